Background: an optimization exercise with open tools, aiming at small area and a short achievable clock period. Do not read the settings as production practice. At most, simulation tests tie the RTL to the original design; equivalence was not proved. Runs are listed by start time; runs that overlapped did not see each other's results, and the first one shown may already differ from the original design. Not every run is shown, and edits may drop behaviour that the tests do not exercise. For runs 2 to 11, 26 to 29, 43 and 44, only the layout was checked, not whether the RTL still works. The flow treats the clock pin as an ideal source, which a real chip does not have. No activity file was given, so power comes from the tool's default toggle rates.

==> design/flow/design.v <==
module dec8b10b (
    input  wire [9:0] code,
    input  wire       rd_in,      
    output reg  [7:0] data,
    output reg        k,
    output wire       cv,         
    output reg        rd_out
);
    reg       ok_m, ok_p;
    reg       rd6;
    wire [5:0] six  = code[5:0];
    wire [3:0] four = code[9:6];
    wire [2:0] ones6 = six[0] + six[1] + six[2] + six[3] + six[4] + six[5];
    wire [2:0] ones4 = four[0] + four[1] + four[2] + four[3];
    always @* begin
        if (ones6 > 3'd3 || six == 6'b111000) rd6 = 1'b1;
        else if (ones6 < 3'd3 || six == 6'b000111) rd6 = 1'b0;
        else rd6 = rd_in;
        if (ones4 > 3'd2 || four == 4'b1100) rd_out = 1'b1;
        else if (ones4 < 3'd2 || four == 4'b0011) rd_out = 1'b0;
        else rd_out = rd6;
    end
    always @* begin
        case (code)
            10'b0001001011: {ok_m, ok_p, k, data} = {1'b0, 1'b1, 1'b0, 8'hEB};
            10'b0001001101: {ok_m, ok_p, k, data} = {1'b0, 1'b1, 1'b0, 8'hED};
            10'b0001001110: {ok_m, ok_p, k, data} = {1'b0, 1'b1, 1'b0, 8'hEE};
            10'b0001010111: {ok_m, ok_p, k, data} = {1'b1, 1'b0, 1'b1, 8'hF7};
            10'b0001011011: {ok_m, ok_p, k, data} = {1'b1, 1'b0, 1'b1, 8'hFB};
            10'b0001011101: {ok_m, ok_p, k, data} = {1'b1, 1'b0, 1'b1, 8'hFD};
            10'b0001011110: {ok_m, ok_p, k, data} = {1'b1, 1'b0, 1'b1, 8'hFE};
            10'b0001111100: {ok_m, ok_p, k, data} = {1'b1, 1'b0, 1'b1, 8'hFC};
            10'b0010001011: {ok_m, ok_p, k, data} = {1'b0, 1'b1, 1'b0, 8'h0B};
            10'b0010001101: {ok_m, ok_p, k, data} = {1'b0, 1'b1, 1'b0, 8'h0D};
            10'b0010001110: {ok_m, ok_p, k, data} = {1'b0, 1'b1, 1'b0, 8'h0E};
            10'b0010010011: {ok_m, ok_p, k, data} = {1'b0, 1'b1, 1'b0, 8'h13};
            10'b0010010101: {ok_m, ok_p, k, data} = {1'b0, 1'b1, 1'b0, 8'h15};
            10'b0010010110: {ok_m, ok_p, k, data} = {1'b0, 1'b1, 1'b0, 8'h16};
            10'b0010010111: {ok_m, ok_p, k, data} = {1'b1, 1'b0, 1'b0, 8'h17};
            10'b0010011001: {ok_m, ok_p, k, data} = {1'b0, 1'b1, 1'b0, 8'h19};
            10'b0010011010: {ok_m, ok_p, k, data} = {1'b0, 1'b1, 1'b0, 8'h1A};
            10'b0010011011: {ok_m, ok_p, k, data} = {1'b1, 1'b0, 1'b0, 8'h1B};
            10'b0010011100: {ok_m, ok_p, k, data} = {1'b0, 1'b1, 1'b0, 8'h1C};
            10'b0010011101: {ok_m, ok_p, k, data} = {1'b1, 1'b0, 1'b0, 8'h1D};
            10'b0010011110: {ok_m, ok_p, k, data} = {1'b1, 1'b0, 1'b0, 8'h1E};
            10'b0010100011: {ok_m, ok_p, k, data} = {1'b0, 1'b1, 1'b0, 8'h03};
            10'b0010100101: {ok_m, ok_p, k, data} = {1'b0, 1'b1, 1'b0, 8'h05};
            10'b0010100110: {ok_m, ok_p, k, data} = {1'b0, 1'b1, 1'b0, 8'h06};
            10'b0010100111: {ok_m, ok_p, k, data} = {1'b1, 1'b0, 1'b0, 8'h08};
            10'b0010101001: {ok_m, ok_p, k, data} = {1'b0, 1'b1, 1'b0, 8'h09};
            10'b0010101010: {ok_m, ok_p, k, data} = {1'b0, 1'b1, 1'b0, 8'h0A};
            10'b0010101011: {ok_m, ok_p, k, data} = {1'b1, 1'b0, 1'b0, 8'h04};
            10'b0010101100: {ok_m, ok_p, k, data} = {1'b0, 1'b1, 1'b0, 8'h0C};
            10'b0010101101: {ok_m, ok_p, k, data} = {1'b1, 1'b0, 1'b0, 8'h02};
            10'b0010101110: {ok_m, ok_p, k, data} = {1'b1, 1'b0, 1'b0, 8'h01};
            10'b0010110001: {ok_m, ok_p, k, data} = {1'b0, 1'b1, 1'b0, 8'h11};
            10'b0010110010: {ok_m, ok_p, k, data} = {1'b0, 1'b1, 1'b0, 8'h12};
            10'b0010110011: {ok_m, ok_p, k, data} = {1'b1, 1'b0, 1'b0, 8'h18};
            10'b0010110100: {ok_m, ok_p, k, data} = {1'b0, 1'b1, 1'b0, 8'h14};
            10'b0010110101: {ok_m, ok_p, k, data} = {1'b1, 1'b0, 1'b0, 8'h1F};
            10'b0010110110: {ok_m, ok_p, k, data} = {1'b1, 1'b0, 1'b0, 8'h10};
            10'b0010111000: {ok_m, ok_p, k, data} = {1'b0, 1'b1, 1'b0, 8'h07};
            10'b0010111001: {ok_m, ok_p, k, data} = {1'b1, 1'b0, 1'b0, 8'h00};
            10'b0010111010: {ok_m, ok_p, k, data} = {1'b1, 1'b0, 1'b0, 8'h0F};
            10'b0010111100: {ok_m, ok_p, k, data} = {1'b1, 1'b0, 1'b1, 8'h1C};
            10'b0011000011: {ok_m, ok_p, k, data} = {1'b0, 1'b1, 1'b1, 8'h7C};
            10'b0011000101: {ok_m, ok_p, k, data} = {1'b0, 1'b1, 1'b0, 8'h6F};
            10'b0011000110: {ok_m, ok_p, k, data} = {1'b0, 1'b1, 1'b0, 8'h60};
            10'b0011000111: {ok_m, ok_p, k, data} = {1'b1, 1'b0, 1'b0, 8'h67};
            10'b0011001001: {ok_m, ok_p, k, data} = {1'b0, 1'b1, 1'b0, 8'h70};
            10'b0011001010: {ok_m, ok_p, k, data} = {1'b0, 1'b1, 1'b0, 8'h7F};
            10'b0011001011: {ok_m, ok_p, k, data} = {1'b1, 1'b0, 1'b0, 8'h6B};
            10'b0011001100: {ok_m, ok_p, k, data} = {1'b0, 1'b1, 1'b0, 8'h78};
            10'b0011001101: {ok_m, ok_p, k, data} = {1'b1, 1'b0, 1'b0, 8'h6D};
            10'b0011001110: {ok_m, ok_p, k, data} = {1'b1, 1'b0, 1'b0, 8'h6E};
            10'b0011010001: {ok_m, ok_p, k, data} = {1'b0, 1'b1, 1'b0, 8'h61};
            10'b0011010010: {ok_m, ok_p, k, data} = {1'b0, 1'b1, 1'b0, 8'h62};
            10'b0011010011: {ok_m, ok_p, k, data} = {1'b1, 1'b0, 1'b0, 8'h73};
            10'b0011010100: {ok_m, ok_p, k, data} = {1'b0, 1'b1, 1'b0, 8'h64};
            10'b0011010101: {ok_m, ok_p, k, data} = {1'b1, 1'b0, 1'b0, 8'h75};
            10'b0011010110: {ok_m, ok_p, k, data} = {1'b1, 1'b0, 1'b0, 8'h76};
            10'b0011011000: {ok_m, ok_p, k, data} = {1'b0, 1'b1, 1'b0, 8'h68};
            10'b0011011001: {ok_m, ok_p, k, data} = {1'b1, 1'b0, 1'b0, 8'h79};
            10'b0011011010: {ok_m, ok_p, k, data} = {1'b1, 1'b0, 1'b0, 8'h7A};
            10'b0011011100: {ok_m, ok_p, k, data} = {1'b1, 1'b0, 1'b0, 8'h7C};
            10'b0011100001: {ok_m, ok_p, k, data} = {1'b0, 1'b1, 1'b0, 8'h7E};
            10'b0011100010: {ok_m, ok_p, k, data} = {1'b0, 1'b1, 1'b0, 8'h7D};
            10'b0011100011: {ok_m, ok_p, k, data} = {1'b1, 1'b0, 1'b0, 8'h63};
            10'b0011100100: {ok_m, ok_p, k, data} = {1'b0, 1'b1, 1'b0, 8'h7B};
            10'b0011100101: {ok_m, ok_p, k, data} = {1'b1, 1'b0, 1'b0, 8'h65};
            10'b0011100110: {ok_m, ok_p, k, data} = {1'b1, 1'b0, 1'b0, 8'h66};
            10'b0011101000: {ok_m, ok_p, k, data} = {1'b0, 1'b1, 1'b0, 8'h77};
            10'b0011101001: {ok_m, ok_p, k, data} = {1'b1, 1'b0, 1'b0, 8'h69};
            10'b0011101010: {ok_m, ok_p, k, data} = {1'b1, 1'b0, 1'b0, 8'h6A};
            10'b0011101100: {ok_m, ok_p, k, data} = {1'b1, 1'b0, 1'b0, 8'h6C};
            10'b0011110001: {ok_m, ok_p, k, data} = {1'b1, 1'b0, 1'b0, 8'h71};
            10'b0011110010: {ok_m, ok_p, k, data} = {1'b1, 1'b0, 1'b0, 8'h72};
            10'b0011110100: {ok_m, ok_p, k, data} = {1'b1, 1'b0, 1'b0, 8'h74};
            10'b0100001011: {ok_m, ok_p, k, data} = {1'b0, 1'b1, 1'b0, 8'h8B};
            10'b0100001101: {ok_m, ok_p, k, data} = {1'b0, 1'b1, 1'b0, 8'h8D};
            10'b0100001110: {ok_m, ok_p, k, data} = {1'b0, 1'b1, 1'b0, 8'h8E};
            10'b0100010011: {ok_m, ok_p, k, data} = {1'b0, 1'b1, 1'b0, 8'h93};
            10'b0100010101: {ok_m, ok_p, k, data} = {1'b0, 1'b1, 1'b0, 8'h95};
            10'b0100010110: {ok_m, ok_p, k, data} = {1'b0, 1'b1, 1'b0, 8'h96};
            10'b0100010111: {ok_m, ok_p, k, data} = {1'b1, 1'b0, 1'b0, 8'h97};
            10'b0100011001: {ok_m, ok_p, k, data} = {1'b0, 1'b1, 1'b0, 8'h99};
            10'b0100011010: {ok_m, ok_p, k, data} = {1'b0, 1'b1, 1'b0, 8'h9A};
            10'b0100011011: {ok_m, ok_p, k, data} = {1'b1, 1'b0, 1'b0, 8'h9B};
            10'b0100011100: {ok_m, ok_p, k, data} = {1'b0, 1'b1, 1'b0, 8'h9C};
            10'b0100011101: {ok_m, ok_p, k, data} = {1'b1, 1'b0, 1'b0, 8'h9D};
            10'b0100011110: {ok_m, ok_p, k, data} = {1'b1, 1'b0, 1'b0, 8'h9E};
            10'b0100100011: {ok_m, ok_p, k, data} = {1'b0, 1'b1, 1'b0, 8'h83};
            10'b0100100101: {ok_m, ok_p, k, data} = {1'b0, 1'b1, 1'b0, 8'h85};
            10'b0100100110: {ok_m, ok_p, k, data} = {1'b0, 1'b1, 1'b0, 8'h86};
            10'b0100100111: {ok_m, ok_p, k, data} = {1'b1, 1'b0, 1'b0, 8'h88};
            10'b0100101001: {ok_m, ok_p, k, data} = {1'b0, 1'b1, 1'b0, 8'h89};
            10'b0100101010: {ok_m, ok_p, k, data} = {1'b0, 1'b1, 1'b0, 8'h8A};
            10'b0100101011: {ok_m, ok_p, k, data} = {1'b1, 1'b0, 1'b0, 8'h84};
            10'b0100101100: {ok_m, ok_p, k, data} = {1'b0, 1'b1, 1'b0, 8'h8C};
            10'b0100101101: {ok_m, ok_p, k, data} = {1'b1, 1'b0, 1'b0, 8'h82};
            10'b0100101110: {ok_m, ok_p, k, data} = {1'b1, 1'b0, 1'b0, 8'h81};
            10'b0100110001: {ok_m, ok_p, k, data} = {1'b0, 1'b1, 1'b0, 8'h91};
            10'b0100110010: {ok_m, ok_p, k, data} = {1'b0, 1'b1, 1'b0, 8'h92};
            10'b0100110011: {ok_m, ok_p, k, data} = {1'b1, 1'b0, 1'b0, 8'h98};
            10'b0100110100: {ok_m, ok_p, k, data} = {1'b0, 1'b1, 1'b0, 8'h94};
            10'b0100110101: {ok_m, ok_p, k, data} = {1'b1, 1'b0, 1'b0, 8'h9F};
            10'b0100110110: {ok_m, ok_p, k, data} = {1'b1, 1'b0, 1'b0, 8'h90};
            10'b0100111000: {ok_m, ok_p, k, data} = {1'b0, 1'b1, 1'b0, 8'h87};
            10'b0100111001: {ok_m, ok_p, k, data} = {1'b1, 1'b0, 1'b0, 8'h80};
            10'b0100111010: {ok_m, ok_p, k, data} = {1'b1, 1'b0, 1'b0, 8'h8F};
            10'b0100111100: {ok_m, ok_p, k, data} = {1'b1, 1'b0, 1'b1, 8'h9C};
            10'b0101000011: {ok_m, ok_p, k, data} = {1'b0, 1'b1, 1'b1, 8'h5C};
            10'b0101000101: {ok_m, ok_p, k, data} = {1'b0, 1'b1, 1'b0, 8'hAF};
            10'b0101000110: {ok_m, ok_p, k, data} = {1'b0, 1'b1, 1'b0, 8'hA0};
            10'b0101000111: {ok_m, ok_p, k, data} = {1'b1, 1'b0, 1'b0, 8'hA7};
            10'b0101001001: {ok_m, ok_p, k, data} = {1'b0, 1'b1, 1'b0, 8'hB0};
            10'b0101001010: {ok_m, ok_p, k, data} = {1'b0, 1'b1, 1'b0, 8'hBF};
            10'b0101001011: {ok_m, ok_p, k, data} = {1'b1, 1'b1, 1'b0, 8'hAB};
            10'b0101001100: {ok_m, ok_p, k, data} = {1'b0, 1'b1, 1'b0, 8'hB8};
            10'b0101001101: {ok_m, ok_p, k, data} = {1'b1, 1'b1, 1'b0, 8'hAD};
            10'b0101001110: {ok_m, ok_p, k, data} = {1'b1, 1'b1, 1'b0, 8'hAE};
            10'b0101010001: {ok_m, ok_p, k, data} = {1'b0, 1'b1, 1'b0, 8'hA1};
            10'b0101010010: {ok_m, ok_p, k, data} = {1'b0, 1'b1, 1'b0, 8'hA2};
            10'b0101010011: {ok_m, ok_p, k, data} = {1'b1, 1'b1, 1'b0, 8'hB3};
            10'b0101010100: {ok_m, ok_p, k, data} = {1'b0, 1'b1, 1'b0, 8'hA4};
            10'b0101010101: {ok_m, ok_p, k, data} = {1'b1, 1'b1, 1'b0, 8'hB5};
            10'b0101010110: {ok_m, ok_p, k, data} = {1'b1, 1'b1, 1'b0, 8'hB6};
            10'b0101010111: {ok_m, ok_p, k, data} = {1'b1, 1'b0, 1'b0, 8'hB7};
            10'b0101011000: {ok_m, ok_p, k, data} = {1'b0, 1'b1, 1'b0, 8'hA8};
            10'b0101011001: {ok_m, ok_p, k, data} = {1'b1, 1'b1, 1'b0, 8'hB9};
            10'b0101011010: {ok_m, ok_p, k, data} = {1'b1, 1'b1, 1'b0, 8'hBA};
            10'b0101011011: {ok_m, ok_p, k, data} = {1'b1, 1'b0, 1'b0, 8'hBB};
            10'b0101011100: {ok_m, ok_p, k, data} = {1'b1, 1'b1, 1'b0, 8'hBC};
            10'b0101011101: {ok_m, ok_p, k, data} = {1'b1, 1'b0, 1'b0, 8'hBD};
            10'b0101011110: {ok_m, ok_p, k, data} = {1'b1, 1'b0, 1'b0, 8'hBE};
            10'b0101100001: {ok_m, ok_p, k, data} = {1'b0, 1'b1, 1'b0, 8'hBE};
            10'b0101100010: {ok_m, ok_p, k, data} = {1'b0, 1'b1, 1'b0, 8'hBD};
            10'b0101100011: {ok_m, ok_p, k, data} = {1'b1, 1'b1, 1'b0, 8'hA3};
            10'b0101100100: {ok_m, ok_p, k, data} = {1'b0, 1'b1, 1'b0, 8'hBB};
            10'b0101100101: {ok_m, ok_p, k, data} = {1'b1, 1'b1, 1'b0, 8'hA5};
            10'b0101100110: {ok_m, ok_p, k, data} = {1'b1, 1'b1, 1'b0, 8'hA6};
            10'b0101100111: {ok_m, ok_p, k, data} = {1'b1, 1'b0, 1'b0, 8'hA8};
            10'b0101101000: {ok_m, ok_p, k, data} = {1'b0, 1'b1, 1'b0, 8'hB7};
            10'b0101101001: {ok_m, ok_p, k, data} = {1'b1, 1'b1, 1'b0, 8'hA9};
            10'b0101101010: {ok_m, ok_p, k, data} = {1'b1, 1'b1, 1'b0, 8'hAA};
            10'b0101101011: {ok_m, ok_p, k, data} = {1'b1, 1'b0, 1'b0, 8'hA4};
            10'b0101101100: {ok_m, ok_p, k, data} = {1'b1, 1'b1, 1'b0, 8'hAC};
            10'b0101101101: {ok_m, ok_p, k, data} = {1'b1, 1'b0, 1'b0, 8'hA2};
            10'b0101101110: {ok_m, ok_p, k, data} = {1'b1, 1'b0, 1'b0, 8'hA1};
            10'b0101110001: {ok_m, ok_p, k, data} = {1'b1, 1'b1, 1'b0, 8'hB1};
            10'b0101110010: {ok_m, ok_p, k, data} = {1'b1, 1'b1, 1'b0, 8'hB2};
            10'b0101110011: {ok_m, ok_p, k, data} = {1'b1, 1'b0, 1'b0, 8'hB8};
            10'b0101110100: {ok_m, ok_p, k, data} = {1'b1, 1'b1, 1'b0, 8'hB4};
            10'b0101110101: {ok_m, ok_p, k, data} = {1'b1, 1'b0, 1'b0, 8'hBF};
            10'b0101110110: {ok_m, ok_p, k, data} = {1'b1, 1'b0, 1'b0, 8'hB0};
            10'b0101111000: {ok_m, ok_p, k, data} = {1'b0, 1'b1, 1'b0, 8'hA7};
            10'b0101111001: {ok_m, ok_p, k, data} = {1'b1, 1'b0, 1'b0, 8'hA0};
            10'b0101111010: {ok_m, ok_p, k, data} = {1'b1, 1'b0, 1'b0, 8'hAF};
            10'b0101111100: {ok_m, ok_p, k, data} = {1'b1, 1'b0, 1'b1, 8'hBC};
            10'b0110000011: {ok_m, ok_p, k, data} = {1'b0, 1'b1, 1'b1, 8'h3C};
            10'b0110000101: {ok_m, ok_p, k, data} = {1'b0, 1'b1, 1'b0, 8'hCF};
            10'b0110000110: {ok_m, ok_p, k, data} = {1'b0, 1'b1, 1'b0, 8'hC0};
            10'b0110000111: {ok_m, ok_p, k, data} = {1'b1, 1'b0, 1'b0, 8'hC7};
            10'b0110001001: {ok_m, ok_p, k, data} = {1'b0, 1'b1, 1'b0, 8'hD0};
            10'b0110001010: {ok_m, ok_p, k, data} = {1'b0, 1'b1, 1'b0, 8'hDF};
            10'b0110001011: {ok_m, ok_p, k, data} = {1'b1, 1'b1, 1'b0, 8'hCB};
            10'b0110001100: {ok_m, ok_p, k, data} = {1'b0, 1'b1, 1'b0, 8'hD8};
            10'b0110001101: {ok_m, ok_p, k, data} = {1'b1, 1'b1, 1'b0, 8'hCD};
            10'b0110001110: {ok_m, ok_p, k, data} = {1'b1, 1'b1, 1'b0, 8'hCE};
            10'b0110010001: {ok_m, ok_p, k, data} = {1'b0, 1'b1, 1'b0, 8'hC1};
            10'b0110010010: {ok_m, ok_p, k, data} = {1'b0, 1'b1, 1'b0, 8'hC2};
            10'b0110010011: {ok_m, ok_p, k, data} = {1'b1, 1'b1, 1'b0, 8'hD3};
            10'b0110010100: {ok_m, ok_p, k, data} = {1'b0, 1'b1, 1'b0, 8'hC4};
            10'b0110010101: {ok_m, ok_p, k, data} = {1'b1, 1'b1, 1'b0, 8'hD5};
            10'b0110010110: {ok_m, ok_p, k, data} = {1'b1, 1'b1, 1'b0, 8'hD6};
            10'b0110010111: {ok_m, ok_p, k, data} = {1'b1, 1'b0, 1'b0, 8'hD7};
            10'b0110011000: {ok_m, ok_p, k, data} = {1'b0, 1'b1, 1'b0, 8'hC8};
            10'b0110011001: {ok_m, ok_p, k, data} = {1'b1, 1'b1, 1'b0, 8'hD9};
            10'b0110011010: {ok_m, ok_p, k, data} = {1'b1, 1'b1, 1'b0, 8'hDA};
            10'b0110011011: {ok_m, ok_p, k, data} = {1'b1, 1'b0, 1'b0, 8'hDB};
            10'b0110011100: {ok_m, ok_p, k, data} = {1'b1, 1'b1, 1'b0, 8'hDC};
            10'b0110011101: {ok_m, ok_p, k, data} = {1'b1, 1'b0, 1'b0, 8'hDD};
            10'b0110011110: {ok_m, ok_p, k, data} = {1'b1, 1'b0, 1'b0, 8'hDE};
            10'b0110100001: {ok_m, ok_p, k, data} = {1'b0, 1'b1, 1'b0, 8'hDE};
            10'b0110100010: {ok_m, ok_p, k, data} = {1'b0, 1'b1, 1'b0, 8'hDD};
            10'b0110100011: {ok_m, ok_p, k, data} = {1'b1, 1'b1, 1'b0, 8'hC3};
            10'b0110100100: {ok_m, ok_p, k, data} = {1'b0, 1'b1, 1'b0, 8'hDB};
            10'b0110100101: {ok_m, ok_p, k, data} = {1'b1, 1'b1, 1'b0, 8'hC5};
            10'b0110100110: {ok_m, ok_p, k, data} = {1'b1, 1'b1, 1'b0, 8'hC6};
            10'b0110100111: {ok_m, ok_p, k, data} = {1'b1, 1'b0, 1'b0, 8'hC8};
            10'b0110101000: {ok_m, ok_p, k, data} = {1'b0, 1'b1, 1'b0, 8'hD7};
            10'b0110101001: {ok_m, ok_p, k, data} = {1'b1, 1'b1, 1'b0, 8'hC9};
            10'b0110101010: {ok_m, ok_p, k, data} = {1'b1, 1'b1, 1'b0, 8'hCA};
            10'b0110101011: {ok_m, ok_p, k, data} = {1'b1, 1'b0, 1'b0, 8'hC4};
            10'b0110101100: {ok_m, ok_p, k, data} = {1'b1, 1'b1, 1'b0, 8'hCC};
            10'b0110101101: {ok_m, ok_p, k, data} = {1'b1, 1'b0, 1'b0, 8'hC2};
            10'b0110101110: {ok_m, ok_p, k, data} = {1'b1, 1'b0, 1'b0, 8'hC1};
            10'b0110110001: {ok_m, ok_p, k, data} = {1'b1, 1'b1, 1'b0, 8'hD1};
            10'b0110110010: {ok_m, ok_p, k, data} = {1'b1, 1'b1, 1'b0, 8'hD2};
            10'b0110110011: {ok_m, ok_p, k, data} = {1'b1, 1'b0, 1'b0, 8'hD8};
            10'b0110110100: {ok_m, ok_p, k, data} = {1'b1, 1'b1, 1'b0, 8'hD4};
            10'b0110110101: {ok_m, ok_p, k, data} = {1'b1, 1'b0, 1'b0, 8'hDF};
            10'b0110110110: {ok_m, ok_p, k, data} = {1'b1, 1'b0, 1'b0, 8'hD0};
            10'b0110111000: {ok_m, ok_p, k, data} = {1'b0, 1'b1, 1'b0, 8'hC7};
            10'b0110111001: {ok_m, ok_p, k, data} = {1'b1, 1'b0, 1'b0, 8'hC0};
            10'b0110111010: {ok_m, ok_p, k, data} = {1'b1, 1'b0, 1'b0, 8'hCF};
            10'b0110111100: {ok_m, ok_p, k, data} = {1'b1, 1'b0, 1'b1, 8'hDC};
            10'b0111000101: {ok_m, ok_p, k, data} = {1'b0, 1'b1, 1'b0, 8'hEF};
            10'b0111000110: {ok_m, ok_p, k, data} = {1'b0, 1'b1, 1'b0, 8'hE0};
            10'b0111000111: {ok_m, ok_p, k, data} = {1'b1, 1'b0, 1'b0, 8'hE7};
            10'b0111001001: {ok_m, ok_p, k, data} = {1'b0, 1'b1, 1'b0, 8'hF0};
            10'b0111001010: {ok_m, ok_p, k, data} = {1'b0, 1'b1, 1'b0, 8'hFF};
            10'b0111001011: {ok_m, ok_p, k, data} = {1'b1, 1'b0, 1'b0, 8'hEB};
            10'b0111001100: {ok_m, ok_p, k, data} = {1'b0, 1'b1, 1'b0, 8'hF8};
            10'b0111001101: {ok_m, ok_p, k, data} = {1'b1, 1'b0, 1'b0, 8'hED};
            10'b0111001110: {ok_m, ok_p, k, data} = {1'b1, 1'b0, 1'b0, 8'hEE};
            10'b0111010001: {ok_m, ok_p, k, data} = {1'b0, 1'b1, 1'b0, 8'hE1};
            10'b0111010010: {ok_m, ok_p, k, data} = {1'b0, 1'b1, 1'b0, 8'hE2};
            10'b0111010011: {ok_m, ok_p, k, data} = {1'b1, 1'b0, 1'b0, 8'hF3};
            10'b0111010100: {ok_m, ok_p, k, data} = {1'b0, 1'b1, 1'b0, 8'hE4};
            10'b0111010101: {ok_m, ok_p, k, data} = {1'b1, 1'b0, 1'b0, 8'hF5};
            10'b0111010110: {ok_m, ok_p, k, data} = {1'b1, 1'b0, 1'b0, 8'hF6};
            10'b0111011000: {ok_m, ok_p, k, data} = {1'b0, 1'b1, 1'b0, 8'hE8};
            10'b0111011001: {ok_m, ok_p, k, data} = {1'b1, 1'b0, 1'b0, 8'hF9};
            10'b0111011010: {ok_m, ok_p, k, data} = {1'b1, 1'b0, 1'b0, 8'hFA};
            10'b0111011100: {ok_m, ok_p, k, data} = {1'b1, 1'b0, 1'b0, 8'hFC};
            10'b0111100001: {ok_m, ok_p, k, data} = {1'b0, 1'b1, 1'b0, 8'hFE};
            10'b0111100010: {ok_m, ok_p, k, data} = {1'b0, 1'b1, 1'b0, 8'hFD};
            10'b0111100011: {ok_m, ok_p, k, data} = {1'b1, 1'b0, 1'b0, 8'hE3};
            10'b0111100100: {ok_m, ok_p, k, data} = {1'b0, 1'b1, 1'b0, 8'hFB};
            10'b0111100101: {ok_m, ok_p, k, data} = {1'b1, 1'b0, 1'b0, 8'hE5};
            10'b0111100110: {ok_m, ok_p, k, data} = {1'b1, 1'b0, 1'b0, 8'hE6};
            10'b0111101000: {ok_m, ok_p, k, data} = {1'b0, 1'b1, 1'b0, 8'hF7};
            10'b0111101001: {ok_m, ok_p, k, data} = {1'b1, 1'b0, 1'b0, 8'hE9};
            10'b0111101010: {ok_m, ok_p, k, data} = {1'b1, 1'b0, 1'b0, 8'hEA};
            10'b0111101100: {ok_m, ok_p, k, data} = {1'b1, 1'b0, 1'b0, 8'hEC};
            10'b1000010011: {ok_m, ok_p, k, data} = {1'b0, 1'b1, 1'b0, 8'hF3};
            10'b1000010101: {ok_m, ok_p, k, data} = {1'b0, 1'b1, 1'b0, 8'hF5};
            10'b1000010110: {ok_m, ok_p, k, data} = {1'b0, 1'b1, 1'b0, 8'hF6};
            10'b1000010111: {ok_m, ok_p, k, data} = {1'b1, 1'b0, 1'b0, 8'hF7};
            10'b1000011001: {ok_m, ok_p, k, data} = {1'b0, 1'b1, 1'b0, 8'hF9};
            10'b1000011010: {ok_m, ok_p, k, data} = {1'b0, 1'b1, 1'b0, 8'hFA};
            10'b1000011011: {ok_m, ok_p, k, data} = {1'b1, 1'b0, 1'b0, 8'hFB};
            10'b1000011100: {ok_m, ok_p, k, data} = {1'b0, 1'b1, 1'b0, 8'hFC};
            10'b1000011101: {ok_m, ok_p, k, data} = {1'b1, 1'b0, 1'b0, 8'hFD};
            10'b1000011110: {ok_m, ok_p, k, data} = {1'b1, 1'b0, 1'b0, 8'hFE};
            10'b1000100011: {ok_m, ok_p, k, data} = {1'b0, 1'b1, 1'b0, 8'hE3};
            10'b1000100101: {ok_m, ok_p, k, data} = {1'b0, 1'b1, 1'b0, 8'hE5};
            10'b1000100110: {ok_m, ok_p, k, data} = {1'b0, 1'b1, 1'b0, 8'hE6};
            10'b1000100111: {ok_m, ok_p, k, data} = {1'b1, 1'b0, 1'b0, 8'hE8};
            10'b1000101001: {ok_m, ok_p, k, data} = {1'b0, 1'b1, 1'b0, 8'hE9};
            10'b1000101010: {ok_m, ok_p, k, data} = {1'b0, 1'b1, 1'b0, 8'hEA};
            10'b1000101011: {ok_m, ok_p, k, data} = {1'b1, 1'b0, 1'b0, 8'hE4};
            10'b1000101100: {ok_m, ok_p, k, data} = {1'b0, 1'b1, 1'b0, 8'hEC};
            10'b1000101101: {ok_m, ok_p, k, data} = {1'b1, 1'b0, 1'b0, 8'hE2};
            10'b1000101110: {ok_m, ok_p, k, data} = {1'b1, 1'b0, 1'b0, 8'hE1};
            10'b1000110001: {ok_m, ok_p, k, data} = {1'b0, 1'b1, 1'b0, 8'hF1};
            10'b1000110010: {ok_m, ok_p, k, data} = {1'b0, 1'b1, 1'b0, 8'hF2};
            10'b1000110011: {ok_m, ok_p, k, data} = {1'b1, 1'b0, 1'b0, 8'hF8};
            10'b1000110100: {ok_m, ok_p, k, data} = {1'b0, 1'b1, 1'b0, 8'hF4};
            10'b1000110101: {ok_m, ok_p, k, data} = {1'b1, 1'b0, 1'b0, 8'hFF};
            10'b1000110110: {ok_m, ok_p, k, data} = {1'b1, 1'b0, 1'b0, 8'hF0};
            10'b1000111000: {ok_m, ok_p, k, data} = {1'b0, 1'b1, 1'b0, 8'hE7};
            10'b1000111001: {ok_m, ok_p, k, data} = {1'b1, 1'b0, 1'b0, 8'hE0};
            10'b1000111010: {ok_m, ok_p, k, data} = {1'b1, 1'b0, 1'b0, 8'hEF};
            10'b1001000011: {ok_m, ok_p, k, data} = {1'b0, 1'b1, 1'b1, 8'hDC};
            10'b1001000101: {ok_m, ok_p, k, data} = {1'b0, 1'b1, 1'b0, 8'h2F};
            10'b1001000110: {ok_m, ok_p, k, data} = {1'b0, 1'b1, 1'b0, 8'h20};
            10'b1001000111: {ok_m, ok_p, k, data} = {1'b1, 1'b0, 1'b0, 8'h27};
            10'b1001001001: {ok_m, ok_p, k, data} = {1'b0, 1'b1, 1'b0, 8'h30};
            10'b1001001010: {ok_m, ok_p, k, data} = {1'b0, 1'b1, 1'b0, 8'h3F};
            10'b1001001011: {ok_m, ok_p, k, data} = {1'b1, 1'b1, 1'b0, 8'h2B};
            10'b1001001100: {ok_m, ok_p, k, data} = {1'b0, 1'b1, 1'b0, 8'h38};
            10'b1001001101: {ok_m, ok_p, k, data} = {1'b1, 1'b1, 1'b0, 8'h2D};
            10'b1001001110: {ok_m, ok_p, k, data} = {1'b1, 1'b1, 1'b0, 8'h2E};
            10'b1001010001: {ok_m, ok_p, k, data} = {1'b0, 1'b1, 1'b0, 8'h21};
            10'b1001010010: {ok_m, ok_p, k, data} = {1'b0, 1'b1, 1'b0, 8'h22};
            10'b1001010011: {ok_m, ok_p, k, data} = {1'b1, 1'b1, 1'b0, 8'h33};
            10'b1001010100: {ok_m, ok_p, k, data} = {1'b0, 1'b1, 1'b0, 8'h24};
            10'b1001010101: {ok_m, ok_p, k, data} = {1'b1, 1'b1, 1'b0, 8'h35};
            10'b1001010110: {ok_m, ok_p, k, data} = {1'b1, 1'b1, 1'b0, 8'h36};
            10'b1001010111: {ok_m, ok_p, k, data} = {1'b1, 1'b0, 1'b0, 8'h37};
            10'b1001011000: {ok_m, ok_p, k, data} = {1'b0, 1'b1, 1'b0, 8'h28};
            10'b1001011001: {ok_m, ok_p, k, data} = {1'b1, 1'b1, 1'b0, 8'h39};
            10'b1001011010: {ok_m, ok_p, k, data} = {1'b1, 1'b1, 1'b0, 8'h3A};
            10'b1001011011: {ok_m, ok_p, k, data} = {1'b1, 1'b0, 1'b0, 8'h3B};
            10'b1001011100: {ok_m, ok_p, k, data} = {1'b1, 1'b1, 1'b0, 8'h3C};
            10'b1001011101: {ok_m, ok_p, k, data} = {1'b1, 1'b0, 1'b0, 8'h3D};
            10'b1001011110: {ok_m, ok_p, k, data} = {1'b1, 1'b0, 1'b0, 8'h3E};
            10'b1001100001: {ok_m, ok_p, k, data} = {1'b0, 1'b1, 1'b0, 8'h3E};
            10'b1001100010: {ok_m, ok_p, k, data} = {1'b0, 1'b1, 1'b0, 8'h3D};
            10'b1001100011: {ok_m, ok_p, k, data} = {1'b1, 1'b1, 1'b0, 8'h23};
            10'b1001100100: {ok_m, ok_p, k, data} = {1'b0, 1'b1, 1'b0, 8'h3B};
            10'b1001100101: {ok_m, ok_p, k, data} = {1'b1, 1'b1, 1'b0, 8'h25};
            10'b1001100110: {ok_m, ok_p, k, data} = {1'b1, 1'b1, 1'b0, 8'h26};
            10'b1001100111: {ok_m, ok_p, k, data} = {1'b1, 1'b0, 1'b0, 8'h28};
            10'b1001101000: {ok_m, ok_p, k, data} = {1'b0, 1'b1, 1'b0, 8'h37};
            10'b1001101001: {ok_m, ok_p, k, data} = {1'b1, 1'b1, 1'b0, 8'h29};
            10'b1001101010: {ok_m, ok_p, k, data} = {1'b1, 1'b1, 1'b0, 8'h2A};
            10'b1001101011: {ok_m, ok_p, k, data} = {1'b1, 1'b0, 1'b0, 8'h24};
            10'b1001101100: {ok_m, ok_p, k, data} = {1'b1, 1'b1, 1'b0, 8'h2C};
            10'b1001101101: {ok_m, ok_p, k, data} = {1'b1, 1'b0, 1'b0, 8'h22};
            10'b1001101110: {ok_m, ok_p, k, data} = {1'b1, 1'b0, 1'b0, 8'h21};
            10'b1001110001: {ok_m, ok_p, k, data} = {1'b1, 1'b1, 1'b0, 8'h31};
            10'b1001110010: {ok_m, ok_p, k, data} = {1'b1, 1'b1, 1'b0, 8'h32};
            10'b1001110011: {ok_m, ok_p, k, data} = {1'b1, 1'b0, 1'b0, 8'h38};
            10'b1001110100: {ok_m, ok_p, k, data} = {1'b1, 1'b1, 1'b0, 8'h34};
            10'b1001110101: {ok_m, ok_p, k, data} = {1'b1, 1'b0, 1'b0, 8'h3F};
            10'b1001110110: {ok_m, ok_p, k, data} = {1'b1, 1'b0, 1'b0, 8'h30};
            10'b1001111000: {ok_m, ok_p, k, data} = {1'b0, 1'b1, 1'b0, 8'h27};
            10'b1001111001: {ok_m, ok_p, k, data} = {1'b1, 1'b0, 1'b0, 8'h20};
            10'b1001111010: {ok_m, ok_p, k, data} = {1'b1, 1'b0, 1'b0, 8'h2F};
            10'b1001111100: {ok_m, ok_p, k, data} = {1'b1, 1'b0, 1'b1, 8'h3C};
            10'b1010000011: {ok_m, ok_p, k, data} = {1'b0, 1'b1, 1'b1, 8'hBC};
            10'b1010000101: {ok_m, ok_p, k, data} = {1'b0, 1'b1, 1'b0, 8'h4F};
            10'b1010000110: {ok_m, ok_p, k, data} = {1'b0, 1'b1, 1'b0, 8'h40};
            10'b1010000111: {ok_m, ok_p, k, data} = {1'b1, 1'b0, 1'b0, 8'h47};
            10'b1010001001: {ok_m, ok_p, k, data} = {1'b0, 1'b1, 1'b0, 8'h50};
            10'b1010001010: {ok_m, ok_p, k, data} = {1'b0, 1'b1, 1'b0, 8'h5F};
            10'b1010001011: {ok_m, ok_p, k, data} = {1'b1, 1'b1, 1'b0, 8'h4B};
            10'b1010001100: {ok_m, ok_p, k, data} = {1'b0, 1'b1, 1'b0, 8'h58};
            10'b1010001101: {ok_m, ok_p, k, data} = {1'b1, 1'b1, 1'b0, 8'h4D};
            10'b1010001110: {ok_m, ok_p, k, data} = {1'b1, 1'b1, 1'b0, 8'h4E};
            10'b1010010001: {ok_m, ok_p, k, data} = {1'b0, 1'b1, 1'b0, 8'h41};
            10'b1010010010: {ok_m, ok_p, k, data} = {1'b0, 1'b1, 1'b0, 8'h42};
            10'b1010010011: {ok_m, ok_p, k, data} = {1'b1, 1'b1, 1'b0, 8'h53};
            10'b1010010100: {ok_m, ok_p, k, data} = {1'b0, 1'b1, 1'b0, 8'h44};
            10'b1010010101: {ok_m, ok_p, k, data} = {1'b1, 1'b1, 1'b0, 8'h55};
            10'b1010010110: {ok_m, ok_p, k, data} = {1'b1, 1'b1, 1'b0, 8'h56};
            10'b1010010111: {ok_m, ok_p, k, data} = {1'b1, 1'b0, 1'b0, 8'h57};
            10'b1010011000: {ok_m, ok_p, k, data} = {1'b0, 1'b1, 1'b0, 8'h48};
            10'b1010011001: {ok_m, ok_p, k, data} = {1'b1, 1'b1, 1'b0, 8'h59};
            10'b1010011010: {ok_m, ok_p, k, data} = {1'b1, 1'b1, 1'b0, 8'h5A};
            10'b1010011011: {ok_m, ok_p, k, data} = {1'b1, 1'b0, 1'b0, 8'h5B};
            10'b1010011100: {ok_m, ok_p, k, data} = {1'b1, 1'b1, 1'b0, 8'h5C};
            10'b1010011101: {ok_m, ok_p, k, data} = {1'b1, 1'b0, 1'b0, 8'h5D};
            10'b1010011110: {ok_m, ok_p, k, data} = {1'b1, 1'b0, 1'b0, 8'h5E};
            10'b1010100001: {ok_m, ok_p, k, data} = {1'b0, 1'b1, 1'b0, 8'h5E};
            10'b1010100010: {ok_m, ok_p, k, data} = {1'b0, 1'b1, 1'b0, 8'h5D};
            10'b1010100011: {ok_m, ok_p, k, data} = {1'b1, 1'b1, 1'b0, 8'h43};
            10'b1010100100: {ok_m, ok_p, k, data} = {1'b0, 1'b1, 1'b0, 8'h5B};
            10'b1010100101: {ok_m, ok_p, k, data} = {1'b1, 1'b1, 1'b0, 8'h45};
            10'b1010100110: {ok_m, ok_p, k, data} = {1'b1, 1'b1, 1'b0, 8'h46};
            10'b1010100111: {ok_m, ok_p, k, data} = {1'b1, 1'b0, 1'b0, 8'h48};
            10'b1010101000: {ok_m, ok_p, k, data} = {1'b0, 1'b1, 1'b0, 8'h57};
            10'b1010101001: {ok_m, ok_p, k, data} = {1'b1, 1'b1, 1'b0, 8'h49};
            10'b1010101010: {ok_m, ok_p, k, data} = {1'b1, 1'b1, 1'b0, 8'h4A};
            10'b1010101011: {ok_m, ok_p, k, data} = {1'b1, 1'b0, 1'b0, 8'h44};
            10'b1010101100: {ok_m, ok_p, k, data} = {1'b1, 1'b1, 1'b0, 8'h4C};
            10'b1010101101: {ok_m, ok_p, k, data} = {1'b1, 1'b0, 1'b0, 8'h42};
            10'b1010101110: {ok_m, ok_p, k, data} = {1'b1, 1'b0, 1'b0, 8'h41};
            10'b1010110001: {ok_m, ok_p, k, data} = {1'b1, 1'b1, 1'b0, 8'h51};
            10'b1010110010: {ok_m, ok_p, k, data} = {1'b1, 1'b1, 1'b0, 8'h52};
            10'b1010110011: {ok_m, ok_p, k, data} = {1'b1, 1'b0, 1'b0, 8'h58};
            10'b1010110100: {ok_m, ok_p, k, data} = {1'b1, 1'b1, 1'b0, 8'h54};
            10'b1010110101: {ok_m, ok_p, k, data} = {1'b1, 1'b0, 1'b0, 8'h5F};
            10'b1010110110: {ok_m, ok_p, k, data} = {1'b1, 1'b0, 1'b0, 8'h50};
            10'b1010111000: {ok_m, ok_p, k, data} = {1'b0, 1'b1, 1'b0, 8'h47};
            10'b1010111001: {ok_m, ok_p, k, data} = {1'b1, 1'b0, 1'b0, 8'h40};
            10'b1010111010: {ok_m, ok_p, k, data} = {1'b1, 1'b0, 1'b0, 8'h4F};
            10'b1010111100: {ok_m, ok_p, k, data} = {1'b1, 1'b0, 1'b1, 8'h5C};
            10'b1011000011: {ok_m, ok_p, k, data} = {1'b0, 1'b1, 1'b1, 8'h9C};
            10'b1011000101: {ok_m, ok_p, k, data} = {1'b0, 1'b1, 1'b0, 8'h8F};
            10'b1011000110: {ok_m, ok_p, k, data} = {1'b0, 1'b1, 1'b0, 8'h80};
            10'b1011000111: {ok_m, ok_p, k, data} = {1'b1, 1'b0, 1'b0, 8'h87};
            10'b1011001001: {ok_m, ok_p, k, data} = {1'b0, 1'b1, 1'b0, 8'h90};
            10'b1011001010: {ok_m, ok_p, k, data} = {1'b0, 1'b1, 1'b0, 8'h9F};
            10'b1011001011: {ok_m, ok_p, k, data} = {1'b1, 1'b0, 1'b0, 8'h8B};
            10'b1011001100: {ok_m, ok_p, k, data} = {1'b0, 1'b1, 1'b0, 8'h98};
            10'b1011001101: {ok_m, ok_p, k, data} = {1'b1, 1'b0, 1'b0, 8'h8D};
            10'b1011001110: {ok_m, ok_p, k, data} = {1'b1, 1'b0, 1'b0, 8'h8E};
            10'b1011010001: {ok_m, ok_p, k, data} = {1'b0, 1'b1, 1'b0, 8'h81};
            10'b1011010010: {ok_m, ok_p, k, data} = {1'b0, 1'b1, 1'b0, 8'h82};
            10'b1011010011: {ok_m, ok_p, k, data} = {1'b1, 1'b0, 1'b0, 8'h93};
            10'b1011010100: {ok_m, ok_p, k, data} = {1'b0, 1'b1, 1'b0, 8'h84};
            10'b1011010101: {ok_m, ok_p, k, data} = {1'b1, 1'b0, 1'b0, 8'h95};
            10'b1011010110: {ok_m, ok_p, k, data} = {1'b1, 1'b0, 1'b0, 8'h96};
            10'b1011011000: {ok_m, ok_p, k, data} = {1'b0, 1'b1, 1'b0, 8'h88};
            10'b1011011001: {ok_m, ok_p, k, data} = {1'b1, 1'b0, 1'b0, 8'h99};
            10'b1011011010: {ok_m, ok_p, k, data} = {1'b1, 1'b0, 1'b0, 8'h9A};
            10'b1011011100: {ok_m, ok_p, k, data} = {1'b1, 1'b0, 1'b0, 8'h9C};
            10'b1011100001: {ok_m, ok_p, k, data} = {1'b0, 1'b1, 1'b0, 8'h9E};
            10'b1011100010: {ok_m, ok_p, k, data} = {1'b0, 1'b1, 1'b0, 8'h9D};
            10'b1011100011: {ok_m, ok_p, k, data} = {1'b1, 1'b0, 1'b0, 8'h83};
            10'b1011100100: {ok_m, ok_p, k, data} = {1'b0, 1'b1, 1'b0, 8'h9B};
            10'b1011100101: {ok_m, ok_p, k, data} = {1'b1, 1'b0, 1'b0, 8'h85};
            10'b1011100110: {ok_m, ok_p, k, data} = {1'b1, 1'b0, 1'b0, 8'h86};
            10'b1011101000: {ok_m, ok_p, k, data} = {1'b0, 1'b1, 1'b0, 8'h97};
            10'b1011101001: {ok_m, ok_p, k, data} = {1'b1, 1'b0, 1'b0, 8'h89};
            10'b1011101010: {ok_m, ok_p, k, data} = {1'b1, 1'b0, 1'b0, 8'h8A};
            10'b1011101100: {ok_m, ok_p, k, data} = {1'b1, 1'b0, 1'b0, 8'h8C};
            10'b1011110001: {ok_m, ok_p, k, data} = {1'b1, 1'b0, 1'b0, 8'h91};
            10'b1011110010: {ok_m, ok_p, k, data} = {1'b1, 1'b0, 1'b0, 8'h92};
            10'b1011110100: {ok_m, ok_p, k, data} = {1'b1, 1'b0, 1'b0, 8'h94};
            10'b1100001011: {ok_m, ok_p, k, data} = {1'b0, 1'b1, 1'b0, 8'h6B};
            10'b1100001101: {ok_m, ok_p, k, data} = {1'b0, 1'b1, 1'b0, 8'h6D};
            10'b1100001110: {ok_m, ok_p, k, data} = {1'b0, 1'b1, 1'b0, 8'h6E};
            10'b1100010011: {ok_m, ok_p, k, data} = {1'b0, 1'b1, 1'b0, 8'h73};
            10'b1100010101: {ok_m, ok_p, k, data} = {1'b0, 1'b1, 1'b0, 8'h75};
            10'b1100010110: {ok_m, ok_p, k, data} = {1'b0, 1'b1, 1'b0, 8'h76};
            10'b1100010111: {ok_m, ok_p, k, data} = {1'b1, 1'b0, 1'b0, 8'h77};
            10'b1100011001: {ok_m, ok_p, k, data} = {1'b0, 1'b1, 1'b0, 8'h79};
            10'b1100011010: {ok_m, ok_p, k, data} = {1'b0, 1'b1, 1'b0, 8'h7A};
            10'b1100011011: {ok_m, ok_p, k, data} = {1'b1, 1'b0, 1'b0, 8'h7B};
            10'b1100011100: {ok_m, ok_p, k, data} = {1'b0, 1'b1, 1'b0, 8'h7C};
            10'b1100011101: {ok_m, ok_p, k, data} = {1'b1, 1'b0, 1'b0, 8'h7D};
            10'b1100011110: {ok_m, ok_p, k, data} = {1'b1, 1'b0, 1'b0, 8'h7E};
            10'b1100100011: {ok_m, ok_p, k, data} = {1'b0, 1'b1, 1'b0, 8'h63};
            10'b1100100101: {ok_m, ok_p, k, data} = {1'b0, 1'b1, 1'b0, 8'h65};
            10'b1100100110: {ok_m, ok_p, k, data} = {1'b0, 1'b1, 1'b0, 8'h66};
            10'b1100100111: {ok_m, ok_p, k, data} = {1'b1, 1'b0, 1'b0, 8'h68};
            10'b1100101001: {ok_m, ok_p, k, data} = {1'b0, 1'b1, 1'b0, 8'h69};
            10'b1100101010: {ok_m, ok_p, k, data} = {1'b0, 1'b1, 1'b0, 8'h6A};
            10'b1100101011: {ok_m, ok_p, k, data} = {1'b1, 1'b0, 1'b0, 8'h64};
            10'b1100101100: {ok_m, ok_p, k, data} = {1'b0, 1'b1, 1'b0, 8'h6C};
            10'b1100101101: {ok_m, ok_p, k, data} = {1'b1, 1'b0, 1'b0, 8'h62};
            10'b1100101110: {ok_m, ok_p, k, data} = {1'b1, 1'b0, 1'b0, 8'h61};
            10'b1100110001: {ok_m, ok_p, k, data} = {1'b0, 1'b1, 1'b0, 8'h71};
            10'b1100110010: {ok_m, ok_p, k, data} = {1'b0, 1'b1, 1'b0, 8'h72};
            10'b1100110011: {ok_m, ok_p, k, data} = {1'b1, 1'b0, 1'b0, 8'h78};
            10'b1100110100: {ok_m, ok_p, k, data} = {1'b0, 1'b1, 1'b0, 8'h74};
            10'b1100110101: {ok_m, ok_p, k, data} = {1'b1, 1'b0, 1'b0, 8'h7F};
            10'b1100110110: {ok_m, ok_p, k, data} = {1'b1, 1'b0, 1'b0, 8'h70};
            10'b1100111000: {ok_m, ok_p, k, data} = {1'b0, 1'b1, 1'b0, 8'h67};
            10'b1100111001: {ok_m, ok_p, k, data} = {1'b1, 1'b0, 1'b0, 8'h60};
            10'b1100111010: {ok_m, ok_p, k, data} = {1'b1, 1'b0, 1'b0, 8'h6F};
            10'b1100111100: {ok_m, ok_p, k, data} = {1'b1, 1'b0, 1'b1, 8'h7C};
            10'b1101000011: {ok_m, ok_p, k, data} = {1'b0, 1'b1, 1'b1, 8'h1C};
            10'b1101000101: {ok_m, ok_p, k, data} = {1'b0, 1'b1, 1'b0, 8'h0F};
            10'b1101000110: {ok_m, ok_p, k, data} = {1'b0, 1'b1, 1'b0, 8'h00};
            10'b1101000111: {ok_m, ok_p, k, data} = {1'b1, 1'b0, 1'b0, 8'h07};
            10'b1101001001: {ok_m, ok_p, k, data} = {1'b0, 1'b1, 1'b0, 8'h10};
            10'b1101001010: {ok_m, ok_p, k, data} = {1'b0, 1'b1, 1'b0, 8'h1F};
            10'b1101001011: {ok_m, ok_p, k, data} = {1'b1, 1'b0, 1'b0, 8'h0B};
            10'b1101001100: {ok_m, ok_p, k, data} = {1'b0, 1'b1, 1'b0, 8'h18};
            10'b1101001101: {ok_m, ok_p, k, data} = {1'b1, 1'b0, 1'b0, 8'h0D};
            10'b1101001110: {ok_m, ok_p, k, data} = {1'b1, 1'b0, 1'b0, 8'h0E};
            10'b1101010001: {ok_m, ok_p, k, data} = {1'b0, 1'b1, 1'b0, 8'h01};
            10'b1101010010: {ok_m, ok_p, k, data} = {1'b0, 1'b1, 1'b0, 8'h02};
            10'b1101010011: {ok_m, ok_p, k, data} = {1'b1, 1'b0, 1'b0, 8'h13};
            10'b1101010100: {ok_m, ok_p, k, data} = {1'b0, 1'b1, 1'b0, 8'h04};
            10'b1101010101: {ok_m, ok_p, k, data} = {1'b1, 1'b0, 1'b0, 8'h15};
            10'b1101010110: {ok_m, ok_p, k, data} = {1'b1, 1'b0, 1'b0, 8'h16};
            10'b1101011000: {ok_m, ok_p, k, data} = {1'b0, 1'b1, 1'b0, 8'h08};
            10'b1101011001: {ok_m, ok_p, k, data} = {1'b1, 1'b0, 1'b0, 8'h19};
            10'b1101011010: {ok_m, ok_p, k, data} = {1'b1, 1'b0, 1'b0, 8'h1A};
            10'b1101011100: {ok_m, ok_p, k, data} = {1'b1, 1'b0, 1'b0, 8'h1C};
            10'b1101100001: {ok_m, ok_p, k, data} = {1'b0, 1'b1, 1'b0, 8'h1E};
            10'b1101100010: {ok_m, ok_p, k, data} = {1'b0, 1'b1, 1'b0, 8'h1D};
            10'b1101100011: {ok_m, ok_p, k, data} = {1'b1, 1'b0, 1'b0, 8'h03};
            10'b1101100100: {ok_m, ok_p, k, data} = {1'b0, 1'b1, 1'b0, 8'h1B};
            10'b1101100101: {ok_m, ok_p, k, data} = {1'b1, 1'b0, 1'b0, 8'h05};
            10'b1101100110: {ok_m, ok_p, k, data} = {1'b1, 1'b0, 1'b0, 8'h06};
            10'b1101101000: {ok_m, ok_p, k, data} = {1'b0, 1'b1, 1'b0, 8'h17};
            10'b1101101001: {ok_m, ok_p, k, data} = {1'b1, 1'b0, 1'b0, 8'h09};
            10'b1101101010: {ok_m, ok_p, k, data} = {1'b1, 1'b0, 1'b0, 8'h0A};
            10'b1101101100: {ok_m, ok_p, k, data} = {1'b1, 1'b0, 1'b0, 8'h0C};
            10'b1101110001: {ok_m, ok_p, k, data} = {1'b1, 1'b0, 1'b0, 8'h11};
            10'b1101110010: {ok_m, ok_p, k, data} = {1'b1, 1'b0, 1'b0, 8'h12};
            10'b1101110100: {ok_m, ok_p, k, data} = {1'b1, 1'b0, 1'b0, 8'h14};
            10'b1110000011: {ok_m, ok_p, k, data} = {1'b0, 1'b1, 1'b1, 8'hFC};
            10'b1110100001: {ok_m, ok_p, k, data} = {1'b0, 1'b1, 1'b1, 8'hFE};
            10'b1110100010: {ok_m, ok_p, k, data} = {1'b0, 1'b1, 1'b1, 8'hFD};
            10'b1110100100: {ok_m, ok_p, k, data} = {1'b0, 1'b1, 1'b1, 8'hFB};
            10'b1110101000: {ok_m, ok_p, k, data} = {1'b0, 1'b1, 1'b1, 8'hF7};
            10'b1110110001: {ok_m, ok_p, k, data} = {1'b1, 1'b0, 1'b0, 8'hF1};
            10'b1110110010: {ok_m, ok_p, k, data} = {1'b1, 1'b0, 1'b0, 8'hF2};
            10'b1110110100: {ok_m, ok_p, k, data} = {1'b1, 1'b0, 1'b0, 8'hF4};
            default:  {ok_m, ok_p, k, data} = {1'b0, 1'b0, 1'b0, 8'h00};
        endcase
    end
    assign cv = rd_in ? !ok_p : !ok_m;
endmodule
module ring_rx_check (
    input  wire        clk,
    input  wire        rst,           
    input  wire        col_valid,     
    input  wire [39:0] col_code,      
    input  wire        los,           
    output reg         v_valid,       
    output reg  [3:0]  v_reason,      
    output reg  [9:0]  v_len,         
    output reg  [95:0] v_hdr,         
    output reg  [15:0] cnt_good,
    output reg  [15:0] cnt_hcrc,
    output reg  [15:0] cnt_bad,
    output wire [63:0] cnt_cv         
);
    localparam [3:0] R_GOOD      = 4'd0;
    localparam [3:0] R_HCRC      = 4'd1;
    localparam [3:0] R_LL_BAD    = 4'd2;
    localparam [3:0] R_SHORT     = 4'd3;
    localparam [3:0] R_LONG      = 4'd4;
    localparam [3:0] R_UNALIGNED = 4'd5;
    localparam [3:0] R_TRAILER   = 4'd6;
    localparam [3:0] R_ENDBAD    = 4'd7;
    localparam [3:0] R_CONTROL   = 4'd8;
    localparam [3:0] R_LANEFAULT = 4'd9;
    localparam [7:0] K27_7 = 8'hFB;
    localparam [7:0] K29_7 = 8'hFD;
    localparam [7:0] K30_7 = 8'hFE;
    localparam [31:0] CRC32_RESIDUE = 32'hDEBB20E3;
    reg  [3:0]  rd;             
    reg  [30:0] cv_win [0:3];   
    reg  [15:0] cv_cnt [0:3];   
    wire [31:0] col_data;
    wire [3:0]  col_k;
    wire [3:0]  col_cv;
    wire [3:0]  rd_next;
    reg  [3:0]  win_fault;
    reg  [5:0]  win_sum;
    integer     wi, wj;
    genvar g;
    generate
        for (g = 0; g < 4; g = g + 1) begin : lane
            dec8b10b u_dec (
                .code   (col_code[10*g +: 10]),
                .rd_in  (rd[g]),
                .data   (col_data[8*g +: 8]),
                .k      (col_k[g]),
                .cv     (col_cv[g]),
                .rd_out (rd_next[g])
            );
            assign cnt_cv[16*g +: 16] = cv_cnt[g];
        end
    endgenerate
    always @* begin
        for (wi = 0; wi < 4; wi = wi + 1) begin
            win_sum = {5'd0, col_cv[wi]};
            for (wj = 0; wj < 31; wj = wj + 1)
                win_sum = win_sum + {5'd0, cv_win[wi][wj]};
            win_fault[wi] = col_cv[wi] && win_sum >= 6'd4;
        end
    end
    wire fault = los || (col_valid && win_fault != 4'b0000);
    always @(posedge clk) begin
        if (rst) begin
            rd <= 4'b0000;
            for (wi = 0; wi < 4; wi = wi + 1) begin
                cv_win[wi] <= 31'd0;
                cv_cnt[wi] <= 16'd0;
            end
        end else if (col_valid) begin
            rd <= rd_next;
            for (wi = 0; wi < 4; wi = wi + 1) begin
                if (win_fault[wi])
                    cv_win[wi] <= 31'd0;
                else
                    cv_win[wi] <= {cv_win[wi][29:0], col_cv[wi]};
                if (col_cv[wi] && cv_cnt[wi] != 16'hFFFF)
                    cv_cnt[wi] <= cv_cnt[wi] + 16'd1;
            end
        end
    end
    reg        in_frame;
    reg        skip;         
    reg [9:0]  nbytes;       
    reg [31:0] crc32;        
    reg [15:0] crc16;        
    reg [95:0] hdr;          
    reg [31:0] crc32_next;
    reg [15:0] crc16_next;   
    reg [15:0] crc16_half;   
    integer    bi, bb;
    always @* begin
        crc32_next = crc32;
        for (bi = 0; bi < 4; bi = bi + 1)
            for (bb = 0; bb < 8; bb = bb + 1)
                if (crc32_next[0] ^ col_data[8*bi+bb])
                    crc32_next = (crc32_next >> 1) ^ 32'hEDB88320;
                else
                    crc32_next = crc32_next >> 1;
    end
    always @* begin
        crc16_next = crc16;
        crc16_half = crc16;
        for (bi = 0; bi < 4; bi = bi + 1) begin
            for (bb = 7; bb >= 0; bb = bb - 1)
                if (crc16_next[15] ^ col_data[8*bi+bb])
                    crc16_next = (crc16_next << 1) ^ 16'h1021;
                else
                    crc16_next = crc16_next << 1;
            if (bi == 1)
                crc16_half = crc16_next;
        end
    end
    wire start_col = col_k == 4'b1111 && col_cv == 4'b0000 &&
                     col_data == {K27_7, K27_7, K27_7, K27_7};
    reg  end_seen;
    always @* begin
        end_seen = 1'b0;
        for (li = 0; li < 4; li = li + 1)
            if (col_k[li] && !col_cv[li] &&
                (col_data[8*li +: 8] == K29_7 || col_data[8*li +: 8] == K30_7))
                end_seen = 1'b1;
    end
    wire [9:0] lmax = hdr[7] ^ hdr[6] ? 10'd528 : 10'd80;
    reg        close;
    reg [3:0]  reason;
    reg [9:0]  n;
    reg        stop;
    integer    li;
    reg [7:0]  sym;
    always @* begin
        close  = 1'b0;
        reason = R_GOOD;
        n      = nbytes;
        stop   = 1'b0;
        for (li = 0; li < 4; li = li + 1) begin
            sym = col_data[8*li +: 8];
            if (!stop) begin
                if (col_cv[li] || (col_k[li] && sym != K29_7 && sym != K30_7)) begin
                    close  = 1'b1;
                    reason = R_CONTROL;
                    stop   = 1'b1;
                end else if (col_k[li]) begin
                    close = 1'b1;
                    stop  = 1'b1;
                    if (n < 10'd16)
                        reason = R_SHORT;
                    else if (n[1:0] != 2'b00)
                        reason = R_UNALIGNED;
                    else if (sym == K30_7)
                        reason = R_ENDBAD;
                    else if (crc32 != CRC32_RESIDUE)
                        reason = R_TRAILER;
                    else
                        reason = R_GOOD;
                end else if (n >= lmax) begin
                    close  = 1'b1;
                    reason = R_LONG;
                    stop   = 1'b1;
                end else begin
                    n = n + 10'd1;
                end
            end
        end
        if (!stop && nbytes == 10'd8) begin
            if (crc16_half != {col_data[31:24], col_data[23:16]}) begin
                close  = 1'b1;
                reason = R_HCRC;
            end else if (hdr[23] && (hdr[7:6] != 2'b11 || hdr[14:8] != 7'h7F)) begin
                close  = 1'b1;
                reason = R_LL_BAD;
            end
        end
    end
    always @(posedge clk) begin
        if (rst) begin
            in_frame <= 1'b0;
            skip     <= 1'b0;
            v_valid  <= 1'b0;
        end else begin
            v_valid <= 1'b0;
            if (fault) begin
                if (in_frame) begin
                    v_valid  <= 1'b1;
                    v_reason <= R_LANEFAULT;
                    v_len    <= nbytes;
                    v_hdr    <= hdr;
                    in_frame <= 1'b0;
                end
                skip <= 1'b0;
            end else if (col_valid && skip) begin
                if (end_seen)
                    skip <= 1'b0;
            end else if (col_valid) begin
                if (in_frame) begin
                    if (close) begin
                        v_valid  <= 1'b1;
                        v_reason <= reason;
                        v_len    <= n;
                        v_hdr    <= hdr;
                        in_frame <= 1'b0;
                        if (reason == R_HCRC || (reason == R_LONG && !end_seen))
                            skip <= 1'b1;
                    end else begin
                        nbytes <= n;
                        crc32  <= crc32_next;
                        if (nbytes == 10'd0) begin
                            hdr[31:0] <= col_data;
                            crc16     <= crc16_next;
                        end
                        if (nbytes == 10'd4) begin
                            hdr[63:32] <= col_data;
                            crc16      <= crc16_next;
                        end
                        if (nbytes == 10'd8)
                            hdr[95:64] <= col_data;
                    end
                end
                if (start_col) begin
                    in_frame <= 1'b1;
                    nbytes   <= 10'd0;
                    crc32    <= 32'hFFFFFFFF;
                    crc16    <= 16'hFFFF;
                end
            end
        end
    end
    always @(posedge clk) begin
        if (rst) begin
            cnt_good <= 16'd0;
            cnt_hcrc <= 16'd0;
            cnt_bad  <= 16'd0;
        end else if (v_valid) begin
            if (v_reason == R_GOOD) begin
                if (cnt_good != 16'hFFFF) cnt_good <= cnt_good + 16'd1;
            end else if (v_reason == R_HCRC) begin
                if (cnt_hcrc != 16'hFFFF) cnt_hcrc <= cnt_hcrc + 16'd1;
            end else begin
                if (cnt_bad != 16'hFFFF) cnt_bad <= cnt_bad + 16'd1;
            end
        end
    end
endmodule
==> design/flow/run.sh <==
#!/bin/bash
# synth_recipe.tcl (not shown) runs the flow's synth.tcl, then flattens the netlist and writes it again
# the make line also repeats each setting of config.mk as NAME=value (left out here)
make -C /OpenROAD-flow-scripts/flow DESIGN_CONFIG=/design/flow/config.mk WORK_HOME=/design/flow/orfs CLKGATE_MAP_FILE= SYNTH_SCRIPT=/design/flow/synth_recipe.tcl finish
==> design/flow/config.mk <==
export PLATFORM = sky130hd
export DESIGN_NAME = ring_rx_check
export DESIGN_NICKNAME = ring_rx_check
export VERILOG_FILES = /design/flow/design.v
export SDC_FILE = /design/flow/constraint.sdc
export NUM_CORES = 4
export LEC_CHECK = 0
export CAP_MARGIN = 20
export CORE_MARGIN = 2
export CORE_UTILIZATION = 40
export SLEW_MARGIN = 20
export SYNTH_MEMORY_MAX_BITS = 16384
==> design/flow/constraint.sdc <==
create_clock -name core_clock -period 11.0 [get_ports {clk}]
set_input_delay 2.2000 -clock core_clock [delete_from_list [all_inputs] [get_ports {clk}]]
set_output_delay 2.2000 -clock core_clock [all_outputs]
set_load 0.01 [all_outputs]
==> out/qor.yml, run 1 <==
outcome: "finished clean"
ffs_latches_synth: 507
grt_pass1_vias: 36400
holdBufCountCts: 0
layout_common_cells: "sky130_fd_sc_hd__nor2_1, sky130_fd_sc_hd__nand2_1, sky130_fd_sc_hd__a21oi_1"
required_ns: 11.32
floorplan.rows: 118
cts-root-buf: "sky130_fd_sc_hd__clkbuf_16"
synth.top_cell.area_share_pct: 18.9
num_vias: 38700
antenna_found_initial: 4
crit_path_dat_ns: 10.58
drt_iter0_markers: 4515
async_flop_share_pct: 0
cts.path.max_buffers: 3
slowest_delay_ns: 0.65
detail_route.first_pass.iterations: 6
layout_worst_path_cycle_share_pct: 93.3
synth_enable_flop_cells: 264
cts_bufs_inserted: 55
dieArea_um2: 107000
drv.max_cap_violation_count: 0
route.met3.wl_mm: 12.4
critical_path_start_end_classification: "input pin to register"
routed_wl_mm: 146
worstHoldStart: "hdr[76]$_DFFE_PP_"
worst_r2r_start: "hdr[6]$_DFFE_PP_"
grt_pass1_wl_mm: 223
period_needed_ns: 10.26
synth-main-ff-cell: "sky130_fd_sc_hd__edfxtp_1"
postLayoutCoreUtil_pct: 46.9
post_synth_num_cell_types: 118
globalplace.congestion: 0.982
worst-r2r-setup-slack_ns: 2.91
finClkSkew_ns: 0.0434
final_common_cell: "sky130_fd_sc_hd__nor2_1"
fmax_ghz: 0.0975
holdWs_ns: 0.384
syn_inst: 4864
drc_violations_left: 0
synth.yosys.seq_area_share_pct: 30.5
worstRegToRegCells: 32
layout.filler_cells: 9959
synth_largest_area_cell: "sky130_fd_sc_hd__edfxtp_1"
worstReg2RegEnd: "hdr[62]$_DFFE_PP_"
critPathSlowestCell: "sky130_fd_sc_hd__ha_1"
path_delay_family: "simple AND/OR/NAND/NOR gates"
timing_hold_violations_final: 0
cts_htree_levels: 2
syn_avg_cell_area_um2: 8.62
grtUsageTotal_pct: 26.4
fin_area_um2: 48700
fin_setup_tns_ns: 0
met2_length_mm: 63.8
post_synthesis_cell_area_um2: 41900
routed_metal_1_wirelength_mm: 64.6
hold_path.class: "register to register"
yosysWarnings: 4
initial_utilization_pct: 40.4
grt_start_max_net_pins: 115
startpoint_type: "input pin"
clk_pin_slew_ns: 0.06
core_area_um2: 104000
tritoncts_clock_tree: "built"
number_of_pins_with_negative_max_slew_slack_in_the_final_report: 0
gates_resized_cts_repair: 0
critical_path.max_fanout: 17
cp.buffers_inverters: 5
wire_per_inst_um: 22.5
postRouteAntennaNets: 0
hpwl_mm: 109
clock-sinks: 507
clock_latency_ns: 0.65
cp-end-kind: "register"
die_h_um: 328
setup_viol: 0
timing.critical_path.mode_cell: "sky130_fd_sc_hd__ha_1"
top_layer: "met5"
max_slew_margin_pct: 30.0
unrepaired_setup_endpoints_after_global_routing: "false"
timing.hold.worst_endpoint: "v_hdr[76]$_DFFE_PP_"
tightestPinTransition_ns: 1.04
buffer_ports.inserted: 266
min_path_cells: 0
num-nets-final: 5342
drt-vias-per-instance: 5.96
detailed_place.area_um2: 46800
area_growth_pct: 16.1
synth_top_cells_by_area: "sky130_fd_sc_hd__edfxtp_1, sky130_fd_sc_hd__dfxtp_1, sky130_fd_sc_hd__xnor2_1"
post-cts-setup-buffers: 0
worstSetupPathDepth: 36
io-pin-count: 267
grt_remaining_overflow: 0
die-width_um: 328
post_route_cells_drive_above_1_share_pct: 9.56
postSynthNetCount: 5135
-- layout make-up --
class | count | area, um2 | area share (%)
Clock inverter | 30 | 359 | 0.737
Antenna cell | 1 | 2.50 | 0.00514
Inverter | 272 | 1020 | 2.10
Sequential cell | 507 | 12800 | 26.3
Clock buffer | 70 | 1510 | 3.11
Timing Repair Buffer | 479 | 4310 | 8.84
Multi-Input combinational cell | 3756 | 27000 | 55.4
Tap cell | 1380 | 1730 | 3.54
-- stage by stage --
step / std cells / setup slack (ns)
after floorplan: 4864 / -0.647
after CTS: 6494 / 0.909
after global placement: 6394 / 0.290
final: 6495 / 0.739
after global routing: 6494 / 0.117
after detailed placement: 6394 / 0.255
-- cells in the mapped netlist (all sizes together), types with 17 or more instances --
| master | instances |
|---|---|
| nor2 | 398 |
| nand2 | 386 |
| a21oi | 344 |
| xnor2 | 339 |
| edfxtp | 264 |
| inv | 260 |
| dfxtp | 243 |
| o21ai | 229 |
| clkbuf | 228 |
| nand3 | 212 |
| xor2 | 154 |
| nand2b | 141 |
| fa | 115 |
| ha | 112 |
| buf | 101 |
| nor3 | 98 |
| mux2i | 87 |
| o211ai | 69 |
| nand4 | 67 |
| nor2b | 62 |
| a211oi | 55 |
| a31oi | 52 |
| o221ai | 49 |
| or3 | 46 |
| o31ai | 36 |
| and3 | 34 |
| a311oi | 33 |
| and2 | 33 |
| nor4 | 33 |
| a221oi | 30 |
| mux2 | 29 |
| o22ai | 29 |
| a22oi | 28 |
| or2 | 25 |
| nand3b | 23 |
| a2bb2oi | 22 |
| a21o | 18 |
| o2111ai | 18 |
| o21a | 18 |
| a21boi | 17 |
| a32oi | 17 |
| o311ai | 17 |
| xnor3 | 17 |
-- kinds of logic after synthesis --
group / after synthesis / synth area share, %
xor+xnor: 515 / 12.0
fa+ha+maj: 228 / 8.85
simple gates: 1647 / 19.6
compound gates: 1247 / 20.2
mux: 119 / 3.02
buf+inv: 601 / 5.80
flops: 507 / 30.5
-- sequential cells by signal (all words and copies together), names as in the netlist, 4 cells and up --
| register | flops |
|---|---|
| hdr | 96 |
| crc32 | 32 |
| nbytes | 10 |
| cnt_good | 16 |
| cnt_bad | 16 |
| v_hdr | 96 |
| v_reason | 4 |
| cv_cnt | 64 |
| rd | 4 |
| crc16 | 16 |
| cv_win | 124 |
| cnt_hcrc | 16 |
| v_len | 10 |
-- worst reg2reg max path, delay by kind of cell, from the launching register on --
kind            cells  cell delay [ns]
compound gates      8             1.70
xor+xnor            2             0.39
fa+ha+maj           5             1.54
buf+inv             4             0.69
flops               1             0.47
simple gates       13             2.96
-- worst max path at each step --
stage | start | end | slack (ns)
finish | col_code[1] | hdr[62]$_DFFE_PP_ | 0.74
global route | col_code[1] | hdr[62]$_DFFE_PP_ | 0.12
CTS | col_code[1] | v_hdr[69]$_DFFE_PP_ | 0.91
detailed placement | col_code[1] | v_hdr[69]$_DFFE_PP_ | 0.26
global placement | col_code[1] | hdr[63]$_DFFE_PP_ | 0.29
floorplan | col_code[1] | v_hdr[0]$_DFFE_PP_ | -0.65
-- layer usage --
layer  global-route usage, %  up-vias
met3                    4.79      321
li1                        -    18000
met5                       0        -
met1                    37.2    18500
met4                    8.99        2
met2                    40.4     1867
Power of run 1 is not shown: the default activity estimate is doubtful for this run.
==> run 2, diff against run 1 <==
==> design/flow/design.v (replaced) <==
module dec8b10b (
    input  wire [9:0] code,
    input  wire       rd_in,      
    output wire [7:0] data,
    output wire       k,
    output wire       cv,         
    output wire       rd_out
);
    wire [5:0] six  = code[5:0];
    wire [3:0] four = code[9:6];
    reg  [4:0] x;         
    reg        v6m, v6p;  
    reg        flip;      
    reg        k28;       
    reg        xa7m;      
    reg        xa7p;      
    reg        xk7;       
    reg        s6p, s6n;  
    localparam [64*14-1:0] TAB6 = {
        14'b11111001000010,
        14'b11110001000010,
        14'b11101001000010,
        14'b11100101100010,
        14'b11011001000010,
        14'b01111101000010,
        14'b00000101000010,
        14'b00111010000010,
        14'b10111001000010,
        14'b10000101000010,
        14'b11111101000010,
        14'b10100110010000,
        14'b11000101000010,
        14'b10010110010000,
        14'b10001110010000,
        14'b10000001000001,
        14'b01111001000010,
        14'b00001101000010,
        14'b00010101000010,
        14'b01100110000000,
        14'b00100101000010,
        14'b01010110000000,
        14'b01001110000000,
        14'b10111011000101,
        14'b01000101000010,
        14'b00110110000000,
        14'b00101110000000,
        14'b11011011000101,
        14'b00011110000000,
        14'b11101011000101,
        14'b11110011000101,
        14'b00000001000001,
        14'b11111001000010,
        14'b11110101000110,
        14'b11101101000110,
        14'b11100110000000,
        14'b11011101000110,
        14'b11010110000000,
        14'b11001110000000,
        14'b01000011000001,
        14'b10111101000110,
        14'b10110110000000,
        14'b10101110000000,
        14'b00100011000001,
        14'b10011110000000,
        14'b00010011000001,
        14'b00001011000001,
        14'b10000001000001,
        14'b01111001000010,
        14'b01110110001000,
        14'b01101110001000,
        14'b11000011000001,
        14'b01011110001000,
        14'b11111011000001,
        14'b10000011000001,
        14'b01000001000001,
        14'b00111100000001,
        14'b00000011000001,
        14'b01111011000001,
        14'b00100001000001,
        14'b11100011100001,
        14'b00010001000001,
        14'b00001001000001,
        14'b00000001000001
    };
    always @* {x, v6m, v6p, flip, k28, xa7m, xa7p, xk7, s6p, s6n} = TAB6[14*six +: 14];
    wire [3:0] fd = (six == 6'b000011) ? ~four : four;
    reg  [2:0] y;         
    reg        dm, dp;    
    reg        f4p, f4n;  
    localparam [16*3-1:0] TABY = {3'd0, 3'd7, 3'd0, 3'd3, 3'd4, 3'd2, 3'd1, 3'd7, 3'd7, 3'd6, 3'd5, 3'd4, 3'd3, 3'd0, 3'd7, 3'd0};
    localparam [16*4-1:0] TAB4 = {4'b0010, 4'b0010, 4'b1010, 4'b0110, 4'b1010, 4'b1100, 4'b1100, 4'b0001, 4'b0010, 4'b1100, 4'b1100, 4'b0101, 4'b1001, 4'b0101, 4'b0001, 4'b0001};
    always @* begin
        y = TABY[3*fd +: 3];
        {dm, dp, f4p, f4n} = TAB4[4*four +: 4];
    end
    wire p7m = four == 4'b0111, a7m = four == 4'b1110;    
    wire p7p = four == 4'b1000, a7p = four == 4'b0001;    
    wire ok4m = dm | (k28 ? a7m : ((p7m & !xa7m) | (a7m & (xa7m | xk7))));
    wire ok4p = dp | (k28 ? a7p : ((p7p & !xa7p) | (a7p & (xa7p | xk7))));
    wire ok_m = v6m & (flip ? ok4p : ok4m);
    wire ok_p = v6p & (flip ? ok4m : ok4p);
    assign cv   = rd_in ? !ok_p : !ok_m;
    assign k    = k28 | (xk7 & (a7m | a7p));
    assign data = {y, x};
    wire   rd6  = s6p | (rd_in & !s6n);
    assign rd_out = f4p | (rd6 & !f4n);
endmodule
module ring_rx_check (
    input  wire        clk,
    input  wire        rst,           
    input  wire        col_valid,     
    input  wire [39:0] col_code,      
    input  wire        los,           
    output reg         v_valid,       
    output reg  [3:0]  v_reason,      
    output reg  [9:0]  v_len,         
    output wire [95:0] v_hdr,         
    output reg  [15:0] cnt_good,
    output reg  [15:0] cnt_hcrc,
    output reg  [15:0] cnt_bad,
    output wire [63:0] cnt_cv         
);
    localparam [3:0] R_GOOD      = 4'd0;
    localparam [3:0] R_HCRC      = 4'd1;
    localparam [3:0] R_LL_BAD    = 4'd2;
    localparam [3:0] R_SHORT     = 4'd3;
    localparam [3:0] R_LONG      = 4'd4;
    localparam [3:0] R_UNALIGNED = 4'd5;
    localparam [3:0] R_TRAILER   = 4'd6;
    localparam [3:0] R_ENDBAD    = 4'd7;
    localparam [3:0] R_CONTROL   = 4'd8;
    localparam [3:0] R_LANEFAULT = 4'd9;
    localparam [7:0] K27_7 = 8'hFB;
    localparam [7:0] K29_7 = 8'hFD;
    localparam [7:0] K30_7 = 8'hFE;
    localparam [31:0] CRC32_RESIDUE = 32'hDEBB20E3;
    integer i, b;
    reg  [39:0] c1;
    reg         v1, f1, r1;
    always @(posedge clk) begin
        c1 <= col_code;
        v1 <= col_valid && !rst;
        f1 <= los && !rst;
        r1 <= rst;
    end
    reg  [3:0]  rd;
    wire [31:0] dec_data;
    wire [3:0]  dec_k, dec_cv, rd_next;
    genvar g;
    generate
        for (g = 0; g < 4; g = g + 1) begin : lane
            dec8b10b u_dec (
                .code   (c1[10*g +: 10]),
                .rd_in  (rd[g]),
                .data   (dec_data[8*g +: 8]),
                .k      (dec_k[g]),
                .cv     (dec_cv[g]),
                .rd_out (rd_next[g])
            );
        end
    endgenerate
    always @(posedge clk) begin
        if (r1)
            rd <= 4'b0000;
        else if (v1)
            rd <= rd_next;
    end
    reg  [31:0] d2;
    reg  [3:0]  k2, cv2;
    reg         v2, f2;
    always @(posedge clk) begin
        d2  <= dec_data;
        k2  <= dec_k;
        cv2 <= dec_cv;
        v2  <= v1 && !rst;
        f2  <= f1 && !rst;
    end
    reg [15:0] cv_cnt [0:3];
    always @(posedge clk) begin
        for (i = 0; i < 4; i = i + 1)
            if (rst)
                cv_cnt[i] <= 16'd0;
            else if (v2 && cv2[i] && cv_cnt[i] != 16'hFFFF)
                cv_cnt[i] <= cv_cnt[i] + 16'd1;
    end
    assign cnt_cv = {cv_cnt[3], cv_cnt[2], cv_cnt[1], cv_cnt[0]};
    reg [4:0] col_no;
    reg [4:0] ts1 [0:3];
    reg [4:0] ts2 [0:3];
    reg [4:0] ts3 [0:3];
    reg [1:0] live [0:3];
    reg [3:0] lane_fault;
    reg [1:0] live_now [0:3];     
    always @* begin
        for (i = 0; i < 4; i = i + 1) begin
            live_now[i] = live[i];
            if ((live[i] == 2'd1 && ts1[i] == col_no) ||
                (live[i] == 2'd2 && ts2[i] == col_no) ||
                (live[i] == 2'd3 && ts3[i] == col_no))
                live_now[i] = live[i] - 2'd1;
            lane_fault[i] = cv2[i] && live[i] == 2'd3 && ts3[i] != col_no;
        end
    end
    always @(posedge clk) begin
        if (r1) begin
            col_no <= 5'd0;
            for (i = 0; i < 4; i = i + 1)
                live[i] <= 2'd0;
        end else if (v2) begin
            col_no <= col_no + 5'd1;
            for (i = 0; i < 4; i = i + 1)
                if (lane_fault[i])
                    live[i] <= 2'd0;
                else if (cv2[i])
                    live[i] <= live_now[i] + 2'd1;
                else
                    live[i] <= live_now[i];
        end
        for (i = 0; i < 4; i = i + 1)
            if (v2 && cv2[i]) begin
                ts1[i] <= col_no;
                ts2[i] <= ts1[i];
                ts3[i] <= ts2[i];
            end
    end
    wire fault2 = f2 || (v2 && lane_fault != 4'b0000);
    reg [3:0] is_end, is_ctl, is_e30;
    reg       start2, end_seen, any_nd, first_ctl, first_e30;
    reg [1:0] first;
    always @* begin
        for (i = 0; i < 4; i = i + 1) begin
            is_end[i] = k2[i] && !cv2[i] &&
                        (d2[8*i +: 8] == K29_7 || d2[8*i +: 8] == K30_7);
            is_e30[i] = k2[i] && !cv2[i] && d2[8*i +: 8] == K30_7;
            is_ctl[i] = cv2[i] || (k2[i] && !is_end[i]);
        end
        start2   = k2 == 4'b1111 && cv2 == 4'b0000 &&
                   d2 == {K27_7, K27_7, K27_7, K27_7};
        end_seen = is_end != 4'b0000;
        any_nd   = (k2 | cv2) != 4'b0000;
        first     = 2'd0;
        first_ctl = is_ctl[0];
        first_e30 = is_e30[0];
        for (i = 3; i >= 0; i = i - 1)
            if (k2[i] || cv2[i]) begin
                first     = i;
                first_ctl = is_ctl[i];
                first_e30 = is_e30[i];
            end
    end
    reg [1:0]  hpos;
    reg [31:0] crc32;
    reg [15:0] crc16;    
    reg [79:0] hdr;      
    function [31:0] crc32_m;
        input [31:0] t;
        begin
            crc32_m[0] = ^(t & 32'h04D101DF);
            crc32_m[1] = ^(t & 32'h09A203BE);
            crc32_m[2] = ^(t & 32'h1344077D);
            crc32_m[3] = ^(t & 32'h26880EFA);
            crc32_m[4] = ^(t & 32'h4D101DF4);
            crc32_m[5] = ^(t & 32'h9A203BE9);
            crc32_m[6] = ^(t & 32'h3091760D);
            crc32_m[7] = ^(t & 32'h6122EC1A);
            crc32_m[8] = ^(t & 32'hC245D835);
            crc32_m[9] = ^(t & 32'h805AB1B5);
            crc32_m[10] = ^(t & 32'h046462B5);
            crc32_m[11] = ^(t & 32'h08C8C56A);
            crc32_m[12] = ^(t & 32'h11918AD4);
            crc32_m[13] = ^(t & 32'h232315A9);
            crc32_m[14] = ^(t & 32'h46462B53);
            crc32_m[15] = ^(t & 32'h8C8C56A6);
            crc32_m[16] = ^(t & 32'h1DC9AC92);
            crc32_m[17] = ^(t & 32'h3B935924);
            crc32_m[18] = ^(t & 32'h7726B249);
            crc32_m[19] = ^(t & 32'hEE4D6493);
            crc32_m[20] = ^(t & 32'hD84BC8F9);
            crc32_m[21] = ^(t & 32'hB446902D);
            crc32_m[22] = ^(t & 32'h6C5C2184);
            crc32_m[23] = ^(t & 32'hD8B84309);
            crc32_m[24] = ^(t & 32'hB5A187CC);
            crc32_m[25] = ^(t & 32'h6F920E46);
            crc32_m[26] = ^(t & 32'hDF241C8C);
            crc32_m[27] = ^(t & 32'hBA9938C7);
            crc32_m[28] = ^(t & 32'h71E37051);
            crc32_m[29] = ^(t & 32'hE3C6E0A3);
            crc32_m[30] = ^(t & 32'hC35CC098);
            crc32_m[31] = ^(t & 32'h826880EF);
        end
    endfunction
    function [15:0] crc16_col_f;
        input [47:0] v;
        begin
            crc16_col_f[0] = ^(v & 48'h1119581C1C58);
            crc16_col_f[1] = ^(v & 48'h2232B03838B0);
            crc16_col_f[2] = ^(v & 48'h446460717160);
            crc16_col_f[3] = ^(v & 48'h88C8C0E2E2C0);
            crc16_col_f[4] = ^(v & 48'h109181C5C581);
            crc16_col_f[5] = ^(v & 48'h313B5B97975B);
            crc16_col_f[6] = ^(v & 48'h6276B62E2EB6);
            crc16_col_f[7] = ^(v & 48'hC4EC6C5D5D6C);
            crc16_col_f[8] = ^(v & 48'h88D9D9BABAD9);
            crc16_col_f[9] = ^(v & 48'h10B3B37575B3);
            crc16_col_f[10] = ^(v & 48'h206667EBEB67);
            crc16_col_f[11] = ^(v & 48'h40CCCED6D6CE);
            crc16_col_f[12] = ^(v & 48'h9181C5B1B1C5);
            crc16_col_f[13] = ^(v & 48'h22038B63638B);
            crc16_col_f[14] = ^(v & 48'h440616C7C716);
            crc16_col_f[15] = ^(v & 48'h880C2C8E8E2C);
        end
    endfunction
    function [15:0] crc16_half_f;
        input [31:0] v;
        begin
            crc16_half_f[0] = ^(v & 32'h11191911);
            crc16_half_f[1] = ^(v & 32'h22323222);
            crc16_half_f[2] = ^(v & 32'h44646444);
            crc16_half_f[3] = ^(v & 32'h88C8C888);
            crc16_half_f[4] = ^(v & 32'h10919110);
            crc16_half_f[5] = ^(v & 32'h313B3B31);
            crc16_half_f[6] = ^(v & 32'h62767662);
            crc16_half_f[7] = ^(v & 32'hC4ECECC4);
            crc16_half_f[8] = ^(v & 32'h88D9D988);
            crc16_half_f[9] = ^(v & 32'h10B3B310);
            crc16_half_f[10] = ^(v & 32'h20666620);
            crc16_half_f[11] = ^(v & 32'h40CCCC40);
            crc16_half_f[12] = ^(v & 32'h91818191);
            crc16_half_f[13] = ^(v & 32'h22030322);
            crc16_half_f[14] = ^(v & 32'h44060644);
            crc16_half_f[15] = ^(v & 32'h880C0C88);
        end
    endfunction
    wire [31:0] crc32_next = crc32_m(crc32 ^ d2);
    wire [15:0] crc16_base = hpos == 2'd0 ? 16'hFFFF : crc16;
    wire [15:0] crc16_col  = crc16_col_f({d2, crc16_base});
    wire [15:0] crc16_half = crc16_half_f({d2[15:0], crc16});
    always @(posedge clk) begin
        if (r1)
            hpos <= 2'd3;
        else if (v2) begin
            if (start2)
                hpos <= 2'd0;
            else if (hpos != 2'd3)
                hpos <= hpos + 2'd1;
        end
        if (v2) begin
            if (start2)
                crc32 <= 32'hFFFFFFFF;
            else
                crc32 <= crc32_next;
        end
        if (v2 && !start2) begin
            if (hpos == 2'd0) begin
                hdr[31:0] <= d2;
                crc16     <= crc16_col;
            end
            if (hpos == 2'd1) begin
                hdr[63:32] <= d2;
                crc16      <= crc16_col;
            end
            if (hpos == 2'd2) begin
                hdr[79:64] <= d2[15:0];
                crc16      <= crc16_half;
            end
        end
    end
    assign v_hdr = {crc16, hdr};
    reg       v3, f3, start3, end3, nd3, ctl3, e30_3, crc_ok3, hcrc_ok3;
    reg [1:0] first3;
    always @(posedge clk) begin
        v3       <= v2 && !rst;
        f3       <= fault2 && !rst;
        start3   <= start2;
        end3     <= end_seen;
        nd3      <= any_nd;
        first3   <= first;
        ctl3     <= first_ctl;
        e30_3    <= first_e30;
        crc_ok3  <= crc32 == CRC32_RESIDUE;
        hcrc_ok3 <= crc16_half == d2[31:16];
    end
    reg        in_frame;
    reg        skip;         
    reg [7:0]  ncol;         
    wire [7:0] lmax_col = hdr[7] ^ hdr[6] ? 8'd132 : 8'd20;
    wire       ll_bad   = hdr[23] && (hdr[7:6] != 2'b11 || hdr[14:8] != 7'h7F);
    wire       too_long = ncol == lmax_col && !(nd3 && first3 == 2'd0);
    always @(posedge clk) begin
        if (r1) begin
            in_frame <= 1'b0;
            skip     <= 1'b0;
        end
        if (rst)
            v_valid <= 1'b0;
        else begin
            v_valid <= 1'b0;
            if (f3) begin
                if (in_frame) begin
                    v_valid  <= 1'b1;
                    v_reason <= R_LANEFAULT;
                    v_len    <= {ncol, 2'b00};
                    in_frame <= 1'b0;
                end
                skip <= 1'b0;
            end else if (v3 && skip) begin
                if (end3)
                    skip <= 1'b0;
            end else if (v3) begin
                if (in_frame) begin
                    if (too_long) begin
                        v_valid  <= 1'b1;
                        v_reason <= R_LONG;
                        v_len    <= {ncol, 2'b00};
                        in_frame <= 1'b0;
                        skip     <= !end3;
                    end else if (nd3) begin
                        v_valid  <= 1'b1;
                        v_len    <= {ncol, first3};
                        in_frame <= 1'b0;
                        if (ctl3)
                            v_reason <= R_CONTROL;
                        else if (ncol[7:2] == 6'd0)
                            v_reason <= R_SHORT;
                        else if (first3 != 2'd0)
                            v_reason <= R_UNALIGNED;
                        else if (e30_3)
                            v_reason <= R_ENDBAD;
                        else if (!crc_ok3)
                            v_reason <= R_TRAILER;
                        else
                            v_reason <= R_GOOD;
                    end else if (ncol == 8'd2 && (!hcrc_ok3 || ll_bad)) begin
                        v_valid  <= 1'b1;
                        v_reason <= hcrc_ok3 ? R_LL_BAD : R_HCRC;
                        v_len    <= 10'd12;
                        in_frame <= 1'b0;
                        skip     <= !hcrc_ok3;
                    end else begin
                        ncol <= ncol + 8'd1;
                    end
                end
                if (start3) begin
                    in_frame <= 1'b1;
                    ncol     <= 8'd0;
                end
            end
        end
    end
    always @(posedge clk) begin
        if (rst) begin
            cnt_good <= 16'd0;
            cnt_hcrc <= 16'd0;
            cnt_bad  <= 16'd0;
        end else if (v_valid) begin
            if (v_reason == R_GOOD) begin
                if (cnt_good != 16'hFFFF) cnt_good <= cnt_good + 16'd1;
            end else if (v_reason == R_HCRC) begin
                if (cnt_hcrc != 16'hFFFF) cnt_hcrc <= cnt_hcrc + 16'd1;
            end else begin
                if (cnt_bad != 16'hFFFF) cnt_bad <= cnt_bad + 16'd1;
            end
        end
    end
endmodule
==> run 2 against run 1 <==
Against the previous run:
- count of clock-buffer cells in the layout decreased by 7
- first-iteration DRC count is 58% lower
- cell area shrank 34%
- final cell count is 40% lower
- sequential share of layout area is 7.7 points higher
- synthesized cell count down 42%
- largest cell class unchanged
==> out/qor.yml, run 2 <==
outcome: "finished clean"  # unchanged
drt-vias-per-instance: 5.37  # was 5.96
cts_bufs_inserted: 49  # was 55
reg.largest.list: "hdr: 80 flops, cv_cnt: 64 flops, c1: 40 flops"  # was cv_win: 124 flops, hdr: 96 flops, v_hdr: 96 flops
tritoncts_clock_tree: "built"  # unchanged
initial_utilization_pct: 40.5  # was 40.4%
number_of_pins_with_negative_max_slew_slack_in_the_final_report: 0  # unchanged
layout_common_cells: "sky130_fd_sc_hd__xnor2_1, sky130_fd_sc_hd__nor2_1, sky130_fd_sc_hd__clkdlybuf4s50_1"  # was sky130_fd_sc_hd__nor2_1, sky130_fd_sc_hd__nand2_1, sky130_fd_sc_hd__a21oi_1
layout.filler_cells: 6182  # was 9959
critical_path_start_end_classification: "register to output pin"  # was input pin to register
clk_pin_slew_ns: 0.06  # about the same
post_synth_num_cell_types: 88  # was 118
crit_path_dat_ns: 2.03  # was 10.58 ns
ffs_latches_synth: 440  # was 507
cts_htree_levels: 2  # unchanged
floorplan.rows: 95  # was 118
postSynthNetCount: 2950  # was 5135
required_ns: 8.80  # was 11.32 ns
period_needed_ns: 4.23  # was 10.26 ns
io-pin-count: 267  # unchanged
yosysWarnings: 8  # was 4
syn_inst: 2805  # was 4864
synth.yosys.seq_area_share_pct: 40.1  # was 30.5%
pwr_density_cell_nw_per_um2: 294
critical_path.max_fanout: 8  # was 17
gates_resized_cts_repair: 0  # unchanged
cts.path.max_buffers: 3  # unchanged
cp-end-kind: "output pin"  # was register
setup_viol: 0  # unchanged
grt_pass1_wl_mm: 119  # was 223 mm
syn_avg_cell_area_um2: 9.70  # was 8.62 um2
yosys.cell_count.top_type: "sky130_fd_sc_hd__xnor2_1"  # was sky130_fd_sc_hd__nor2_1
postRouteAntennaNets: 0  # unchanged
wire_per_inst_um: 19.5  # was 22.5 um
grt_start_max_net_pins: 63  # was 115
globalplace.congestion: 0.923  # was 0.982
detail_route.first_pass.iterations: 5  # was 6
max_slew_margin_pct: 28.1  # was 30.0%
drv.max_cap_violation_count: 0  # unchanged
synthTopCellsByCount: "sky130_fd_sc_hd__xnor2_1, sky130_fd_sc_hd__nor2_1, sky130_fd_sc_hd__dfxtp_1, sky130_fd_sc_hd__nand2_1, sky130_fd_sc_hd__edfxtp_1"  # was sky130_fd_sc_hd__nor2_1, sky130_fd_sc_hd__nand2_1, sky130_fd_sc_hd__a21oi_1, sky130_fd_sc_hd__xnor2_1, sky130_fd_sc_hd__edfxtp_1
tightestPinTransition_ns: 1.08  # was 1.04 ns
synth.top_cell.area_share_pct: 23.2  # was 18.9%
unrepaired_setup_endpoints_after_global_routing: "false"  # unchanged
hold_path.class: "register to register"  # unchanged
die_h_um: 265  # was 328 um
clock_latency_ns: 0.62  # was 0.65 ns
num_vias: 21000  # was 38700
die-width_um: 265  # was 328 um
finClkSkew_ns: 0.0499  # was 0.0434 ns
critPathSlowestCell: "sky130_fd_sc_hd__clkdlybuf4s50_1"  # was sky130_fd_sc_hd__ha_1
drc_violations_left: 0  # unchanged
synth_enable_flop_cells: 210  # was 264
p_leak_nw: 11.4
layout_worst_path_cycle_share_pct: 38.5  # was 93.3%
post_synthesis_cell_area_um2: 27200  # was 41900 um2
clock-sinks: 440  # was 507
dieArea_um2: 70100  # was 107000 um2
synth-main-ff-cell: "sky130_fd_sc_hd__dfxtp_1"  # was sky130_fd_sc_hd__edfxtp_1
largest_register_ffs: 80  # was 124
worstSetupPathDepth: 1  # was 36
path_delay_family: "buffers and inverters"  # was simple AND/OR/NAND/NOR gates
hpwl_mm: 56.7  # was 109 mm
holdBufCountCts: 0  # unchanged
async_flop_share_pct: 0  # unchanged
drt_iter0_markers: 1891  # was 4515
critical_path.cell_chain: "clkdlybuf4s50_1"
grt_remaining_overflow: 0  # unchanged
fmax_ghz: 0.236  # was 0.0975 GHz
vdd.ir_drop.worst_mv: 0.290
antenna_found_initial: 2  # was 4
fin_setup_tns_ns: 0  # unchanged
worst-r2r-setup-slack_ns: 7.67  # was 2.91 ns
buffer_ports.inserted: 266  # unchanged
min_path_cells: 0  # unchanged
routed_wl_mm: 76.2  # was 146 mm
post_route_cells_drive_above_1_share_pct: 6.28  # was 9.56%
final_common_cell: "sky130_fd_sc_hd__xnor2_1"  # was sky130_fd_sc_hd__nor2_1
area_growth_pct: 18.1  # was 16.1%
synth_top_cells_by_area: "sky130_fd_sc_hd__edfxtp_1, sky130_fd_sc_hd__dfxtp_1, sky130_fd_sc_hd__xnor2_1"  # unchanged
post-cts-setup-buffers: 0  # unchanged
cts-root-buf: "sky130_fd_sc_hd__clkbuf_16"  # unchanged
num_antenna_cells: 0  # was 1
startpoint_type: "register"  # was input pin
timing_hold_violations_final: 0  # unchanged
holdWs_ns: 0.446  # was 0.384 ns
largest_register_by_flop_count: "hdr"  # was cv_win
grt_pass1_vias: 20500  # was 36400
worstRegToRegCells: 7  # was 32
slowest_delay_ns: 0.73  # was 0.65 ns
cp.buffers_inverters: 1  # was 5
num-nets-final: 3145  # was 5342
core_area_um2: 67300  # was 104000 um2
synth_largest_area_cell: "sky130_fd_sc_hd__edfxtp_1"  # unchanged
grtUsageTotal_pct: 21.3  # was 26.4%
-- run 2: final timing paths --
check                              to                 from
setup reg to reg    hdr[26]$_DFFE_PP_       d2[18]$_DFF_P_
setup / recovery            v_hdr[91]  crc16[11]$_DFFE_PP_
hold / removal    ts3[0][3]$_DFFE_PP_  ts2[0][3]$_DFFE_PP_
hold reg to reg   ts3[0][3]$_DFFE_PP_  ts2[0][3]$_DFFE_PP_
-- run 2: logic make-up after synthesis --
group / share of synthesized area, %
buf+inv: 3.27
compound gates: 10.4
xor+xnor: 25.0
simple gates: 14.7
flops: 40.1
fa+ha+maj: 4.68
mux: 1.85
-- run 2: stage by stage --
stage | cell area, um2 | power, mW | setup WS, ns | utilization, % | std cells
CTS | 32100 | 9.50 | 6.76 | 47.8 | 3914
finish | 32200 | 9.45 | 6.77 | 47.8 | 3914
global placement | 30500 | 7.78 | 6.73 | 45.4 | 3822
floorplan | 27200 | 6.77 | 7.31 | - | 2805
global route | 32200 | 10.1 | 6.74 | 47.8 | 3914
detailed placement | 30500 | 7.83 | 6.60 | 45.4 | 3822
-- run 2: power by group --
group	leakage, nW	switching, mW	internal, mW	total, mW
combinational	6.80	2.83	2.62	5.45
sequential	3.78	0.181	2.20	2.38
clock	0.782	0.714	0.914	1.63
total	11.4	3.73	5.73	9.45
-- run 2: area by class of cell --
| type | count | area (um2) | area share [%] |
|---|---|---|---|
| repair buffers | 291 | 2850 | 8.86 |
| inverters | 73 | 274 | 0.852 |
| well taps | 873 | 1090 | 3.40 |
| clock buffers | 63 | 1330 | 4.13 |
| flip-flops and latches | 440 | 10900 | 33.9 |
| multi-input cells | 2145 | 15400 | 48.0 |
| clock inverters | 29 | 274 | 0.852 |
-- run 2: metal layers --
metal,GRT usage [%],vias up,part of all wire [%]
met4,7.18,2,3.1
met1,28.1,10200,44
li1,-,10100,-
met2,35.6,621,47
met5,0,-,0.017
met3,3.37,124,5.5
==> run 3, diff against run 2 <==
--- a/design/flow/design.v
+++ b/design/flow/design.v
@@ -136,12 +136,4 @@
     localparam [31:0] CRC32_RESIDUE = 32'hDEBB20E3;
     integer i, b;
-    reg  [39:0] c1;
-    reg         v1, f1, r1;
-    always @(posedge clk) begin
-        c1 <= col_code;
-        v1 <= col_valid && !rst;
-        f1 <= los && !rst;
-        r1 <= rst;
-    end
     reg  [3:0]  rd;
     wire [31:0] dec_data;
@@ -151,5 +143,5 @@
         for (g = 0; g < 4; g = g + 1) begin : lane
             dec8b10b u_dec (
-                .code   (c1[10*g +: 10]),
+                .code   (col_code[10*g +: 10]),
                 .rd_in  (rd[g]),
                 .data   (dec_data[8*g +: 8]),
@@ -161,18 +153,19 @@
     endgenerate
     always @(posedge clk) begin
-        if (r1)
+        if (rst)
             rd <= 4'b0000;
-        else if (v1)
+        else if (col_valid)
             rd <= rd_next;
     end
     reg  [31:0] d2;
     reg  [3:0]  k2, cv2;
-    reg         v2, f2;
+    reg         v2, f2, r2;
     always @(posedge clk) begin
         d2  <= dec_data;
         k2  <= dec_k;
         cv2 <= dec_cv;
-        v2  <= v1 && !rst;
-        f2  <= f1 && !rst;
+        v2  <= col_valid && !rst;
+        f2  <= los && !rst;
+        r2  <= rst;
     end
     reg [15:0] cv_cnt [0:3];
@@ -203,5 +196,5 @@
     end
     always @(posedge clk) begin
-        if (r1) begin
+        if (r2) begin
             col_no <= 5'd0;
             for (i = 0; i < 4; i = i + 1)
@@ -290,52 +283,31 @@
         end
     endfunction
-    function [15:0] crc16_col_f;
-        input [47:0] v;
+    function [15:0] crc16_x16;
+        input [15:0] t;
         begin
-            crc16_col_f[0] = ^(v & 48'h1119581C1C58);
-            crc16_col_f[1] = ^(v & 48'h2232B03838B0);
-            crc16_col_f[2] = ^(v & 48'h446460717160);
-            crc16_col_f[3] = ^(v & 48'h88C8C0E2E2C0);
-            crc16_col_f[4] = ^(v & 48'h109181C5C581);
-            crc16_col_f[5] = ^(v & 48'h313B5B97975B);
-            crc16_col_f[6] = ^(v & 48'h6276B62E2EB6);
-            crc16_col_f[7] = ^(v & 48'hC4EC6C5D5D6C);
-            crc16_col_f[8] = ^(v & 48'h88D9D9BABAD9);
-            crc16_col_f[9] = ^(v & 48'h10B3B37575B3);
-            crc16_col_f[10] = ^(v & 48'h206667EBEB67);
-            crc16_col_f[11] = ^(v & 48'h40CCCED6D6CE);
-            crc16_col_f[12] = ^(v & 48'h9181C5B1B1C5);
-            crc16_col_f[13] = ^(v & 48'h22038B63638B);
-            crc16_col_f[14] = ^(v & 48'h440616C7C716);
-            crc16_col_f[15] = ^(v & 48'h880C2C8E8E2C);
-        end
-    endfunction
-    function [15:0] crc16_half_f;
-        input [31:0] v;
-        begin
-            crc16_half_f[0] = ^(v & 32'h11191911);
-            crc16_half_f[1] = ^(v & 32'h22323222);
-            crc16_half_f[2] = ^(v & 32'h44646444);
-            crc16_half_f[3] = ^(v & 32'h88C8C888);
-            crc16_half_f[4] = ^(v & 32'h10919110);
-            crc16_half_f[5] = ^(v & 32'h313B3B31);
-            crc16_half_f[6] = ^(v & 32'h62767662);
-            crc16_half_f[7] = ^(v & 32'hC4ECECC4);
-            crc16_half_f[8] = ^(v & 32'h88D9D988);
-            crc16_half_f[9] = ^(v & 32'h10B3B310);
-            crc16_half_f[10] = ^(v & 32'h20666620);
-            crc16_half_f[11] = ^(v & 32'h40CCCC40);
-            crc16_half_f[12] = ^(v & 32'h91818191);
-            crc16_half_f[13] = ^(v & 32'h22030322);
-            crc16_half_f[14] = ^(v & 32'h44060644);
-            crc16_half_f[15] = ^(v & 32'h880C0C88);
+            crc16_x16[0] = ^(t & 16'h1911);
+            crc16_x16[1] = ^(t & 16'h3222);
+            crc16_x16[2] = ^(t & 16'h6444);
+            crc16_x16[3] = ^(t & 16'hC888);
+            crc16_x16[4] = ^(t & 16'h9110);
+            crc16_x16[5] = ^(t & 16'h3B31);
+            crc16_x16[6] = ^(t & 16'h7662);
+            crc16_x16[7] = ^(t & 16'hECC4);
+            crc16_x16[8] = ^(t & 16'hD988);
+            crc16_x16[9] = ^(t & 16'hB310);
+            crc16_x16[10] = ^(t & 16'h6620);
+            crc16_x16[11] = ^(t & 16'hCC40);
+            crc16_x16[12] = ^(t & 16'h8191);
+            crc16_x16[13] = ^(t & 16'h0322);
+            crc16_x16[14] = ^(t & 16'h0644);
+            crc16_x16[15] = ^(t & 16'h0C88);
         end
     endfunction
     wire [31:0] crc32_next = crc32_m(crc32 ^ d2);
     wire [15:0] crc16_base = hpos == 2'd0 ? 16'hFFFF : crc16;
-    wire [15:0] crc16_col  = crc16_col_f({d2, crc16_base});
-    wire [15:0] crc16_half = crc16_half_f({d2[15:0], crc16});
+    wire [15:0] crc16_half = crc16_x16(crc16_base ^ {d2[7:0], d2[15:8]});
+    wire [15:0] crc16_col  = crc16_x16(crc16_half ^ {d2[23:16], d2[31:24]});
     always @(posedge clk) begin
-        if (r1)
+        if (r2)
             hpos <= 2'd3;
         else if (v2) begin
@@ -367,18 +339,14 @@
     end
     assign v_hdr = {crc16, hdr};
-    reg       v3, f3, start3, end3, nd3, ctl3, e30_3, crc_ok3, hcrc_ok3;
-    reg [1:0] first3;
-    always @(posedge clk) begin
-        v3       <= v2 && !rst;
-        f3       <= fault2 && !rst;
-        start3   <= start2;
-        end3     <= end_seen;
-        nd3      <= any_nd;
-        first3   <= first;
-        ctl3     <= first_ctl;
-        e30_3    <= first_e30;
-        crc_ok3  <= crc32 == CRC32_RESIDUE;
-        hcrc_ok3 <= crc16_half == d2[31:16];
-    end
+    wire       v3       = v2;
+    wire       f3       = fault2;
+    wire       start3   = start2;
+    wire       end3     = end_seen;
+    wire       nd3      = any_nd;
+    wire [1:0] first3   = first;
+    wire       ctl3     = first_ctl;
+    wire       e30_3    = first_e30;
+    wire       crc_ok3  = crc32 == CRC32_RESIDUE;
+    wire       hcrc_ok3 = crc16_half == d2[31:16];
     reg        in_frame;
     reg        skip;         
@@ -388,5 +356,5 @@
     wire       too_long = ncol == lmax_col && !(nd3 && first3 == 2'd0);
     always @(posedge clk) begin
-        if (r1) begin
+        if (r2) begin
             in_frame <= 1'b0;
             skip     <= 1'b0;
==> run 3 against run 2 <==
Against the previous run:
- global-route usage barely moved
- count of clock-buffer cells in the layout fell by 7
- via count fell by 9.1%
- register-to-register slack got worse by 0.63 ns
- flip-flop and latch count fell by 53
- hold slack improved by 0.00052 ns
- sequential power fell by 8.4%
- critical endpoint is now cv2[0]$_DFF_P_
- highest routed layer is now met4
==> out/qor.yml, run 3 <==
hpwl_mm: 51.4  # was 56.7 mm
tightestPinTransition_ns: 1.12  # was 1.08 ns
pwr_density_cell_nw_per_um2: 320  # was 294 nW/um2
critPathSlowestCell: "sky130_fd_sc_hd__clkdlybuf4s50_1"  # unchanged
reg.largest.list: "hdr: 80 flops, cv_cnt: 64 flops"  # was hdr: 80 flops, cv_cnt: 64 flops, c1: 40 flops
grt_remaining_overflow: 0  # unchanged
synth_top_cells_by_area: "sky130_fd_sc_hd__edfxtp_1, sky130_fd_sc_hd__dfxtp_1, sky130_fd_sc_hd__xnor2_1"  # unchanged
synth.top_cell.area_share_pct: 25.6  # was 23.2%
clock-sinks: 387  # was 440
timing_hold_violations_final: 0  # unchanged
drt_iter0_markers: 1388  # was 1891
cts.path.max_buffers: 3  # unchanged
synth.yosys.seq_area_share_pct: 40.0  # was 40.1%
unrepaired_setup_endpoints_after_global_routing: "false"  # unchanged
synth_compound_area_share_pct: 10.2  # was 10.4%
synth_enable_flop_cells: 210  # unchanged
clk_pin_slew_ns: 0.07  # was 0.06 ns
critical_path_start_end_classification: "input pin to register"  # was register to output pin
holdBufCountCts: 0  # unchanged
postLayoutCoreUtil_pct: 48.8  # was 47.8%
grt_pass1_vias: 18400  # was 20500
floorplan.rows: 90  # was 95
fin_setup_tns_ns: 0  # unchanged
slowest_delay_ns: 0.67  # was 0.73 ns
startpoint_type: "input pin"  # was register
drv.max_cap_violation_count: 0  # unchanged
critical_path.max_fanout: 9  # was 8
cp.buffers_inverters: 1  # unchanged
drc_violations_left: 0  # unchanged
outcome: "finished clean"  # unchanged
worstSetupPathDepth: 11  # was 1
post_synthesis_cell_area_um2: 24600  # was 27200 um2
synthSimpleGateAreaFrac_pct: 16.2  # was 14.7%
final-seq-area_um2: 9850  # was 10900 um2
num_antenna_cells: 0  # unchanged
clock_latency_ns: 0.61  # was 0.62 ns
fin_ws_ns: 6.21  # was 6.77 ns
gates_resized_cts_repair: 0  # unchanged
finClkSkew_ns: 0.0378  # was 0.0499 ns
yosys.area_share.adder_pct: 3.73  # was 4.68%
hold_path.class: "register to register"  # unchanged
max_slew_margin_pct: 25.3  # was 28.1%
io-pin-count: 267  # unchanged
die-width_um: 252  # was 265 um
post_synth_num_cell_types: 87  # was 88
multiInputGateArea_um2: 14000  # was 15400 um2
number_of_pins_with_negative_max_slew_slack_in_the_final_report: 0  # unchanged
postSynthNetCount: 2677  # was 2950
post-cts-setup-buffers: 0  # unchanged
period_needed_ns: 4.79  # was 4.23 ns
largest_register_by_flop_count: "hdr"  # unchanged
min_path_cells: 0  # unchanged
cp-end-kind: "register"  # was output pin
grtUsageTotal_pct: 21.2  # was 21.3%
holdWs_ns: 0.446  # about the same
synth_largest_area_cell: "sky130_fd_sc_hd__edfxtp_1"  # unchanged
p_leak_nw: 10.9  # was 11.4 nW
syn_inst: 2562  # was 2805
area_growth_pct: 20.1  # was 18.1%
cts-root-buf: "sky130_fd_sc_hd__clkbuf_16"  # unchanged
num-nets-final: 2881  # was 3145
globalplace.congestion: 0.933  # was 0.923
detail_route.first_pass.iterations: 5  # unchanged
buffer_ports.inserted: 266  # unchanged
yosysWarnings: 8  # unchanged
layout.filler_cells: 5629  # was 6182
die_h_um: 252  # was 265 um
num_vias: 19100  # was 21000
antenna_found_initial: 0  # was 2
worstRegToRegCells: 12  # was 7
synth-main-ff-cell: "sky130_fd_sc_hd__edfxtp_1"  # was sky130_fd_sc_hd__dfxtp_1
wire_per_inst_um: 19.4  # was 19.5 um
initial_utilization_pct: 40.6  # was 40.5%
ffs_latches_synth: 387  # was 440
postRouteAntennaNets: 0  # unchanged
required_ns: 11.48  # was 8.80 ns
synth_comb_area_leader: "XOR/XNOR gates"  # unchanged
synth-xor-area-share_pct: 24.6  # was 25.0%
crit_path_dat_ns: 5.27  # was 2.03 ns
placed_cells_incl_taps: 3499  # was 3822
largest_register_ffs: 80  # unchanged
core_area_um2: 60600  # was 67300 um2
routed_wl_mm: 69.7  # was 76.2 mm
cts_htree_levels: 2  # unchanged
cts_bufs_inserted: 46  # was 49
critical_path.cell_chain: "clkdlybuf4s50_1 > ha_1 > nor2b_1 > and3_1 > a31oi_1 > o221a_2 > nor2b_1 > o221ai_1 > mux2i_1 > a2111oi_0 > a31oi_1"  # was clkdlybuf4s50_1
path_delay_family: "compound AO/OA/AOI/OAI gates"  # was buffers and inverters
yosys.cell_count.top_type: "sky130_fd_sc_hd__xnor2_1"  # unchanged
dpl_worst_slack_ns: 5.47  # was 6.60 ns
vdd.ir_drop.worst_mv: 0.323  # was 0.290 mV
syn_avg_cell_area_um2: 9.61  # was 9.70 um2
grt_pass1_wl_mm: 106  # was 119 mm
async_flop_share_pct: 0  # unchanged
layout_worst_path_cycle_share_pct: 43.5  # was 38.5%
finish.cell_count_without_fillers: 3586  # was 3914
tritoncts_clock_tree: "built"  # unchanged
final_common_cell: "sky130_fd_sc_hd__xnor2_1"  # unchanged
synthTopCellsByCount: "sky130_fd_sc_hd__xnor2_1, sky130_fd_sc_hd__nor2_1, sky130_fd_sc_hd__nand2_1, sky130_fd_sc_hd__xor2_1, sky130_fd_sc_hd__edfxtp_1"  # was sky130_fd_sc_hd__xnor2_1, sky130_fd_sc_hd__nor2_1, sky130_fd_sc_hd__dfxtp_1, sky130_fd_sc_hd__nand2_1, sky130_fd_sc_hd__edfxtp_1
dieArea_um2: 63600  # was 70100 um2
post_route_cells_drive_above_1_share_pct: 5.85  # was 6.28%
drt-vias-per-instance: 5.33  # was 5.37
fmax_ghz: 0.209  # was 0.236 GHz
-- run 3: metal layers --
metal / wire length [um] / global-route usage, % / share of wire [%] / vias to the layer above
li1: - / - / - / 9321
met1: 29900 / 27.3 / 43 / 9119
met2: 33000 / 35.2 / 47 / 538
met3: 4140 / 4.21 / 5.9 / 131
met4: 2680 / 8.23 / 3.8 / 0
met5: 0 / 0 / 0 / -
-- run 3: cell type report --
cell class | count | area share, %
Multi-Input combinational cell | 1979 | 47.4
Sequential cell | 387 | 33.3
Timing Repair Buffer | 295 | 9.74
Clock buffer | 56 | 4.23
Tap cell | 782 | 3.31
Clock inverter | 30 | 1.27
Inverter | 57 | 0.724
-- run 3: stage by stage --
stage | total power, mW | area, um2
2_1_floorplan | 6.77 | 24600
3_3_place_gp | 7.81 | 27900
3_5_place_dp | 7.85 | 27900
4_1_cts | 9.51 | 29500
5_1_grt | 10.1 | 29600
6_report | 9.46 | 29600
-- run 3: path summary, 6_finish.rpt --
kind | from | endpoint
worst min-delay path | ts2[1][3]$_DFFE_PP_ | ts3[1][3]$_DFFE_PP_
worst max register to register | hpos[0]$_SDFFE_PP1P_ | v_len[0]$_SDFFCE_PP0P_
worst max-delay path | col_code[0] | cv2[0]$_DFF_P_
worst min register to register | ts2[1][3]$_DFFE_PP_ | ts3[1][3]$_DFFE_PP_
-- run 3: power breakdown --
group,switching [mW],total [mW],leakage (nW),internal [mW]
clock network,0.653,1.62,0.776,0.963
logic,2.90,5.66,6.71,2.76
registers,0.130,2.18,3.37,2.05
-- run 3: cells by family after synthesis --
family | Yosys count
compound gates | 399
xor+xnor | 620
fa+ha+maj | 74
buf+inv | 196
flops | 387
mux | 48
simple gates | 838
==> run 4, diff against run 3 <==
==> design/flow/flow/run.sh (new file) <==
#!/bin/bash
# Standard layout (standard.sh, unchanged synthesis and steps), with
# repair_timing asked for a larger setup margin so that the paths with slack
# to spare at the design's period are optimised too.  Every step's log is
# kept by ORFS under orfs/logs; make's own output goes to make.log.
set -euo pipefail
bash standard.sh SETUP_SLACK_MARGIN=7.7 finish > make.log 2>&1
==> design/flow/standard.sh (new file) <==
#!/bin/bash
# synth_recipe.tcl (not shown) runs the flow's synth.tcl, then flattens the netlist and writes it again
# the make line also repeats each setting of config.mk as NAME=value (left out here)
make -C /OpenROAD-flow-scripts/flow DESIGN_CONFIG=/design/flow/config.mk WORK_HOME=/design/flow/orfs CLKGATE_MAP_FILE= SYNTH_SCRIPT=/design/flow/synth_recipe.tcl "${@:-finish}"
removed: design/flow/run.sh
==> run 4 against run 3 <==
Against the previous run:
- still clean
- cell area rose by 9.2%
- setup slack better by 1.2 ns
- power increased by 3.2%
- hold slack better by 0.023 ns
- flip-flop and latch count unchanged
- global-route usage rose by 0.95 points
- synthesized area unchanged
- utilization increased by 4.5 points
- die area unchanged
- critical endpoint unchanged
- largest power group unchanged
- highest routed layer unchanged
==> out/qor.yml, run 4 <==
outcome: "finished clean"  # unchanged
buffer_ports.inserted: 266  # unchanged
cts-root-buf: "sky130_fd_sc_hd__clkbuf_16"  # unchanged
grt_start_max_net_pins: 98  # was 64
largest_register_by_flop_count: "hdr"  # unchanged
power_frac_clock_pct: 16.4  # was 17.1%
post_synth_num_cell_types: 87  # unchanged
p_clk_mw: 1.60  # was 1.62 mW
num-nets-final: 3105  # was 2881
crit_path_dat_ns: 4.02  # was 5.27 ns
detail_route.first_pass.iterations: 5  # unchanged
drt-vias-per-instance: 5.37  # was 5.33
post_synthesis_cell_area_um2: 24600  # unchanged
p_leak_nw: 12.9  # was 10.9 nW
postSynthNetCount: 2677  # unchanged
timing_hold_violations_final: 0  # unchanged
wire_per_inst_um: 19.4  # about the same
hold_path.class: "register to register"  # unchanged
hpwl_mm: 50.0  # was 51.4 mm
clk_pin_slew_ns: 0.06  # was 0.07 ns
clock_latency_ns: 0.59  # was 0.61 ns
drv.max_cap_violation_count: 0  # unchanged
route.met3.wl_mm: 3.73  # was 4.14 mm
layout.filler_cells: 5368  # was 5629
detailed_place.area_um2: 28300  # was 27900 um2
routed_wl_mm: 73.8  # was 69.7 mm
period_needed_ns: 3.56  # was 4.79 ns
grtUsageTotal_pct: 22.2  # was 21.2%
reg.largest.list: "hdr: 80 flops, cv_cnt: 64 flops"  # unchanged
final_common_cell: "sky130_fd_sc_hd__xnor2_1"  # unchanged
unrepaired_setup_endpoints_after_global_routing: "true"  # was false
critical_path.max_fanout: 5  # was 9
cp-end-kind: "register"  # unchanged
synth.yosys.seq_area_share_pct: 40.0  # unchanged
syn_inst: 2562  # unchanged
fin_area_um2: 32300  # was 29600 um2
dpl_worst_slack_ns: 5.72  # was 5.47 ns
met2_length_mm: 36.5  # was 33.0 mm
startpoint_type: "input pin"  # unchanged
number_of_pins_with_negative_max_slew_slack_in_the_final_report: 0  # unchanged
dieArea_um2: 63600  # unchanged
synth.top_cell.area_share_pct: 25.6  # unchanged
max_slew_margin_pct: 24.9  # was 25.3%
holdBufCountCts: 0  # unchanged
cts.path.max_buffers: 3  # unchanged
yosys.cell_count.top_type: "sky130_fd_sc_hd__xnor2_1"  # unchanged
vdd.ir_drop.worst_mv: 0.335  # was 0.323 mV
globalplace.congestion: 0.921  # was 0.933
synth_largest_area_cell: "sky130_fd_sc_hd__edfxtp_1"  # unchanged
totalPowerFinal_mw: 9.76  # was 9.46 mW
clock-sinks: 387  # unchanged
cts_bufs_inserted: 46  # unchanged
synth_top_cells_by_area: "sky130_fd_sc_hd__edfxtp_1, sky130_fd_sc_hd__dfxtp_1, sky130_fd_sc_hd__xnor2_1"  # unchanged
drc_violations_left: 0  # unchanged
routed_metal_1_wirelength_mm: 30.7  # was 29.9 mm
netSwitchingPower_mw: 3.83  # was 3.68 mW
largest_register_ffs: 80  # unchanged
finClkSkew_ns: 0.0209  # was 0.0378 ns
power.share.switching_pct: 39.3  # was 38.9%
io-pin-count: 267  # unchanged
fin_ws_ns: 7.44  # was 6.21 ns
synthTopCellsByCount: "sky130_fd_sc_hd__xnor2_1, sky130_fd_sc_hd__nor2_1, sky130_fd_sc_hd__nand2_1, sky130_fd_sc_hd__xor2_1, sky130_fd_sc_hd__edfxtp_1"  # unchanged
async_flop_share_pct: 0  # unchanged
synth_enable_flop_cells: 210  # unchanged
grt_remaining_overflow: 0  # unchanged
setup_viol: 0  # unchanged
ffs_latches_synth: 387  # unchanged
p_seq_share_pct: 22.3  # was 23.1%
synth-main-ff-cell: "sky130_fd_sc_hd__edfxtp_1"  # unchanged
floorplan.rows: 90  # unchanged
core_area_um2: 60600  # unchanged
run 4: cell count changes in the layout (fill, tap and decap cells not counted), sizes merged, moves of 2 or more:
cell / delta
buf: +458
bufbuf: +7
clkbuf: +14
clkdlybuf4s15: +5
clkdlybuf4s50: -262
clkinv: -4
clkinvlp: -2
dlygate4sd2: +5
dlymetal6s2s: +2
run 4: repair_timing:
action	in CTS	in global routing
pin swaps	47	49
setup buffers	166	50
setup endpoints to repair	381	251
resized for setup	1370	139
cloned	7	4
run 4: kinds of logic after synthesis:
group / share of synthesized area, %
simple gates: 16.2
xor+xnor: 24.6
compound gates: 10.2
flops: 40.0
buf+inv: 3.18
fa+ha+maj: 3.73
mux: 2.10
run 4: layout make-up:
type	instances	area [um2]	share of cell area, %
Timing Repair Buffer	518	4360	13.5
Clock inverter	24	299	0.927
Multi-Input combinational cell	1980	15000	46.4
Tap cell	782	978	3.03
Sequential cell	387	10100	31.3
Inverter	57	268	0.830
Clock buffer	62	1300	4.04
Antenna cell	1	2.50	0.00776
run 4: final timing paths:
kind              slack, ns                    end                 start  cells after the start
setup reg to reg       7.68  ncol[6]$_SDFFCE_PP0P_  hpos[0]$_SDFFE_PP1P_                     15
hold / removal         0.47    ts2[2][1]$_DFFE_PP_   ts1[2][1]$_DFFE_PP_                      0
hold reg to reg        0.47    ts2[2][1]$_DFFE_PP_   ts1[2][1]$_DFFE_PP_                      0
setup / recovery       7.44         cv2[0]$_DFF_P_           col_code[1]                     12
run 4: routing by layer:
metal  vias to the layer above  track usage [%]
met5                         -                0
met4                         0             7.37
met3                       148             3.53
met2                       560             39.6
li1                       9800                -
met1                      9956             27.3
run 4: critical path, stage by stage:
cell	delay [ns]
sky130_fd_sc_hd__buf_12	0.09
sky130_fd_sc_hd__clkinvlp_4	0.10
sky130_fd_sc_hd__ha_4	0.31
sky130_fd_sc_hd__nor2_4	0.05
sky130_fd_sc_hd__nor2_4	0.11
sky130_fd_sc_hd__o21ai_2	0.08
sky130_fd_sc_hd__o221a_2	0.31
sky130_fd_sc_hd__a21o_1	0.17
sky130_fd_sc_hd__o211ai_1	0.11
sky130_fd_sc_hd__mux2i_1	0.12
sky130_fd_sc_hd__a2111oi_2	0.30
sky130_fd_sc_hd__a31oi_1	0.08
run 4: per-stage QoR:
stage                     hold WS (ns)  utilization, %
after detailed placement         0.455            46.7
after global routing             0.476            53.3
after floorplan                  0.420               -
final                            0.470            53.3
after CTS                        0.469            51.5
after global placement           0.453            46.7
## Run 5: large edit since run 4, in outline
design/flow/design.v: 433 -> 914 lines; modules unchanged: 0
  dec8b10b: edited, 107 -> 339 lines, shown in part
  ring_rx_check: edited, 326 -> 270 lines, not shown
  crc32_x32: new, 247 lines, not shown
  crc16_x16: new, 58 lines, not shown
==> module dec8b10b as of run 5, first 62 of 339 lines <==
module dec8b10b(code, rd_in, data, k, cv, rd_out);
  input [9:0] code;
  wire [9:0] code;
  input rd_in;
  wire rd_in;
  output [7:0] data;
  wire [7:0] data;
  output k;
  wire k;
  output cv;
  wire cv;
  output rd_out;
  wire rd_out;
  wire _000_;
  wire _001_;
  wire _002_;
  wire _003_;
  wire _004_;
  wire _005_;
  wire _006_;
  wire _007_;
  wire _008_;
  wire _009_;
  wire _010_;
  wire _011_;
  wire _012_;
  wire _013_;
  wire _014_;
  wire _015_;
  wire _016_;
  wire _017_;
  wire _018_;
  wire _019_;
  wire _020_;
  wire _021_;
  wire _022_;
  wire _023_;
  wire _024_;
  wire _025_;
  wire _026_;
  wire _027_;
  wire _028_;
  wire _029_;
  wire _030_;
  wire _031_;
  wire _032_;
  wire _033_;
  wire _034_;
  wire _035_;
  wire _036_;
  wire _037_;
  wire _038_;
  wire _039_;
  wire _040_;
  wire _041_;
  wire _042_;
  wire _043_;
  wire _044_;
  wire _045_;
  wire _046_;
  wire _047_;
  wire _048_;
==> run 5 against run 4 <==
Against the previous run:
- sequential power hardly changed
- die area is 7.2% lower
- synthesized cell count is 10% lower
==> out/qor.yml, run 5 <==
async_flop_share_pct: 0  # unchanged
globalplace.congestion: 0.923  # was 0.921
hold_path.class: "register to register"  # unchanged
startpoint_type: "input pin"  # unchanged
io-pin-count: 267  # unchanged
initial_utilization_pct: 40.5  # was 40.6%
critical_path.max_fanout: 18  # was 5
fin_ws_ns: 7.50  # was 7.44 ns
synth-xor-area-share_pct: 23.8  # was 24.6%
post_route_cells_drive_above_1_share_pct: 31.9  # was 30.3%
cp-end-kind: "register"  # unchanged
cts.path.max_buffers: 3  # unchanged
dpl_worst_slack_ns: 5.98  # was 5.72 ns
grtUsageTotal_pct: 22.8  # was 22.2%
yosys.area_share.adder_pct: 3.91  # was 3.73%
tightestPinTransition_ns: 1.10  # was 1.12 ns
die_h_um: 243  # was 252 um
synthSimpleGateAreaFrac_pct: 16.0  # was 16.2%
grt_start_max_net_pins: 74  # was 98
wire_per_inst_um: 19.7  # was 19.4 um
antenna_found_initial: 4  # was 1
totalPowerFinal_mw: 9.80  # was 9.76 mW
final_common_cell: "sky130_fd_sc_hd__xnor2_1"  # unchanged
hpwl_mm: 48.1  # was 50.0 mm
finClkSkew_ns: 0.0173  # was 0.0209 ns
cts-root-buf: "sky130_fd_sc_hd__clkbuf_16"  # unchanged
drt-vias-per-instance: 5.26  # was 5.37
syn_inst: 2294  # was 2562
die-width_um: 243  # was 252 um
crit_path_dat_ns: 3.95  # was 4.02 ns
critical_path.cell_chain: "buf_6 > xor2_2 > a22o_4 > a222oi_1 > nor2_1 > a311o_1 > a21oi_2 > o221ai_2"  # was buf_12 > clkinvlp_4 > ha_4 > nor2_4 > nor2_4 > o21ai_2 > o221a_2 > a21o_1 > o211ai_1 > mux2i_1 > a2111oi_2 > a31oi_1
vdd.ir_drop.worst_mv: 0.286  # was 0.335 mV
synth_compound_area_share_pct: 8.40  # was 10.2%
synth-main-ff-cell: "sky130_fd_sc_hd__edfxtp_1"  # unchanged
layout_common_cells: "sky130_fd_sc_hd__xnor2_1, sky130_fd_sc_hd__nor2_1, sky130_fd_sc_hd__buf_4"  # was sky130_fd_sc_hd__xnor2_1, sky130_fd_sc_hd__buf_4, sky130_fd_sc_hd__nor2_1
layout_worst_path_cycle_share_pct: 31.8  # was 32.4%
placed_cells_incl_taps: 3239  # was 3497
postRouteAntennaNets: 0  # unchanged
postLayoutCoreUtil_pct: 53.7  # was 53.3%
routed_metal_1_wirelength_mm: 30.6  # was 30.7 mm
synthTopCellsByCount: "sky130_fd_sc_hd__xnor2_1, sky130_fd_sc_hd__nor2_1, sky130_fd_sc_hd__edfxtp_1, sky130_fd_sc_hd__xor2_1, sky130_fd_sc_hd__dfxtp_1"  # was sky130_fd_sc_hd__xnor2_1, sky130_fd_sc_hd__nor2_1, sky130_fd_sc_hd__nand2_1, sky130_fd_sc_hd__xor2_1, sky130_fd_sc_hd__edfxtp_1
finish.cell_count_without_fillers: 3529  # was 3811
layout.filler_cells: 5091  # was 5368
reg.largest.list: "hdr: 80 flops, cv_cnt: 64 flops"  # unchanged
largest_register_by_flop_count: "hdr"  # unchanged
critical_path_start_end_classification: "input pin to register"  # unchanged
cts_htree_levels: 2  # unchanged
drc_violations_left: 0  # unchanged
number_of_pins_with_negative_max_slew_slack_in_the_final_report: 0  # unchanged
fmax_ghz: 0.286  # was 0.281 GHz
unrepaired_setup_endpoints_after_global_routing: "true"  # unchanged
synth_enable_flop_cells: 210  # unchanged
clk_pin_slew_ns: 0.06  # about the same
core_area_um2: 56400  # was 60600 um2
cts_bufs_inserted: 45  # was 46
synth_comb_area_leader: "XOR/XNOR gates"  # unchanged
required_ns: 11.45  # was 11.46 ns
grt_pass1_vias: 18300  # was 20100
synth.top_cell.area_share_pct: 27.6  # was 25.6%
outcome: "finished clean"  # unchanged
dieArea_um2: 59000  # was 63600 um2
setup_viol: 0  # unchanged
fin_setup_tns_ns: 0  # unchanged
tritoncts_clock_tree: "built"  # unchanged
post_synth_num_cell_types: 82  # was 87
grt_remaining_overflow: 0  # unchanged
drv.max_cap_violation_count: 0  # unchanged
syn_avg_cell_area_um2: 9.95  # was 9.61 um2
num_vias: 18600  # was 20500
synth.yosys.seq_area_share_pct: 43.1  # was 40.0%
period_needed_ns: 3.50  # was 3.56 ns
[run 5: cell types whose count changed after synthesis, moves of 15 or more]
cell,change
sky130_fd_sc_hd__xnor2_1,-23
sky130_fd_sc_hd__o21ai_0,-45
sky130_fd_sc_hd__a31oi_1,-15
sky130_fd_sc_hd__clkbuf_1,-24
sky130_fd_sc_hd__xor2_1,-17
sky130_fd_sc_hd__nand3_1,-15
sky130_fd_sc_hd__nand2_1,-74
[run 5: final timing paths]
kind,slack [ns],start,depth (start not counted),to
max,7.50,col_code[20],8,cv2[2]$_DFF_P_
min,0.46,ts1[2][0]$_DFFE_PP_,0,ts2[2][0]$_DFFE_PP_
max reg2reg,7.54,d2[1]$_DFF_P_,9,ncol[4]$_SDFFCE_PP0P_
min reg2reg,0.46,ts1[2][0]$_DFFE_PP_,0,ts2[2][0]$_DFFE_PP_
[run 5: report_power, final]
group / total (mW) / switching (mW) / internal [mW]
registers: 2.21 / 0.148 / 2.06
logic: 6.09 / 3.13 / 2.95
clock network: 1.51 / 0.624 / 0.882
[run 5: metrics by stage]
step                      instance area [um2]  hold WS [ns]
after floorplan                         23600         0.424
after global placement                  26700         0.452
after detailed placement                26700         0.454
after CTS                               29200         0.464
after global routing                    30300         0.472
final                                   30300         0.460
[run 5: cells by family (layout without fill, tap and decap cells)]
family,count (synthesis),count (layout)
XOR/XNOR,570,570
multiplexers,37,37
flip-flops,387,387
other,0,2
AO/OA/AOI/OAI,304,304
adder cells (fa/ha/maj),72,72
buffers and inverters,167,644
AND/OR/NAND/NOR,757,757
[run 5: worst max-delay path: cells and delay by family]
kind                      cells  cell delay [ns]
buffers and inverters         1             0.15
xor gates and xnor gates      1             0.19
AOI/OAI and AO/OA             5             1.27
and+or+nand+nor               1             0.14
[run 5: area by class of cell]
cell class	count	area [um2]	share of cell area (%)
Antenna cell	2	5.00	0.0165
Clock buffer	61	1260	4.16
Clock inverter	23	235	0.778
Inverter	73	360	1.19
Multi-Input combinational cell	1740	13500	44.6
Sequential cell	387	10100	33.5
Tap cell	756	946	3.13
Timing Repair Buffer	487	3830	12.6
[run 5: per-layer routing]
metal  vias to the layer above  global-route usage (%)
li1                       8853                       -
met1                      9035                    30.6
met2                       582                    37.8
met3                        99                    3.99
met4                         2                    6.71
met5                         -                       0
[run 5: timing repair]
action	CTS	global route
setup buffers	159	43
resized for setup	1354	128
pin swaps	65	56
gates cloned	0	1
setup endpoints to repair	325	197
==> run 6, diff against run 5 <==
--- a/design/flow/flow/run.sh
+++ b/design/flow/flow/run.sh
@@ -5,3 +5,3 @@
 # kept by ORFS under orfs/logs; make's own output goes to make.log.
 set -euo pipefail
-bash standard.sh SETUP_SLACK_MARGIN=7.7 finish > make.log 2>&1
+bash standard.sh SETUP_SLACK_MARGIN=7.5 finish > make.log 2>&1
--- a/design/flow/config.mk
+++ b/design/flow/config.mk
@@ -8,5 +8,5 @@
 export CAP_MARGIN = 20
 export CORE_MARGIN = 2
-export CORE_UTILIZATION = 40
+export CORE_UTILIZATION = 60
 export SLEW_MARGIN = 20
 export SYNTH_MEMORY_MAX_BITS = 16384
==> run 6 against run 5 <==
Against the previous run:
- still clean
- sequential share of layout area up 1.5 points
- count of clock-buffer cells in the layout down 10
- cell area down 6.1%
- setup slack worse by 0.20 ns
- hold slack better by 0.0090 ns
- largest cell class unchanged
==> out/qor.yml, run 6 <==
outcome: "finished clean"  # unchanged
syn_inst: 2294  # unchanged
post_route_cells_drive_above_1_share_pct: 15.5  # was 31.9%
drc_violations_left: 0  # unchanged
cp-end-kind: "register"  # unchanged
synth_enable_flop_cells: 210  # unchanged
fin_area_um2: 28400  # was 30300 um2
clock_latency_ns: 0.57  # was 0.59 ns
worstSetupPathDepth: 10  # was 8
die-width_um: 199  # was 243 um
clock-sinks: 387  # unchanged
synth-main-ff-cell: "sky130_fd_sc_hd__edfxtp_1"  # unchanged
critPathLaunch: "col_code[22]"  # was col_code[20]
num_vias: 18400  # was 18600
slowest_delay_ns: 0.44  # was 0.42 ns
unrepaired_setup_endpoints_after_global_routing: "true"  # unchanged
grt_pass1_vias: 17900  # was 18300
yosysWarnings: 7  # unchanged
worstHoldStart: "ts2[0][1]$_DFFE_PP_"  # was ts1[2][0]$_DFFE_PP_
power.share.switching_pct: 39.9  # was 39.8%
timing.hold.worst_endpoint: "ts3[0][1]$_DFFE_PP_"  # was ts2[2][0]$_DFFE_PP_
critical_path_start_end_classification: "input pin to register"  # unchanged
tritoncts_clock_tree: "built"  # unchanged
worstRegToRegCells: 13  # was 9
reg.largest.list: "hdr: 80 flops, cv_cnt: 64 flops"  # unchanged
cts-root-buf: "sky130_fd_sc_hd__clkbuf_16"  # unchanged
synth_top_cells_by_area: "sky130_fd_sc_hd__edfxtp_1, sky130_fd_sc_hd__dfxtp_1, sky130_fd_sc_hd__xnor2_1"  # unchanged
synth_largest_area_cell: "sky130_fd_sc_hd__edfxtp_1"  # unchanged
min_path_cells: 0  # unchanged
synthTopCellsByCount: "sky130_fd_sc_hd__xnor2_1, sky130_fd_sc_hd__nor2_1, sky130_fd_sc_hd__edfxtp_1, sky130_fd_sc_hd__xor2_1, sky130_fd_sc_hd__dfxtp_1"  # unchanged
layout_worst_path_cycle_share_pct: 33.7  # was 31.8%
die_h_um: 199  # was 243 um
totalPowerFinal_mw: 9.36  # was 9.80 mW
drv.max_cap_violation_count: 0  # unchanged
netSwitchingPower_mw: 3.73  # was 3.90 mW
fmax_ghz: 0.270  # was 0.286 GHz
grt_start_max_net_pins: 82  # was 74
antenna_found_initial: 3  # was 4
synth.top_cell.area_share_pct: 27.6  # unchanged
power.internal_mw: 5.63  # was 5.90 mW
grt_pass1_wl_mm: 97.3  # was 106 mm
postSynthNetCount: 2407  # unchanged
finish.cell_count_without_fillers: 3140  # was 3529
tightestPinTransition_ns: 1.02  # was 1.10 ns
clk_pin_slew_ns: 0.06  # about the same
worst-r2r-setup-slack_ns: 7.45  # was 7.54 ns
core_area_um2: 37600  # was 56400 um2
power_frac_clock_pct: 15.4  # about the same
vdd.ir_drop.worst_mv: 0.394  # was 0.286 mV
grt_remaining_overflow: 0  # unchanged
drt-vias-per-instance: 5.87  # was 5.26
p_seq_share_pct: 23.7  # was 22.5%
largest_register_ffs: 80  # unchanged
area_growth_pct: 24.5  # was 32.5%
timing_hold_violations_final: 0  # unchanged
yosys.cell_count.top_type: "sky130_fd_sc_hd__xnor2_1"  # unchanged
setup_viol: 0  # unchanged
wire_per_inst_um: 20.1  # was 19.7 um
initial_utilization_pct: 60.8  # was 40.5%
critical_path.max_fanout: 9  # was 18
synth.yosys.seq_area_share_pct: 43.1  # unchanged
hold_path.class: "register to register"  # unchanged
startpoint_type: "input pin"  # unchanged
num_antenna_cells: 0  # was 2
grtUsageTotal_pct: 31.5  # was 22.8%
drt_iter0_markers: 1440  # was 1497
required_ns: 11.43  # was 11.45 ns
cts.path.max_buffers: 3  # unchanged
worst_r2r_start: "hpos[0]$_SDFFE_PP1P_"  # was d2[1]$_DFF_P_
placed_cells_incl_taps: 2986  # was 3239
critPathSlowestCell: "sky130_fd_sc_hd__a222oi_1"  # unchanged
[run 6: changes by cell type in the layout (fill, tap and decap cells not counted), moves of 8 or more]
| cell | before | now |
|---|---|---|
| sky130_fd_sc_hd__buf_12 | 16 | 4 |
| sky130_fd_sc_hd__buf_2 | 162 | 9 |
| sky130_fd_sc_hd__buf_4 | 214 | 85 |
| sky130_fd_sc_hd__buf_6 | 72 | 8 |
| sky130_fd_sc_hd__clkbuf_1 | 11 | 3 |
| sky130_fd_sc_hd__clkdlybuf4s15_1 | 0 | 20 |
| sky130_fd_sc_hd__dfxtp_1 | 46 | 116 |
| sky130_fd_sc_hd__dfxtp_2 | 87 | 59 |
| sky130_fd_sc_hd__dfxtp_4 | 44 | 2 |
| sky130_fd_sc_hd__dlygate4sd2_1 | 0 | 192 |
| sky130_fd_sc_hd__nor2_4 | 14 | 6 |
| sky130_fd_sc_hd__xnor2_1 | 315 | 327 |
[run 6: repair_timing]
item,in CTS,in global routing
resized for setup,456,114
pin swaps,19,44
hold buffers,0,0
setup buffers,42,33
cloned,0,2
setup endpoints to repair,311,161
[run 6: cell families (layout without fill, tap and decap cells)]
family,count (synthesis),in the layout,synth area share (%)
muxes,37,37,1.85
AOI/OAI and AO/OA,304,304,8.40
xor gates and xnor gates,570,570,23.8
adders and majority gates,72,72,3.91
buffers and inverters,167,502,2.87
and+or+nand+nor,757,757,16.0
DFF,387,387,43.1
[run 6: layout make-up]
class	instances	area [um2]	share of cell area (%)
well taps	511	639	2.25
flip-flops and latches	387	9930	34.9
clock buffers	51	1190	4.19
clock inverters	26	224	0.788
repair buffers	352	3100	10.9
inverters	73	329	1.16
multi-input cells	1740	13000	45.8
[run 6: metal layers]
metal | GRT usage, % | up-vias | wire [um]
met4 | 12.3 | 2 | 2490
li1 | - | 8585 | -
met1 | 40.9 | 8857 | 25900
met3 | 7.02 | 175 | 5450
met2 | 51.5 | 802 | 29200
met5 | 0 | - | 13
[run 6: power groups by stage]
stage | clock, mW | combinational [mW] | sequential [mW]
final | 1.44 | 5.70 | 2.22
after global routing | 1.52 | 6.18 | 2.23
after CTS | 1.47 | 5.59 | 2.21
after detailed placement | 0 | 5.50 | 2.24
after global placement | 0 | 5.45 | 2.24
after floorplan | 0 | 4.52 | 2.16
[run 6: stage by stage]
step | utilization, % | setup WS [ns] | hold WS [ns]
finish | 75.6 | 7.30 | 0.469
global route | 75.6 | 7.22 | 0.478
CTS | 74.1 | 7.43 | 0.470
detailed placement | 69.6 | 6.00 | 0.455
global placement | 69.6 | 6.08 | 0.449
floorplan | - | 6.96 | 0.424
==> run 7, diff against run 6 <==
--- a/design/flow/flow/run.sh
+++ b/design/flow/flow/run.sh
@@ -5,3 +5,3 @@
 # kept by ORFS under orfs/logs; make's own output goes to make.log.
 set -euo pipefail
-bash standard.sh SETUP_SLACK_MARGIN=7.5 finish > make.log 2>&1
+bash standard.sh SETUP_SLACK_MARGIN=7.7 finish > make.log 2>&1
==> run 7 against run 6 <==
Against the previous run:
- still clean on timing, DRC and antenna
- final cell count increased by 4.8%
- combinational power increased by 9.6%
- global-route usage increased by 1.5 points
- routed wire length increased by 11%
- clock power about the same
- cell area increased by 5.3%
- critical path depth increased by 3
- register-to-register slack got worse by 0.18 ns
- first-iteration DRC count increased by 9.0%
- sequential share of layout area decreased by 1.2 points
- sequential power about the same
- flip-flop and latch count unchanged
==> out/qor.yml, run 7 <==
cp.buffers_inverters: 4  # was 1
unrepaired_setup_endpoints_after_global_routing: "true"  # unchanged
synth-main-ff-cell: "sky130_fd_sc_hd__edfxtp_1"  # unchanged
layout_common_cells: "sky130_fd_sc_hd__xnor2_1, sky130_fd_sc_hd__nor2_1, sky130_fd_sc_hd__buf_4"  # was sky130_fd_sc_hd__xnor2_1, sky130_fd_sc_hd__nor2_1, sky130_fd_sc_hd__edfxtp_1
dieArea_um2: 39600  # unchanged
startpoint_type: "register"  # was input pin
fmax_ghz: 0.268  # was 0.270 GHz
initial_utilization_pct: 60.8  # unchanged
drc_violations_left: 0  # unchanged
grt_pass1_wl_mm: 102  # was 97.3 mm
yosys.cell_count.top_type: "sky130_fd_sc_hd__xnor2_1"  # unchanged
drv.max_cap_violation_count: 0  # unchanged
largest_register_by_flop_count: "hdr"  # unchanged
post_synth_num_cell_types: 82  # unchanged
area_growth_pct: 31.1  # was 24.5%
tritoncts_clock_tree: "built"  # unchanged
timing.critical_path.mode_cell: "sky130_fd_sc_hd__buf_4"
outcome: "finished clean"  # unchanged
number_of_pins_with_negative_max_slew_slack_in_the_final_report: 0  # unchanged
holdBufCountCts: 0  # unchanged
synth_enable_flop_cells: 210  # unchanged
synth.top_cell.area_share_pct: 27.6  # unchanged
post_synthesis_cell_area_um2: 22800  # unchanged
fin_setup_tns_ns: 0  # unchanged
critical_path.cell_chain: "buf_6 > xnor2_4 > nor2_4 > xor2_2 > xnor3_2 > mux2i_2 > nand4_1 > o211ai_1 > buf_4 > nor2b_4 > a2111oi_4 > buf_4 > clkbuf_16"  # was buf_12 > ha_4 > nor2_4 > a22o_4 > a221oi_2 > a222oi_1 > nor2_1 > a311o_1 > a21oi_1 > o221ai_1
grt_pass1_vias: 18800  # was 17900
grt_start_max_net_pins: 75  # was 82
grt_remaining_overflow: 0  # unchanged
finish.cell_count_without_fillers: 3292  # was 3140
detail_route.first_pass.iterations: 6  # was 7
critPathSlowestCell: "sky130_fd_sc_hd__edfxtp_1"  # was sky130_fd_sc_hd__a222oi_1
num_vias: 19400  # was 18400
synth.yosys.seq_area_share_pct: 43.1  # unchanged
postSynthNetCount: 2407  # unchanged
setup_viol: 0  # unchanged
post_route_cells_drive_above_1_share_pct: 32.4  # was 15.5%
buffer_ports.inserted: 266  # unchanged
critical_path.max_fanout: 7  # was 9
postRouteAntennaNets: 0  # unchanged
required_ns: 11.34  # was 11.43 ns
largest_register_ffs: 80  # unchanged
wire_per_inst_um: 21.3  # was 20.1 um
drt-vias-per-instance: 5.90  # was 5.87
totalPowerFinal_mw: 9.90  # was 9.36 mW
p_leak_nw: 12.1  # was 11.4 nW
io-pin-count: 267  # unchanged
syn_inst: 2294  # unchanged
yosysWarnings: 7  # unchanged
hold_path.class: "register to register"  # unchanged
synth_top_cells_by_area: "sky130_fd_sc_hd__edfxtp_1, sky130_fd_sc_hd__dfxtp_1, sky130_fd_sc_hd__xnor2_1"  # unchanged
dpl_worst_slack_ns: 5.97  # was 6.00 ns
antenna_found_initial: 2  # was 3
clock-sinks: 387  # unchanged
drt_iter0_markers: 1569  # was 1440
clk_pin_slew_ns: 0.07  # was 0.06 ns
layout_worst_path_cycle_share_pct: 33.9  # was 33.7%
fin_ws_ns: 7.27  # was 7.30 ns
synth_largest_area_cell: "sky130_fd_sc_hd__edfxtp_1"  # unchanged
routed_wl_mm: 70.1  # was 63.0 mm
critical_path_start_end_classification: "register to register"  # was input pin to register
cts-root-buf: "sky130_fd_sc_hd__clkbuf_16"  # unchanged
core_area_um2: 37600  # unchanged
reg.largest.list: "hdr: 80 flops, cv_cnt: 64 flops"  # unchanged
hpwl_mm: 43.7  # was 44.1 mm
vdd.ir_drop.worst_mv: 0.330  # was 0.394 mV
path_delay_family: "XOR/XNOR gates"  # was compound AO/OA/AOI/OAI gates
period_needed_ns: 3.73  # was 3.70 ns
cts_htree_levels: 2  # unchanged
die-width_um: 199  # unchanged
tightestPinTransition_ns: 1.07  # was 1.02 ns
clock_latency_ns: 0.58  # was 0.57 ns
async_flop_share_pct: 0  # unchanged
cp-end-kind: "register"  # unchanged
crit_path_dat_ns: 4.07  # was 4.14 ns
final_common_cell: "sky130_fd_sc_hd__xnor2_1"  # unchanged
cts.path.max_buffers: 3  # unchanged
floorplan.rows: 71  # unchanged
globalplace.congestion: 0.968  # was 0.955
grtUsageTotal_pct: 33.1  # was 31.5%
placed_cells_incl_taps: 2989  # was 2986
cts_bufs_inserted: 41  # was 42
timing_hold_violations_final: 0  # unchanged
die_h_um: 199  # unchanged
pwr_density_cell_nw_per_um2: 331  # was 329 nW/um2
num-nets-final: 2859  # was 2709
slowest_delay_ns: 0.48  # was 0.44 ns
max_slew_margin_pct: 28.5  # was 32.3%
synthTopCellsByCount: "sky130_fd_sc_hd__xnor2_1, sky130_fd_sc_hd__nor2_1, sky130_fd_sc_hd__edfxtp_1, sky130_fd_sc_hd__xor2_1, sky130_fd_sc_hd__dfxtp_1"  # unchanged
finClkSkew_ns: 0.0133  # was 0.0187 ns
syn_avg_cell_area_um2: 9.95  # unchanged
postLayoutCoreUtil_pct: 79.7  # was 75.6%
ffs_latches_synth: 387  # unchanged
-- run 7: cell type report --
type                    count  area [um2]
inverters                  73         340
multi-input cells        1740       13500
well taps                 511         639
repair buffers            503        3940
clock inverters            23         235
flip-flops and latches    387       10100
clock buffers              53        1140
fillers                  2342        7640
diodes                      2        5.00
-- run 7: stage by stage --
stage	cell area, um2	hold slack (ns)
6_report	29900	0.464
5_1_grt	29900	0.483
4_1_cts	28600	0.464
3_5_place_dp	26300	0.455
3_3_place_gp	26300	0.449
2_1_floorplan	23600	0.424
-- run 7: worst paths after layout --
check,startpoint,slack (ns),end,depth (start not counted)
worst min register to register,ts1[2][4]$_DFFE_PP_,0.46,ts2[2][4]$_DFFE_PP_,0
worst min-delay path,ts1[2][4]$_DFFE_PP_,0.46,ts2[2][4]$_DFFE_PP_,0
worst max register to register,crc16[15]$_DFFE_PP_,7.27,v_len[6]$_DFFE_PP_,13
worst max-delay path,crc16[15]$_DFFE_PP_,7.27,v_len[6]$_DFFE_PP_,13
-- run 7: per-layer routing --
| metal | vias to the layer above | global-route usage (%) | share of wire (%) |
|---|---|---|---|
| li1 | 8875 | - | - |
| met1 | 9341 | 42.5 | 39 |
| met5 | - | 0 | 0 |
| met4 | 0 | 13.5 | 4.7 |
| met3 | 263 | 6.33 | 8.7 |
| met2 | 957 | 55.0 | 48 |
-- run 7: what timing repair did --
| item | CTS | global route |
|---|---|---|
| resized for setup | 1322 | 159 |
| cloned | 1 | 1 |
| setup endpoints to repair | 402 | 290 |
| setup buffers | 156 | 67 |
| pin swaps | 56 | 72 |
-- run 7: cells by family after synthesis --
logic type                 count (synthesis)  synth area share (%)
DFF                                      387                  43.1
adders and majority gates                 72                  3.91
buffers and inverters                    167                  2.87
and+or+nand+nor                          757                  16.0
xor gates and xnor gates                 570                  23.8
muxes                                     37                  1.85
AOI/OAI and AO/OA                        304                  8.40
-- run 7: power breakdown --
group / internal (mW) / switching (mW)
logic: 3.04 / 3.21
clock network: 0.818 / 0.612
registers: 2.06 / 0.153
==> run 8, diff against run 7 <==
--- a/design/flow/design.v
+++ b/design/flow/design.v
@@ -1,15 +1,13 @@
-module dec8b10b(code, rd_in, data, k, cv, rd_out);
+module dec8b10b(code, data, k, ok_m, ok_p);
   input [9:0] code;
   wire [9:0] code;
-  input rd_in;
-  wire rd_in;
   output [7:0] data;
   wire [7:0] data;
   output k;
   wire k;
-  output cv;
-  wire cv;
-  output rd_out;
-  wire rd_out;
+  output ok_m;
+  wire ok_m;
+  output ok_p;
+  wire ok_p;
   wire _000_;
   wire _001_;
@@ -159,178 +157,166 @@
   wire _145_;
   wire _146_;
-  wire _147_;
-  wire _148_;
-  wire _149_;
-  wire _150_;
-  wire _151_;
-  wire _152_;
   wire [3:0] four;
   wire [5:0] six;
   wire [4:0] x;
   wire [2:0] y;
-  assign _079_ = code[5] & ~(code[4]);
-  assign _080_ = code[3] & ~(_079_);
-  assign _081_ = code[2] & code[1];
-  assign _082_ = code[4] & ~(code[5]);
-  assign _083_ = ~_082_;
-  assign _084_ = code[0] & ~(_079_);
-  assign _085_ = ~(_084_ & _083_);
-  assign _086_ = ~(_085_ | _081_);
-  assign _087_ = ~(_086_ | _080_);
-  assign _088_ = ~code[0];
-  assign _089_ = _081_ & ~(_088_);
-  assign _090_ = ~(code[2] | code[1]);
-  assign _091_ = _081_ | code[0];
-  assign _092_ = _091_ & ~(_090_);
-  assign _093_ = _092_ & ~(_089_);
-  assign _094_ = _093_ | ~(_079_);
-  assign _095_ = ~(_094_ & _087_);
-  assign _096_ = code[5] & ~(code[0]);
-  assign _097_ = _085_ & ~(_096_);
-  assign _098_ = _090_ & ~(_097_);
-  assign data[3] = _095_ & ~(_098_);
-  assign _099_ = _083_ & ~(_080_);
-  assign _100_ = ~code[2];
-  assign _101_ = _079_ & ~(code[3]);
-  assign _102_ = _101_ | code[0];
-  assign _103_ = _100_ & ~(_102_);
-  assign _104_ = _099_ & ~(_103_);
-  assign _105_ = code[1] & ~(_104_);
-  assign _106_ = ~_101_;
-  assign _107_ = ~(code[5] & code[3]);
-  assign _108_ = code[0] ? _106_ : _107_;
-  assign _109_ = _100_ & ~(_108_);
-  assign _110_ = _109_ | _105_;
-  assign _111_ = _107_ | code[0];
-  assign _112_ = code[4] & ~(_111_);
-  assign _113_ = _112_ & ~(_110_);
-  assign _114_ = code[1] & ~(code[4]);
-  assign _115_ = code[5] ^ code[3];
-  assign _116_ = _115_ ^ _088_;
-  assign _117_ = _114_ & ~(_116_);
-  assign _118_ = _117_ & _086_;
-  assign _119_ = _118_ | _113_;
-  assign _120_ = _090_ & ~(code[0]);
-  assign _121_ = _120_ & ~(code[3]);
-  assign _122_ = code[3] & ~(_120_);
-  assign _123_ = _122_ | _092_;
-  assign _124_ = ~(_123_ | _121_);
-  assign _125_ = _124_ & _079_;
-  assign _126_ = ~code[3];
-  assign _127_ = _092_ & ~(_126_);
-  assign _128_ = _127_ | _089_;
-  assign _129_ = _089_ & ~(_126_);
-  assign _130_ = _129_ | _083_;
-  assign _131_ = _128_ & ~(_130_);
-  assign _132_ = ~(_131_ | _125_);
-  assign _133_ = ~(_121_ | _092_);
-  assign _134_ = code[4] & ~(_133_);
-  assign _135_ = _115_ & ~(_120_);
-  assign _136_ = _135_ & ~(_092_);
-  assign _137_ = ~(_136_ | _134_);
-  assign _138_ = ~(_137_ & _132_);
-  assign data[4] = _138_ | _119_;
-  assign _139_ = code[9] & code[8];
-  assign _140_ = ~(code[9] | code[8]);
-  assign _141_ = ~(_140_ | _139_);
-  assign _142_ = code[9] & code[6];
-  assign _143_ = ~(code[9] | code[6]);
-  assign _144_ = ~(_143_ | _142_);
-  assign _145_ = _144_ | _141_;
-  assign _146_ = ~code[6];
-  assign _147_ = code[7] & ~(code[8]);
-  assign _148_ = code[9] ? _147_ : _146_;
-  assign _149_ = code[8] & ~(code[7]);
-  assign _150_ = code[9] ? code[6] : _149_;
-  assign _151_ = _118_ ? _148_ : _150_;
-  assign data[6] = _145_ & ~(_151_);
-  assign _152_ = code[7] | code[6];
-  assign _000_ = ~(code[7] & code[6]);
-  assign _001_ = ~(_000_ & _152_);
-  assign _002_ = ~(_149_ | _143_);
-  assign _003_ = ~(_147_ | _142_);
-  assign _004_ = ~(_003_ & _002_);
-  assign _005_ = ~(_004_ | _001_);
-  assign _006_ = _005_ | _141_;
-  assign _007_ = _152_ & ~(_002_);
-  assign _008_ = _000_ & ~(_003_);
-  assign _009_ = _118_ ? _007_ : _008_;
-  assign data[7] = _006_ & ~(_009_);
-  assign _010_ = _099_ & ~(_100_);
-  assign _011_ = _101_ ^ _088_;
-  assign _012_ = _010_ & ~(_011_);
-  assign data[1] = _012_ | _110_;
-  assign _013_ = _117_ | _112_;
-  assign _014_ = ~(_108_ | code[1]);
-  assign _015_ = ~(code[3] | code[1]);
-  assign _016_ = _015_ | _082_;
-  assign _017_ = _016_ | code[0];
-  assign _018_ = _079_ | _100_;
-  assign _019_ = _017_ & ~(_018_);
-  assign _020_ = _019_ | _014_;
-  assign data[2] = _020_ | _013_;
-  assign _021_ = _100_ & ~(_016_);
-  assign _022_ = _087_ | ~(_021_);
-  assign _023_ = _110_ & ~(_022_);
-  assign _024_ = _084_ & ~(_021_);
-  assign _025_ = ~(_090_ | _081_);
-  assign _026_ = _025_ ^ _126_;
-  assign _027_ = _079_ & ~(_026_);
+  assign _072_ = code[8] & code[9];
+  assign _073_ = ~(code[8] | code[9]);
+  assign _074_ = ~(_073_ | _072_);
+  assign _075_ = ~code[6];
+  assign _076_ = code[8] & ~(code[7]);
+  assign _077_ = ~_076_;
+  assign _078_ = code[9] ? _075_ : _077_;
+  assign _079_ = ~code[7];
+  assign _080_ = _079_ ? code[6] : _072_;
+  assign _081_ = _080_ & _078_;
+  assign _082_ = _081_ | _074_;
+  assign _083_ = ~(code[5] | code[4]);
+  assign _084_ = ~(code[1] & code[0]);
+  assign _085_ = _083_ & ~(_084_);
+  assign _086_ = ~(code[2] | code[3]);
+  assign _087_ = _086_ & _085_;
+  assign _088_ = ~(code[7] | code[6]);
+  assign _089_ = ~(code[9] | code[6]);
+  assign _090_ = _089_ | _076_;
+  assign _091_ = _090_ & ~(_088_);
+  assign _092_ = code[7] & code[6];
+  assign _093_ = ~(code[9] & code[6]);
+  assign _094_ = code[7] & ~(code[8]);
+  assign _095_ = _094_ | ~(_093_);
+  assign _096_ = _095_ & ~(_092_);
+  assign _097_ = _087_ ? _091_ : _096_;
+  assign data[7] = _082_ & ~(_097_);
+  assign _098_ = ~(code[1] | code[0]);
+  assign _099_ = _084_ & ~(_098_);
+  assign _100_ = ~code[5];
+  assign _101_ = code[5] & ~(code[4]);
+  assign _102_ = code[0] & ~(_101_);
+  assign _103_ = _102_ | _100_;
+  assign _104_ = _103_ | _099_;
+  assign _105_ = code[4] & ~(code[5]);
+  assign _106_ = ~(_105_ | _101_);
+  assign _107_ = code[0] | ~(code[1]);
+  assign _108_ = _106_ & ~(_107_);
+  assign _109_ = _104_ & ~(_108_);
+  assign _110_ = code[3] & ~(_109_);
+  assign _111_ = ~code[1];
+  assign _112_ = ~code[3];
+  assign _113_ = _112_ & ~(_101_);
+  assign _114_ = ~(_113_ & _111_);
+  assign _115_ = _105_ | _102_;
+  assign _116_ = _114_ & ~(_115_);
+  assign _117_ = code[2] & ~(_116_);
+  assign _118_ = _101_ & _099_;
+  assign _119_ = ~(_118_ | _085_);
+  assign _120_ = _112_ & ~(_119_);
+  assign _121_ = _120_ | _117_;
+  assign data[2] = _121_ | _110_;
+  assign _122_ = ~(_098_ | _086_);
+  assign _123_ = code[2] & code[3];
+  assign _124_ = _084_ & ~(_123_);
+  assign _125_ = _124_ ^ _122_;
+  assign _126_ = _083_ & ~(_125_);
+  assign _127_ = code[2] & ~(code[3]);
+  assign _128_ = _126_ & ~(_127_);
+  assign _129_ = ~(_128_ | code[4]);
+  assign _130_ = ~(_123_ | _086_);
+  assign _131_ = ~(_130_ | _099_);
+  assign _132_ = ~(_131_ | _122_);
+  assign _133_ = code[2] | ~(code[3]);
+  assign _134_ = _133_ | _100_;
+  assign _135_ = ~(_134_ | _125_);
+  assign _136_ = _135_ | _132_;
+  assign _137_ = ~(_136_ | _129_);
+  assign _138_ = _106_ & ~(_133_);
+  assign _139_ = _138_ | _100_;
+  assign _140_ = _132_ & ~(_139_);
+  assign _141_ = ~(_140_ | _137_);
+  assign data[4] = ~_141_;
+  assign _142_ = _130_ | ~(_101_);
+  assign _143_ = _127_ & _106_;
+  assign _144_ = _142_ & ~(_143_);
+  assign _145_ = code[0] & ~(_144_);
+  assign _146_ = _131_ | _124_;
+  assign _000_ = ~(_146_ | _106_);
+  assign _001_ = ~(code[5] & code[4]);
+  assign _002_ = ~(_001_ | _125_);
+  assign _003_ = ~(_002_ | _000_);
+  assign _004_ = _127_ & _101_;
+  assign _005_ = _134_ & ~(_004_);
+  assign _006_ = _003_ & ~(_005_);
+  assign _007_ = _006_ | code[1];
+  assign _008_ = ~(_105_ | code[2]);
+  assign _009_ = _008_ & ~(_125_);
+  assign _010_ = _102_ & ~(_009_);
+  assign _011_ = _010_ | ~(code[0]);
+  assign _012_ = ~(_011_ & _144_);
+  assign _013_ = _007_ & ~(_012_);
+  assign data[1] = _013_ | _145_;
+  assign _014_ = _093_ & ~(_089_);
+  assign _015_ = _014_ | _074_;
+  assign _016_ = ~_078_;
+  assign _017_ = code[9] ? _094_ : _075_;
+  assign _018_ = _087_ ? _016_ : _017_;
+  assign data[5] = _015_ & ~(_018_);
+  assign _019_ = code[0] & ~(_105_);
+  assign _020_ = _101_ | code[1];
+  assign _021_ = _019_ & ~(_020_);
+  assign _022_ = _104_ & ~(_021_);
+  assign _023_ = _022_ | code[2];
+  assign _024_ = _113_ & ~(_019_);
+  assign _025_ = ~(_113_ & code[1]);
+  assign _026_ = _025_ & ~(_118_);
+  assign _027_ = code[2] & ~(_026_);
   assign _028_ = _027_ | _024_;
-  assign data[0] = _028_ | _023_;
-  assign _029_ = _118_ ? _150_ : _148_;
-  assign data[5] = _145_ & ~(_029_);
-  assign _030_ = _005_ & ~(_132_);
-  assign k = _030_ | _119_;
-  assign _031_ = ~(code[5] | code[4]);
-  assign _032_ = ~_031_;
-  assign _033_ = _124_ & ~(_032_);
-  assign _034_ = code[5] & code[4];
-  assign _035_ = ~_034_;
-  assign _036_ = _123_ & ~(_035_);
-  assign _037_ = _127_ & ~(_031_);
-  assign _038_ = _037_ | _089_;
-  assign _039_ = _038_ | _036_;
-  assign _040_ = ~(_039_ | _033_);
-  assign _041_ = rd_in & ~(_121_);
-  assign _042_ = ~(_041_ & _040_);
-  assign _043_ = _032_ | _127_;
-  assign _044_ = _124_ & ~(_034_);
-  assign _045_ = _043_ & ~(_044_);
-  assign _046_ = _045_ | _089_;
-  assign _047_ = _128_ & ~(_035_);
-  assign _048_ = _120_ | rd_in;
-  assign _049_ = _048_ | _129_;
-  assign _050_ = _049_ | _047_;
-  assign _051_ = _046_ & ~(_050_);
-  assign _052_ = _042_ & ~(_051_);
-  assign _053_ = _120_ ? code[3] : rd_in;
-  assign _054_ = _040_ & ~(_053_);
-  assign _055_ = _045_ & ~(_054_);
-  assign _056_ = _000_ & ~(_055_);
-  assign _057_ = _152_ & ~(_056_);
-  assign _058_ = ~(_018_ | _107_);
-  assign _059_ = _031_ | code[7];
-  assign _060_ = ~(_059_ | _058_);
-  assign _061_ = _060_ & _132_;
-  assign _062_ = _057_ & ~(_061_);
-  assign _063_ = _140_ & ~(_062_);
-  assign _064_ = _063_ | _052_;
-  assign _065_ = _124_ & code[5];
-  assign _066_ = _065_ | _118_;
-  assign _067_ = ~(_132_ & code[8]);
-  assign _068_ = _066_ & ~(_067_);
-  assign _069_ = _068_ | _055_;
-  assign _070_ = _060_ | _149_;
-  assign _071_ = _069_ & ~(_070_);
-  assign _072_ = ~(_071_ | _056_);
-  assign _073_ = _001_ & ~(_072_);
-  assign _074_ = _066_ | ~(code[7]);
-  assign _075_ = _074_ & ~(_057_);
-  assign _076_ = _139_ & ~(_075_);
-  assign _077_ = _076_ | _073_;
-  assign cv = _077_ | _064_;
-  assign _078_ = _057_ | _139_;
-  assign rd_out = _078_ & ~(_140_);
+  assign data[3] = _023_ & ~(_028_);
+  assign _029_ = _087_ ? _017_ : _016_;
+  assign data[6] = _015_ & ~(_029_);
+  assign _030_ = ~(_000_ | _101_);
+  assign _031_ = _030_ | _141_;
+  assign _032_ = _081_ & ~(_031_);
+  assign _033_ = _032_ | _087_;
+  assign _034_ = _123_ & ~(_001_);
+  assign _035_ = _034_ & _098_;
+  assign k = _035_ | _033_;
+  assign _036_ = _083_ & ~(_146_);
+  assign _037_ = _125_ | _106_;
+  assign _038_ = _132_ & ~(_001_);
+  assign _039_ = _037_ & ~(_038_);
+  assign _040_ = _039_ | _138_;
+  assign _041_ = _040_ & ~(_036_);
+  assign _042_ = _072_ & ~(_079_);
+  assign _043_ = _033_ | ~(_001_);
+  assign _044_ = _042_ & ~(_043_);
+  assign _045_ = ~(_092_ & code[8]);
+  assign _046_ = _043_ & ~(_045_);
+  assign _047_ = _073_ & ~(_092_);
+  assign _048_ = _047_ | _088_;
+  assign _049_ = _048_ | _046_;
+  assign _050_ = ~(_049_ | _044_);
+  assign _051_ = _050_ & ~(_041_);
+  assign _052_ = _034_ | _083_;
+  assign _053_ = _031_ & ~(_052_);
+  assign _054_ = code[6] & ~(_053_);
+  assign _055_ = code[9] & ~(_052_);
+  assign _056_ = code[8] | code[7];
+  assign _057_ = _056_ | _055_;
+  assign _058_ = ~(_057_ | _054_);
+  assign _059_ = _072_ & ~(_088_);
+  assign _060_ = _092_ | _059_;
+  assign _061_ = ~(_060_ | _058_);
+  assign _062_ = _061_ & ~(_003_);
+  assign ok_m = _062_ | _051_;
+  assign _063_ = _138_ | _111_;
+  assign _064_ = _142_ & ~(_063_);
+  assign _065_ = _007_ & ~(_064_);
+  assign data[0] = _065_ | _010_;
+  assign _066_ = _132_ & ~(_106_);
+  assign _067_ = ~(_066_ | _126_);
+  assign _068_ = _050_ & ~(_067_);
+  assign _069_ = _036_ & ~(_112_);
+  assign _070_ = _039_ & ~(_069_);
+  assign _071_ = _061_ & ~(_070_);
+  assign ok_p = _071_ | _068_;
   assign y = data[7:5];
   assign x = data[4:0];
@@ -369,19 +355,37 @@
     integer i, b;
     reg  [3:0]  rd;
+    reg  [3:0]  rd_next;
     wire [31:0] dec_data;
-    wire [3:0]  dec_k, dec_cv, rd_next;
+    wire [3:0]  dec_k, dec_ok_m, dec_ok_p;
     genvar g;
     generate
         for (g = 0; g < 4; g = g + 1) begin : lane
             dec8b10b u_dec (
-                .code   (col_code[10*g +: 10]),
-                .rd_in  (rd[g]),
-                .data   (dec_data[8*g +: 8]),
-                .k      (dec_k[g]),
-                .cv     (dec_cv[g]),
-                .rd_out (rd_next[g])
+                .code (col_code[10*g +: 10]),
+                .data (dec_data[8*g +: 8]),
+                .k    (dec_k[g]),
+                .ok_m (dec_ok_m[g]),
+                .ok_p (dec_ok_p[g])
             );
         end
     endgenerate
+    reg [5:0] six;
+    reg [3:0] four;
+    reg [2:0] ones6, ones4;
+    reg       rd6;
+    always @* begin
+        for (i = 0; i < 4; i = i + 1) begin
+            six   = col_code[10*i +: 6];
+            four  = col_code[10*i+6 +: 4];
+            ones6 = six[0] + six[1] + six[2] + six[3] + six[4] + six[5];
+            ones4 = four[0] + four[1] + four[2] + four[3];
+            if (ones6 > 3'd3 || six == 6'b111000) rd6 = 1'b1;
+            else if (ones6 < 3'd3 || six == 6'b000111) rd6 = 1'b0;
+            else rd6 = rd[i];
+            if (ones4 > 3'd2 || four == 4'b1100) rd_next[i] = 1'b1;
+            else if (ones4 < 3'd2 || four == 4'b0011) rd_next[i] = 1'b0;
+            else rd_next[i] = rd6;
+        end
+    end
     always @(posedge clk) begin
         if (rst)
@@ -391,14 +395,17 @@
     end
     reg  [31:0] d2;
-    reg  [3:0]  k2, cv2;
+    reg  [3:0]  k2, ok_m2, ok_p2, rd2;
     reg         v2, f2, r2;
     always @(posedge clk) begin
-        d2  <= dec_data;
-        k2  <= dec_k;
-        cv2 <= dec_cv;
-        v2  <= col_valid && !rst;
-        f2  <= los && !rst;
-        r2  <= rst;
+        d2    <= dec_data;
+        k2    <= dec_k;
+        ok_m2 <= dec_ok_m;
+        ok_p2 <= dec_ok_p;
+        rd2   <= rd;
+        v2    <= col_valid && !rst;
+        f2    <= los && !rst;
+        r2    <= rst;
     end
+    wire [3:0] cv2 = (rd2 & ~ok_p2) | (~rd2 & ~ok_m2);
     reg [15:0] cv_cnt [0:3];
     always @(posedge clk) begin
@@ -515,14 +522,6 @@
     end
     assign v_hdr = {crc16, hdr};
-    wire       v3       = v2;
-    wire       f3       = fault2;
-    wire       start3   = start2;
-    wire       end3     = end_seen;
-    wire       nd3      = any_nd;
-    wire [1:0] first3   = first;
-    wire       ctl3     = first_ctl;
-    wire       e30_3    = first_e30;
-    wire       crc_ok3  = crc32 == CRC32_RESIDUE;
-    wire       hcrc_ok3 = crc16_half == d2[31:16];
+    wire       crc_ok  = crc32 == CRC32_RESIDUE;
+    wire       hcrc_ok = crc16_half == d2[31:16];
     reg        in_frame;
     reg        skip;         
@@ -530,6 +529,36 @@
     wire [7:0] lmax_col = hdr[7] ^ hdr[6] ? 8'd132 : 8'd20;
     wire       ll_bad   = hdr[23] && (hdr[7:6] != 2'b11 || hdr[14:8] != 7'h7F);
-    wire       too_long = ncol == lmax_col && !(nd3 && first3 == 2'd0);
+    wire       too_long = ncol == lmax_col && !(any_nd && first == 2'd0);
+    wire       hdr_bad  = ncol == 8'd2 && (!hcrc_ok || ll_bad);
+    reg [3:0]  reason;
+    reg [9:0]  len;
+    always @* begin
+        len = {ncol, 2'b00};
+        if (fault2)
+            reason = R_LANEFAULT;
+        else if (too_long)
+            reason = R_LONG;
+        else if (any_nd) begin
+            len = {ncol, first};
+            if (first_ctl)
+                reason = R_CONTROL;
+            else if (ncol[7:2] == 6'd0)
+                reason = R_SHORT;
+            else if (first != 2'd0)
+                reason = R_UNALIGNED;
+            else if (first_e30)
+                reason = R_ENDBAD;
+            else if (!crc_ok)
+                reason = R_TRAILER;
+            else
+                reason = R_GOOD;
+        end else begin
+            len    = 10'd12;
+            reason = hcrc_ok ? R_LL_BAD : R_HCRC;
+        end
+    end
     always @(posedge clk) begin
+        v_reason <= reason;
+        v_len    <= len;
         if (r2) begin
             in_frame <= 1'b0;
@@ -540,50 +569,23 @@
         else begin
             v_valid <= 1'b0;
-            if (f3) begin
+            if (fault2) begin
                 if (in_frame) begin
                     v_valid  <= 1'b1;
-                    v_reason <= R_LANEFAULT;
-                    v_len    <= {ncol, 2'b00};
                     in_frame <= 1'b0;
                 end
                 skip <= 1'b0;
-            end else if (v3 && skip) begin
-                if (end3)
+            end else if (v2 && skip) begin
+                if (end_seen)
                     skip <= 1'b0;
-            end else if (v3) begin
+            end else if (v2) begin
                 if (in_frame) begin
-                    if (too_long) begin
-                        v_valid  <= 1'b1;
-                        v_reason <= R_LONG;
-                        v_len    <= {ncol, 2'b00};
-                        in_frame <= 1'b0;
-                        skip     <= !end3;
-                    end else if (nd3) begin
-                        v_valid  <= 1'b1;
-                        v_len    <= {ncol, first3};
-                        in_frame <= 1'b0;
-                        if (ctl3)
-                            v_reason <= R_CONTROL;
-                        else if (ncol[7:2] == 6'd0)
-                            v_reason <= R_SHORT;
-                        else if (first3 != 2'd0)
-                            v_reason <= R_UNALIGNED;
-                        else if (e30_3)
-                            v_reason <= R_ENDBAD;
-                        else if (!crc_ok3)
-                            v_reason <= R_TRAILER;
-                        else
-                            v_reason <= R_GOOD;
-                    end else if (ncol == 8'd2 && (!hcrc_ok3 || ll_bad)) begin
+                    if (too_long || any_nd || hdr_bad) begin
                         v_valid  <= 1'b1;
-                        v_reason <= hcrc_ok3 ? R_LL_BAD : R_HCRC;
-                        v_len    <= 10'd12;
                         in_frame <= 1'b0;
-                        skip     <= !hcrc_ok3;
-                    end else begin
+                        skip     <= too_long ? !end_seen : !any_nd && !hcrc_ok;
+                    end else
                         ncol <= ncol + 8'd1;
-                    end
                 end
-                if (start3) begin
+                if (start2) begin
                     in_frame <= 1'b1;
                     ncol     <= 8'd0;
--- a/design/flow/config.mk
+++ b/design/flow/config.mk
@@ -8,5 +8,5 @@
 export CAP_MARGIN = 20
 export CORE_MARGIN = 2
-export CORE_UTILIZATION = 60
+export CORE_UTILIZATION = 40
 export SLEW_MARGIN = 20
 export SYNTH_MEMORY_MAX_BITS = 16384
==> run 8 against run 7 <==
Against the previous run:
- synthesized cell count grew 1.1%
- first-iteration DRC count shrank 24%
- synthesized area grew 2.8%
- sequential power is essentially flat
- setup slack lost 0.32 ns
- critical endpoint is now rd[1]$_SDFFE_PP0P_
- die area grew 53%
- highest routed layer unchanged
==> out/qor.yml, run 8 <==
vdd.ir_drop.worst_mv: 0.329  # was 0.330 mV
cts.path.max_buffers: 3  # unchanged
clock-sinks: 395  # was 387
num_antenna_cells: 0  # was 2
slowest_delay_ns: 0.53  # was 0.48 ns
synth_enable_flop_cells: 196  # was 210
power_frac_clock_pct: 15.6  # was 14.4%
clock_latency_ns: 0.62  # was 0.58 ns
period_needed_ns: 4.05  # was 3.73 ns
core_area_um2: 57900  # was 37600 um2
combinationalPowerShare_pct: 61.9  # was 63.2%
critical_path_start_end_classification: "input pin to register"  # was register to register
postRouteAntennaNets: 0  # unchanged
power.internal_mw: 6.00  # was 5.92 mW
grt_remaining_overflow: 0  # unchanged
placed_cells_incl_taps: 3307  # was 2989
drt_iter0_markers: 1192  # was 1569
required_ns: 11.46  # was 11.34 ns
syn_inst: 2320  # was 2294
synth_largest_area_cell: "sky130_fd_sc_hd__edfxtp_1"  # unchanged
synth-main-ff-cell: "sky130_fd_sc_hd__dfxtp_1"  # was sky130_fd_sc_hd__edfxtp_1
layout_common_cells: "sky130_fd_sc_hd__xnor2_1, sky130_fd_sc_hd__buf_4, sky130_fd_sc_hd__nor2_1"  # was sky130_fd_sc_hd__xnor2_1, sky130_fd_sc_hd__nor2_1, sky130_fd_sc_hd__buf_4
yosysWarnings: 7  # unchanged
grtUsageTotal_pct: 22.7  # was 33.1%
syn_avg_cell_area_um2: 10.1  # was 9.95 um2
postLayoutCoreUtil_pct: 53.5  # was 79.7%
power.share.switching_pct: 39.0  # was 40.2%
timing_hold_violations_final: 0  # unchanged
outcome: "finished clean"  # unchanged
post_synth_num_cell_types: 78  # was 82
crit_path_dat_ns: 4.51  # was 4.07 ns
tightestPinTransition_ns: 1.02  # was 1.07 ns
max_slew_margin_pct: 31.7  # was 28.5%
final_common_cell: "sky130_fd_sc_hd__xnor2_1"  # unchanged
grt_pass1_vias: 18700  # was 18800
io-pin-count: 267  # unchanged
tritoncts_clock_tree: "built"  # unchanged
fin_ws_ns: 6.95  # was 7.27 ns
grt_start_max_net_pins: 64  # was 75
routed_wl_mm: 70.4  # was 70.1 mm
drc_violations_left: 0  # unchanged
dpl_worst_slack_ns: 5.59  # was 5.97 ns
postSynthNetCount: 2492  # was 2407
finClkSkew_ns: 0.0367  # was 0.0133 ns
fmax_ghz: 0.247  # was 0.268 GHz
layout.filler_cells: 5188  # was 2342
cts-root-buf: "sky130_fd_sc_hd__clkbuf_16"  # unchanged
fin_setup_tns_ns: 0  # unchanged
p_leak_nw: 12.5  # was 12.1 nW
hpwl_mm: 49.7  # was 43.7 mm
dieArea_um2: 60700  # was 39600 um2
async_flop_share_pct: 0  # unchanged
holdBufCountCts: 0  # unchanged
setup_viol: 0  # unchanged
post_route_cells_drive_above_1_share_pct: 30.9  # was 32.4%
drv.max_cap_violation_count: 0  # unchanged
multiInputGateArea_um2: 13900  # was 13500 um2
num-nets-final: 2958  # was 2859
synth.yosys.seq_area_share_pct: 42.0  # was 43.1%
layout_worst_path_cycle_share_pct: 36.8  # was 33.9%
post_synthesis_cell_area_um2: 23500  # was 22800 um2
critical_path.max_fanout: 8  # was 7
clk_pin_slew_ns: 0.06  # was 0.07 ns
synth_top_cells_by_area: "sky130_fd_sc_hd__edfxtp_1, sky130_fd_sc_hd__dfxtp_1, sky130_fd_sc_hd__xnor2_1"  # unchanged
critical_path.cell_chain: "buf_6 > fa_1 > inv_1 > fa_1 > inv_1 > ha_2 > inv_2 > fa_1 > a211oi_2 > nand3_1 > nand2_1 > a22oi_2 > nor2_1"  # was buf_6 > xnor2_4 > nor2_4 > xor2_2 > xnor3_2 > mux2i_2 > nand4_1 > o211ai_1 > buf_4 > nor2b_4 > a2111oi_4 > buf_4 > clkbuf_16
floorplan.rows: 88  # was 71
netSwitchingPower_mw: 3.84  # was 3.98 mW
ffs_latches_synth: 395  # was 387
finish.cell_count_without_fillers: 3589  # was 3292
timing.critical_path.mode_cell: "sky130_fd_sc_hd__fa_1"  # was sky130_fd_sc_hd__buf_4
area_growth_pct: 32.1  # was 31.1%
[run 8: power groups by stage]
stage	logic (mW)	clock network [mW]	registers [mW]
3_3_place_gp	5.71	0	2.25
4_1_cts	5.89	1.57	2.21
2_1_floorplan	4.66	0	2.19
6_report	6.09	1.54	2.22
3_5_place_dp	5.72	0	2.25
5_1_grt	6.61	1.63	2.23
[run 8: logic make-up after synthesis]
kind of cell	after synthesis	share of synthesized area, %
DFF	395	42.0
AOI/OAI and AO/OA	306	8.14
and+or+nand+nor	737	15.2
muxes	23	0.997
adders and majority gates	128	7.33
buffers and inverters	175	3.05
xor gates and xnor gates	556	23.2
[run 8: path summary, 6_finish.rpt]
kind | startpoint | end | slack [ns] | depth (start not counted)
setup / recovery | col_code[11] | rd[1]$_SDFFE_PP0P_ | 6.95 | 13
hold / removal | rd[0]$_SDFFE_PP0P_ | rd2[0]$_DFF_P_ | 0.36 | 0
setup reg to reg | crc16[9]$_DFFE_PP_ | ncol[5]$_SDFFCE_PP0P_ | 7.63 | 11
hold reg to reg | rd[0]$_SDFFE_PP0P_ | rd2[0]$_DFF_P_ | 0.36 | 0
[run 8: layout make-up]
class                           instances  share of cell area [%]
Clock buffer                           58                    4.06
Clock inverter                         29                   0.831
Inverter                              102                    1.56
Multi-Input combinational cell       1750                    44.7
Sequential cell                       395                    32.8
Tap cell                              765                    3.09
Timing Repair Buffer                  490                    13.0
[run 8: what timing repair did]
action                     4_1_cts  5_1_grt
pin swaps                       54       58
setup buffers                  143       51
setup endpoints to repair      295      231
resized for setup             1409      131
gates cloned                     0        1
[run 8: metal layers]
| layer | up-vias | wire [um] | track usage, % |
|---|---|---|---|
| met5 | - | 0 | 0 |
| met4 | 0 | 2660 | 7.99 |
| met3 | 136 | 3730 | 3.34 |
| met2 | 495 | 34700 | 39.4 |
| met1 | 9150 | 29200 | 28.6 |
| li1 | 8942 | - | - |
[run 8: stage by stage]
stage	power (mW)	area, um2
after CTS	9.67	30100
after global placement	7.97	27400
final	9.84	31000
after detailed placement	7.97	27400
after floorplan	6.86	23900
after global routing	10.5	31000
[run 8: critical path, delay by kind of cell]
kind	cells	cell delay, ns
fa+ha+maj	4	1.61
buf+inv	4	0.27
compound gates	2	0.22
simple gates	3	0.20
==> run 9, diff against run 8 <==
--- a/design/flow/flow/run.sh
+++ b/design/flow/flow/run.sh
@@ -5,3 +5,3 @@
 # kept by ORFS under orfs/logs; make's own output goes to make.log.
 set -euo pipefail
-bash standard.sh SETUP_SLACK_MARGIN=7.7 finish > make.log 2>&1
+bash standard.sh SETUP_SLACK_MARGIN=7.3 finish > make.log 2>&1
==> run 9 against run 8 <==
Against the previous run:
- critical endpoint unchanged
- synthesized cell count did not move
- power fell by 2.8%
- count of clock-buffer cells in the layout rose by 7
- global-route usage fell by 0.87 points
- non-clock buffer count fell by 166
==> out/qor.yml, run 9 <==
outcome: "finished clean"  # unchanged
globalplace.congestion: 0.956  # was 0.911
die-width_um: 246  # unchanged
worstRegToRegCells: 8  # was 11
layout.filler_cells: 5337  # was 5188
hold_path.class: "register to register"  # unchanged
synth_comb_area_leader: "XOR/XNOR gates"  # unchanged
crit_path_dat_ns: 4.63  # was 4.51 ns
critical_path_start_end_classification: "input pin to register"  # unchanged
tightestPinTransition_ns: 1.00  # was 1.02 ns
synth.top_cell.area_share_pct: 25.1  # unchanged
ffs_latches_synth: 395  # unchanged
synthSimpleGateAreaFrac_pct: 15.2  # unchanged
cts_htree_levels: 2  # unchanged
holdBufCountCts: 0  # unchanged
grt_pass1_vias: 18000  # was 18700
grt_remaining_overflow: 0  # unchanged
layout_common_cells: "sky130_fd_sc_hd__xnor2_1, sky130_fd_sc_hd__nor2_1, sky130_fd_sc_hd__edfxtp_1"  # was sky130_fd_sc_hd__xnor2_1, sky130_fd_sc_hd__buf_4, sky130_fd_sc_hd__nor2_1
unrepaired_setup_endpoints_after_global_routing: "true"  # unchanged
grtUsageTotal_pct: 21.8  # was 22.7%
grt_pass1_wl_mm: 103  # was 107 mm
synth-main-ff-cell: "sky130_fd_sc_hd__dfxtp_1"  # unchanged
detail_route.first_pass.iterations: 5  # unchanged
yosysWarnings: 7  # unchanged
antenna_found_initial: 0  # unchanged
pwr_density_cell_nw_per_um2: 326  # was 317 nW/um2
cts_bufs_inserted: 45  # was 47
dieArea_um2: 60700  # unchanged
post_route_cells_drive_above_1_share_pct: 12.0  # was 30.9%
post_synth_num_cell_types: 78  # unchanged
critPathLaunch: "col_code[13]"  # was col_code[11]
layout_worst_path_cycle_share_pct: 38.4  # was 36.8%
cts-root-buf: "sky130_fd_sc_hd__clkbuf_16"  # unchanged
fmax_ghz: 0.237  # was 0.247 GHz
startpoint_type: "input pin"  # unchanged
worstReg2RegEnd: "crc16[5]$_DFFE_PP_"  # was ncol[5]$_SDFFCE_PP0P_
synth_top_cells_by_area: "sky130_fd_sc_hd__edfxtp_1, sky130_fd_sc_hd__dfxtp_1, sky130_fd_sc_hd__xnor2_1"  # unchanged
synth.yosys.seq_area_share_pct: 42.0  # unchanged
yosys.cell_count.top_type: "sky130_fd_sc_hd__xnor2_1"  # unchanged
tritoncts_clock_tree: "built"  # unchanged
vdd.ir_drop.worst_mv: 0.344  # was 0.329 mV
fin_setup_tns_ns: 0  # unchanged
postSynthNetCount: 2492  # unchanged
drv.max_cap_violation_count: 0  # unchanged
post_synthesis_cell_area_um2: 23500  # unchanged
final_common_cell: "sky130_fd_sc_hd__xnor2_1"  # unchanged
reg.largest.list: "hdr: 80 flops, cv_cnt: 64 flops"  # unchanged
holdWs_ns: 0.358  # was 0.356 ns
drt_iter0_markers: 1056  # was 1192
largest_register_by_flop_count: "hdr"  # unchanged
clock-sinks: 395  # unchanged
grt_start_max_net_pins: 88  # was 64
drt-vias-per-instance: 5.29  # was 5.22
die_h_um: 246  # unchanged
largest_register_ffs: 80  # unchanged
worst_r2r_start: "d2[0]$_DFF_P_"  # was crc16[9]$_DFFE_PP_
clock_latency_ns: 0.58  # was 0.62 ns
totalPowerFinal_mw: 9.57  # was 9.84 mW
synth_compound_area_share_pct: 8.14  # unchanged
initial_utilization_pct: 40.5  # unchanged
async_flop_share_pct: 0  # unchanged
critical_path.max_fanout: 2  # was 8
max_slew_margin_pct: 31.2  # was 31.7%
io-pin-count: 267  # unchanged
fin_ws_ns: 6.78  # was 6.95 ns
area_growth_pct: 24.8  # was 32.1%
period_needed_ns: 4.22  # was 4.05 ns
worst-r2r-setup-slack_ns: 7.41  # was 7.63 ns
synth-xor-area-share_pct: 23.2  # unchanged
core_area_um2: 57900  # unchanged
routed_wl_mm: 67.2  # was 70.4 mm
[run 9: cell counts after synthesis]
Identical to the previous run, type by type.
[run 9: worst min path at each step]
stage	startpoint	endpoint	slack, ns	cells past startpoint
global placement	rd[0]$_SDFFE_PP0P_	rd2[0]$_DFF_P_	0.34	0
global route	rd[0]$_SDFFE_PP0P_	rd2[0]$_DFF_P_	0.37	0
finish	rd[0]$_SDFFE_PP0P_	rd2[0]$_DFF_P_	0.36	0
detailed placement	rd[0]$_SDFFE_PP0P_	rd2[0]$_DFF_P_	0.35	0
floorplan	rd[0]$_SDFFE_PP0P_	rd2[0]$_DFF_P_	0.33	0
CTS	rd[0]$_SDFFE_PP0P_	rd2[0]$_DFF_P_	0.36	0
[run 9: through the flow]
stage / instances / cell area (um2)
after floorplan: 2320 / 23800
after global placement: 3303 / 27300
after detailed placement: 3303 / 27300
after CTS: 3399 / 28800
after global routing: 3418 / 29300
final: 3418 / 29300
[run 9: critical path, cell delays in order]
cell	delay, ns
sky130_fd_sc_hd__buf_12	0.10
sky130_fd_sc_hd__fa_1	0.53
sky130_fd_sc_hd__inv_1	0.05
sky130_fd_sc_hd__fa_1	0.45
sky130_fd_sc_hd__inv_1	0.07
sky130_fd_sc_hd__ha_2	0.16
sky130_fd_sc_hd__inv_2	0.04
sky130_fd_sc_hd__fa_1	0.56
sky130_fd_sc_hd__a211oi_2	0.05
sky130_fd_sc_hd__nand3_1	0.09
sky130_fd_sc_hd__nand2_1	0.07
sky130_fd_sc_hd__a22oi_2	0.18
sky130_fd_sc_hd__nor2_1	0.06
[run 9: kinds of logic after synthesis]
| logic type | after synthesis |
|---|---|
| simple gates | 737 |
| xor+xnor | 556 |
| flops | 395 |
| compound gates | 306 |
| buf+inv | 175 |
| fa+ha+maj | 128 |
| mux | 23 |
[run 9: routing by layer]
layer	vias to the layer above	global-route usage [%]	wire length, um
met4	0	7.39	2230
met1	8793	28.2	28800
met2	550	37.1	32600
met3	121	3.28	3630
li1	8608	-	-
met5	-	0	0
[run 9: layout make-up]
class	instances	area [um2]	area share (%)
tap	765	957	3.27
clock buffer	65	1320	4.49
multi-input combinational	1750	13500	46.0
inverter	102	469	1.60
clock inverter	17	168	0.572
timing repair buffer	324	3000	10.2
sequential	395	9910	33.8
[run 9: where the power goes]
group / total [mW] / switching [mW] / internal, mW
Sequential: 2.23 / 0.135 / 2.10
Combinational: 5.84 / 2.98 / 2.85
Clock: 1.50 / 0.612 / 0.883
==> run 10, diff against run 9 <==
--- a/design/flow/design.v
+++ b/design/flow/design.v
@@ -370,21 +370,14 @@
         end
     endgenerate
-    reg [5:0] six;
-    reg [3:0] four;
-    reg [2:0] ones6, ones4;
-    reg       rd6;
+    localparam [63:0] SIX_POS  = 64'hFFE8E880E8808000;
+    localparam [63:0] SIX_NEG  = 64'h00010117011717FF;
+    localparam [15:0] FOUR_POS = 16'hF880;
+    localparam [15:0] FOUR_NEG = 16'h011F;
     always @* begin
-        for (i = 0; i < 4; i = i + 1) begin
-            six   = col_code[10*i +: 6];
-            four  = col_code[10*i+6 +: 4];
-            ones6 = six[0] + six[1] + six[2] + six[3] + six[4] + six[5];
-            ones4 = four[0] + four[1] + four[2] + four[3];
-            if (ones6 > 3'd3 || six == 6'b111000) rd6 = 1'b1;
-            else if (ones6 < 3'd3 || six == 6'b000111) rd6 = 1'b0;
-            else rd6 = rd[i];
-            if (ones4 > 3'd2 || four == 4'b1100) rd_next[i] = 1'b1;
-            else if (ones4 < 3'd2 || four == 4'b0011) rd_next[i] = 1'b0;
-            else rd_next[i] = rd6;
-        end
+        for (i = 0; i < 4; i = i + 1)
+            rd_next[i] = FOUR_POS[col_code[10*i+6 +: 4]] ||
+                         (!FOUR_NEG[col_code[10*i+6 +: 4]] &&
+                          (SIX_POS[col_code[10*i +: 6]] ||
+                           (!SIX_NEG[col_code[10*i +: 6]] && rd[i])));
     end
     always @(posedge clk) begin
--- a/design/flow/flow/run.sh
+++ b/design/flow/flow/run.sh
@@ -5,3 +5,3 @@
 # kept by ORFS under orfs/logs; make's own output goes to make.log.
 set -euo pipefail
-bash standard.sh SETUP_SLACK_MARGIN=7.3 finish > make.log 2>&1
+bash standard.sh SETUP_SLACK_MARGIN=7.7 finish > make.log 2>&1
==> run 10 against run 9 <==
Against the previous run:
- utilization rose by 2.5 points
- cell area rose by 3.9%
- setup slack gained 0.60 ns
- still clean
- synthesized area decreased by 1.6%
- sequential power barely moved
- first-iteration DRC count rose by 12%
- count of clock-buffer cells in the layout up 1
- clock power grew 6%
- hold slack improved by 0.072 ns
- combinational power increased by 2%
- highest routed layer unchanged
- clock skew decreased by 0.0085 ns
==> out/qor.yml, run 10 <==
detailed_place.area_um2: 27000  # was 27300 um2
grt_remaining_overflow: 0  # unchanged
worst_r2r_start: "hpos[1]$_SDFFE_PP1P_"  # was d2[0]$_DFF_P_
powerSeq_mw: 2.23  # about the same
reg.largest.list: "hdr: 80 flops, cv_cnt: 64 flops"  # unchanged
worst-r2r-setup-slack_ns: 7.74  # was 7.41 ns
wire_per_inst_um: 19.2  # was 19.7 um
largest_register_by_flop_count: "hdr"  # unchanged
cts.path.max_buffers: 3  # unchanged
max_slew_margin_pct: 31.0  # was 31.2%
outcome: "finished clean"  # unchanged
clk_pin_slew_ns: 0.06  # about the same
p_clk_mw: 1.59  # was 1.50 mW
grtUsageTotal_pct: 22.2  # was 21.8%
pwr_density_cell_nw_per_um2: 322  # was 326 nW/um2
post_synthesis_cell_area_um2: 23100  # was 23500 um2
number_of_pins_with_negative_max_slew_slack_in_the_final_report: 0  # unchanged
largest_register_ffs: 80  # unchanged
critical_path_start_end_classification: "input pin to register"  # unchanged
synth-main-ff-cell: "sky130_fd_sc_hd__dfxtp_1"  # unchanged
drt_iter0_markers: 1181  # was 1056
synth_largest_area_cell: "sky130_fd_sc_hd__edfxtp_1"  # unchanged
required_ns: 11.46  # was 11.40 ns
synthTopCellsByCount: "sky130_fd_sc_hd__xnor2_1, sky130_fd_sc_hd__nor2_1, sky130_fd_sc_hd__dfxtp_1, sky130_fd_sc_hd__edfxtp_1, sky130_fd_sc_hd__xor2_1"  # unchanged
dieArea_um2: 59700  # was 60700 um2
finClkSkew_ns: 0.0229  # was 0.0313 ns
synth.yosys.seq_area_share_pct: 42.7  # was 42.0%
crit_path_end: "ok_p2[3]$_DFF_P_"  # was rd[1]$_SDFFE_PP0P_
core_area_um2: 57400  # was 57900 um2
layout_common_cells: "sky130_fd_sc_hd__xnor2_1, sky130_fd_sc_hd__buf_4, sky130_fd_sc_hd__nor2_1"  # was sky130_fd_sc_hd__xnor2_1, sky130_fd_sc_hd__nor2_1, sky130_fd_sc_hd__edfxtp_1
layout.filler_cells: 5137  # was 5337
io-pin-count: 267  # unchanged
finish.cell_count_without_fillers: 3581  # was 3418
tightestPinTransition_ns: 1.03  # was 1.00 ns
num_antenna_cells: 0  # unchanged
clock-sinks: 395  # unchanged
synth_top_cells_by_area: "sky130_fd_sc_hd__edfxtp_1, sky130_fd_sc_hd__dfxtp_1, sky130_fd_sc_hd__xnor2_1"  # unchanged
netSwitchingPower_mw: 3.83  # was 3.73 mW
final_common_cell: "sky130_fd_sc_hd__xnor2_1"  # unchanged
globalplace.congestion: 0.917  # was 0.956
crit_path_dat_ns: 4.08  # was 4.63 ns
area_growth_pct: 31.7  # was 24.8%
holdBufCountCts: 0  # unchanged
cts_bufs_inserted: 46  # was 45
p_seq_share_pct: 22.7  # was 23.3%
die-width_um: 244  # was 246 um
ffs_latches_synth: 395  # unchanged
initial_utilization_pct: 40.3  # was 40.5%
gr-usage-met3_pct: 4.24  # was 3.28%
num_vias: 18700  # was 18100
yosysWarnings: 7  # unchanged
combinationalPowerShare_pct: 61.1  # was 61.0%
timing_hold_violations_final: 0  # unchanged
p_leak_nw: 12.3  # was 11.8 nW
async_flop_share_pct: 0  # unchanged
grt-busiest-layer: "met2"  # unchanged
fmax_ghz: 0.276  # was 0.237 GHz
holdWs_ns: 0.430  # was 0.358 ns
startpoint_type: "input pin"  # unchanged
post_synth_num_cell_types: 69  # was 78
period_needed_ns: 3.62  # was 4.22 ns
critPathLaunch: "col_code[31]"  # was col_code[13]
layout_worst_path_cycle_share_pct: 32.9  # was 38.4%
placed_cells_incl_taps: 3305  # was 3303
drc_violations_left: 0  # unchanged
grt_pass1_vias: 18200  # was 18000
drt-vias-per-instance: 5.23  # was 5.29
clock_latency_ns: 0.59  # was 0.58 ns
cts-root-buf: "sky130_fd_sc_hd__clkbuf_16"  # unchanged
route.met3.wl_mm: 4.00  # was 3.63 mm
power.internal_mw: 5.95  # was 5.83 mW
==> run 10: cell count changes in the layout (fill, tap and decap cells not counted), moves of 12 or more <==
cell,change
sky130_fd_sc_hd__buf_4,+177
sky130_fd_sc_hd__dlygate4sd2_1,-150
sky130_fd_sc_hd__buf_2,+130
sky130_fd_sc_hd__dfxtp_1,-103
sky130_fd_sc_hd__buf_6,+68
sky130_fd_sc_hd__dfxtp_2,+61
sky130_fd_sc_hd__clkdlybuf4s50_1,-59
sky130_fd_sc_hd__dfxtp_4,+42
sky130_fd_sc_hd__dlymetal6s2s_1,-20
sky130_fd_sc_hd__ha_1,-19
sky130_fd_sc_hd__fa_1,-16
sky130_fd_sc_hd__xor2_1,+13
sky130_fd_sc_hd__nor3_1,-12
sky130_fd_sc_hd__xnor2_1,-12
==> run 10: logic make-up (layout without fill, tap and decap cells) <==
group / after synthesis / in the layout / share of synthesized area, %
flops: 395 / 395 / 42.7
compound gates: 345 / 345 / 9.29
mux: 17 / 17 / 0.742
xor+xnor: 571 / 571 / 23.8
simple gates: 731 / 731 / 15.0
fa+ha+maj: 103 / 103 / 5.46
buf+inv: 177 / 654 / 2.96
==> run 10: worst max-delay path: stages <==
cell,delay (ns)
sky130_fd_sc_hd__buf_8,0.09
sky130_fd_sc_hd__clkinvlp_4,0.10
sky130_fd_sc_hd__ha_4,0.18
sky130_fd_sc_hd__nor2_4,0.16
sky130_fd_sc_hd__xnor2_4,0.15
sky130_fd_sc_hd__and3_4,0.21
sky130_fd_sc_hd__o31a_1,0.21
sky130_fd_sc_hd__nor2_2,0.06
sky130_fd_sc_hd__a211oi_2,0.25
sky130_fd_sc_hd__mux2i_1,0.26
sky130_fd_sc_hd__a211o_1,0.15
sky130_fd_sc_hd__o22ai_1,0.07
==> run 10: cell type report <==
cell class | count | area, um2 | share of cell area [%]
Sequential cell | 395 | 10100 | 33.3
Clock inverter | 20 | 260 | 0.855
Clock buffer | 66 | 1330 | 4.37
Tap cell | 765 | 957 | 3.15
Timing Repair Buffer | 479 | 3770 | 12.4
Multi-Input combinational cell | 1767 | 13600 | 44.6
Inverter | 89 | 404 | 1.33
==> run 10: repair_timing <==
item / CTS / global route
setup buffers: 147 / 42
gates resized for setup: 1408 / 107
setup endpoints to repair: 316 / 242
cloned: 0 / 1
pin swaps: 57 / 53
==> run 10: metrics by stage <==
step | util (%) | setup slack, ns
floorplan | - | 7.01
global placement | 47.1 | 6.05
detailed placement | 47.1 | 5.92
CTS | 51.8 | 7.40
global route | 53.0 | 7.30
finish | 53.0 | 7.38
==> run 11, diff against run 10 <==
--- a/design/flow/config.mk
+++ b/design/flow/config.mk
@@ -6,4 +6,5 @@
 export NUM_CORES = 4
 export LEC_CHECK = 0
+export ABC_CLOCK_PERIOD_IN_PS = 3500
 export CAP_MARGIN = 20
 export CORE_MARGIN = 2
==> run 11 against run 10 <==
Against the previous run:
- cell area unchanged
- die area stayed put
- routed wire length stayed put
- global-route usage unchanged
- largest cell class unchanged
- first-iteration DRC count unchanged
- critical path depth unchanged
- power did not move
- clock power barely moved
==> out/qor.yml, run 11 <==
layout_common_cells: "sky130_fd_sc_hd__xnor2_1, sky130_fd_sc_hd__buf_4, sky130_fd_sc_hd__nor2_1"  # unchanged
setup_viol: 0  # unchanged
ffs_latches_synth: 395  # unchanged
synth_compound_area_share_pct: 9.29  # unchanged
syn_avg_cell_area_um2: 9.88  # unchanged
largest_register_ffs: 80  # unchanged
worstReg2RegEnd: "crc16[8]$_DFFE_PP_"  # unchanged
buffer_ports.inserted: 266  # unchanged
worst_r2r_start: "hpos[1]$_SDFFE_PP1P_"  # unchanged
outcome: "finished clean"  # unchanged
num_vias: 18700  # unchanged
post_synthesis_cell_area_um2: 23100  # unchanged
crit_path_dat_ns: 4.08  # about the same
timing_hold_violations_final: 0  # unchanged
yosysWarnings: 7  # unchanged
grt_pass1_wl_mm: 104  # unchanged
num-nets-final: 2914  # unchanged
clock-sinks: 395  # unchanged
largest_register_by_flop_count: "hdr"  # unchanged
area_growth_pct: 31.7  # unchanged
tightestPinTransition_ns: 1.03  # unchanged
hpwl_mm: 48.7  # unchanged
drt_iter0_markers: 1181  # unchanged
tritoncts_clock_tree: "built"  # unchanged
wire_per_inst_um: 19.2  # unchanged
cts.path.max_buffers: 3  # unchanged
drc_violations_left: 0  # unchanged
holdBufCountCts: 0  # unchanged
yosys.cell_count.top_type: "sky130_fd_sc_hd__xnor2_1"  # unchanged
floorplan.rows: 88  # unchanged
number_of_pins_with_negative_max_slew_slack_in_the_final_report: 0  # unchanged
num_antenna_cells: 0  # unchanged
required_ns: 11.46  # about the same
postRouteAntennaNets: 0  # unchanged
timing.hold.worst_endpoint: "rd2[0]$_DFF_P_"  # unchanged
post_synth_num_cell_types: 69  # unchanged
cts_bufs_inserted: 46  # unchanged
clk_pin_slew_ns: 0.06  # about the same
synth-xor-area-share_pct: 23.8  # unchanged
synth_enable_flop_cells: 196  # unchanged
unrepaired_setup_endpoints_after_global_routing: "true"  # unchanged
startpoint_type: "input pin"  # unchanged
grtUsageTotal_pct: 22.2  # unchanged
synthTopCellsByCount: "sky130_fd_sc_hd__xnor2_1, sky130_fd_sc_hd__nor2_1, sky130_fd_sc_hd__dfxtp_1, sky130_fd_sc_hd__edfxtp_1, sky130_fd_sc_hd__xor2_1"  # unchanged
min_path_cells: 0  # unchanged
max_slew_margin_pct: 31.0  # unchanged
cts-root-buf: "sky130_fd_sc_hd__clkbuf_16"  # unchanged
layout_worst_path_cycle_share_pct: 32.9  # unchanged
die_h_um: 244  # unchanged
cp-end-kind: "register"  # unchanged
worstSetupPathDepth: 12  # unchanged
slowest_delay_ns: 0.26  # about the same
cp.buffers_inverters: 2  # unchanged
clock_latency_ns: 0.59  # about the same
vdd.ir_drop.worst_mv: 0.311  # unchanged
critical_path.max_fanout: 3  # unchanged
grt_remaining_overflow: 0  # unchanged
initial_utilization_pct: 40.3  # unchanged
pwr_density_cell_nw_per_um2: 322  # unchanged
reg.largest.list: "hdr: 80 flops, cv_cnt: 64 flops"  # unchanged
cts_htree_levels: 2  # unchanged
synth-main-ff-cell: "sky130_fd_sc_hd__dfxtp_1"  # unchanged
routed_wl_mm: 68.7  # unchanged
detail_route.first_pass.iterations: 5  # unchanged
globalplace.congestion: 0.917  # unchanged
finClkSkew_ns: 0.0229  # unchanged
dieArea_um2: 59700  # unchanged
grt_pass1_vias: 18200  # unchanged
synthSimpleGateAreaFrac_pct: 15.0  # unchanged
final_common_cell: "sky130_fd_sc_hd__xnor2_1"  # unchanged
io-pin-count: 267  # unchanged
==> run 11: cell counts in the layout (fill, tap and decap cells not counted) <==
Identical to the previous run, type by type.
==> run 11: what timing repair did <==
action                                  in CTS  in global routing
resized for setup                         1408                107
endpoints found under the setup margin     316                242
setup buffers                              147                 42
cloned                                       0                  1
pin swaps                                   57                 53
==> run 11: through the flow <==
step | hold WS [ns] | setup slack (ns) | utilization [%] | cell area [um2] | std cells
6_report | 0.430 | 7.38 | 53.0 | 30400 | 3581
5_1_grt | 0.436 | 7.30 | 53.0 | 30400 | 3581
4_1_cts | 0.424 | 7.40 | 51.8 | 29700 | 3538
3_5_place_dp | 0.418 | 5.92 | 47.1 | 27000 | 3305
3_3_place_gp | 0.415 | 6.05 | 47.1 | 27000 | 3305
2_1_floorplan | 0.364 | 7.01 | - | 23700 | 2339
==> run 11: logic make-up after synthesis <==
| group | Yosys count |
|---|---|
| AO/OA/AOI/OAI | 345 |
| XOR/XNOR | 571 |
| adder cells (fa/ha/maj) | 103 |
| buffers and inverters | 177 |
| flip-flops | 395 |
| multiplexers | 17 |
| AND/OR/NAND/NOR | 731 |
==> run 11: layout make-up <==
cell class / instances / area (um2)
Multi-Input combinational cell: 1767 / 13600
Inverter: 89 / 404
Timing Repair Buffer: 479 / 3770
Sequential cell: 395 / 10100
Clock inverter: 20 / 260
Clock buffer: 66 / 1330
Tap cell: 765 / 957
Fill cell: 5137 / 26900
==> run 11: worst max path at each step <==
stage | startpoint | endpoint | slack (ns)
after global routing | col_code[31] | ok_p2[3]$_DFF_P_ | 7.30
final | col_code[31] | ok_p2[3]$_DFF_P_ | 7.38
after floorplan | col_code[33] | ok_m2[3]$_DFF_P_ | 7.01
after CTS | col_code[31] | ok_m2[3]$_DFF_P_ | 7.40
after global placement | col_code[22] | ok_p2[2]$_DFF_P_ | 6.05
after detailed placement | col_code[2] | ok_p2[0]$_DFF_P_ | 5.92
==> run 11: where the power goes <==
part / total, mW / switching (mW) / internal (mW)
sequential: 2.23 / 0.141 / 2.09
clock: 1.59 / 0.640 / 0.947
combinational: 5.98 / 3.05 / 2.92
==> run 11: layer usage <==
layer	global-route usage, %	share of wire [%]	wire (um)	up-vias
met5	0	0	0	-
met4	5.20	2.1	1410	0
met3	4.24	5.8	4000	97
met2	38.2	49	33800	519
met1	28.6	43	29500	9134
li1	-	-	-	8984
==> run 12, diff against run 11 <==
--- a/design/flow/design.v
+++ b/design/flow/design.v
@@ -354,4 +354,12 @@
     localparam [31:0] CRC32_RESIDUE = 32'hDEBB20E3;
     integer i, b;
+    reg  [39:0] c1;
+    reg         v1, f1, r1;
+    always @(posedge clk) begin
+        c1 <= col_code;
+        v1 <= col_valid && !rst;
+        f1 <= los && !rst;
+        r1 <= rst;
+    end
     reg  [3:0]  rd;
     reg  [3:0]  rd_next;
@@ -362,5 +370,5 @@
         for (g = 0; g < 4; g = g + 1) begin : lane
             dec8b10b u_dec (
-                .code (col_code[10*g +: 10]),
+                .code (c1[10*g +: 10]),
                 .data (dec_data[8*g +: 8]),
                 .k    (dec_k[g]),
@@ -376,29 +384,27 @@
     always @* begin
         for (i = 0; i < 4; i = i + 1)
-            rd_next[i] = FOUR_POS[col_code[10*i+6 +: 4]] ||
-                         (!FOUR_NEG[col_code[10*i+6 +: 4]] &&
-                          (SIX_POS[col_code[10*i +: 6]] ||
-                           (!SIX_NEG[col_code[10*i +: 6]] && rd[i])));
+            rd_next[i] = FOUR_POS[c1[10*i+6 +: 4]] ||
+                         (!FOUR_NEG[c1[10*i+6 +: 4]] &&
+                          (SIX_POS[c1[10*i +: 6]] ||
+                           (!SIX_NEG[c1[10*i +: 6]] && rd[i])));
     end
     always @(posedge clk) begin
-        if (rst)
+        if (r1)
             rd <= 4'b0000;
-        else if (col_valid)
+        else if (v1)
             rd <= rd_next;
     end
+    wire [3:0] dec_cv = (rd & ~dec_ok_p) | (~rd & ~dec_ok_m);
     reg  [31:0] d2;
-    reg  [3:0]  k2, ok_m2, ok_p2, rd2;
+    reg  [3:0]  k2, cv2;
     reg         v2, f2, r2;
     always @(posedge clk) begin
-        d2    <= dec_data;
-        k2    <= dec_k;
-        ok_m2 <= dec_ok_m;
-        ok_p2 <= dec_ok_p;
-        rd2   <= rd;
-        v2    <= col_valid && !rst;
-        f2    <= los && !rst;
-        r2    <= rst;
+        d2  <= dec_data;
+        k2  <= dec_k;
+        cv2 <= dec_cv;
+        v2  <= v1 && !rst;
+        f2  <= f1 && !rst;
+        r2  <= r1;
     end
-    wire [3:0] cv2 = (rd2 & ~ok_p2) | (~rd2 & ~ok_m2);
     reg [15:0] cv_cnt [0:3];
     always @(posedge clk) begin
@@ -480,7 +486,6 @@
     wire [31:0] crc32_next;
     crc32_x32 u_crc32 (.t(crc32 ^ d2), .o(crc32_next));
-    wire [15:0] crc16_base = hpos == 2'd0 ? 16'hFFFF : crc16;
     wire [15:0] crc16_half, crc16_col;
-    crc16_x16 u_crc16_half (.t(crc16_base ^ {d2[7:0], d2[15:8]}), .o(crc16_half));
+    crc16_x16 u_crc16_half (.t(crc16 ^ {d2[7:0], d2[15:8]}), .o(crc16_half));
     crc16_x16 u_crc16_col  (.t(crc16_half ^ {d2[23:16], d2[31:24]}), .o(crc16_col));
     always @(posedge clk) begin
@@ -499,4 +504,6 @@
                 crc32 <= crc32_next;
         end
+        if (v2 && start2)
+            crc16 <= 16'hFFFF;
         if (v2 && !start2) begin
             if (hpos == 2'd0) begin
@@ -520,4 +527,7 @@
     reg        skip;         
     reg [7:0]  ncol;         
+    always @(posedge clk)
+        if (v2)
+            ncol <= start2 ? 8'd0 : ncol + 8'd1;
     wire [7:0] lmax_col = hdr[7] ^ hdr[6] ? 8'd132 : 8'd20;
     wire       ll_bad   = hdr[23] && (hdr[7:6] != 2'b11 || hdr[14:8] != 7'h7F);
@@ -577,11 +587,8 @@
                         in_frame <= 1'b0;
                         skip     <= too_long ? !end_seen : !any_nd && !hcrc_ok;
-                    end else
-                        ncol <= ncol + 8'd1;
+                    end
                 end
-                if (start2) begin
+                if (start2)
                     in_frame <= 1'b1;
-                    ncol     <= 8'd0;
-                end
             end
         end
--- a/design/flow/config.mk
+++ b/design/flow/config.mk
@@ -6,5 +6,4 @@
 export NUM_CORES = 4
 export LEC_CHECK = 0
-export ABC_CLOCK_PERIOD_IN_PS = 3500
 export CAP_MARGIN = 20
 export CORE_MARGIN = 2
==> run 12 against run 11 <==
Against the previous run:
- critical path type is now register to output pin
- flip-flop and latch count grew 35
- hold slack better by 0.0073 ns
- synthesized cell count rose by 0.94%
- synthesized area is 2.1% higher
- highest routed layer unchanged
- routed wire length up 4.5%
- final cell count down 0.28%
==> out/qor.yml, run 12 <==
critical_path_start_end_classification: "register to output pin"  # was input pin to register
io-pin-count: 267  # unchanged
grt_remaining_overflow: 0  # unchanged
globalplace.congestion: 0.937  # was 0.917
routed_wl_mm: 71.7  # was 68.7 mm
async_flop_share_pct: 0  # unchanged
startpoint_type: "register"  # was input pin
num-nets-final: 2892  # was 2914
cp.buffers_inverters: 1  # was 2
multiInputGateArea_um2: 12700  # was 13600 um2
reg.largest.list: "hdr: 80 flops, cv_cnt: 64 flops, c1: 40 flops"  # was hdr: 80 flops, cv_cnt: 64 flops
layout_common_cells: "sky130_fd_sc_hd__xnor2_1, sky130_fd_sc_hd__nor2_1, sky130_fd_sc_hd__nand2_1"  # was sky130_fd_sc_hd__xnor2_1, sky130_fd_sc_hd__buf_4, sky130_fd_sc_hd__nor2_1
synth_largest_area_cell: "sky130_fd_sc_hd__edfxtp_1"  # unchanged
synth_enable_flop_cells: 180  # was 196
critical_path.max_fanout: 2  # was 3
cp-end-kind: "output pin"  # was register
drt-vias-per-instance: 5.38  # was 5.23
fin_setup_tns_ns: 0  # unchanged
drt_iter0_markers: 1623  # was 1181
grt_pass1_wl_mm: 109  # was 104 mm
syn_inst: 2361  # was 2339
syn_avg_cell_area_um2: 10.0  # was 9.88 um2
drc_violations_left: 0  # unchanged
clock_latency_ns: 0.63  # was 0.59 ns
floorplan.rows: 89  # was 88
area_growth_pct: 27.5  # was 31.7%
number_of_pins_with_negative_max_slew_slack_in_the_final_report: 0  # unchanged
tightestPinTransition_ns: 1.03  # about the same
crit_path_dat_ns: 1.31  # was 4.08 ns
die-width_um: 247  # was 244 um
timing_hold_violations_final: 0  # unchanged
cts_htree_levels: 2  # unchanged
dieArea_um2: 61000  # was 59700 um2
yosys.cell_count.top_type: "sky130_fd_sc_hd__xnor2_1"  # unchanged
slowest_delay_ns: 0.52  # was 0.26 ns
antenna_found_initial: 0  # was 1
synth_top_cells_by_area: "sky130_fd_sc_hd__edfxtp_1, sky130_fd_sc_hd__dfxtp_1, sky130_fd_sc_hd__xnor2_1"  # unchanged
post_route_cells_drive_above_1_share_pct: 23.9  # was 30.3%
synth.top_cell.area_share_pct: 22.9  # was 25.5%
critical_path.cell_chain: "buf_6"  # was buf_8 > clkinvlp_4 > ha_4 > nor2_4 > xnor2_4 > and3_4 > o31a_1 > nor2_2 > a211oi_2 > mux2i_1 > a211o_1 > o22ai_1
unrepaired_setup_endpoints_after_global_routing: "true"  # unchanged
die_h_um: 247  # was 244 um
cts-root-buf: "sky130_fd_sc_hd__clkbuf_16"  # unchanged
hold_path.class: "register to register"  # unchanged
outcome: "finished clean"  # unchanged
hpwl_mm: 51.5  # was 48.7 mm
buffer_ports.inserted: 266  # unchanged
detail_route.first_pass.iterations: 5  # unchanged
setup_viol: 0  # unchanged
tritoncts_clock_tree: "built"  # unchanged
synth-main-ff-cell: "sky130_fd_sc_hd__dfxtp_1"  # unchanged
period_needed_ns: 3.51  # was 3.62 ns
post_synthesis_cell_area_um2: 23600  # was 23100 um2
finClkSkew_ns: 0.0414  # was 0.0229 ns
layout_worst_path_cycle_share_pct: 31.9  # was 32.9%
ffs_latches_synth: 430  # was 395
post_synth_num_cell_types: 74  # was 69
grt_pass1_vias: 18800  # was 18200
core_area_um2: 58700  # was 57400 um2
critPathSlowestCell: "sky130_fd_sc_hd__edfxtp_1"  # was sky130_fd_sc_hd__mux2i_1
synth.yosys.seq_area_share_pct: 44.1  # was 42.7%
fmax_ghz: 0.285  # was 0.276 GHz
cts.path.max_buffers: 3  # unchanged
initial_utilization_pct: 40.2  # was 40.3%
clk_pin_slew_ns: 0.06  # about the same
required_ns: 8.80  # was 11.46 ns
grtUsageTotal_pct: 22.9  # was 22.2%
num_antenna_cells: 0  # unchanged
largest_register_ffs: 80  # unchanged
num_vias: 19200  # was 18700
postSynthNetCount: 2496  # was 2475
path_delay_family: "flip-flops"  # was compound AO/OA/AOI/OAI gates
yosysWarnings: 7  # unchanged
clock-sinks: 430  # was 395
final_common_cell: "sky130_fd_sc_hd__xnor2_1"  # unchanged
wire_per_inst_um: 20.1  # was 19.2 um
largest_register_by_flop_count: "hdr"  # unchanged
max_slew_margin_pct: 31.5  # was 31.0%
synthTopCellsByCount: "sky130_fd_sc_hd__xnor2_1, sky130_fd_sc_hd__dfxtp_1, sky130_fd_sc_hd__nor2_1, sky130_fd_sc_hd__nand2_1, sky130_fd_sc_hd__edfxtp_1"  # was sky130_fd_sc_hd__xnor2_1, sky130_fd_sc_hd__nor2_1, sky130_fd_sc_hd__dfxtp_1, sky130_fd_sc_hd__edfxtp_1, sky130_fd_sc_hd__xor2_1
grt_start_max_net_pins: 95  # was 73
drv.max_cap_violation_count: 0  # unchanged
layout.filler_cells: 5268  # was 5137
final-seq-area_um2: 10800  # was 10100 um2
cts_bufs_inserted: 49  # was 46
postRouteAntennaNets: 0  # unchanged
==> run 12: cell types whose count changed after synthesis, sizes merged, moves of 10 or more <==
cell / delta
and2: -11
and3: -10
dfxtp: +51
edfxtp: -16
nand2: +27
nor2: -20
nor3: +22
xnor2: -19
xor2: -14
==> run 12: cells by family (layout without fill, tap and decap cells) <==
logic type               count (synthesis)  in the layout  share of synthesized area (%)
buffers and inverters                  164            601                           2.61
XOR/XNOR                               540            540                           22.4
multiplexers                            22             22                           1.08
AND/OR/NAND/NOR                        738            738                           14.6
flip-flops                             430            430                           44.1
adder cells (fa/ha/maj)                102            102                           5.29
AO/OA/AOI/OAI                          365            365                           9.87
==> run 12: through the flow <==
step | setup slack, ns | cell area, um2 | cells | hold WS, ns | utilization (%)
after floorplan | 7.82 | 23600 | 2361 | 0.374 | -
after global placement | 7.20 | 27100 | 3339 | 0.452 | 46.1
after detailed placement | 7.27 | 27100 | 3339 | 0.454 | 46.1
after CTS | 7.48 | 29700 | 3554 | 0.437 | 50.5
after global routing | 7.48 | 30100 | 3571 | 0.458 | 51.3
final | 7.49 | 30100 | 3571 | 0.437 | 51.3
==> run 12: repair_timing <==
item / in CTS / in global routing
hold buffers: 0 / 0
hold endpoints to repair: 0 / 0
pin swaps: 0 / 1
setup buffers: 123 / 17
resized for setup: 1263 / 59
endpoints found under the setup margin: 310 / 207
==> run 12: path summary, 6_finish.rpt <==
kind	start	endpoint	slack, ns	cells past startpoint
hold / removal	ts1[3][0]$_DFFE_PP_	ts2[3][0]$_DFFE_PP_	0.44	0
setup / recovery	hdr[7]$_DFFE_PP_	v_hdr[7]	7.49	1
setup reg to reg	d2[4]$_DFF_P_	crc16[10]$_DFF_P_	7.81	8
hold reg to reg	ts1[3][0]$_DFFE_PP_	ts2[3][0]$_DFFE_PP_	0.44	0
==> run 12: routing by layer <==
metal  share of wire (%)  up-vias  GRT usage (%)
met3                 6.3      148           3.55
met2                  47      706           38.0
li1                    -     9019              -
met1                  43     9333           30.0
met4                 3.9        0           8.45
met5                   0        -              0
==> run 12: final cells by class <==
type	count	share of cell area [%]
Tap cell	773	3.21
Clock inverter	25	0.977
Timing Repair Buffer	421	12.0
Sequential cell	430	35.8
Multi-Input combinational cell	1767	42.4
Inverter	88	1.10
Clock buffer	67	4.58
Power of run 12 is not shown: the default activity estimate is doubtful for this run.
==> run 13, diff against run 12 <==
--- a/design/flow/flow/run.sh
+++ b/design/flow/flow/run.sh
@@ -5,3 +5,3 @@
 # kept by ORFS under orfs/logs; make's own output goes to make.log.
 set -euo pipefail
-bash standard.sh SETUP_SLACK_MARGIN=7.7 finish > make.log 2>&1
+bash standard.sh SETUP_SLACK_MARGIN=7.95 finish > make.log 2>&1
==> run 13 against run 12 <==
Against the previous run:
- register-to-register slack improved by 0.17 ns
- routed wire length decreased by 0.21%
- still clean
- synthesized area stayed put
- critical path type unchanged
- highest routed layer unchanged
- hold slack gained 0.0020 ns
- setup slack better by 0.047 ns
- utilization rose by 0.94 points
- count of clock-buffer cells in the layout up 2
- flip-flop and latch count unchanged
==> out/qor.yml, run 13 <==
finish.cell_count_without_fillers: 3593  # was 3571
layout_worst_path_cycle_share_pct: 31.4  # was 31.9%
wire_per_inst_um: 19.9  # was 20.1 um
drt-vias-per-instance: 5.37  # was 5.38
dpl_worst_slack_ns: 7.31  # was 7.27 ns
yosys.cell_count.top_type: "sky130_fd_sc_hd__xnor2_1"  # unchanged
fin_setup_tns_ns: 0  # unchanged
initial_utilization_pct: 40.2  # unchanged
detailed_place.area_um2: 27100  # about the same
synth.yosys.seq_area_share_pct: 44.1  # unchanged
unrepaired_setup_endpoints_after_global_routing: "true"  # unchanged
grt_start_max_net_pins: 87  # was 95
area_growth_pct: 29.8  # was 27.5%
cts_bufs_inserted: 48  # was 49
drc_violations_left: 0  # unchanged
postRouteAntennaNets: 0  # unchanged
drv.max_cap_violation_count: 0  # unchanged
outcome: "finished clean"  # unchanged
slowest_delay_ns: 0.47  # was 0.52 ns
clock-sinks: 430  # unchanged
hold_path.class: "register to register"  # unchanged
worst-r2r-setup-slack_ns: 7.98  # was 7.81 ns
drt_iter0_markers: 1441  # was 1623
num-nets-final: 2915  # was 2892
routed_wl_mm: 71.6  # was 71.7 mm
cts_htree_levels: 2  # unchanged
worstReg2RegEnd: "v_reason[0]$_SDFF_PP1_"  # was crc16[10]$_DFF_P_
clock_latency_ns: 0.60  # was 0.63 ns
synth_top_cells_by_area: "sky130_fd_sc_hd__edfxtp_1, sky130_fd_sc_hd__dfxtp_1, sky130_fd_sc_hd__xnor2_1"  # unchanged
required_ns: 8.80  # about the same
cts-root-buf: "sky130_fd_sc_hd__clkbuf_16"  # unchanged
layout.filler_cells: 5158  # was 5268
num_antenna_cells: 0  # unchanged
io-pin-count: 267  # unchanged
synth.top_cell.area_share_pct: 22.9  # unchanged
syn_avg_cell_area_um2: 10.0  # unchanged
max_slew_margin_pct: 34.1  # was 31.5%
grt_pass1_wl_mm: 108  # was 109 mm
yosys.area_share.adder_pct: 5.29  # unchanged
postSynthNetCount: 2496  # unchanged
number_of_pins_with_negative_max_slew_slack_in_the_final_report: 0  # unchanged
fin_area_um2: 30600  # was 30100 um2
postLayoutCoreUtil_pct: 52.2  # was 51.3%
buffer_ports.inserted: 266  # unchanged
syn_inst: 2361  # unchanged
path_delay_family: "flip-flops"  # unchanged
finClkSkew_ns: 0.0206  # was 0.0414 ns
largest_register_ffs: 80  # unchanged
critPathSlowestCell: "sky130_fd_sc_hd__edfxtp_1"  # unchanged
cp.buffers_inverters: 1  # unchanged
critical_path.max_fanout: 2  # unchanged
grt_pass1_vias: 18800  # about the same
core_area_um2: 58700  # unchanged
timing_hold_violations_final: 0  # unchanged
fmax_ghz: 0.289  # was 0.285 GHz
async_flop_share_pct: 0  # unchanged
worstRegToRegCells: 10  # was 8
synth-xor-area-share_pct: 22.4  # unchanged
synthSimpleGateAreaFrac_pct: 14.6  # unchanged
synth_largest_area_cell: "sky130_fd_sc_hd__edfxtp_1"  # unchanged
timing.hold.worst_endpoint: "f2$_DFF_P_"  # was ts2[3][0]$_DFFE_PP_
clk_pin_slew_ns: 0.07  # was 0.06 ns
post_route_cells_drive_above_1_share_pct: 26.4  # was 23.9%
post_synth_num_cell_types: 74  # unchanged
tritoncts_clock_tree: "built"  # unchanged
num_vias: 19300  # was 19200
synth-main-ff-cell: "sky130_fd_sc_hd__dfxtp_1"  # unchanged
placed_cells_incl_taps: 3341  # was 3339
cp-end-kind: "output pin"  # unchanged
critical_path_start_end_classification: "register to output pin"  # unchanged
period_needed_ns: 3.46  # was 3.51 ns
[run 13: cell counts after synthesis]
No cell type changed its count.
[run 13: cells by family after synthesis]
family | Yosys count
AND/OR/NAND/NOR | 738
XOR/XNOR | 540
flip-flops | 430
AO/OA/AOI/OAI | 365
buffers and inverters | 164
adder cells (fa/ha/maj) | 102
multiplexers | 22
[run 13: cell type report]
| cell class | count | area [um2] | share of cell area [%] |
|---|---|---|---|
| Timing Repair Buffer | 445 | 3890 | 12.7 |
| Clock buffer | 69 | 1350 | 4.41 |
| Sequential cell | 430 | 10800 | 35.3 |
| Multi-Input combinational cell | 1767 | 13000 | 42.5 |
| Tap cell | 773 | 967 | 3.16 |
| Inverter | 88 | 334 | 1.09 |
| Clock inverter | 21 | 274 | 0.894 |
[run 13: per-layer routing]
metal  GRT usage [%]  vias to the layer above  routed length [um]
met4            8.45                        0                2830
met1            29.7                     9394               31000
met3            3.58                      162                4000
met2            37.5                      644               33800
li1                -                     9078                   -
met5               0                        -                   0
[run 13: worst reg2reg max path: stages (launching register included)]
cell                      delay, ns
sky130_fd_sc_hd__dfxtp_4       0.36
sky130_fd_sc_hd__buf_4         0.17
sky130_fd_sc_hd__xnor2_4       0.28
sky130_fd_sc_hd__buf_4         0.17
sky130_fd_sc_hd__xnor3_1       0.42
sky130_fd_sc_hd__xnor3_2       0.35
sky130_fd_sc_hd__xnor2_1       0.19
sky130_fd_sc_hd__nor4_4        0.38
sky130_fd_sc_hd__nand3_1       0.19
sky130_fd_sc_hd__a22oi_1       0.22
sky130_fd_sc_hd__o21ai_0       0.11
[run 13: how the worst max path moves through the flow]
| stage | startpoint | endpoint | slack (ns) | cells after the start |
|---|---|---|---|---|
| detailed placement | rst | cnt_hcrc[0]$_SDFFE_PP0P_ | 7.31 | 3 |
| global placement | rst | cnt_good[5]$_SDFFE_PP0P_ | 7.37 | 3 |
| floorplan | v2$_DFF_P_ | cv_cnt[0][12]$_SDFFE_PP0P_ | 8.04 | 10 |
| CTS | hdr[6]$_DFFE_PP_ | v_hdr[6] | 7.53 | 1 |
| finish | hdr[6]$_DFFE_PP_ | v_hdr[6] | 7.54 | 1 |
| global route | hdr[6]$_DFFE_PP_ | v_hdr[6] | 7.52 | 1 |
[run 13: repair_timing]
item	in CTS	in global routing
resized for setup	1337	75
setup endpoints to repair	368	303
setup buffers	134	28
hold buffers	0	0
pin swaps	5	10
Power of run 13 is not shown: the default activity estimate is doubtful for this run.
==> run 14, diff against run 13 <==
==> design/flow/flow/run.sh (replaced) <==
#!/bin/bash
set -euo pipefail
bash standard.sh SETUP_SLACK_MARGIN=7.7 "CTS_ARGS=-sink_clustering_enable -repair_clock_nets -dont_use_dummy_load" finish > make.log 2>&1
==> run 14 against run 13 <==
Against the previous run:
- clock skew increased by 0.067 ns
- critical path depth stayed put
- final cell count decreased by 2.5%
- register-to-register slack worse by 0.19 ns
- hold slack got worse by 0.048 ns
- via count fell by 1.9%
- global-route usage up 0.11 points
- routed wire length shrank 0.77%
- first-iteration DRC count grew 6.7%
- non-clock buffer count is 51 lower
- sequential share of layout area increased by 1.5 points
- critical endpoint is now v_hdr[7]
==> out/qor.yml, run 14 <==
outcome: "finished clean"  # unchanged
synth-main-ff-cell: "sky130_fd_sc_hd__dfxtp_1"  # unchanged
layout_common_cells: "sky130_fd_sc_hd__xnor2_1, sky130_fd_sc_hd__nor2_1, sky130_fd_sc_hd__nand2_1"  # unchanged
clock_latency_ns: 0.62  # was 0.60 ns
yosysWarnings: 7  # unchanged
tightestPinTransition_ns: 1.03  # was 0.981 ns
drv.max_cap_violation_count: 0  # unchanged
tritoncts_clock_tree: "built"  # unchanged
holdBufCountCts: 0  # unchanged
post_synth_num_cell_types: 74  # unchanged
clock-sinks: 430  # unchanged
clk_pin_slew_ns: 0.06  # was 0.07 ns
detail_route.first_pass.iterations: 6  # was 8
worst_r2r_start: "d2[0]$_DFF_P_"  # was crc16[11]$_DFF_P_
buffer_ports.inserted: 266  # unchanged
critPathSlowestCell: "sky130_fd_sc_hd__edfxtp_1"  # unchanged
cp-end-kind: "output pin"  # unchanged
num_vias: 18900  # was 19300
synth_largest_area_cell: "sky130_fd_sc_hd__edfxtp_1"  # unchanged
syn_inst: 2361  # unchanged
timing_hold_violations_final: 0  # unchanged
cp.buffers_inverters: 1  # unchanged
cts_htree_levels: 2  # unchanged
synth.yosys.seq_area_share_pct: 44.1  # unchanged
drt-vias-per-instance: 5.40  # was 5.37
core_area_um2: 58700  # unchanged
yosys.cell_count.top_type: "sky130_fd_sc_hd__xnor2_1"  # unchanged
unrepaired_setup_endpoints_after_global_routing: "true"  # unchanged
number_of_pins_with_negative_max_slew_slack_in_the_final_report: 0  # unchanged
synth_top_cells_by_area: "sky130_fd_sc_hd__edfxtp_1, sky130_fd_sc_hd__dfxtp_1, sky130_fd_sc_hd__xnor2_1"  # unchanged
num-nets-final: 2865  # was 2915
period_needed_ns: 3.46  # about the same
critical_path.max_fanout: 2  # unchanged
grtUsageTotal_pct: 22.7  # was 22.6%
cts_bufs_inserted: 49  # was 48
postSynthNetCount: 2496  # unchanged
die-width_um: 247  # unchanged
critical_path.cell_chain: "buf_6"  # was buf_2
antenna_found_initial: 0  # unchanged
layout_worst_path_cycle_share_pct: 31.4  # about the same
largest_register_ffs: 80  # unchanged
drt_iter0_markers: 1537  # was 1441
die_h_um: 247  # unchanged
required_ns: 8.80  # about the same
hpwl_mm: 51.5  # was 50.7 mm
worst-r2r-setup-slack_ns: 7.79  # was 7.98 ns
final_common_cell: "sky130_fd_sc_hd__xnor2_1"  # unchanged
async_flop_share_pct: 0  # unchanged
synthTopCellsByCount: "sky130_fd_sc_hd__xnor2_1, sky130_fd_sc_hd__dfxtp_1, sky130_fd_sc_hd__nor2_1, sky130_fd_sc_hd__nand2_1, sky130_fd_sc_hd__edfxtp_1"  # unchanged
slowest_delay_ns: 0.50  # was 0.47 ns
critical_path_start_end_classification: "register to output pin"  # unchanged
cts-root-buf: "sky130_fd_sc_hd__clkbuf_16"  # unchanged
wire_per_inst_um: 20.3  # was 19.9 um
path_delay_family: "flip-flops"  # unchanged
initial_utilization_pct: 40.2  # unchanged
synth.top_cell.area_share_pct: 22.9  # unchanged
largest_register_by_flop_count: "hdr"  # unchanged
globalplace.congestion: 0.937  # was 0.903
routed_wl_mm: 71.0  # was 71.6 mm
area_growth_pct: 23.9  # was 29.8%
grt_pass1_vias: 18500  # was 18800
crit_path_end: "v_hdr[7]"  # was v_hdr[6]
postRouteAntennaNets: 0  # unchanged
worstReg2RegEnd: "crc16[5]$_DFF_P_"  # was v_reason[0]$_SDFF_PP1_
hold_path.class: "register to register"  # unchanged
grt_remaining_overflow: 0  # unchanged
critPathLaunch: "hdr[7]$_DFFE_PP_"  # was hdr[6]$_DFFE_PP_
grt_start_max_net_pins: 95  # was 87
synth_enable_flop_cells: 180  # unchanged
worstRegToRegCells: 8  # was 10
fin_setup_tns_ns: 0  # unchanged
setup_viol: 0  # unchanged
drc_violations_left: 0  # unchanged
post_route_cells_drive_above_1_share_pct: 22.4  # was 26.4%
syn_avg_cell_area_um2: 10.0  # unchanged
reg.largest.list: "hdr: 80 flops, cv_cnt: 64 flops, c1: 40 flops"  # unchanged
io-pin-count: 267  # unchanged
worstSetupPathDepth: 1  # unchanged
fmax_ghz: 0.289  # about the same
cts.path.max_buffers: 3  # unchanged
max_slew_margin_pct: 31.4  # was 34.1%
dieArea_um2: 61000  # unchanged
crit_path_dat_ns: 1.26  # about the same
finClkSkew_ns: 0.0877  # was 0.0206 ns
startpoint_type: "register"  # unchanged
floorplan.rows: 89  # unchanged
post_synthesis_cell_area_um2: 23600  # unchanged
grt_pass1_wl_mm: 107  # was 108 mm
ffs_latches_synth: 430  # unchanged
==> run 14: logic make-up after synthesis <==
logic type	count (synthesis)	share of synthesized area, %
AND/OR/NAND/NOR	738	14.6
XOR/XNOR	540	22.4
flip-flops	430	44.1
AO/OA/AOI/OAI	365	9.87
buffers and inverters	164	2.61
adder cells (fa/ha/maj)	102	5.29
multiplexers	22	1.08
==> run 14: worst min path at each step <==
stage                                    from                  end  slack, ns  cells after the start
final                     ts1[3][0]$_DFFE_PP_  ts2[3][0]$_DFFE_PP_       0.39                      0
after global routing      ts1[3][0]$_DFFE_PP_  ts2[3][0]$_DFFE_PP_       0.41                      0
after CTS                 ts1[3][0]$_DFFE_PP_  ts2[3][0]$_DFFE_PP_       0.39                      0
after detailed placement  ts1[2][3]$_DFFE_PP_  ts2[2][3]$_DFFE_PP_       0.45                      0
after global placement    ts1[2][0]$_DFFE_PP_  ts2[2][0]$_DFFE_PP_       0.45                      0
after floorplan                    r1$_DFF_P_           r2$_DFF_P_       0.37                      0
==> run 14: metal layers <==
layer / GRT usage, % / vias up / part of all wire, % / wire length (um)
met1: 29.6 / 9174 / 42 / 30000
met5: 0 / - / 0 / 0
met4: 9.59 / 0 / 4.6 / 3240
met2: 37.1 / 649 / 46 / 33000
li1: - / 8934 / - / -
met3: 4.18 / 162 / 6.7 / 4780
==> run 14: cell type report <==
cell class | count | area (um2)
Fill cell | 5342 | 29400
Tap cell | 773 | 967
Inverter | 88 | 330
Timing Repair Buffer | 394 | 3210
Sequential cell | 430 | 10800
Antenna cell | 1 | 2.50
Clock buffer | 49 | 1230
Multi-Input combinational cell | 1767 | 12700
==> run 14: repair_timing <==
item                                    4_1_cts  5_1_grt
gates resized for setup                    1217       70
setup buffers                                99       14
endpoints found under the setup margin      311      174
pin swaps                                     0        1
==> run 14: stage by stage <==
stage          instance area, um2  hold slack, ns  util, %  setup WS [ns]  cells
6_report                    29200           0.391     49.8           7.54   3502
2_1_floorplan               23600           0.374        -           7.82   2361
3_5_place_dp                27100           0.454     46.1           7.27   3339
3_3_place_gp                27100           0.452     46.1           7.20   3339
4_1_cts                     28800           0.386     49.1           7.53   3487
5_1_grt                     29200           0.406     49.8           7.53   3501
Power of run 14 is not shown: the default activity estimate is doubtful for this run.
==> run 15, diff against run 14 <==
==> design/flow/flow/run.sh (replaced) <==
#!/bin/bash
set -euo pipefail
bash standard.sh SETUP_SLACK_MARGIN=7.7 "CTS_ARGS=-sink_clustering_enable -repair_clock_nets -dont_use_dummy_load -sink_clustering_size 30 -sink_clustering_max_diameter 70" finish > make.log 2>&1
==> run 15 against run 14 <==
Against the previous run:
- sequential share of layout area hardly changed
- synthesized area stayed put
- still clean on timing, DRC and antenna
- cell area is essentially flat
- die area unchanged
- utilization barely moved
- non-clock buffer count rose by 29
- routed wire length is 0.66% lower
- first-iteration DRC count shrank 4.9%
- final cell count is 0.29% higher
- critical path depth unchanged
- register-to-register slack about the same
- via count is 0.52% lower
==> out/qor.yml, run 15 <==
worst_r2r_start: "d2[22]$_DFF_P_"  # was d2[0]$_DFF_P_
final_common_cell: "sky130_fd_sc_hd__xnor2_1"  # unchanged
critical_path.cell_chain: "buf_6"  # unchanged
hold_path.class: "register to register"  # unchanged
critPathSlowestCell: "sky130_fd_sc_hd__edfxtp_1"  # unchanged
period_needed_ns: 3.54  # was 3.46 ns
antenna_found_initial: 0  # unchanged
synth_enable_flop_cells: 180  # unchanged
critical_path.max_fanout: 2  # unchanged
floorplan.rows: 89  # unchanged
fin_setup_tns_ns: 0  # unchanged
io-pin-count: 267  # unchanged
num_antenna_cells: 0  # was 1
slowest_delay_ns: 0.52  # was 0.50 ns
unrepaired_setup_endpoints_after_global_routing: "true"  # unchanged
post_synthesis_cell_area_um2: 23600  # unchanged
worstHoldStart: "ts1[2][3]$_DFFE_PP_"  # was ts1[3][0]$_DFFE_PP_
tritoncts_clock_tree: "built"  # unchanged
max_slew_margin_pct: 30.9  # was 31.4%
startpoint_type: "register"  # unchanged
layout.filler_cells: 5340  # was 5342
grt_pass1_wl_mm: 107  # about the same
layout_worst_path_cycle_share_pct: 32.2  # was 31.4%
synthTopCellsByCount: "sky130_fd_sc_hd__xnor2_1, sky130_fd_sc_hd__dfxtp_1, sky130_fd_sc_hd__nor2_1, sky130_fd_sc_hd__nand2_1, sky130_fd_sc_hd__edfxtp_1"  # unchanged
drc_violations_left: 0  # unchanged
clk_pin_slew_ns: 0.10  # was 0.06 ns
core_area_um2: 58700  # unchanged
drt_iter0_markers: 1461  # was 1537
cts.path.max_buffers: 3  # unchanged
routed_wl_mm: 70.6  # was 71.0 mm
cp.buffers_inverters: 1  # unchanged
post_route_cells_drive_above_1_share_pct: 23.0  # was 22.4%
synth_top_cells_by_area: "sky130_fd_sc_hd__edfxtp_1, sky130_fd_sc_hd__dfxtp_1, sky130_fd_sc_hd__xnor2_1"  # unchanged
synth-main-ff-cell: "sky130_fd_sc_hd__dfxtp_1"  # unchanged
largest_register_by_flop_count: "hdr"  # unchanged
yosysWarnings: 7  # unchanged
drv.max_cap_violation_count: 0  # unchanged
postRouteAntennaNets: 0  # unchanged
reg.largest.list: "hdr: 80 flops, cv_cnt: 64 flops, c1: 40 flops"  # unchanged
fmax_ghz: 0.283  # was 0.289 GHz
die_h_um: 247  # unchanged
detail_route.first_pass.iterations: 5  # was 6
synth.yosys.seq_area_share_pct: 44.1  # unchanged
path_delay_family: "flip-flops"  # unchanged
ffs_latches_synth: 430  # unchanged
cp-end-kind: "output pin"  # unchanged
largest_register_ffs: 80  # unchanged
number_of_pins_with_negative_max_slew_slack_in_the_final_report: 0  # unchanged
initial_utilization_pct: 40.2  # unchanged
cts_htree_levels: 1  # was 2
postSynthNetCount: 2496  # unchanged
wire_per_inst_um: 20.1  # was 20.3 um
outcome: "finished clean"  # unchanged
yosys.cell_count.top_type: "sky130_fd_sc_hd__xnor2_1"  # unchanged
crit_path_dat_ns: 1.34  # was 1.26 ns
grt_start_max_net_pins: 95  # unchanged
die-width_um: 247  # unchanged
finClkSkew_ns: 0.0864  # was 0.0877 ns
post_synth_num_cell_types: 74  # unchanged
multiInputGateArea_um2: 12800  # was 12700 um2
setup_viol: 0  # unchanged
tightestPinTransition_ns: 1.04  # was 1.03 ns
buffer_ports.inserted: 266  # unchanged
cts-root-buf: "sky130_fd_sc_hd__clkbuf_16"  # unchanged
syn_inst: 2361  # unchanged
hpwl_mm: 51.5  # unchanged
syn_avg_cell_area_um2: 10.0  # unchanged
grt_pass1_vias: 18500  # about the same
num-nets-final: 2876  # was 2865
grtUsageTotal_pct: 22.4  # was 22.7%
timing_hold_violations_final: 0  # unchanged
cts_bufs_inserted: 31  # was 49
critPathLaunch: "hdr[7]$_DFFE_PP_"  # unchanged
globalplace.congestion: 0.937  # unchanged
critical_path_start_end_classification: "register to output pin"  # unchanged
synth.top_cell.area_share_pct: 22.9  # unchanged
clock-sinks: 430  # unchanged
area_growth_pct: 23.9  # about the same
drt-vias-per-instance: 5.36  # was 5.40
layout_common_cells: "sky130_fd_sc_hd__xnor2_1, sky130_fd_sc_hd__nor2_1, sky130_fd_sc_hd__nand2_1"  # unchanged
holdBufCountCts: 0  # unchanged
grt_remaining_overflow: 0  # unchanged
clock_latency_ns: 0.63  # was 0.62 ns
dieArea_um2: 61000  # unchanged
final-seq-area_um2: 10800  # about the same
synth_largest_area_cell: "sky130_fd_sc_hd__edfxtp_1"  # unchanged
required_ns: 8.80  # about the same
num_vias: 18800  # was 18900
async_flop_share_pct: 0  # unchanged
## run 15: path summary, 6_finish.rpt
kind | cells past startpoint | slack (ns) | end
max | 1 | 7.46 | v_hdr[7]
min reg2reg | 0 | 0.40 | ts2[2][3]$_DFFE_PP_
min | 0 | 0.40 | ts2[2][3]$_DFFE_PP_
max reg2reg | 7 | 7.80 | crc32[14]$_SDFFCE_PP1P_
## run 15: routing by layer
layer	vias to the layer above	share of wire (%)	track usage [%]
met1	9098	42	29.2
met4	0	4.0	8.20
met2	646	47	37.8
met3	129	6.5	3.10
li1	8948	-	-
met5	-	0	0
## run 15: cell type report
cell class                      instances  area share (%)
Multi-Input combinational cell       1767            43.6
Clock buffer                           31            2.65
Sequential cell                       430            36.8
Tap cell                              773            3.31
Timing Repair Buffer                  423            12.5
Inverter                               88            1.13
## run 15: what timing repair did
action                                 4_1_cts  5_1_grt
setup buffers                              127       15
endpoints found under the hold margin        0        0
pin swaps                                    0        2
setup endpoints to repair                  314      283
gates resized for setup                   1281       51
## run 15: cell families after synthesis
logic type	Yosys count	share of synthesized area, %
adders and majority gates	102	5.29
muxes	22	1.08
DFF	430	44.1
buffers and inverters	164	2.61
xor gates and xnor gates	540	22.4
and+or+nand+nor	738	14.6
AOI/OAI and AO/OA	365	9.87
## run 15: through the flow
step           hold WS [ns]  util [%]  instance area [um2]  worst slack, ns  std cells
3_3_place_gp          0.452      46.1                27100             7.20       3339
6_report              0.398      49.8                29200             7.46       3512
3_5_place_dp          0.454      46.1                27100             7.27       3339
5_1_grt               0.421      49.8                29200             7.42       3512
2_1_floorplan         0.374         -                23600             7.82       2361
4_1_cts               0.397      49.2                28900             7.42       3497
Power of run 15 is not shown: the default activity estimate is doubtful for this run.
==> run 16, diff against run 15 <==
==> design/flow/flow/run.sh (replaced) <==
#!/bin/bash
# The standard layout (standard.sh: the standard synthesis and ORFS steps,
# unchanged), with two settings changed for the make run:
#  - CTS_ARGS: ORFS's own clock_tree_synthesis arguments without the dummy
#    loads CTS adds to balance the tree.
# Every ORFS step writes its own log under orfs/logs; make's output goes to
# make.log here.
set -euo pipefail
bash standard.sh SETUP_SLACK_MARGIN=7.7 \
    "CTS_ARGS=-sink_clustering_enable -repair_clock_nets -dont_use_dummy_load" \
    finish > make.log 2>&1
==> run 16 against run 15 <==
Against the previous run:
- flip-flop and latch count unchanged
- routed wire length is 0.67% higher
- via count is 0.52% higher
- hold slack lost 0.0068 ns
- maximum frequency increased by 2.3%
- utilization barely moved
- register-to-register slack is essentially flat
- non-clock buffer count fell by 29
- global-route usage up 0.33 points
- first-iteration DRC count increased by 5.2%
- critical endpoint unchanged
- largest cell class unchanged
==> out/qor.yml, run 16 <==
required_ns: 8.80  # about the same
buffer_ports.inserted: 266  # unchanged
core_area_um2: 58700  # unchanged
clock-sinks: 430  # unchanged
grt_start_max_net_pins: 95  # unchanged
fin_area_um2: 29200  # about the same
crit_path_dat_ns: 1.26  # was 1.34 ns
cp.buffers_inverters: 1  # unchanged
clk_pin_slew_ns: 0.06  # was 0.10 ns
tightestPinTransition_ns: 1.03  # was 1.04 ns
number_of_pins_with_negative_max_slew_slack_in_the_final_report: 0  # unchanged
drt_iter0_markers: 1537  # was 1461
path_delay_family: "flip-flops"  # unchanged
synthTopCellsByCount: "sky130_fd_sc_hd__xnor2_1, sky130_fd_sc_hd__dfxtp_1, sky130_fd_sc_hd__nor2_1, sky130_fd_sc_hd__nand2_1, sky130_fd_sc_hd__edfxtp_1"  # unchanged
syn_avg_cell_area_um2: 10.0  # unchanged
drt-vias-per-instance: 5.40  # was 5.36
met2_usage_pct: 37.1  # was 37.8%
timing_hold_violations_final: 0  # unchanged
floorplan.rows: 89  # unchanged
max_slew_margin_pct: 31.4  # was 30.9%
grt_pass1_vias: 18500  # about the same
num-nets-final: 2865  # was 2876
num_vias: 18900  # was 18800
fmax_ghz: 0.289  # was 0.283 GHz
finClkSkew_ns: 0.0877  # was 0.0864 ns
post_synth_num_cell_types: 74  # unchanged
globalplace.congestion: 0.937  # unchanged
die-width_um: 247  # unchanged
initial_utilization_pct: 40.2  # unchanged
synth.top_cell.area_share_pct: 22.9  # unchanged
dieArea_um2: 61000  # unchanged
cp-end-kind: "output pin"  # unchanged
cts_bufs_inserted: 49  # was 31
clock_latency_ns: 0.62  # was 0.63 ns
grt-busiest-layer: "met2"  # unchanged
synth_top_cells_by_area: "sky130_fd_sc_hd__edfxtp_1, sky130_fd_sc_hd__dfxtp_1, sky130_fd_sc_hd__xnor2_1"  # unchanged
fin_setup_tns_ns: 0  # unchanged
critical_path_start_end_classification: "register to output pin"  # unchanged
detail_route.first_pass.iterations: 6  # was 5
detailed_place.area_um2: 27100  # unchanged
largest_register_ffs: 80  # unchanged
unrepaired_setup_endpoints_after_global_routing: "true"  # unchanged
synth.yosys.seq_area_share_pct: 44.1  # unchanged
synth_largest_area_cell: "sky130_fd_sc_hd__edfxtp_1"  # unchanged
wire_per_inst_um: 20.3  # was 20.1 um
post_route_cells_drive_above_1_share_pct: 22.4  # was 23.0%
io-pin-count: 267  # unchanged
syn_inst: 2361  # unchanged
layout_worst_path_cycle_share_pct: 31.4  # was 32.2%
postRouteAntennaNets: 0  # unchanged
period_needed_ns: 3.46  # was 3.54 ns
area_growth_pct: 23.9  # about the same
synth-main-ff-cell: "sky130_fd_sc_hd__dfxtp_1"  # unchanged
ffs_latches_synth: 430  # unchanged
routed_wl_mm: 71.0  # was 70.6 mm
grt_remaining_overflow: 0  # unchanged
grtUsageTotal_pct: 22.7  # was 22.4%
post_synthesis_cell_area_um2: 23600  # unchanged
hold_path.class: "register to register"  # unchanged
critPathSlowestCell: "sky130_fd_sc_hd__edfxtp_1"  # unchanged
yosys.cell_count.top_type: "sky130_fd_sc_hd__xnor2_1"  # unchanged
tritoncts_clock_tree: "built"  # unchanged
async_flop_share_pct: 0  # unchanged
grt_pass1_wl_mm: 107  # about the same
reg.largest.list: "hdr: 80 flops, cv_cnt: 64 flops, c1: 40 flops"  # unchanged
startpoint_type: "register"  # unchanged
layout_common_cells: "sky130_fd_sc_hd__xnor2_1, sky130_fd_sc_hd__nor2_1, sky130_fd_sc_hd__nand2_1"  # unchanged
drv.max_cap_violation_count: 0  # unchanged
antenna_found_initial: 0  # unchanged
outcome: "finished clean"  # unchanged
global_route.usage.met1_pct: 29.6  # was 29.2%
drc_violations_left: 0  # unchanged
largest_register_by_flop_count: "hdr"  # unchanged
layout.filler_cells: 5342  # was 5340
slowest_delay_ns: 0.50  # was 0.52 ns
die_h_um: 247  # unchanged
hpwl_mm: 51.5  # unchanged
holdBufCountCts: 0  # unchanged
final_common_cell: "sky130_fd_sc_hd__xnor2_1"  # unchanged
postSynthNetCount: 2496  # unchanged
synth_enable_flop_cells: 180  # unchanged
setup_viol: 0  # unchanged
critical_path.max_fanout: 2  # unchanged
critical_path.cell_chain: "buf_6"  # unchanged
yosysWarnings: 7  # unchanged
gr-usage-met3_pct: 4.18  # was 3.10%
==> run 16: cell types whose count changed in the layout (fill, tap and decap cells not counted), moves of 7 or more <==
cell and change:
sky130_fd_sc_hd__clkbuf_16 +18, sky130_fd_sc_hd__buf_6 -39, sky130_fd_sc_hd__dfxtp_1 +7, sky130_fd_sc_hd__dfxtp_2 -13
sky130_fd_sc_hd__buf_2 +27, sky130_fd_sc_hd__buf_4 -16
==> run 16: metrics by stage <==
stage                     util [%]  hold WS, ns  std cells  worst slack, ns
final                         49.8        0.391       3502             7.54
after global routing          49.8        0.406       3501             7.53
after CTS                     49.1        0.386       3487             7.53
after detailed placement      46.1        0.454       3339             7.27
after global placement        46.1        0.452       3339             7.20
after floorplan                  -        0.374       2361             7.82
==> run 16: final cells by class <==
type,count,area [um2],share of cell area (%)
flip-flops and latches,430,10800,36.8
repair buffers,394,3210,11.0
diodes,1,2.50,0.00856
multi-input cells,1767,12700,43.6
well taps,773,967,3.31
inverters,88,330,1.13
clock buffers,49,1230,4.19
==> run 16: cell families after synthesis <==
kind of cell    synth area share [%]
flops                           44.1
xor+xnor                        22.4
fa+ha+maj                       5.29
mux                             1.08
buf+inv                         2.61
compound gates                  9.87
simple gates                    14.6
==> run 16: worst paths after layout <==
| path | end | depth (start not counted) | start | slack, ns |
|---|---|---|---|---|
| max | v_hdr[7] | 1 | hdr[7]$_DFFE_PP_ | 7.54 |
| min | ts2[3][0]$_DFFE_PP_ | 0 | ts1[3][0]$_DFFE_PP_ | 0.39 |
| max reg2reg | crc16[5]$_DFF_P_ | 8 | d2[0]$_DFF_P_ | 7.79 |
| min reg2reg | ts2[3][0]$_DFFE_PP_ | 0 | ts1[3][0]$_DFFE_PP_ | 0.39 |
==> run 16: worst reg2reg max path: stages (launching register included) <==
cell	delay (ns)
sky130_fd_sc_hd__dfxtp_1	0.65
sky130_fd_sc_hd__xnor2_2	0.26
sky130_fd_sc_hd__xnor3_1	0.56
sky130_fd_sc_hd__xnor2_1	0.17
sky130_fd_sc_hd__xnor2_1	0.56
sky130_fd_sc_hd__xnor2_1	0.17
sky130_fd_sc_hd__xnor2_1	0.37
sky130_fd_sc_hd__xnor2_1	0.11
sky130_fd_sc_hd__a221oi_1	0.25
==> run 16: metal layers <==
metal	up-vias	routed length (um)
li1	8934	-
met1	9174	30000
met2	649	33000
met3	162	4780
met4	0	3240
met5	-	0
==> run 16: repair_timing <==
action                                   CTS  global route
endpoints found under the setup margin   311           174
resized for setup                       1217            70
setup buffers                             99            14
pin swaps                                  0             1
Power of run 16 is not shown: the default activity estimate is doubtful for this run.
==> run 17, diff against run 16 <==
--- a/design/flow/config.mk
+++ b/design/flow/config.mk
@@ -8,5 +8,5 @@
 export CAP_MARGIN = 20
 export CORE_MARGIN = 2
-export CORE_UTILIZATION = 40
+export CORE_UTILIZATION = 60
 export SLEW_MARGIN = 20
 export SYNTH_MEMORY_MAX_BITS = 16384
==> run 17 against run 16 <==
Against the previous run:
- first-iteration DRC count is 9.1% higher
- critical endpoint is now v_hdr[94]
- sequential share of layout area is 1.2 points higher
- global-route usage is 8.3 points higher
- hold slack better by 0.071 ns
- cell area is 3.4% lower
- flip-flop and latch count stayed put
- non-clock buffer count is 18 lower
- routed wire length is 7.6% lower
- synthesized cell count stayed put
- utilization is 23 points higher
- maximum frequency is 0.47% higher
==> out/qor.yml, run 17 <==
outcome: "finished clean"  # unchanged
finish.cell_count_without_fillers: 3225  # was 3502
layout.filler_cells: 2846  # was 5342
slowest_delay_ns: 0.40  # was 0.50 ns
grt_pass1_vias: 18300  # was 18500
cp.buffers_inverters: 1  # unchanged
post_synthesis_cell_area_um2: 23600  # unchanged
gr-usage-met3_pct: 7.21  # was 4.18%
finClkSkew_ns: 0.0406  # was 0.0877 ns
largest_register_by_flop_count: "hdr"  # unchanged
core_area_um2: 38700  # was 58700 um2
critical_path.cell_chain: "clkdlybuf4s15_2"  # was buf_6
startpoint_type: "register"  # unchanged
synth_top_cells_by_area: "sky130_fd_sc_hd__edfxtp_1, sky130_fd_sc_hd__dfxtp_1, sky130_fd_sc_hd__xnor2_1"  # unchanged
die_h_um: 202  # was 247 um
dieArea_um2: 40900  # was 61000 um2
final_common_cell: "sky130_fd_sc_hd__xnor2_1"  # unchanged
holdWs_ns: 0.462  # was 0.391 ns
io-pin-count: 267  # unchanged
unrepaired_setup_endpoints_after_global_routing: "true"  # unchanged
yosysWarnings: 7  # unchanged
die-width_um: 202  # was 247 um
async_flop_share_pct: 0  # unchanged
grt-busiest-layer: "met2"  # unchanged
setup_viol: 0  # unchanged
max_slew_margin_pct: 36.8  # was 31.4%
synth.mux.area_fraction_pct: 1.08  # unchanged
detail_route.first_pass.iterations: 8  # was 6
syn_inst: 2361  # unchanged
required_ns: 8.80  # about the same
critical_path_start_end_classification: "register to output pin"  # unchanged
area_growth_pct: 19.7  # was 23.9%
critPathSlowestCell: "sky130_fd_sc_hd__dfxtp_2"  # was sky130_fd_sc_hd__edfxtp_1
syn_avg_cell_area_um2: 10.0  # unchanged
grt_remaining_overflow: 0  # unchanged
synth_largest_area_cell: "sky130_fd_sc_hd__edfxtp_1"  # unchanged
detailed_place.area_um2: 26700  # was 27100 um2
synth_comb_area_leader: "XOR/XNOR gates"  # unchanged
timing_hold_violations_final: 0  # unchanged
critical_path.max_fanout: 4  # was 2
initial_utilization_pct: 60.9  # was 40.2%
yosys.area_share.adder_pct: 5.29  # unchanged
antenna_found_initial: 2  # was 0
final-seq-area_um2: 10700  # was 10800 um2
wire_per_inst_um: 20.3  # about the same
layout_worst_path_cycle_share_pct: 31.3  # was 31.4%
met2_usage_pct: 49.5  # was 37.1%
post_route_cells_drive_above_1_share_pct: 21.5  # was 22.4%
clock-sinks: 430  # unchanged
synth_compound_area_share_pct: 9.87  # unchanged
floorplan.rows: 72  # was 89
drc_violations_left: 0  # unchanged
reg.largest.list: "hdr: 80 flops, cv_cnt: 64 flops, c1: 40 flops"  # unchanged
holdBufCountCts: 0  # unchanged
synth-main-ff-cell: "sky130_fd_sc_hd__dfxtp_1"  # unchanged
hold_path.class: "register to register"  # unchanged
synth-xor-area-share_pct: 22.4  # unchanged
fmax_ghz: 0.291  # was 0.289 GHz
path_delay_family: "flip-flops"  # unchanged
grt_pass1_wl_mm: 100  # was 107 mm
routed_wl_mm: 65.6  # was 71.0 mm
clk_pin_slew_ns: 0.06  # about the same
drv.max_cap_violation_count: 0  # unchanged
tritoncts_clock_tree: "built"  # unchanged
post_synth_num_cell_types: 74  # unchanged
fin_area_um2: 28200  # was 29200 um2
num-nets-final: 2844  # was 2865
period_needed_ns: 3.44  # was 3.46 ns
clock_latency_ns: 0.58  # was 0.62 ns
cts_bufs_inserted: 46  # was 49
postRouteAntennaNets: 0  # unchanged
crit_path_dat_ns: 1.24  # was 1.26 ns
globalplace.congestion: 1.01  # was 0.937
ffs_latches_synth: 430  # unchanged
number_of_pins_with_negative_max_slew_slack_in_the_final_report: 0  # unchanged
synthTopCellsByCount: "sky130_fd_sc_hd__xnor2_1, sky130_fd_sc_hd__dfxtp_1, sky130_fd_sc_hd__nor2_1, sky130_fd_sc_hd__nand2_1, sky130_fd_sc_hd__edfxtp_1"  # unchanged
yosys.cell_count.top_type: "sky130_fd_sc_hd__xnor2_1"  # unchanged
num_antenna_cells: 0  # was 1
tightestPinTransition_ns: 0.947  # was 1.03 ns
grtUsageTotal_pct: 31.0  # was 22.7%
synth_enable_flop_cells: 180  # unchanged
drt_iter0_markers: 1677  # was 1537
synthSimpleGateAreaFrac_pct: 14.6  # unchanged
grt_start_max_net_pins: 114  # was 95
num_vias: 18900  # about the same
placed_cells_incl_taps: 3083  # was 3339
largest_register_ffs: 80  # unchanged
multiInputGateArea_um2: 12700  # about the same
cp-end-kind: "output pin"  # unchanged
global_route.usage.met1_pct: 42.0  # was 29.6%
postSynthNetCount: 2496  # unchanged
drt-vias-per-instance: 5.87  # was 5.40
layout_common_cells: "sky130_fd_sc_hd__xnor2_1, sky130_fd_sc_hd__nor2_1, sky130_fd_sc_hd__nand2_1"  # unchanged
buffer_ports.inserted: 266  # unchanged
synth.top_cell.area_share_pct: 22.9  # unchanged
hpwl_mm: 46.5  # was 51.5 mm
fin_setup_tns_ns: 0  # unchanged
synth.yosys.seq_area_share_pct: 44.1  # unchanged
[run 17: cell counts after synthesis]
No cell type changed its count.
[run 17: timing repair]
item / CTS / global route
setup buffers: 69 / 27
endpoints found under the setup margin: 310 / 186
gates resized for setup: 1137 / 42
[run 17: path summary, 6_finish.rpt]
kind                       startpoint             endpoint  slack [ns]  depth (start not counted)
setup reg to reg       d2[12]$_DFF_P_     crc16[6]$_DFF_P_        7.73                          8
hold reg to reg   ts2[3][2]$_DFFE_PP_  ts3[3][2]$_DFFE_PP_        0.46                          0
setup / recovery    crc16[14]$_DFF_P_            v_hdr[94]        7.56                          1
hold / removal    ts2[3][2]$_DFFE_PP_  ts3[3][2]$_DFFE_PP_        0.46                          0
[run 17: area by class of cell]
cell class / count / area share, %
multi-input combinational: 1767 / 45.0
sequential: 430 / 38.0
clock buffer: 46 / 4.08
timing repair buffer: 376 / 9.46
tap: 518 / 2.29
inverter: 88 / 1.17
[run 17: metal layers]
layer	share of wire (%)	routed length, um
met5	0	0
met4	3.2	2110
met3	8.9	5870
met2	45	29800
met1	42	27800
[run 17: logic make-up after synthesis]
family	after synthesis
AOI/OAI and AO/OA	365
DFF	430
muxes	22
adders and majority gates	102
xor gates and xnor gates	540
buffers and inverters	164
and+or+nand+nor	738
[run 17: stage by stage]
| step | setup slack, ns | utilization (%) |
|---|---|---|
| after floorplan | 7.82 | - |
| after global placement | 7.42 | 69.0 |
| after detailed placement | 7.33 | 69.0 |
| after CTS | 7.43 | 71.9 |
| after global routing | 7.53 | 72.9 |
| final | 7.56 | 72.9 |
Power of run 17 is not shown: the default activity estimate is doubtful for this run.
==> run 18, diff against run 17 <==
--- a/design/flow/design.v
+++ b/design/flow/design.v
@@ -130,193 +130,139 @@
   wire _118_;
   wire _119_;
-  wire _120_;
-  wire _121_;
-  wire _122_;
-  wire _123_;
-  wire _124_;
-  wire _125_;
-  wire _126_;
-  wire _127_;
-  wire _128_;
-  wire _129_;
-  wire _130_;
-  wire _131_;
-  wire _132_;
-  wire _133_;
-  wire _134_;
-  wire _135_;
-  wire _136_;
-  wire _137_;
-  wire _138_;
-  wire _139_;
-  wire _140_;
-  wire _141_;
-  wire _142_;
-  wire _143_;
-  wire _144_;
-  wire _145_;
-  wire _146_;
   wire [3:0] four;
   wire [5:0] six;
   wire [4:0] x;
   wire [2:0] y;
-  assign _072_ = code[8] & code[9];
-  assign _073_ = ~(code[8] | code[9]);
-  assign _074_ = ~(_073_ | _072_);
-  assign _075_ = ~code[6];
-  assign _076_ = code[8] & ~(code[7]);
-  assign _077_ = ~_076_;
-  assign _078_ = code[9] ? _075_ : _077_;
-  assign _079_ = ~code[7];
-  assign _080_ = _079_ ? code[6] : _072_;
-  assign _081_ = _080_ & _078_;
-  assign _082_ = _081_ | _074_;
-  assign _083_ = ~(code[5] | code[4]);
-  assign _084_ = ~(code[1] & code[0]);
-  assign _085_ = _083_ & ~(_084_);
-  assign _086_ = ~(code[2] | code[3]);
-  assign _087_ = _086_ & _085_;
-  assign _088_ = ~(code[7] | code[6]);
-  assign _089_ = ~(code[9] | code[6]);
-  assign _090_ = _089_ | _076_;
-  assign _091_ = _090_ & ~(_088_);
-  assign _092_ = code[7] & code[6];
-  assign _093_ = ~(code[9] & code[6]);
-  assign _094_ = code[7] & ~(code[8]);
-  assign _095_ = _094_ | ~(_093_);
-  assign _096_ = _095_ & ~(_092_);
-  assign _097_ = _087_ ? _091_ : _096_;
-  assign data[7] = _082_ & ~(_097_);
-  assign _098_ = ~(code[1] | code[0]);
-  assign _099_ = _084_ & ~(_098_);
-  assign _100_ = ~code[5];
-  assign _101_ = code[5] & ~(code[4]);
-  assign _102_ = code[0] & ~(_101_);
-  assign _103_ = _102_ | _100_;
-  assign _104_ = _103_ | _099_;
-  assign _105_ = code[4] & ~(code[5]);
-  assign _106_ = ~(_105_ | _101_);
-  assign _107_ = code[0] | ~(code[1]);
-  assign _108_ = _106_ & ~(_107_);
-  assign _109_ = _104_ & ~(_108_);
-  assign _110_ = code[3] & ~(_109_);
-  assign _111_ = ~code[1];
-  assign _112_ = ~code[3];
-  assign _113_ = _112_ & ~(_101_);
-  assign _114_ = ~(_113_ & _111_);
-  assign _115_ = _105_ | _102_;
-  assign _116_ = _114_ & ~(_115_);
-  assign _117_ = code[2] & ~(_116_);
-  assign _118_ = _101_ & _099_;
-  assign _119_ = ~(_118_ | _085_);
-  assign _120_ = _112_ & ~(_119_);
-  assign _121_ = _120_ | _117_;
-  assign data[2] = _121_ | _110_;
-  assign _122_ = ~(_098_ | _086_);
-  assign _123_ = code[2] & code[3];
-  assign _124_ = _084_ & ~(_123_);
-  assign _125_ = _124_ ^ _122_;
-  assign _126_ = _083_ & ~(_125_);
-  assign _127_ = code[2] & ~(code[3]);
-  assign _128_ = _126_ & ~(_127_);
-  assign _129_ = ~(_128_ | code[4]);
-  assign _130_ = ~(_123_ | _086_);
-  assign _131_ = ~(_130_ | _099_);
-  assign _132_ = ~(_131_ | _122_);
-  assign _133_ = code[2] | ~(code[3]);
-  assign _134_ = _133_ | _100_;
-  assign _135_ = ~(_134_ | _125_);
-  assign _136_ = _135_ | _132_;
-  assign _137_ = ~(_136_ | _129_);
-  assign _138_ = _106_ & ~(_133_);
-  assign _139_ = _138_ | _100_;
-  assign _140_ = _132_ & ~(_139_);
-  assign _141_ = ~(_140_ | _137_);
-  assign data[4] = ~_141_;
-  assign _142_ = _130_ | ~(_101_);
-  assign _143_ = _127_ & _106_;
-  assign _144_ = _142_ & ~(_143_);
-  assign _145_ = code[0] & ~(_144_);
-  assign _146_ = _131_ | _124_;
-  assign _000_ = ~(_146_ | _106_);
-  assign _001_ = ~(code[5] & code[4]);
-  assign _002_ = ~(_001_ | _125_);
-  assign _003_ = ~(_002_ | _000_);
-  assign _004_ = _127_ & _101_;
-  assign _005_ = _134_ & ~(_004_);
-  assign _006_ = _003_ & ~(_005_);
-  assign _007_ = _006_ | code[1];
-  assign _008_ = ~(_105_ | code[2]);
-  assign _009_ = _008_ & ~(_125_);
-  assign _010_ = _102_ & ~(_009_);
-  assign _011_ = _010_ | ~(code[0]);
-  assign _012_ = ~(_011_ & _144_);
-  assign _013_ = _007_ & ~(_012_);
-  assign data[1] = _013_ | _145_;
-  assign _014_ = _093_ & ~(_089_);
-  assign _015_ = _014_ | _074_;
-  assign _016_ = ~_078_;
-  assign _017_ = code[9] ? _094_ : _075_;
-  assign _018_ = _087_ ? _016_ : _017_;
-  assign data[5] = _015_ & ~(_018_);
-  assign _019_ = code[0] & ~(_105_);
-  assign _020_ = _101_ | code[1];
-  assign _021_ = _019_ & ~(_020_);
-  assign _022_ = _104_ & ~(_021_);
-  assign _023_ = _022_ | code[2];
-  assign _024_ = _113_ & ~(_019_);
-  assign _025_ = ~(_113_ & code[1]);
-  assign _026_ = _025_ & ~(_118_);
-  assign _027_ = code[2] & ~(_026_);
-  assign _028_ = _027_ | _024_;
-  assign data[3] = _023_ & ~(_028_);
-  assign _029_ = _087_ ? _017_ : _016_;
-  assign data[6] = _015_ & ~(_029_);
-  assign _030_ = ~(_000_ | _101_);
-  assign _031_ = _030_ | _141_;
-  assign _032_ = _081_ & ~(_031_);
-  assign _033_ = _032_ | _087_;
-  assign _034_ = _123_ & ~(_001_);
-  assign _035_ = _034_ & _098_;
-  assign k = _035_ | _033_;
-  assign _036_ = _083_ & ~(_146_);
-  assign _037_ = _125_ | _106_;
-  assign _038_ = _132_ & ~(_001_);
-  assign _039_ = _037_ & ~(_038_);
-  assign _040_ = _039_ | _138_;
-  assign _041_ = _040_ & ~(_036_);
-  assign _042_ = _072_ & ~(_079_);
-  assign _043_ = _033_ | ~(_001_);
-  assign _044_ = _042_ & ~(_043_);
-  assign _045_ = ~(_092_ & code[8]);
-  assign _046_ = _043_ & ~(_045_);
-  assign _047_ = _073_ & ~(_092_);
-  assign _048_ = _047_ | _088_;
-  assign _049_ = _048_ | _046_;
-  assign _050_ = ~(_049_ | _044_);
-  assign _051_ = _050_ & ~(_041_);
-  assign _052_ = _034_ | _083_;
-  assign _053_ = _031_ & ~(_052_);
-  assign _054_ = code[6] & ~(_053_);
-  assign _055_ = code[9] & ~(_052_);
-  assign _056_ = code[8] | code[7];
-  assign _057_ = _056_ | _055_;
-  assign _058_ = ~(_057_ | _054_);
-  assign _059_ = _072_ & ~(_088_);
-  assign _060_ = _092_ | _059_;
-  assign _061_ = ~(_060_ | _058_);
-  assign _062_ = _061_ & ~(_003_);
-  assign ok_m = _062_ | _051_;
-  assign _063_ = _138_ | _111_;
-  assign _064_ = _142_ & ~(_063_);
-  assign _065_ = _007_ & ~(_064_);
-  assign data[0] = _065_ | _010_;
-  assign _066_ = _132_ & ~(_106_);
-  assign _067_ = ~(_066_ | _126_);
-  assign _068_ = _050_ & ~(_067_);
-  assign _069_ = _036_ & ~(_112_);
-  assign _070_ = _039_ & ~(_069_);
-  assign _071_ = _061_ & ~(_070_);
-  assign ok_p = _071_ | _068_;
+  assign _050_ = code[9] | ~(code[8]);
+  assign _051_ = code[6] | ~(code[7]);
+  assign _052_ = ~(_051_ & code[8]);
+  assign _053_ = ~code[9];
+  assign _054_ = code[6] & ~(code[7]);
+  assign _055_ = _053_ & ~(_054_);
+  assign _056_ = _052_ & ~(_055_);
+  assign _057_ = _056_ | ~(_050_);
+  assign _058_ = _054_ | ~(_051_);
+  assign _059_ = code[1] & ~(code[4]);
+  assign _060_ = ~(code[0] | code[3]);
+  assign _061_ = code[0] & code[3];
+  assign _062_ = ~(_061_ | _060_);
+  assign _063_ = code[5] & ~(code[4]);
+  assign _064_ = code[3] & code[5];
+  assign _065_ = ~(_064_ | _063_);
+  assign _066_ = _062_ & ~(_065_);
+  assign _067_ = _062_ ? _065_ : code[5];
+  assign _068_ = _059_ ? _067_ : _066_;
+  assign _069_ = _068_ & ~(code[2]);
+  assign _070_ = ~_063_;
+  assign _071_ = code[0] ? code[2] : _069_;
+  assign _072_ = code[1] ^ code[2];
+  assign _073_ = _072_ ^ _062_;
+  assign _074_ = _070_ ? _071_ : _073_;
+  assign _075_ = _069_ & ~(_074_);
+  assign _076_ = code[8] | ~(code[9]);
+  assign _077_ = _075_ ? _050_ : _076_;
+  assign _078_ = _058_ & ~(_077_);
+  assign data[7] = _057_ & ~(_078_);
+  assign _079_ = _071_ & ~(_063_);
+  assign _080_ = code[5] | code[4];
+  assign _081_ = code[5] & code[4];
+  assign _082_ = _080_ & ~(_081_);
+  assign _083_ = _073_ ? _070_ : _082_;
+  assign _084_ = ~(_083_ | _079_);
+  assign _085_ = code[2] & ~(_084_);
+  assign data[2] = _085_ | _068_;
+  assign _086_ = ~(code[0] & code[2]);
+  assign _087_ = code[1] | code[2];
+  assign _088_ = _060_ & ~(_087_);
+  assign _089_ = _086_ & ~(_088_);
+  assign _090_ = ~(_061_ | code[2]);
+  assign _091_ = code[1] & ~(_090_);
+  assign _092_ = _091_ | ~(_089_);
+  assign _093_ = _081_ & ~(code[3]);
+  assign _094_ = _093_ | _092_;
+  assign _095_ = _073_ & ~(_094_);
+  assign _096_ = _092_ & ~(_080_);
+  assign _097_ = _070_ & ~(_096_);
+  assign _098_ = _095_ ? _063_ : _097_;
+  assign _099_ = _064_ & ~(code[2]);
+  assign _100_ = _099_ & ~(_073_);
+  assign data[4] = _098_ & ~(_100_);
+  assign _101_ = ~_084_;
+  assign _102_ = ~code[0];
+  assign _103_ = _083_ & ~(_102_);
+  assign _104_ = _074_ & ~(_103_);
+  assign data[1] = code[1] ? _101_ : _104_;
+  assign _105_ = ~(code[8] | code[9]);
+  assign _106_ = code[8] & code[9];
+  assign _107_ = code[6] ? _105_ : _106_;
+  assign _108_ = code[9] & ~(code[6]);
+  assign _109_ = code[7] & ~(_050_);
+  assign _110_ = _109_ | _108_;
+  assign _111_ = code[6] & ~(code[9]);
+  assign _112_ = ~code[7];
+  assign _113_ = _112_ & ~(_076_);
+  assign _114_ = _113_ | _111_;
+  assign _115_ = _075_ ? _110_ : _114_;
+  assign data[5] = _115_ | _107_;
+  assign data[0] = _102_ ? _074_ : _101_;
+  assign _116_ = _082_ | _073_;
+  assign _117_ = ~(_116_ & _062_);
+  assign data[3] = data[0] ? _117_ : _062_;
+  assign _118_ = _075_ ? _114_ : _110_;
+  assign data[6] = _118_ | _107_;
+  assign _119_ = ~_081_;
+  assign _000_ = _092_ | _119_;
+  assign _001_ = code[2] & code[3];
+  assign _002_ = _001_ & ~(_000_);
+  assign _003_ = ~(_082_ & _073_);
+  assign _004_ = _003_ | ~(_098_);
+  assign _005_ = _107_ & _056_;
+  assign _006_ = _005_ & ~(_004_);
+  assign _007_ = _006_ | _002_;
+  assign k = _007_ | _075_;
+  assign _008_ = ~_073_;
+  assign _009_ = ~(_089_ | _072_);
+  assign _010_ = _080_ & ~(_009_);
+  assign _011_ = _008_ ? _010_ : _094_;
+  assign _012_ = _003_ & _116_;
+  assign _013_ = _106_ | ~(_054_);
+  assign _014_ = _001_ | ~(_080_);
+  assign _015_ = _014_ & ~(_082_);
+  assign _016_ = code[9] & ~(_015_);
+  assign _017_ = code[8] | code[7];
+  assign _018_ = _017_ | _016_;
+  assign _019_ = _005_ | code[6];
+  assign _020_ = _018_ & ~(_019_);
+  assign _021_ = _013_ & ~(_020_);
+  assign _022_ = _105_ & ~(code[7]);
+  assign _023_ = _015_ | ~(_022_);
+  assign _024_ = _004_ & ~(_023_);
+  assign _025_ = _024_ | _021_;
+  assign _026_ = _025_ | _012_;
+  assign _027_ = ~_082_;
+  assign _028_ = _092_ ? _080_ : _119_;
+  assign _029_ = _008_ ? _027_ : _028_;
+  assign _030_ = _073_ & code[5];
+  assign _031_ = ~(_075_ | _030_);
+  assign _032_ = _004_ & ~(_031_);
+  assign _033_ = _053_ & ~(_032_);
+  assign _034_ = _052_ | _112_;
+  assign _035_ = _034_ | _033_;
+  assign _036_ = ~code[6];
+  assign _037_ = ~(_106_ & _036_);
+  assign _038_ = _031_ & ~(_037_);
+  assign _039_ = code[7] & ~(_105_);
+  assign _040_ = _036_ & ~(_039_);
+  assign _041_ = _040_ | _022_;
+  assign _042_ = _041_ | _038_;
+  assign _043_ = _035_ & ~(_042_);
+  assign _044_ = _043_ & ~(_029_);
+  assign _045_ = _026_ & ~(_044_);
+  assign ok_m = _011_ & ~(_045_);
+  assign _046_ = _029_ | _025_;
+  assign _047_ = _012_ | _011_;
+  assign _048_ = _043_ & ~(_047_);
+  assign _049_ = _048_ | ~(_046_);
+  assign ok_p = _049_ & ~(_009_);
   assign y = data[7:5];
   assign x = data[4:0];
--- a/design/flow/config.mk
+++ b/design/flow/config.mk
@@ -8,5 +8,5 @@
 export CAP_MARGIN = 20
 export CORE_MARGIN = 2
-export CORE_UTILIZATION = 60
+export CORE_UTILIZATION = 70
 export SLEW_MARGIN = 20
 export SYNTH_MEMORY_MAX_BITS = 16384
==> run 18 against run 17 <==
Against the previous run:
- still clean on timing, DRC and antenna
- cell area down 0.75%
- setup slack worse by 0.029 ns
- count of clock-buffer cells in the layout down 2
- first-iteration DRC count up 69%
- routed wire length up 21%
- sequential share of layout area up 0.57 points
- flip-flop and latch count unchanged
- critical path depth unchanged
- clock skew up 0.0037 ns
- global-route usage up 10 points
- highest routed layer is now met5
==> out/qor.yml, run 18 <==
grtUsageTotal_pct: 41.2  # was 31.0%
floorplan.rows: 66  # was 72
fin_setup_tns_ns: 0  # unchanged
clock_latency_ns: 0.60  # was 0.58 ns
min_path_cells: 1  # was 0
worstHoldStart: "f1$_DFF_P_"  # was ts2[3][2]$_DFFE_PP_
tightestPinTransition_ns: 1.04  # was 0.947 ns
synth.yosys.seq_area_share_pct: 44.7  # was 44.1%
cp.buffers_inverters: 1  # unchanged
detail_route.first_pass.iterations: 8  # unchanged
critical_path.cell_chain: "buf_2"  # was clkdlybuf4s15_2
cp-end-kind: "output pin"  # unchanged
dieArea_um2: 34700  # was 40900 um2
worstRegToRegCells: 8  # unchanged
critical_path_start_end_classification: "register to output pin"  # unchanged
async_flop_share_pct: 0  # unchanged
num-nets-final: 2765  # was 2844
fin_ws_ns: 7.53  # was 7.56 ns
dpl_worst_slack_ns: 7.39  # was 7.33 ns
synth.top_cell.area_share_pct: 23.2  # was 22.9%
layout.filler_cells: 1574  # was 2846
period_needed_ns: 3.47  # was 3.44 ns
required_ns: 8.80  # about the same
largest_register_by_flop_count: "hdr"  # unchanged
synth_top_cells_by_area: "sky130_fd_sc_hd__edfxtp_1, sky130_fd_sc_hd__dfxtp_1, sky130_fd_sc_hd__xnor2_1"  # unchanged
synth_enable_flop_cells: 180  # unchanged
layout_common_cells: "sky130_fd_sc_hd__xnor2_1, sky130_fd_sc_hd__nand2_1, sky130_fd_sc_hd__edfxtp_1"  # was sky130_fd_sc_hd__xnor2_1, sky130_fd_sc_hd__nor2_1, sky130_fd_sc_hd__nand2_1
path_delay_family: "flip-flops"  # unchanged
grt_pass1_vias: 19800  # was 18300
die-width_um: 186  # was 202 um
syn_inst: 2302  # was 2361
fin_area_um2: 28000  # was 28200 um2
drv.max_cap_violation_count: 0  # unchanged
postSynthNetCount: 2422  # was 2496
syn_avg_cell_area_um2: 10.1  # was 10.0 um2
wire_per_inst_um: 25.8  # was 20.3 um
antenna_found_initial: 5  # was 2
synthTopCellsByCount: "sky130_fd_sc_hd__xnor2_1, sky130_fd_sc_hd__dfxtp_1, sky130_fd_sc_hd__nand2_1, sky130_fd_sc_hd__xor2_1, sky130_fd_sc_hd__edfxtp_1"  # was sky130_fd_sc_hd__xnor2_1, sky130_fd_sc_hd__dfxtp_1, sky130_fd_sc_hd__nor2_1, sky130_fd_sc_hd__nand2_1, sky130_fd_sc_hd__edfxtp_1
clk_pin_slew_ns: 0.06  # about the same
number_of_pins_with_negative_max_slew_slack_in_the_final_report: 0  # unchanged
grt_pass1_wl_mm: 112  # was 100 mm
routed_wl_mm: 79.7  # was 65.6 mm
yosysWarnings: 7  # unchanged
outcome: "finished clean"  # unchanged
initial_utilization_pct: 71.4  # was 60.9%
max_slew_margin_pct: 30.4  # was 36.8%
yosys.cell_count.top_type: "sky130_fd_sc_hd__xnor2_1"  # unchanged
buffer_ports.inserted: 266  # unchanged
drt-vias-per-instance: 6.74  # was 5.87
crit_path_dat_ns: 1.27  # was 1.24 ns
synth-main-ff-cell: "sky130_fd_sc_hd__dfxtp_1"  # unchanged
postRouteAntennaNets: 0  # unchanged
timing_hold_violations_final: 0  # unchanged
critPathSlowestCell: "sky130_fd_sc_hd__edfxtp_1"  # was sky130_fd_sc_hd__dfxtp_2
globalplace.congestion: 0.991  # was 1.01
grt_remaining_overflow: 0  # unchanged
worstReg2RegEnd: "v_len[8]$_DFF_P_"  # was crc16[6]$_DFF_P_
die_h_um: 186  # was 202 um
timing.hold.worst_endpoint: "f2$_DFF_P_"  # was ts3[3][2]$_DFFE_PP_
final-seq-area_um2: 10800  # was 10700 um2
critical_path.max_fanout: 2  # was 4
setup_viol: 0  # unchanged
drc_violations_left: 0  # unchanged
detailed_place.area_um2: 26300  # was 26700 um2
slowest_delay_ns: 0.48  # was 0.40 ns
core_area_um2: 32600  # was 38700 um2
worst_r2r_start: "col_no[2]$_SDFFE_PP0P_"  # was d2[12]$_DFF_P_
hpwl_mm: 47.1  # was 46.5 mm
finClkSkew_ns: 0.0443  # was 0.0406 ns
num_vias: 20800  # was 18900
largest_register_ffs: 80  # unchanged
## run 18: changes by cell type in the layout (fill, tap and decap cells not counted), sizes merged, moves of 12 or more
cell / change
a221oi: -13
ha: -15
nand4: +12
nor2: -51
o221ai: +12
## run 18: worst max path at each step
| stage | start | to | depth (start not counted) |
|---|---|---|---|
| 5_1_grt | col_no[2]$_SDFFE_PP0P_ | v_len[0]$_SDFF_PP0_ | 8 |
| 3_5_place_dp | rst | cv_cnt[3][10]$_SDFFE_PP0P_ | 3 |
| 2_1_floorplan | rst | cv_cnt[0][0]$_SDFFE_PP0P_ | 4 |
| 4_1_cts | crc16[12]$_DFF_P_ | v_hdr[92] | 1 |
| 3_3_place_gp | rst | cv_cnt[3][14]$_SDFFE_PP0P_ | 3 |
| 6_report | hdr[23]$_DFFE_PP_ | v_hdr[23] | 1 |
## run 18: metrics by stage
stage | instances | hold slack [ns] | utilization [%]
floorplan | 2302 | 0.373 | -
global route | 3086 | 0.459 | 85.9
detailed placement | 2937 | 0.422 | 80.6
CTS | 3041 | 0.426 | 83.6
finish | 3086 | 0.422 | 85.9
global placement | 2937 | 0.420 | 80.6
## run 18: final cells by class
class                   count  share of cell area, %
clock buffers              44                   3.93
repair buffers            386                   9.98
diodes                      1                0.00893
well taps                 442                   1.97
flip-flops and latches    430                   38.5
multi-input cells        1702                   44.5
inverters                  81                   1.08
## run 18: worst reg2reg max path, delay by kind of cell (launching register included)
family	cells	cell delay (ns)
xor gates and xnor gates	1	0.25
and+or+nand+nor	6	1.73
AOI/OAI and AO/OA	1	0.65
DFF	1	0.68
## run 18: layer usage
metal	vias up	GRT usage [%]	part of all wire (%)
li1	8710	-	-
met1	9743	48.4	34
met2	1758	68.1	46
met3	582	9.23	11
met4	8	27.4	9.0
met5	-	0	0.049
## run 18: timing repair
action,4_1_cts,5_1_grt
pin swaps,0,3
endpoints found under the setup margin,339,195
resized for setup,1143,103
setup buffers,60,43
## run 18: cell families after synthesis
family	share of synthesized area (%)
buffers and inverters	2.74
adders and majority gates	4.08
muxes	0.967
and+or+nand+nor	14.3
xor gates and xnor gates	22.8
DFF	44.7
AOI/OAI and AO/OA	10.4
Power of run 18 is not shown: the default activity estimate is doubtful for this run.
==> run 19, diff against run 18 <==
--- a/design/flow/flow/run.sh
+++ b/design/flow/flow/run.sh
@@ -8,4 +8,4 @@
 set -euo pipefail
 bash standard.sh SETUP_SLACK_MARGIN=7.7 \
-    "CTS_ARGS=-sink_clustering_enable -repair_clock_nets -dont_use_dummy_load" \
+    "CTS_ARGS=-repair_clock_nets -dont_use_dummy_load" \
     finish > make.log 2>&1
--- a/design/flow/config.mk
+++ b/design/flow/config.mk
@@ -8,5 +8,5 @@
 export CAP_MARGIN = 20
 export CORE_MARGIN = 2
-export CORE_UTILIZATION = 70
+export CORE_UTILIZATION = 60
 export SLEW_MARGIN = 20
 export SYNTH_MEMORY_MAX_BITS = 16384
==> run 19 against run 18 <==
Against the previous run:
- largest cell class unchanged
- maximum frequency grew 0.11%
- via count shrank 8.4%
- final cell count grew 4.1%
- hold slack gained 0.022 ns
- critical path depth is the same
- sequential share of layout area shrank 1.5 points
==> out/qor.yml, run 19 <==
outcome: "finished clean"  # unchanged
synth_enable_flop_cells: 180  # unchanged
cp-end-kind: "output pin"  # unchanged
worst-r2r-setup-slack_ns: 7.74  # was 7.59 ns
wire_per_inst_um: 20.7  # was 25.8 um
antenna_found_initial: 2  # was 5
worstReg2RegEnd: "crc32[17]$_SDFFCE_PP1P_"  # was v_len[8]$_DFF_P_
post_route_cells_drive_above_1_share_pct: 23.8  # was 22.6%
critPathLaunch: "hdr[8]$_DFFE_PP_"  # was hdr[23]$_DFFE_PP_
clock-sinks: 430  # unchanged
drv.max_cap_violation_count: 0  # unchanged
startpoint_type: "register"  # unchanged
post_synth_num_cell_types: 80  # unchanged
grt_pass1_wl_mm: 102  # was 112 mm
fin_setup_tns_ns: 0  # unchanged
worstRegToRegCells: 7  # was 8
grt_pass1_vias: 18700  # was 19800
routed_wl_mm: 66.6  # was 79.7 mm
reg.largest.list: "hdr: 80 flops, cv_cnt: 64 flops, c1: 40 flops"  # unchanged
crit_path_end: "v_hdr[8]"  # was v_hdr[23]
initial_utilization_pct: 60.5  # was 71.4%
async_flop_share_pct: 0  # unchanged
setup_viol: 0  # unchanged
path_delay_family: "flip-flops"  # unchanged
postRouteAntennaNets: 0  # unchanged
critical_path_start_end_classification: "register to output pin"  # unchanged
buffer_ports.inserted: 266  # unchanged
worst_r2r_start: "d2[16]$_DFF_P_"  # was col_no[2]$_SDFFE_PP0P_
tightestPinTransition_ns: 1.09  # was 1.04 ns
critPathSlowestCell: "sky130_fd_sc_hd__edfxtp_1"  # unchanged
detail_route.first_pass.iterations: 6  # was 8
drt_iter0_markers: 1485  # was 2831
period_needed_ns: 3.47  # about the same
io-pin-count: 267  # unchanged
unrepaired_setup_endpoints_after_global_routing: "true"  # unchanged
synthTopCellsByCount: "sky130_fd_sc_hd__xnor2_1, sky130_fd_sc_hd__dfxtp_1, sky130_fd_sc_hd__nand2_1, sky130_fd_sc_hd__xor2_1, sky130_fd_sc_hd__edfxtp_1"  # unchanged
fmax_ghz: 0.289  # was 0.288 GHz
synth.yosys.seq_area_share_pct: 44.7  # unchanged
crit_path_dat_ns: 1.27  # about the same
floorplan.rows: 72  # was 66
detailed_place.area_um2: 26400  # was 26300 um2
synth_largest_area_cell: "sky130_fd_sc_hd__edfxtp_1"  # unchanged
cp.buffers_inverters: 1  # unchanged
finClkSkew_ns: 0.0241  # was 0.0443 ns
num-nets-final: 2816  # was 2765
holdBufCountCts: 0  # unchanged
layout_worst_path_cycle_share_pct: 31.5  # about the same
layout_common_cells: "sky130_fd_sc_hd__xnor2_1, sky130_fd_sc_hd__nand2_1, sky130_fd_sc_hd__edfxtp_1"  # unchanged
dieArea_um2: 40400  # was 34700 um2
globalplace.congestion: 1.01  # was 0.991
post_synthesis_cell_area_um2: 23300  # unchanged
drc_violations_left: 0  # unchanged
synth.top_cell.area_share_pct: 23.2  # unchanged
area_growth_pct: 24.6  # was 20.4%
slowest_delay_ns: 0.45  # was 0.48 ns
grt_remaining_overflow: 0  # unchanged
final_common_cell: "sky130_fd_sc_hd__xnor2_1"  # unchanged
fin_area_um2: 29000  # was 28000 um2
layout.filler_cells: 2658  # was 1574
die-width_um: 201  # was 186 um
grtUsageTotal_pct: 32.4  # was 41.2%
critical_path.max_fanout: 2  # unchanged
clk_pin_slew_ns: 0.08  # was 0.06 ns
worstSetupPathDepth: 1  # unchanged
num_vias: 19000  # was 20800
timing_hold_violations_final: 0  # unchanged
grt_start_max_net_pins: 105  # was 89
hold_path.class: "register to register"  # unchanged
tritoncts_clock_tree: "built"  # unchanged
hpwl_mm: 45.8  # was 47.1 mm
largest_register_by_flop_count: "hdr"  # unchanged
synth-main-ff-cell: "sky130_fd_sc_hd__dfxtp_1"  # unchanged
yosys.cell_count.top_type: "sky130_fd_sc_hd__xnor2_1"  # unchanged
max_slew_margin_pct: 27.0  # was 30.4%
clock_latency_ns: 0.64  # was 0.60 ns
number_of_pins_with_negative_max_slew_slack_in_the_final_report: 0  # unchanged
syn_avg_cell_area_um2: 10.1  # unchanged
largest_register_ffs: 80  # unchanged
syn_inst: 2302  # unchanged
required_ns: 8.80  # about the same
critical_path.cell_chain: "buf_2"  # unchanged
synth_top_cells_by_area: "sky130_fd_sc_hd__edfxtp_1, sky130_fd_sc_hd__dfxtp_1, sky130_fd_sc_hd__xnor2_1"  # unchanged
core_area_um2: 38500  # was 32600 um2
postSynthNetCount: 2422  # unchanged
drt-vias-per-instance: 5.93  # was 6.74
cts_bufs_inserted: 49  # was 44
ffs_latches_synth: 430  # unchanged
die_h_um: 201  # was 186 um
yosysWarnings: 7  # unchanged
[run 19: changes by cell type in the layout (fill, tap and decap cells not counted), sizes merged]
cell      previous run  this run
clkbuf              45        49
diode                1         2
clkinvlp             0         1
buf                343       390
inv                 81        80
[run 19: metrics by stage]
step | util [%] | hold WS [ns] | std cells | setup slack, ns
after global routing | 75.4 | 0.460 | 3213 | 7.52
after CTS | 74.4 | 0.448 | 3195 | 7.52
after floorplan | - | 0.373 | 2302 | 7.79
after detailed placement | 68.6 | 0.431 | 3012 | 7.43
after global placement | 68.6 | 0.429 | 3012 | 7.48
final | 75.4 | 0.444 | 3214 | 7.53
[run 19: cells by family (layout without fill, tap and decap cells)]
kind of cell	count (synthesis)	in the layout	share of synthesized area (%)
AO/OA/AOI/OAI	371	371	10.4
adder cells (fa/ha/maj)	76	76	4.08
other	0	2	0
multiplexers	21	21	0.967
AND/OR/NAND/NOR	690	690	14.3
buffers and inverters	170	562	2.74
XOR/XNOR	544	544	22.8
flip-flops	430	430	44.7
[run 19: worst min-delay path by stage]
stage,startpoint,end,slack [ns],depth (start not counted)
finish,f1$_DFF_P_,f2$_DFF_P_,0.44,1
global route,f1$_DFF_P_,f2$_DFF_P_,0.46,1
CTS,f1$_DFF_P_,f2$_DFF_P_,0.45,1
detailed placement,f1$_DFF_P_,f2$_DFF_P_,0.43,1
global placement,f1$_DFF_P_,f2$_DFF_P_,0.43,1
floorplan,r1$_DFF_P_,r2$_DFF_P_,0.37,0
[run 19: area by class of cell]
| cell class | count | area (um2) | share of cell area, % |
|---|---|---|---|
| Multi-Input combinational cell | 1702 | 12400 | 42.7 |
| Sequential cell | 430 | 10700 | 37.0 |
| Timing Repair Buffer | 432 | 3690 | 12.7 |
| Clock buffer | 49 | 1230 | 4.23 |
| Tap cell | 518 | 648 | 2.23 |
| Inverter | 81 | 308 | 1.06 |
| Antenna cell | 2 | 5.00 | 0.0172 |
[run 19: metal layers]
layer,vias to the layer above,wire length (um),track usage (%)
li1,8829,-,-
met1,9267,26700,39.8
met2,767,32500,54.2
met3,183,4140,5.63
met4,0,3270,18.2
met5,-,0,0
[run 19: what timing repair did]
action / in CTS / in global routing
gates resized for setup: 1262 / 55
endpoints found under the setup margin: 237 / 225
setup buffers: 134 / 17
Power of run 19 is not shown: the default activity estimate is doubtful for this run.
==> run 20, diff against run 19 <==
--- a/design/flow/flow/run.sh
+++ b/design/flow/flow/run.sh
@@ -8,4 +8,4 @@
 set -euo pipefail
 bash standard.sh SETUP_SLACK_MARGIN=7.7 \
-    "CTS_ARGS=-repair_clock_nets -dont_use_dummy_load" \
+    "CTS_ARGS=-sink_clustering_enable -repair_clock_nets -dont_use_dummy_load -sink_clustering_size 20 -sink_clustering_max_diameter 50" \
     finish > make.log 2>&1
==> run 20 against run 19 <==
Against the previous run:
- setup slack gained 0.072 ns
- largest cell class unchanged
- highest routed layer unchanged
- sequential share of layout area is 1.9 points higher
- die area is the same
- cell area down 4.9%
- hold slack gained 0.0093 ns
- final cell count shrank 2.4%
- critical path depth is the same
- routed wire length shrank 4.4%
- flip-flop and latch count is the same
- synthesized area is the same
- critical path type unchanged
- synthesized cell count unchanged
- first-iteration DRC count shrank 5.1%
==> out/qor.yml, run 20 <==
largest_register_ffs: 80  # unchanged
area_growth_pct: 18.5  # was 24.6%
cp-end-kind: "output pin"  # unchanged
fmax_ghz: 0.295  # was 0.289 GHz
cp.buffers_inverters: 1  # unchanged
postLayoutCoreUtil_pct: 71.7  # was 75.4%
fin_setup_tns_ns: 0  # unchanged
clk_pin_slew_ns: 0.07  # was 0.08 ns
wire_per_inst_um: 20.3  # was 20.7 um
outcome: "finished clean"  # unchanged
postSynthNetCount: 2422  # unchanged
synth_largest_area_cell: "sky130_fd_sc_hd__edfxtp_1"  # unchanged
async_flop_share_pct: 0  # unchanged
synth_top_cells_by_area: "sky130_fd_sc_hd__edfxtp_1, sky130_fd_sc_hd__dfxtp_1, sky130_fd_sc_hd__xnor2_1"  # unchanged
post_synthesis_cell_area_um2: 23300  # unchanged
largest_register_by_flop_count: "hdr"  # unchanged
tightestPinTransition_ns: 1.10  # was 1.09 ns
layout_common_cells: "sky130_fd_sc_hd__xnor2_1, sky130_fd_sc_hd__nand2_1, sky130_fd_sc_hd__edfxtp_1"  # unchanged
synth_enable_flop_cells: 180  # unchanged
hold_path.class: "register to register"  # unchanged
grt_pass1_wl_mm: 98.9  # was 102 mm
timing_hold_violations_final: 0  # unchanged
layout_worst_path_cycle_share_pct: 30.8  # was 31.5%
clock-sinks: 430  # unchanged
routed_wl_mm: 63.6  # was 66.6 mm
final_common_cell: "sky130_fd_sc_hd__xnor2_1"  # unchanged
synth-main-ff-cell: "sky130_fd_sc_hd__dfxtp_1"  # unchanged
die-width_um: 201  # unchanged
drt_iter0_markers: 1409  # was 1485
postRouteAntennaNets: 0  # unchanged
core_area_um2: 38500  # unchanged
drc_violations_left: 0  # unchanged
floorplan.rows: 72  # unchanged
initial_utilization_pct: 60.5  # unchanged
antenna_found_initial: 1  # was 2
drt-vias-per-instance: 5.88  # was 5.93
detail_route.first_pass.iterations: 5  # was 6
critical_path.cell_chain: "buf_2"  # unchanged
ffs_latches_synth: 430  # unchanged
hpwl_mm: 45.8  # unchanged
number_of_pins_with_negative_max_slew_slack_in_the_final_report: 0  # unchanged
post_synth_num_cell_types: 80  # unchanged
setup_viol: 0  # unchanged
dieArea_um2: 40400  # unchanged
max_slew_margin_pct: 26.4  # was 27.0%
required_ns: 8.80  # about the same
synthTopCellsByCount: "sky130_fd_sc_hd__xnor2_1, sky130_fd_sc_hd__dfxtp_1, sky130_fd_sc_hd__nand2_1, sky130_fd_sc_hd__xor2_1, sky130_fd_sc_hd__edfxtp_1"  # unchanged
finish.cell_count_without_fillers: 3138  # was 3214
holdBufCountCts: 0  # unchanged
yosys.cell_count.top_type: "sky130_fd_sc_hd__xnor2_1"  # unchanged
syn_avg_cell_area_um2: 10.1  # unchanged
buffer_ports.inserted: 266  # unchanged
io-pin-count: 267  # unchanged
grt_pass1_vias: 18000  # was 18700
drv.max_cap_violation_count: 0  # unchanged
unrepaired_setup_endpoints_after_global_routing: "true"  # unchanged
grt_start_max_net_pins: 105  # unchanged
slowest_delay_ns: 0.45  # about the same
placed_cells_incl_taps: 3012  # unchanged
grtUsageTotal_pct: 30.9  # was 32.4%
critPathSlowestCell: "sky130_fd_sc_hd__edfxtp_1"  # unchanged
die_h_um: 201  # unchanged
layout.filler_cells: 2936  # was 2658
clock_latency_ns: 0.56  # was 0.64 ns
crit_path_dat_ns: 1.19  # was 1.27 ns
reg.largest.list: "hdr: 80 flops, cv_cnt: 64 flops, c1: 40 flops"  # unchanged
post_route_cells_drive_above_1_share_pct: 21.1  # was 23.8%
grt_remaining_overflow: 0  # unchanged
cts_bufs_inserted: 40  # was 49
num-nets-final: 2740  # was 2816
path_delay_family: "flip-flops"  # unchanged
synth.top_cell.area_share_pct: 23.2  # unchanged
critical_path.max_fanout: 2  # unchanged
critical_path_start_end_classification: "register to output pin"  # unchanged
startpoint_type: "register"  # unchanged
globalplace.congestion: 1.01  # unchanged
finClkSkew_ns: 0.0416  # was 0.0241 ns
yosysWarnings: 7  # unchanged
num_vias: 18400  # was 19000
synth.yosys.seq_area_share_pct: 44.7  # unchanged
syn_inst: 2302  # unchanged
period_needed_ns: 3.39  # was 3.47 ns
tritoncts_clock_tree: "built"  # unchanged
[run 20: repair_timing]
item / in CTS / in global routing
endpoints found under the setup margin: 237 / 103
pin swaps: 0 / 0
setup buffers: 71 / 13
gates resized for setup: 1114 / 58
[run 20: layout make-up]
| cell class | count | area (um2) | area share (%) |
|---|---|---|---|
| diodes | 2 | 5.00 | 0.0181 |
| clock buffers | 40 | 1000 | 3.63 |
| inverters | 81 | 308 | 1.12 |
| multi-input cells | 1702 | 12400 | 44.9 |
| flip-flops and latches | 430 | 10700 | 38.9 |
| well taps | 518 | 648 | 2.35 |
| repair buffers | 365 | 2500 | 9.07 |
[run 20: cells by family after synthesis]
group,after synthesis,synth area share (%)
buf+inv,170,2.74
xor+xnor,544,22.8
mux,21,0.967
simple gates,690,14.3
compound gates,371,10.4
flops,430,44.7
fa+ha+maj,76,4.08
[run 20: worst reg2reg max path: cells and delay by family, from the launching register on]
| family | cells | cell delay, ns |
|---|---|---|
| XOR/XNOR | 6 | 2.45 |
| AO/OA/AOI/OAI | 1 | 0.24 |
| buffers and inverters | 1 | 0.19 |
| flip-flops | 1 | 0.29 |
[run 20: per-stage QoR]
| stage | setup slack, ns | hold slack (ns) | cell area, um2 |
|---|---|---|---|
| detailed placement | 7.43 | 0.431 | 26400 |
| floorplan | 7.79 | 0.373 | 23300 |
| CTS | 7.55 | 0.447 | 27300 |
| global placement | 7.48 | 0.429 | 26400 |
| global route | 7.57 | 0.461 | 27600 |
| finish | 7.61 | 0.453 | 27600 |
[run 20: path summary, 6_finish.rpt]
kind	endpoint	cells past startpoint	slack [ns]	start
hold / removal	f2$_DFF_P_	1	0.45	f1$_DFF_P_
hold reg to reg	f2$_DFF_P_	1	0.45	f1$_DFF_P_
setup / recovery	v_hdr[8]	1	7.61	hdr[8]$_DFFE_PP_
setup reg to reg	crc16[8]$_DFF_P_	8	7.76	d2[0]$_DFF_P_
[run 20: layer usage]
metal	global-route usage (%)	vias up	routed length [um]
li1	-	8684	-
met1	39.8	8914	26200
met2	52.2	683	30600
met3	3.86	164	3860
met4	14.2	0	2920
met5	0	-	0
Power of run 20 is not shown: the default activity estimate is doubtful for this run.
==> run 21, diff against run 20 <==
--- a/design/flow/flow/run.sh
+++ b/design/flow/flow/run.sh
@@ -8,4 +8,4 @@
 set -euo pipefail
 bash standard.sh SETUP_SLACK_MARGIN=7.7 \
-    "CTS_ARGS=-sink_clustering_enable -repair_clock_nets -dont_use_dummy_load -sink_clustering_size 20 -sink_clustering_max_diameter 50" \
+    "CTS_ARGS=-sink_clustering_enable -repair_clock_nets -dont_use_dummy_load" \
     finish > make.log 2>&1
==> run 21 against run 20 <==
Against the previous run:
- routed wire length is 1.3% higher
- non-clock buffer count up 3
- synthesized area stayed put
- global-route usage is 0.29 points higher
- cell area increased by 1.0%
- clock skew up 0.016 ns
- register-to-register slack improved by 0.02 ns
- utilization grew 0.75 points
- die area is the same
- sequential share of layout area decreased by 0.39 points
- first-iteration DRC count shrank 3.3%
- critical path type unchanged
==> out/qor.yml, run 21 <==
layout_common_cells: "sky130_fd_sc_hd__xnor2_1, sky130_fd_sc_hd__nand2_1, sky130_fd_sc_hd__edfxtp_1"  # unchanged
reg.largest.list: "hdr: 80 flops, cv_cnt: 64 flops, c1: 40 flops"  # unchanged
fmax_ghz: 0.297  # was 0.295 GHz
cts_bufs_inserted: 46  # was 40
post_route_cells_drive_above_1_share_pct: 21.6  # was 21.1%
final_common_cell: "sky130_fd_sc_hd__xnor2_1"  # unchanged
initial_utilization_pct: 60.5  # unchanged
unrepaired_setup_endpoints_after_global_routing: "true"  # unchanged
antenna_found_initial: 0  # was 1
post_synthesis_cell_area_um2: 23300  # unchanged
synth.yosys.seq_area_share_pct: 44.7  # unchanged
drt-vias-per-instance: 5.88  # about the same
async_flop_share_pct: 0  # unchanged
floorplan.rows: 72  # unchanged
ffs_latches_synth: 430  # unchanged
startpoint_type: "register"  # unchanged
grt_pass1_wl_mm: 99.5  # was 98.9 mm
io-pin-count: 267  # unchanged
period_needed_ns: 3.37  # was 3.39 ns
tightestPinTransition_ns: 1.08  # was 1.10 ns
num-nets-final: 2749  # was 2740
tritoncts_clock_tree: "built"  # unchanged
drt_iter0_markers: 1362  # was 1409
number_of_pins_with_negative_max_slew_slack_in_the_final_report: 0  # unchanged
grtUsageTotal_pct: 31.2  # was 30.9%
placed_cells_incl_taps: 3012  # unchanged
cp-end-kind: "output pin"  # unchanged
wire_per_inst_um: 20.5  # was 20.3 um
drc_violations_left: 0  # unchanged
layout_worst_path_cycle_share_pct: 30.6  # was 30.8%
postRouteAntennaNets: 0  # unchanged
outcome: "finished clean"  # unchanged
finClkSkew_ns: 0.0580  # was 0.0416 ns
yosys.cell_count.top_type: "sky130_fd_sc_hd__xnor2_1"  # unchanged
critical_path.max_fanout: 2  # unchanged
largest_register_by_flop_count: "hdr"  # unchanged
area_growth_pct: 19.8  # was 18.5%
finish.cell_count_without_fillers: 3146  # was 3138
yosysWarnings: 7  # unchanged
clk_pin_slew_ns: 0.06  # was 0.07 ns
syn_inst: 2302  # unchanged
max_slew_margin_pct: 27.7  # was 26.4%
synthTopCellsByCount: "sky130_fd_sc_hd__xnor2_1, sky130_fd_sc_hd__dfxtp_1, sky130_fd_sc_hd__nand2_1, sky130_fd_sc_hd__xor2_1, sky130_fd_sc_hd__edfxtp_1"  # unchanged
post_synth_num_cell_types: 80  # unchanged
crit_path_dat_ns: 1.17  # was 1.19 ns
die-width_um: 201  # unchanged
hold_path.class: "register to register"  # unchanged
dieArea_um2: 40400  # unchanged
buffer_ports.inserted: 266  # unchanged
path_delay_family: "flip-flops"  # unchanged
synth_largest_area_cell: "sky130_fd_sc_hd__edfxtp_1"  # unchanged
required_ns: 8.80  # about the same
synth-main-ff-cell: "sky130_fd_sc_hd__dfxtp_1"  # unchanged
clock_latency_ns: 0.57  # was 0.56 ns
grt_remaining_overflow: 0  # unchanged
fin_setup_tns_ns: 0  # unchanged
slowest_delay_ns: 0.43  # was 0.45 ns
cp.buffers_inverters: 1  # unchanged
worst-r2r-setup-slack_ns: 7.78  # was 7.76 ns
synth_top_cells_by_area: "sky130_fd_sc_hd__edfxtp_1, sky130_fd_sc_hd__dfxtp_1, sky130_fd_sc_hd__xnor2_1"  # unchanged
die_h_um: 201  # unchanged
syn_avg_cell_area_um2: 10.1  # unchanged
num_vias: 18500  # was 18400
synth.top_cell.area_share_pct: 23.2  # unchanged
critical_path_start_end_classification: "register to output pin"  # unchanged
drv.max_cap_violation_count: 0  # unchanged
critical_path.cell_chain: "buf_2"  # unchanged
core_area_um2: 38500  # unchanged
grt_pass1_vias: 18100  # was 18000
largest_register_ffs: 80  # unchanged
routed_wl_mm: 64.4  # was 63.6 mm
timing_hold_violations_final: 0  # unchanged
critPathSlowestCell: "sky130_fd_sc_hd__edfxtp_1"  # unchanged
grt_start_max_net_pins: 105  # unchanged
holdBufCountCts: 0  # unchanged
synth_enable_flop_cells: 180  # unchanged
setup_viol: 0  # unchanged
hpwl_mm: 45.8  # unchanged
postSynthNetCount: 2422  # unchanged
globalplace.congestion: 1.01  # unchanged
clock-sinks: 430  # unchanged
detail_route.first_pass.iterations: 5  # unchanged
## run 21: cells by family after synthesis
group	count (synthesis)	synth area share [%]
AND/OR/NAND/NOR	690	14.3
flip-flops	430	44.7
adder cells (fa/ha/maj)	76	4.08
buffers and inverters	170	2.74
multiplexers	21	0.967
AO/OA/AOI/OAI	371	10.4
XOR/XNOR	544	22.8
## run 21: cell type report
type                    count  area (um2)
multi-input cells        1702       12400
flip-flops and latches    430       10700
fillers                  2904       10600
repair buffers            368        2630
clock buffers              46        1150
well taps                 518         648
inverters                  81         308
diodes                      1        2.50
## run 21: worst paths after layout
kind | start | endpoint | cells past startpoint
max reg2reg | d2[0]$_DFF_P_ | crc16[8]$_DFF_P_ | 8
max | hdr[8]$_DFFE_PP_ | v_hdr[8] | 1
min | f1$_DFF_P_ | f2$_DFF_P_ | 1
min reg2reg | f1$_DFF_P_ | f2$_DFF_P_ | 1
## run 21: per-layer routing
metal,vias to the layer above,GRT usage [%],share of wire [%]
met5,-,0,0
met4,0,14.6,5.0
met3,181,4.77,6.6
met2,664,52.6,48
met1,8953,39.6,40
li1,8694,-,-
## run 21: timing repair
action                                  4_1_cts  5_1_grt
setup buffers                                68       19
resized for setup                          1132       65
pin swaps                                     0        0
endpoints found under the setup margin      238      120
## run 21: through the flow
step | cell area, um2 | utilization (%) | setup WS, ns | hold slack (ns)
after detailed placement | 26400 | 68.6 | 7.43 | 0.431
after floorplan | 23300 | - | 7.79 | 0.373
final | 27900 | 72.5 | 7.63 | 0.443
after global routing | 27900 | 72.5 | 7.53 | 0.452
after global placement | 26400 | 68.6 | 7.48 | 0.429
after CTS | 27500 | 71.4 | 7.55 | 0.443
Power of run 21 is not shown: the default activity estimate is doubtful for this run.
==> run 22, diff against run 21 <==
--- a/design/flow/flow/run.sh
+++ b/design/flow/flow/run.sh
@@ -8,4 +8,4 @@
 set -euo pipefail
 bash standard.sh SETUP_SLACK_MARGIN=7.7 \
-    "CTS_ARGS=-sink_clustering_enable -repair_clock_nets -dont_use_dummy_load" \
+    "CTS_ARGS=-sink_clustering_enable -repair_clock_nets -dont_use_dummy_load -sink_clustering_size 20 -sink_clustering_max_diameter 50" \
     finish > make.log 2>&1
--- a/design/flow/config.mk
+++ b/design/flow/config.mk
@@ -9,4 +9,5 @@
 export CORE_MARGIN = 2
 export CORE_UTILIZATION = 60
+export GPL_TIMING_DRIVEN = 1
 export SLEW_MARGIN = 20
 export SYNTH_MEMORY_MAX_BITS = 16384
==> run 22 against run 21 <==
Against the previous run:
- still clean
- synthesized cell count unchanged
- utilization decreased by 0.75 points
- global-route usage decreased by 0.29 points
- highest routed layer unchanged
- largest cell class unchanged
- critical path type unchanged
- synthesized area unchanged
- clock skew decreased by 0.016 ns
==> out/qor.yml, run 22 <==
outcome: "finished clean"  # unchanged
synth_top_cells_by_area: "sky130_fd_sc_hd__edfxtp_1, sky130_fd_sc_hd__dfxtp_1, sky130_fd_sc_hd__xnor2_1"  # unchanged
post_route_cells_drive_above_1_share_pct: 21.1  # was 21.6%
async_flop_share_pct: 0  # unchanged
synth_enable_flop_cells: 180  # unchanged
die_h_um: 201  # unchanged
final_common_cell: "sky130_fd_sc_hd__xnor2_1"  # unchanged
drc_violations_left: 0  # unchanged
initial_utilization_pct: 60.5  # unchanged
grt_start_max_net_pins: 105  # unchanged
cts_bufs_inserted: 40  # was 46
layout.filler_cells: 2936  # was 2904
core_area_um2: 38500  # unchanged
die-width_um: 201  # unchanged
floorplan.rows: 72  # unchanged
path_delay_family: "flip-flops"  # unchanged
largest_register_ffs: 80  # unchanged
clk_pin_slew_ns: 0.07  # was 0.06 ns
ffs_latches_synth: 430  # unchanged
largest_register_by_flop_count: "hdr"  # unchanged
post_synth_num_cell_types: 80  # unchanged
hpwl_mm: 45.8  # unchanged
tritoncts_clock_tree: "built"  # unchanged
clock-sinks: 430  # unchanged
critPathSlowestCell: "sky130_fd_sc_hd__edfxtp_1"  # unchanged
dpl_worst_slack_ns: 7.43  # unchanged
setup_viol: 0  # unchanged
antenna_found_initial: 1  # was 0
num_vias: 18400  # was 18500
synthTopCellsByCount: "sky130_fd_sc_hd__xnor2_1, sky130_fd_sc_hd__dfxtp_1, sky130_fd_sc_hd__nand2_1, sky130_fd_sc_hd__xor2_1, sky130_fd_sc_hd__edfxtp_1"  # unchanged
cp-end-kind: "output pin"  # unchanged
unrepaired_setup_endpoints_after_global_routing: "true"  # unchanged
grt_pass1_vias: 18000  # was 18100
num-nets-final: 2740  # was 2749
startpoint_type: "register"  # unchanged
reg.largest.list: "hdr: 80 flops, cv_cnt: 64 flops, c1: 40 flops"  # unchanged
detail_route.first_pass.iterations: 5  # unchanged
globalplace.congestion: 1.01  # unchanged
wire_per_inst_um: 20.3  # was 20.5 um
drv.max_cap_violation_count: 0  # unchanged
drt_iter0_markers: 1409  # was 1362
grt_remaining_overflow: 0  # unchanged
layout_worst_path_cycle_share_pct: 30.8  # was 30.6%
syn_inst: 2302  # unchanged
final-seq-area_um2: 10700  # about the same
fmax_ghz: 0.295  # was 0.297 GHz
synth.yosys.seq_area_share_pct: 44.7  # unchanged
timing_hold_violations_final: 0  # unchanged
syn_avg_cell_area_um2: 10.1  # unchanged
layout_common_cells: "sky130_fd_sc_hd__xnor2_1, sky130_fd_sc_hd__nand2_1, sky130_fd_sc_hd__edfxtp_1"  # unchanged
critical_path.max_fanout: 2  # unchanged
post_synthesis_cell_area_um2: 23300  # unchanged
required_ns: 8.80  # about the same
postSynthNetCount: 2422  # unchanged
io-pin-count: 267  # unchanged
dieArea_um2: 40400  # unchanged
yosys.cell_count.top_type: "sky130_fd_sc_hd__xnor2_1"  # unchanged
synth_largest_area_cell: "sky130_fd_sc_hd__edfxtp_1"  # unchanged
area_growth_pct: 18.5  # was 19.8%
holdWs_ns: 0.453  # was 0.443 ns
slowest_delay_ns: 0.45  # was 0.43 ns
routed_wl_mm: 63.6  # was 64.4 mm
critical_path.cell_chain: "buf_2"  # unchanged
yosysWarnings: 7  # unchanged
max_slew_margin_pct: 26.4  # was 27.7%
postRouteAntennaNets: 0  # unchanged
synth.top_cell.area_share_pct: 23.2  # unchanged
grt_pass1_wl_mm: 98.9  # was 99.5 mm
period_needed_ns: 3.39  # was 3.37 ns
clock_latency_ns: 0.56  # was 0.57 ns
drt-vias-per-instance: 5.88  # about the same
buffer_ports.inserted: 266  # unchanged
fin_setup_tns_ns: 0  # unchanged
crit_path_dat_ns: 1.19  # was 1.17 ns
number_of_pins_with_negative_max_slew_slack_in_the_final_report: 0  # unchanged
cp.buffers_inverters: 1  # unchanged
synth-main-ff-cell: "sky130_fd_sc_hd__dfxtp_1"  # unchanged
grtUsageTotal_pct: 30.9  # was 31.2%
finClkSkew_ns: 0.0416  # was 0.0580 ns
multiInputGateArea_um2: 12400  # about the same
fin_ws_ns: 7.61  # was 7.63 ns
critical_path_start_end_classification: "register to output pin"  # unchanged
tightestPinTransition_ns: 1.10  # was 1.08 ns
hold_path.class: "register to register"  # unchanged
==> run 22: cell families after synthesis <==
| family | count (synthesis) | share of synthesized area [%] |
|---|---|---|
| XOR/XNOR | 544 | 22.8 |
| adder cells (fa/ha/maj) | 76 | 4.08 |
| flip-flops | 430 | 44.7 |
| buffers and inverters | 170 | 2.74 |
| multiplexers | 21 | 0.967 |
| AO/OA/AOI/OAI | 371 | 10.4 |
| AND/OR/NAND/NOR | 690 | 14.3 |
==> run 22: layer usage <==
layer / vias to the layer above / track usage (%) / share of wire, %
li1: 8684 / - / -
met1: 8914 / 39.8 / 41
met2: 683 / 52.2 / 48
met3: 164 / 3.86 / 6.1
met4: 0 / 14.2 / 4.6
met5: - / 0 / 0
==> run 22: worst paths after layout <==
kind	slack [ns]	endpoint	depth (start not counted)	start
worst max-delay path	7.61	v_hdr[8]	1	hdr[8]$_DFFE_PP_
worst min-delay path	0.45	f2$_DFF_P_	1	f1$_DFF_P_
worst max register to register	7.76	crc16[8]$_DFF_P_	8	d2[0]$_DFF_P_
worst min register to register	0.45	f2$_DFF_P_	1	f1$_DFF_P_
==> run 22: cell type report <==
type | instances | area share (%)
Sequential cell | 430 | 38.9
Inverter | 81 | 1.12
Timing Repair Buffer | 365 | 9.07
Tap cell | 518 | 2.35
Clock buffer | 40 | 3.63
Antenna cell | 2 | 0.0181
Multi-Input combinational cell | 1702 | 44.9
==> run 22: timing repair <==
| action | CTS | global route |
|---|---|---|
| setup endpoints to repair | 237 | 103 |
| setup buffers | 71 | 13 |
| resized for setup | 1114 | 58 |
| hold buffers | 0 | 0 |
==> run 22: metrics by stage <==
stage | util, % | cell area [um2] | std cells
after CTS | 70.9 | 27300 | 3123
after floorplan | - | 23300 | 2302
after detailed placement | 68.6 | 26400 | 3012
after global placement | 68.6 | 26400 | 3012
after global routing | 71.7 | 27600 | 3137
final | 71.7 | 27600 | 3138
Power of run 22 is not shown: the default activity estimate is doubtful for this run.
==> run 23, diff against run 22 <==
--- a/design/flow/flow/run.sh
+++ b/design/flow/flow/run.sh
@@ -7,5 +7,5 @@
 # make.log here.
 set -euo pipefail
-bash standard.sh SETUP_SLACK_MARGIN=7.7 \
+bash standard.sh SETUP_SLACK_MARGIN=7.85 \
     "CTS_ARGS=-sink_clustering_enable -repair_clock_nets -dont_use_dummy_load -sink_clustering_size 20 -sink_clustering_max_diameter 50" \
     finish > make.log 2>&1
--- a/design/flow/config.mk
+++ b/design/flow/config.mk
@@ -9,5 +9,4 @@
 export CORE_MARGIN = 2
 export CORE_UTILIZATION = 60
-export GPL_TIMING_DRIVEN = 1
 export SLEW_MARGIN = 20
 export SYNTH_MEMORY_MAX_BITS = 16384
==> run 23 against run 22 <==
Against the previous run:
- count of clock-buffer cells in the layout is the same
- utilization up 4.1 points
- non-clock buffer count up 86
- sequential share of layout area is 2.0 points lower
==> out/qor.yml, run 23 <==
path_delay_family: "flip-flops"  # unchanged
grt_pass1_vias: 18600  # was 18000
post_synth_num_cell_types: 80  # unchanged
worstSetupPathDepth: 1  # unchanged
fin_setup_tns_ns: 0  # unchanged
clock-sinks: 430  # unchanged
outcome: "finished clean"  # unchanged
hpwl_mm: 45.8  # unchanged
critPathSlowestCell: "sky130_fd_sc_hd__edfxtp_1"  # unchanged
wire_per_inst_um: 20.6  # was 20.3 um
startpoint_type: "register"  # unchanged
critPathLaunch: "hdr[8]$_DFFE_PP_"  # unchanged
syn_avg_cell_area_um2: 10.1  # unchanged
clock_latency_ns: 0.57  # was 0.56 ns
tightestPinTransition_ns: 1.09  # was 1.10 ns
reg.largest.list: "hdr: 80 flops, cv_cnt: 64 flops, c1: 40 flops"  # unchanged
worstHoldStart: "f1$_DFF_P_"  # unchanged
largest_register_by_flop_count: "hdr"  # unchanged
number_of_pins_with_negative_max_slew_slack_in_the_final_report: 0  # unchanged
yosys.cell_count.top_type: "sky130_fd_sc_hd__xnor2_1"  # unchanged
clk_pin_slew_ns: 0.07  # about the same
layout_common_cells: "sky130_fd_sc_hd__xnor2_1, sky130_fd_sc_hd__nand2_1, sky130_fd_sc_hd__buf_4"  # was sky130_fd_sc_hd__xnor2_1, sky130_fd_sc_hd__nand2_1, sky130_fd_sc_hd__edfxtp_1
synth.yosys.seq_area_share_pct: 44.7  # unchanged
synth_enable_flop_cells: 180  # unchanged
post_route_cells_drive_above_1_share_pct: 25.0  # was 21.1%
cp.buffers_inverters: 1  # unchanged
core_area_um2: 38500  # unchanged
ffs_latches_synth: 430  # unchanged
floorplan.rows: 72  # unchanged
setup_viol: 0  # unchanged
initial_utilization_pct: 60.5  # unchanged
detailed_place.area_um2: 26400  # unchanged
fin_area_um2: 29200  # was 27600 um2
buffer_ports.inserted: 266  # unchanged
synth-main-ff-cell: "sky130_fd_sc_hd__dfxtp_1"  # unchanged
unrepaired_setup_endpoints_after_global_routing: "true"  # unchanged
die_h_um: 201  # unchanged
dieArea_um2: 40400  # unchanged
die-width_um: 201  # unchanged
worstRegToRegCells: 10  # was 8
io-pin-count: 267  # unchanged
layout.filler_cells: 2610  # was 2936
drt-vias-per-instance: 5.91  # was 5.88
required_ns: 8.80  # about the same
postRouteAntennaNets: 0  # unchanged
grt_start_max_net_pins: 105  # unchanged
postSynthNetCount: 2422  # unchanged
synth_largest_area_cell: "sky130_fd_sc_hd__edfxtp_1"  # unchanged
grtUsageTotal_pct: 32.0  # was 30.9%
grt_pass1_wl_mm: 102  # was 98.9 mm
globalplace.congestion: 1.01  # unchanged
largest_register_ffs: 80  # unchanged
cp-end-kind: "output pin"  # unchanged
final_common_cell: "sky130_fd_sc_hd__xnor2_1"  # unchanged
max_slew_margin_pct: 27.1  # was 26.4%
critical_path.cell_chain: "buf_2"  # unchanged
worst_r2r_start: "c1[20]$_DFF_P_"  # was d2[0]$_DFF_P_
layout_worst_path_cycle_share_pct: 30.9  # was 30.8%
timing_hold_violations_final: 0  # unchanged
finClkSkew_ns: 0.0447  # was 0.0416 ns
antenna_found_initial: 1  # unchanged
worstReg2RegEnd: "cv2[2]$_DFF_P_"  # was crc16[8]$_DFF_P_
post_synthesis_cell_area_um2: 23300  # unchanged
critical_path_start_end_classification: "register to output pin"  # unchanged
worst-r2r-setup-slack_ns: 7.89  # was 7.76 ns
detail_route.first_pass.iterations: 5  # unchanged
fmax_ghz: 0.294  # was 0.295 GHz
async_flop_share_pct: 0  # unchanged
syn_inst: 2302  # unchanged
crit_path_dat_ns: 1.20  # was 1.19 ns
num-nets-final: 2826  # was 2740
drc_violations_left: 0  # unchanged
slowest_delay_ns: 0.45  # about the same
tritoncts_clock_tree: "built"  # unchanged
num_vias: 19100  # was 18400
synth_top_cells_by_area: "sky130_fd_sc_hd__edfxtp_1, sky130_fd_sc_hd__dfxtp_1, sky130_fd_sc_hd__xnor2_1"  # unchanged
synthTopCellsByCount: "sky130_fd_sc_hd__xnor2_1, sky130_fd_sc_hd__dfxtp_1, sky130_fd_sc_hd__nand2_1, sky130_fd_sc_hd__xor2_1, sky130_fd_sc_hd__edfxtp_1"  # unchanged
yosysWarnings: 7  # unchanged
hold_path.class: "register to register"  # unchanged
crit_path_end: "v_hdr[8]"  # unchanged
routed_wl_mm: 66.5  # was 63.6 mm
synth.top_cell.area_share_pct: 23.2  # unchanged
drv.max_cap_violation_count: 0  # unchanged
final-seq-area_um2: 10800  # was 10700 um2
drt_iter0_markers: 1636  # was 1409
cts_bufs_inserted: 40  # unchanged
critical_path.max_fanout: 2  # unchanged
period_needed_ns: 3.40  # was 3.39 ns
multiInputGateArea_um2: 12600  # was 12400 um2
grt_remaining_overflow: 0  # unchanged
area_growth_pct: 25.2  # was 18.5%
run 23: worst min path at each step:
stage	endpoint	slack [ns]	cells after the start
after floorplan	r2$_DFF_P_	0.37	0
after global placement	f2$_DFF_P_	0.43	1
after detailed placement	f2$_DFF_P_	0.43	1
after CTS	f2$_DFF_P_	0.45	1
after global routing	f2$_DFF_P_	0.46	1
final	f2$_DFF_P_	0.46	1
run 23: repair_timing:
item / CTS / global route
setup endpoints to repair: 262 / 334
hold buffers: 0 / 0
gates resized for setup: 1312 / 57
hold endpoints to repair: 0 / 0
pin swaps: 0 / 7
setup buffers: 133 / 37
run 23: logic make-up after synthesis:
| kind of cell | count (synthesis) | synth area share (%) |
|---|---|---|
| and+or+nand+nor | 690 | 14.3 |
| xor gates and xnor gates | 544 | 22.8 |
| DFF | 430 | 44.7 |
| AOI/OAI and AO/OA | 371 | 10.4 |
| buffers and inverters | 170 | 2.74 |
| adders and majority gates | 76 | 4.08 |
| muxes | 21 | 0.967 |
run 23: routing by layer:
layer	track usage (%)	part of all wire [%]	up-vias
met4	15.5	5.0	0
li1	-	-	8849
met3	3.85	6.6	192
met5	0	0	-
met2	54.6	48	792
met1	40.5	40	9222
run 23: final cells by class:
type | instances | area share (%)
diodes | 1 | 0.00858
clock buffers | 40 | 3.43
inverters | 81 | 1.06
multi-input cells | 1702 | 43.0
flip-flops and latches | 430 | 36.9
well taps | 518 | 2.22
repair buffers | 451 | 13.3
run 23: metrics by stage:
| stage | utilization, % | cells | hold slack, ns | setup WS [ns] |
|---|---|---|---|---|
| finish | 75.8 | 3223 | 0.456 | 7.60 |
| global route | 75.8 | 3223 | 0.461 | 7.58 |
| CTS | 74.5 | 3185 | 0.447 | 7.59 |
| detailed placement | 68.6 | 3012 | 0.431 | 7.43 |
| global placement | 68.6 | 3012 | 0.429 | 7.48 |
| floorplan | - | 2302 | 0.373 | 7.79 |
Power of run 23 is not shown: the default activity estimate is doubtful for this run.
==> run 24, diff against run 23 <==
--- a/design/flow/flow/run.sh
+++ b/design/flow/flow/run.sh
@@ -7,5 +7,5 @@
 # make.log here.
 set -euo pipefail
-bash standard.sh SETUP_SLACK_MARGIN=7.85 \
+bash standard.sh SETUP_SLACK_MARGIN=7.6 \
     "CTS_ARGS=-sink_clustering_enable -repair_clock_nets -dont_use_dummy_load -sink_clustering_size 20 -sink_clustering_max_diameter 50" \
     finish > make.log 2>&1
==> run 24 against run 23 <==
Against the previous run:
- still clean
- synthesized cell count unchanged
- flip-flop and latch count unchanged
- routed wire length decreased by 3.4%
- utilization decreased by 4.1 points
- via count decreased by 3.9%
- count of clock-buffer cells in the layout increased by 5
- final cell count decreased by 3.8%
- clock skew increased by 0.040 ns
- die area unchanged
- first-iteration DRC count decreased by 14%
- cell area decreased by 5.4%
- hold slack got worse by 0.0021 ns
- critical path type unchanged
- highest routed layer unchanged
==> out/qor.yml, run 24 <==
cp.buffers_inverters: 1  # unchanged
worst-r2r-setup-slack_ns: 7.70  # was 7.89 ns
drv.max_cap_violation_count: 0  # unchanged
postRouteAntennaNets: 0  # unchanged
worst_r2r_start: "crc32[0]$_SDFFCE_PP1P_"  # was c1[20]$_DFF_P_
num-nets-final: 2703  # was 2826
fmax_ghz: 0.289  # was 0.294 GHz
synthSimpleGateAreaFrac_pct: 14.3  # unchanged
die_h_um: 201  # unchanged
setup_viol: 0  # unchanged
placed_cells_incl_taps: 3015  # was 3012
final_common_cell: "sky130_fd_sc_hd__xnor2_1"  # unchanged
yosys.cell_count.top_type: "sky130_fd_sc_hd__xnor2_1"  # unchanged
buffer_ports.inserted: 266  # unchanged
post_route_cells_drive_above_1_share_pct: 18.4  # was 25.0%
num_vias: 18300  # was 19100
tritoncts_clock_tree: "built"  # unchanged
fin_setup_tns_ns: 0  # unchanged
clock-sinks: 430  # unchanged
min_path_cells: 0  # was 1
hpwl_mm: 46.6  # was 45.8 mm
dpl_worst_slack_ns: 7.37  # was 7.43 ns
synth.top_cell.area_share_pct: 23.2  # unchanged
startpoint_type: "register"  # unchanged
io-pin-count: 267  # unchanged
fin_ws_ns: 7.54  # was 7.60 ns
critical_path.max_fanout: 2  # unchanged
floorplan.rows: 72  # unchanged
grt_pass1_wl_mm: 99.4  # was 102 mm
num_antenna_cells: 0  # was 1
synth_largest_area_cell: "sky130_fd_sc_hd__edfxtp_1"  # unchanged
outcome: "finished clean"  # unchanged
post_synth_num_cell_types: 80  # unchanged
async_flop_share_pct: 0  # unchanged
cp-end-kind: "output pin"  # unchanged
globalplace.congestion: 0.987  # was 1.01
clk_pin_slew_ns: 0.06  # was 0.07 ns
layout_worst_path_cycle_share_pct: 31.5  # was 30.9%
max_slew_margin_pct: 33.2  # was 27.1%
synthTopCellsByCount: "sky130_fd_sc_hd__xnor2_1, sky130_fd_sc_hd__dfxtp_1, sky130_fd_sc_hd__nand2_1, sky130_fd_sc_hd__xor2_1, sky130_fd_sc_hd__edfxtp_1"  # unchanged
dieArea_um2: 40400  # unchanged
yosys.area_share.adder_pct: 4.08  # unchanged
antenna_found_initial: 0  # was 1
largest_register_ffs: 80  # unchanged
required_ns: 8.80  # about the same
slowest_delay_ns: 0.49  # was 0.45 ns
synth-xor-area-share_pct: 22.8  # unchanged
synth_comb_area_leader: "XOR/XNOR gates"  # unchanged
path_delay_family: "flip-flops"  # unchanged
synth.yosys.seq_area_share_pct: 44.7  # unchanged
drc_violations_left: 0  # unchanged
syn_inst: 2302  # unchanged
worstHoldStart: "ts1[3][2]$_DFFE_PP_"  # was f1$_DFF_P_
finish.cell_count_without_fillers: 3099  # was 3223
post_synthesis_cell_area_um2: 23300  # unchanged
yosysWarnings: 7  # unchanged
critPathSlowestCell: "sky130_fd_sc_hd__edfxtp_1"  # unchanged
die-width_um: 201  # unchanged
crit_path_dat_ns: 1.26  # was 1.20 ns
routed_wl_mm: 64.3  # was 66.5 mm
period_needed_ns: 3.46  # was 3.40 ns
initial_utilization_pct: 60.5  # unchanged
area_growth_pct: 18.5  # was 25.2%
synth-main-ff-cell: "sky130_fd_sc_hd__dfxtp_1"  # unchanged
grt_start_max_net_pins: 86  # was 105
layout.filler_cells: 2897  # was 2610
synth_enable_flop_cells: 180  # unchanged
drt-vias-per-instance: 5.91  # about the same
grt_remaining_overflow: 0  # unchanged
finClkSkew_ns: 0.0851  # was 0.0447 ns
timing.hold.worst_endpoint: "ts2[3][2]$_DFFE_PP_"  # was f2$_DFF_P_
-- run 24: changes by cell type in the layout (fill, tap and decap cells not counted), sizes merged --
cell / previous run / this run
clkinvlp: 1 / 0
clkdlybuf4s15: 0 / 86
clkbuf: 40 / 52
inv: 80 / 81
dlygate4sd2: 0 / 1
diode: 1 / 0
buf: 409 / 187
-- run 24: kinds of logic (layout without fill, tap and decap cells) --
family | count (synthesis) | count (layout)
AOI/OAI and AO/OA | 371 | 371
xor gates and xnor gates | 544 | 544
adders and majority gates | 76 | 76
buffers and inverters | 170 | 449
DFF | 430 | 430
muxes | 21 | 21
and+or+nand+nor | 690 | 690
-- run 24: repair_timing --
action,CTS,global route
cloned,0,0
gates resized for setup,923,43
setup buffers,25,13
hold buffers,0,0
pin swaps,0,0
endpoints found under the setup margin,258,78
-- run 24: per-stage QoR --
step	util (%)	hold WS (ns)
after floorplan	-	0.373
after global placement	68.6	0.419
after detailed placement	68.6	0.433
after CTS	71.5	0.458
after global routing	71.7	0.465
final	71.7	0.453
-- run 24: area by class of cell --
type / instances / area (um2) / area share (%)
flip-flops and latches: 430 / 10700 / 38.7
multi-input cells: 1702 / 12300 / 44.7
inverters: 81 / 304 / 1.10
clock buffers: 45 / 1130 / 4.08
repair buffers: 323 / 2510 / 9.10
well taps: 518 / 648 / 2.35
-- run 24: metal layers --
metal,wire [um],part of all wire [%],global-route usage [%],vias to the layer above
met3,4640,7.2,5.00,167
li1,-,-,-,8585
met2,30400,47,51.6,736
met5,0,0,0,-
met1,26300,41,40.6,8828
met4,2980,4.6,13.9,0
-- run 24: how the worst max path moves through the flow --
stage	depth (start not counted)	slack, ns	endpoint	from
after global routing	10	7.50	cv2[2]$_DFF_P_	c1[20]$_DFF_P_
final	1	7.54	v_hdr[23]	hdr[23]$_DFFE_PP_
after global placement	3	7.44	cv_cnt[0][10]$_SDFFE_PP0P_	rst
after CTS	1	7.49	v_hdr[23]	hdr[23]$_DFFE_PP_
after floorplan	4	7.69	hdr[0]$_DFFE_PP_	v2$_DFF_P_
after detailed placement	7	7.37	crc16[5]$_DFF_P_	d2[31]$_DFF_P_
Power of run 24 is not shown: the default activity estimate is doubtful for this run.
==> run 25, diff against run 24 <==
--- a/design/flow/flow/run.sh
+++ b/design/flow/flow/run.sh
@@ -7,5 +7,5 @@
 # make.log here.
 set -euo pipefail
-bash standard.sh SETUP_SLACK_MARGIN=7.6 \
+bash standard.sh SETUP_SLACK_MARGIN=7.7 \
     "CTS_ARGS=-sink_clustering_enable -repair_clock_nets -dont_use_dummy_load -sink_clustering_size 20 -sink_clustering_max_diameter 50" \
     finish > make.log 2>&1
--- a/design/flow/config.mk
+++ b/design/flow/config.mk
@@ -8,5 +8,5 @@
 export CAP_MARGIN = 20
 export CORE_MARGIN = 2
-export CORE_UTILIZATION = 60
+export CORE_UTILIZATION = 50
 export SLEW_MARGIN = 20
 export SYNTH_MEMORY_MAX_BITS = 16384
==> run 25 against run 24 <==
Against the previous run:
- global-route usage is 4.2 points lower
- setup slack better by 0.0048 ns
- die area is 20% higher
- first-iteration DRC count is 3.8% higher
- highest routed layer is now met5
- register-to-register slack better by 0.07 ns
- utilization is 11 points lower
- critical path type unchanged
==> out/qor.yml, run 25 <==
synth_top_cells_by_area: "sky130_fd_sc_hd__edfxtp_1, sky130_fd_sc_hd__dfxtp_1, sky130_fd_sc_hd__xnor2_1"  # unchanged
grt_pass1_vias: 17400  # was 17600
fmax_ghz: 0.289  # about the same
path_delay_family: "flip-flops"  # unchanged
period_needed_ns: 3.46  # about the same
outcome: "finished clean"  # unchanged
unrepaired_setup_endpoints_after_global_routing: "true"  # unchanged
critical_path.max_fanout: 2  # unchanged
dieArea_um2: 48300  # was 40400 um2
worst_r2r_start: "d2[22]$_DFF_P_"  # was crc32[0]$_SDFFCE_PP1P_
holdBufCountCts: 0  # unchanged
drv.max_cap_violation_count: 0  # unchanged
largest_register_by_flop_count: "hdr"  # unchanged
post_synth_num_cell_types: 80  # unchanged
grt_pass1_wl_mm: 100  # was 99.4 mm
tritoncts_clock_tree: "built"  # unchanged
grt_remaining_overflow: 0  # unchanged
reg.largest.list: "hdr: 80 flops, cv_cnt: 64 flops, c1: 40 flops"  # unchanged
startpoint_type: "register"  # unchanged
clock_latency_ns: 0.61  # was 0.60 ns
post_route_cells_drive_above_1_share_pct: 22.5  # was 18.4%
worst-r2r-setup-slack_ns: 7.77  # was 7.70 ns
setup_viol: 0  # unchanged
initial_utilization_pct: 50.3  # was 60.5%
worstRegToRegCells: 7  # unchanged
min_path_cells: 1  # was 0
layout_worst_path_cycle_share_pct: 31.4  # was 31.5%
synth-main-ff-cell: "sky130_fd_sc_hd__dfxtp_1"  # unchanged
synth_largest_area_cell: "sky130_fd_sc_hd__edfxtp_1"  # unchanged
worstReg2RegEnd: "crc32[14]$_SDFFCE_PP1P_"  # unchanged
synth.yosys.seq_area_share_pct: 44.7  # unchanged
final_common_cell: "sky130_fd_sc_hd__xnor2_1"  # unchanged
num_vias: 18400  # was 18300
clk_pin_slew_ns: 0.05  # was 0.06 ns
postSynthNetCount: 2422  # unchanged
floorplan.rows: 79  # was 72
io-pin-count: 267  # unchanged
post_synthesis_cell_area_um2: 23300  # unchanged
grt_start_max_net_pins: 68  # was 86
drt-vias-per-instance: 5.66  # was 5.91
cp.buffers_inverters: 1  # unchanged
slowest_delay_ns: 0.51  # was 0.49 ns
cts_bufs_inserted: 49  # was 45
core_area_um2: 46300  # was 38500 um2
required_ns: 8.80  # about the same
worstSetupPathDepth: 1  # unchanged
synthTopCellsByCount: "sky130_fd_sc_hd__xnor2_1, sky130_fd_sc_hd__dfxtp_1, sky130_fd_sc_hd__nand2_1, sky130_fd_sc_hd__xor2_1, sky130_fd_sc_hd__edfxtp_1"  # unchanged
hold_path.class: "register to register"  # unchanged
num-nets-final: 2767  # was 2703
critical_path.cell_chain: "buf_2"  # unchanged
drt_iter0_markers: 1461  # was 1407
finClkSkew_ns: 0.0805  # was 0.0851 ns
drc_violations_left: 0  # unchanged
buffer_ports.inserted: 266  # unchanged
tightestPinTransition_ns: 1.01  # was 0.992 ns
worstHoldStart: "f1$_DFF_P_"  # was ts1[3][2]$_DFFE_PP_
clock-sinks: 430  # unchanged
syn_avg_cell_area_um2: 10.1  # unchanged
detail_route.first_pass.iterations: 6  # unchanged
critPathSlowestCell: "sky130_fd_sc_hd__edfxtp_1"  # unchanged
syn_inst: 2302  # unchanged
critical_path_start_end_classification: "register to output pin"  # unchanged
cp-end-kind: "output pin"  # unchanged
layout_common_cells: "sky130_fd_sc_hd__xnor2_1, sky130_fd_sc_hd__nand2_1, sky130_fd_sc_hd__edfxtp_1"  # unchanged
synth_enable_flop_cells: 180  # unchanged
ffs_latches_synth: 430  # unchanged
synth.top_cell.area_share_pct: 23.2  # unchanged
die-width_um: 220  # was 201 um
yosysWarnings: 7  # unchanged
die_h_um: 220  # was 201 um
fin_setup_tns_ns: 0  # unchanged
hpwl_mm: 48.6  # was 46.6 mm
grtUsageTotal_pct: 27.1  # was 31.2%
antenna_found_initial: 3  # was 0
postRouteAntennaNets: 0  # unchanged
largest_register_ffs: 80  # unchanged
timing_hold_violations_final: 0  # unchanged
routed_wl_mm: 67.1  # was 64.3 mm
globalplace.congestion: 0.935  # was 0.987
crit_path_dat_ns: 1.26  # about the same
wire_per_inst_um: 20.6  # was 20.7 um
number_of_pins_with_negative_max_slew_slack_in_the_final_report: 0  # unchanged
area_growth_pct: 21.6  # was 18.5%
timing.hold.worst_endpoint: "f2$_DFF_P_"  # was ts2[3][2]$_DFFE_PP_
async_flop_share_pct: 0  # unchanged
max_slew_margin_pct: 32.3  # was 33.2%
yosys.cell_count.top_type: "sky130_fd_sc_hd__xnor2_1"  # unchanged
-- run 25: cell count changes in the layout (fill, tap and decap cells not counted), sizes merged --
cell and change:
clkinvlp +1, dlygate4sd2 -1, clkbuf -2, clkdlybuf4s15 -86
diode +2, buf +153, inv -1
-- run 25: kinds of logic after synthesis --
group | after synthesis | synth area share (%)
DFF | 430 | 44.7
muxes | 21 | 0.967
and+or+nand+nor | 690 | 14.3
buffers and inverters | 170 | 2.74
adders and majority gates | 76 | 4.08
xor gates and xnor gates | 544 | 22.8
AOI/OAI and AO/OA | 371 | 10.4
-- run 25: worst max path at each step --
| stage | end | from |
|---|---|---|
| after floorplan | cv_cnt[0][0]$_SDFFE_PP0P_ | rst |
| after global placement | skip$_DFF_P_ | rst |
| after detailed placement | skip$_DFF_P_ | rst |
| after CTS | v_hdr[46] | hdr[46]$_DFFE_PP_ |
| after global routing | v_hdr[14] | hdr[14]$_DFFE_PP_ |
| final | v_hdr[23] | hdr[23]$_DFFE_PP_ |
-- run 25: cell type report --
type                    instances  area, um2
multi-input cells            1702      12400
flip-flops and latches        430      10700
fillers                      3854      18000
repair buffers                383       2830
inverters                      81        308
diodes                          2       5.00
well taps                     607        759
clock buffers                  49       1230
-- run 25: metal layers --
layer / part of all wire, % / track usage (%) / vias up
li1: - / - / 8751
met5: 0.024 / 0 / -
met4: 4.3 / 12.1 / 2
met1: 44 / 36.6 / 8853
met2: 46 / 42.6 / 657
met3: 6.5 / 4.80 / 148
-- run 25: metrics by stage --
step | setup WS [ns] | utilization (%) | hold WS (ns) | area [um2] | std cells
3_5_place_dp | 6.80 | 57.3 | 0.438 | 26500 | 3100
4_1_cts | 7.52 | 60.5 | 0.450 | 28000 | 3238
2_1_floorplan | 7.79 | - | 0.373 | 23300 | 2302
6_report | 7.54 | 61.2 | 0.447 | 28300 | 3254
5_1_grt | 7.50 | 61.2 | 0.460 | 28300 | 3253
3_3_place_gp | 6.83 | 57.2 | 0.424 | 26500 | 3100
-- run 25: timing repair --
item	in CTS	in global routing
pin swaps	0	2
gates resized for setup	1177	55
gates cloned	0	0
setup buffers	89	14
endpoints found under the setup margin	322	169
Power of run 25 is not shown: the default activity estimate is doubtful for this run.
==> run 26, diff against run 25 <==
--- a/design/flow/design.v
+++ b/design/flow/design.v
@@ -430,4 +430,6 @@
     reg [15:0] crc16;    
     reg [79:0] hdr;      
+    reg        long_cls;   
+    reg        ll_bad;     
     wire [31:0] crc32_next;
     crc32_x32 u_crc32 (.t(crc32 ^ d2), .o(crc32_next));
@@ -456,4 +458,6 @@
                 hdr[31:0] <= d2;
                 crc16     <= crc16_col;
+                long_cls  <= d2[7] ^ d2[6];
+                ll_bad    <= d2[23] && (d2[7:6] != 2'b11 || d2[14:8] != 7'h7F);
             end
             if (hpos == 2'd1) begin
@@ -476,6 +480,5 @@
         if (v2)
             ncol <= start2 ? 8'd0 : ncol + 8'd1;
-    wire [7:0] lmax_col = hdr[7] ^ hdr[6] ? 8'd132 : 8'd20;
-    wire       ll_bad   = hdr[23] && (hdr[7:6] != 2'b11 || hdr[14:8] != 7'h7F);
+    wire [7:0] lmax_col = long_cls ? 8'd132 : 8'd20;
     wire       too_long = ncol == lmax_col && !(any_nd && first == 2'd0);
     wire       hdr_bad  = ncol == 8'd2 && (!hcrc_ok || ll_bad);
--- a/design/flow/flow/run.sh
+++ b/design/flow/flow/run.sh
@@ -8,4 +8,4 @@
 set -euo pipefail
 bash standard.sh SETUP_SLACK_MARGIN=7.7 \
-    "CTS_ARGS=-sink_clustering_enable -repair_clock_nets -dont_use_dummy_load -sink_clustering_size 20 -sink_clustering_max_diameter 50" \
+    "CTS_ARGS=-sink_clustering_enable -repair_clock_nets -dont_use_dummy_load" \
     finish > make.log 2>&1
--- a/design/flow/config.mk
+++ b/design/flow/config.mk
@@ -8,5 +8,5 @@
 export CAP_MARGIN = 20
 export CORE_MARGIN = 2
-export CORE_UTILIZATION = 50
+export CORE_UTILIZATION = 60
 export SLEW_MARGIN = 20
 export SYNTH_MEMORY_MAX_BITS = 16384
==> run 26 against run 25 <==
Against the previous run:
- routed wire length decreased by 4.4%
- global-route usage grew 4.0 points
- critical path depth unchanged
- count of clock-buffer cells in the layout fell by 3
- non-clock buffer count down 26
==> out/qor.yml, run 26 <==
layout_common_cells: "sky130_fd_sc_hd__xnor2_1, sky130_fd_sc_hd__nor2_1, sky130_fd_sc_hd__nand2_1"  # was sky130_fd_sc_hd__xnor2_1, sky130_fd_sc_hd__nand2_1, sky130_fd_sc_hd__edfxtp_1
fin_setup_tns_ns: 0  # unchanged
clock-sinks: 432  # was 430
num-nets-final: 2759  # was 2767
drt-vias-per-instance: 5.86  # was 5.66
period_needed_ns: 3.39  # was 3.46 ns
antenna_found_initial: 1  # was 3
slowest_delay_ns: 0.44  # was 0.51 ns
synth.top_cell.area_share_pct: 23.3  # was 23.2%
synth_largest_area_cell: "sky130_fd_sc_hd__edfxtp_1"  # unchanged
layout_worst_path_cycle_share_pct: 30.8  # was 31.4%
path_delay_family: "flip-flops"  # unchanged
syn_avg_cell_area_um2: 10.1  # about the same
holdWs_ns: 0.452  # was 0.447 ns
grt_remaining_overflow: 0  # unchanged
worst-r2r-setup-slack_ns: 7.77  # about the same
die_h_um: 202  # was 220 um
grt_pass1_vias: 18000  # was 17400
synthTopCellsByCount: "sky130_fd_sc_hd__xnor2_1, sky130_fd_sc_hd__dfxtp_1, sky130_fd_sc_hd__nor2_1, sky130_fd_sc_hd__nand2_1, sky130_fd_sc_hd__edfxtp_1"  # was sky130_fd_sc_hd__xnor2_1, sky130_fd_sc_hd__dfxtp_1, sky130_fd_sc_hd__nand2_1, sky130_fd_sc_hd__xor2_1, sky130_fd_sc_hd__edfxtp_1
critical_path.max_fanout: 1  # was 2
finClkSkew_ns: 0.0357  # was 0.0805 ns
number_of_pins_with_negative_max_slew_slack_in_the_final_report: 0  # unchanged
cp.buffers_inverters: 1  # unchanged
initial_utilization_pct: 60.8  # was 50.3%
floorplan.rows: 72  # was 79
cp-end-kind: "output pin"  # unchanged
drt_iter0_markers: 1301  # was 1461
fmax_ghz: 0.295  # was 0.289 GHz
num_vias: 18500  # was 18400
grt_start_max_net_pins: 97  # was 68
clock_latency_ns: 0.57  # was 0.61 ns
synth_compound_area_share_pct: 9.92  # was 10.4%
grtUsageTotal_pct: 31.1  # was 27.1%
synth_top_cells_by_area: "sky130_fd_sc_hd__edfxtp_1, sky130_fd_sc_hd__dfxtp_1, sky130_fd_sc_hd__xnor2_1"  # unchanged
core_area_um2: 38600  # was 46300 um2
buffer_ports.inserted: 266  # unchanged
area_growth_pct: 18.5  # was 21.6%
synth.yosys.seq_area_share_pct: 44.7  # about the same
drc_violations_left: 0  # unchanged
post_synth_num_cell_types: 79  # was 80
critPathSlowestCell: "sky130_fd_sc_hd__edfxtp_1"  # unchanged
synth.mux.area_fraction_pct: 0.876  # was 0.967%
tritoncts_clock_tree: "built"  # unchanged
setup_viol: 0  # unchanged
tightestPinTransition_ns: 1.11  # was 1.01 ns
max_slew_margin_pct: 26.1  # was 32.3%
synthSimpleGateAreaFrac_pct: 14.9  # was 14.3%
postRouteAntennaNets: 0  # unchanged
critical_path_start_end_classification: "register to output pin"  # unchanged
critical_path.cell_chain: "buf_2"  # unchanged
yosys.cell_count.top_type: "sky130_fd_sc_hd__xnor2_1"  # unchanged
yosysWarnings: 7  # unchanged
wire_per_inst_um: 20.3  # was 20.6 um
dieArea_um2: 40600  # was 48300 um2
largest_register_by_flop_count: "hdr"  # unchanged
timing_hold_violations_final: 0  # unchanged
unrepaired_setup_endpoints_after_global_routing: "true"  # unchanged
io-pin-count: 267  # unchanged
syn_inst: 2325  # was 2302
synth-xor-area-share_pct: 22.7  # was 22.8%
drv.max_cap_violation_count: 0  # unchanged
detail_route.first_pass.iterations: 5  # was 6
yosys.area_share.adder_pct: 4.14  # was 4.08%
synth_enable_flop_cells: 182  # was 180
cts_bufs_inserted: 46  # was 49
post_synthesis_cell_area_um2: 23400  # was 23300 um2
required_ns: 8.80  # about the same
synth-main-ff-cell: "sky130_fd_sc_hd__dfxtp_1"  # unchanged
grt_pass1_wl_mm: 99.3  # was 100 mm
globalplace.congestion: 1.01  # was 0.935
postSynthNetCount: 2445  # was 2422
ffs_latches_synth: 432  # was 430
crit_path_dat_ns: 1.19  # was 1.26 ns
hold_path.class: "register to register"  # unchanged
fin_ws_ns: 7.61  # was 7.54 ns
post_route_cells_drive_above_1_share_pct: 21.3  # was 22.5%
async_flop_share_pct: 0  # unchanged
die-width_um: 202  # was 220 um
final_common_cell: "sky130_fd_sc_hd__xnor2_1"  # unchanged
dpl_worst_slack_ns: 7.38  # was 6.80 ns
synth_comb_area_leader: "XOR/XNOR gates"  # unchanged
hpwl_mm: 45.7  # was 48.6 mm
reg.largest.list: "hdr: 80 flops, cv_cnt: 64 flops, c1: 40 flops"  # unchanged
startpoint_type: "register"  # unchanged
largest_register_ffs: 80  # unchanged
routed_wl_mm: 64.2  # was 67.1 mm
outcome: "finished clean"  # unchanged
clk_pin_slew_ns: 0.06  # was 0.05 ns
-- run 26: cell count changes after synthesis, sizes merged, moves of 6 or more --
| cell | previous run | this run |
|---|---|---|
| a21o | 14 | 8 |
| a22oi | 7 | 1 |
| and4 | 9 | 15 |
| nand2 | 195 | 185 |
| nand3 | 65 | 56 |
| nor2 | 178 | 220 |
| o211ai | 5 | 13 |
| o21ai | 88 | 94 |
| or2 | 3 | 10 |
| xnor2 | 336 | 327 |
| xnor3 | 20 | 29 |
-- run 26: routing by layer --
metal	up-vias	GRT usage, %	wire (um)
met5	-	0	0
li1	8736	-	-
met3	166	5.05	4480
met4	0	13.9	2690
met2	716	51.8	30800
met1	8870	40.0	26100
-- run 26: cell type report --
cell class	instances	area [um2]
fill	2913	10800
sequential	432	10800
multi-input combinational	1726	12500
tap	518	648
inverter	76	285
clock buffer	46	1150
antenna	1	2.50
timing repair buffer	357	2410
-- run 26: final timing paths --
path,end,start,cells past startpoint
worst max-delay path,v_hdr[2],hdr[2]$_DFFE_PP_,1
worst min-delay path,f2$_DFF_P_,f1$_DFF_P_,1
worst max register to register,crc32[14]$_SDFFCE_PP1P_,d2[25]$_DFF_P_,6
worst min register to register,f2$_DFF_P_,f1$_DFF_P_,1
-- run 26: stage by stage --
| step | std cells | instance area, um2 | util (%) |
|---|---|---|---|
| 2_1_floorplan | 2325 | 23400 | - |
| 4_1_cts | 3148 | 27600 | 71.5 |
| 6_report | 3156 | 27800 | 72.0 |
| 5_1_grt | 3156 | 27800 | 72.0 |
| 3_5_place_dp | 3035 | 26500 | 68.8 |
| 3_3_place_gp | 3035 | 26500 | 68.8 |
-- run 26: cell families after synthesis --
logic type,count (synthesis)
buffers and inverters,167
multiplexers,19
XOR/XNOR,540
AND/OR/NAND/NOR,725
flip-flops,432
adder cells (fa/ha/maj),78
AO/OA/AOI/OAI,364
-- run 26: timing repair --
| item | in CTS | in global routing |
|---|---|---|
| cloned | 0 | 0 |
| hold buffers | 0 | 0 |
| gates resized for setup | 1123 | 35 |
| setup endpoints to repair | 239 | 83 |
| setup buffers | 67 | 7 |
Power of run 26 is not shown: the default activity estimate is doubtful for this run.
==> run 27, diff against run 26 <==
--- a/design/flow/flow/run.sh
+++ b/design/flow/flow/run.sh
@@ -8,4 +8,4 @@
 set -euo pipefail
 bash standard.sh SETUP_SLACK_MARGIN=7.7 \
-    "CTS_ARGS=-sink_clustering_enable -repair_clock_nets -dont_use_dummy_load" \
+    "CTS_ARGS=-sink_clustering_enable -repair_clock_nets -dont_use_dummy_load -sink_clustering_size 20 -sink_clustering_max_diameter 50" \
     finish > make.log 2>&1
==> run 27 against run 26 <==
Against the previous run:
- still clean on timing, DRC and antenna
- sequential share of layout area shrank 0.32 points
- final cell count rose by 0.57%
- synthesized area did not move
- cell area grew 0.91%
- critical path depth did not move
- hold slack worse by 0.012 ns
- routed wire length increased by 0.53%
- count of clock-buffer cells in the layout fell by 2
- via count rose by 0.31%
- non-clock buffer count up 20
- clock skew up 0.027 ns
- register-to-register slack about the same
- critical endpoint unchanged
==> out/qor.yml, run 27 <==
cts_bufs_inserted: 44  # was 46
globalplace.congestion: 1.01  # unchanged
synthSimpleGateAreaFrac_pct: 14.9  # unchanged
number_of_pins_with_negative_max_slew_slack_in_the_final_report: 0  # unchanged
critical_path.max_fanout: 1  # unchanged
timing_hold_violations_final: 0  # unchanged
critPathSlowestCell: "sky130_fd_sc_hd__edfxtp_1"  # unchanged
final_common_cell: "sky130_fd_sc_hd__xnor2_1"  # unchanged
crit_path_dat_ns: 1.19  # about the same
synth-xor-area-share_pct: 22.7  # unchanged
synth.yosys.seq_area_share_pct: 44.7  # unchanged
path_delay_family: "flip-flops"  # unchanged
die_h_um: 202  # unchanged
critical_path_start_end_classification: "register to output pin"  # unchanged
hold_path.class: "register to register"  # unchanged
floorplan.rows: 72  # unchanged
postRouteAntennaNets: 0  # unchanged
largest_register_by_flop_count: "hdr"  # unchanged
cp-end-kind: "output pin"  # unchanged
area_growth_pct: 19.6  # was 18.5%
synth_largest_area_cell: "sky130_fd_sc_hd__edfxtp_1"  # unchanged
num_vias: 18500  # about the same
layout.filler_cells: 2875  # was 2913
buffer_ports.inserted: 266  # unchanged
dieArea_um2: 40600  # unchanged
grt_pass1_vias: 17900  # was 18000
post_route_cells_drive_above_1_share_pct: 21.9  # was 21.3%
finClkSkew_ns: 0.0626  # was 0.0357 ns
initial_utilization_pct: 60.8  # unchanged
core_area_um2: 38600  # unchanged
hpwl_mm: 45.7  # unchanged
routed_wl_mm: 64.5  # was 64.2 mm
drt_iter0_markers: 1434  # was 1301
layout_common_cells: "sky130_fd_sc_hd__xnor2_1, sky130_fd_sc_hd__nor2_1, sky130_fd_sc_hd__nand2_1"  # unchanged
max_slew_margin_pct: 25.8  # was 26.1%
fmax_ghz: 0.295  # about the same
layout_worst_path_cycle_share_pct: 30.8  # about the same
num-nets-final: 2777  # was 2759
setup_viol: 0  # unchanged
slowest_delay_ns: 0.44  # about the same
synth_top_cells_by_area: "sky130_fd_sc_hd__edfxtp_1, sky130_fd_sc_hd__dfxtp_1, sky130_fd_sc_hd__xnor2_1"  # unchanged
synthTopCellsByCount: "sky130_fd_sc_hd__xnor2_1, sky130_fd_sc_hd__dfxtp_1, sky130_fd_sc_hd__nor2_1, sky130_fd_sc_hd__nand2_1, sky130_fd_sc_hd__edfxtp_1"  # unchanged
io-pin-count: 267  # unchanged
critical_path.cell_chain: "buf_2"  # unchanged
grt_remaining_overflow: 0  # unchanged
ffs_latches_synth: 432  # unchanged
largest_register_ffs: 80  # unchanged
required_ns: 8.80  # about the same
drt-vias-per-instance: 5.84  # was 5.86
startpoint_type: "register"  # unchanged
antenna_found_initial: 1  # unchanged
grt_pass1_wl_mm: 99.4  # was 99.3 mm
syn_avg_cell_area_um2: 10.1  # unchanged
post_synthesis_cell_area_um2: 23400  # unchanged
tightestPinTransition_ns: 1.11  # about the same
wire_per_inst_um: 20.3  # about the same
grt_start_max_net_pins: 97  # unchanged
clock_latency_ns: 0.59  # was 0.57 ns
post_synth_num_cell_types: 79  # unchanged
yosys.area_share.adder_pct: 4.14  # unchanged
drv.max_cap_violation_count: 0  # unchanged
syn_inst: 2325  # unchanged
synth_comb_area_leader: "XOR/XNOR gates"  # unchanged
die-width_um: 202  # unchanged
drc_violations_left: 0  # unchanged
postSynthNetCount: 2445  # unchanged
fin_setup_tns_ns: 0  # unchanged
grtUsageTotal_pct: 31.1  # about the same
synth.mux.area_fraction_pct: 0.876  # unchanged
cp.buffers_inverters: 1  # unchanged
detail_route.first_pass.iterations: 7  # was 5
yosysWarnings: 7  # unchanged
synth_compound_area_share_pct: 9.92  # unchanged
synth.top_cell.area_share_pct: 23.3  # unchanged
synth_enable_flop_cells: 182  # unchanged
period_needed_ns: 3.39  # about the same
clk_pin_slew_ns: 0.08  # was 0.06 ns
clock-sinks: 432  # unchanged
unrepaired_setup_endpoints_after_global_routing: "true"  # unchanged
synth-main-ff-cell: "sky130_fd_sc_hd__dfxtp_1"  # unchanged
outcome: "finished clean"  # unchanged
tritoncts_clock_tree: "built"  # unchanged
reg.largest.list: "hdr: 80 flops, cv_cnt: 64 flops, c1: 40 flops"  # unchanged
async_flop_share_pct: 0  # unchanged
yosys.cell_count.top_type: "sky130_fd_sc_hd__xnor2_1"  # unchanged
[run 27: changes by cell type in the layout (fill, tap and decap cells not counted), sizes merged]
| cell | previous run | this run |
|---|---|---|
| clkbuf | 46 | 44 |
| buf | 315 | 335 |
[run 27: area by class of cell]
| type | instances | area, um2 | share of cell area, % |
|---|---|---|---|
| sequential | 432 | 10800 | 38.6 |
| tap | 518 | 648 | 2.31 |
| inverter | 76 | 285 | 1.02 |
| clock buffer | 44 | 1100 | 3.93 |
| multi-input combinational | 1726 | 12500 | 44.5 |
| antenna | 1 | 2.50 | 0.00893 |
| timing repair buffer | 377 | 2700 | 9.64 |
[run 27: what timing repair did]
| item | CTS | global route |
|---|---|---|
| gates resized for setup | 1140 | 49 |
| hold buffers | 0 | 0 |
| endpoints found under the setup margin | 238 | 119 |
| setup buffers | 78 | 16 |
[run 27: final timing paths]
check | from | to | slack [ns] | depth (start not counted)
hold reg to reg | f1$_DFF_P_ | f2$_DFF_P_ | 0.44 | 1
setup / recovery | hdr[2]$_DFFE_PP_ | v_hdr[2] | 7.61 | 1
hold / removal | f1$_DFF_P_ | f2$_DFF_P_ | 0.44 | 1
setup reg to reg | d2[25]$_DFF_P_ | crc32[14]$_SDFFCE_PP1P_ | 7.77 | 6
[run 27: cell families after synthesis]
| group | Yosys count |
|---|---|
| DFF | 432 |
| AOI/OAI and AO/OA | 364 |
| buffers and inverters | 167 |
| muxes | 19 |
| adders and majority gates | 78 |
| xor gates and xnor gates | 540 |
| and+or+nand+nor | 725 |
[run 27: layer usage]
layer	wire [um]	vias up	share of wire (%)	global-route usage, %
met5	0	-	0	0
met1	26100	8880	41	40.4
met4	2940	0	4.6	13.3
met3	4850	177	7.5	5.96
met2	30600	728	47	50.9
li1	-	8761	-	-
[run 27: stage by stage]
step	instance area, um2	instances	hold slack [ns]	setup WS, ns	util, %
4_1_cts	27700	3157	0.431	7.50	71.8
5_1_grt	28000	3174	0.463	7.59	72.7
2_1_floorplan	23400	2325	0.374	7.79	-
3_3_place_gp	26500	3035	0.426	7.45	68.8
6_report	28000	3174	0.440	7.61	72.7
3_5_place_dp	26500	3035	0.426	7.38	68.8
Power of run 27 is not shown: the default activity estimate is doubtful for this run.
==> run 28, diff against run 27 <==
--- a/design/flow/flow/run.sh
+++ b/design/flow/flow/run.sh
@@ -8,4 +8,5 @@
 set -euo pipefail
 bash standard.sh SETUP_SLACK_MARGIN=7.7 \
-    "CTS_ARGS=-sink_clustering_enable -repair_clock_nets -dont_use_dummy_load -sink_clustering_size 20 -sink_clustering_max_diameter 50" \
+    "CTS_ARGS=-sink_clustering_enable -repair_clock_nets -dont_use_dummy_load" \
+    "BUFFER_PORTS_ARGS=-buffer_cell sky130_fd_sc_hd__buf_1" \
     finish > make.log 2>&1
==> run 28 against run 27 <==
Against the previous run:
- still clean
- utilization down 1.2 points
- count of clock-buffer cells in the layout up 1
- clock skew down 0.0081 ns
- global-route usage down 0.093 points
- non-clock buffer count down 15
- hold slack better by 0.015 ns
- flip-flop and latch count unchanged
- maximum frequency about the same
- critical path depth unchanged
- via count down 0.31%
- cell area down 1.6%
- critical endpoint is now v_hdr[71]
==> out/qor.yml, run 28 <==
fin_setup_tns_ns: 0  # unchanged
initial_utilization_pct: 60.8  # unchanged
hold_path.class: "register to register"  # unchanged
num_antenna_cells: 0  # was 1
critical_path.max_fanout: 1  # unchanged
largest_register_by_flop_count: "hdr"  # unchanged
max_slew_margin_pct: 31.7  # was 25.8%
post_route_cells_drive_above_1_share_pct: 19.8  # was 21.9%
cts_bufs_inserted: 45  # was 44
critPathSlowestCell: "sky130_fd_sc_hd__edfxtp_1"  # unchanged
reg.largest.list: "hdr: 80 flops, cv_cnt: 64 flops, c1: 40 flops"  # unchanged
ffs_latches_synth: 432  # unchanged
holdBufCountCts: 0  # unchanged
fin_area_um2: 27600  # was 28000 um2
synth-main-ff-cell: "sky130_fd_sc_hd__dfxtp_1"  # unchanged
core_area_um2: 38600  # unchanged
postSynthNetCount: 2445  # unchanged
number_of_pins_with_negative_max_slew_slack_in_the_final_report: 0  # unchanged
startpoint_type: "register"  # unchanged
layout_common_cells: "sky130_fd_sc_hd__xnor2_1, sky130_fd_sc_hd__nor2_1, sky130_fd_sc_hd__nand2_1"  # unchanged
synth.yosys.seq_area_share_pct: 44.7  # unchanged
yosysWarnings: 7  # unchanged
post_synthesis_cell_area_um2: 23400  # unchanged
cp-end-kind: "output pin"  # unchanged
period_needed_ns: 3.39  # about the same
drc_violations_left: 0  # unchanged
routed_wl_mm: 64.1  # was 64.5 mm
synth.top_cell.area_share_pct: 23.3  # unchanged
detail_route.first_pass.iterations: 5  # was 7
required_ns: 8.80  # about the same
die-width_um: 202  # unchanged
grt_start_max_net_pins: 83  # was 97
clock_latency_ns: 0.59  # about the same
fmax_ghz: 0.295  # about the same
synth_top_cells_by_area: "sky130_fd_sc_hd__edfxtp_1, sky130_fd_sc_hd__dfxtp_1, sky130_fd_sc_hd__xnor2_1"  # unchanged
floorplan.rows: 72  # unchanged
clock-sinks: 432  # unchanged
dieArea_um2: 40600  # unchanged
layout_worst_path_cycle_share_pct: 30.8  # about the same
syn_avg_cell_area_um2: 10.1  # unchanged
synth_enable_flop_cells: 182  # unchanged
path_delay_family: "flip-flops"  # unchanged
drt_iter0_markers: 1475  # was 1434
outcome: "finished clean"  # unchanged
final_common_cell: "sky130_fd_sc_hd__xnor2_1"  # unchanged
critical_path.cell_chain: "clkbuf_2"  # was buf_2
drt-vias-per-instance: 5.85  # was 5.84
drv.max_cap_violation_count: 0  # unchanged
grtUsageTotal_pct: 31.0  # was 31.1%
clk_pin_slew_ns: 0.06  # was 0.08 ns
layout.filler_cells: 2895  # was 2875
globalplace.congestion: 0.957  # was 1.01
timing_hold_violations_final: 0  # unchanged
syn_inst: 2325  # unchanged
tritoncts_clock_tree: "built"  # unchanged
wire_per_inst_um: 20.3  # about the same
critical_path_start_end_classification: "register to output pin"  # unchanged
num-nets-final: 2763  # was 2777
setup_viol: 0  # unchanged
area_growth_pct: 17.7  # was 19.6%
buffer_ports.inserted: 266  # unchanged
postRouteAntennaNets: 0  # unchanged
grt_pass1_wl_mm: 98.7  # was 99.4 mm
finClkSkew_ns: 0.0545  # was 0.0626 ns
grt_remaining_overflow: 0  # unchanged
yosys.cell_count.top_type: "sky130_fd_sc_hd__xnor2_1"  # unchanged
synth_largest_area_cell: "sky130_fd_sc_hd__edfxtp_1"  # unchanged
largest_register_ffs: 80  # unchanged
detailed_place.area_um2: 24900  # was 26500 um2
io-pin-count: 267  # unchanged
post_synth_num_cell_types: 79  # unchanged
antenna_found_initial: 0  # was 1
async_flop_share_pct: 0  # unchanged
die_h_um: 202  # unchanged
unrepaired_setup_endpoints_after_global_routing: "true"  # unchanged
grt_pass1_vias: 17700  # was 17900
num_vias: 18500  # about the same
slowest_delay_ns: 0.45  # was 0.44 ns
crit_path_dat_ns: 1.19  # about the same
tightestPinTransition_ns: 1.03  # was 1.11 ns
synthTopCellsByCount: "sky130_fd_sc_hd__xnor2_1, sky130_fd_sc_hd__dfxtp_1, sky130_fd_sc_hd__nor2_1, sky130_fd_sc_hd__nand2_1, sky130_fd_sc_hd__edfxtp_1"  # unchanged
cp.buffers_inverters: 1  # unchanged
hpwl_mm: 45.6  # was 45.7 mm
-- run 28: metal layers --
metal | vias to the layer above | share of wire (%) | wire length, um | GRT usage, %
met5 | - | 0 | 0 | 0
met4 | 0 | 3.6 | 2340 | 11.5
met3 | 151 | 6.4 | 4120 | 5.13
met2 | 678 | 48 | 30500 | 50.4
met1 | 8916 | 42 | 27100 | 41.9
li1 | 8744 | - | - | -
-- run 28: worst register-to-register path: cells and delay by family, from the launching register on --
kind	cells	cell delay, ns
DFF	1	0.46
xor gates and xnor gates	6	2.50
and+or+nand+nor	1	0.07
-- run 28: cells by family after synthesis --
family	after synthesis	synth area share, %
AO/OA/AOI/OAI	364	9.92
XOR/XNOR	540	22.7
adder cells (fa/ha/maj)	78	4.14
buffers and inverters	167	2.72
flip-flops	432	44.7
multiplexers	19	0.876
AND/OR/NAND/NOR	725	14.9
-- run 28: what timing repair did --
| item | CTS | global route |
|---|---|---|
| resized for setup | 380 | 84 |
| endpoints found under the setup margin | 185 | 123 |
| setup buffers | 55 | 18 |
| pin swaps | 0 | 1 |
-- run 28: final cells by class --
class                   count  area [um2]  share of cell area [%]
multi-input cells        1726       12500                    45.2
repair buffers            362        2250                    8.17
inverters                  76         289                    1.05
well taps                 518         648                    2.35
clock buffers              45        1130                    4.08
flip-flops and latches    432       10800                    39.1
-- run 28: final timing paths --
kind,start,to,slack [ns],depth (start not counted)
worst min register to register,f1$_DFF_P_,f2$_DFF_P_,0.45,1
worst min-delay path,f1$_DFF_P_,f2$_DFF_P_,0.45,1
worst max register to register,d2[27]$_DFF_P_,crc32[27]$_SDFFCE_PP1P_,7.76,7
worst max-delay path,hdr[71]$_DFFE_PP_,v_hdr[71],7.61,1
-- run 28: through the flow --
step | worst slack (ns) | std cells | utilization (%) | hold WS (ns)
floorplan | 7.79 | 2325 | - | 0.374
global placement | 7.37 | 3041 | 64.6 | 0.428
detailed placement | 7.31 | 3041 | 64.6 | 0.446
CTS | 7.60 | 3141 | 70.5 | 0.456
global route | 7.52 | 3159 | 71.5 | 0.458
finish | 7.61 | 3159 | 71.5 | 0.455
Power of run 28 is not shown: the default activity estimate is doubtful for this run.
==> run 29, diff against run 28 <==
--- a/design/flow/flow/run.sh
+++ b/design/flow/flow/run.sh
@@ -8,5 +8,4 @@
 set -euo pipefail
 bash standard.sh SETUP_SLACK_MARGIN=7.7 \
-    "CTS_ARGS=-sink_clustering_enable -repair_clock_nets -dont_use_dummy_load" \
-    "BUFFER_PORTS_ARGS=-buffer_cell sky130_fd_sc_hd__buf_1" \
+    "CTS_ARGS=-sink_clustering_enable -repair_clock_nets -dont_use_dummy_load -buf_list sky130_fd_sc_hd__clkbuf_8" \
     finish > make.log 2>&1
==> run 29 against run 28 <==
Against the previous run:
- still clean
- routed wire length rose by 3.2%
- cell area rose by 4.3%
- register-to-register slack improved by 0.02 ns
- first-iteration DRC count fell by 1.6%
- final cell count rose by 2.8%
==> out/qor.yml, run 29 <==
drv.max_cap_violation_count: 0  # unchanged
clock_latency_ns: 0.63  # was 0.59 ns
crit_path_dat_ns: 1.22  # was 1.19 ns
critPathLaunch: "hdr[36]$_DFFE_PP_"  # was hdr[71]$_DFFE_PP_
cp-end-kind: "output pin"  # unchanged
tightestPinTransition_ns: 1.11  # was 1.03 ns
dieArea_um2: 40600  # unchanged
tritoncts_clock_tree: "built"  # unchanged
max_slew_margin_pct: 25.8  # was 31.7%
synth.top_cell.area_share_pct: 23.3  # unchanged
final_common_cell: "sky130_fd_sc_hd__xnor2_1"  # unchanged
hpwl_mm: 45.7  # was 45.6 mm
finClkSkew_ns: 0.0550  # was 0.0545 ns
drt_iter0_markers: 1452  # was 1475
drc_violations_left: 0  # unchanged
core_area_um2: 38600  # unchanged
layout_common_cells: "sky130_fd_sc_hd__xnor2_1, sky130_fd_sc_hd__nor2_1, sky130_fd_sc_hd__nand2_1"  # unchanged
reg.largest.list: "hdr: 80 flops, cv_cnt: 64 flops, c1: 40 flops"  # unchanged
largest_register_by_flop_count: "hdr"  # unchanged
routed_wl_mm: 66.2  # was 64.1 mm
postRouteAntennaNets: 0  # unchanged
wire_per_inst_um: 20.4  # was 20.3 um
outcome: "finished clean"  # unchanged
die_h_um: 202  # unchanged
synth.yosys.seq_area_share_pct: 44.7  # unchanged
fmax_ghz: 0.292  # was 0.295 GHz
fin_setup_tns_ns: 0  # unchanged
num_vias: 19000  # was 18500
buffer_ports.inserted: 266  # unchanged
fin_area_um2: 28800  # was 27600 um2
critPathSlowestCell: "sky130_fd_sc_hd__edfxtp_1"  # unchanged
yosys.cell_count.top_type: "sky130_fd_sc_hd__xnor2_1"  # unchanged
postSynthNetCount: 2445  # unchanged
floorplan.rows: 72  # unchanged
timing_hold_violations_final: 0  # unchanged
synth-main-ff-cell: "sky130_fd_sc_hd__dfxtp_1"  # unchanged
clock-sinks: 432  # unchanged
critical_path.max_fanout: 1  # unchanged
ffs_latches_synth: 432  # unchanged
number_of_pins_with_negative_max_slew_slack_in_the_final_report: 0  # unchanged
io-pin-count: 267  # unchanged
detailed_place.area_um2: 26500  # was 24900 um2
synth_top_cells_by_area: "sky130_fd_sc_hd__edfxtp_1, sky130_fd_sc_hd__dfxtp_1, sky130_fd_sc_hd__xnor2_1"  # unchanged
initial_utilization_pct: 60.8  # unchanged
largest_register_ffs: 80  # unchanged
grt_pass1_wl_mm: 101  # was 98.7 mm
drt-vias-per-instance: 5.85  # about the same
cts_bufs_inserted: 73  # was 45
period_needed_ns: 3.42  # was 3.39 ns
post_synth_num_cell_types: 79  # unchanged
clk_pin_slew_ns: 0.05  # was 0.06 ns
path_delay_family: "flip-flops"  # unchanged
layout.filler_cells: 2749  # was 2895
syn_inst: 2325  # unchanged
hold_path.class: "register to register"  # unchanged
antenna_found_initial: 0  # unchanged
async_flop_share_pct: 0  # unchanged
critical_path_start_end_classification: "register to output pin"  # unchanged
area_growth_pct: 22.8  # was 17.7%
synth_largest_area_cell: "sky130_fd_sc_hd__edfxtp_1"  # unchanged
syn_avg_cell_area_um2: 10.1  # unchanged
worst_r2r_start: "d2[25]$_DFF_P_"  # was d2[27]$_DFF_P_
post_synthesis_cell_area_um2: 23400  # unchanged
setup_viol: 0  # unchanged
holdWs_ns: 0.443  # was 0.455 ns
post_route_cells_drive_above_1_share_pct: 24.2  # was 19.8%
grtUsageTotal_pct: 31.8  # was 31.0%
unrepaired_setup_endpoints_after_global_routing: "true"  # unchanged
die-width_um: 202  # unchanged
slowest_delay_ns: 0.44  # was 0.45 ns
holdBufCountCts: 0  # unchanged
startpoint_type: "register"  # unchanged
grt_remaining_overflow: 0  # unchanged
num_antenna_cells: 0  # unchanged
required_ns: 8.80  # about the same
globalplace.congestion: 1.01  # was 0.957
cp.buffers_inverters: 1  # unchanged
detail_route.first_pass.iterations: 6  # was 5
grt_start_max_net_pins: 97  # was 83
layout_worst_path_cycle_share_pct: 31.1  # was 30.8%
grt_pass1_vias: 18600  # was 17700
synth_enable_flop_cells: 182  # unchanged
num-nets-final: 2852  # was 2763
synthTopCellsByCount: "sky130_fd_sc_hd__xnor2_1, sky130_fd_sc_hd__dfxtp_1, sky130_fd_sc_hd__nor2_1, sky130_fd_sc_hd__nand2_1, sky130_fd_sc_hd__edfxtp_1"  # unchanged
worstHoldStart: "f1$_DFF_P_"  # unchanged
yosysWarnings: 7  # unchanged
critical_path.cell_chain: "buf_2"  # was clkbuf_2
[run 29: final cells by class]
type	count	area, um2	area share (%)
multi-input combinational	1726	12500	43.4
inverter	76	285	0.992
clock buffer	73	1000	3.49
tap	518	648	2.25
sequential	432	10800	37.6
timing repair buffer	423	3540	12.3
[run 29: repair_timing]
item                        CTS  global route
setup buffers               125            15
setup endpoints to repair   237           229
gates resized for setup    1225            58
[run 29: final timing paths]
| check | endpoint | slack, ns | cells past startpoint |
|---|---|---|---|
| worst max-delay path | v_hdr[36] | 7.58 | 1 |
| worst min-delay path | f2$_DFF_P_ | 0.44 | 1 |
| worst max register to register | crc32[14]$_SDFFCE_PP1P_ | 7.78 | 6 |
| worst min register to register | f2$_DFF_P_ | 0.44 | 1 |
[run 29: metrics by stage]
step / worst slack [ns] / utilization [%] / cells
after floorplan: 7.79 / - / 2325
after global placement: 7.45 / 68.8 / 3035
after detailed placement: 7.38 / 68.8 / 3035
after CTS: 7.54 / 73.6 / 3233
after global routing: 7.53 / 74.6 / 3248
final: 7.58 / 74.6 / 3248
[run 29: kinds of logic after synthesis]
group | after synthesis | share of synthesized area, %
AOI/OAI and AO/OA | 364 | 9.92
xor gates and xnor gates | 540 | 22.7
adders and majority gates | 78 | 4.14
buffers and inverters | 167 | 2.72
DFF | 432 | 44.7
muxes | 19 | 0.876
and+or+nand+nor | 725 | 14.9
[run 29: layer usage]
layer	share of wire [%]	vias to the layer above	routed length, um	global-route usage [%]
met3	7.0	192	4660	6.38
met4	4.7	0	3140	15.5
met1	40	9081	26800	40.7
li1	-	8906	-	-
met5	0	-	0	0
met2	48	808	31600	51.6
Power of run 29 is not shown: the default activity estimate is doubtful for this run.
==> run 30, diff against run 29 <==
--- a/design/flow/design.v
+++ b/design/flow/design.v
@@ -366,15 +366,13 @@
     reg [4:0] ts2 [0:3];
     reg [4:0] ts3 [0:3];
-    reg [1:0] live [0:3];
+    reg [3:0] in1, in2, in3;
+    reg [3:0] in1_now, in2_now, in3_now;     
     reg [3:0] lane_fault;
-    reg [1:0] live_now [0:3];     
     always @* begin
         for (i = 0; i < 4; i = i + 1) begin
-            live_now[i] = live[i];
-            if ((live[i] == 2'd1 && ts1[i] == col_no) ||
-                (live[i] == 2'd2 && ts2[i] == col_no) ||
-                (live[i] == 2'd3 && ts3[i] == col_no))
-                live_now[i] = live[i] - 2'd1;
-            lane_fault[i] = cv2[i] && live[i] == 2'd3 && ts3[i] != col_no;
+            in1_now[i]    = in1[i] && ts1[i] != col_no;
+            in2_now[i]    = in2[i] && ts2[i] != col_no;
+            in3_now[i]    = in3[i] && ts3[i] != col_no;
+            lane_fault[i] = cv2[i] && in3_now[i];
         end
     end
@@ -382,15 +380,23 @@
         if (r2) begin
             col_no <= 5'd0;
-            for (i = 0; i < 4; i = i + 1)
-                live[i] <= 2'd0;
+            in1    <= 4'd0;
+            in2    <= 4'd0;
+            in3    <= 4'd0;
         end else if (v2) begin
             col_no <= col_no + 5'd1;
             for (i = 0; i < 4; i = i + 1)
-                if (lane_fault[i])
-                    live[i] <= 2'd0;
-                else if (cv2[i])
-                    live[i] <= live_now[i] + 2'd1;
-                else
-                    live[i] <= live_now[i];
+                if (lane_fault[i]) begin
+                    in1[i] <= 1'b0;
+                    in2[i] <= 1'b0;
+                    in3[i] <= 1'b0;
+                end else if (cv2[i]) begin
+                    in1[i] <= 1'b1;
+                    in2[i] <= in1_now[i];
+                    in3[i] <= in2_now[i];
+                end else begin
+                    in1[i] <= in1_now[i];
+                    in2[i] <= in2_now[i];
+                    in3[i] <= in3_now[i];
+                end
         end
         for (i = 0; i < 4; i = i + 1)
--- a/design/flow/flow/run.sh
+++ b/design/flow/flow/run.sh
@@ -8,4 +8,5 @@
 set -euo pipefail
 bash standard.sh SETUP_SLACK_MARGIN=7.7 \
-    "CTS_ARGS=-sink_clustering_enable -repair_clock_nets -dont_use_dummy_load -buf_list sky130_fd_sc_hd__clkbuf_8" \
+    "CTS_ARGS=-sink_clustering_enable -repair_clock_nets -dont_use_dummy_load -sink_clustering_levels 1" \
+    "BUFFER_PORTS_ARGS=-buffer_cell sky130_fd_sc_hd__buf_1" \
     finish > make.log 2>&1
==> run 30 against run 29 <==
Against the previous run:
- non-clock buffer count down 63
- critical path depth unchanged
- via count down 2.5%
- flip-flop and latch count up 4
- largest cell class unchanged
- global-route usage down 1.4 points
- synthesized area down 0.81%
- count of clock-buffer cells in the layout down 27
- still clean
- cell area down 4.1%
- utilization down 2.9 points
==> out/qor.yml, run 30 <==
cp.buffers_inverters: 1  # unchanged
initial_utilization_pct: 60.4  # was 60.8%
startpoint_type: "register"  # unchanged
min_path_cells: 1  # unchanged
grt_remaining_overflow: 0  # unchanged
clock_latency_ns: 0.59  # was 0.63 ns
num_antenna_cells: 0  # unchanged
critical_path.cell_chain: "buf_1"  # was buf_2
number_of_pins_with_negative_max_slew_slack_in_the_final_report: 0  # unchanged
period_needed_ns: 3.41  # was 3.42 ns
cp-end-kind: "output pin"  # unchanged
largest_register_by_flop_count: "hdr"  # unchanged
critPathSlowestCell: "sky130_fd_sc_hd__edfxtp_1"  # unchanged
synth_enable_flop_cells: 182  # unchanged
worst_r2r_start: "d2[14]$_DFF_P_"  # was d2[25]$_DFF_P_
unrepaired_setup_endpoints_after_global_routing: "true"  # unchanged
clock-sinks: 436  # was 432
crit_path_dat_ns: 1.21  # was 1.22 ns
yosysWarnings: 5  # was 7
max_slew_margin_pct: 28.2  # was 25.8%
drt-vias-per-instance: 5.90  # was 5.85
dieArea_um2: 40300  # was 40600 um2
hpwl_mm: 44.3  # was 45.7 mm
required_ns: 8.80  # about the same
floorplan.rows: 72  # unchanged
timing_hold_violations_final: 0  # unchanged
critical_path_start_end_classification: "register to output pin"  # unchanged
post_synth_num_cell_types: 81  # was 79
critical_path.max_fanout: 1  # unchanged
post_synthesis_cell_area_um2: 23200  # was 23400 um2
layout_common_cells: "sky130_fd_sc_hd__xnor2_1, sky130_fd_sc_hd__nor2_1, sky130_fd_sc_hd__nand2_1"  # unchanged
slowest_delay_ns: 0.46  # was 0.44 ns
antenna_found_initial: 1  # was 0
postRouteAntennaNets: 0  # unchanged
num_vias: 18500  # was 19000
worstReg2RegEnd: "crc16[12]$_DFF_P_"  # was crc32[14]$_SDFFCE_PP1P_
holdBufCountCts: 0  # unchanged
postSynthNetCount: 2417  # was 2445
synth.yosys.seq_area_share_pct: 45.4  # was 44.7%
timing.hold.worst_endpoint: "f2$_DFF_P_"  # unchanged
fin_ws_ns: 7.59  # was 7.58 ns
drc_violations_left: 0  # unchanged
grt_pass1_vias: 17400  # was 18600
final-seq-area_um2: 10900  # was 10800 um2
syn_avg_cell_area_um2: 10.1  # about the same
tightestPinTransition_ns: 1.06  # was 1.11 ns
async_flop_share_pct: 0  # unchanged
detailed_place.area_um2: 24700  # was 26500 um2
grt_pass1_wl_mm: 96.4  # was 101 mm
synth_top_cells_by_area: "sky130_fd_sc_hd__edfxtp_1, sky130_fd_sc_hd__dfxtp_1, sky130_fd_sc_hd__xnor2_1"  # unchanged
outcome: "finished clean"  # unchanged
clk_pin_slew_ns: 0.06  # was 0.05 ns
fmax_ghz: 0.294  # was 0.292 GHz
synth-main-ff-cell: "sky130_fd_sc_hd__dfxtp_1"  # unchanged
synth_largest_area_cell: "sky130_fd_sc_hd__edfxtp_1"  # unchanged
detail_route.first_pass.iterations: 5  # was 6
final_common_cell: "sky130_fd_sc_hd__xnor2_1"  # unchanged
num-nets-final: 2730  # was 2852
reg.largest.list: "hdr: 80 flops, cv_cnt: 64 flops, c1: 40 flops"  # unchanged
cts_bufs_inserted: 46  # was 73
post_route_cells_drive_above_1_share_pct: 20.5  # was 24.2%
largest_register_ffs: 80  # unchanged
synth.top_cell.area_share_pct: 23.5  # was 23.3%
tritoncts_clock_tree: "built"  # unchanged
grt_start_max_net_pins: 99  # was 97
syn_inst: 2309  # was 2325
worstHoldStart: "f1$_DFF_P_"  # unchanged
buffer_ports.inserted: 266  # unchanged
hold_path.class: "register to register"  # unchanged
multiInputGateArea_um2: 12200  # was 12500 um2
fin_setup_tns_ns: 0  # unchanged
layout.filler_cells: 2830  # was 2749
ffs_latches_synth: 436  # was 432
globalplace.congestion: 0.982  # was 1.01
layout_worst_path_cycle_share_pct: 31.0  # was 31.1%
holdWs_ns: 0.437  # was 0.443 ns
drv.max_cap_violation_count: 0  # unchanged
drt_iter0_markers: 1492  # was 1452
fin_area_um2: 27600  # was 28800 um2
dpl_worst_slack_ns: 7.13  # was 7.38 ns
grtUsageTotal_pct: 30.4  # was 31.8%
setup_viol: 0  # unchanged
die_h_um: 201  # was 202 um
io-pin-count: 267  # unchanged
worstRegToRegCells: 8  # was 6
worst-r2r-setup-slack_ns: 7.81  # was 7.78 ns
area_growth_pct: 18.7  # was 22.8%
yosys.cell_count.top_type: "sky130_fd_sc_hd__xnor2_1"  # unchanged
finClkSkew_ns: 0.0551  # was 0.0550 ns
path_delay_family: "flip-flops"  # unchanged
wire_per_inst_um: 20.4  # about the same
synthTopCellsByCount: "sky130_fd_sc_hd__xnor2_1, sky130_fd_sc_hd__dfxtp_1, sky130_fd_sc_hd__nor2_1, sky130_fd_sc_hd__nand2_1, sky130_fd_sc_hd__edfxtp_1"  # unchanged
routed_wl_mm: 64.1  # was 66.2 mm
core_area_um2: 38500  # was 38600 um2
die-width_um: 201  # was 202 um
-- run 30: area by class of cell --
type                    count  area share (%)
repair buffers            360            8.76
multi-input cells        1699            44.2
well taps                 518            2.35
inverters                  78            1.07
repair inverters            1          0.0272
flip-flops and latches    436            39.4
clock buffers              46            4.17
-- run 30: routing by layer --
layer,global-route usage [%],vias to the layer above,wire [um]
li1,-,8695,-
met1,41.5,8959,26700
met2,48.7,727,29900
met3,5.76,131,5390
met4,10.4,0,2150
met5,0,-,0
-- run 30: how the worst max path moves through the flow --
stage	depth (start not counted)	end	startpoint
5_1_grt	9	cv2[3]$_DFF_P_	c1[32]$_DFF_P_
3_3_place_gp	5	in_frame$_DFF_P_	rst
4_1_cts	1	v_hdr[1]	hdr[1]$_DFFE_PP_
2_1_floorplan	8	cv_cnt[2][15]$_SDFFE_PP0P_	v2$_DFF_P_
3_5_place_dp	5	in_frame$_DFF_P_	rst
6_report	1	v_hdr[1]	hdr[1]$_DFFE_PP_
-- run 30: timing repair --
item,CTS,global route
resized for setup,395,118
setup endpoints to repair,186,181
setup buffers,50,27
cloned,0,1
-- run 30: through the flow --
step | instances | utilization [%]
4_1_cts | 3110 | 70.1
6_report | 3138 | 71.7
2_1_floorplan | 2309 | -
3_5_place_dp | 3014 | 64.1
5_1_grt | 3138 | 71.7
3_3_place_gp | 3014 | 64.1
-- run 30: cell families (layout without fill, tap and decap cells) --
group | Yosys count | count (layout) | synth area share (%)
AND/OR/NAND/NOR | 671 | 671 | 13.7
XOR/XNOR | 517 | 517 | 21.7
flip-flops | 436 | 436 | 45.4
AO/OA/AOI/OAI | 424 | 424 | 11.9
buffers and inverters | 174 | 485 | 2.83
adder cells (fa/ha/maj) | 65 | 65 | 3.49
multiplexers | 22 | 22 | 1.02
Power of run 30 is not shown: the default activity estimate is doubtful for this run.
==> run 31, diff against run 30 <==
--- a/design/flow/flow/run.sh
+++ b/design/flow/flow/run.sh
@@ -8,5 +8,5 @@
 set -euo pipefail
 bash standard.sh SETUP_SLACK_MARGIN=7.7 \
-    "CTS_ARGS=-sink_clustering_enable -repair_clock_nets -dont_use_dummy_load -sink_clustering_levels 1" \
+    "CTS_ARGS=-sink_clustering_enable -repair_clock_nets -dont_use_dummy_load" \
     "BUFFER_PORTS_ARGS=-buffer_cell sky130_fd_sc_hd__buf_1" \
     finish > make.log 2>&1
==> run 31 against run 30 <==
Against the previous run:
- setup slack unchanged
- clock skew unchanged
- via count unchanged
- synthesized cell count unchanged
- cell area unchanged
- largest cell class unchanged
- maximum frequency unchanged
- critical path depth unchanged
- routed wire length unchanged
- flip-flop and latch count unchanged
- register-to-register slack about the same
==> out/qor.yml, run 31 <==
synth.yosys.seq_area_share_pct: 45.4  # unchanged
drt-vias-per-instance: 5.90  # unchanged
area_growth_pct: 18.7  # unchanged
critPathSlowestCell: "sky130_fd_sc_hd__edfxtp_1"  # unchanged
floorplan.rows: 72  # unchanged
worstHoldStart: "f1$_DFF_P_"  # unchanged
fin_ws_ns: 7.59  # unchanged
startpoint_type: "register"  # unchanged
cts_bufs_inserted: 46  # unchanged
tritoncts_clock_tree: "built"  # unchanged
required_ns: 8.80  # about the same
syn_inst: 2309  # unchanged
worst_r2r_start: "d2[14]$_DFF_P_"  # unchanged
finish.cell_count_without_fillers: 3138  # unchanged
drv.max_cap_violation_count: 0  # unchanged
globalplace.congestion: 0.982  # unchanged
grt_pass1_wl_mm: 96.4  # unchanged
postSynthNetCount: 2417  # unchanged
grt_pass1_vias: 17400  # unchanged
largest_register_by_flop_count: "hdr"  # unchanged
detail_route.first_pass.iterations: 5  # unchanged
critical_path.cell_chain: "buf_1"  # unchanged
async_flop_share_pct: 0  # unchanged
layout_worst_path_cycle_share_pct: 31.0  # unchanged
drc_violations_left: 0  # unchanged
yosys.cell_count.top_type: "sky130_fd_sc_hd__xnor2_1"  # unchanged
yosysWarnings: 5  # unchanged
die-width_um: 201  # unchanged
synth-main-ff-cell: "sky130_fd_sc_hd__dfxtp_1"  # unchanged
synthTopCellsByCount: "sky130_fd_sc_hd__xnor2_1, sky130_fd_sc_hd__dfxtp_1, sky130_fd_sc_hd__nor2_1, sky130_fd_sc_hd__nand2_1, sky130_fd_sc_hd__edfxtp_1"  # unchanged
synth_enable_flop_cells: 182  # unchanged
dpl_worst_slack_ns: 7.13  # unchanged
reg.largest.list: "hdr: 80 flops, cv_cnt: 64 flops, c1: 40 flops"  # unchanged
drt_iter0_markers: 1492  # unchanged
crit_path_dat_ns: 1.21  # about the same
die_h_um: 201  # unchanged
synth_top_cells_by_area: "sky130_fd_sc_hd__edfxtp_1, sky130_fd_sc_hd__dfxtp_1, sky130_fd_sc_hd__xnor2_1"  # unchanged
dieArea_um2: 40300  # unchanged
wire_per_inst_um: 20.4  # unchanged
hold_path.class: "register to register"  # unchanged
layout_common_cells: "sky130_fd_sc_hd__xnor2_1, sky130_fd_sc_hd__nor2_1, sky130_fd_sc_hd__nand2_1"  # unchanged
critical_path_start_end_classification: "register to output pin"  # unchanged
unrepaired_setup_endpoints_after_global_routing: "true"  # unchanged
timing_hold_violations_final: 0  # unchanged
fin_area_um2: 27600  # unchanged
clk_pin_slew_ns: 0.06  # about the same
grt_remaining_overflow: 0  # unchanged
fin_setup_tns_ns: 0  # unchanged
synth.top_cell.area_share_pct: 23.5  # unchanged
slowest_delay_ns: 0.46  # about the same
io-pin-count: 267  # unchanged
period_needed_ns: 3.41  # unchanged
detailed_place.area_um2: 24700  # unchanged
post_synth_num_cell_types: 81  # unchanged
routed_wl_mm: 64.1  # unchanged
initial_utilization_pct: 60.4  # unchanged
fmax_ghz: 0.294  # unchanged
num-nets-final: 2730  # unchanged
syn_avg_cell_area_um2: 10.1  # unchanged
finClkSkew_ns: 0.0551  # unchanged
num_vias: 18500  # unchanged
grtUsageTotal_pct: 30.4  # unchanged
post_synthesis_cell_area_um2: 23200  # unchanged
antenna_found_initial: 1  # unchanged
postRouteAntennaNets: 0  # unchanged
max_slew_margin_pct: 28.2  # unchanged
clock-sinks: 436  # unchanged
buffer_ports.inserted: 266  # unchanged
critical_path.max_fanout: 1  # unchanged
number_of_pins_with_negative_max_slew_slack_in_the_final_report: 0  # unchanged
synth_largest_area_cell: "sky130_fd_sc_hd__edfxtp_1"  # unchanged
core_area_um2: 38500  # unchanged
largest_register_ffs: 80  # unchanged
outcome: "finished clean"  # unchanged
clock_latency_ns: 0.59  # about the same
setup_viol: 0  # unchanged
holdBufCountCts: 0  # unchanged
tightestPinTransition_ns: 1.06  # unchanged
layout.filler_cells: 2830  # unchanged
grt_start_max_net_pins: 99  # unchanged
cp.buffers_inverters: 1  # unchanged
critPathLaunch: "hdr[1]$_DFFE_PP_"  # unchanged
path_delay_family: "flip-flops"  # unchanged
placed_cells_incl_taps: 3014  # unchanged
final_common_cell: "sky130_fd_sc_hd__xnor2_1"  # unchanged
ffs_latches_synth: 436  # unchanged
cp-end-kind: "output pin"  # unchanged
num_antenna_cells: 0  # unchanged
post_route_cells_drive_above_1_share_pct: 20.5  # unchanged
hpwl_mm: 44.3  # unchanged
## run 31: cell counts after synthesis
No cell type changed its count.
## run 31: layout make-up
type | instances | area, um2 | share of cell area, %
repair buffers | 360 | 2420 | 8.76
repair inverters | 1 | 7.51 | 0.0272
clock buffers | 46 | 1150 | 4.17
multi-input cells | 1699 | 12200 | 44.2
flip-flops and latches | 436 | 10900 | 39.4
well taps | 518 | 648 | 2.35
inverters | 78 | 297 | 1.07
## run 31: kinds of logic (layout without fill, tap and decap cells)
logic type / Yosys count / in the layout / synth area share [%]
and+or+nand+nor: 671 / 671 / 13.7
adders and majority gates: 65 / 65 / 3.49
buffers and inverters: 174 / 485 / 2.83
AOI/OAI and AO/OA: 424 / 424 / 11.9
xor gates and xnor gates: 517 / 517 / 21.7
muxes: 22 / 22 / 1.02
DFF: 436 / 436 / 45.4
## run 31: timing repair
item / in CTS / in global routing
setup buffers: 50 / 27
cloned: 0 / 1
resized for setup: 395 / 118
setup endpoints to repair: 186 / 181
## run 31: metal layers
layer	global-route usage [%]	vias to the layer above	share of wire [%]
met5	0	-	0
met4	10.4	0	3.4
met3	5.76	131	8.4
met2	48.7	727	47
met1	41.5	8959	42
li1	-	8695	-
## run 31: path summary, 6_finish.rpt
path / slack (ns) / depth (start not counted) / endpoint
worst max-delay path: 7.59 / 1 / v_hdr[1]
worst min-delay path: 0.44 / 1 / f2$_DFF_P_
worst max register to register: 7.81 / 8 / crc16[12]$_DFF_P_
worst min register to register: 0.44 / 1 / f2$_DFF_P_
## run 31: metrics by stage
step / util (%) / hold WS (ns)
2_1_floorplan: - / 0.374
3_3_place_gp: 64.1 / 0.427
3_5_place_dp: 64.1 / 0.427
4_1_cts: 70.1 / 0.440
5_1_grt: 71.7 / 0.476
6_report: 71.7 / 0.437
Power of run 31 is not shown: the default activity estimate is doubtful for this run.
==> run 32, diff against run 31 <==
--- a/design/flow/config.mk
+++ b/design/flow/config.mk
@@ -9,4 +9,5 @@
 export CORE_MARGIN = 2
 export CORE_UTILIZATION = 60
+export PLACE_DENSITY = 0.75
 export SLEW_MARGIN = 20
 export SYNTH_MEMORY_MAX_BITS = 16384
==> run 32 against run 31 <==
Against the previous run:
- highest routed layer unchanged
- via count fell by 1.3%
- final cell count fell by 1.5%
- still clean
- maximum frequency grew 0.24%
- hold slack got worse by 0.0022 ns
- clock skew fell by 0.014 ns
- critical endpoint is now hdr[70]$_DFFE_PP_
- sequential share of layout area grew 0.96 points
- synthesized area unchanged
- routed wire length is 4.1% lower
- synthesized cell count did not move
- utilization is 1.6 points lower
- die area did not move
==> out/qor.yml, run 32 <==
drc_violations_left: 0  # unchanged
grt_start_max_net_pins: 79  # was 99
synth.top_cell.area_share_pct: 23.5  # unchanged
largest_register_by_flop_count: "hdr"  # unchanged
number_of_pins_with_negative_max_slew_slack_in_the_final_report: 0  # unchanged
unrepaired_setup_endpoints_after_global_routing: "true"  # unchanged
largest_register_ffs: 80  # unchanged
hpwl_mm: 43.8  # was 44.3 mm
drv.max_cap_violation_count: 0  # unchanged
clock_latency_ns: 0.58  # was 0.59 ns
grt_pass1_wl_mm: 95.0  # was 96.4 mm
postRouteAntennaNets: 0  # unchanged
num_vias: 18300  # was 18500
hold_path.class: "register to register"  # unchanged
area_growth_pct: 16.1  # was 18.7%
critical_path.max_fanout: 44  # was 1
postLayoutCoreUtil_pct: 70.1  # was 71.7%
drt-vias-per-instance: 5.91  # was 5.90
holdBufCountCts: 0  # unchanged
required_ns: 11.16  # was 8.80 ns
yosysWarnings: 5  # unchanged
synth_largest_area_cell: "sky130_fd_sc_hd__edfxtp_1"  # unchanged
routed_wl_mm: 61.5  # was 64.1 mm
placed_cells_incl_taps: 3012  # was 3014
detail_route.first_pass.iterations: 6  # was 5
outcome: "finished clean"  # unchanged
die-width_um: 201  # unchanged
layout_common_cells: "sky130_fd_sc_hd__xnor2_1, sky130_fd_sc_hd__nor2_1, sky130_fd_sc_hd__nand2_1"  # unchanged
dieArea_um2: 40300  # unchanged
setup_viol: 0  # unchanged
postSynthNetCount: 2417  # unchanged
synth-xor-area-share_pct: 21.7  # unchanged
reg.largest.list: "hdr: 80 flops, cv_cnt: 64 flops, c1: 40 flops"  # unchanged
synth_comb_area_leader: "XOR/XNOR gates"  # unchanged
ffs_latches_synth: 436  # unchanged
synth.yosys.seq_area_share_pct: 45.4  # unchanged
synth.mux.area_fraction_pct: 1.02  # unchanged
post_route_cells_drive_above_1_share_pct: 19.2  # was 20.5%
die_h_um: 201  # unchanged
grtUsageTotal_pct: 29.7  # was 30.4%
period_needed_ns: 3.40  # was 3.41 ns
synth_compound_area_share_pct: 11.9  # unchanged
drt_iter0_markers: 1478  # was 1492
antenna_found_initial: 0  # was 1
syn_avg_cell_area_um2: 10.1  # unchanged
async_flop_share_pct: 0  # unchanged
finish.cell_count_without_fillers: 3090  # was 3138
grt_remaining_overflow: 0  # unchanged
initial_utilization_pct: 60.4  # unchanged
critical_path_start_end_classification: "register to register"  # was register to output pin
clk_pin_slew_ns: 0.06  # about the same
buffer_ports.inserted: 266  # unchanged
synth-main-ff-cell: "sky130_fd_sc_hd__dfxtp_1"  # unchanged
tightestPinTransition_ns: 1.06  # about the same
floorplan.rows: 72  # unchanged
layout_worst_path_cycle_share_pct: 30.9  # was 31.0%
timing_hold_violations_final: 0  # unchanged
cts_bufs_inserted: 46  # unchanged
layout.filler_cells: 2889  # was 2830
max_slew_margin_pct: 28.7  # was 28.2%
finClkSkew_ns: 0.0411  # was 0.0551 ns
synth_enable_flop_cells: 182  # unchanged
synthSimpleGateAreaFrac_pct: 13.7  # unchanged
num_antenna_cells: 0  # unchanged
fin_setup_tns_ns: 0  # unchanged
crit_path_dat_ns: 3.56  # was 1.21 ns
clock-sinks: 436  # unchanged
synth_top_cells_by_area: "sky130_fd_sc_hd__edfxtp_1, sky130_fd_sc_hd__dfxtp_1, sky130_fd_sc_hd__xnor2_1"  # unchanged
cp-end-kind: "register"  # was output pin
num-nets-final: 2682  # was 2730
post_synth_num_cell_types: 81  # unchanged
synthTopCellsByCount: "sky130_fd_sc_hd__xnor2_1, sky130_fd_sc_hd__dfxtp_1, sky130_fd_sc_hd__nor2_1, sky130_fd_sc_hd__nand2_1, sky130_fd_sc_hd__edfxtp_1"  # unchanged
startpoint_type: "register"  # unchanged
io-pin-count: 267  # unchanged
post_synthesis_cell_area_um2: 23200  # unchanged
fmax_ghz: 0.294  # about the same
syn_inst: 2309  # unchanged
final_common_cell: "sky130_fd_sc_hd__xnor2_1"  # unchanged
wire_per_inst_um: 19.9  # was 20.4 um
grt_pass1_vias: 17600  # was 17400
yosys.area_share.adder_pct: 3.49  # unchanged
tritoncts_clock_tree: "built"  # unchanged
core_area_um2: 38500  # unchanged
yosys.cell_count.top_type: "sky130_fd_sc_hd__xnor2_1"  # unchanged
globalplace.congestion: 0.936  # was 0.982
[run 32: cell counts after synthesis]
No cell type changed its count.
[run 32: path summary, 6_finish.rpt]
check,endpoint,start,slack [ns],cells past startpoint
worst min-delay path,ts2[1][0]$_DFFE_PP_,ts1[1][0]$_DFFE_PP_,0.44,0
worst max-delay path,hdr[70]$_DFFE_PP_,d2[26]$_DFF_P_,7.60,8
worst min register to register,ts2[1][0]$_DFFE_PP_,ts1[1][0]$_DFFE_PP_,0.44,0
worst max register to register,hdr[70]$_DFFE_PP_,d2[26]$_DFF_P_,7.60,8
[run 32: cell families after synthesis]
| kind of cell | count (synthesis) |
|---|---|
| buf+inv | 174 |
| xor+xnor | 517 |
| compound gates | 424 |
| simple gates | 671 |
| fa+ha+maj | 65 |
| mux | 22 |
| flops | 436 |
[run 32: worst max-delay path: stages (launching register included)]
cell and delay [ns]:
sky130_fd_sc_hd__dfxtp_1 0.71, sky130_fd_sc_hd__nor2_1 0.19, sky130_fd_sc_hd__nand4_1 0.16, sky130_fd_sc_hd__nor3_1 0.08, sky130_fd_sc_hd__buf_4 0.18, sky130_fd_sc_hd__nand2_1 0.06
sky130_fd_sc_hd__buf_4 0.44, sky130_fd_sc_hd__nand3_1 0.32, sky130_fd_sc_hd__inv_1 0.83
[run 32: area by class of cell]
| class | count | area (um2) | share of cell area (%) |
|---|---|---|---|
| multi-input combinational | 1699 | 12200 | 45.2 |
| sequential | 436 | 10900 | 40.4 |
| timing repair buffer | 313 | 1790 | 6.65 |
| clock buffer | 46 | 1150 | 4.27 |
| tap | 518 | 648 | 2.40 |
| inverter | 78 | 293 | 1.09 |
[run 32: layer usage]
layer | global-route usage [%] | vias to the layer above | part of all wire, % | routed length (um)
li1 | - | 8620 | - | -
met1 | 38.4 | 8730 | 41 | 25100
met2 | 48.4 | 768 | 47 | 28600
met3 | 7.09 | 147 | 8.9 | 5460
met4 | 11.3 | 0 | 3.8 | 2320
met5 | 0 | - | 0 | 0
[run 32: what timing repair did]
| action | CTS | global route |
|---|---|---|
| pin swaps | 1 | 0 |
| setup buffers | 12 | 20 |
| setup endpoints to repair | 184 | 178 |
| gates resized for setup | 339 | 130 |
[run 32: metrics by stage]
step,instance area (um2),hold slack [ns],worst slack [ns]
after CTS,26500,0.435,7.64
after floorplan,23200,0.374,7.82
after global routing,27000,0.452,7.49
after detailed placement,24600,0.457,7.13
final,27000,0.435,7.60
after global placement,24600,0.450,7.15
Power of run 32 is not shown: the default activity estimate is doubtful for this run.
==> run 33, diff against run 32 <==
--- a/design/flow/flow/run.sh
+++ b/design/flow/flow/run.sh
@@ -10,3 +10,4 @@
     "CTS_ARGS=-sink_clustering_enable -repair_clock_nets -dont_use_dummy_load" \
     "BUFFER_PORTS_ARGS=-buffer_cell sky130_fd_sc_hd__buf_1" \
+    RECOVER_POWER=100 \
     finish > make.log 2>&1
--- a/design/flow/config.mk
+++ b/design/flow/config.mk
@@ -9,5 +9,4 @@
 export CORE_MARGIN = 2
 export CORE_UTILIZATION = 60
-export PLACE_DENSITY = 0.75
 export SLEW_MARGIN = 20
 export SYNTH_MEMORY_MAX_BITS = 16384
==> run 33 against run 32 <==
Against the previous run:
- the layout now fails its checks (max-capacitance violations, max-slew violations)
- global-route usage increased by 0.69 points
- non-clock buffer count increased by 47
- synthesized cell count unchanged
- clock skew increased by 0.014 ns
- sequential share of layout area decreased by 1.1 points
- largest cell class unchanged
==> out/qor.yml, run 33 <==
critical_path.max_fanout: 98  # was 44
num-nets-final: 2730  # was 2682
critical_path.cell_chain: "clkbuf_1 > clkbuf_1 > inv_1 > o311ai_0 > a31o_1"  # was nor2_1 > nand4_1 > nor3_1 > buf_4 > nand2_1 > buf_4 > nand3_1 > inv_1
dieArea_um2: 40300  # unchanged
clock_latency_ns: 0.59  # was 0.58 ns
post_synth_num_cell_types: 81  # unchanged
worst-r2r-setup-slack_ns: 5.42  # was 7.60 ns
setup_viol: 0  # unchanged
num_antenna_cells: 0  # unchanged
synth_top_cells_by_area: "sky130_fd_sc_hd__edfxtp_1, sky130_fd_sc_hd__dfxtp_1, sky130_fd_sc_hd__xnor2_1"  # unchanged
final_common_cell: "sky130_fd_sc_hd__xnor2_1"  # unchanged
ffs_latches_synth: 436  # unchanged
so_faults: "max-capacitance violations, max-slew violations"
cts_bufs_inserted: 46  # unchanged
grt_start_max_net_pins: 99  # was 79
postSynthNetCount: 2417  # unchanged
timing.critical_path.mode_cell: "sky130_fd_sc_hd__clkbuf_1"  # was sky130_fd_sc_hd__buf_4
synth.yosys.seq_area_share_pct: 45.4  # unchanged
crit_path_dat_ns: 6.77  # was 3.56 ns
timing_hold_violations_final: 0  # unchanged
tritoncts_clock_tree: "built"  # unchanged
unrepaired_setup_endpoints_after_global_routing: "true"  # unchanged
max_slew_margin_pct: -185  # was 28.7%
worstReg2RegEnd: "cv_cnt[3][13]$_SDFFE_PP0P_"  # was hdr[70]$_DFFE_PP_
synth-main-ff-cell: "sky130_fd_sc_hd__dfxtp_1"  # unchanged
largest_register_by_flop_count: "hdr"  # unchanged
grt_pass1_wl_mm: 96.4  # was 95.0 mm
grtUsageTotal_pct: 30.4  # was 29.7%
die_h_um: 201  # unchanged
number_of_pins_with_negative_max_slew_slack_in_the_final_report: 214  # was 0
largest_register_ffs: 80  # unchanged
fmax_ghz: 0.160  # was 0.294 GHz
core_area_um2: 38500  # unchanged
critical_path_start_end_classification: "input pin to register"  # was register to register
period_needed_ns: 6.24  # was 3.40 ns
io-pin-count: 267  # unchanged
clk_pin_slew_ns: 0.06  # about the same
drv.max_cap_violation_count: 4  # was 0
drt_iter0_markers: 1461  # was 1478
critPathLaunch: "rst"  # was d2[26]$_DFF_P_
area_growth_pct: 16.3  # was 16.1%
critPathSlowestCell: "sky130_fd_sc_hd__clkbuf_1"  # was sky130_fd_sc_hd__inv_1
drt-vias-per-instance: 5.89  # was 5.91
holdBufCountCts: 0  # unchanged
path_delay_family: "buffers and inverters"  # unchanged
worstHoldStart: "f1$_DFF_P_"  # was ts1[1][0]$_DFFE_PP_
outcome: "finished with violations"  # was finished clean
buffer_ports.inserted: 266  # unchanged
cp-end-kind: "register"  # unchanged
post_synthesis_cell_area_um2: 23200  # unchanged
worstSetupPathDepth: 5  # was 8
hold_path.class: "register to register"  # unchanged
async_flop_share_pct: 0  # unchanged
worst_r2r_start: "v2$_DFF_P_"  # was d2[26]$_DFF_P_
layout_worst_path_cycle_share_pct: 56.7  # was 30.9%
antenna_found_initial: 1  # was 0
synth.top_cell.area_share_pct: 23.5  # unchanged
worstRegToRegCells: 9  # was 8
tightestPinTransition_ns: 4.27  # was 1.06 ns
globalplace.congestion: 0.982  # was 0.936
hpwl_mm: 44.3  # was 43.8 mm
routed_wl_mm: 64.3  # was 61.5 mm
crit_path_end: "in_frame$_DFF_P_"  # was hdr[70]$_DFFE_PP_
syn_avg_cell_area_um2: 10.1  # unchanged
slowest_delay_ns: 3.05  # was 0.83 ns
layout.filler_cells: 3016  # was 2889
grt_remaining_overflow: 0  # unchanged
reg.largest.list: "hdr: 80 flops, cv_cnt: 64 flops, c1: 40 flops"  # unchanged
grt_pass1_vias: 17400  # was 17600
post_route_cells_drive_above_1_share_pct: 12.3  # was 19.2%
layout_common_cells: "sky130_fd_sc_hd__xnor2_1, sky130_fd_sc_hd__dfxtp_1, sky130_fd_sc_hd__nor2_1"  # was sky130_fd_sc_hd__xnor2_1, sky130_fd_sc_hd__nor2_1, sky130_fd_sc_hd__nand2_1
finClkSkew_ns: 0.0550  # was 0.0411 ns
startpoint_type: "input pin"  # was register
wire_per_inst_um: 20.5  # was 19.9 um
die-width_um: 201  # unchanged
clock-sinks: 436  # unchanged
required_ns: 11.53  # was 11.16 ns
detail_route.first_pass.iterations: 6  # unchanged
initial_utilization_pct: 60.4  # unchanged
postRouteAntennaNets: 0  # unchanged
synth_enable_flop_cells: 182  # unchanged
fin_setup_tns_ns: 0  # unchanged
yosysWarnings: 5  # unchanged
yosys.cell_count.top_type: "sky130_fd_sc_hd__xnor2_1"  # unchanged
num_vias: 18500  # was 18300
cp.buffers_inverters: 3  # unchanged
synth_largest_area_cell: "sky130_fd_sc_hd__edfxtp_1"  # unchanged
drc_violations_left: 0  # unchanged
synthTopCellsByCount: "sky130_fd_sc_hd__xnor2_1, sky130_fd_sc_hd__dfxtp_1, sky130_fd_sc_hd__nor2_1, sky130_fd_sc_hd__nand2_1, sky130_fd_sc_hd__edfxtp_1"  # unchanged
syn_inst: 2309  # unchanged
floorplan.rows: 72  # unchanged
[run 33: final cells by class]
class,count,area (um2),area share [%]
multi-input combinational,1699,12100,44.7
timing repair buffer,360,2230,8.23
clock buffer,46,1150,4.26
timing repair inverter,1,5.00,0.0185
inverter,78,294,1.09
tap,518,648,2.40
sequential,436,10600,39.3
[run 33: cell families (layout without fill, tap and decap cells)]
family	after synthesis	count (layout)	synth area share, %
DFF	436	436	45.4
muxes	22	22	1.02
AOI/OAI and AO/OA	424	424	11.9
and+or+nand+nor	671	671	13.7
adders and majority gates	65	65	3.49
buffers and inverters	174	485	2.83
xor gates and xnor gates	517	517	21.7
[run 33: routing by layer]
metal	up-vias	GRT usage (%)	part of all wire (%)
met5	-	0	0
li1	8701	-	-
met4	0	10.4	3.4
met3	140	5.76	8.4
met2	736	48.7	47
met1	8897	41.5	42
[run 33: how the worst min path moves through the flow]
stage	endpoint	slack, ns	depth (start not counted)
final	f2$_DFF_P_	0.44	1
after floorplan	r2$_DFF_P_	0.37	0
after CTS	f2$_DFF_P_	0.44	1
after global routing	f2$_DFF_P_	0.48	1
after detailed placement	f2$_DFF_P_	0.43	1
after global placement	f2$_DFF_P_	0.43	1
[run 33: per-stage QoR]
step	setup WS [ns]	utilization [%]	instance area [um2]	cells	hold slack (ns)
CTS	7.59	70.1	27000	3110	0.440
floorplan	7.82	-	23200	2309	0.374
finish	4.76	70.3	27000	3138	0.436
global route	4.33	70.3	27000	3138	0.476
global placement	7.20	64.1	24700	3014	0.427
detailed placement	7.13	64.1	24700	3014	0.427
[run 33: repair_timing]
action | 4_1_cts | 5_1_grt
pin swaps | 0 | 0
cloned | 0 | 1
setup buffers | 50 | 27
gates resized for setup | 395 | 118
setup endpoints to repair | 186 | 181
Power of run 33 is not shown: the default activity estimate is doubtful for this run.
==> run 34, diff against run 33 <==
--- a/design/flow/flow/run.sh
+++ b/design/flow/flow/run.sh
@@ -10,4 +10,3 @@
     "CTS_ARGS=-sink_clustering_enable -repair_clock_nets -dont_use_dummy_load" \
     "BUFFER_PORTS_ARGS=-buffer_cell sky130_fd_sc_hd__buf_1" \
-    RECOVER_POWER=100 \
     finish > make.log 2>&1
--- a/design/flow/config.mk
+++ b/design/flow/config.mk
@@ -6,4 +6,5 @@
 export NUM_CORES = 4
 export LEC_CHECK = 0
+export ABC_AREA = 1
 export CAP_MARGIN = 20
 export CORE_MARGIN = 2
==> run 34 against run 33 <==
Against the previous run:
- the run now finishes clean
- synthesized area increased by 4.1%
- utilization increased by 0.74 points
- sequential share of layout area decreased by 0.82 points
- cell area increased by 4.4%
==> out/qor.yml, run 34 <==
floorplan.rows: 73  # was 72
dieArea_um2: 42000  # was 40300 um2
largest_register_ffs: 80  # unchanged
hold_path.class: "register to register"  # unchanged
async_flop_share_pct: 0  # unchanged
syn_avg_cell_area_um2: 7.97  # was 10.1 um2
die-width_um: 205  # was 201 um
synth_largest_area_cell: "sky130_fd_sc_hd__edfxtp_1"  # unchanged
drc_violations_left: 0  # unchanged
post_synthesis_cell_area_um2: 24200  # was 23200 um2
cp.buffers_inverters: 1  # was 3
clock-sinks: 436  # unchanged
worstRegToRegCells: 12  # was 9
die_h_um: 205  # was 201 um
period_needed_ns: 3.44  # was 6.24 ns
detail_route.first_pass.iterations: 5  # was 6
synthTopCellsByCount: "sky130_fd_sc_hd__nand2_1, sky130_fd_sc_hd__inv_1, sky130_fd_sc_hd__dfxtp_1, sky130_fd_sc_hd__nor2_1, sky130_fd_sc_hd__nand3_1"  # was sky130_fd_sc_hd__xnor2_1, sky130_fd_sc_hd__dfxtp_1, sky130_fd_sc_hd__nor2_1, sky130_fd_sc_hd__nand2_1, sky130_fd_sc_hd__edfxtp_1
initial_utilization_pct: 60.9  # was 60.4%
fin_ws_ns: 7.56  # was 4.76 ns
synth_top_cells_by_area: "sky130_fd_sc_hd__edfxtp_1, sky130_fd_sc_hd__dfxtp_1, sky130_fd_sc_hd__nand2_1"  # was sky130_fd_sc_hd__edfxtp_1, sky130_fd_sc_hd__dfxtp_1, sky130_fd_sc_hd__xnor2_1
unrepaired_setup_endpoints_after_global_routing: "true"  # unchanged
max_slew_margin_pct: 26.6  # was -185%
fmax_ghz: 0.291  # was 0.160 GHz
grt_remaining_overflow: 0  # unchanged
antenna_found_initial: 0  # was 1
worstReg2RegEnd: "crc16[10]$_DFF_P_"  # was cv_cnt[3][13]$_SDFFE_PP0P_
final_common_cell: "sky130_fd_sc_hd__nand2_1"  # was sky130_fd_sc_hd__xnor2_1
path_delay_family: "flip-flops"  # was buffers and inverters
grt_pass1_wl_mm: 111  # was 96.4 mm
io-pin-count: 267  # unchanged
min_path_cells: 2  # was 1
grt_start_max_net_pins: 78  # was 99
timing_hold_violations_final: 0  # unchanged
ffs_latches_synth: 436  # unchanged
required_ns: 8.80  # was 11.53 ns
area_growth_pct: 16.6  # was 16.3%
num_antenna_cells: 0  # unchanged
critical_path.cell_chain: "clkbuf_2"  # was clkbuf_1 > clkbuf_1 > inv_1 > o311ai_0 > a31o_1
post_synth_num_cell_types: 63  # was 81
critical_path.max_fanout: 1  # was 98
outcome: "finished clean"  # was finished with violations
finClkSkew_ns: 0.0470  # was 0.0550 ns
critPathSlowestCell: "sky130_fd_sc_hd__edfxtp_1"  # was sky130_fd_sc_hd__clkbuf_1
holdBufCountCts: 0  # unchanged
syn_inst: 3036  # was 2309
tritoncts_clock_tree: "built"  # unchanged
critical_path_start_end_classification: "register to output pin"  # was input pin to register
grt_pass1_vias: 20800  # was 17400
globalplace.congestion: 0.964  # was 0.982
hpwl_mm: 53.4  # was 44.3 mm
worst-r2r-setup-slack_ns: 7.85  # was 5.42 ns
layout_common_cells: "sky130_fd_sc_hd__nand2_1, sky130_fd_sc_hd__inv_1, sky130_fd_sc_hd__nor2_1"  # was sky130_fd_sc_hd__xnor2_1, sky130_fd_sc_hd__dfxtp_1, sky130_fd_sc_hd__nor2_1
worstHoldStart: "f1$_DFF_P_"  # unchanged
fin_setup_tns_ns: 0  # unchanged
num-nets-final: 3482  # was 2730
postLayoutCoreUtil_pct: 71.0  # was 70.3%
yosysWarnings: 5  # unchanged
buffer_ports.inserted: 266  # unchanged
layout_worst_path_cycle_share_pct: 31.3  # was 56.7%
synth_enable_flop_cells: 182  # unchanged
clk_pin_slew_ns: 0.06  # about the same
drt-vias-per-instance: 5.65  # was 5.89
reg.largest.list: "hdr: 80 flops, cv_cnt: 64 flops, c1: 40 flops"  # unchanged
synth-main-ff-cell: "sky130_fd_sc_hd__dfxtp_1"  # unchanged
number_of_pins_with_negative_max_slew_slack_in_the_final_report: 0  # was 214
post_route_cells_drive_above_1_share_pct: 16.5  # was 12.3%
drv.max_cap_violation_count: 0  # was 4
cts_bufs_inserted: 47  # was 46
grtUsageTotal_pct: 34.1  # was 30.4%
wire_per_inst_um: 18.7  # was 20.5 um
routed_wl_mm: 72.7  # was 64.3 mm
## run 34: changes by cell type after synthesis, sizes merged, moves of 14 or more
cell	change
or2	+25
xnor2	-211
xnor3	-19
inv	+350
and3	-19
clkbuf	-57
a21oi	+37
o21ai	+81
or3	-35
nand2	+542
nand3	+141
mux2i	-14
nor3	+50
nor2b	-30
## run 34: cells by family after synthesis
family	share of synthesized area [%]
muxes	0.124
xor gates and xnor gates	10.8
and+or+nand+nor	23.9
DFF	43.6
adders and majority gates	3.35
AOI/OAI and AO/OA	10.8
buffers and inverters	7.47
## run 34: layer usage
metal | share of wire [%] | track usage [%] | vias up | routed length [um]
met1 | 41 | 43.9 | 10400 | 30100
met2 | 47 | 56.0 | 851 | 34100
met4 | 4.3 | 13.6 | 0 | 3120
met5 | 0 | 0 | - | 0
met3 | 7.4 | 7.17 | 185 | 5370
li1 | - | - | 10600 | -
## run 34: how the worst max path moves through the flow
| stage | startpoint | to | cells past startpoint |
|---|---|---|---|
| 6_report | hdr[26]$_DFFE_PP_ | v_hdr[26] | 1 |
| 3_5_place_dp | rst | cnt_bad[15]$_SDFFE_PP0P_ | 6 |
| 3_3_place_gp | rst | skip$_DFF_P_ | 8 |
| 4_1_cts | hdr[26]$_DFFE_PP_ | v_hdr[26] | 1 |
| 2_1_floorplan | rst | cv_cnt[0][1]$_SDFFE_PP0P_ | 6 |
| 5_1_grt | hdr[26]$_DFFE_PP_ | v_hdr[26] | 1 |
## run 34: final cells by class
cell class / count / area, um2 / area share (%)
Clock buffer: 47 / 1180 / 4.17
Inverter: 430 / 1630 / 5.76
Multi-Input combinational cell: 2126 / 11900 / 42.0
Timing Repair Buffer: 333 / 2040 / 7.24
Sequential cell: 436 / 10900 / 38.5
Tap cell: 525 / 657 / 2.33
## run 34: repair_timing
| action | in CTS | in global routing |
|---|---|---|
| resized for setup | 326 | 134 |
| setup buffers | 31 | 18 |
| endpoints found under the setup margin | 184 | 170 |
| endpoints found under the hold margin | 0 | 0 |
| pin swaps | 1 | 0 |
## run 34: through the flow
stage                     hold slack (ns)  instances  area, um2
final                               0.400       3897      28200
after global routing                0.446       3897      28200
after CTS                           0.401       3879      27800
after detailed placement            0.394       3801      25800
after global placement              0.395       3801      25800
after floorplan                     0.374       3036      24200
Power of run 34 is not shown: the default activity estimate is doubtful for this run.
==> run 35, diff against run 34 <==
--- a/design/flow/flow/run.sh
+++ b/design/flow/flow/run.sh
@@ -7,5 +7,5 @@
 # make.log here.
 set -euo pipefail
-bash standard.sh SETUP_SLACK_MARGIN=7.7 \
+bash standard.sh SETUP_SLACK_MARGIN=7.65 \
     "CTS_ARGS=-sink_clustering_enable -repair_clock_nets -dont_use_dummy_load" \
     "BUFFER_PORTS_ARGS=-buffer_cell sky130_fd_sc_hd__buf_1" \
--- a/design/flow/config.mk
+++ b/design/flow/config.mk
@@ -6,5 +6,4 @@
 export NUM_CORES = 4
 export LEC_CHECK = 0
-export ABC_AREA = 1
 export CAP_MARGIN = 20
 export CORE_MARGIN = 2
==> run 35 against run 34 <==
Against the previous run:
- register-to-register slack got worse by 0.07 ns
- synthesized area decreased by 4.0%
- flip-flop and latch count unchanged
- still clean on timing, DRC and antenna
- clock skew increased by 0.0043 ns
- global-route usage decreased by 4.2 points
- utilization decreased by 2.2 points
- non-clock buffer count decreased by 45
==> out/qor.yml, run 35 <==
post_route_cells_drive_above_1_share_pct: 15.9  # was 16.5%
crit_path_dat_ns: 1.18  # was 1.24 ns
worst_r2r_start: "d2[6]$_DFF_P_"  # was d2[22]$_DFF_P_
clk_pin_slew_ns: 0.06  # about the same
floorplan.rows: 72  # was 73
grt_pass1_wl_mm: 94.7  # was 111 mm
clock_latency_ns: 0.59  # was 0.58 ns
clock-sinks: 436  # unchanged
core_area_um2: 38500  # was 39700 um2
cp.buffers_inverters: 1  # unchanged
finClkSkew_ns: 0.0513  # was 0.0470 ns
num_antenna_cells: 0  # unchanged
antenna_found_initial: 1  # was 0
grt_remaining_overflow: 0  # unchanged
reg.largest.list: "hdr: 80 flops, cv_cnt: 64 flops, c1: 40 flops"  # unchanged
wire_per_inst_um: 20.1  # was 18.7 um
num-nets-final: 2657  # was 3482
hpwl_mm: 44.3  # was 53.4 mm
critical_path_start_end_classification: "register to output pin"  # unchanged
timing_hold_violations_final: 0  # unchanged
syn_avg_cell_area_um2: 10.1  # was 7.97 um2
tritoncts_clock_tree: "built"  # unchanged
num_vias: 18000  # was 22000
synth_largest_area_cell: "sky130_fd_sc_hd__edfxtp_1"  # unchanged
path_delay_family: "flip-flops"  # unchanged
grtUsageTotal_pct: 29.9  # was 34.1%
globalplace.congestion: 0.982  # was 0.964
grt_start_max_net_pins: 99  # was 78
buffer_ports.inserted: 266  # unchanged
startpoint_type: "register"  # unchanged
critical_path.max_fanout: 1  # unchanged
yosysWarnings: 5  # unchanged
period_needed_ns: 3.38  # was 3.44 ns
synth-main-ff-cell: "sky130_fd_sc_hd__dfxtp_1"  # unchanged
async_flop_share_pct: 0  # unchanged
postRouteAntennaNets: 0  # unchanged
tightestPinTransition_ns: 1.05  # was 1.09 ns
routed_wl_mm: 61.5  # was 72.7 mm
die-width_um: 201  # was 205 um
synthTopCellsByCount: "sky130_fd_sc_hd__xnor2_1, sky130_fd_sc_hd__dfxtp_1, sky130_fd_sc_hd__nor2_1, sky130_fd_sc_hd__nand2_1, sky130_fd_sc_hd__edfxtp_1"  # was sky130_fd_sc_hd__nand2_1, sky130_fd_sc_hd__inv_1, sky130_fd_sc_hd__dfxtp_1, sky130_fd_sc_hd__nor2_1, sky130_fd_sc_hd__nand3_1
syn_inst: 2309  # was 3036
detail_route.first_pass.iterations: 5  # unchanged
required_ns: 8.80  # about the same
fin_setup_tns_ns: 0  # unchanged
worst-r2r-setup-slack_ns: 7.78  # was 7.85 ns
cp-end-kind: "output pin"  # unchanged
worstHoldStart: "f1$_DFF_P_"  # unchanged
cts_bufs_inserted: 46  # was 47
max_slew_margin_pct: 30.0  # was 26.6%
largest_register_by_flop_count: "hdr"  # unchanged
slowest_delay_ns: 0.44  # was 0.48 ns
area_growth_pct: 13.8  # was 16.6%
synth.yosys.seq_area_share_pct: 45.4  # was 43.6%
io-pin-count: 267  # unchanged
yosys.cell_count.top_type: "sky130_fd_sc_hd__xnor2_1"  # was sky130_fd_sc_hd__nand2_1
synth_enable_flop_cells: 182  # unchanged
drt-vias-per-instance: 5.86  # was 5.65
layout_common_cells: "sky130_fd_sc_hd__xnor2_1, sky130_fd_sc_hd__nor2_1, sky130_fd_sc_hd__nand2_1"  # was sky130_fd_sc_hd__nand2_1, sky130_fd_sc_hd__inv_1, sky130_fd_sc_hd__nor2_1
number_of_pins_with_negative_max_slew_slack_in_the_final_report: 0  # unchanged
setup_viol: 0  # unchanged
hold_path.class: "register to register"  # unchanged
dieArea_um2: 40300  # was 42000 um2
unrepaired_setup_endpoints_after_global_routing: "true"  # unchanged
outcome: "finished clean"  # unchanged
initial_utilization_pct: 60.4  # was 60.9%
critPathLaunch: "hdr[1]$_DFFE_PP_"  # was hdr[26]$_DFFE_PP_
fmax_ghz: 0.296  # was 0.291 GHz
drc_violations_left: 0  # unchanged
die_h_um: 201  # was 205 um
critical_path.cell_chain: "buf_1"  # was clkbuf_2
postSynthNetCount: 2417  # was 3144
post_synthesis_cell_area_um2: 23200  # was 24200 um2
synth.top_cell.area_share_pct: 23.5  # was 22.6%
drv.max_cap_violation_count: 0  # unchanged
final_common_cell: "sky130_fd_sc_hd__xnor2_1"  # was sky130_fd_sc_hd__nand2_1
holdBufCountCts: 0  # unchanged
grt_pass1_vias: 17100  # was 20800
largest_register_ffs: 80  # unchanged
layout_worst_path_cycle_share_pct: 30.8  # was 31.3%
ffs_latches_synth: 436  # unchanged
post_synth_num_cell_types: 81  # was 63
synth_top_cells_by_area: "sky130_fd_sc_hd__edfxtp_1, sky130_fd_sc_hd__dfxtp_1, sky130_fd_sc_hd__xnor2_1"  # was sky130_fd_sc_hd__edfxtp_1, sky130_fd_sc_hd__dfxtp_1, sky130_fd_sc_hd__nand2_1
drt_iter0_markers: 1375  # was 1821
critPathSlowestCell: "sky130_fd_sc_hd__edfxtp_1"  # unchanged
[run 35: changes by cell type after synthesis, moves of 37 or more]
cell,delta
sky130_fd_sc_hd__a21oi_1,-37
sky130_fd_sc_hd__o21ai_0,-80
sky130_fd_sc_hd__inv_1,-339
sky130_fd_sc_hd__nand2_1,-513
sky130_fd_sc_hd__clkbuf_1,+57
sky130_fd_sc_hd__nor3_1,-49
sky130_fd_sc_hd__xnor2_1,+212
sky130_fd_sc_hd__nand3_1,-134
[run 35: cell type report]
class	count	area (um2)
clock buffers	46	1150
fillers	3002	12000
inverters	78	293
multi-input cells	1699	12200
flip-flops and latches	436	10800
well taps	518	648
repair buffers	288	1420
[run 35: path summary, 6_finish.rpt]
| check | endpoint | depth (start not counted) |
|---|---|---|
| max | v_hdr[1] | 1 |
| min | f2$_DFF_P_ | 1 |
| max reg2reg | crc16[12]$_DFF_P_ | 8 |
| min reg2reg | f2$_DFF_P_ | 1 |
[run 35: cells by family (layout without fill, tap and decap cells)]
logic type / after synthesis / count (layout) / share of synthesized area [%]
buf+inv: 174 / 412 / 2.83
mux: 22 / 22 / 1.02
fa+ha+maj: 65 / 65 / 3.49
simple gates: 671 / 671 / 13.7
compound gates: 424 / 424 / 11.9
xor+xnor: 517 / 517 / 21.7
flops: 436 / 436 / 45.4
[run 35: through the flow]
step,instance area (um2),hold WS (ns),instances,setup WS (ns),util (%)
3_3_place_gp,24700,0.427,3014,7.20,64.1
4_1_cts,26100,0.440,3060,7.59,67.9
6_report,26500,0.433,3065,7.62,68.8
2_1_floorplan,23200,0.374,2309,7.82,-
3_5_place_dp,24700,0.427,3014,7.13,64.1
5_1_grt,26500,0.476,3065,7.48,68.8
[run 35: repair_timing]
action | CTS | global route
cloned | 0 | 0
setup endpoints to repair | 152 | 145
setup buffers | 0 | 5
resized for setup | 208 | 126
[run 35: per-layer routing]
metal  up-vias  wire length [um]  GRT usage (%)
li1       8540                 -              -
met5         -                 0              0
met1      8647             26500           41.1
met3       111              4770           5.76
met2       657             28400           47.8
met4         0              1780           9.71
Power of run 35 is not shown: the default activity estimate is doubtful for this run.
==> run 36, diff against run 35 <==
--- a/design/flow/flow/run.sh
+++ b/design/flow/flow/run.sh
@@ -7,5 +7,5 @@
 # make.log here.
 set -euo pipefail
-bash standard.sh SETUP_SLACK_MARGIN=7.65 \
+bash standard.sh SETUP_SLACK_MARGIN=7.62 \
     "CTS_ARGS=-sink_clustering_enable -repair_clock_nets -dont_use_dummy_load" \
     "BUFFER_PORTS_ARGS=-buffer_cell sky130_fd_sc_hd__buf_1" \
==> run 36 against run 35 <==
Against the previous run:
- still clean
- setup slack worse by 0.020 ns
- global-route usage is 0.054 points lower
- register-to-register slack hardly changed
- synthesized area stayed put
- final cell count is 0.13% lower
- maximum frequency is 0.60% lower
- hold slack better by 0.0027 ns
- utilization is 0.59 points lower
- non-clock buffer count is 4 lower
- routed wire length is 0.35% lower
==> out/qor.yml, run 36 <==
ffs_latches_synth: 436  # unchanged
num-nets-final: 2653  # was 2657
tritoncts_clock_tree: "built"  # unchanged
synthTopCellsByCount: "sky130_fd_sc_hd__xnor2_1, sky130_fd_sc_hd__dfxtp_1, sky130_fd_sc_hd__nor2_1, sky130_fd_sc_hd__nand2_1, sky130_fd_sc_hd__edfxtp_1"  # unchanged
dpl_worst_slack_ns: 7.13  # unchanged
cp-end-kind: "output pin"  # unchanged
grtUsageTotal_pct: 29.8  # was 29.9%
die-width_um: 201  # unchanged
yosys.cell_count.top_type: "sky130_fd_sc_hd__xnor2_1"  # unchanged
detail_route.first_pass.iterations: 5  # unchanged
unrepaired_setup_endpoints_after_global_routing: "true"  # unchanged
min_path_cells: 1  # unchanged
post_synth_num_cell_types: 81  # unchanged
startpoint_type: "register"  # unchanged
clock_latency_ns: 0.59  # about the same
synth.yosys.seq_area_share_pct: 45.4  # unchanged
critical_path.max_fanout: 1  # unchanged
critPathSlowestCell: "sky130_fd_sc_hd__edfxtp_1"  # unchanged
buffer_ports.inserted: 266  # unchanged
synth_largest_area_cell: "sky130_fd_sc_hd__edfxtp_1"  # unchanged
timing.hold.worst_endpoint: "f2$_DFF_P_"  # unchanged
synth_top_cells_by_area: "sky130_fd_sc_hd__edfxtp_1, sky130_fd_sc_hd__dfxtp_1, sky130_fd_sc_hd__xnor2_1"  # unchanged
synth.top_cell.area_share_pct: 23.5  # unchanged
syn_inst: 2309  # unchanged
post_synthesis_cell_area_um2: 23200  # unchanged
critical_path.cell_chain: "buf_1"  # unchanged
drt-vias-per-instance: 5.87  # was 5.86
synth-main-ff-cell: "sky130_fd_sc_hd__dfxtp_1"  # unchanged
holdWs_ns: 0.435  # was 0.433 ns
worst-r2r-setup-slack_ns: 7.77  # was 7.78 ns
worst_r2r_start: "d2[31]$_DFF_P_"  # was d2[6]$_DFF_P_
largest_register_by_flop_count: "hdr"  # unchanged
fin_ws_ns: 7.60  # was 7.62 ns
crit_path_dat_ns: 1.20  # was 1.18 ns
async_flop_share_pct: 0  # unchanged
fin_setup_tns_ns: 0  # unchanged
critPathLaunch: "hdr[1]$_DFFE_PP_"  # unchanged
grt_pass1_wl_mm: 94.6  # was 94.7 mm
clock-sinks: 436  # unchanged
worstHoldStart: "f1$_DFF_P_"  # unchanged
timing_hold_violations_final: 0  # unchanged
outcome: "finished clean"  # unchanged
setup_viol: 0  # unchanged
routed_wl_mm: 61.3  # was 61.5 mm
antenna_found_initial: 1  # unchanged
grt_pass1_vias: 17100  # about the same
postRouteAntennaNets: 0  # unchanged
globalplace.congestion: 0.982  # unchanged
max_slew_margin_pct: 29.8  # was 30.0%
io-pin-count: 267  # unchanged
clk_pin_slew_ns: 0.06  # about the same
worstRegToRegCells: 7  # was 8
dieArea_um2: 40300  # unchanged
drc_violations_left: 0  # unchanged
largest_register_ffs: 80  # unchanged
layout_worst_path_cycle_share_pct: 30.9  # was 30.8%
worstReg2RegEnd: "crc32[24]$_SDFFCE_PP1P_"  # was crc16[12]$_DFF_P_
number_of_pins_with_negative_max_slew_slack_in_the_final_report: 0  # unchanged
path_delay_family: "flip-flops"  # unchanged
hpwl_mm: 44.3  # unchanged
reg.largest.list: "hdr: 80 flops, cv_cnt: 64 flops, c1: 40 flops"  # unchanged
postSynthNetCount: 2417  # unchanged
required_ns: 8.80  # about the same
grt_remaining_overflow: 0  # unchanged
fmax_ghz: 0.294  # was 0.296 GHz
die_h_um: 201  # unchanged
layout_common_cells: "sky130_fd_sc_hd__xnor2_1, sky130_fd_sc_hd__nor2_1, sky130_fd_sc_hd__nand2_1"  # unchanged
post_route_cells_drive_above_1_share_pct: 12.1  # was 15.9%
drv.max_cap_violation_count: 0  # unchanged
num_vias: 18000  # about the same
finClkSkew_ns: 0.0540  # was 0.0513 ns
yosysWarnings: 5  # unchanged
cts_bufs_inserted: 46  # unchanged
holdBufCountCts: 0  # unchanged
tightestPinTransition_ns: 1.04  # was 1.05 ns
cp.buffers_inverters: 1  # unchanged
floorplan.rows: 72  # unchanged
drt_iter0_markers: 1472  # was 1375
critical_path_start_end_classification: "register to output pin"  # unchanged
syn_avg_cell_area_um2: 10.1  # unchanged
postLayoutCoreUtil_pct: 68.2  # was 68.8%
grt_start_max_net_pins: 99  # unchanged
num_antenna_cells: 0  # unchanged
synth_enable_flop_cells: 182  # unchanged
area_growth_pct: 12.9  # was 13.8%
slowest_delay_ns: 0.46  # was 0.44 ns
final_common_cell: "sky130_fd_sc_hd__xnor2_1"  # unchanged
wire_per_inst_um: 20.0  # was 20.1 um
core_area_um2: 38500  # unchanged
period_needed_ns: 3.40  # was 3.38 ns
initial_utilization_pct: 60.4  # unchanged
hold_path.class: "register to register"  # unchanged
[run 36: cell count changes in the layout (fill, tap and decap cells not counted)]
cell,change
sky130_fd_sc_hd__buf_1,+60
sky130_fd_sc_hd__buf_2,-37
sky130_fd_sc_hd__buf_4,-10
sky130_fd_sc_hd__buf_6,-3
sky130_fd_sc_hd__clkbuf_2,-14
sky130_fd_sc_hd__dfxtp_1,+33
sky130_fd_sc_hd__dfxtp_2,-18
sky130_fd_sc_hd__dfxtp_4,-15
sky130_fd_sc_hd__xnor2_1,+1
sky130_fd_sc_hd__xnor2_2,-1
[run 36: metal layers]
metal  share of wire (%)  global-route usage, %  up-vias
met3                 8.0                   5.75      113
met2                  46                   47.4      667
met4                 3.0                   9.95        0
li1                    -                      -     8540
met5                   0                      0        -
met1                  43                   41.2     8661
[run 36: cells by family (layout without fill, tap and decap cells)]
family | count (synthesis) | in the layout | synth area share (%)
flip-flops | 436 | 436 | 45.4
AND/OR/NAND/NOR | 671 | 671 | 13.7
adder cells (fa/ha/maj) | 65 | 65 | 3.49
buffers and inverters | 174 | 408 | 2.83
XOR/XNOR | 517 | 517 | 21.7
AO/OA/AOI/OAI | 424 | 424 | 11.9
multiplexers | 22 | 22 | 1.02
[run 36: worst max path at each step]
stage | end | cells after the start | slack, ns
after global placement | in_frame$_DFF_P_ | 5 | 7.20
after detailed placement | in_frame$_DFF_P_ | 5 | 7.13
after floorplan | cv_cnt[2][15]$_SDFFE_PP0P_ | 8 | 7.82
final | v_hdr[1] | 1 | 7.60
after CTS | v_hdr[1] | 1 | 7.59
after global routing | crc16[11]$_DFF_P_ | 8 | 7.49
[run 36: timing repair]
action	in CTS	in global routing
setup endpoints to repair	102	108
endpoints found under the hold margin	0	0
setup buffers	0	1
pin swaps	0	0
resized for setup	114	100
[run 36: stage by stage]
step	area, um2	cells
global placement	24700	3014
global route	26200	3061
detailed placement	24700	3014
finish	26200	3061
CTS	26000	3060
floorplan	23200	2309
[run 36: layout make-up]
class	count	area, um2
flip-flops and latches	436	10700
multi-input cells	1699	12200
inverters	78	293
clock buffers	46	1150
well taps	518	648
repair buffers	284	1280
fillers	3031	12200
Power of run 36 is not shown: the default activity estimate is doubtful for this run.
==> run 37, diff against run 36 <==
--- a/design/flow/flow/run.sh
+++ b/design/flow/flow/run.sh
@@ -7,5 +7,5 @@
 # make.log here.
 set -euo pipefail
-bash standard.sh SETUP_SLACK_MARGIN=7.62 \
+bash standard.sh SETUP_SLACK_MARGIN=7.68 \
     "CTS_ARGS=-sink_clustering_enable -repair_clock_nets -dont_use_dummy_load" \
     "BUFFER_PORTS_ARGS=-buffer_cell sky130_fd_sc_hd__buf_1" \
==> run 37 against run 36 <==
Against the previous run:
- die area stayed put
- via count is 1.4% higher
- still clean
- critical path depth unchanged
- sequential share of layout area is 0.46 points lower
- flip-flop and latch count unchanged
- synthesized cell count is the same
- routed wire length grew 1.9%
==> out/qor.yml, run 37 <==
outcome: "finished clean"  # unchanged
cp.buffers_inverters: 1  # unchanged
post_route_cells_drive_above_1_share_pct: 18.0  # was 12.1%
synth_largest_area_cell: "sky130_fd_sc_hd__edfxtp_1"  # unchanged
floorplan.rows: 72  # unchanged
async_flop_share_pct: 0  # unchanged
synth_enable_flop_cells: 182  # unchanged
fin_area_um2: 27000  # was 26200 um2
startpoint_type: "register"  # unchanged
critical_path_start_end_classification: "register to output pin"  # unchanged
drt-vias-per-instance: 5.89  # was 5.87
buffer_ports.inserted: 266  # unchanged
finClkSkew_ns: 0.0544  # was 0.0540 ns
num_vias: 18200  # was 18000
initial_utilization_pct: 60.4  # unchanged
ffs_latches_synth: 436  # unchanged
synth.yosys.seq_area_share_pct: 45.4  # unchanged
core_area_um2: 38500  # unchanged
synth-main-ff-cell: "sky130_fd_sc_hd__dfxtp_1"  # unchanged
globalplace.congestion: 0.982  # unchanged
clock_latency_ns: 0.59  # about the same
routed_wl_mm: 62.4  # was 61.3 mm
post_synthesis_cell_area_um2: 23200  # unchanged
num-nets-final: 2687  # was 2653
detail_route.first_pass.iterations: 5  # unchanged
unrepaired_setup_endpoints_after_global_routing: "true"  # unchanged
path_delay_family: "flip-flops"  # unchanged
layout_worst_path_cycle_share_pct: 30.7  # was 30.9%
tightestPinTransition_ns: 1.04  # about the same
holdWs_ns: 0.436  # was 0.435 ns
layout.filler_cells: 2925  # was 3031
num_antenna_cells: 0  # unchanged
detailed_place.area_um2: 24700  # unchanged
cts_bufs_inserted: 46  # unchanged
hpwl_mm: 44.3  # unchanged
largest_register_ffs: 80  # unchanged
post_synth_num_cell_types: 81  # unchanged
clk_pin_slew_ns: 0.06  # about the same
cp-end-kind: "output pin"  # unchanged
synthTopCellsByCount: "sky130_fd_sc_hd__xnor2_1, sky130_fd_sc_hd__dfxtp_1, sky130_fd_sc_hd__nor2_1, sky130_fd_sc_hd__nand2_1, sky130_fd_sc_hd__edfxtp_1"  # unchanged
drv.max_cap_violation_count: 0  # unchanged
grt_pass1_vias: 17200  # was 17100
die-width_um: 201  # unchanged
clock-sinks: 436  # unchanged
die_h_um: 201  # unchanged
synth_top_cells_by_area: "sky130_fd_sc_hd__edfxtp_1, sky130_fd_sc_hd__dfxtp_1, sky130_fd_sc_hd__xnor2_1"  # unchanged
period_needed_ns: 3.38  # was 3.40 ns
wire_per_inst_um: 20.2  # was 20.0 um
postRouteAntennaNets: 0  # unchanged
reg.largest.list: "hdr: 80 flops, cv_cnt: 64 flops, c1: 40 flops"  # unchanged
final_common_cell: "sky130_fd_sc_hd__xnor2_1"  # unchanged
crit_path_dat_ns: 1.18  # was 1.20 ns
critical_path.cell_chain: "buf_1"  # unchanged
postSynthNetCount: 2417  # unchanged
holdBufCountCts: 0  # unchanged
grt_remaining_overflow: 0  # unchanged
drt_iter0_markers: 1318  # was 1472
critPathSlowestCell: "sky130_fd_sc_hd__edfxtp_1"  # unchanged
fin_setup_tns_ns: 0  # unchanged
number_of_pins_with_negative_max_slew_slack_in_the_final_report: 0  # unchanged
antenna_found_initial: 1  # unchanged
synth.top_cell.area_share_pct: 23.5  # unchanged
largest_register_by_flop_count: "hdr"  # unchanged
drc_violations_left: 0  # unchanged
setup_viol: 0  # unchanged
syn_avg_cell_area_um2: 10.1  # unchanged
io-pin-count: 267  # unchanged
slowest_delay_ns: 0.44  # was 0.46 ns
layout_common_cells: "sky130_fd_sc_hd__xnor2_1, sky130_fd_sc_hd__nor2_1, sky130_fd_sc_hd__nand2_1"  # unchanged
area_growth_pct: 16.3  # was 12.9%
tritoncts_clock_tree: "built"  # unchanged
syn_inst: 2309  # unchanged
grtUsageTotal_pct: 30.0  # was 29.8%
grt_pass1_wl_mm: 95.2  # was 94.6 mm
grt_start_max_net_pins: 99  # unchanged
yosys.cell_count.top_type: "sky130_fd_sc_hd__xnor2_1"  # unchanged
yosysWarnings: 5  # unchanged
critical_path.max_fanout: 1  # unchanged
dieArea_um2: 40300  # unchanged
max_slew_margin_pct: 30.8  # was 29.8%
fmax_ghz: 0.296  # was 0.294 GHz
timing_hold_violations_final: 0  # unchanged
hold_path.class: "register to register"  # unchanged
required_ns: 8.80  # about the same
## run 37: cell counts after synthesis
Identical to the previous run, type by type.
## run 37: cells by family (layout without fill, tap and decap cells)
| kind of cell | count (synthesis) | after routing | share of synthesized area (%) |
|---|---|---|---|
| xor+xnor | 517 | 517 | 21.7 |
| fa+ha+maj | 65 | 65 | 3.49 |
| flops | 436 | 436 | 45.4 |
| buf+inv | 174 | 442 | 2.83 |
| compound gates | 424 | 424 | 11.9 |
| simple gates | 671 | 671 | 13.7 |
| mux | 22 | 22 | 1.02 |
## run 37: cell type report
class | count | area, um2 | share of cell area [%]
multi-input combinational | 1699 | 12200 | 45.1
inverter | 78 | 293 | 1.08
timing repair buffer | 318 | 1870 | 6.93
sequential | 436 | 10900 | 40.3
tap | 518 | 648 | 2.40
clock buffer | 46 | 1150 | 4.26
## run 37: worst paths after layout
path	start	to	slack, ns	depth (start not counted)
worst max-delay path	hdr[65]$_DFFE_PP_	v_hdr[65]	7.62	1
worst min-delay path	f1$_DFF_P_	f2$_DFF_P_	0.44	1
worst max register to register	d2[28]$_DFF_P_	crc16[11]$_DFF_P_	7.78	7
worst min register to register	f1$_DFF_P_	f2$_DFF_P_	0.44	1
## run 37: per-layer routing
metal  up-vias  part of all wire, %  track usage [%]
met5         -                    0                0
met4         0                  3.7             10.3
met3       140                  7.9             5.70
met2       690                   46             47.9
met1      8786                   43             41.3
li1       8617                    -                -
## run 37: through the flow
| stage | utilization [%] | setup slack (ns) | std cells |
|---|---|---|---|
| global placement | 64.1 | 7.20 | 3014 |
| global route | 70.3 | 7.48 | 3095 |
| CTS | 68.7 | 7.59 | 3068 |
| finish | 70.3 | 7.62 | 3095 |
| floorplan | - | 7.82 | 2309 |
| detailed placement | 64.1 | 7.13 | 3014 |
## run 37: what timing repair did
| item | 4_1_cts | 5_1_grt |
|---|---|---|
| resized for setup | 334 | 121 |
| cloned | 0 | 0 |
| setup endpoints to repair | 173 | 172 |
| setup buffers | 8 | 27 |
Power of run 37 is not shown: the default activity estimate is doubtful for this run.
==> run 38, diff against run 37 <==
--- a/design/flow/flow/run.sh
+++ b/design/flow/flow/run.sh
@@ -7,5 +7,5 @@
 # make.log here.
 set -euo pipefail
-bash standard.sh SETUP_SLACK_MARGIN=7.68 \
+bash standard.sh SETUP_SLACK_MARGIN=7.55 \
     "CTS_ARGS=-sink_clustering_enable -repair_clock_nets -dont_use_dummy_load" \
     "BUFFER_PORTS_ARGS=-buffer_cell sky130_fd_sc_hd__buf_1" \
==> run 38 against run 37 <==
Against the previous run:
- still clean
- flip-flop and latch count unchanged
- die area unchanged
- register-to-register slack got worse by 0.12 ns
- utilization decreased by 2.8 points
- sequential share of layout area increased by 0.48 points
- global-route usage decreased by 0.25 points
- maximum frequency decreased by 0.91%
- setup slack got worse by 0.031 ns
- final cell count decreased by 1.1%
- critical path type unchanged
- largest cell class unchanged
==> out/qor.yml, run 38 <==
layout_common_cells: "sky130_fd_sc_hd__xnor2_1, sky130_fd_sc_hd__buf_1, sky130_fd_sc_hd__dfxtp_1"  # was sky130_fd_sc_hd__xnor2_1, sky130_fd_sc_hd__nor2_1, sky130_fd_sc_hd__nand2_1
grt_pass1_vias: 17000  # was 17200
yosysWarnings: 5  # unchanged
postRouteAntennaNets: 0  # unchanged
clock-sinks: 436  # unchanged
synth_comb_area_leader: "XOR/XNOR gates"  # unchanged
required_ns: 8.80  # about the same
unrepaired_setup_endpoints_after_global_routing: "true"  # unchanged
startpoint_type: "register"  # unchanged
critical_path.max_fanout: 4  # was 1
postSynthNetCount: 2417  # unchanged
min_path_cells: 1  # unchanged
yosys.cell_count.top_type: "sky130_fd_sc_hd__xnor2_1"  # unchanged
num-nets-final: 2652  # was 2687
worstSetupPathDepth: 1  # unchanged
largest_register_by_flop_count: "hdr"  # unchanged
async_flop_share_pct: 0  # unchanged
post-cts-setup-buffers: 0  # was 8
route.met3.wl_mm: 4.68  # was 4.91 mm
critical_path.cell_chain: "buf_1"  # unchanged
globalplace.congestion: 0.982  # unchanged
outcome: "finished clean"  # unchanged
num_antenna_cells: 0  # unchanged
initial_utilization_pct: 60.4  # unchanged
num_vias: 17900  # was 18200
dieArea_um2: 40300  # unchanged
floorplan.rows: 72  # unchanged
post_route_cells_drive_above_1_share_pct: 6.41  # was 18.0%
layout_worst_path_cycle_share_pct: 31.0  # was 30.7%
yosys.area_share.adder_pct: 3.49  # unchanged
synthSimpleGateAreaFrac_pct: 13.7  # unchanged
path_delay_family: "flip-flops"  # unchanged
synth_largest_area_cell: "sky130_fd_sc_hd__edfxtp_1"  # unchanged
die-width_um: 201  # unchanged
finClkSkew_ns: 0.0495  # was 0.0544 ns
detail_route.first_pass.iterations: 7  # was 5
reg.largest.list: "hdr: 80 flops, cv_cnt: 64 flops, c1: 40 flops"  # unchanged
post_synthesis_cell_area_um2: 23200  # unchanged
tritoncts_clock_tree: "built"  # unchanged
buffer_ports.inserted: 266  # unchanged
max_slew_margin_pct: 29.9  # was 30.8%
synthTopCellsByCount: "sky130_fd_sc_hd__xnor2_1, sky130_fd_sc_hd__dfxtp_1, sky130_fd_sc_hd__nor2_1, sky130_fd_sc_hd__nand2_1, sky130_fd_sc_hd__edfxtp_1"  # unchanged
synth_enable_flop_cells: 182  # unchanged
cp-end-kind: "output pin"  # unchanged
fmax_ghz: 0.293  # was 0.296 GHz
die_h_um: 201  # unchanged
worstRegToRegCells: 8  # was 7
tightestPinTransition_ns: 1.04  # about the same
grt_remaining_overflow: 0  # unchanged
drt_iter0_markers: 1417  # was 1318
critPathSlowestCell: "sky130_fd_sc_hd__dfxtp_1"  # was sky130_fd_sc_hd__edfxtp_1
wire_per_inst_um: 19.9  # was 20.2 um
cp.buffers_inverters: 1  # unchanged
final_common_cell: "sky130_fd_sc_hd__xnor2_1"  # unchanged
drt-vias-per-instance: 5.84  # was 5.89
synth_compound_area_share_pct: 11.9  # unchanged
hold_path.class: "register to register"  # unchanged
crit_path_dat_ns: 1.21  # was 1.18 ns
syn_avg_cell_area_um2: 10.1  # unchanged
syn_inst: 2309  # unchanged
routed_wl_mm: 60.8  # was 62.4 mm
grt_pass1_wl_mm: 94.2  # was 95.2 mm
placed_cells_incl_taps: 3014  # unchanged
finish.cell_count_without_fillers: 3060  # was 3095
post_synth_num_cell_types: 81  # unchanged
fin_setup_tns_ns: 0  # unchanged
synth-main-ff-cell: "sky130_fd_sc_hd__dfxtp_1"  # unchanged
routed_metal_1_wirelength_mm: 26.4  # was 26.7 mm
drc_violations_left: 0  # unchanged
top_layer: "met4"  # unchanged
layout.filler_cells: 3071  # was 2925
antenna_found_initial: 1  # unchanged
largest_register_ffs: 80  # unchanged
area_growth_pct: 11.7  # was 16.3%
timing_hold_violations_final: 0  # unchanged
critical_path_start_end_classification: "register to output pin"  # unchanged
ffs_latches_synth: 436  # unchanged
grt_start_max_net_pins: 99  # unchanged
period_needed_ns: 3.41  # was 3.38 ns
grtUsageTotal_pct: 29.8  # was 30.0%
synth_top_cells_by_area: "sky130_fd_sc_hd__edfxtp_1, sky130_fd_sc_hd__dfxtp_1, sky130_fd_sc_hd__xnor2_1"  # unchanged
synth.yosys.seq_area_share_pct: 45.4  # unchanged
setup_viol: 0  # unchanged
cts_bufs_inserted: 46  # unchanged
met2_length_mm: 27.5  # was 28.6 mm
number_of_pins_with_negative_max_slew_slack_in_the_final_report: 0  # unchanged
core_area_um2: 38500  # unchanged
hpwl_mm: 44.3  # unchanged
slowest_delay_ns: 0.38  # was 0.44 ns
synth.top_cell.area_share_pct: 23.5  # unchanged
clk_pin_slew_ns: 0.05  # was 0.06 ns
synth-xor-area-share_pct: 21.7  # unchanged
io-pin-count: 267  # unchanged
drv.max_cap_violation_count: 0  # unchanged
clock_latency_ns: 0.59  # about the same
synth.mux.area_fraction_pct: 1.02  # unchanged
[run 38: cell counts after synthesis]
No cell type changed its count.
[run 38: area by class of cell]
class | instances | area [um2] | area share, %
Clock buffer | 46 | 1150 | 4.43
Inverter | 78 | 293 | 1.13
Tap cell | 518 | 648 | 2.50
Sequential cell | 436 | 10600 | 40.7
Multi-Input combinational cell | 1699 | 12100 | 46.7
Timing Repair Buffer | 283 | 1160 | 4.46
[run 38: path summary, 6_finish.rpt]
kind | startpoint | end | slack [ns]
worst max register to register | d2[9]$_DFF_P_ | crc16[1]$_DFF_P_ | 7.66
worst max-delay path | cv_cnt[0][0]$_SDFFE_PP0P_ | cnt_cv[0] | 7.59
worst min-delay path | f1$_DFF_P_ | f2$_DFF_P_ | 0.44
worst min register to register | f1$_DFF_P_ | f2$_DFF_P_ | 0.44
[run 38: logic make-up (layout without fill, tap and decap cells)]
kind of cell,after synthesis,count (layout)
AND/OR/NAND/NOR,671,671
XOR/XNOR,517,517
flip-flops,436,436
AO/OA/AOI/OAI,424,424
buffers and inverters,174,407
adder cells (fa/ha/maj),65,65
multiplexers,22,22
[run 38: metal layers]
| metal | GRT usage (%) | up-vias |
|---|---|---|
| met5 | 0 | - |
| met4 | 11.4 | 0 |
| met3 | 6.20 | 121 |
| met2 | 46.6 | 618 |
| met1 | 40.8 | 8594 |
| li1 | - | 8547 |
[run 38: through the flow]
stage               instance area, um2  worst slack (ns)  utilization, %  hold slack, ns
floorplan                        23200              7.82               -           0.374
global placement                 24700              7.20            64.1           0.427
detailed placement               24700              7.13            64.1           0.427
CTS                              25800              7.55            67.2           0.440
global route                     26000              7.49            67.5           0.476
finish                           26000              7.59            67.5           0.435
[run 38: timing repair]
| item | in CTS | in global routing |
|---|---|---|
| hold buffers | 0 | 0 |
| endpoints found under the setup margin | 20 | 47 |
| resized for setup | 16 | 39 |
Power of run 38 is not shown: the default activity estimate is doubtful for this run.
==> run 39, diff against run 38 <==
--- a/design/flow/flow/run.sh
+++ b/design/flow/flow/run.sh
@@ -7,5 +7,5 @@
 # make.log here.
 set -euo pipefail
-bash standard.sh SETUP_SLACK_MARGIN=7.55 \
+bash standard.sh SETUP_SLACK_MARGIN=7.58 \
     "CTS_ARGS=-sink_clustering_enable -repair_clock_nets -dont_use_dummy_load" \
     "BUFFER_PORTS_ARGS=-buffer_cell sky130_fd_sc_hd__buf_1" \
==> run 39 against run 38 <==
Against the previous run:
- still clean
- clock skew increased by 0.00092 ns
- cell area increased by 0.36%
- count of clock-buffer cells in the layout unchanged
- flip-flop and latch count unchanged
- synthesized area unchanged
- sequential share of layout area about the same
- non-clock buffer count increased by 1
- utilization increased by 0.24 points
- first-iteration DRC count decreased by 3.1%
- critical path type unchanged
==> out/qor.yml, run 39 <==
outcome: "finished clean"  # unchanged
critical_path.max_fanout: 3  # was 4
finClkSkew_ns: 0.0504  # was 0.0495 ns
synth_top_cells_by_area: "sky130_fd_sc_hd__edfxtp_1, sky130_fd_sc_hd__dfxtp_1, sky130_fd_sc_hd__xnor2_1"  # unchanged
wire_per_inst_um: 20.0  # was 19.9 um
synth-main-ff-cell: "sky130_fd_sc_hd__dfxtp_1"  # unchanged
clock_latency_ns: 0.59  # about the same
path_delay_family: "flip-flops"  # unchanged
yosys.cell_count.top_type: "sky130_fd_sc_hd__xnor2_1"  # unchanged
fin_setup_tns_ns: 0  # unchanged
grtUsageTotal_pct: 29.8  # about the same
layout_common_cells: "sky130_fd_sc_hd__xnor2_1, sky130_fd_sc_hd__buf_1, sky130_fd_sc_hd__dfxtp_1"  # unchanged
largest_register_ffs: 80  # unchanged
cp.buffers_inverters: 1  # unchanged
post_synthesis_cell_area_um2: 23200  # unchanged
postRouteAntennaNets: 0  # unchanged
drt-vias-per-instance: 5.87  # was 5.84
timing_hold_violations_final: 0  # unchanged
largest_register_by_flop_count: "hdr"  # unchanged
ffs_latches_synth: 436  # unchanged
holdBufCountCts: 0  # unchanged
globalplace.congestion: 0.982  # unchanged
core_area_um2: 38500  # unchanged
die-width_um: 201  # unchanged
hpwl_mm: 44.3  # unchanged
drt_iter0_markers: 1373  # was 1417
required_ns: 8.80  # about the same
num_vias: 18000  # was 17900
grt_remaining_overflow: 0  # unchanged
slowest_delay_ns: 0.41  # was 0.38 ns
synthTopCellsByCount: "sky130_fd_sc_hd__xnor2_1, sky130_fd_sc_hd__dfxtp_1, sky130_fd_sc_hd__nor2_1, sky130_fd_sc_hd__nand2_1, sky130_fd_sc_hd__edfxtp_1"  # unchanged
syn_inst: 2309  # unchanged
final_common_cell: "sky130_fd_sc_hd__xnor2_1"  # unchanged
number_of_pins_with_negative_max_slew_slack_in_the_final_report: 0  # unchanged
startpoint_type: "register"  # unchanged
critical_path.cell_chain: "buf_1"  # unchanged
period_needed_ns: 3.39  # was 3.41 ns
crit_path_dat_ns: 1.19  # was 1.21 ns
area_growth_pct: 12.1  # was 11.7%
clk_pin_slew_ns: 0.05  # about the same
num-nets-final: 2653  # was 2652
grt_start_max_net_pins: 99  # unchanged
tightestPinTransition_ns: 1.05  # was 1.04 ns
detail_route.first_pass.iterations: 5  # was 7
grt_pass1_wl_mm: 94.2  # about the same
finish.cell_count_without_fillers: 3061  # was 3060
fmax_ghz: 0.295  # was 0.293 GHz
floorplan.rows: 72  # unchanged
unrepaired_setup_endpoints_after_global_routing: "true"  # unchanged
num_antenna_cells: 0  # unchanged
critPathSlowestCell: "sky130_fd_sc_hd__dfxtp_1"  # unchanged
grt_pass1_vias: 17000  # about the same
setup_viol: 0  # unchanged
initial_utilization_pct: 60.4  # unchanged
drc_violations_left: 0  # unchanged
layout_worst_path_cycle_share_pct: 30.8  # was 31.0%
layout.filler_cells: 3058  # was 3071
placed_cells_incl_taps: 3014  # unchanged
reg.largest.list: "hdr: 80 flops, cv_cnt: 64 flops, c1: 40 flops"  # unchanged
synth_enable_flop_cells: 182  # unchanged
tritoncts_clock_tree: "built"  # unchanged
critical_path_start_end_classification: "register to output pin"  # unchanged
drv.max_cap_violation_count: 0  # unchanged
synth_largest_area_cell: "sky130_fd_sc_hd__edfxtp_1"  # unchanged
holdWs_ns: 0.435  # about the same
clock-sinks: 436  # unchanged
postSynthNetCount: 2417  # unchanged
io-pin-count: 267  # unchanged
cts_bufs_inserted: 46  # unchanged
antenna_found_initial: 1  # unchanged
async_flop_share_pct: 0  # unchanged
routed_wl_mm: 61.1  # was 60.8 mm
post_synth_num_cell_types: 81  # unchanged
max_slew_margin_pct: 29.7  # was 29.9%
die_h_um: 201  # unchanged
dieArea_um2: 40300  # unchanged
synth.yosys.seq_area_share_pct: 45.4  # unchanged
cp-end-kind: "output pin"  # unchanged
synth.top_cell.area_share_pct: 23.5  # unchanged
syn_avg_cell_area_um2: 10.1  # unchanged
fin_area_um2: 26100  # was 26000 um2
detailed_place.area_um2: 24700  # unchanged
yosysWarnings: 5  # unchanged
buffer_ports.inserted: 266  # unchanged
hold_path.class: "register to register"  # unchanged
post_route_cells_drive_above_1_share_pct: 8.14  # was 6.41%
==> run 39: layer usage <==
| layer | global-route usage [%] | wire length, um | vias up |
|---|---|---|---|
| li1 | - | - | 8544 |
| met1 | 40.9 | 26400 | 8646 |
| met2 | 46.9 | 27500 | 669 |
| met3 | 6.09 | 4930 | 124 |
| met4 | 11.0 | 2280 | 0 |
| met5 | 0 | 0 | - |
==> run 39: timing repair <==
item | CTS | global route
setup buffers | 0 | 1
setup endpoints to repair | 41 | 69
hold endpoints to repair | 0 | 0
resized for setup | 38 | 62
pin swaps | 0 | 0
==> run 39: metrics by stage <==
| stage | setup WS, ns | utilization [%] |
|---|---|---|
| 6_report | 7.61 | 67.7 |
| 4_1_cts | 7.58 | 67.3 |
| 2_1_floorplan | 7.82 | - |
| 5_1_grt | 7.49 | 67.7 |
| 3_5_place_dp | 7.13 | 64.1 |
| 3_3_place_gp | 7.20 | 64.1 |
==> run 39: cell type report <==
cell class                 instances  area, um2  area share [%]
inverter                          78        293            1.12
clock buffer                      46       1150            4.42
timing repair buffer             284       1200            4.61
tap                              518        648            2.49
multi-input combinational       1699      12200            46.6
sequential                       436      10600            40.7
==> run 39: cells by family (layout without fill, tap and decap cells) <==
kind of cell	Yosys count	in the layout	synth area share [%]
flip-flops	436	436	45.4
AO/OA/AOI/OAI	424	424	11.9
adder cells (fa/ha/maj)	65	65	3.49
multiplexers	22	22	1.02
buffers and inverters	174	408	2.83
XOR/XNOR	517	517	21.7
AND/OR/NAND/NOR	671	671	13.7
==> run 39: final timing paths <==
check        cells after the start  slack [ns]                to             start
min reg2reg                      1        0.44        f2$_DFF_P_        f1$_DFF_P_
max                              1        7.61         v_hdr[84]  crc16[4]$_DFF_P_
max reg2reg                      8        7.65  in_frame$_DFF_P_     d2[7]$_DFF_P_
min                              1        0.44        f2$_DFF_P_        f1$_DFF_P_
Power of run 39 is not shown: the default activity estimate is doubtful for this run.
==> run 40, diff against run 39 <==
==> design/flow/flow/run.sh (replaced) <==
#!/bin/bash
# The standard layout (standard.sh: the standard synthesis and ORFS steps,
# unchanged), with three settings changed for the make run:
#  - CTS_ARGS: ORFS's own clock_tree_synthesis arguments, without the dummy
#    loads CTS adds to balance the tree;
#  - BUFFER_PORTS_ARGS: every input and output port still gets its buffer,
#    a buf_1 to start with (repair_timing sizes the output ones up).
# Every ORFS step writes its own log under orfs/logs; make's output goes to
# make.log here.
set -euo pipefail
bash standard.sh SETUP_SLACK_MARGIN=7.62 \
    "CTS_ARGS=-sink_clustering_enable -repair_clock_nets -dont_use_dummy_load" \
    "BUFFER_PORTS_ARGS=-buffer_cell sky130_fd_sc_hd__buf_1" \
    finish > make.log 2>&1
==> run 40 against run 39 <==
Against the previous run:
- critical path type unchanged
- count of clock-buffer cells in the layout unchanged
- still clean
- via count about the same
- die area unchanged
- register-to-register slack improved by 0.12 ns
==> out/qor.yml, run 40 <==
tritoncts_clock_tree: "built"  # unchanged
min_path_cells: 1  # unchanged
tightestPinTransition_ns: 1.04  # was 1.05 ns
layout.filler_cells: 3031  # was 3058
timing.hold.worst_endpoint: "f2$_DFF_P_"  # unchanged
ffs_latches_synth: 436  # unchanged
worst-r2r-setup-slack_ns: 7.77  # was 7.65 ns
max_slew_margin_pct: 29.8  # was 29.7%
crit_path_dat_ns: 1.20  # was 1.19 ns
postRouteAntennaNets: 0  # unchanged
setup_viol: 0  # unchanged
drt_iter0_markers: 1472  # was 1373
yosys.cell_count.top_type: "sky130_fd_sc_hd__xnor2_1"  # unchanged
cts_bufs_inserted: 46  # unchanged
postSynthNetCount: 2417  # unchanged
synth_enable_flop_cells: 182  # unchanged
synthTopCellsByCount: "sky130_fd_sc_hd__xnor2_1, sky130_fd_sc_hd__dfxtp_1, sky130_fd_sc_hd__nor2_1, sky130_fd_sc_hd__nand2_1, sky130_fd_sc_hd__edfxtp_1"  # unchanged
async_flop_share_pct: 0  # unchanged
layout_common_cells: "sky130_fd_sc_hd__xnor2_1, sky130_fd_sc_hd__nor2_1, sky130_fd_sc_hd__nand2_1"  # was sky130_fd_sc_hd__xnor2_1, sky130_fd_sc_hd__buf_1, sky130_fd_sc_hd__dfxtp_1
drv.max_cap_violation_count: 0  # unchanged
dieArea_um2: 40300  # unchanged
num_vias: 18000  # about the same
critPathSlowestCell: "sky130_fd_sc_hd__edfxtp_1"  # was sky130_fd_sc_hd__dfxtp_1
grt_pass1_vias: 17100  # was 17000
hold_path.class: "register to register"  # unchanged
detail_route.first_pass.iterations: 5  # unchanged
num-nets-final: 2653  # unchanged
worstHoldStart: "f1$_DFF_P_"  # unchanged
hpwl_mm: 44.3  # unchanged
syn_avg_cell_area_um2: 10.1  # unchanged
grt-busiest-layer: "met2"  # unchanged
grt_remaining_overflow: 0  # unchanged
post_synthesis_cell_area_um2: 23200  # unchanged
area_growth_pct: 12.9  # was 12.1%
synth_largest_area_cell: "sky130_fd_sc_hd__edfxtp_1"  # unchanged
synth.yosys.seq_area_share_pct: 45.4  # unchanged
globalplace.congestion: 0.982  # unchanged
buffer_ports.inserted: 266  # unchanged
fin_setup_tns_ns: 0  # unchanged
antenna_found_initial: 1  # unchanged
outcome: "finished clean"  # unchanged
largest_register_by_flop_count: "hdr"  # unchanged
grt_pass1_wl_mm: 94.6  # was 94.2 mm
critical_path_start_end_classification: "register to output pin"  # unchanged
floorplan.rows: 72  # unchanged
met2_usage_pct: 47.4  # was 46.9%
syn_inst: 2309  # unchanged
die-width_um: 201  # unchanged
worstReg2RegEnd: "crc32[24]$_SDFFCE_PP1P_"  # was in_frame$_DFF_P_
drc_violations_left: 0  # unchanged
num_antenna_cells: 0  # unchanged
final_common_cell: "sky130_fd_sc_hd__xnor2_1"  # unchanged
final-seq-area_um2: 10700  # was 10600 um2
layout_worst_path_cycle_share_pct: 30.9  # was 30.8%
multiInputGateArea_um2: 12200  # about the same
routed_wl_mm: 61.3  # was 61.1 mm
post_route_cells_drive_above_1_share_pct: 12.1  # was 8.14%
critical_path.cell_chain: "buf_1"  # unchanged
synth_top_cells_by_area: "sky130_fd_sc_hd__edfxtp_1, sky130_fd_sc_hd__dfxtp_1, sky130_fd_sc_hd__xnor2_1"  # unchanged
worst_r2r_start: "d2[31]$_DFF_P_"  # was d2[7]$_DFF_P_
unrepaired_setup_endpoints_after_global_routing: "true"  # unchanged
slowest_delay_ns: 0.46  # was 0.41 ns
core_area_um2: 38500  # unchanged
holdBufCountCts: 0  # unchanged
largest_register_ffs: 80  # unchanged
timing_hold_violations_final: 0  # unchanged
drt-vias-per-instance: 5.87  # about the same
initial_utilization_pct: 60.4  # unchanged
number_of_pins_with_negative_max_slew_slack_in_the_final_report: 0  # unchanged
fmax_ghz: 0.294  # was 0.295 GHz
io-pin-count: 267  # unchanged
[run 40: cell counts after synthesis]
No cell type changed its count.
[run 40: worst register-to-register path: stages (launching register included)]
cell and delay [ns]:
sky130_fd_sc_hd__dfxtp_1 0.47, sky130_fd_sc_hd__xnor2_1 0.82, sky130_fd_sc_hd__xnor2_1 0.44, sky130_fd_sc_hd__xnor2_1 0.25
sky130_fd_sc_hd__xnor2_1 0.39, sky130_fd_sc_hd__xnor2_1 0.16, sky130_fd_sc_hd__xnor2_1 0.33, sky130_fd_sc_hd__nand2_1 0.11
[run 40: worst max-delay path by stage]
| stage | startpoint | endpoint | slack, ns | depth (start not counted) |
|---|---|---|---|---|
| 6_report | hdr[1]$_DFFE_PP_ | v_hdr[1] | 7.60 | 1 |
| 5_1_grt | d2[13]$_DFF_P_ | crc16[11]$_DFF_P_ | 7.49 | 8 |
| 4_1_cts | hdr[1]$_DFFE_PP_ | v_hdr[1] | 7.59 | 1 |
| 3_5_place_dp | rst | in_frame$_DFF_P_ | 7.13 | 5 |
| 3_3_place_gp | rst | in_frame$_DFF_P_ | 7.20 | 5 |
| 2_1_floorplan | v2$_DFF_P_ | cv_cnt[2][15]$_SDFFE_PP0P_ | 7.82 | 8 |
[run 40: layer usage]
metal / vias up / part of all wire [%]
met5: - / 0
met4: 0 / 3.0
met1: 8661 / 43
li1: 8540 / -
met2: 667 / 46
met3: 113 / 8.0
[run 40: cell families (layout without fill, tap and decap cells)]
| kind of cell | after synthesis | after routing | synth area share [%] |
|---|---|---|---|
| AO/OA/AOI/OAI | 424 | 424 | 11.9 |
| XOR/XNOR | 517 | 517 | 21.7 |
| adder cells (fa/ha/maj) | 65 | 65 | 3.49 |
| buffers and inverters | 174 | 408 | 2.83 |
| flip-flops | 436 | 436 | 45.4 |
| multiplexers | 22 | 22 | 1.02 |
| AND/OR/NAND/NOR | 671 | 671 | 13.7 |
[run 40: through the flow]
stage	utilization, %	cells	setup slack (ns)	area, um2
finish	68.2	3061	7.60	26200
floorplan	-	2309	7.82	23200
global placement	64.1	3014	7.20	24700
global route	68.2	3061	7.49	26200
CTS	67.5	3060	7.59	26000
detailed placement	64.1	3014	7.13	24700
[run 40: layout make-up]
| type | instances | area share (%) |
|---|---|---|
| flip-flops and latches | 436 | 40.7 |
| multi-input cells | 1699 | 46.4 |
| inverters | 78 | 1.12 |
| well taps | 518 | 2.47 |
| clock buffers | 46 | 4.39 |
| repair buffers | 284 | 4.89 |
[run 40: what timing repair did]
item | CTS | global route
endpoints found under the setup margin | 102 | 108
setup buffers | 0 | 1
gates resized for setup | 114 | 100
Power of run 40 is not shown: the default activity estimate is doubtful for this run.
==> run 41, diff against run 40 <==
--- a/design/flow/config.mk
+++ b/design/flow/config.mk
@@ -8,5 +8,5 @@
 export CAP_MARGIN = 20
 export CORE_MARGIN = 2
-export CORE_UTILIZATION = 60
+export CORE_UTILIZATION = 40
 export SLEW_MARGIN = 20
 export SYNTH_MEMORY_MAX_BITS = 16384
==> run 41 against run 40 <==
Against the previous run:
- via count increased by 1.4%
- clock skew up 0.037 ns
- count of clock-buffer cells in the layout increased by 2
- critical endpoint is now v_hdr[38]
- first-iteration DRC count increased by 6.8%
- maximum frequency barely moved
- flip-flop and latch count unchanged
- non-clock buffer count increased by 10
- still clean on timing, DRC and antenna
- setup slack worse by 0.0014 ns
- cell area up 2.5%
- register-to-register slack lost 0.11 ns
==> out/qor.yml, run 41 <==
outcome: "finished clean"  # unchanged
yosys.cell_count.top_type: "sky130_fd_sc_hd__xnor2_1"  # unchanged
num-nets-final: 2666  # was 2653
min_path_cells: 0  # was 1
unrepaired_setup_endpoints_after_global_routing: "true"  # unchanged
syn_avg_cell_area_um2: 10.1  # unchanged
wire_per_inst_um: 19.8  # was 20.0 um
startpoint_type: "register"  # unchanged
grt_remaining_overflow: 0  # unchanged
io-pin-count: 267  # unchanged
drv.max_cap_violation_count: 0  # unchanged
synth_top_cells_by_area: "sky130_fd_sc_hd__edfxtp_1, sky130_fd_sc_hd__dfxtp_1, sky130_fd_sc_hd__xnor2_1"  # unchanged
synth-main-ff-cell: "sky130_fd_sc_hd__dfxtp_1"  # unchanged
syn_inst: 2309  # unchanged
die-width_um: 245  # was 201 um
yosysWarnings: 5  # unchanged
finClkSkew_ns: 0.0907  # was 0.0540 ns
critPathSlowestCell: "sky130_fd_sc_hd__edfxtp_1"  # unchanged
path_delay_family: "flip-flops"  # unchanged
fin_setup_tns_ns: 0  # unchanged
timing_hold_violations_final: 0  # unchanged
drt-vias-per-instance: 5.49  # was 5.87
synth.top_cell.area_share_pct: 23.5  # unchanged
worst_r2r_start: "v2$_DFF_P_"  # was d2[31]$_DFF_P_
synth.yosys.seq_area_share_pct: 45.4  # unchanged
crit_path_end: "v_hdr[38]"  # was v_hdr[1]
routed_wl_mm: 65.7  # was 61.3 mm
detail_route.first_pass.iterations: 5  # unchanged
fin_area_um2: 26900  # was 26200 um2
grt_pass1_vias: 17500  # was 17100
grt-busiest-layer: "met2"  # unchanged
critPathLaunch: "hdr[38]$_DFFE_PP_"  # was hdr[1]$_DFFE_PP_
die_h_um: 245  # was 201 um
cp.buffers_inverters: 1  # unchanged
buffer_ports.inserted: 266  # unchanged
num_vias: 18200  # was 18000
hold_path.class: "register to register"  # unchanged
worstSetupPathDepth: 1  # unchanged
drt_iter0_markers: 1572  # was 1472
core_area_um2: 57600  # was 38500 um2
grt_start_max_net_pins: 92  # was 99
post_route_cells_drive_above_1_share_pct: 15.6  # was 12.1%
ffs_latches_synth: 436  # unchanged
setup_viol: 0  # unchanged
largest_register_by_flop_count: "hdr"  # unchanged
synth_largest_area_cell: "sky130_fd_sc_hd__edfxtp_1"  # unchanged
critical_path_start_end_classification: "register to output pin"  # unchanged
floorplan.rows: 88  # was 72
grtUsageTotal_pct: 21.2  # was 29.8%
crit_path_dat_ns: 1.21  # was 1.20 ns
globalplace.congestion: 0.935  # was 0.982
async_flop_share_pct: 0  # unchanged
cts_bufs_inserted: 48  # was 46
fmax_ghz: 0.294  # about the same
required_ns: 8.80  # about the same
postSynthNetCount: 2417  # unchanged
layout_common_cells: "sky130_fd_sc_hd__xnor2_1, sky130_fd_sc_hd__nor2_1, sky130_fd_sc_hd__nand2_1"  # unchanged
postLayoutCoreUtil_pct: 46.7  # was 68.2%
synth_enable_flop_cells: 182  # unchanged
area_growth_pct: 15.7  # was 12.9%
num_antenna_cells: 0  # unchanged
antenna_found_initial: 2  # was 1
postRouteAntennaNets: 0  # unchanged
critical_path.max_fanout: 1  # unchanged
number_of_pins_with_negative_max_slew_slack_in_the_final_report: 0  # unchanged
worstReg2RegEnd: "cv_cnt[1][13]$_SDFFE_PP0P_"  # was crc32[24]$_SDFFCE_PP1P_
initial_utilization_pct: 40.4  # was 60.4%
layout_worst_path_cycle_share_pct: 31.0  # was 30.9%
detailed_place.area_um2: 25000  # was 24700 um2
worst-r2r-setup-slack_ns: 7.66  # was 7.77 ns
final_common_cell: "sky130_fd_sc_hd__xnor2_1"  # unchanged
synthTopCellsByCount: "sky130_fd_sc_hd__xnor2_1, sky130_fd_sc_hd__dfxtp_1, sky130_fd_sc_hd__nor2_1, sky130_fd_sc_hd__nand2_1, sky130_fd_sc_hd__edfxtp_1"  # unchanged
critical_path.cell_chain: "clkbuf_2"  # was buf_1
reg.largest.list: "hdr: 80 flops, cv_cnt: 64 flops, c1: 40 flops"  # unchanged
clock_latency_ns: 0.61  # was 0.59 ns
slowest_delay_ns: 0.46  # about the same
cp-end-kind: "output pin"  # unchanged
clk_pin_slew_ns: 0.06  # about the same
post_synth_num_cell_types: 81  # unchanged
dieArea_um2: 60000  # was 40300 um2
hpwl_mm: 48.6  # was 44.3 mm
met2_usage_pct: 33.1  # was 47.4%
largest_register_ffs: 80  # unchanged
holdBufCountCts: 0  # unchanged
drc_violations_left: 0  # unchanged
grt_pass1_wl_mm: 100  # was 94.6 mm
clock-sinks: 436  # unchanged
global_route.usage.met1_pct: 29.3  # was 41.2%
tritoncts_clock_tree: "built"  # unchanged
gr-usage-met3_pct: 4.42  # was 5.75%
period_needed_ns: 3.41  # was 3.40 ns
max_slew_margin_pct: 31.2  # was 29.8%
tightestPinTransition_ns: 1.02  # was 1.04 ns
post_synthesis_cell_area_um2: 23200  # unchanged
worstRegToRegCells: 6  # was 7
-- run 41: changes by cell type in the layout (fill, tap and decap cells not counted), sizes merged --
cell      previous run  this run
inv                 77        76
clkinvlp             0         2
clkbuf              77        78
buf                253       264
-- run 41: cells by family (layout without fill, tap and decap cells) --
group,after synthesis,in the layout,synth area share [%]
simple gates,671,671,13.7
compound gates,424,424,11.9
fa+ha+maj,65,65,3.49
mux,22,22,1.02
buf+inv,174,421,2.83
xor+xnor,517,517,21.7
flops,436,436,45.4
-- run 41: stage by stage --
stage          hold WS [ns]  setup slack [ns]  std cells
2_1_floorplan         0.374              7.82       2309
3_3_place_gp          0.451              7.15       3258
3_5_place_dp          0.456              6.99       3260
4_1_cts               0.436              7.43       3314
5_1_grt               0.434              7.44       3321
6_report              0.435              7.59       3321
-- run 41: layout make-up --
cell class / instances / area (um2)
Clock buffer: 48 / 1200
Fill cell: 5403 / 30700
Inverter: 78 / 297
Multi-Input combinational cell: 1699 / 12300
Sequential cell: 436 / 10700
Tap cell: 765 / 957
Timing Repair Buffer: 294 / 1400
Timing Repair inverter: 1 / 7.51
-- run 41: worst min path at each step --
| stage | start | end |
|---|---|---|
| 4_1_cts | ts2[2][4]$_DFFE_PP_ | ts3[2][4]$_DFFE_PP_ |
| 3_3_place_gp | ts1[2][4]$_DFFE_PP_ | ts2[2][4]$_DFFE_PP_ |
| 3_5_place_dp | ts2[3][0]$_DFFE_PP_ | ts3[3][0]$_DFFE_PP_ |
| 6_report | ts2[2][4]$_DFFE_PP_ | ts3[2][4]$_DFFE_PP_ |
| 5_1_grt | ts2[0][2]$_DFFE_PP_ | ts3[0][2]$_DFFE_PP_ |
| 2_1_floorplan | r1$_DFF_P_ | r2$_DFF_P_ |
-- run 41: routing by layer --
layer  up-vias  wire length [um]
met2       691             29500
met4         0              1790
li1       8587                 -
met5         -                 0
met1      8849             29100
met3       114              5330
-- run 41: timing repair --
action,4_1_cts,5_1_grt
setup endpoints to repair,238,158
cloned,1,0
gates resized for setup,206,104
setup buffers,5,7
pin swaps,0,3
Power of run 41 is not shown: the default activity estimate is doubtful for this run.
==> run 42, diff against run 41 <==
--- a/design/flow/config.mk
+++ b/design/flow/config.mk
@@ -8,5 +8,5 @@
 export CAP_MARGIN = 20
 export CORE_MARGIN = 2
-export CORE_UTILIZATION = 40
+export CORE_UTILIZATION = 50
 export SLEW_MARGIN = 20
 export SYNTH_MEMORY_MAX_BITS = 16384
==> run 42 against run 41 <==
Against the previous run:
- setup slack gained 0.013 ns
- maximum frequency grew 0.38%
- critical path type unchanged
- largest cell class unchanged
- die area shrank 20%
- via count shrank 1.2%
- critical endpoint is now v_hdr[35]
==> out/qor.yml, run 42 <==
reg.largest.list: "hdr: 80 flops, cv_cnt: 64 flops, c1: 40 flops"  # unchanged
finClkSkew_ns: 0.0548  # was 0.0907 ns
buffer_ports.inserted: 266  # unchanged
synth_enable_flop_cells: 182  # unchanged
period_needed_ns: 3.39  # was 3.41 ns
synth.yosys.seq_area_share_pct: 45.4  # unchanged
drc_violations_left: 0  # unchanged
worstRegToRegCells: 8  # was 6
io-pin-count: 267  # unchanged
tritoncts_clock_tree: "built"  # unchanged
ffs_latches_synth: 436  # unchanged
largest_register_ffs: 80  # unchanged
fin_setup_tns_ns: 0  # unchanged
required_ns: 8.80  # about the same
post_synth_num_cell_types: 81  # unchanged
area_growth_pct: 13.7  # was 15.7%
initial_utilization_pct: 50.9  # was 40.4%
layout_worst_path_cycle_share_pct: 30.8  # was 31.0%
synth-main-ff-cell: "sky130_fd_sc_hd__dfxtp_1"  # unchanged
fin_area_um2: 26400  # was 26900 um2
largest_register_by_flop_count: "hdr"  # unchanged
startpoint_type: "register"  # unchanged
critPathSlowestCell: "sky130_fd_sc_hd__edfxtp_1"  # unchanged
async_flop_share_pct: 0  # unchanged
hpwl_mm: 46.3  # was 48.6 mm
number_of_pins_with_negative_max_slew_slack_in_the_final_report: 0  # unchanged
fmax_ghz: 0.295  # was 0.294 GHz
tightestPinTransition_ns: 1.05  # was 1.02 ns
grt_pass1_wl_mm: 96.8  # was 100 mm
globalplace.congestion: 0.965  # was 0.935
critical_path.cell_chain: "clkbuf_2"  # unchanged
num-nets-final: 2659  # was 2666
post_route_cells_drive_above_1_share_pct: 13.2  # was 15.6%
floorplan.rows: 78  # was 88
detail_route.first_pass.iterations: 5  # unchanged
crit_path_dat_ns: 1.19  # was 1.21 ns
dieArea_um2: 48200  # was 60000 um2
clock_latency_ns: 0.59  # was 0.61 ns
min_path_cells: 1  # was 0
yosysWarnings: 5  # unchanged
drt_iter0_markers: 1434  # was 1572
synth.top_cell.area_share_pct: 23.5  # unchanged
grtUsageTotal_pct: 25.8  # was 21.2%
grt_start_max_net_pins: 97  # was 92
layout.filler_cells: 4074  # was 5403
path_delay_family: "flip-flops"  # unchanged
routed_metal_1_wirelength_mm: 28.0  # was 29.1 mm
holdBufCountCts: 0  # unchanged
cp.buffers_inverters: 1  # unchanged
max_slew_margin_pct: 29.8  # was 31.2%
cp-end-kind: "output pin"  # unchanged
clock-sinks: 436  # unchanged
critical_path.max_fanout: 1  # unchanged
clk_pin_slew_ns: 0.06  # about the same
timing_hold_violations_final: 0  # unchanged
drt-vias-per-instance: 5.73  # was 5.49
syn_avg_cell_area_um2: 10.1  # unchanged
final_common_cell: "sky130_fd_sc_hd__xnor2_1"  # unchanged
grt_remaining_overflow: 0  # unchanged
holdWs_ns: 0.439  # was 0.435 ns
met2_length_mm: 28.9  # was 29.5 mm
num_vias: 18000  # was 18200
postSynthNetCount: 2417  # unchanged
cts_bufs_inserted: 48  # unchanged
die_h_um: 220  # was 245 um
synthTopCellsByCount: "sky130_fd_sc_hd__xnor2_1, sky130_fd_sc_hd__dfxtp_1, sky130_fd_sc_hd__nor2_1, sky130_fd_sc_hd__nand2_1, sky130_fd_sc_hd__edfxtp_1"  # unchanged
core_area_um2: 45700  # was 57600 um2
synth_top_cells_by_area: "sky130_fd_sc_hd__edfxtp_1, sky130_fd_sc_hd__dfxtp_1, sky130_fd_sc_hd__xnor2_1"  # unchanged
num_antenna_cells: 0  # unchanged
route.met3.wl_mm: 4.74  # was 5.33 mm
detailed_place.area_um2: 24800  # was 25000 um2
synth_largest_area_cell: "sky130_fd_sc_hd__edfxtp_1"  # unchanged
die-width_um: 220  # was 245 um
layout_common_cells: "sky130_fd_sc_hd__xnor2_1, sky130_fd_sc_hd__nor2_1, sky130_fd_sc_hd__nand2_1"  # unchanged
slowest_delay_ns: 0.44  # was 0.46 ns
syn_inst: 2309  # unchanged
post_synthesis_cell_area_um2: 23200  # unchanged
outcome: "finished clean"  # unchanged
drv.max_cap_violation_count: 0  # unchanged
routed_wl_mm: 63.6  # was 65.7 mm
top_layer: "met4"  # unchanged
wire_per_inst_um: 20.2  # was 19.8 um
critical_path_start_end_classification: "register to output pin"  # unchanged
hold_path.class: "register to register"  # unchanged
antenna_found_initial: 0  # was 2
yosys.cell_count.top_type: "sky130_fd_sc_hd__xnor2_1"  # unchanged
setup_viol: 0  # unchanged
worst-r2r-setup-slack_ns: 7.67  # was 7.66 ns
unrepaired_setup_endpoints_after_global_routing: "true"  # unchanged
worstSetupPathDepth: 1  # unchanged
grt_pass1_vias: 17300  # was 17500
postRouteAntennaNets: 0  # unchanged
[run 42: cell count changes in the layout (fill, tap and decap cells not counted), sizes merged]
cell    change
buf        -27
clkbuf     +20
[run 42: layout make-up]
class / count / area [um2] / area share (%)
sequential: 436 / 10700 / 40.5
timing repair inverter: 1 / 7.51 / 0.0284
tap: 600 / 751 / 2.84
inverter: 78 / 297 / 1.12
clock buffer: 48 / 1200 / 4.55
timing repair buffer: 287 / 1330 / 5.03
multi-input combinational: 1699 / 12100 / 46.0
[run 42: cells by family (layout without fill, tap and decap cells)]
| logic type | count (synthesis) | count (layout) | share of synthesized area [%] |
|---|---|---|---|
| AND/OR/NAND/NOR | 671 | 671 | 13.7 |
| AO/OA/AOI/OAI | 424 | 424 | 11.9 |
| flip-flops | 436 | 436 | 45.4 |
| adder cells (fa/ha/maj) | 65 | 65 | 3.49 |
| buffers and inverters | 174 | 414 | 2.83 |
| XOR/XNOR | 517 | 517 | 21.7 |
| multiplexers | 22 | 22 | 1.02 |
[run 42: layer usage]
metal  vias to the layer above  GRT usage, %
met2                       631          41.4
li1                       8555             -
met1                      8733          35.2
met5                         -             0
met3                       110          5.24
met4                         0          8.12
[run 42: stage by stage]
| step | util (%) | worst slack [ns] | std cells |
|---|---|---|---|
| floorplan | - | 7.82 | 2309 |
| global placement | 54.3 | 7.38 | 3099 |
| detailed placement | 54.3 | 7.34 | 3099 |
| CTS | 57.3 | 7.57 | 3147 |
| global route | 57.9 | 7.52 | 3149 |
| finish | 57.9 | 7.61 | 3149 |
[run 42: path summary, 6_finish.rpt]
check	from	to
max	hdr[35]$_DFFE_PP_	v_hdr[35]
max reg2reg	d2[11]$_DFF_P_	v_reason[1]$_SDFF_PP0_
min reg2reg	f1$_DFF_P_	f2$_DFF_P_
min	f1$_DFF_P_	f2$_DFF_P_
[run 42: worst reg2reg max path: cells and delay by family (launching register included)]
kind	cells	cell delay (ns)
AND/OR/NAND/NOR	3	1.00
XOR/XNOR	2	0.77
AO/OA/AOI/OAI	3	0.94
flip-flops	1	0.50
[run 42: what timing repair did]
item                                    in CTS  in global routing
endpoints found under the setup margin     102                136
setup buffers                                0                  1
resized for setup                          116                126
gates cloned                                 0                  1
Power of run 42 is not shown: the default activity estimate is doubtful for this run.
==> run 43: too many edits to list; what changed since run 42 <==
design/flow/design.v: 871 -> 864 lines; modules unchanged: 3
  crc32_x32: edited, 247 -> 240 lines, not shown
--- a/design/flow/config.mk
+++ b/design/flow/config.mk
@@ -8,5 +8,5 @@
 export CAP_MARGIN = 20
 export CORE_MARGIN = 2
-export CORE_UTILIZATION = 50
+export CORE_UTILIZATION = 60
 export SLEW_MARGIN = 20
 export SYNTH_MEMORY_MAX_BITS = 16384
==> run 43 against run 42 <==
Against the previous run:
- still clean on timing, DRC and antenna
- clock skew is 0.013 ns lower
- hold slack improved by 0.014 ns
- final cell count decreased by 2.7%
- synthesized cell count is essentially flat
==> out/qor.yml, run 43 <==
reg.largest.list: "hdr: 80 flops, cv_cnt: 64 flops, c1: 40 flops"  # unchanged
cts_bufs_inserted: 48  # unchanged
detail_route.first_pass.iterations: 5  # unchanged
synth_largest_area_cell: "sky130_fd_sc_hd__edfxtp_1"  # unchanged
globalplace.congestion: 1.01  # was 0.965
cp-end-kind: "output pin"  # unchanged
startpoint_type: "register"  # unchanged
ffs_latches_synth: 436  # unchanged
timing_hold_violations_final: 0  # unchanged
synth-main-ff-cell: "sky130_fd_sc_hd__dfxtp_1"  # unchanged
worstHoldStart: "f1$_DFF_P_"  # unchanged
clk_pin_slew_ns: 0.06  # about the same
largest_register_ffs: 80  # unchanged
core_area_um2: 37800  # was 45700 um2
buffer_ports.inserted: 266  # unchanged
cp.buffers_inverters: 1  # unchanged
grt_pass1_vias: 17000  # was 17300
synthTopCellsByCount: "sky130_fd_sc_hd__xnor2_1, sky130_fd_sc_hd__dfxtp_1, sky130_fd_sc_hd__nor2_1, sky130_fd_sc_hd__edfxtp_1, sky130_fd_sc_hd__nand2_1"  # was sky130_fd_sc_hd__xnor2_1, sky130_fd_sc_hd__dfxtp_1, sky130_fd_sc_hd__nor2_1, sky130_fd_sc_hd__nand2_1, sky130_fd_sc_hd__edfxtp_1
synth.yosys.seq_area_share_pct: 45.5  # was 45.4%
postRouteAntennaNets: 0  # unchanged
floorplan.rows: 71  # was 78
syn_inst: 2307  # was 2309
setup_viol: 0  # unchanged
wire_per_inst_um: 20.8  # was 20.2 um
grtUsageTotal_pct: 31.1  # was 25.8%
synth_enable_flop_cells: 182  # unchanged
dieArea_um2: 40200  # was 48200 um2
post_synthesis_cell_area_um2: 23200  # about the same
clock_latency_ns: 0.58  # was 0.59 ns
synth_top_cells_by_area: "sky130_fd_sc_hd__edfxtp_1, sky130_fd_sc_hd__dfxtp_1, sky130_fd_sc_hd__xnor2_1"  # unchanged
tritoncts_clock_tree: "built"  # unchanged
path_delay_family: "flip-flops"  # unchanged
fmax_ghz: 0.295  # about the same
layout_common_cells: "sky130_fd_sc_hd__xnor2_1, sky130_fd_sc_hd__nor2_1, sky130_fd_sc_hd__buf_1"  # was sky130_fd_sc_hd__xnor2_1, sky130_fd_sc_hd__nor2_1, sky130_fd_sc_hd__nand2_1
drv.max_cap_violation_count: 0  # unchanged
unrepaired_setup_endpoints_after_global_routing: "true"  # unchanged
worst_r2r_start: "d2[4]$_DFF_P_"  # was d2[11]$_DFF_P_
initial_utilization_pct: 61.2  # was 50.9%
tightestPinTransition_ns: 1.10  # was 1.05 ns
num_vias: 18100  # was 18000
antenna_found_initial: 0  # unchanged
largest_register_by_flop_count: "hdr"  # unchanged
drt_iter0_markers: 1486  # was 1434
required_ns: 8.80  # about the same
grt_pass1_wl_mm: 97.8  # was 96.8 mm
clock-sinks: 436  # unchanged
routed_wl_mm: 63.7  # was 63.6 mm
worstReg2RegEnd: "crc16[6]$_DFF_P_"  # was v_reason[1]$_SDFF_PP0_
max_slew_margin_pct: 25.9  # was 29.8%
grt_start_max_net_pins: 77  # was 97
hold_path.class: "register to register"  # unchanged
die-width_um: 200  # was 220 um
hpwl_mm: 46.8  # was 46.3 mm
yosysWarnings: 5  # unchanged
critPathLaunch: "crc16[8]$_DFF_P_"  # was hdr[35]$_DFFE_PP_
post_route_cells_drive_above_1_share_pct: 11.7  # was 13.2%
final_common_cell: "sky130_fd_sc_hd__xnor2_1"  # unchanged
critPathSlowestCell: "sky130_fd_sc_hd__dfxtp_2"  # was sky130_fd_sc_hd__edfxtp_1
area_growth_pct: 13.3  # was 13.7%
finClkSkew_ns: 0.0420  # was 0.0548 ns
period_needed_ns: 3.39  # about the same
crit_path_dat_ns: 1.19  # about the same
syn_avg_cell_area_um2: 10.0  # was 10.1 um2
number_of_pins_with_negative_max_slew_slack_in_the_final_report: 0  # unchanged
holdBufCountCts: 0  # unchanged
critical_path.max_fanout: 3  # was 1
grt_remaining_overflow: 0  # unchanged
postSynthNetCount: 2415  # was 2417
slowest_delay_ns: 0.43  # was 0.44 ns
critical_path_start_end_classification: "register to output pin"  # unchanged
layout.filler_cells: 3063  # was 4074
async_flop_share_pct: 0  # unchanged
drt-vias-per-instance: 5.92  # was 5.73
worst-r2r-setup-slack_ns: 7.73  # was 7.67 ns
num-nets-final: 2661  # was 2659
io-pin-count: 267  # unchanged
fin_setup_tns_ns: 0  # unchanged
post_synth_num_cell_types: 78  # was 81
outcome: "finished clean"  # unchanged
synth.top_cell.area_share_pct: 23.6  # was 23.5%
worstRegToRegCells: 8  # unchanged
min_path_cells: 1  # unchanged
layout_worst_path_cycle_share_pct: 30.8  # about the same
yosys.cell_count.top_type: "sky130_fd_sc_hd__xnor2_1"  # unchanged
die_h_um: 200  # was 220 um
timing.hold.worst_endpoint: "f2$_DFF_P_"  # unchanged
drc_violations_left: 0  # unchanged
critical_path.cell_chain: "buf_2"  # was clkbuf_2
-- run 43: changes by cell type in the layout (fill, tap and decap cells not counted), sizes merged, moves of 7 or more --
cell and delta:
xor2 +14, a21oi -15, and4 +8, nor2 +11, clkbuf -9, buf +11, xnor2 +19, or3 -12
nand3 +9, nand2 -7, nand4 +7, o21ai -12
-- run 43: stage by stage --
step,util (%),hold slack [ns],setup slack (ns),instances,cell area [um2]
floorplan,-,0.374,7.63,2307,23200
global placement,65.0,0.426,7.35,3008,24600
detailed placement,65.0,0.425,7.31,3008,24600
CTS,68.6,0.452,7.57,3057,25900
global route,69.4,0.460,7.59,3062,26200
finish,69.4,0.453,7.61,3063,26300
-- run 43: how the worst max path moves through the flow --
stage | cells past startpoint | to | slack [ns]
after floorplan | 4 | hdr[0]$_DFFE_PP_ | 7.63
after global placement | 3 | cv_cnt[1][9]$_SDFFE_PP0P_ | 7.35
after global routing | 1 | v_hdr[88] | 7.59
final | 1 | v_hdr[88] | 7.61
after CTS | 1 | v_hdr[89] | 7.57
after detailed placement | 3 | cv_cnt[3][12]$_SDFFE_PP0P_ | 7.31
-- run 43: kinds of logic (layout without fill, tap and decap cells) --
kind of cell	after synthesis	count (layout)	share of synthesized area, %
and+or+nand+nor	695	695	14.4
xor gates and xnor gates	542	542	22.1
DFF	436	436	45.5
AOI/OAI and AO/OA	384	384	10.9
buffers and inverters	166	410	2.71
adders and majority gates	65	65	3.50
muxes	19	19	0.843
other	0	1	0
-- run 43: area by class of cell --
type	count	area (um2)	share of cell area [%]
Sequential cell	436	10700	40.7
Tap cell	511	639	2.44
Multi-Input combinational cell	1705	12200	46.4
Timing Repair Buffer	289	1280	4.87
Clock buffer	48	1200	4.58
Inverter	73	278	1.06
Antenna cell	1	2.50	0.00953
-- run 43: layer usage --
metal | vias to the layer above | GRT usage (%) | wire (um)
li1 | 8551 | - | -
met1 | 8707 | 44.9 | 28100
met2 | 736 | 45.8 | 27500
met3 | 124 | 7.40 | 6080
met4 | 0 | 11.0 | 2110
met5 | - | 0 | 0
-- run 43: what timing repair did --
item | in CTS | in global routing
endpoints found under the setup margin | 87 | 116
gates resized for setup | 96 | 104
setup buffers | 1 | 5
pin swaps | 1 | 4
Power of run 43 is not shown: the default activity estimate is doubtful for this run.
==> run 44, diff against run 43 <==
--- a/design/flow/flow/run.sh
+++ b/design/flow/flow/run.sh
@@ -9,5 +9,5 @@
 # make.log here.
 set -euo pipefail
-bash standard.sh SETUP_SLACK_MARGIN=7.62 \
+bash standard.sh SETUP_SLACK_MARGIN=7.58 \
     "CTS_ARGS=-sink_clustering_enable -repair_clock_nets -dont_use_dummy_load" \
     "BUFFER_PORTS_ARGS=-buffer_cell sky130_fd_sc_hd__buf_1" \
==> run 44 against run 43 <==
Against the previous run:
- die area did not move
- flip-flop and latch count did not move
- routed wire length barely moved
- register-to-register slack got worse by 0.04 ns
- final cell count did not move
- sequential share of layout area barely moved
- utilization fell by 0.44 points
- setup slack got worse by 0.030 ns
- global-route usage fell by 0.052 points
==> out/qor.yml, run 44 <==
post_synthesis_cell_area_um2: 23200  # unchanged
dpl_worst_slack_ns: 7.31  # unchanged
floorplan.rows: 71  # unchanged
area_growth_pct: 12.6  # was 13.3%
postRouteAntennaNets: 0  # unchanged
fin_setup_tns_ns: 0  # unchanged
critPathSlowestCell: "sky130_fd_sc_hd__dfxtp_1"  # was sky130_fd_sc_hd__dfxtp_2
grtUsageTotal_pct: 31.0  # was 31.1%
largest_register_by_flop_count: "hdr"  # unchanged
drt_iter0_markers: 1515  # was 1486
timing.hold.worst_endpoint: "f2$_DFF_P_"  # unchanged
routed_wl_mm: 63.7  # about the same
period_needed_ns: 3.42  # was 3.39 ns
yosysWarnings: 5  # unchanged
clock-sinks: 436  # unchanged
critical_path.max_fanout: 3  # unchanged
path_delay_family: "flip-flops"  # unchanged
placed_cells_incl_taps: 3008  # unchanged
multiInputGateArea_um2: 12100  # was 12200 um2
crit_path_dat_ns: 1.22  # was 1.19 ns
grt_pass1_wl_mm: 97.6  # was 97.8 mm
synth_top_cells_by_area: "sky130_fd_sc_hd__edfxtp_1, sky130_fd_sc_hd__dfxtp_1, sky130_fd_sc_hd__xnor2_1"  # unchanged
die_h_um: 200  # unchanged
unrepaired_setup_endpoints_after_global_routing: "true"  # unchanged
required_ns: 8.80  # about the same
critical_path_start_end_classification: "register to output pin"  # unchanged
fin_ws_ns: 7.58  # was 7.61 ns
gr-usage-met3_pct: 7.40  # unchanged
layout_common_cells: "sky130_fd_sc_hd__xnor2_1, sky130_fd_sc_hd__buf_1, sky130_fd_sc_hd__nor2_1"  # was sky130_fd_sc_hd__xnor2_1, sky130_fd_sc_hd__nor2_1, sky130_fd_sc_hd__buf_1
ffs_latches_synth: 436  # unchanged
reg.largest.list: "hdr: 80 flops, cv_cnt: 64 flops, c1: 40 flops"  # unchanged
yosys.cell_count.top_type: "sky130_fd_sc_hd__xnor2_1"  # unchanged
wire_per_inst_um: 20.8  # about the same
hold_path.class: "register to register"  # unchanged
post_synth_num_cell_types: 78  # unchanged
drt-vias-per-instance: 5.90  # was 5.92
number_of_pins_with_negative_max_slew_slack_in_the_final_report: 0  # unchanged
synth-main-ff-cell: "sky130_fd_sc_hd__dfxtp_1"  # unchanged
slowest_delay_ns: 0.41  # was 0.43 ns
final-seq-area_um2: 10600  # was 10700 um2
tightestPinTransition_ns: 1.08  # was 1.10 ns
async_flop_share_pct: 0  # unchanged
outcome: "finished clean"  # unchanged
die-width_um: 200  # unchanged
fmax_ghz: 0.292  # was 0.295 GHz
grt_start_max_net_pins: 77  # unchanged
antenna_found_initial: 0  # unchanged
final_common_cell: "sky130_fd_sc_hd__xnor2_1"  # unchanged
finClkSkew_ns: 0.0400  # was 0.0420 ns
timing_hold_violations_final: 0  # unchanged
grt_remaining_overflow: 0  # unchanged
cp.buffers_inverters: 1  # unchanged
dieArea_um2: 40200  # unchanged
initial_utilization_pct: 61.2  # unchanged
worstReg2RegEnd: "cv2[0]$_DFF_P_"  # was crc16[6]$_DFF_P_
startpoint_type: "register"  # unchanged
worstHoldStart: "f1$_DFF_P_"  # unchanged
core_area_um2: 37800  # unchanged
syn_avg_cell_area_um2: 10.0  # unchanged
worst_r2r_start: "c1[0]$_DFF_P_"  # was d2[4]$_DFF_P_
synth.yosys.seq_area_share_pct: 45.5  # unchanged
worst-r2r-setup-slack_ns: 7.69  # was 7.73 ns
setup_viol: 0  # unchanged
num_vias: 18100  # about the same
grt_pass1_vias: 17000  # about the same
worstRegToRegCells: 10  # was 8
grt-busiest-layer: "met2"  # unchanged
holdBufCountCts: 0  # unchanged
buffer_ports.inserted: 266  # unchanged
synth_largest_area_cell: "sky130_fd_sc_hd__edfxtp_1"  # unchanged
cts_bufs_inserted: 48  # unchanged
cp-end-kind: "output pin"  # unchanged
max_slew_margin_pct: 27.1  # was 25.9%
postSynthNetCount: 2415  # unchanged
critical_path.cell_chain: "buf_1"  # was buf_2
globalplace.congestion: 1.01  # unchanged
clk_pin_slew_ns: 0.06  # about the same
clock_latency_ns: 0.58  # about the same
hpwl_mm: 46.8  # unchanged
postLayoutCoreUtil_pct: 68.9  # was 69.4%
io-pin-count: 267  # unchanged
largest_register_ffs: 80  # unchanged
global_route.usage.met1_pct: 44.8  # was 44.9%
synthTopCellsByCount: "sky130_fd_sc_hd__xnor2_1, sky130_fd_sc_hd__dfxtp_1, sky130_fd_sc_hd__nor2_1, sky130_fd_sc_hd__edfxtp_1, sky130_fd_sc_hd__nand2_1"  # unchanged
met2_usage_pct: 45.6  # was 45.8%
tritoncts_clock_tree: "built"  # unchanged
synth.top_cell.area_share_pct: 23.6  # unchanged
drc_violations_left: 0  # unchanged
layout.filler_cells: 3069  # was 3063
finish.cell_count_without_fillers: 3063  # unchanged
num-nets-final: 2661  # unchanged
post_route_cells_drive_above_1_share_pct: 8.08  # was 11.7%
layout_worst_path_cycle_share_pct: 31.1  # was 30.8%
synth_enable_flop_cells: 182  # unchanged
drv.max_cap_violation_count: 0  # unchanged
detail_route.first_pass.iterations: 5  # unchanged
min_path_cells: 1  # unchanged
syn_inst: 2307  # unchanged
==> run 44: cell counts after synthesis <==
Identical to the previous run, type by type.
==> run 44: layout make-up <==
type / instances / area share (%)
diodes: 1 / 0.00959
clock buffers: 48 / 4.61
inverters: 73 / 1.08
multi-input cells: 1705 / 46.5
flip-flops and latches: 436 / 40.7
well taps: 511 / 2.45
repair buffers: 289 / 4.62
==> run 44: cell families after synthesis <==
| logic type | synth area share [%] |
|---|---|
| flip-flops | 45.5 |
| AND/OR/NAND/NOR | 14.4 |
| AO/OA/AOI/OAI | 10.9 |
| multiplexers | 0.843 |
| adder cells (fa/ha/maj) | 3.50 |
| buffers and inverters | 2.71 |
| XOR/XNOR | 22.1 |
==> run 44: routing by layer <==
| metal | wire (um) | vias up | part of all wire, % |
|---|---|---|---|
| met5 | 0 | - | 0 |
| met4 | 2180 | 0 | 3.4 |
| met3 | 5770 | 126 | 9.1 |
| met2 | 27500 | 727 | 43 |
| met1 | 28200 | 8666 | 44 |
| li1 | - | 8558 | - |
==> run 44: repair_timing <==
item,CTS,global route
cloned,0,0
endpoints found under the setup margin,39,75
resized for setup,34,63
setup buffers,1,5
pin swaps,1,3
==> run 44: through the flow <==
stage,area [um2],hold slack (ns)
final,26100,0.452
after global routing,26100,0.460
after CTS,25900,0.452
after detailed placement,24600,0.425
after global placement,24600,0.426
after floorplan,23200,0.374
==> run 44: how the worst max path moves through the flow <==
| stage | startpoint | depth (start not counted) | endpoint | slack [ns] |
|---|---|---|---|---|
| after global routing | c1[0]$_DFF_P_ | 9 | cv2[0]$_DFF_P_ | 7.50 |
| after floorplan | v2$_DFF_P_ | 4 | hdr[0]$_DFFE_PP_ | 7.63 |
| after CTS | crc16[9]$_DFF_P_ | 1 | v_hdr[89] | 7.57 |
| after global placement | rst | 3 | cv_cnt[1][9]$_SDFFE_PP0P_ | 7.35 |
| after detailed placement | rst | 3 | cv_cnt[3][12]$_SDFFE_PP0P_ | 7.31 |
| final | crc16[14]$_DFF_P_ | 1 | v_hdr[94] | 7.58 |
Power of run 44 is not shown: the default activity estimate is doubtful for this run.
==> run 45, diff against run 44 <==
==> design/flow/design.v: back to that of run 30 <==
--- a/design/flow/flow/run.sh
+++ b/design/flow/flow/run.sh
@@ -9,6 +9,6 @@
 # make.log here.
 set -euo pipefail
-bash standard.sh SETUP_SLACK_MARGIN=7.58 \
-    "CTS_ARGS=-sink_clustering_enable -repair_clock_nets -dont_use_dummy_load" \
+bash standard.sh SETUP_SLACK_MARGIN=7.62 \
+    "CTS_ARGS=-sink_clustering_enable -repair_clock_nets -dont_use_dummy_load -sink_clustering_size 20 -sink_clustering_max_diameter 50" \
     "BUFFER_PORTS_ARGS=-buffer_cell sky130_fd_sc_hd__buf_1" \
     finish > make.log 2>&1
==> run 45 against run 44 <==
Against the previous run:
- first-iteration DRC count is 13% lower
- sequential share of layout area up 0.17 points
- synthesized area increased by 0.32%
- final cell count fell by 0.16%
- non-clock buffer count fell by 5
- die area grew 0.31%
- flip-flop and latch count stayed put
- setup slack better by 0.024 ns
==> out/qor.yml, run 45 <==
synth.top_cell.area_share_pct: 23.5  # was 23.6%
num-nets-final: 2649  # was 2661
wire_per_inst_um: 19.9  # was 20.8 um
critPathSlowestCell: "sky130_fd_sc_hd__edfxtp_1"  # was sky130_fd_sc_hd__dfxtp_1
syn_inst: 2309  # was 2307
ffs_latches_synth: 436  # unchanged
dieArea_um2: 40300  # was 40200 um2
required_ns: 8.80  # about the same
post_synth_num_cell_types: 81  # was 78
max_slew_margin_pct: 30.8  # was 27.1%
critical_path_start_end_classification: "register to output pin"  # unchanged
cts_bufs_inserted: 42  # was 48
gr-usage-met3_pct: 4.84  # was 7.40%
drv.max_cap_violation_count: 0  # unchanged
critical_path.cell_chain: "buf_1"  # unchanged
detail_route.first_pass.iterations: 5  # unchanged
grtUsageTotal_pct: 29.6  # was 31.0%
global_route.usage.met1_pct: 41.1  # was 44.8%
number_of_pins_with_negative_max_slew_slack_in_the_final_report: 0  # unchanged
final_common_cell: "sky130_fd_sc_hd__xnor2_1"  # unchanged
met2_usage_pct: 46.7  # was 45.6%
layout_common_cells: "sky130_fd_sc_hd__xnor2_1, sky130_fd_sc_hd__nor2_1, sky130_fd_sc_hd__buf_1"  # was sky130_fd_sc_hd__xnor2_1, sky130_fd_sc_hd__buf_1, sky130_fd_sc_hd__nor2_1
cp-end-kind: "output pin"  # unchanged
synthTopCellsByCount: "sky130_fd_sc_hd__xnor2_1, sky130_fd_sc_hd__dfxtp_1, sky130_fd_sc_hd__nor2_1, sky130_fd_sc_hd__nand2_1, sky130_fd_sc_hd__edfxtp_1"  # was sky130_fd_sc_hd__xnor2_1, sky130_fd_sc_hd__dfxtp_1, sky130_fd_sc_hd__nor2_1, sky130_fd_sc_hd__edfxtp_1, sky130_fd_sc_hd__nand2_1
placed_cells_incl_taps: 3014  # was 3008
finish.cell_count_without_fillers: 3058  # was 3063
grt_pass1_vias: 16900  # was 17000
initial_utilization_pct: 60.4  # was 61.2%
synth_enable_flop_cells: 182  # unchanged
clock_latency_ns: 0.59  # was 0.58 ns
post_route_cells_drive_above_1_share_pct: 10.7  # was 8.08%
postRouteAntennaNets: 0  # unchanged
largest_register_ffs: 80  # unchanged
clock-sinks: 436  # unchanged
tightestPinTransition_ns: 1.02  # was 1.08 ns
layout.filler_cells: 3051  # was 3069
die_h_um: 201  # was 200 um
post_synthesis_cell_area_um2: 23200  # about the same
yosysWarnings: 5  # unchanged
clk_pin_slew_ns: 0.08  # was 0.06 ns
fin_ws_ns: 7.60  # was 7.58 ns
holdBufCountCts: 0  # unchanged
synth_largest_area_cell: "sky130_fd_sc_hd__edfxtp_1"  # unchanged
slowest_delay_ns: 0.45  # was 0.41 ns
grt_start_max_net_pins: 99  # was 77
hpwl_mm: 44.3  # was 46.8 mm
antenna_found_initial: 1  # was 0
grt_remaining_overflow: 0  # unchanged
tritoncts_clock_tree: "built"  # unchanged
async_flop_share_pct: 0  # unchanged
finClkSkew_ns: 0.0654  # was 0.0400 ns
yosys.cell_count.top_type: "sky130_fd_sc_hd__xnor2_1"  # unchanged
unrepaired_setup_endpoints_after_global_routing: "true"  # unchanged
die-width_um: 201  # was 200 um
area_growth_pct: 12.2  # was 12.6%
floorplan.rows: 72  # was 71
largest_register_by_flop_count: "hdr"  # unchanged
dpl_worst_slack_ns: 7.13  # was 7.31 ns
path_delay_family: "flip-flops"  # unchanged
drt_iter0_markers: 1316  # was 1515
grt-busiest-layer: "met2"  # unchanged
io-pin-count: 267  # unchanged
fmax_ghz: 0.295  # was 0.292 GHz
synth-main-ff-cell: "sky130_fd_sc_hd__dfxtp_1"  # unchanged
period_needed_ns: 3.40  # was 3.42 ns
num_vias: 17900  # was 18100
cp.buffers_inverters: 1  # unchanged
synth_top_cells_by_area: "sky130_fd_sc_hd__edfxtp_1, sky130_fd_sc_hd__dfxtp_1, sky130_fd_sc_hd__xnor2_1"  # unchanged
layout_worst_path_cycle_share_pct: 30.9  # was 31.1%
synth.yosys.seq_area_share_pct: 45.4  # was 45.5%
routed_wl_mm: 60.8  # was 63.7 mm
reg.largest.list: "hdr: 80 flops, cv_cnt: 64 flops, c1: 40 flops"  # unchanged
outcome: "finished clean"  # unchanged
syn_avg_cell_area_um2: 10.1  # was 10.0 um2
critical_path.max_fanout: 1  # was 3
fin_setup_tns_ns: 0  # unchanged
buffer_ports.inserted: 266  # unchanged
globalplace.congestion: 0.982  # was 1.01
startpoint_type: "register"  # unchanged
postSynthNetCount: 2417  # was 2415
setup_viol: 0  # unchanged
drc_violations_left: 0  # unchanged
timing_hold_violations_final: 0  # unchanged
crit_path_dat_ns: 1.20  # was 1.22 ns
postLayoutCoreUtil_pct: 67.8  # was 68.9%
grt_pass1_wl_mm: 93.9  # was 97.6 mm
hold_path.class: "register to register"  # unchanged
drt-vias-per-instance: 5.86  # was 5.90
core_area_um2: 38500  # was 37800 um2
## run 45: repair_timing
| action | CTS | global route |
|---|---|---|
| setup buffers | 0 | 1 |
| gates cloned | 0 | 0 |
| resized for setup | 109 | 71 |
| setup endpoints to repair | 97 | 90 |
## run 45: per-layer routing
layer	wire length (um)	share of wire, %	vias to the layer above
met5	0	0	-
met4	2300	3.8	0
met3	4400	7.2	137
met2	27500	45	635
met1	26600	44	8615
li1	-	-	8542
## run 45: path summary, 6_finish.rpt
kind         slack (ns)                endpoint  cells after the start              from
max reg2reg        7.71  crc32[4]$_SDFFCE_PP1P_                      7     d2[2]$_DFF_P_
max                7.60                v_hdr[1]                      1  hdr[1]$_DFFE_PP_
min reg2reg        0.44              f2$_DFF_P_                      1        f1$_DFF_P_
min                0.44              f2$_DFF_P_                      1        f1$_DFF_P_
## run 45: stage by stage
stage / hold WS (ns) / area (um2)
after floorplan: 0.374 / 23200
after global placement: 0.427 / 24700
after detailed placement: 0.427 / 24700
after CTS: 0.444 / 25900
after global routing: 0.469 / 26100
final: 0.443 / 26100
## run 45: cells by family after synthesis
family	after synthesis	share of synthesized area, %
compound gates	424	11.9
mux	22	1.02
buf+inv	174	2.83
simple gates	671	13.7
fa+ha+maj	65	3.49
flops	436	45.4
xor+xnor	517	21.7
## run 45: area by class of cell
| cell class | count | area, um2 | share of cell area [%] |
|---|---|---|---|
| Multi-Input combinational cell | 1699 | 12200 | 46.7 |
| Sequential cell | 436 | 10700 | 40.9 |
| Timing Repair Buffer | 284 | 1260 | 4.82 |
| Clock buffer | 42 | 1050 | 4.03 |
| Tap cell | 518 | 648 | 2.48 |
| Inverter | 78 | 293 | 1.12 |
| Antenna cell | 1 | 2.50 | 0.00959 |
Power of run 45 is not shown: the default activity estimate is doubtful for this run.
==> run 46, diff against run 45 <==
--- a/design/flow/flow/run.sh
+++ b/design/flow/flow/run.sh
@@ -10,5 +10,5 @@
 set -euo pipefail
 bash standard.sh SETUP_SLACK_MARGIN=7.62 \
-    "CTS_ARGS=-sink_clustering_enable -repair_clock_nets -dont_use_dummy_load -sink_clustering_size 20 -sink_clustering_max_diameter 50" \
+    "CTS_ARGS=-sink_clustering_enable -repair_clock_nets -dont_use_dummy_load" \
     "BUFFER_PORTS_ARGS=-buffer_cell sky130_fd_sc_hd__buf_1" \
     finish > make.log 2>&1
--- a/design/flow/config.mk
+++ b/design/flow/config.mk
@@ -9,4 +9,5 @@
 export CORE_MARGIN = 2
 export CORE_UTILIZATION = 60
+export PLACE_DENSITY = 0.7
 export SLEW_MARGIN = 20
 export SYNTH_MEMORY_MAX_BITS = 16384
==> run 46 against run 45 <==
Against the previous run:
- setup slack got worse by 0.034 ns
- sequential share of layout area fell by 0.088 points
- critical path depth unchanged
- utilization grew 0.18 points
- global-route usage hardly changed
- cell area increased by 0.26%
- maximum frequency decreased by 0.98%
- flip-flop and latch count stayed put
- non-clock buffer count down 4
- synthesized cell count unchanged
- final cell count stayed put
- count of clock-buffer cells in the layout rose by 4
==> out/qor.yml, run 46 <==
synthSimpleGateAreaFrac_pct: 13.7  # unchanged
period_needed_ns: 3.43  # was 3.40 ns
post_synth_num_cell_types: 81  # unchanged
largest_register_by_flop_count: "hdr"  # unchanged
area_growth_pct: 12.5  # was 12.2%
timing.hold.worst_endpoint: "v_valid$_SDFF_PP0_"  # was f2$_DFF_P_
critical_path_start_end_classification: "register to output pin"  # unchanged
worst_r2r_start: "d2[24]$_DFF_P_"  # was d2[2]$_DFF_P_
core_area_um2: 38500  # unchanged
yosys.area_share.adder_pct: 3.49  # unchanged
grt_pass1_vias: 17300  # was 16900
grt_remaining_overflow: 0  # unchanged
antenna_found_initial: 0  # was 1
cts_bufs_inserted: 46  # was 42
final_common_cell: "sky130_fd_sc_hd__xnor2_1"  # unchanged
die_h_um: 201  # unchanged
unrepaired_setup_endpoints_after_global_routing: "true"  # unchanged
initial_utilization_pct: 60.4  # unchanged
setup_viol: 0  # unchanged
synth-main-ff-cell: "sky130_fd_sc_hd__dfxtp_1"  # unchanged
num-nets-final: 2650  # was 2649
holdBufCountCts: 0  # unchanged
worstHoldStart: "in_frame$_DFF_P_"  # was f1$_DFF_P_
fin_setup_tns_ns: 0  # unchanged
globalplace.congestion: 0.949  # was 0.982
wire_per_inst_um: 20.0  # was 19.9 um
synth.mux.area_fraction_pct: 1.02  # unchanged
io-pin-count: 267  # unchanged
async_flop_share_pct: 0  # unchanged
path_delay_family: "flip-flops"  # unchanged
synth_top_cells_by_area: "sky130_fd_sc_hd__edfxtp_1, sky130_fd_sc_hd__dfxtp_1, sky130_fd_sc_hd__xnor2_1"  # unchanged
synth.yosys.seq_area_share_pct: 45.4  # unchanged
dieArea_um2: 40300  # unchanged
post_synthesis_cell_area_um2: 23200  # unchanged
synth_comb_area_leader: "XOR/XNOR gates"  # unchanged
drc_violations_left: 0  # unchanged
critical_path.cell_chain: "buf_2"  # was buf_1
layout_worst_path_cycle_share_pct: 31.2  # was 30.9%
hold_path.class: "register to register"  # unchanged
synth_compound_area_share_pct: 11.9  # unchanged
cp.buffers_inverters: 1  # unchanged
detail_route.first_pass.iterations: 5  # unchanged
synthTopCellsByCount: "sky130_fd_sc_hd__xnor2_1, sky130_fd_sc_hd__dfxtp_1, sky130_fd_sc_hd__nor2_1, sky130_fd_sc_hd__nand2_1, sky130_fd_sc_hd__edfxtp_1"  # unchanged
timing_hold_violations_final: 0  # unchanged
fmax_ghz: 0.292  # was 0.295 GHz
crit_path_dat_ns: 1.23  # was 1.20 ns
clk_pin_slew_ns: 0.05  # was 0.08 ns
ffs_latches_synth: 436  # unchanged
worst-r2r-setup-slack_ns: 7.74  # was 7.71 ns
layout_common_cells: "sky130_fd_sc_hd__xnor2_1, sky130_fd_sc_hd__buf_1, sky130_fd_sc_hd__nor2_1"  # was sky130_fd_sc_hd__xnor2_1, sky130_fd_sc_hd__nor2_1, sky130_fd_sc_hd__buf_1
worstRegToRegCells: 8  # was 7
grtUsageTotal_pct: 29.6  # about the same
postRouteAntennaNets: 0  # unchanged
startpoint_type: "register"  # unchanged
yosys.cell_count.top_type: "sky130_fd_sc_hd__xnor2_1"  # unchanged
reg.largest.list: "hdr: 80 flops, cv_cnt: 64 flops, c1: 40 flops"  # unchanged
synth-xor-area-share_pct: 21.7  # unchanged
tightestPinTransition_ns: 1.10  # was 1.02 ns
grt_start_max_net_pins: 106  # was 99
drt-vias-per-instance: 5.91  # was 5.86
min_path_cells: 2  # was 1
tritoncts_clock_tree: "built"  # unchanged
syn_avg_cell_area_um2: 10.1  # unchanged
hpwl_mm: 43.9  # was 44.3 mm
critPathSlowestCell: "sky130_fd_sc_hd__dfxtp_1"  # was sky130_fd_sc_hd__edfxtp_1
yosysWarnings: 5  # unchanged
synth_enable_flop_cells: 182  # unchanged
critical_path.max_fanout: 3  # was 1
drv.max_cap_violation_count: 0  # unchanged
slowest_delay_ns: 0.46  # was 0.45 ns
worstReg2RegEnd: "hdr[69]$_DFFE_PP_"  # was crc32[4]$_SDFFCE_PP1P_
cp-end-kind: "output pin"  # unchanged
num_vias: 18100  # was 17900
drt_iter0_markers: 1216  # was 1316
required_ns: 8.80  # about the same
num_antenna_cells: 0  # was 1
postSynthNetCount: 2417  # unchanged
number_of_pins_with_negative_max_slew_slack_in_the_final_report: 0  # unchanged
finClkSkew_ns: 0.0423  # was 0.0654 ns
buffer_ports.inserted: 266  # unchanged
clock_latency_ns: 0.59  # about the same
clock-sinks: 436  # unchanged
grt_pass1_wl_mm: 94.5  # was 93.9 mm
routed_wl_mm: 61.2  # was 60.8 mm
outcome: "finished clean"  # unchanged
synth_largest_area_cell: "sky130_fd_sc_hd__edfxtp_1"  # unchanged
syn_inst: 2309  # unchanged
die-width_um: 201  # unchanged
largest_register_ffs: 80  # unchanged
post_route_cells_drive_above_1_share_pct: 10.8  # was 10.7%
max_slew_margin_pct: 26.7  # was 30.8%
floorplan.rows: 72  # unchanged
synth.top_cell.area_share_pct: 23.5  # unchanged
-- run 46: changes by cell type in the layout (fill, tap and decap cells not counted), sizes merged --
cell	change
clkinvlp	+2
inv	-1
clkbuf	+10
diode	-1
buf	-10
-- run 46: area by class of cell --
cell class	instances	area, um2
inverters	78	297
flip-flops and latches	436	10700
repair inverters	1	5.00
repair buffers	280	1220
fillers	3068	12300
multi-input cells	1699	12200
well taps	518	648
clock buffers	46	1150
-- run 46: cell families (layout without fill, tap and decap cells) --
family / after synthesis / after routing
fa+ha+maj: 65 / 65
simple gates: 671 / 671
buf+inv: 174 / 405
flops: 436 / 436
xor+xnor: 517 / 517
mux: 22 / 22
compound gates: 424 / 424
-- run 46: repair_timing --
action	CTS	global route
setup endpoints to repair	112	96
gates resized for setup	84	92
cloned	0	1
setup buffers	0	1
-- run 46: worst max-delay path by stage --
stage	startpoint	endpoint	cells after the start
finish	crc16[10]$_DFF_P_	v_hdr[90]	1
global route	c1[30]$_DFF_P_	cv2[3]$_DFF_P_	9
CTS	hdr[11]$_DFFE_PP_	v_hdr[11]	1
detailed placement	v2$_DFF_P_	cv_cnt[3][13]$_SDFFE_PP0P_	9
global placement	v2$_DFF_P_	cv_cnt[3][13]$_SDFFE_PP0P_	9
floorplan	v2$_DFF_P_	cv_cnt[2][15]$_SDFFE_PP0P_	8
-- run 46: metal layers --
layer | wire, um | track usage [%] | vias to the layer above | share of wire [%]
met5 | 0 | 0 | - | 0
met4 | 2340 | 11.1 | 0 | 3.8
met3 | 4880 | 6.57 | 126 | 8.0
met2 | 27900 | 47.2 | 715 | 46
met1 | 26000 | 39.7 | 8687 | 43
li1 | - | - | 8554 | -
-- run 46: metrics by stage --
step           setup WS (ns)  hold slack [ns]  std cells  util (%)  cell area (um2)
6_report                7.57            0.454       3058      68.0            26200
3_3_place_gp            7.20            0.450       3010      64.0            24600
5_1_grt                 7.52            0.459       3058      68.0            26200
2_1_floorplan           7.82            0.374       2309         -            23200
4_1_cts                 7.59            0.437       3056      67.4            25900
3_5_place_dp            7.06            0.455       3010      64.0            24600
Power of run 46 is not shown: the default activity estimate is doubtful for this run.

what the ideal ports hide:
No port has a modelled driver above. Below, the same layouts with a new extraction and two added sets of constraints. Step 1 (the two cells are an assumption about what drives the block):
set clk [get_ports {clk}]
set_driving_cell -lib_cell sky130_fd_sc_hd__clkbuf_16 $clk
set_driving_cell -lib_cell sky130_fd_sc_hd__buf_2 [delete_from_list [all_inputs] $clk]
Step 2, shift: input delay + t, output delay - t, t = (earliest + latest rising clock arrival at the registers) / 2. This alone moves slack from input paths to output paths. a / b / c = ideal / step 1 / step 2; a / b = the first two.
run	t, ns	setup WS [ns]	hold slack, ns	worst setup path at the end	clock arrival spread, ns
run 1	0.705	0.739 / 0.785 / 0.080	0.384 / 0.384 / 0.384	input to register	0.043 / 0.043
run 2	0.657	6.768 / 6.706 / 6.986	0.446 / 0.446 / 0.446	input to register	0.051 / 0.051
run 3	0.646	6.215 / 6.246 / 5.600	0.446 / 0.446 / 0.446	input to register	0.038 / 0.038
run 4	0.643	7.439 / 7.426 / 6.783	0.470 / 0.470 / 0.470	input to register	0.021 / 0.021
run 5	0.637	7.498 / 7.489 / 6.876	0.460 / 0.460 / 0.460	input to register	0.020 / 0.020
run 6	0.615	7.297 / 7.283 / 6.667	0.469 / 0.469 / 0.469	input to register	0.019 / 0.019
run 7	0.634	7.270 / 7.270 / 6.791	0.464 / 0.464 / 0.464	input to register	0.015 / 0.014
run 8	0.655	6.952 / 6.981 / 6.326	0.356 / 0.356 / 0.356	input to register	0.040 / 0.040
run 9	0.621	6.778 / 6.786 / 6.164	0.358 / 0.358 / 0.358	input to register	0.031 / 0.031
run 10	0.641	7.380 / 7.379 / 6.737	0.430 / 0.430 / 0.430	input to register	0.023 / 0.023
run 11	0.641	7.380 / 7.379 / 6.737	0.430 / 0.430 / 0.430	input to register	0.023 / 0.023
run 12	0.665	7.495 / 7.437 / 7.280	0.437 / 0.437 / 0.437	input to register	0.041 / 0.041
run 13	0.653	7.542 / 7.482 / 7.451	0.439 / 0.439 / 0.439	input to register	0.020 / 0.021
run 14	0.629	7.543 / 7.485 / 7.322	0.391 / 0.391 / 0.391	input to register	0.089 / 0.089
run 15	0.653	7.463 / 7.400 / 7.294	0.398 / 0.398 / 0.398	input to register	0.088 / 0.087
run 16	0.629	7.543 / 7.485 / 7.322	0.391 / 0.391 / 0.391	input to register	0.089 / 0.089
run 17	0.613	7.559 / 7.503 / 7.567	0.462 / 0.462 / 0.462	input to register	0.041 / 0.041
run 18	0.637	7.530 / 7.472 / 6.978	0.422 / 0.422 / 0.422	input to register	0.049 / 0.049
run 19	0.683	7.534 / 7.477 / 7.265	0.444 / 0.444 / 0.444	input to register	0.024 / 0.024
run 20	0.602	7.607 / 7.548 / 7.315	0.453 / 0.453 / 0.453	input to register	0.041 / 0.042
run 21	0.600	7.633 / 7.576 / 7.317	0.443 / 0.443 / 0.443	input to register	0.058 / 0.058
run 22	0.602	7.607 / 7.548 / 7.315	0.453 / 0.453 / 0.453	input to register	0.041 / 0.042
run 23	0.601	7.603 / 7.548 / 7.303	0.456 / 0.456 / 0.456	input to register	0.045 / 0.045
run 24	0.611	7.539 / 7.481 / 7.407	0.453 / 0.453 / 0.453	input to register	0.086 / 0.085
run 25	0.629	7.543 / 7.487 / 7.233	0.447 / 0.447 / 0.447	input to register	0.080 / 0.081
run 26	0.612	7.614 / 7.555 / 7.346	0.452 / 0.452 / 0.452	input to register	0.044 / 0.044
run 27	0.619	7.613 / 7.554 / 7.317	0.440 / 0.440 / 0.440	input to register	0.071 / 0.070
run 28	0.618	7.611 / 7.551 / 7.258	0.455 / 0.455 / 0.455	input to register	0.055 / 0.054
run 29	0.657	7.580 / 7.522 / 7.306	0.443 / 0.443 / 0.443	input to register	0.056 / 0.057
run 30	0.623	7.594 / 7.537 / 7.368	0.437 / 0.437 / 0.437	input to register	0.055 / 0.055
run 31	0.623	7.594 / 7.537 / 7.368	0.437 / 0.437 / 0.437	input to register	0.055 / 0.055
run 32	0.615	7.602 / 7.602 / 7.291	0.435 / 0.435 / 0.435	input to register	0.042 / 0.042
run 33	0.622	4.762 / 4.789 / 4.167	0.436 / 0.436 / 0.436	input to register	0.055 / 0.056
run 34	0.617	7.561 / 7.503 / 7.276	0.400 / 0.400 / 0.400	input to register	0.050 / 0.049
run 35	0.621	7.616 / 7.559 / 7.369	0.433 / 0.433 / 0.433	input to register	0.052 / 0.052
run 36	0.623	7.596 / 7.539 / 7.383	0.435 / 0.435 / 0.435	input to register	0.055 / 0.054
run 37	0.623	7.619 / 7.562 / 7.392	0.436 / 0.436 / 0.436	input to register	0.055 / 0.055
run 38	0.620	7.587 / 7.529 / 7.126	0.435 / 0.435 / 0.435	input to register	0.050 / 0.050
run 39	0.621	7.609 / 7.550 / 7.125	0.435 / 0.435 / 0.435	input to register	0.051 / 0.051
run 40	0.623	7.596 / 7.539 / 7.383	0.435 / 0.435 / 0.435	input to register	0.055 / 0.054
run 41	0.619	7.595 / 7.539 / 7.131	0.435 / 0.435 / 0.435	input to register	0.091 / 0.091
run 42	0.624	7.607 / 7.551 / 7.305	0.439 / 0.439 / 0.439	input to register	0.056 / 0.056
run 43	0.619	7.611 / 7.552 / 7.274	0.453 / 0.453 / 0.453	input to register	0.043 / 0.043
run 44	0.617	7.581 / 7.522 / 7.266	0.452 / 0.452 / 0.452	input to register	0.041 / 0.041
run 45	0.617	7.605 / 7.546 / 7.387	0.443 / 0.443 / 0.443	input to register	0.065 / 0.065
run 46	0.623	7.571 / 7.512 / 7.331	0.454 / 0.454 / 0.454	input to register	0.042 / 0.043
For run 1, which loses most, drivers alone change the setup slack by +0.046 ns; drivers and shift together by -0.659 ns.
